From an optimization exercise on the open Yosys and OpenROAD flow, aimed at small area, a short achievable clock period and few clock cycles per item; shortcuts taken in it are not production practice.
Where RTL was checked, it was by simulation tests only, not by an equivalence proof against the original.
Runs are listed by start time; runs that overlapped did not see each other's results, and the first one shown may already differ from the original design.
Not every run is shown, and edits may drop behaviour that the tests do not exercise.
For runs 5 to 11, 13 to 15, 17, 18, 21, 31, 36 and 37, only the layout was checked, not whether the RTL still works.
No driver is modelled on the clock port, so clocking that relies on it looks cheaper here than on a real chip.
Power is estimated from default activity; no workload was simulated.

==> design/flow/design.v <==
module bfp_compress (
    input  wire        clk,
    input  wire        rst,          
    input  wire        in_valid,
    output wire        in_ready,
    input  wire [1:0]  in_fmt,       
    input  wire [23:0] in_i,
    input  wire [23:0] in_q,
    output wire        out_valid,
    input  wire        out_ready,
    output wire [7:0]  out_data,
    output wire        out_last
);
    localparam [1:0] S_COLLECT = 2'd0,
                     S_SEARCH  = 2'd1,
                     S_PACK    = 2'd2,
                     S_SEND    = 2'd3;
    reg [1:0]   state;
    reg [3:0]   cnt;               
    reg [1:0]   fmt;
    reg [3:0]   e;                 
    reg [5:0]   nbytes;            
    reg [575:0] blk;               
    reg [383:0] stream;            
    reg [4:0] b;
    reg [3:0] sh;
    always @(*) begin
        case (fmt)
            2'd1:    begin b = 5'd9;  sh = 4'd15 - e; end
            2'd2:    begin b = 5'd12; sh = 4'd12 - e; end
            default: begin b = 5'd16; sh = 4'd8;      end
        endcase
    end
    function [16:0] quant;
        input [23:0] x;
        input [3:0]  s;
        input [4:0]  bits;
        reg signed [23:0] xs;
        reg signed [23:0] q;
        reg        [23:0] rem;
        reg        [23:0] half;
        reg signed [24:0] r;
        reg signed [24:0] hi;
        reg signed [24:0] lo;
        reg               up;
        begin
            xs   = x;
            q    = xs >>> s;
            rem  = x & ((24'd1 << s) - 24'd1);
            half = (s == 4'd0) ? 24'd0 : (24'd1 << (s - 4'd1));
            up   = (s != 4'd0) && ((rem > half) || ((rem == half) && q[0]));
            r    = {q[23], q} + (up ? 25'sd1 : 25'sd0);
            hi   = (25'sd1 <<< (bits - 5'd1)) - 25'sd1;
            lo   = -(25'sd1 <<< (bits - 5'd1));
            if (r > hi)
                quant = {1'b1, hi[15:0]};
            else if (r < lo)
                quant = {1'b1, lo[15:0]};
            else
                quant = {1'b0, r[15:0]};
        end
    endfunction
    reg [16:0] qv [0:23];
    reg        any_sat;
    integer p;
    always @(*) begin
        any_sat = 1'b0;
        for (p = 0; p < 24; p = p + 1) begin
            qv[p]   = quant(blk[575 - 24*p -: 24], sh, b);
            any_sat = any_sat | qv[p][16];
        end
    end
    reg [383:0] packed_bytes;
    integer k;
    always @(*) begin
        packed_bytes = 384'd0;
        case (fmt)
            2'd1: begin
                packed_bytes[383:376] = {4'd0, e};
                for (k = 0; k < 24; k = k + 1)
                    packed_bytes[375 - 9*k -: 9] = qv[k][8:0];
            end
            2'd2: begin
                packed_bytes[383:376] = {4'd0, e};
                for (k = 0; k < 24; k = k + 1)
                    packed_bytes[375 - 12*k -: 12] = qv[k][11:0];
            end
            default: begin
                for (k = 0; k < 24; k = k + 1)
                    packed_bytes[383 - 16*k -: 16] = qv[k][15:0];
            end
        endcase
    end
    assign in_ready  = (state == S_COLLECT);
    assign out_valid = (state == S_SEND);
    assign out_data  = stream[383:376];
    assign out_last  = (nbytes == 6'd1);
    always @(posedge clk) begin
        if (rst) begin
            state <= S_COLLECT;
            cnt   <= 4'd0;
        end else begin
            case (state)
                S_COLLECT: if (in_valid) begin
                    blk <= {blk[527:0], in_i, in_q};
                    if (cnt == 4'd0)
                        fmt <= in_fmt;
                    if (cnt == 4'd11) begin
                        cnt   <= 4'd0;
                        state <= S_SEARCH;
                        e     <= (fmt == 2'd2) ? 4'd12 : 4'd15;
                    end else begin
                        cnt <= cnt + 4'd1;
                    end
                end
                S_SEARCH: begin
                    if (fmt == 2'd0 || fmt == 2'd3 || !any_sat || e == 4'd0)
                        state <= S_PACK;
                    else
                        e <= e - 4'd1;
                end
                S_PACK: begin
                    stream <= packed_bytes;
                    nbytes <= (fmt == 2'd1) ? 6'd28 : (fmt == 2'd2) ? 6'd37 : 6'd48;
                    state  <= S_SEND;
                end
                S_SEND: if (out_ready) begin
                    stream <= {stream[375:0], 8'd0};
                    nbytes <= nbytes - 6'd1;
                    if (nbytes == 6'd1)
                        state <= S_COLLECT;
                end
            endcase
        end
    end
endmodule
==> design/flow/run.sh <==
#!/bin/bash
# synth_recipe.tcl (not shown) runs the flow's synth.tcl, then flattens the netlist and writes it again
# the make line also repeats each setting of config.mk as NAME=value (left out here)
make -C /OpenROAD-flow-scripts/flow DESIGN_CONFIG=/design/flow/config.mk WORK_HOME=/design/flow/orfs CLKGATE_MAP_FILE= SYNTH_SCRIPT=/design/flow/synth_recipe.tcl finish
==> design/flow/config.mk <==
export PLATFORM = sky130hd
export DESIGN_NAME = bfp_compress
export DESIGN_NICKNAME = bfp_compress
export VERILOG_FILES = /design/flow/design.v
export SDC_FILE = /design/flow/constraint.sdc
export NUM_CORES = 4
export LEC_CHECK = 0
export CAP_MARGIN = 20
export CORE_MARGIN = 2
export CORE_UTILIZATION = 40
export SLEW_MARGIN = 20
==> design/flow/constraint.sdc <==
create_clock -name core_clock -period 12.5 [get_ports {clk}]
set_input_delay 2.5000 -clock core_clock [delete_from_list [all_inputs] [get_ports {clk}]]
set_output_delay 2.5000 -clock core_clock [all_outputs]
set_load 0.01 [all_outputs]
==> results of run 1 <==
[metal layers]
| layer | GRT usage | vias to the layer above | wire length (um) |
|---|---|---|---|
| met2 | 0.578 | 7042 | 258000 |
| met1 | 0.422 | 56453 | 211000 |
| li1 | - | 52387 | - |
| met3 | 0.0841 | 2008 | 56300 |
| met5 | 0 | - | 108 |
| met4 | 0.341 | 16 | 65200 |
[registers in the layout, indices dropped and copies added, names as in the netlist]
| signal | flops |
|---|---|
| stream | 384 |
| nbytes | 6 |
| blk | 576 |
| state | 2 |
| fmt | 2 |
| e | 4 |
| cnt | 4 |
[through the flow]
step / setup slack [ps] / power [mW] / hold WS [ps] / instance area (um2) / util
after global routing: 123 / 26.2 / 502 / 134000 / 0.441
after floorplan: 148 / 14.3 / 421 / 124000 / -
after CTS: 389 / 24.5 / 485 / 133000 / 0.441
after detailed placement: 439 / 20.6 / 472 / 129000 / 0.427
after global placement: 507 / 20.6 / 467 / 129000 / 0.427
final: 455 / 25.2 / 484 / 134000 / 0.442
[power breakdown]
group,switching [mW],internal [mW],total [mW]
combinational,11.5,5.31,16.8
clock,1.68,2.17,3.85
sequential,0.422,4.13,4.55
total,13.6,11.6,25.2
[cell type report]
class | instances | area [um2]
clock buffer | 140 | 3130
tap | 3978 | 4980
fill | 30178 | 169000
clock inverter | 82 | 988
multi-input combinational | 12379 | 90200
antenna | 26 | 65.1
sequential | 978 | 29300
inverter | 349 | 1330
timing repair buffer | 424 | 3730
[path summary, 6_finish.rpt]
| path | from | to | slack (ps) | depth (start not counted) |
|---|---|---|---|---|
| max | fmt[0] | e[2] | 460 | 46 |
| min | blk[456] | blk[504] | 480 | 0 |
| min reg2reg | blk[456] | blk[504] | 480 | 0 |
| max reg2reg | fmt[0] | e[2] | 460 | 46 |
[synthesized netlist by cell type (all sizes together) (120+ instances only)]
library cell     n
a211oi         219
a21o           150
a21oi          805
a31oi          120
and2           221
and3           213
buf            442
clkbuf         398
edfxtp         972
ha            1625
inv            345
mux2           141
mux2i         1367
nand2         1456
nand2b         187
nand3          384
nand4          205
nor2           797
nor2b          284
nor3           190
o211ai         142
o21a           185
o21ai          820
o22ai          153
xnor2          317
xor2           194
[kinds of logic (layout without fill, tap and decap cells)]
logic type / after synthesis / in the layout / synth area share
AND/OR/NAND/NOR: 4379 / 4379 / 0.180
other: 2 / 727 / 0.0000617
adder cells (fa/ha/maj): 1625 / 1625 / 0.167
multiplexers: 1535 / 1535 / 0.131
AO/OA/AOI/OAI: 3628 / 3628 / 0.199
flip-flops: 978 / 978 / 0.241
buffers and inverters: 1189 / 995 / 0.0463
XOR/XNOR: 511 / 511 / 0.0371
==> results.txt, run 1 <==
* Status: complete, no violations
* Buffers on Ports at 64
* GPL Wtd Cong at between 1 and 1.5
* Synth unique cells at 137
* Relative slew margins at 0.126
* Post-route clock period utilization at 0.964
* Worst-Margin Slew at about 1300 ps
* Post-Syn Area at roughly 0.12 mm2
* Tmin final at 12,040 ps
* Number of global-route vias before repair at between 100k and 150k
* Largest area contributor in the synthesized netlist: edfxtp_1
* Die Area at about 0.3 mm2
* Initial antenna violation count at slightly above 50
* Hold Vio Cnt, Final at 0
* CTS H-Tree Depth at 3
* Syn_area_per_cell at 8.79 um2
* Setup crit end kind: register
* LEAKAGE at 56.4 nW
* Pin count of the biggest net entering global routing at 200
* Most common cell on crit path: buf_4
* Drt wl/cell at ~32 um
* Synth top area cells: edfxtp_1 24%, ha_1 17%, mux2i_1 11%, nand2_1 4.5%, a21oi_1 3.3%
* CTS Buf Count at 120
* Setup_tns at 0 ps
* Power density over the cells at approximately 190 mW/mm2
* Critical Path RT at between 10,000 and 15,000 ps
* Prevailing post-synth register cell: edfxtp_1
* Post-DP HPWL at between 400,000 and 500,000 um
* DR DRC count at 0
* Maximum vdd drop at ~0.16 mV
* Clk slew on worst S/H paths at about 70 ps
* Unrepaired setup endpoints after global routing: no
* Layout cell share with drive strength beyond 1 at 0.0691
* Hold_buf cts at 0
* CTS Buffer Depth at 3
* Post-CTS Resized at 0
* First-pass GRT wire length at 826,000 um
* Die X at ~560 um
* Synthesized flop and latch total at 978
* Latest clock arrival within the worst-skew pair at roughly 860 ps
* Most common cell after layout, fill and taps aside: ha_1
* Ports at between 60 and 70
* Initial core utilization at 0.402
* Routed Antenna Nets at 0
* Final WL at 591,000 um
* Critical path class: register to register
* Site Rows at 202
* Via count at ~120k
* Worst hold path type: register to register
* Ys async rst share at 0
* Number of setup buffers added after CTS at 0
* Tot GR Track Use at 0.371
* Max_cap viols at 0
* CP delay by family, top: simple AND/OR/NAND/NOR gates
* Total number of yosys warnings at 2
* Critical Path AT at between 10,000 and 15,000 ps
* 1st-pass router iterations at 9
* Die span in y at 556 um
* CTS Root Cell: clkbuf_16
* Number of synthesized flops with an enable pin at about 970
* Seq/Total Area, Yosys at 0.241
* Post-synth top area share at 0.240
* Vias per cell at roughly 6.4
* Max-slew violations at 0
* Area grow syn2layout at 9.81%
* Final setup vio count at 0
* Max Fclk at 83.0 MHz
* Fin nets at around 16k
* Most frequent cells in the layout: 1,620 x ha_1, 1,434 x nand2_1, 1,358 x mux2i_1
* Finished Layout Cells at approximately 18k
* Crit path launch type: register
* Starting DRC count in detailed routing at 15.3k
* Synthesized instance count at about 14k
* Core area at just over 0.3 mm2
* Slowest CP cell: nor4bb_2
* Setup Skew at between 50 and 60 ps
* Worst-path fanout max at 14
* Total gr overflow at 0
* CP bufs+invs at 6
* CTS tree: done
* CP max stage delay at 770 ps
* Placed cell count at approximately 18k
* Clock Sinks at roughly 980
Testbench counts, summed over its fixed seeds: cycles 25,867, blocks 480.
==> run 2, diff against run 1 <==
==> design/flow/design.v (replaced) <==
module bfp_compress (
    input  wire        clk,
    input  wire        rst,          
    input  wire        in_valid,
    output wire        in_ready,
    input  wire [1:0]  in_fmt,       
    input  wire [23:0] in_i,
    input  wire [23:0] in_q,
    output wire        out_valid,
    input  wire        out_ready,
    output wire [7:0]  out_data,
    output wire        out_last
);
    localparam integer N = 12;       
    localparam [1:0] ST_IDLE = 2'd0, ST_A = 2'd1, ST_B = 2'd2;
    reg        rdy_r;
    reg [1:0]  st;
    reg [23:0] r0_i, r0_q;
    reg [1:0]  fmt_in;
    reg [3:0]  icnt;
    reg        r0_first, r0_last;
    reg [3:0]  s_cur;
    reg        sat_i, sat_q;
    wire take = in_valid & rdy_r;
    function [15:0] nofit;
        input [23:0] x;
        input [4:0]  b;
        integer s, j;
        reg w, o, a, xb;
        begin
            nofit = 16'd0;
            for (s = 0; s <= 15; s = s + 1) begin
                w = 1'b1; o = 1'b0; a = 1'b1; xb = 1'b0;
                for (j = 0; j <= 22; j = j + 1) begin
                    if (s == 0) begin
                        if (j >= b - 1) begin
                            o = o | x[j];
                            a = a & x[j];
                        end
                    end else begin
                        if (j >= s - 1 && j <= b + s - 2)
                            w = w & x[j];
                        if (j >= b - 1 + s)
                            o = o | x[j];
                        if (j >= b + s)
                            a = a & x[j];
                        if (j == b - 1 + s)
                            xb = x[j];
                    end
                end
                if (b - 1 + s == 23)
                    xb = x[23];
                if (s + b <= 24) begin
                    if (s == 0)
                        nofit[s] = x[23] ? ~a : o;
                    else if (x[23])
                        nofit[s] = ~a | (~xb & ~w);
                    else
                        nofit[s] = o | w;
                end
            end
        end
    endfunction
    wire [15:0] nf_i = (fmt_in == 2'd2) ? nofit(r0_i, 5'd12) : nofit(r0_i, 5'd9);
    wire [15:0] nf_q = (fmt_in == 2'd2) ? nofit(r0_q, 5'd12) : nofit(r0_q, 5'd9);
    wire [3:0]  smax = (fmt_in == 2'd2) ? 4'd12 : 4'd15;
    reg [3:0] s_new;
    integer k;
    always @(*) begin
        s_new = r0_first ? 4'd0 : s_cur;
        for (k = 1; k <= 15; k = k + 1)
            if ((nf_i[k-1] | nf_q[k-1]) && k <= smax && s_new < k)
                s_new = k;
    end
    function [13:0] bfp_field;
        input [23:0] x;
        input [3:0]  a;
        input        sat;
        input        b12;
        reg signed [24:0] t;
        reg signed [24:0] v;
        reg               sb;
        integer j;
        begin
            t  = {x, 1'b0};
            v  = t >>> a;
            sb = 1'b0;
            for (j = 0; j <= 22; j = j + 1)
                if (j + 2 <= a)
                    sb = sb | x[j];
            if (sat)
                bfp_field = x[23] ? {(b12 ? 13'h1000 : 13'h1e00), 1'b0}
                                  : {(b12 ? 13'h0ffe : 13'h01fe), 1'b0};
            else if (b12 && v[13:0] == 14'h2fff)
                bfp_field = {13'h1000, 1'b0};
            else
                bfp_field = {v[12:0], sb};
        end
    endfunction
    function [15:0] fix16;
        input [23:0] x;
        reg up;
        begin
            up = x[7] & ((|x[6:0]) | x[8]);
            if (x[23:8] == 16'h7fff)
                fix16 = 16'h7fff;
            else
                fix16 = x[23:8] + {15'd0, up};
        end
    endfunction
    wire        is_bfp_in = (fmt_in != 2'd0);
    wire [31:0] slot_in = is_bfp_in ?
        {bfp_field(r0_i, s_cur, sat_i, fmt_in[1]),
         bfp_field(r0_q, s_cur, sat_q, fmt_in[1]), s_cur} :
        {fix16(r0_i), fix16(r0_q)};
    reg [31:0]  fd [0:N-1];
    reg [N-1:0] fv;
    reg         meta_v;
    reg [1:0]   meta_fmt;
    reg [3:0]   meta_s;
    wire        pop;
    wire        meta_pop;
    wire        full = &fv;
    wire        tail_acc = ~full | pop;
    wire        wr = (st == ST_B) & tail_acc & (~r0_last | ~meta_v | meta_pop);
    reg [N-1:0] shift;
    reg [N-1:0] fv_next;
    integer i;
    always @(*) begin
        for (i = 0; i < N; i = i + 1) begin
            shift[i] = pop | ~(&(fv | ~((2 << i) - 1)));
            if (shift[i])
                fv_next[i] = (i == N - 1) ? wr : fv[i+1];
            else
                fv_next[i] = fv[i];
        end
    end
    always @(posedge clk) begin
        for (i = 0; i < N; i = i + 1)
            if (shift[i])
                fd[i] <= (i == N - 1) ? slot_in : fd[i+1];
    end
    reg [1:0] st_next;
    always @(*) begin
        if (take)                     st_next = ST_A;
        else if (st == ST_A)          st_next = ST_B;
        else if (st == ST_B && !wr)   st_next = ST_B;
        else                          st_next = ST_IDLE;
    end
    always @(posedge clk) begin
        if (take) begin
            r0_i     <= in_i;
            r0_q     <= in_q;
            r0_first <= (icnt == 4'd0);
            r0_last  <= (icnt == 4'd11);
        end
        if (take && icnt == 4'd0)
            fmt_in <= (in_fmt == 2'd3) ? 2'd0 : in_fmt;
        if (st == ST_A) begin
            s_cur <= s_new;
            sat_i <= nf_i[smax];
            sat_q <= nf_q[smax];
        end
    end
    always @(posedge clk) begin
        if (rst) begin
            st     <= ST_IDLE;
            rdy_r  <= 1'b1;
            icnt   <= 4'd0;
            fv     <= {N{1'b0}};
        end else begin
            st    <= st_next;
            rdy_r <= (st_next == ST_IDLE) | ((st_next == ST_B) & ~(&fv_next));
            if (take)
                icnt <= (icnt == 4'd11) ? 4'd0 : icnt + 4'd1;
            fv    <= fv_next;
        end
    end
    reg        ph;           
    reg [3:0]  scnt;         
    reg        qr_v;
    reg [15:0] qr_q;
    reg        qr_up;
    reg        qr_first, qr_last;
    reg [1:0]  qr_fmt;
    wire g_load;
    wire q_go = fv[0] & meta_v & (~qr_v | g_load);
    assign pop      = q_go & ph;
    assign meta_pop = q_go & ph & (scnt == 4'd11);
    wire [31:0] head = fd[0];
    wire [12:0] hv   = ph ? head[17:5] : head[31:19];
    wire        hs   = ph ? head[4]    : head[18];
    wire [3:0]  hd   = meta_s - head[3:0];
    wire [15:0] hm   = ph ? head[15:0] : head[31:16];
    reg signed [16:0] vx;
    reg signed [16:0] qx;
    reg               rb, stk;
    always @(*) begin
        vx  = {{4{hv[12]}}, hv};
        qx  = vx >>> ({1'b0, hd} + 5'd1);
        rb  = vx[hd];
        stk = hs | |(vx[15:0] & ((16'd1 << hd) - 16'd1));
    end
    always @(posedge clk) begin
        if (q_go) begin
            if (meta_fmt == 2'd0) begin
                qr_q  <= hm;
                qr_up <= 1'b0;
            end else begin
                qr_q  <= qx[15:0];
                qr_up <= rb & (stk | qx[0]);
            end
            qr_first <= ~ph & (scnt == 4'd0);
            qr_last  <= ph & (scnt == 4'd11);
            qr_fmt   <= meta_fmt;
        end
    end
    always @(posedge clk) begin
        if (rst) begin
            ph     <= 1'b0;
            scnt   <= 4'd0;
            qr_v   <= 1'b0;
            meta_v <= 1'b0;
        end else begin
            if (q_go) begin
                ph <= ~ph;
                if (ph)
                    scnt <= (scnt == 4'd11) ? 4'd0 : scnt + 4'd1;
            end
            if (q_go)
                qr_v <= 1'b1;
            else if (g_load)
                qr_v <= 1'b0;
            if (wr && r0_last)
                meta_v <= 1'b1;
            else if (meta_pop)
                meta_v <= 1'b0;
        end
        if (wr && r0_last) begin
            meta_fmt <= fmt_in;
            meta_s   <= s_cur;
        end
    end
    reg [15:0] gb;
    reg [4:0]  gc;
    reg        gexp;
    reg [3:0]  ge;
    reg        glast;
    reg        sk_v;
    wire       emit     = ~sk_v & (gexp | gc[4] | gc[3]);
    wire       emit_buf = emit & ~gexp;
    wire [4:0] c_after  = emit_buf ? gc - 5'd8 : gc;
    assign g_load = qr_v & (c_after < 5'd8);
    wire [15:0] m = {qr_q[15:12], qr_q[11:0] + {11'd0, qr_up}};
    reg  [15:0] gb_ld;
    reg  [4:0]  gb_b;
    always @(*) begin
        case (qr_fmt)
            2'd1:    begin gb_ld = {gb[6:0], m[8:0]};  gb_b = 5'd9;  end
            2'd2:    begin gb_ld = {gb[3:0], m[11:0]}; gb_b = 5'd12; end
            default: begin gb_ld = m;                  gb_b = 5'd16; end
        endcase
    end
    wire [3:0] meta_e = (meta_fmt == 2'd1) ? ~meta_s : 4'd12 - meta_s;
    wire [7:0] core_byte = gexp ? {4'd0, ge} : gb[gc - 5'd1 -: 8];
    wire       core_last = ~gexp & glast & (gc == 5'd8);
    always @(posedge clk) begin
        if (g_load) begin
            gb <= gb_ld;
            if (qr_first)
                ge <= meta_e;
        end
    end
    always @(posedge clk) begin
        if (rst) begin
            gc    <= 5'd0;
            gexp  <= 1'b0;
            glast <= 1'b0;
        end else begin
            if (g_load) begin
                gc    <= c_after + gb_b;
                glast <= qr_last;
            end else begin
                gc    <= c_after;
            end
            if (g_load && qr_first)
                gexp <= (qr_fmt != 2'd0);
            else if (emit)
                gexp <= 1'b0;
        end
    end
    reg       ov, ol, sk_l;
    reg [7:0] od, sk_d;
    wire      acc = ~ov | out_ready;
    always @(posedge clk) begin
        if (rst) begin
            ov   <= 1'b0;
            sk_v <= 1'b0;
        end else if (acc) begin
            ov   <= sk_v | emit;
            sk_v <= 1'b0;
        end else if (emit) begin
            sk_v <= 1'b1;
        end
        if (acc) begin
            od <= sk_v ? sk_d : core_byte;
            ol <= sk_v ? sk_l : core_last;
        end
        if (!acc && emit) begin
            sk_d <= core_byte;
            sk_l <= core_last;
        end
    end
    assign in_ready  = rdy_r;
    assign out_valid = ov;
    assign out_data  = od;
    assign out_last  = ol;
endmodule
==> design/flow/config.mk (replaced) <==
export PLATFORM = sky130hd
export DESIGN_NAME = bfp_compress
export DESIGN_NICKNAME = bfp_compress
export VERILOG_FILES = /design/flow/design.v
export SDC_FILE = /design/flow/constraint.sdc
export NUM_CORES = 4
export LEC_CHECK = 0
export CAP_MARGIN = 50
export CORE_MARGIN = 2
export CORE_UTILIZATION = 65
export PLACE_DENSITY = 0.75
export SLEW_MARGIN = 70
==> results.txt, run 2 <==
* Status: complete, no violations
* Simple-gate portion of the synthesized area at 0.121 (-0.0583)
* CP max stage delay at 550 ps (-220 ps)
* Hold_buf cts at 0 (unchanged)
* Most common cell after layout, fill and taps aside: edfxtp_1
* Total gr overflow at 0 (unchanged)
* Worst Hold Path EP: fd[5][3]
* Worst-Margin Slew at 465 ps (-836 ps)
* Pin count of the biggest net entering global routing at 58 (-71%)
* Tmin final at 4040 ps (-8000 ps)
* Initial core utilization at 0.661 (+0.258)
* Inserted Diodes at 0 (-100%)
* Fin nets at 2,168 (-86%)
* Max Fclk at 247 MHz (+200%)
* Post-synthesis adder-cell area fraction at 0.0166 (-0.150)
* Die span in y at 203 um (-64%)
* 1st-pass router iterations at 6 (-3)
* CTS H-Tree Depth at 2 (-1)
* Max_cap viols at 0 (unchanged)
* Count leader, synth: edfxtp_1
* Mux cell area share after synthesis at 0.0888 (-0.0420)
* Reg2Reg Depth at 14 (-70%)
* Die X at 203 um (-64%)
* Setup_tns at 0 ps (unchanged)
* Latest clock arrival within the worst-skew pair at 640 ps (-220 ps)
* CTS tree: done
* Synthesized flop and latch total at 542 (-45%)
* Seq/Total Area, Yosys at 0.621 (+0.380)
* Final setup vio count at 0 (unchanged)
* Power density over the cells at 145 mW/mm2 (-23%)
* Top flop regs: fd: 384 flops, r0_i: 24 flops, r0_q: 24 flops
* Launching point of the worst reg2reg path: meta_s[0]
* Number of flip-flops in the largest register at 384 (-33%)
* Synthesized instance count at 2,001 (-86%)
* CTS Root Cell: clkbuf_16
* Post-Syn Area at 0.0256 mm2 (-79%)
* Drt wl/cell at 24.3 um (-25%)
* Number of setup buffers added after CTS at 0 (unchanged)
* CTS Buf Count at 52 (-57%)
* CP bufs+invs at 1 (-5)
* Largest Register: fd
* Main combinational cell family by area after synthesis: simple AND/OR/NAND/NOR gates
* Final WL at 64,100 um (-89%)
* Crit path launch type: register
* Reg2reg end: qr_up
* Max-slew violations at 0 (unchanged)
* Maximum vdd drop at 0.128 mV (-18%)
* Post-DP Area at 0.0272 mm2 (-79%)
* Buffers on Ports at 64 (unchanged)
* DR DRC count at 0 (unchanged)
* Synth top area cells: edfxtp_1 59%, mux4_2 5.0%, a21oi_1 2.9%, dfxtp_1 2.7%, mux2i_1 2.7%
* Critical path class: register to output port
* Post-route clock period utilization at 0.324 (-0.640)
* Area grow syn2layout at 12.6%
* Setup crit end kind: output port
* Largest area contributor in the synthesized netlist: edfxtp_1
* Hold Vio Cnt, Final at 0 (unchanged)
* Ports at 65 (unchanged)
* Critical Path AT at 1540 ps (-11,080 ps)
* Post-DP HPWL at 42,500 um (-90%)
* Syn_area_per_cell at 12.8 um2 (+46%)
* Initial antenna violation count at 0 (-100%)
* Clk slew on worst S/H paths at 70 ps (about the same)
* CP delay by family, top: buffers and inverters
* Starting DRC count in detailed routing at 1,873 (-88%)
* Number of synthesized flops with an enable pin at 507 (-48%)
* Number of global-route vias before repair at 17.2k (-85%)
* First-pass GRT wire length at 98,600 um (-88%)
* Hold_sp: fd[6][3]
* Relative slew margins at 0.689 (+0.563)
* FILL cells at 2,439 (-92%)
* Layout cell share with drive strength beyond 1 at 0.153 (+0.0836)
* Worst hold path type: register to register
* Core area at 0.0388 mm2 (-87%)
* CTS Buffer Depth at 3 (unchanged)
* Tot GR Track Use at 0.314 (-0.0563)
* Critical Path RT at 10,000 ps (-3070 ps)
* Ys async rst share at 0 (unchanged)
* Via count at 17.7k (-85%)
* Vias per cell at 6.69 (+4.2%)
* Post-CTS Resized at 0 (unchanged)
* Most frequent cells in the layout: 507 x edfxtp_1, 179 x nand2_1, 148 x a21oi_1
* Die Area at 0.0411 mm2 (-87%)
* Compound-gate portion of the synthesized area at 0.103 (-0.0959)
* Total number of yosys warnings at 2 (unchanged)
* Worst path cell trace: clkdlybuf4s50_1
* Site Rows at 72 (-64%)
* Final hold slack at 406 ps (-77.4 ps)
* Post-synthesis xor/xnor area fraction at 0.0188 (-0.0183)
* Most frequent cells after synthesis: 507 x edfxtp_1, 182 x nand2_1, 151 x a21oi_1
* Slowest CP cell: clkdlybuf4s50_1
* Worst-path fanout max at 2 (-12)
* Prevailing post-synth register cell: edfxtp_1
* Setup Skew at 68.2 ps (+9.55 ps)
* LEAKAGE at 10.3 nW (-82%)
* GPL Wtd Cong at 0.993 (-4.6%)
* Hold Path Depth at 0 (unchanged)
* Routed Antenna Nets at 0 (unchanged)
* Clock Sinks at 542 (-45%)
* Unrepaired setup endpoints after global routing: no
* Post-synth top area share at 0.594 (+0.354)
* Worst reg2reg setup slack at 8680 ps (+8220 ps)
* Design area at 0.0289 mm2 (-78%)
* Synth unique cells at 86 (-37%)
[run 2: kinds of logic after synthesis]
| kind of cell | after synthesis |
|---|---|
| fa+ha+maj | 34 |
| xor+xnor | 55 |
| buf+inv | 183 |
| compound gates | 415 |
| simple gates | 619 |
| mux | 153 |
| flops | 542 |
[run 2: stage by stage]
step                      power (mW)  setup slack, ps  cells   util
after floorplan                 2.55             7960   2001      -
after global routing            4.31             8330   2639  0.744
after CTS                       4.19             8430   2636  0.740
after global placement          2.68             7820   2473  0.683
after detailed placement        2.71             8270   2544  0.700
final                           4.18             8460   2639  0.744
[run 2: worst max-delay path by stage]
stage,from,end,cells past startpoint
final,rdy_r,in_ready,1
after global routing,meta_s[0],qr_up,14
after CTS,rdy_r,in_ready,1
after detailed placement,in_valid,fmt_in[0],4
after global placement,out_ready,sk_d[0],3
after floorplan,in_valid,fmt_in[0],3
[run 2: area by class of cell]
type / count / area [um2] / share of cell area
clock inverters: 22 / 189 / 0.00654
multi-input cells: 1276 / 9180 / 0.318
repair buffers: 158 / 1320 / 0.0458
flip-flops and latches: 542 / 15900 / 0.552
clock buffers: 70 / 1380 / 0.0478
inverters: 53 / 215 / 0.00745
well taps: 518 / 648 / 0.0224
[run 2: report_power, final]
part	total (mW)	switching, mW	internal, mW
clock network	1.47	0.684	0.784
registers	2.26	0.0799	2.18
logic	0.443	0.267	0.176
[run 2: layer usage]
layer	share of wire	vias to the layer above	global-route usage
met5	0	-	0
met4	0.052	0	0.139
met3	0.086	250	0.0599
met2	0.49	1066	0.532
met1	0.37	8513	0.399
li1	-	7831	-
Testbench counts for the RTL of run 2, summed over its fixed seeds: cycles 17,459, blocks 480.
==> run 3, diff against run 2 <==
==> design/flow/config.mk (replaced) <==
export PLATFORM = sky130hd
export DESIGN_NAME = bfp_compress
export DESIGN_NICKNAME = bfp_compress
export VERILOG_FILES = /design/flow/design.v
export SDC_FILE = /design/flow/constraint.sdc
export NUM_CORES = 4
export LEC_CHECK = 0
export CAP_MARGIN = 80
export CORE_MARGIN = 2
export CORE_UTILIZATION = 40
export SLEW_MARGIN = 80
==> results.txt, run 3 <==
* Max_cap viols at 0 (unchanged)
* Clock Sinks at 542 (unchanged)
* Relative slew margins at 0.801 (+0.112)
* Synthesized instance count at 2,001 (unchanged)
* Clk slew on worst S/H paths at 60 ps (about the same)
* CTS Root Cell: clkbuf_16
* Site Rows at 92 (+28%)
* Starting DRC count in detailed routing at 1,301 (-31%)
* Most common cell after layout, fill and taps aside: edfxtp_1
* Tmin final at 4440 ps (+391 ps)
* Routed Antenna Nets at 0 (unchanged)
* Pre-CTS setup slack at 8050 ps (-226 ps)
* Die span in y at 257 um (+27%)
* CP bufs+invs at 5 (+4)
* CTS tree: done
* Largest area contributor in the synthesized netlist: edfxtp_1
* Placed cell count at 2,980 (+17%)
* Latest clock arrival within the worst-skew pair at 610 ps (-30 ps)
* Design area at 0.0314 mm2 (+8.6%)
* Via count at 17.0k (-4.0%)
* Crit path launch type: register
* CP max stage delay at 650 ps (+100 ps)
* Number of global-route vias before repair at 17.4k (+1.5%)
* CTS H-Tree Depth at 2 (unchanged)
* Worst hold path type: register to register
* Synth top area cells: edfxtp_1 59%, mux4_2 5.0%, a21oi_1 2.9%, dfxtp_1 2.7%, mux2i_1 2.7%
* Die X at 257 um (+27%)
* Core area at 0.0632 mm2 (+63%)
* CP delay by family, top: adder cells
* Fin nets at 2,286 (+5.4%)
* Synthesized flop and latch total at 542 (unchanged)
* Prevailing post-synth register cell: edfxtp_1
* Inserted Diodes at 0 (unchanged)
* 1st-pass router iterations at 5 (-1)
* Power Total at 4.32 mW (+3.5%)
* Ys async rst share at 0 (unchanged)
* Power density over the cells at 138 mW/mm2 (-4.7%)
* Max Fclk at 225 MHz (-8.8%)
* Total gr overflow at 0 (unchanged)
* Initial antenna violation count at 0 (unchanged)
* Slowest CP cell: fa_2
* Most frequent cells after synthesis: 507 x edfxtp_1, 182 x nand2_1, 151 x a21oi_1
* Worst path cell trace: inv_1 > ha_4 > fa_2 > inv_1 > ha_1 > ha_2 > a21oi_1 > nand2_1 > a31oi_4 > a2111oi_2 > clkdlybuf4s50_1 > or3_1 > nor4_2 > buf_1 > a311oi_4 > buf_1
* Finished Layout Cells at 3,092 (+17%)
* Post-Syn Area at 0.0256 mm2 (unchanged)
* Tot GR Track Use at 0.187 (-0.128)
* Post-CTS Resized at 0 (unchanged)
* CTS Buf Count at 55 (+5.8%)
* CTS Buffer Depth at 3 (unchanged)
* Maximum vdd drop at 0.113 mV (-12%)
* Unrepaired setup endpoints after global routing: no
* Critical path class: register to register
* Post-route clock period utilization at 0.355 (+0.0313)
* Critical Path RT at 12,840 ps (+2840 ps)
* Number of setup buffers added after CTS at 0 (unchanged)
* First-pass GRT wire length at 97,500 um (-1.1%)
* DR DRC count at 0 (unchanged)
* Status: complete, no violations
* Final setup margin at 8060 ps (-391 ps)
* Post-DP HPWL at 45,500 um (+7.2%)
* Seq/Total Area, Yosys at 0.621 (unchanged)
* Pin count of the biggest net entering global routing at 45 (-22%)
* Total number of yosys warnings at 2 (unchanged)
* Count leader, synth: edfxtp_1
* Worst-Margin Slew at 290 ps (-175 ps)
* Hold_buf cts at 0 (unchanged)
* Die Area at 0.0662 mm2 (+61%)
* Number of synthesized flops with an enable pin at 507 (unchanged)
* Post-DP Area at 0.0292 mm2 (+7.6%)
* Setup crit end kind: register
* Layout cell share with drive strength beyond 1 at 0.232 (+0.0792)
* Largest Register: fd
* Syn_area_per_cell at 12.8 um2 (unchanged)
* Max-slew violations at 0 (unchanged)
* Synth unique cells at 86 (unchanged)
* Final WL at 61,400 um (-4.1%)
* Area grow syn2layout at 22.3%
* Post-synth top area share at 0.594 (unchanged)
* Drt wl/cell at 19.9 um (-18%)
* LEAKAGE at 11.2 nW (+7.8%)
* Buffers on Ports at 64 (unchanged)
* GPL Wtd Cong at 0.888 (-11%)
* Final setup vio count at 0 (unchanged)
* Ports at 65 (unchanged)
* Number of flip-flops in the largest register at 384 (unchanged)
* Setup Skew at 28.1 ps (-40.1 ps)
* Hold Vio Cnt, Final at 0 (unchanged)
* Initial core utilization at 0.406 (-0.255)
* Setup_tns at 0 ps (unchanged)
* Critical Path AT at 4770 ps (+3230 ps)
* Vias per cell at 5.48 (-18%)
* Most frequent cells in the layout: 507 x edfxtp_1, 174 x nand2_1, 142 x a21oi_1
* Worst-path fanout max at 11 (+9)
* Top flop regs: fd: 384 flops, r0_i: 24 flops, r0_q: 24 flops
-- run 3: logic make-up (layout without fill, tap and decap cells) --
family	after synthesis	count (layout)	share of synthesized area
multiplexers	153	153	0.0888
AO/OA/AOI/OAI	415	415	0.103
buffers and inverters	183	428	0.0310
AND/OR/NAND/NOR	619	619	0.121
flip-flops	542	542	0.621
XOR/XNOR	55	55	0.0188
adder cells (fa/ha/maj)	34	34	0.0166
-- run 3: where the power goes --
| part | switching [mW] | total [mW] | leakage (nW) | internal [mW] |
|---|---|---|---|---|
| registers | 0.0564 | 2.24 | 5.52 | 2.18 |
| logic | 0.304 | 0.527 | 4.80 | 0.223 |
| clock network | 0.662 | 1.55 | 0.846 | 0.893 |
-- run 3: metal layers --
metal,GRT usage,up-vias,wire [um]
li1,-,8071,-
met1,0.225,8262,24500
met2,0.331,471,31600
met3,0.0311,147,2730
met4,0.0764,0,2610
met5,0,-,0
-- run 3: cell type report --
cell class,instances,area (um2)
Clock inverter,34,298
Timing Repair Buffer,273,2490
Sequential cell,542,16000
Fill cell,5428,31800
Clock buffer,68,1430
Inverter,53,216
Tap cell,846,1060
Multi-Input combinational cell,1276,9930
-- run 3: path summary, 6_finish.rpt --
kind                                 end  cells past startpoint  slack [ps]  startpoint
worst max-delay path               qr_up                     16        8060   meta_s[0]
worst min-delay path            fd[7][7]                      0         400    fd[8][7]
worst max register to register     qr_up                     16        8060   meta_s[0]
worst min register to register  fd[7][7]                      0         400    fd[8][7]
-- run 3: per-stage QoR --
step	util	hold WS, ps
floorplan	-	400
global placement	0.426	400
detailed placement	0.463	405
CTS	0.490	398
global route	0.496	411
finish	0.496	402
-- run 3: worst reg2reg max path, stage by stage, from the launching register on --
cell and delay, ps:
edfxtp_1 440, inv_1 130, ha_4 180, fa_2 650, inv_1 150, ha_1 280
ha_2 280, a21oi_1 150, nand2_1 120, a31oi_4 260, a2111oi_2 100, clkdlybuf4s50_1 430
or3_1 380, nor4_2 160, buf_1 170, a311oi_4 110, buf_1 170
==> run 4, diff against run 3 <==
--- a/design/flow/config.mk
+++ b/design/flow/config.mk
@@ -5,7 +5,7 @@
 export SDC_FILE = /design/flow/constraint.sdc
 export NUM_CORES = 4
 export LEC_CHECK = 0
-export CAP_MARGIN = 80
+export CAP_MARGIN = 20
 export CORE_MARGIN = 2
 export CORE_UTILIZATION = 40
-export SLEW_MARGIN = 80
+export SLEW_MARGIN = 20
==> results.txt, run 4 <==
* Critical path class: register to register
* LEAKAGE at 10.1 nW (-9.2%)
* Clk slew on worst S/H paths at 60 ps (about the same)
* Clock Sinks at 542 (unchanged)
* Inserted Diodes at 0 (unchanged)
* Power Total at 4.32 mW (about the same)
* Number of synthesized flops with an enable pin at 507 (unchanged)
* Syn_area_per_cell at 12.8 um2 (unchanged)
* Setup_tns at 0 ps (unchanged)
* Vias per cell at 5.61 (+2.4%)
* Post-synth top area share at 0.594 (unchanged)
* Tmin final at 4650 ps (+218 ps)
* CTS Buf Count at 54 (-1.8%)
* Launching point of the worst reg2reg path: gc[0]
* Reg area at 0.0159 mm2 (-0.16%)
* Largest Register: fd
* DR DRC count at 0 (unchanged)
* Max_cap viols at 0 (unchanged)
* Fin nets at 2,097 (-8.3%)
* Hold Vio Cnt, Final at 0 (unchanged)
* Final setup vio count at 0 (unchanged)
* Maximum vdd drop at 0.122 mV (+8.4%)
* Post-DP HPWL at 42,200 um (-7.3%)
* Crit path launch type: register
* Max Fclk at 215 MHz (-4.7%)
* Ys async rst share at 0 (unchanged)
* Largest area contributor in the synthesized netlist: edfxtp_1
* Synth top area cells: edfxtp_1 59%, mux4_2 5.0%, a21oi_1 2.9%, dfxtp_1 2.7%, mux2i_1 2.7%
* Die span in y at 257 um (unchanged)
* 1st-pass router iterations at 5 (unchanged)
* Latest clock arrival within the worst-skew pair at 620 ps (about the same)
* Core area at 0.0632 mm2 (unchanged)
* Count leader, synth: edfxtp_1
* Critical Path AT at 5020 ps (+250 ps)
* CTS tree: done
* First-pass GRT wire length at 93,600 um (-4.0%)
* Reg2reg end: od[3]
* Most frequent cells after synthesis: 507 x edfxtp_1, 182 x nand2_1, 151 x a21oi_1
* Site Rows at 92 (unchanged)
* Area grow syn2layout at 12.2%
* Final WL at 60,000 um (-2.3%)
* Total number of yosys warnings at 2 (unchanged)
* Layout cell share with drive strength beyond 1 at 0.106 (-0.126)
* Number of global-route vias before repair at 16.3k (-6.5%)
* Routed Antenna Nets at 0 (unchanged)
* Hold_buf cts at 0 (unchanged)
* Pin count of the biggest net entering global routing at 58 (+29%)
* Worst reg2reg setup slack at 7850 ps (-220 ps)
* Initial antenna violation count at 1 (+1)
* Max-slew violations at 0 (unchanged)
* Starting DRC count in detailed routing at 1,306 (+0.38%)
* Ports at 65 (unchanged)
* Hold_sp: fd[8][12]
* Number of setup buffers added after CTS at 0 (unchanged)
* Synth unique cells at 86 (unchanged)
* Reg2Reg Depth at 9 (-7)
* Worst hold path type: register to register
* Unrepaired setup endpoints after global routing: no
* Power density over the cells at 150 mW/mm2 (+9.0%)
* Worst-Margin Slew at 1010 ps (+725 ps)
* Relative slew margins at 0.322 (-0.479)
* Top flop regs: fd: 384 flops, r0_i: 24 flops, r0_q: 24 flops
* CP max stage delay at 1000 ps (+350 ps)
* Post-Syn Area at 0.0256 mm2 (unchanged)
* Hold Path Depth at 0 (unchanged)
* Synthesized instance count at 2,001 (unchanged)
* Initial core utilization at 0.406 (unchanged)
* CTS Root Cell: clkbuf_16
* Prevailing post-synth register cell: edfxtp_1
* Synthesized flop and latch total at 542 (unchanged)
* Post-route clock period utilization at 0.372 (+0.0175)
* Most frequent cells in the layout: 507 x edfxtp_1, 179 x nand2_1, 151 x a21oi_1
* Tot GR Track Use at 0.180 (-0.00695)
* Slowest CP cell: ha_1
* Seq/Total Area, Yosys at 0.621 (unchanged)
* Die Area at 0.0662 mm2 (unchanged)
* Worst path cell trace: inv_1 > ha_1 > mux2i_1 > o21ai_0 > and2_1 > mux4_2 > a21oi_1 > o21ai_1 > mux2_2
* CTS H-Tree Depth at 2 (unchanged)
* Worst Hold Path EP: fd[7][12]
* Setup crit end kind: register
* Critical Path RT at 12,860 ps (+20 ps)
* Worst Setup SP: gc[0]
* Die X at 257 um (unchanged)
* GPL Wtd Cong at 0.888 (unchanged)
* Area of the multi-input gates at 0.00895 mm2 (-9.8%)
* Drt wl/cell at 20.7 um (+4.1%)
* Status: complete, no violations
* CTS Buffer Depth at 3 (unchanged)
* Setup Skew at 36.6 ps (+8.48 ps)
* Worst-path fanout max at 27 (+16)
* Via count at 16.3k (-3.9%)
* Buffers on Ports at 64 (unchanged)
* Number of flip-flops in the largest register at 384 (unchanged)
* FILL cells at 5,600 (+3.2%)
* Most common cell after layout, fill and taps aside: edfxtp_1
* Post-CTS Resized at 0 (unchanged)
* Total gr overflow at 0 (unchanged)
-- run 4: layout make-up --
class | instances | area share
Sequential cell | 542 | 0.553
Multi-Input combinational cell | 1276 | 0.311
Clock buffer | 66 | 0.0492
Tap cell | 846 | 0.0368
Timing Repair Buffer | 85 | 0.0277
Clock inverter | 36 | 0.0153
Inverter | 53 | 0.00695
-- run 4: layer usage --
| metal | vias to the layer above | routed length, um | track usage |
|---|---|---|---|
| li1 | 7677 | - | - |
| met2 | 491 | 30700 | 0.320 |
| met1 | 8009 | 24100 | 0.217 |
| met5 | - | 0 | 0 |
| met3 | 118 | 2940 | 0.0296 |
| met4 | 0 | 2250 | 0.0717 |
-- run 4: cell families after synthesis --
kind of cell             synth area share
AND/OR/NAND/NOR                     0.121
flip-flops                          0.621
AO/OA/AOI/OAI                       0.103
buffers and inverters              0.0310
multiplexers                       0.0888
XOR/XNOR                           0.0188
adder cells (fa/ha/maj)            0.0166
-- run 4: critical path, delay by kind of cell (launching register included) --
family | cells | cell delay (ps)
flops | 1 | 990
compound gates | 3 | 470
buf+inv | 1 | 290
fa+ha+maj | 1 | 1000
mux | 3 | 1100
simple gates | 1 | 550
-- run 4: per-stage QoR --
| step | std cells | util | hold WS (ps) | worst slack, ps | instance area (um2) |
|---|---|---|---|---|---|
| 2_1_floorplan | 2001 | - | 400 | 7960 | 25600 |
| 3_3_place_gp | 2802 | 0.426 | 400 | 7800 | 26900 |
| 3_5_place_dp | 2802 | 0.426 | 405 | 7640 | 26900 |
| 4_1_cts | 2904 | 0.455 | 395 | 7790 | 28800 |
| 5_1_grt | 2904 | 0.456 | 392 | 7380 | 28800 |
| 6_report | 2904 | 0.456 | 391 | 7850 | 28800 |
-- run 4: worst max-delay path by stage --
| stage | to | slack [ps] | depth (start not counted) |
|---|---|---|---|
| 5_1_grt | od[3] | 7380 | 9 |
| 6_report | od[3] | 7850 | 9 |
| 2_1_floorplan | fmt_in[0] | 7960 | 3 |
| 3_3_place_gp | sk_d[4] | 7800 | 3 |
| 4_1_cts | od[3] | 7790 | 9 |
| 3_5_place_dp | sk_d[7] | 7640 | 3 |
-- run 4: report_power, final --
group	switching (mW)	internal [mW]	total, mW	leakage, nW
clock	0.665	0.995	1.66	0.906
combinational	0.227	0.160	0.387	3.71
sequential	0.0914	2.18	2.27	5.51
==> run 5, diff against run 4 <==
--- a/design/flow/design.v
+++ b/design/flow/design.v
@@ -64,14 +64,24 @@
     wire [15:0] nf_i = (fmt_in == 2'd2) ? nofit(r0_i, 5'd12) : nofit(r0_i, 5'd9);
     wire [15:0] nf_q = (fmt_in == 2'd2) ? nofit(r0_q, 5'd12) : nofit(r0_q, 5'd9);
     wire [3:0]  smax = (fmt_in == 2'd2) ? 4'd12 : 4'd15;
-    reg [3:0] s_new;
-    integer k;
-    always @(*) begin
-        s_new = r0_first ? 4'd0 : s_cur;
-        for (k = 1; k <= 15; k = k + 1)
-            if ((nf_i[k-1] | nf_q[k-1]) && k <= smax && s_new < k)
-                s_new = k;
-    end
+    wire [14:0] base_t;
+    genvar gk;
+    generate
+        for (gk = 1; gk <= 15; gk = gk + 1) begin : g_bt
+            assign base_t[gk-1] = ~r0_first & (s_cur >= gk);
+        end
+    endgenerate
+    wire [14:0] lim_t  = (fmt_in == 2'd2) ? 15'h0fff : 15'h7fff;
+    wire [14:0] new_t  = (base_t | nf_i[14:0] | nf_q[14:0]) & lim_t;
+    wire [3:0]  s_new;
+    assign s_new[3] = new_t[7];
+    assign s_new[2] = (new_t[3] & ~new_t[7]) | new_t[11];
+    assign s_new[1] = (new_t[1] & ~new_t[3]) | (new_t[5] & ~new_t[7]) |
+                      (new_t[9] & ~new_t[11]) | new_t[13];
+    assign s_new[0] = (new_t[0] & ~new_t[1]) | (new_t[2] & ~new_t[3]) |
+                      (new_t[4] & ~new_t[5]) | (new_t[6] & ~new_t[7]) |
+                      (new_t[8] & ~new_t[9]) | (new_t[10] & ~new_t[11]) |
+                      (new_t[12] & ~new_t[13]) | new_t[14];
     function [13:0] bfp_field;
         input [23:0] x;
         input [3:0]  a;
@@ -91,7 +101,7 @@
             if (sat)
                 bfp_field = x[23] ? {(b12 ? 13'h1000 : 13'h1e00), 1'b0}
                                   : {(b12 ? 13'h0ffe : 13'h01fe), 1'b0};
-            else if (b12 && v[13:0] == 14'h2fff)
+            else if (b12 && (v[13] ^ v[12]))
                 bfp_field = {13'h1000, 1'b0};
             else
                 bfp_field = {v[12:0], sb};
@@ -148,7 +158,7 @@
         else                          st_next = ST_IDLE;
     end
     always @(posedge clk) begin
-        if (take) begin
+        if (rdy_r) begin
             r0_i     <= in_i;
             r0_q     <= in_q;
             r0_first <= (icnt == 4'd0);
@@ -197,9 +207,9 @@
     reg               rb, stk;
     always @(*) begin
         vx  = {{4{hv[12]}}, hv};
-        qx  = vx >>> ({1'b0, hd} + 5'd1);
+        qx  = (vx >>> 1) >>> hd;
         rb  = vx[hd];
-        stk = hs | |(vx[15:0] & ((16'd1 << hd) - 16'd1));
+        stk = hs | |(vx[15:0] & ~(16'hffff << hd));
     end
     always @(posedge clk) begin
         if (q_go) begin
@@ -262,9 +272,20 @@
         endcase
     end
     wire [3:0] meta_e = (meta_fmt == 2'd1) ? ~meta_s : 4'd12 - meta_s;
-    wire [7:0] core_byte = gexp ? {4'd0, ge} : gb[gc - 5'd1 -: 8];
+    reg  [8:0] gsel;
+    wire [4:0] gc_next = g_load ? c_after + gb_b : c_after;
+    reg  [7:0] sel_byte;
+    integer sb;
+    always @(*) begin
+        sel_byte = 8'd0;
+        for (sb = 0; sb <= 8; sb = sb + 1)
+            sel_byte = sel_byte | ({8{gsel[sb]}} & gb[sb + 7 -: 8]);
+    end
+    wire [7:0] core_byte = gexp ? {4'd0, ge} : sel_byte;
     wire       core_last = ~gexp & glast & (gc == 5'd8);
     always @(posedge clk) begin
+        for (sb = 0; sb <= 8; sb = sb + 1)
+            gsel[sb] <= (gc_next == sb + 8);
         if (g_load) begin
             gb <= gb_ld;
             if (qr_first)
@@ -277,12 +298,9 @@
             gexp  <= 1'b0;
             glast <= 1'b0;
         end else begin
-            if (g_load) begin
-                gc    <= c_after + gb_b;
+            gc <= gc_next;
+            if (g_load)
                 glast <= qr_last;
-            end else begin
-                gc    <= c_after;
-            end
             if (g_load && qr_first)
                 gexp <= (qr_fmt != 2'd0);
             else if (emit)
==> results.txt, run 5 <==
* FILL cells at 5,419 (-3.2%)
* Post-route clock period utilization at 0.328 (-0.0443)
* Ys async rst share at 0 (unchanged)
* Initial antenna violation count at 0 (-1)
* Sequential power share at 0.541 (+0.015)
* CP bufs+invs at 1 (unchanged)
* Pin count of the biggest net entering global routing at 67 (+16%)
* Critical Path RT at 10,000 ps (-2860 ps)
* Critical Path AT at 1600 ps (-3420 ps)
* Unrepaired setup endpoints after global routing: no
* 1st-pass router iterations at 6 (+1)
* Buffers on Ports at 64 (unchanged)
* Seq/Total Area, Yosys at 0.653 (+0.0320)
* Mux cell area share after synthesis at 0.0736 (-0.0152)
* Post-DP HPWL at 38,200 um (-9.4%)
* Ports at 65 (unchanged)
* Die Area at 0.0637 mm2 (-3.8%)
* Max_cap viols at 0 (unchanged)
* Critical path class: register to output port
* Main combinational cell family by area after synthesis: compound AO/OA/AOI/OAI gates
* Synth unique cells at 76 (-12%)
* Worst reg2reg setup slack at 8900 ps (+1050 ps)
* Number of flip-flops in the largest register at 384 (unchanged)
* Hold Vio Cnt, Final at 0 (unchanged)
* Latest clock arrival within the worst-skew pair at 630 ps (about the same)
* Area of the multi-input gates at 0.00789 mm2 (-12%)
* Largest area contributor in the synthesized netlist: edfxtp_1
* Synthesized instance count at 1,862 (-6.9%)
* Power Total at 4.32 mW (-0.11%)
* Reg area at 0.0161 mm2 (+1.1%)
* Vias per cell at 5.78 (+2.9%)
* Most frequent cells after synthesis: 507 x edfxtp_1, 130 x nand2_1, 120 x clkbuf_1, 120 x nor2_1, 108 x a21oi_1
* Hold_sp: fd[8][28]
* Synth top area cells: edfxtp_1 62%, dfxtp_1 3.6%, mux4_2 3.4%, mux2i_1 2.8%, a21oi_1 2.2%
* Worst path cell trace: clkdlybuf4s50_1
* Tot GR Track Use at 0.177 (-0.00313)
* Worst-path fanout max at 3 (-89%)
* Setup crit end kind: output port
* CTS H-Tree Depth at 2 (unchanged)
* Most common cell after layout, fill and taps aside: edfxtp_1
* GPL Wtd Cong at 0.889 (+0.18%)
* Prevailing post-synth register cell: edfxtp_1
* Number of synthesized flops with an enable pin at 507 (unchanged)
* Post-Syn Area at 0.0247 mm2 (-3.8%)
* Total gr overflow at 0 (unchanged)
* CTS Root Cell: clkbuf_16
* Power density over the cells at 155 mW/mm2 (+3.2%)
* Relative slew margins at 0.309 (-0.0133)
* Starting DRC count in detailed routing at 1,172 (-10%)
* Status: complete, no violations
* Max-slew violations at 0 (unchanged)
* Compound-gate portion of the synthesized area at 0.110 (+0.00733)
* LEAKAGE at 9.79 nW (-3.3%)
* Final setup vio count at 0 (unchanged)
* Die span in y at 252 um (-1.9%)
* Clock Sinks at 551 (+1.7%)
* Core area at 0.0614 mm2 (-2.9%)
* Max Fclk at 244 MHz (+14%)
* Synthesized flop and latch total at 551 (+1.7%)
* Hold_buf cts at 0 (unchanged)
* CTS tree: done
* Largest Register: fd
* Number of global-route vias before repair at 15.3k (-5.9%)
* Sw power at 0.986 mW (+0.34%)
* First-pass GRT wire length at 88,200 um (-5.7%)
* Die X at 252 um (-1.9%)
* Gate power share at 0.071 (-0.019)
* Pint at 3.33 mW (-0.24%)
* Fin nets at 1,948 (-7.1%)
* Layout cell share with drive strength beyond 1 at 0.105 (-0.00173)
* Via count at 15.7k (-3.9%)
* Area grow syn2layout at 13.0%
* Clk slew on worst S/H paths at 70 ps (about the same)
* Setup Skew at 25.8 ps (-10.8 ps)
* Top flop regs: fd: 384 flops, r0_i: 24 flops, r0_q: 24 flops
* Slowest CP cell: clkdlybuf4s50_1
* DR DRC count at 0 (unchanged)
* Site Rows at 91 (-1.1%)
* Count leader, synth: edfxtp_1
* Drt wl/cell at 21.0 um (+1.4%)
* Clock power frac at 0.387 (+0.003)
* Inserted Diodes at 0 (unchanged)
* Setup_tns at 0 ps (unchanged)
* Finished Core Util at 0.454 (-0.00156)
* Syn_area_per_cell at 13.2 um2 (+3.4%)
* Initial core utilization at 0.402 (-0.00391)
* Most frequent cells in the layout: 507 x edfxtp_1, 130 x nand2_1, 119 x nor2_1
* CP delay by family, top: buffers and inverters
* Number of setup buffers added after CTS at 0 (unchanged)
* Worst-Margin Slew at 1030 ps (+19.2 ps)
* Post-synthesis xor/xnor area fraction at 0.0181 (-0.000673)
* Simple-gate portion of the synthesized area at 0.107 (-0.0147)
* Post-synth top area share at 0.617 (+0.0236)
* Post-CTS Resized at 0 (unchanged)
* Tmin final at 4100 ps (-554 ps)
* Maximum vdd drop at 0.108 mV (-11%)
* Worst hold path type: register to register
* Routed Antenna Nets at 0 (unchanged)
* Final WL at 56,800 um (-5.4%)
* Worst Setup SP: rdy_r
* Net Sw Frac at 0.229 (+0.00102)
* CTS Buffer Depth at 3 (unchanged)
* Crit path launch type: register
* Post-synthesis adder-cell area fraction at 0.0110 (-0.00563)
* CTS Buf Count at 55 (+1.9%)
* CP max stage delay at 570 ps (-430 ps)
* Total number of yosys warnings at 2 (unchanged)
* Launching point of the worst reg2reg path: sk_v
run 5: cell count changes in the layout (fill, tap and decap cells not counted), moves of 14 or more:
cell,delta
a31oi_1,+14
a21oi_1,-43
a22oi_1,+18
mux4_2,-20
nand3_1,-20
nand2_1,-49
run 5: metrics by stage:
step                hold WS (ps)  instance area [um2]  setup WS [ps]  instances
global route                 420                27900           8300       2710
detailed placement           405                26000           7720       2606
global placement             400                26000           7880       2606
CTS                          407                27900           8350       2710
finish                       407                27900           8400       2710
floorplan                    400                24700           8500       1862
run 5: layout make-up:
type | count | share of cell area
clock buffers | 61 | 0.0502
clock inverters | 43 | 0.0172
inverters | 39 | 0.00525
multi-input cells | 1134 | 0.283
flip-flops and latches | 551 | 0.578
well taps | 790 | 0.0355
repair buffers | 92 | 0.0305
run 5: kinds of logic after synthesis:
kind of cell | Yosys count
XOR/XNOR | 51
multiplexers | 132
flip-flops | 551
AO/OA/AOI/OAI | 413
adder cells (fa/ha/maj) | 21
buffers and inverters | 177
AND/OR/NAND/NOR | 517
run 5: power groups by stage:
stage / clock (mW) / sequential (mW) / combinational (mW)
floorplan: 0 / 2.31 / 0.235
global placement: 0 / 2.37 / 0.304
detailed placement: 0 / 2.38 / 0.305
CTS: 1.72 / 2.34 / 0.306
global route: 1.80 / 2.36 / 0.338
finish: 1.67 / 2.34 / 0.308
run 5: worst paths after layout:
| path | endpoint | cells past startpoint |
|---|---|---|
| setup / recovery | in_ready | 1 |
| hold / removal | fd[7][28] | 0 |
| setup reg to reg | fd[10][3] | 6 |
| hold reg to reg | fd[7][28] | 0 |
run 5: metal layers:
metal | global-route usage | vias to the layer above | wire (um)
met5 | 0 | - | 0
li1 | - | 7252 | -
met2 | 0.304 | 591 | 28400
met1 | 0.224 | 7687 | 23200
met4 | 0.0605 | 0 | 1800
met3 | 0.0332 | 124 | 3420
==> run 6, diff against run 5 <==
==> design/flow/flow/run.sh (new file) <==
#!/bin/bash
# Standard ORFS layout, with the port buffers made of buf_4 cells instead of
# the resizer's default choice. All tool output goes to make_finish.log.
set -euo pipefail
export BUFFER_PORTS_ARGS="-buffer_cell sky130_fd_sc_hd__buf_4"
bash standard.sh > make_finish.log 2>&1
==> design/flow/standard.sh (new file) <==
#!/bin/bash
# synth_recipe.tcl (not shown) runs the flow's synth.tcl, then flattens the netlist and writes it again
# the make line also repeats each setting of config.mk as NAME=value (left out here)
make -C /OpenROAD-flow-scripts/flow DESIGN_CONFIG=/design/flow/config.mk WORK_HOME=/design/flow/orfs CLKGATE_MAP_FILE= SYNTH_SCRIPT=/design/flow/synth_recipe.tcl "${@:-finish}"
removed: design/flow/run.sh
==> results.txt, run 6 <==
* Status: complete, no violations
* Max_cap viols at 0 (unchanged)
* Max Fclk at 263 MHz (+8.0%)
* Area grow syn2layout at 12.2%
* Most frequent cells after synthesis: 507 x edfxtp_1, 130 x nand2_1, 120 x clkbuf_1, 120 x nor2_1, 108 x a21oi_1
* Post-DP Area at 0.0258 mm2 (-0.62%)
* 1st-pass router iterations at 6 (unchanged)
* Setup_tns at 0 ps (unchanged)
* Synth unique cells at 76 (unchanged)
* Pin count of the biggest net entering global routing at 65 (-3.0%)
* Number of global-route vias before repair at 15.1k (-1.1%)
* Worst-Margin Slew at 1080 ps (+48.1 ps)
* Area of the multi-input gates at 0.00789 mm2 (about the same)
* Total gr overflow at 0 (unchanged)
* Design area at 0.0277 mm2 (-0.66%)
* Hold Vio Cnt, Final at 0 (unchanged)
* FILL cells at 5,443 (+0.44%)
* Starting DRC count in detailed routing at 1,337 (+14%)
* Synth top area cells: edfxtp_1 62%, dfxtp_1 3.6%, mux4_2 3.4%, mux2i_1 2.8%, a21oi_1 2.2%
* Reg area at 0.0161 mm2 (unchanged)
* Drt wl/cell at 20.6 um (-1.8%)
* Synthesized flop and latch total at 551 (unchanged)
* LEAKAGE at 9.85 nW (+0.59%)
* Critical Path AT at 1300 ps (-300 ps)
* Power Total at 4.30 mW (-0.40%)
* Slowest CP cell: dfxtp_2
* CTS Buf Count at 55 (unchanged)
* Setup crit end kind: output port
* Final WL at 55,800 um (-1.8%)
* Total number of yosys warnings at 2 (unchanged)
* Tot GR Track Use at 0.174 (-0.00227)
* Number of synthesized flops with an enable pin at 507 (unchanged)
* Hold Path Depth at 0 (unchanged)
* Layout cell share with drive strength beyond 1 at 0.137 (+0.0318)
* Post-route clock period utilization at 0.304 (-0.0243)
* Most frequent cells in the layout: 507 x edfxtp_1, 130 x nand2_1, 120 x nor2_1
* Crit path launch type: register
* Prevailing post-synth register cell: edfxtp_1
* Reg2Reg Depth at 6 (unchanged)
* Finished Core Util at 0.451 (-0.00302)
* Seq/Total Area, Yosys at 0.653 (unchanged)
* CTS Root Cell: clkbuf_16
* Buffers on Ports at 64 (unchanged)
* Fin nets at 1,948 (unchanged)
* Die Area at 0.0637 mm2 (unchanged)
* CTS Buffer Depth at 3 (unchanged)
* Power density over the cells at 155 mW/mm2 (+0.26%)
* DR DRC count at 0 (unchanged)
* CP delay by family, top: flip-flops
* CP bufs+invs at 1 (unchanged)
* Largest Register: fd
* Post-DP HPWL at 37,300 um (-2.4%)
* Setup Skew at 37.8 ps (+12.0 ps)
* Critical path class: register to output port
* Ports at 65 (unchanged)
* Routed Antenna Nets at 0 (unchanged)
* Finished Layout Cells at 2,709 (-0.037%)
* Post-synth top area share at 0.617 (unchanged)
* Die span in y at 252 um (unchanged)
* Synthesized instance count at 1,862 (unchanged)
* Placed cell count at 2,606 (unchanged)
* GPL Wtd Cong at 0.902 (+1.5%)
* Latest clock arrival within the worst-skew pair at 630 ps (about the same)
* Worst path cell trace: buf_4
* Critical Path RT at 10,000 ps (about the same)
* Initial antenna violation count at 0 (unchanged)
* Final setup vio count at 0 (unchanged)
* Count leader, synth: edfxtp_1
* Most common cell after layout, fill and taps aside: edfxtp_1
* Maximum vdd drop at 0.0964 mV (-11%)
* Clock Sinks at 551 (unchanged)
* Syn_area_per_cell at 13.2 um2 (unchanged)
* Site Rows at 91 (unchanged)
* Core area at 0.0614 mm2 (unchanged)
* Worst-path fanout max at 8 (+5)
* Unrepaired setup endpoints after global routing: no
* Worst hold path type: register to register
* Post-Syn Area at 0.0247 mm2 (unchanged)
* Tmin final at 3800 ps (-304 ps)
* Number of setup buffers added after CTS at 0 (unchanged)
* Critical Path Stages at 1 (unchanged)
* Hold_buf cts at 0 (unchanged)
* Clk slew on worst S/H paths at 60 ps (about the same)
* Ys async rst share at 0 (unchanged)
* Top flop regs: fd: 384 flops, r0_i: 24 flops, r0_q: 24 flops
* CTS H-Tree Depth at 2 (unchanged)
* Die X at 252 um (unchanged)
* Max-slew violations at 0 (unchanged)
* Number of flip-flops in the largest register at 384 (unchanged)
* Inserted Diodes at 0 (unchanged)
* Via count at 15.5k (-0.78%)
* CP max stage delay at 490 ps (-80 ps)
* Post-CTS Resized at 0 (unchanged)
* First-pass GRT wire length at 87,700 um (-0.55%)
* Largest area contributor in the synthesized netlist: edfxtp_1
* Initial core utilization at 0.402 (unchanged)
* CTS tree: done
* Relative slew margins at 0.276 (-0.0333)
* Vias per cell at 5.73 (-0.74%)
## run 6: worst paths after layout
kind	startpoint	end	slack, ps
worst max register to register	gexp	fd[10][4]	8860
worst min register to register	fd[5][1]	fd[4][1]	390
worst min-delay path	fd[5][1]	fd[4][1]	390
worst max-delay path	rdy_r	in_ready	8700
## run 6: cell families (layout without fill, tap and decap cells)
kind of cell / Yosys count / in the layout / synth area share
compound gates: 413 / 413 / 0.110
xor+xnor: 51 / 51 / 0.0181
fa+ha+maj: 21 / 21 / 0.0110
buf+inv: 177 / 234 / 0.0278
flops: 551 / 551 / 0.653
mux: 132 / 132 / 0.0736
simple gates: 517 / 517 / 0.107
## run 6: routing by layer
layer  share of wire  global-route usage
met5               0                   0
met4           0.032              0.0583
met3           0.055              0.0274
met2            0.50               0.297
met1            0.42               0.228
## run 6: layout make-up
cell class	instances	share of cell area
Sequential cell	551	0.582
Multi-Input combinational cell	1134	0.285
Clock buffer	66	0.0516
Tap cell	790	0.0357
Timing Repair Buffer	92	0.0250
Clock inverter	37	0.0155
Inverter	39	0.00529
## run 6: report_power, final
group          internal (mW)  switching, mW  total (mW)  leakage (nW)
Combinational          0.128          0.177       0.305          3.29
Clock                  0.968          0.691        1.66         0.893
Sequential              2.23          0.103        2.34          5.67
Total                   3.33          0.970        4.30          9.85
## run 6: metrics by stage
step / setup slack [ps] / hold slack (ps)
2_1_floorplan: 8500 / 400
3_3_place_gp: 8190 / 400
3_5_place_dp: 7990 / 405
4_1_cts: 8660 / 383
5_1_grt: 8500 / 396
6_report: 8700 / 393
==> run 7, diff against run 6 <==
==> design/flow/flow/run.sh (replaced) <==
#!/bin/bash
set -euo pipefail
export BUFFER_PORTS_ARGS="-buffer_cell sky130_fd_sc_hd__buf_4"
export CTS_ARGS="-sink_clustering_enable -repair_clock_nets -dont_use_dummy_load -sink_clustering_size 25 -sink_clustering_max_diameter 100 -buf_list {sky130_fd_sc_hd__clkbuf_8 sky130_fd_sc_hd__clkbuf_16}"
bash standard.sh > make_finish.log 2>&1
==> results.txt, run 7 <==
* GPL Wtd Cong at 0.902 (unchanged)
* Hold Vio Cnt, Final at 0 (unchanged)
* Core area at 0.0614 mm2 (unchanged)
* DR DRC count at 0 (unchanged)
* Relative slew margins at 0.306 (+0.0305)
* Initial core utilization at 0.402 (unchanged)
* Number of flip-flops in the largest register at 384 (unchanged)
* Area grow syn2layout at 7.52%
* Crit path launch type: register
* Latest clock arrival within the worst-skew pair at 610 ps (-20 ps)
* Die span in y at 252 um (unchanged)
* FILL cells at 5,542 (+1.8%)
* CTS H-Tree Depth at 1 (-1)
* Syn_area_per_cell at 13.2 um2 (unchanged)
* CP max stage delay at 500 ps (about the same)
* Setup_tns at 0 ps (unchanged)
* Post-DP HPWL at 37,300 um (unchanged)
* Synth top area cells: edfxtp_1 62%, dfxtp_1 3.6%, mux4_2 3.4%, mux2i_1 2.8%, a21oi_1 2.2%
* Initial antenna violation count at 0 (unchanged)
* Unrepaired setup endpoints after global routing: no
* Layout cell share with drive strength beyond 1 at 0.110 (-0.0264)
* Worst path cell trace: buf_4
* Routed Antenna Nets at 0 (unchanged)
* Ys async rst share at 0 (unchanged)
* Total number of yosys warnings at 2 (unchanged)
* Synth unique cells at 76 (unchanged)
* Number of setup buffers added after CTS at 0 (unchanged)
* CTS Root Cell: clkbuf_16
* Fin nets at 1,921 (-1.4%)
* Prevailing post-synth register cell: edfxtp_1
* Die Area at 0.0637 mm2 (unchanged)
* First-pass GRT wire length at 86,000 um (-2.0%)
* CTS Buf Count at 28 (-49%)
* CTS Buffer Depth at 3 (unchanged)
* Setup crit end kind: output port
* Clk slew on worst S/H paths at 100 ps (+40 ps)
* Top flop regs: fd: 384 flops, r0_i: 24 flops, r0_q: 24 flops
* Worst hold path type: register to register
* Post-synth top area share at 0.617 (unchanged)
* Power density over the cells at 134 mW/mm2 (-14%)
* Synthesized instance count at 1,862 (unchanged)
* Number of global-route vias before repair at 14.9k (-1.9%)
* CP delay by family, top: flip-flops
* Pin count of the biggest net entering global routing at 65 (unchanged)
* Number of synthesized flops with an enable pin at 507 (unchanged)
* Max_cap viols at 0 (unchanged)
* Via count at 15.2k (-1.8%)
* Worst reg2reg setup slack at 8840 ps (-20 ps)
* Worst-Margin Slew at 1040 ps (-45.6 ps)
* Critical Path AT at 1280 ps (-20 ps)
* 1st-pass router iterations at 7 (+1)
* Critical Path RT at 10,000 ps (about the same)
* Power Total at 3.55 mW (-17%)
* Post-Syn Area at 0.0247 mm2 (unchanged)
* Synthesized flop and latch total at 551 (unchanged)
* Site Rows at 91 (unchanged)
* Max-slew violations at 0 (unchanged)
* Post-CTS Resized at 0 (unchanged)
* Count leader, synth: edfxtp_1
* Most frequent cells after synthesis: 507 x edfxtp_1, 130 x nand2_1, 120 x clkbuf_1, 120 x nor2_1, 108 x a21oi_1
* Final setup vio count at 0 (unchanged)
* Buffers on Ports at 64 (unchanged)
* Inserted Diodes at 0 (unchanged)
* Setup Skew at 91.1 ps (+53.3 ps)
* Seq/Total Area, Yosys at 0.653 (unchanged)
* Final hold slack at 375 ps (-18.3 ps)
* Post-route clock period utilization at 0.302 (-0.00129)
* Status: complete, no violations
* Most frequent cells in the layout: 507 x edfxtp_1, 130 x nand2_1, 120 x nor2_1
* Starting DRC count in detailed routing at 1,448 (+8.3%)
* Finished Layout Cells at 2,634 (-2.8%)
* Drt wl/cell at 20.8 um (+1.3%)
* Final WL at 54,900 um (-1.5%)
* CTS tree: done
* Critical path class: register to output port
* Largest area contributor in the synthesized netlist: edfxtp_1
* Hold_buf cts at 0 (unchanged)
* CP bufs+invs at 1 (unchanged)
* Ports at 65 (unchanged)
* LEAKAGE at 9.30 nW (-5.6%)
* Vias per cell at 5.79 (+0.95%)
* Maximum vdd drop at 0.100 mV (+3.9%)
* Total gr overflow at 0 (unchanged)
* Max Fclk at 265 MHz (+0.43%)
* Tot GR Track Use at 0.170 (-0.00488)
* Tmin final at 3780 ps (-16.1 ps)
* Worst-path fanout max at 8 (unchanged)
* Most common cell after layout, fill and taps aside: edfxtp_1
* Die X at 252 um (unchanged)
* Slowest CP cell: dfxtp_2
* Placed cell count at 2,606 (unchanged)
* Largest Register: fd
* Clock Sinks at 551 (unchanged)
## run 7: final timing paths
check	cells after the start	from	to
max	1	rdy_r	in_ready
min reg2reg	0	fd[10][9]	fd[9][9]
max reg2reg	6	sk_v	fd[10][9]
min	0	fd[10][9]	fd[9][9]
## run 7: final cells by class
type	instances	area [um2]	share of cell area
Clock buffer	28	701	0.0264
Inverter	39	146	0.00552
Multi-Input combinational cell	1134	7890	0.297
Sequential cell	551	16100	0.607
Tap cell	790	988	0.0373
Timing Repair Buffer	92	691	0.0260
## run 7: power breakdown
group	switching (mW)	leakage (nW)	total [mW]	internal, mW
registers	0.103	5.67	2.33	2.23
clock network	0.517	0.345	0.914	0.397
logic	0.177	3.29	0.305	0.128
total	0.796	9.30	3.55	2.76
## run 7: kinds of logic after synthesis
logic type | count (synthesis) | share of synthesized area
compound gates | 413 | 0.110
xor+xnor | 51 | 0.0181
fa+ha+maj | 21 | 0.0110
buf+inv | 177 | 0.0278
flops | 551 | 0.653
mux | 132 | 0.0736
simple gates | 517 | 0.107
## run 7: stage by stage
stage | setup WS [ps] | area [um2] | utilization
6_report | 8720 | 26500 | 0.432
5_1_grt | 8450 | 26500 | 0.432
4_1_cts | 8640 | 26500 | 0.432
3_5_place_dp | 7990 | 25800 | 0.421
3_3_place_gp | 8190 | 25800 | 0.421
2_1_floorplan | 8500 | 24700 | -
## run 7: layer usage
metal	track usage	routed length (um)	vias to the layer above
li1	-	-	7153
met1	0.227	23100	7470
met2	0.295	27700	520
met3	0.0172	2520	102
met4	0.0455	1510	0
met5	0	0	-
==> run 8, diff against run 7 <==
==> design/flow/flow/run.sh (replaced) <==
#!/bin/bash
set -euo pipefail
export BUFFER_PORTS_ARGS="-buffer_cell sky130_fd_sc_hd__buf_4"
export CTS_ARGS="-sink_clustering_enable -repair_clock_nets -dont_use_dummy_load"
bash standard.sh > make_finish.log 2>&1
==> results.txt, run 8 <==
* CTS Buf Count at 55 (+96%)
* CTS Buffer Depth at 3 (unchanged)
* Sw power at 0.876 mW (+10%)
* Top flop regs: fd: 384 flops, r0_i: 24 flops, r0_q: 24 flops
* Pin count of the biggest net entering global routing at 65 (unchanged)
* Area grow syn2layout at 10.3%
* Reg2reg end: fd[10][4]
* Site Rows at 91 (unchanged)
* Initial core utilization at 0.402 (unchanged)
* Worst hold path type: register to register
* Most frequent cells in the layout: 507 x edfxtp_1, 130 x nand2_1, 120 x nor2_1
* Synth unique cells at 76 (unchanged)
* Finished Core Util at 0.443 (+0.0110)
* Critical Path RT at 10,000 ps (about the same)
* Post-synthesis adder-cell area fraction at 0.0110 (unchanged)
* Pint at 3.13 mW (+14%)
* Placed cell count at 2,606 (unchanged)
* Reg2Reg Depth at 6 (unchanged)
* Unrepaired setup endpoints after global routing: no
* Die Area at 0.0637 mm2 (unchanged)
* Clock Sinks at 551 (unchanged)
* Die span in y at 252 um (unchanged)
* Tmin final at 3790 ps (+10.5 ps)
* Core area at 0.0614 mm2 (unchanged)
* Net Sw Frac at 0.219 (-0.00539)
* Final WL at 55,400 um (+0.98%)
* Relative slew margins at 0.309 (+0.00299)
* Total gr overflow at 0 (unchanged)
* Worst path cell trace: buf_4
* Power Total at 4.00 mW (+13%)
* Seq/Total Area, Yosys at 0.653 (unchanged)
* First-pass GRT wire length at 87,000 um (+1.2%)
* Via count at 15.4k (+1.3%)
* Worst Setup EP: in_ready
* Most common cell after layout, fill and taps aside: edfxtp_1
* Post-synthesis xor/xnor area fraction at 0.0181 (unchanged)
* Final hold slack at 367 ps (-7.87 ps)
* Hold_buf cts at 0 (unchanged)
* Worst-Margin Slew at 1030 ps (-4.46 ps)
* Clock power frac at 0.340 (+0.083)
* Final setup margin at 8710 ps (-10.5 ps)
* 1st-pass router iterations at 8 (+1)
* Most frequent cells after synthesis: 507 x edfxtp_1, 130 x nand2_1, 120 x clkbuf_1, 120 x nor2_1, 108 x a21oi_1
* Number of flip-flops in the largest register at 384 (unchanged)
* Vias per cell at 5.80 (+0.27%)
* Synthesized flop and latch total at 551 (unchanged)
* Largest Register: fd
* Setup_tns at 0 ps (unchanged)
* Layout cell share with drive strength beyond 1 at 0.123 (+0.0128)
* Ys async rst share at 0 (unchanged)
* GPL Wtd Cong at 0.902 (unchanged)
* Max_cap viols at 0 (unchanged)
* Fin nets at 1,948 (+1.4%)
* Drt wl/cell at 20.8 um (about the same)
* Gate power share at 0.076 (-0.010)
* Worst Setup SP: rdy_r
* Finished Layout Cells at 2,661 (+1.0%)
* Critical path class: register to output port
* Starting DRC count in detailed routing at 1,342 (-7.3%)
* CTS Root Cell: clkbuf_16
* Synthesized instance count at 1,862 (unchanged)
* Sequential power share at 0.584 (-0.073)
* Compound-gate portion of the synthesized area at 0.110 (unchanged)
* Routed Antenna Nets at 0 (unchanged)
* CP bufs+invs at 1 (unchanged)
* Main combinational cell family by area after synthesis: compound AO/OA/AOI/OAI gates
* Slowest CP cell: dfxtp_2
* Max Fclk at 264 MHz (-0.28%)
* Total number of yosys warnings at 2 (unchanged)
* Clk slew on worst S/H paths at 60 ps (-40 ps)
* Synth top area cells: edfxtp_1 62%, dfxtp_1 3.6%, mux4_2 3.4%, mux2i_1 2.8%, a21oi_1 2.2%
* Number of global-route vias before repair at 15.1k (+1.4%)
* Hold Vio Cnt, Final at 0 (unchanged)
* Syn_area_per_cell at 13.2 um2 (unchanged)
* Post-route clock period utilization at 0.303 (+0.000843)
* Max-slew violations at 0 (unchanged)
* Power density over the cells at 147 mW/mm2 (+10%)
* CTS H-Tree Depth at 2 (+1)
* Number of synthesized flops with an enable pin at 507 (unchanged)
* Ports at 65 (unchanged)
* Largest area contributor in the synthesized netlist: edfxtp_1
* Launching point of the worst reg2reg path: sk_v
* Simple-gate portion of the synthesized area at 0.107 (unchanged)
* Design area at 0.0272 mm2 (+2.5%)
* DR DRC count at 0 (unchanged)
* Mux cell area share after synthesis at 0.0736 (unchanged)
* Setup Skew at 85.6 ps (-5.55 ps)
* Worst-path fanout max at 8 (unchanged)
* CTS tree: done
* Post-Syn Area at 0.0247 mm2 (unchanged)
* Latest clock arrival within the worst-skew pair at 630 ps (+20 ps)
* Critical Path Stages at 1 (unchanged)
* Post-synth top area share at 0.617 (unchanged)
* Die X at 252 um (unchanged)
* CP delay by family, top: flip-flops
* Maximum vdd drop at 0.0948 mV (-5.3%)
* Initial antenna violation count at 0 (unchanged)
* Worst reg2reg setup slack at 8820 ps (-20 ps)
* Buffers on Ports at 64 (unchanged)
* Count leader, synth: edfxtp_1
* Setup crit end kind: output port
* Crit path launch type: register
* Critical Path AT at 1290 ps (about the same)
* Tot GR Track Use at 0.173 (+0.00380)
* Post-CTS Resized at 0 (unchanged)
* Pre-CTS setup slack at 7990 ps (unchanged)
* Status: complete, no violations
* CP max stage delay at 480 ps (-20 ps)
* LEAKAGE at 9.64 nW (+3.6%)
* Inserted Diodes at 0 (unchanged)
* Final setup vio count at 0 (unchanged)
* Post-DP Area at 0.0258 mm2 (unchanged)
* Prevailing post-synth register cell: edfxtp_1
* Number of setup buffers added after CTS at 0 (unchanged)
* Post-DP HPWL at 37,300 um (unchanged)
[run 8: cell counts after synthesis]
Identical to the previous run, type by type.
[run 8: power by group through the flow]
stage	logic (mW)	clock network, mW	registers [mW]
floorplan	0.235	0	2.31
global placement	0.300	0	2.37
detailed placement	0.301	0	2.37
CTS	0.302	1.41	2.34
global route	0.332	1.48	2.36
finish	0.305	1.36	2.34
[run 8: worst min path at each step]
stage,to,start,cells past startpoint
after detailed placement,fd[0][10],fd[1][10],0
after global routing,fd[4][1],fd[5][1],0
after CTS,fd[4][1],fd[5][1],0
after floorplan,fd[0][0],fd[1][0],0
after global placement,fd[1][27],fd[2][27],0
final,fd[4][1],fd[5][1],0
[run 8: cell type report]
cell class              instances  area [um2]
repair buffers                 92         691
clock buffers                  55        1380
flip-flops and latches        551       16100
inverters                      39         146
fillers                      5468       34200
multi-input cells            1134        7890
well taps                     790         988
[run 8: cells by family after synthesis]
kind of cell	Yosys count
compound gates	413
fa+ha+maj	21
buf+inv	177
mux	132
flops	551
xor+xnor	51
simple gates	517
[run 8: metal layers]
layer / global-route usage / vias to the layer above / wire length, um
met3: 0.0271 / 124 / 2860
met4: 0.0577 / 0 / 1750
met2: 0.296 / 538 / 27600
met5: 0 / - / 0
met1: 0.226 / 7568 / 23300
li1: - / 7213 / -
==> run 9, diff against run 8 <==
--- a/design/flow/design.v
+++ b/design/flow/design.v
@@ -150,6 +150,7 @@
             if (shift[i])
                 fd[i] <= (i == N - 1) ? slot_in : fd[i+1];
     end
+    wire      r0_free = (st == ST_IDLE) | ((st == ST_B) & wr);
     reg [1:0] st_next;
     always @(*) begin
         if (take)                     st_next = ST_A;
@@ -158,7 +159,7 @@
         else                          st_next = ST_IDLE;
     end
     always @(posedge clk) begin
-        if (rdy_r) begin
+        if (r0_free) begin
             r0_i     <= in_i;
             r0_q     <= in_q;
             r0_first <= (icnt == 4'd0);
@@ -251,6 +252,9 @@
             meta_s   <= s_cur;
         end
     end
+    reg       ov, ol, sk_l;
+    reg [7:0] od, sk_d;
+    wire      acc = ~ov | out_ready;
     reg [15:0] gb;
     reg [4:0]  gc;
     reg        gexp;
@@ -260,7 +264,8 @@
     wire       emit     = ~sk_v & (gexp | gc[4] | gc[3]);
     wire       emit_buf = emit & ~gexp;
     wire [4:0] c_after  = emit_buf ? gc - 5'd8 : gc;
-    assign g_load = qr_v & (c_after < 5'd8);
+    reg        cl_r;         
+    assign g_load = qr_v & cl_r;
     wire [15:0] m = {qr_q[15:12], qr_q[11:0] + {11'd0, qr_up}};
     reg  [15:0] gb_ld;
     reg  [4:0]  gb_b;
@@ -292,24 +297,22 @@
                 ge <= meta_e;
         end
     end
+    wire gexp_next = (g_load & qr_first) ? (qr_fmt != 2'd0) : (gexp & ~emit);
+    wire sk_v_next = ~acc & (sk_v | emit);
     always @(posedge clk) begin
         if (rst) begin
             gc    <= 5'd0;
             gexp  <= 1'b0;
             glast <= 1'b0;
+            cl_r  <= 1'b1;
         end else begin
-            gc <= gc_next;
+            gc    <= gc_next;
+            gexp  <= gexp_next;
+            cl_r  <= (gc_next < 5'd8) | (~gc_next[4] & ~gexp_next & ~sk_v_next);
             if (g_load)
                 glast <= qr_last;
-            if (g_load && qr_first)
-                gexp <= (qr_fmt != 2'd0);
-            else if (emit)
-                gexp <= 1'b0;
         end
     end
-    reg       ov, ol, sk_l;
-    reg [7:0] od, sk_d;
-    wire      acc = ~ov | out_ready;
     always @(posedge clk) begin
         if (rst) begin
             ov   <= 1'b0;
==> design/flow/flow/run.sh (replaced) <==
#!/bin/bash
set -euo pipefail
export BUFFER_PORTS_ARGS="-buffer_cell sky130_fd_sc_hd__buf_4"
export CTS_ARGS="-sink_clustering_enable -repair_clock_nets -dont_use_dummy_load -sink_clustering_size 25 -sink_clustering_max_diameter 100 -buf_list {sky130_fd_sc_hd__clkbuf_8 sky130_fd_sc_hd__clkbuf_16}"
bash standard.sh > make_finish.log 2>&1
==> results.txt, run 9 <==
* Status: complete, no violations
* Area grow syn2layout at 7.42%
* Most frequent cells after synthesis: 507 x edfxtp_1, 144 x nand2_1, 123 x nor2_1
* Inserted Diodes at 0 (unchanged)
* Clock Sinks at 552 (+0.18%)
* DR DRC count at 0 (unchanged)
* Pin count of the biggest net entering global routing at 55 (-15%)
* Maximum vdd drop at 0.113 mV (+19%)
* Worst-Margin Slew at 933 ps (-99.1 ps)
* Unrepaired setup endpoints after global routing: no
* Post-DP Area at 0.0259 mm2 (+0.36%)
* Worst-path fanout max at 6 (-2)
* Die span in y at 253 um (+0.13%)
* Max_cap viols at 0 (unchanged)
* GPL Wtd Cong at 0.910 (+0.84%)
* Drt wl/cell at 19.9 um (-4.3%)
* Post-route clock period utilization at 0.296 (-0.00752)
* Tmin final at 3700 ps (-94.0 ps)
* Synthesized instance count at 1,896 (+1.8%)
* Critical Path AT at 1200 ps (-90 ps)
* Power Total at 3.63 mW (-9.3%)
* Design area at 0.0266 mm2 (-2.3%)
* CTS Buffer Depth at 3 (unchanged)
* 1st-pass router iterations at 9 (+1)
* Vias per cell at 5.78 (-0.46%)
* Core area at 0.0614 mm2 (unchanged)
* Synthesized flop and latch total at 552 (+0.18%)
* Ports at 65 (unchanged)
* Initial core utilization at 0.403 (+0.00104)
* Crit path launch type: register
* Latest clock arrival within the worst-skew pair at 580 ps (-50 ps)
* Final setup margin at 8800 ps (+94.0 ps)
* Initial antenna violation count at 0 (unchanged)
* First-pass GRT wire length at 83,500 um (-4.0%)
* Number of flip-flops in the largest register at 384 (unchanged)
* Placed cell count at 2,644 (+1.5%)
* Buffers on Ports at 64 (unchanged)
* Die Area at 0.0638 mm2 (+0.26%)
* CP delay by family, top: flip-flops
* Site Rows at 91 (unchanged)
* LEAKAGE at 9.39 nW (-2.6%)
* Count leader, synth: edfxtp_1
* Tot GR Track Use at 0.164 (-0.00916)
* Largest area contributor in the synthesized netlist: edfxtp_1
* Number of global-route vias before repair at 14.9k (-1.3%)
* Relative slew margins at 0.378 (+0.0686)
* Setup Skew at 40.2 ps (-45.3 ps)
* Slowest CP cell: dfxtp_1
* CP bufs+invs at 1 (unchanged)
* Setup_tns at 0 ps (unchanged)
* Number of setup buffers added after CTS at 0 (unchanged)
* Finished Layout Cells at 2,670 (+0.34%)
* Hold Vio Cnt, Final at 0 (unchanged)
* Routed Antenna Nets at 0 (unchanged)
* CTS Buf Count at 26 (-53%)
* Power density over the cells at 137 mW/mm2 (-7.2%)
* CTS tree: done
* Seq/Total Area, Yosys at 0.652 (-0.000875)
* CTS H-Tree Depth at 1 (-1)
* Max-slew violations at 0 (unchanged)
* Synth unique cells at 76 (unchanged)
* Pre-CTS setup slack at 8060 ps (+64.2 ps)
* Final setup vio count at 0 (unchanged)
* Post-CTS Resized at 0 (unchanged)
* Total gr overflow at 0 (unchanged)
* Ys async rst share at 0 (unchanged)
* Worst path cell trace: buf_4
* Final hold slack at 404 ps (+36.9 ps)
* Post-synth top area share at 0.616 (-0.00159)
* Critical path class: register to output port
* Max Fclk at 270 MHz (+2.5%)
* Number of synthesized flops with an enable pin at 507 (unchanged)
* CTS Root Cell: clkbuf_16
* Finished Core Util at 0.433 (-0.0103)
* Syn_area_per_cell at 13.0 um2 (-1.5%)
* Synth top area cells: edfxtp_1 62%, dfxtp_1 3.6%, mux2i_1 3.0%, mux4_2 2.7%, a21oi_1 2.4%
* Prevailing post-synth register cell: edfxtp_1
* Clk slew on worst S/H paths at 100 ps (+40 ps)
* Most common cell after layout, fill and taps aside: edfxtp_1
* Setup crit end kind: output port
* Layout cell share with drive strength beyond 1 at 0.112 (-0.0107)
* Largest Register: fd
* Post-Syn Area at 0.0247 mm2 (+0.26%)
* FILL cells at 5,551 (+1.5%)
* Starting DRC count in detailed routing at 1,421 (+5.9%)
* Via count at 15.4k (-0.12%)
* Most frequent cells in the layout: 507 x edfxtp_1, 144 x nand2_1, 122 x nor2_1
* Top flop regs: fd: 384 flops, r0_i: 24 flops, r0_q: 24 flops
* Worst hold path type: register to register
* Post-DP HPWL at 37,900 um (+1.6%)
* Hold_buf cts at 0 (unchanged)
* Critical Path RT at 10,000 ps (about the same)
* Final WL at 53,300 um (-4.0%)
* Die X at 253 um (+0.13%)
* CP max stage delay at 450 ps (-30 ps)
* Total number of yosys warnings at 2 (unchanged)
* Fin nets at 1,957 (+0.46%)
-- run 9: layer usage --
layer,vias to the layer above,GRT usage,routed length (um)
li1,7224,-,-
met1,7588,0.208,21600
met2,512,0.293,27200
met3,100,0.0211,2880
met4,0,0.0482,1600
met5,-,0,0
-- run 9: cell type report --
cell class | count | area (um2) | share of cell area
timing repair buffer | 93 | 706 | 0.0266
clock buffer | 26 | 651 | 0.0245
multi-input combinational | 1171 | 7950 | 0.299
inverter | 38 | 143 | 0.00537
sequential | 552 | 16100 | 0.607
tap | 790 | 988 | 0.0372
-- run 9: path summary, 6_finish.rpt --
kind / start / endpoint / slack (ps) / cells past startpoint
max: rdy_r / in_ready / 8800 / 1
min: fd[8][0] / fd[7][0] / 400 / 0
max reg2reg: s_cur[1] / fd[11][24] / 8840 / 8
min reg2reg: fd[8][0] / fd[7][0] / 400 / 0
-- run 9: cells by family after synthesis --
family          after synthesis  share of synthesized area
simple gates                556                      0.112
flops                       552                      0.652
compound gates              403                      0.105
buf+inv                     173                     0.0279
mux                         138                     0.0727
xor+xnor                     52                     0.0184
fa+ha+maj                    22                     0.0113
-- run 9: power by group --
group | internal, mW | switching (mW)
Sequential | 2.28 | 0.121
Clock | 0.371 | 0.503
Combinational | 0.153 | 0.202
Total | 2.81 | 0.826
==> run 10, diff against run 9 <==
--- a/design/flow/config.mk
+++ b/design/flow/config.mk
@@ -7,5 +7,6 @@
 export LEC_CHECK = 0
 export CAP_MARGIN = 20
 export CORE_MARGIN = 2
-export CORE_UTILIZATION = 40
+export CORE_UTILIZATION = 60
+export PLACE_DENSITY = 0.7
 export SLEW_MARGIN = 20
==> results.txt, run 10 <==
* Status: complete, no violations
* Layout cell share with drive strength beyond 1 at 0.112 (unchanged)
* Maximum vdd drop at 0.174 mV (+54%)
* Hold Vio Cnt, Final at 0 (unchanged)
* CTS Buf Count at 27 (+3.8%)
* CP max stage delay at 470 ps (+20 ps)
* First-pass GRT wire length at 87,100 um (+4.2%)
* Site Rows at 74 (-19%)
* Max-slew violations at 0 (unchanged)
* Synth unique cells at 76 (unchanged)
* Fin nets at 1,957 (unchanged)
* Number of flip-flops in the largest register at 384 (unchanged)
* LEAKAGE at 9.39 nW (about the same)
* Post-CTS Resized at 0 (unchanged)
* Final WL at 55,600 um (+4.5%)
* Total gr overflow at 0 (unchanged)
* Number of synthesized flops with an enable pin at 507 (unchanged)
* Die span in y at 207 um (-18%)
* Design area at 0.0263 mm2 (-1.2%)
* Pin count of the biggest net entering global routing at 55 (unchanged)
* Ys async rst share at 0 (unchanged)
* Total number of yosys warnings at 2 (unchanged)
* Buffers on Ports at 64 (unchanged)
* Most frequent cells after synthesis: 507 x edfxtp_1, 144 x nand2_1, 123 x nor2_1
* Post-Syn Area at 0.0247 mm2 (unchanged)
* Area grow syn2layout at 6.17%
* Latest clock arrival within the worst-skew pair at 600 ps (+20 ps)
* Slowest CP cell: dfxtp_1
* Setup crit end kind: output port
* Inserted Diodes at 0 (unchanged)
* Synthesized instance count at 1,896 (unchanged)
* Top flop regs: fd: 384 flops, r0_i: 24 flops, r0_q: 24 flops
* Tot GR Track Use at 0.257 (+0.0931)
* Most common cell after layout, fill and taps aside: edfxtp_1
* Syn_area_per_cell at 13.0 um2 (unchanged)
* CTS tree: done
* CTS H-Tree Depth at 1 (unchanged)
* Post-route clock period utilization at 0.297 (+0.00102)
* Number of setup buffers added after CTS at 0 (unchanged)
* Setup_tns at 0 ps (unchanged)
* Routed Antenna Nets at 0 (unchanged)
* Setup Skew at 74.9 ps (+34.7 ps)
* Worst path cell trace: buf_4
* Worst hold path type: register to register
* CP delay by family, top: flip-flops
* CTS Root Cell: clkbuf_16
* Post-DP Area at 0.0256 mm2 (-1.3%)
* Relative slew margins at 0.343 (-0.0347)
* Worst-path fanout max at 6 (unchanged)
* CTS Buffer Depth at 3 (unchanged)
* Most frequent cells in the layout: 507 x edfxtp_1, 143 x nand2_1, 121 x nor2_1, 121 x a21oi_1, 92 x buf_4
* CP bufs+invs at 1 (unchanged)
* Hold_buf cts at 0 (unchanged)
* 1st-pass router iterations at 9 (unchanged)
* Initial core utilization at 0.607 (+0.204)
* Clock Sinks at 552 (unchanged)
* Max Fclk at 270 MHz (-0.34%)
* Core area at 0.0407 mm2 (-34%)
* DR DRC count at 0 (unchanged)
* Power density over the cells at 140 mW/mm2 (+2.2%)
* Critical Path RT at 10,000 ps (about the same)
* Post-DP HPWL at 38,400 um (+1.3%)
* Vias per cell at 6.50 (+12%)
* Die X at 207 um (-18%)
* Count leader, synth: edfxtp_1
* Tmin final at 3710 ps (+12.7 ps)
* Post-synth top area share at 0.616 (unchanged)
* Die Area at 0.0429 mm2 (-33%)
* Worst-Margin Slew at 985 ps (+52.0 ps)
* Unrepaired setup endpoints after global routing: no
* Critical Path AT at 1210 ps (about the same)
* Ports at 65 (unchanged)
* Largest area contributor in the synthesized netlist: edfxtp_1
* Critical path class: register to output port
* Prevailing post-synth register cell: edfxtp_1
* Via count at 15.7k (+1.6%)
* GPL Wtd Cong at 0.968 (+6.4%)
* Number of global-route vias before repair at 15.2k (+2.1%)
* Starting DRC count in detailed routing at 2,156 (+52%)
* Clk slew on worst S/H paths at 100 ps (about the same)
* Synthesized flop and latch total at 552 (unchanged)
* Largest Register: fd
* Synth top area cells: edfxtp_1 62%, dfxtp_1 3.6%, mux2i_1 3.0%, mux4_2 2.7%, a21oi_1 2.4%
* Seq/Total Area, Yosys at 0.652 (unchanged)
* Initial antenna violation count at 1 (+1)
* Drt wl/cell at 23.1 um (+16%)
* Crit path launch type: register
* Final setup vio count at 0 (unchanged)
* Max_cap viols at 0 (unchanged)
## run 10: cell counts after synthesis
No cell type changed its count.
## run 10: power breakdown
| part | internal, mW | leakage (nW) | switching [mW] |
|---|---|---|---|
| Combinational | 0.152 | 3.40 | 0.204 |
| Sequential | 2.28 | 5.66 | 0.134 |
| Clock | 0.384 | 0.333 | 0.510 |
| Total | 2.82 | 9.39 | 0.848 |
## run 10: worst paths after layout
check,startpoint,slack (ps),end,cells past startpoint
worst max-delay path,rdy_r,8790,in_ready,1
worst min-delay path,fd[1][17],390,fd[0][17],0
worst max register to register,ph,8910,r0_i[10],9
worst min register to register,fd[1][17],390,fd[0][17],0
## run 10: metrics by stage
stage / hold WS [ps] / setup WS, ps / power (mW) / cells / utilization
CTS: 405 / 8680 / 3.69 / 2412 / 0.644
global route: 398 / 8600 / 3.81 / 2412 / 0.645
finish: 395 / 8790 / 3.67 / 2412 / 0.645
floorplan: 400 / 7600 / 2.65 / 1896 / -
detailed placement: 405 / 8060 / 2.81 / 2385 / 0.628
global placement: 401 / 8200 / 2.80 / 2385 / 0.628
## run 10: final cells by class
class	count	area, um2
clock buffers	27	676
fillers	3036	14500
inverters	38	143
multi-input cells	1171	7960
flip-flops and latches	552	16100
well taps	532	666
repair buffers	92	691
## run 10: kinds of logic after synthesis
family | count (synthesis) | share of synthesized area
and+or+nand+nor | 556 | 0.112
DFF | 552 | 0.652
AOI/OAI and AO/OA | 403 | 0.105
buffers and inverters | 173 | 0.0279
muxes | 138 | 0.0727
xor gates and xnor gates | 52 | 0.0184
adders and majority gates | 22 | 0.0113
## run 10: layer usage
layer	GRT usage	vias to the layer above	share of wire
li1	-	7226	-
met1	0.341	7649	0.40
met2	0.435	650	0.50
met3	0.0305	145	0.066
met4	0.106	0	0.040
met5	0	-	0
==> run 11, diff against run 10 <==
==> design/flow/flow/run.sh (replaced) <==
#!/bin/bash
set -euo pipefail
export BUFFER_PORTS_ARGS="-buffer_cell sky130_fd_sc_hd__buf_4"
export CTS_ARGS="-sink_clustering_enable -repair_clock_nets -dont_use_dummy_load -sink_clustering_size 25 -sink_clustering_max_diameter 100 -buf_list {sky130_fd_sc_hd__clkbuf_8 sky130_fd_sc_hd__clkbuf_16}"
export SETUP_SLACK_MARGIN=9.0
bash standard.sh > make_finish.log 2>&1
--- a/design/flow/config.mk
+++ b/design/flow/config.mk
@@ -7,6 +7,5 @@
 export LEC_CHECK = 0
 export CAP_MARGIN = 20
 export CORE_MARGIN = 2
-export CORE_UTILIZATION = 60
-export PLACE_DENSITY = 0.7
+export CORE_UTILIZATION = 40
 export SLEW_MARGIN = 20
==> results.txt, run 11 <==
* Synthesized instance count at 1,896 (unchanged)
* Synthesized flop and latch total at 552 (unchanged)
* Finished Core Util at 0.434 (-0.210)
* Max Fclk at 276 MHz (+2.3%)
* Syn_area_per_cell at 13.0 um2 (unchanged)
* Worst hold path type: register to register
* Hold_sp: fd[6][2]
* Power Total at 3.66 mW (-0.28%)
* Launching point of the worst reg2reg path: s_cur[1]
* Setup crit end kind: output port
* Area of the multi-input gates at 0.00799 mm2 (+0.39%)
* Most common cell after layout, fill and taps aside: edfxtp_1
* Slowest CP cell: edfxtp_1
* Grt met1 use at 0.216 (-0.126)
* Unrepaired setup endpoints after global routing: yes
* CTS Buffer Depth at 3 (unchanged)
* CTS Buf Count at 27 (unchanged)
* Synth top area cells: edfxtp_1 62%, dfxtp_1 3.6%, mux2i_1 3.0%, mux4_2 2.7%, a21oi_1 2.4%
* CTS Root Cell: clkbuf_16
* Tot GR Track Use at 0.167 (-0.0900)
* Starting DRC count in detailed routing at 1,333 (-38%)
* Clk slew on worst S/H paths at 100 ps (about the same)
* Critical Path Stages at 1 (unchanged)
* Layout cell share with drive strength beyond 1 at 0.115 (+0.00319)
* Total gr overflow at 0 (unchanged)
* Critical Path RT at 10,000 ps (about the same)
* Post-synth top area share at 0.616 (unchanged)
* Number of flip-flops in the largest register at 384 (unchanged)
* Met2 usage at 0.295 (-0.140)
* Area grow syn2layout at 7.76%
* CP max stage delay at 400 ps (-70 ps)
* Top flop regs: fd: 384 flops, r0_i: 24 flops, r0_q: 24 flops
* Maximum vdd drop at 0.0990 mV (-43%)
* Crit path launch type: register
* Worst-Margin Slew at 1020 ps (+39.5 ps)
* Power density over the cells at 137 mW/mm2 (-1.8%)
* Post-route clock period utilization at 0.290 (-0.00672)
* Total number of yosys warnings at 2 (unchanged)
* Number of synthesized flops with an enable pin at 507 (unchanged)
* Worst Hold Path EP: fd[5][2]
* Via count at 15.3k (-2.2%)
* Tmin final at 3630 ps (-84.0 ps)
* Buffers on Ports at 64 (unchanged)
* Worst path cell trace: buf_6
* Post-Syn Area at 0.0247 mm2 (unchanged)
* Count leader, synth: edfxtp_1
* Site Rows at 91 (+23%)
* Critical Path AT at 1130 ps (-80 ps)
* GPL Wtd Cong at 0.917 (-5.3%)
* Worst-path fanout max at 1 (-5)
* Setup Skew at 64.3 ps (-10.7 ps)
* Synth unique cells at 76 (unchanged)
* Fin nets at 1,957 (unchanged)
* CTS tree: done
* Most frequent cells after synthesis: 507 x edfxtp_1, 144 x nand2_1, 123 x nor2_1
* Final setup vio count at 0 (unchanged)
* FILL cells at 5,499 (+81%)
* CP bufs+invs at 1 (unchanged)
* Status: complete, no violations
* Ys async rst share at 0 (unchanged)
* Setup_tns at 0 ps (unchanged)
* Inserted Diodes at 0 (unchanged)
* Final WL at 54,400 um (-2.2%)
* First-pass GRT wire length at 84,900 um (-2.5%)
* Latest clock arrival within the worst-skew pair at 590 ps (about the same)
* CP delay by family, top: flip-flops
* Hold Vio Cnt, Final at 0 (unchanged)
* Die X at 253 um (+22%)
* Clock Sinks at 552 (unchanged)
* Reg2Reg Depth at 7 (-2)
* Initial antenna violation count at 0 (-1)
* Number of global-route vias before repair at 14.9k (-1.6%)
* GRT busiest layer: met2
* Routed Antenna Nets at 0 (unchanged)
* Worst reg2reg setup slack at 9210 ps (+300 ps)
* Post-DP HPWL at 38,100 um (-0.89%)
* Most frequent cells in the layout: 507 x edfxtp_1, 144 x nand2_1, 122 x nor2_1
* 1st-pass router iterations at 6 (-3)
* Reg2reg end: fd[11][24]
* Initial core utilization at 0.403 (-0.204)
* Hold Path Depth at 0 (unchanged)
* Core area at 0.0614 mm2 (+51%)
* Die span in y at 253 um (+22%)
* Largest area contributor in the synthesized netlist: edfxtp_1
* LEAKAGE at 9.40 nW (about the same)
* Met3 usage in global routing at 0.0214 (-0.00905)
* CTS H-Tree Depth at 1 (unchanged)
* Die Area at 0.0638 mm2 (+49%)
* Prevailing post-synth register cell: edfxtp_1
* Ports at 65 (unchanged)
* DR DRC count at 0 (unchanged)
* Pin count of the biggest net entering global routing at 57 (+3.6%)
* Max_cap viols at 0 (unchanged)
* Seq/Total Area, Yosys at 0.652 (unchanged)
* Largest Register: fd
* Max-slew violations at 0 (unchanged)
* Reg area at 0.0161 mm2 (about the same)
* Vias per cell at 5.74 (-12%)
* Relative slew margins at 0.311 (-0.0326)
* Critical path class: register to output port
* Drt wl/cell at 20.4 um (-12%)
run 11: cell counts after synthesis:
Identical to the previous run, type by type.
run 11: area by class of cell:
class                   instances  area share
clock buffers                  27      0.0254
inverters                      38     0.00535
flip-flops and latches        552       0.605
multi-input cells            1172       0.300
repair buffers                 91      0.0272
well taps                     790      0.0371
run 11: timing repair:
item | CTS | global route
endpoints found under the setup margin | 18 | 59
hold buffers | 0 | 0
hold endpoints to repair | 0 | 0
pin swaps | 0 | 1
gates cloned | 0 | 1
resized for setup | 9 | 9
setup buffers | 2 | 1
run 11: how the worst max path moves through the flow:
stage | slack (ps) | from | end
3_5_place_dp | 8710 | qr_v | rdy_r
3_3_place_gp | 8830 | out_ready | sk_d[3]
6_report | 8870 | od[0] | out_data[0]
4_1_cts | 8820 | od[6] | out_data[6]
2_1_floorplan | 9050 | out_ready | sk_d[0]
5_1_grt | 8810 | od[0] | out_data[0]
run 11: stage by stage:
step                worst slack (ps)  instances  hold WS [ps]  instance area [um2]
floorplan                       9050       1896           400                24800
global placement                8830       2639           400                25900
detailed placement              8710       2639           405                25900
CTS                             8820       2668           393                26600
global route                    8810       2670           395                26700
finish                          8870       2670           410                26700
run 11: logic make-up (layout without fill, tap and decap cells):
family / Yosys count / after routing / synth area share
xor gates and xnor gates: 52 / 52 / 0.0184
DFF: 552 / 552 / 0.652
AOI/OAI and AO/OA: 403 / 403 / 0.105
buffers and inverters: 173 / 156 / 0.0279
adders and majority gates: 22 / 22 / 0.0113
muxes: 138 / 138 / 0.0727
and+or+nand+nor: 556 / 557 / 0.112
run 11: where the power goes:
part,internal [mW],total [mW],switching [mW]
clock network,0.384,0.900,0.516
registers,2.28,2.41,0.126
logic,0.152,0.350,0.198
run 11: routing by layer:
| layer | up-vias | share of wire |
|---|---|---|
| met5 | - | 0 |
| met3 | 87 | 0.046 |
| li1 | 7234 | - |
| met2 | 459 | 0.51 |
| met1 | 7551 | 0.42 |
| met4 | 0 | 0.029 |
==> run 12, diff against run 11 <==
--- a/design/flow/design.v
+++ b/design/flow/design.v
@@ -189,65 +189,49 @@
     end
     reg        ph;           
     reg [3:0]  scnt;         
-    reg        qr_v;
-    reg [15:0] qr_q;
-    reg        qr_up;
-    reg        qr_first, qr_last;
-    reg [1:0]  qr_fmt;
+    reg [3:0]  hd;           
     wire g_load;
-    wire q_go = fv[0] & meta_v & (~qr_v | g_load);
-    assign pop      = q_go & ph;
-    assign meta_pop = q_go & ph & (scnt == 4'd11);
+    assign pop      = g_load & ph;
+    assign meta_pop = g_load & ph & (scnt == 4'd11);
+    wire   g_first  = ~ph & (scnt == 4'd0);
+    wire   g_last   = ph & (scnt == 4'd11);
     wire [31:0] head = fd[0];
     wire [12:0] hv   = ph ? head[17:5] : head[31:19];
     wire        hs   = ph ? head[4]    : head[18];
-    wire [3:0]  hd   = meta_s - head[3:0];
     wire [15:0] hm   = ph ? head[15:0] : head[31:16];
     reg signed [16:0] vx;
     reg signed [16:0] qx;
-    reg               rb, stk;
+    reg               rb, stk, hup;
     always @(*) begin
         vx  = {{4{hv[12]}}, hv};
         qx  = (vx >>> 1) >>> hd;
         rb  = vx[hd];
         stk = hs | |(vx[15:0] & ~(16'hffff << hd));
+        hup = rb & (stk | qx[0]);
     end
+    wire        mset      = wr & r0_last;
+    wire [31:0] head_next = shift[0] ? ((N == 1) ? slot_in : fd[1]) : fd[0];
+    wire [3:0]  ms_next   = mset ? s_cur : meta_s;
     always @(posedge clk) begin
-        if (q_go) begin
-            if (meta_fmt == 2'd0) begin
-                qr_q  <= hm;
-                qr_up <= 1'b0;
-            end else begin
-                qr_q  <= qx[15:0];
-                qr_up <= rb & (stk | qx[0]);
-            end
-            qr_first <= ~ph & (scnt == 4'd0);
-            qr_last  <= ph & (scnt == 4'd11);
-            qr_fmt   <= meta_fmt;
-        end
+        hd <= ms_next - head_next[3:0];
     end
     always @(posedge clk) begin
         if (rst) begin
             ph     <= 1'b0;
             scnt   <= 4'd0;
-            qr_v   <= 1'b0;
             meta_v <= 1'b0;
         end else begin
-            if (q_go) begin
+            if (g_load) begin
                 ph <= ~ph;
                 if (ph)
                     scnt <= (scnt == 4'd11) ? 4'd0 : scnt + 4'd1;
             end
-            if (q_go)
-                qr_v <= 1'b1;
-            else if (g_load)
-                qr_v <= 1'b0;
-            if (wr && r0_last)
+            if (mset)
                 meta_v <= 1'b1;
             else if (meta_pop)
                 meta_v <= 1'b0;
         end
-        if (wr && r0_last) begin
+        if (mset) begin
             meta_fmt <= fmt_in;
             meta_s   <= s_cur;
         end
@@ -265,12 +249,12 @@
     wire       emit_buf = emit & ~gexp;
     wire [4:0] c_after  = emit_buf ? gc - 5'd8 : gc;
     reg        cl_r;         
-    assign g_load = qr_v & cl_r;
-    wire [15:0] m = {qr_q[15:12], qr_q[11:0] + {11'd0, qr_up}};
+    assign g_load = fv[0] & meta_v & cl_r;
+    wire [15:0] m = (meta_fmt == 2'd0) ? hm : {4'd0, qx[11:0] + {11'd0, hup}};
     reg  [15:0] gb_ld;
     reg  [4:0]  gb_b;
     always @(*) begin
-        case (qr_fmt)
+        case (meta_fmt)
             2'd1:    begin gb_ld = {gb[6:0], m[8:0]};  gb_b = 5'd9;  end
             2'd2:    begin gb_ld = {gb[3:0], m[11:0]}; gb_b = 5'd12; end
             default: begin gb_ld = m;                  gb_b = 5'd16; end
@@ -293,11 +277,11 @@
             gsel[sb] <= (gc_next == sb + 8);
         if (g_load) begin
             gb <= gb_ld;
-            if (qr_first)
+            if (g_first)
                 ge <= meta_e;
         end
     end
-    wire gexp_next = (g_load & qr_first) ? (qr_fmt != 2'd0) : (gexp & ~emit);
+    wire gexp_next = (g_load & g_first) ? (meta_fmt != 2'd0) : (gexp & ~emit);
     wire sk_v_next = ~acc & (sk_v | emit);
     always @(posedge clk) begin
         if (rst) begin
@@ -310,7 +294,7 @@
             gexp  <= gexp_next;
             cl_r  <= (gc_next < 5'd8) | (~gc_next[4] & ~gexp_next & ~sk_v_next);
             if (g_load)
-                glast <= qr_last;
+                glast <= g_last;
         end
     end
     always @(posedge clk) begin
==> design/flow/flow/run.sh (replaced) <==
#!/bin/bash
set -euo pipefail
export BUFFER_PORTS_ARGS="-buffer_cell sky130_fd_sc_hd__buf_4"
export CTS_ARGS="-sink_clustering_enable -repair_clock_nets -dont_use_dummy_load -sink_clustering_size 25 -sink_clustering_max_diameter 100 -buf_list {sky130_fd_sc_hd__clkbuf_8 sky130_fd_sc_hd__clkbuf_16}"
bash standard.sh > make_finish.log 2>&1
--- a/design/flow/config.mk
+++ b/design/flow/config.mk
@@ -7,5 +7,6 @@
 export LEC_CHECK = 0
 export CAP_MARGIN = 20
 export CORE_MARGIN = 2
-export CORE_UTILIZATION = 40
+export CORE_UTILIZATION = 60
+export PLACE_DENSITY = 0.7
 export SLEW_MARGIN = 20
==> results.txt, run 12 <==
* Setup crit end kind: register
* Setup Skew at 64.4 ps (+0.107 ps)
* Buffers on Ports at 64 (unchanged)
* Prevailing post-synth register cell: edfxtp_1
* LEAKAGE at 9.21 nW (-2.0%)
* Worst hold path type: register to register
* Most frequent cells after synthesis: 478 x edfxtp_1, 129 x nand2_1, 118 x nor2_1
* Pin count of the biggest net entering global routing at 53 (-7.0%)
* Post-CTS Resized at 0 (-9)
* First-pass GRT wire length at 86,200 um (+1.5%)
* Most frequent cells in the layout: 478 x edfxtp_1, 125 x nand2_1, 117 x nor2_1
* CTS tree: done
* Die Area at 0.0425 mm2 (-33%)
* Fin nets at 1,925 (-1.6%)
* Number of global-route vias before repair at 14.9k (-0.13%)
* Syn_area_per_cell at 13.0 um2 (about the same)
* Inserted Diodes at 0 (unchanged)
* Max_cap viols at 0 (unchanged)
* Post-route clock period utilization at 0.348 (+0.0584)
* Tot GR Track Use at 0.264 (+0.0965)
* Post-synth top area share at 0.586 (-0.0301)
* GPL Wtd Cong at 0.942 (+2.7%)
* Maximum vdd drop at 0.127 mV (+28%)
* Hold_buf cts at 0 (unchanged)
* Drt wl/cell at 23.6 um (+16%)
* Via count at 15.6k (+1.6%)
* Number of setup buffers added after CTS at 0 (-2)
* Worst-path fanout max at 26 (+25)
* Max Fclk at 230 MHz (-17%)
* Count leader, synth: edfxtp_1
* Largest area contributor in the synthesized netlist: edfxtp_1
* Synthesized flop and latch total at 534 (-3.3%)
* Largest Register: fd
* Ys async rst share at 0 (unchanged)
* Crit path launch type: register
* Max-slew violations at 0 (unchanged)
* Synthesized instance count at 1,880 (-0.84%)
* Pre-CTS setup slack at 8070 ps (-640 ps)
* Post-DP Area at 0.0252 mm2 (-2.5%)
* Number of flip-flops in the largest register at 384 (unchanged)
* Initial antenna violation count at 0 (unchanged)
* Vias per cell at 6.55 (+14%)
* Core area at 0.0406 mm2 (-34%)
* Synth unique cells at 85 (+12%)
* 1st-pass router iterations at 6 (unchanged)
* Status: complete, no violations
* Total number of yosys warnings at 2 (unchanged)
* Unrepaired setup endpoints after global routing: no
* Layout cell share with drive strength beyond 1 at 0.124 (+0.00849)
* Final setup margin at 8140 ps (-730 ps)
* Clk slew on worst S/H paths at 90 ps (about the same)
* CTS Buf Count at 27 (unchanged)
* Ports at 65 (unchanged)
* Worst-Margin Slew at 918 ps (-106 ps)
* Critical Path RT at 13,010 ps (+3010 ps)
* Power Total at 3.64 mW (-0.42%)
* CTS H-Tree Depth at 1 (unchanged)
* DR DRC count at 0 (unchanged)
* Most common cell after layout, fill and taps aside: edfxtp_1
* Die X at 206 um (-18%)
* Hold Vio Cnt, Final at 0 (unchanged)
* Total gr overflow at 0 (unchanged)
* CTS Buffer Depth at 3 (unchanged)
* Post-Syn Area at 0.0245 mm2 (-0.88%)
* Post-DP HPWL at 38,500 um (+1.0%)
* FILL cells at 3,028 (-45%)
* Routed Antenna Nets at 0 (unchanged)
* Tmin final at 4360 ps (+730 ps)
* Seq/Total Area, Yosys at 0.631 (-0.0207)
* Critical Path AT at 4860 ps (+3730 ps)
* Critical path class: register to register
* Power density over the cells at 141 mW/mm2 (+2.4%)
* Final WL at 56,100 um (+3.2%)
* Latest clock arrival within the worst-skew pair at 590 ps (about the same)
* Top flop regs: fd: 384 flops, r0_i: 24 flops, r0_q: 24 flops
* Setup_tns at 0 ps (unchanged)
* CTS Root Cell: clkbuf_16
* Initial core utilization at 0.604 (+0.201)
* Clock Sinks at 534 (-3.3%)
* Die span in y at 206 um (-18%)
* Starting DRC count in detailed routing at 1,560 (+17%)
* Area grow syn2layout at 5.74%
* Relative slew margins at 0.386 (+0.0750)
* Design area at 0.0259 mm2 (-2.7%)
* Final setup vio count at 0 (unchanged)
* Number of synthesized flops with an enable pin at 478 (-5.7%)
* Site Rows at 74 (-19%)
* Synth top area cells: edfxtp_1 59%, dfxtp_1 4.6%, mux4_2 4.0%, mux2i_1 3.0%, nand2_1 2.0%
-- run 12: stage by stage --
step                hold slack, ps  utilization  cells
detailed placement             405        0.622   2353
CTS                            356        0.639   2380
global route                   347        0.639   2380
global placement               400        0.622   2353
floorplan                      400            -   1880
finish                         359        0.639   2380
-- run 12: kinds of logic after synthesis --
| family | synth area share |
|---|---|
| fa+ha+maj | 0.0110 |
| flops | 0.631 |
| simple gates | 0.106 |
| buf+inv | 0.0323 |
| compound gates | 0.114 |
| mux | 0.0881 |
| xor+xnor | 0.0175 |
-- run 12: report_power, final --
group	internal, mW	switching [mW]	total [mW]
combinational	0.197	0.251	0.449
clock	0.383	0.496	0.879
sequential	2.17	0.140	2.31
-- run 12: routing by layer --
metal	GRT usage	wire, um	vias to the layer above
li1	-	-	7193
met1	0.352	22900	7737
met2	0.456	28500	537
met3	0.0251	2870	113
met4	0.0916	1910	0
met5	0	0	-
-- run 12: area by class of cell --
class | instances | area [um2] | area share
inverters | 42 | 158 | 0.00608
multi-input cells | 1156 | 8280 | 0.319
well taps | 532 | 666 | 0.0257
flip-flops and latches | 534 | 15500 | 0.597
clock buffers | 27 | 676 | 0.0261
repair buffers | 89 | 668 | 0.0258
-- run 12: worst max-delay path, stage by stage (launching register included) --
cell and delay (ps):
dfxtp_1 400, nand3_1 410, inv_1 840, nand3_1 250
or3b_2 530, nand2_1 110, nand4_1 330, o21ai_0 500
ha_1 320, a21o_1 160, a21oi_1 170, xnor2_1 150
xnor2_1 130
-- run 12: final timing paths --
kind | cells after the start | slack (ps) | from | to
worst min register to register | 0 | 360 | fd[10][20] | fd[9][20]
worst max-delay path | 12 | 8140 | fv[0] | hd[3]
worst max register to register | 12 | 8140 | fv[0] | hd[3]
worst min-delay path | 0 | 360 | fd[10][20] | fd[9][20]
Testbench counts for the RTL of run 12, summed over its fixed seeds: cycles 17,451, blocks 480.
==> run 13, diff against run 12 <==
--- a/design/flow/design.v
+++ b/design/flow/design.v
@@ -209,11 +209,20 @@
         stk = hs | |(vx[15:0] & ~(16'hffff << hd));
         hup = rb & (stk | qx[0]);
     end
-    wire        mset      = wr & r0_last;
-    wire [31:0] head_next = shift[0] ? ((N == 1) ? slot_in : fd[1]) : fd[0];
-    wire [3:0]  ms_next   = mset ? s_cur : meta_s;
+    wire        mset = wr & r0_last;
+    wire [3:0]  t0   = fd[0][3:0];
+    wire [3:0]  t1   = (N == 1) ? slot_in[3:0] : fd[1][3:0];
+    wire [3:0]  d00  = meta_s - t0;
+    wire [3:0]  d01  = meta_s - t1;
+    wire [3:0]  d10  = s_cur - t0;
+    wire [3:0]  d11  = s_cur - t1;
     always @(posedge clk) begin
-        hd <= ms_next - head_next[3:0];
+        case ({mset, shift[0]})
+            2'b00: hd <= d00;
+            2'b01: hd <= d01;
+            2'b10: hd <= d10;
+            default: hd <= d11;
+        endcase
     end
     always @(posedge clk) begin
         if (rst) begin
==> design/flow/flow/run.sh (replaced) <==
#!/bin/bash
set -euo pipefail
export BUFFER_PORTS_ARGS="-buffer_cell sky130_fd_sc_hd__buf_4"
export CTS_ARGS="-sink_clustering_enable -repair_clock_nets -dont_use_dummy_load -sink_clustering_size 25 -sink_clustering_max_diameter 100 -buf_list {sky130_fd_sc_hd__clkbuf_8 sky130_fd_sc_hd__clkbuf_16}"
export SETUP_SLACK_MARGIN=9.2
bash standard.sh > make_finish.log 2>&1
==> results.txt, run 13 <==
* Status: complete, no violations
* Synthesized flop and latch total at 534 (unchanged)
* Most frequent cells after synthesis: 486 x edfxtp_1, 153 x nor2_1, 141 x a21oi_1
* Number of global-route vias before repair at 15.3k (+2.3%)
* Core area at 0.0406 mm2 (+0.23%)
* CTS Buf Count at 25 (-7.4%)
* Worst Setup SP: od[2]
* Drt wl/cell at 23.2 um (-1.7%)
* Post-Syn Area at 0.0246 mm2 (+0.51%)
* Clock Sinks at 534 (unchanged)
* Critical Path RT at 10,000 ps (-3010 ps)
* CTS H-Tree Depth at 1 (unchanged)
* Max_cap viols at 0 (unchanged)
* Prevailing post-synth register cell: edfxtp_1
* Worst reg2reg setup slack at 9220 ps (+1080 ps)
* Max-slew violations at 0 (unchanged)
* Initial core utilization at 0.606 (+0.00167)
* Maximum vdd drop at 0.125 mV (-1.6%)
* Post-synth top area share at 0.592 (+0.00681)
* CTS tree: done
* Inserted Diodes at 0 (unchanged)
* Synthesized instance count at 1,926 (+2.4%)
* Slowest CP cell: edfxtp_1
* Finished Layout Cells at 2,480 (+4.2%)
* Setup_tns at 0 ps (unchanged)
* Relative slew margins at 0.303 (-0.0827)
* Synth top area cells: edfxtp_1 59%, mux2i_1 4.1%, dfxtp_1 3.9%, a21oi_1 2.9%, mux4_2 2.4%
* Setup crit end kind: output port
* Post-route clock period utilization at 0.287 (-0.0611)
* Net Sw Frac at 0.235 (-0.00885)
* Synth unique cells at 101 (+19%)
* Ys async rst share at 0 (unchanged)
* Max Fclk at 278 MHz (+21%)
* Die Area at 0.0427 mm2 (+0.50%)
* LEAKAGE at 9.59 nW (+4.2%)
* Worst-Margin Slew at 1040 ps (+118 ps)
* Vias per cell at 6.46 (-1.4%)
* Tot GR Track Use at 0.267 (+0.00289)
* Final WL at 57,500 um (+2.4%)
* Largest Register: fd
* Pint at 2.70 mW (-2.1%)
* Pin count of the biggest net entering global routing at 58 (+9.4%)
* Sequential power share at 0.648 (+0.013)
* Most common cell after layout, fill and taps aside: edfxtp_1
* Unrepaired setup endpoints after global routing: yes
* Power density over the cells at 133 mW/mm2 (-5.6%)
* Buffers on Ports at 64 (unchanged)
* 1st-pass router iterations at 6 (unchanged)
* Die span in y at 207 um (+0.25%)
* Top flop regs: fd: 384 flops, r0_i: 24 flops, r0_q: 24 flops
* Worst hold path type: register to register
* CTS Buffer Depth at 3 (unchanged)
* Routed Antenna Nets at 0 (unchanged)
* Site Rows at 74 (unchanged)
* Crit path launch type: register
* Die X at 207 um (+0.25%)
* Starting DRC count in detailed routing at 1,516 (-2.8%)
* Latest clock arrival within the worst-skew pair at 570 ps (-20 ps)
* Critical path class: register to output port
* Clock power frac at 0.238 (-0.003)
* GPL Wtd Cong at 0.955 (+1.4%)
* Hold Vio Cnt, Final at 0 (unchanged)
* Largest area contributor in the synthesized netlist: edfxtp_1
* Launching point of the worst reg2reg path: ph
* Area grow syn2layout at 7.87%
* Number of synthesized flops with an enable pin at 486 (+1.7%)
* Tmin final at 3590 ps (-764 ps)
* CP delay by family, top: flip-flops
* Fin nets at 2,029 (+5.4%)
* Worst path cell trace: buf_6
* Worst-path fanout max at 1 (-96%)
* First-pass GRT wire length at 87,200 um (+1.2%)
* Critical Path AT at 1090 ps (-3770 ps)
* CTS Root Cell: clkbuf_16
* Hold_buf cts at 0 (unchanged)
* Syn_area_per_cell at 12.8 um2 (-1.9%)
* Hold_sp: fd[3][2]
* Final setup vio count at 0 (unchanged)
* Placed cell count at 2,408 (+2.3%)
* Total gr overflow at 0 (unchanged)
* Number of flip-flops in the largest register at 384 (unchanged)
* Seq/Total Area, Yosys at 0.631 (about the same)
* Gate power share at 0.114 (-0.009)
* Initial antenna violation count at 0 (unchanged)
* CP bufs+invs at 1 (unchanged)
* Total number of yosys warnings at 2 (unchanged)
* Via count at 16.0k (+2.8%)
* Count leader, synth: edfxtp_1
* Setup Skew at 53.6 ps (-10.8 ps)
* Layout cell share with drive strength beyond 1 at 0.142 (+0.0183)
* CP max stage delay at 410 ps (-430 ps)
* Sw power at 0.828 mW (-6.7%)
* Post-DP HPWL at 39,100 um (+1.5%)
* Ports at 65 (unchanged)
* DR DRC count at 0 (unchanged)
* Clk slew on worst S/H paths at 90 ps (about the same)
* Most frequent cells in the layout: 486 x edfxtp_1, 152 x nor2_1, 138 x a21oi_1
==> run 13: cells by family (layout without fill, tap and decap cells) <==
| kind of cell | count (synthesis) | count (layout) | synth area share |
|---|---|---|---|
| muxes | 163 | 163 | 0.0819 |
| adders and majority gates | 27 | 27 | 0.0141 |
| AOI/OAI and AO/OA | 424 | 424 | 0.110 |
| DFF | 534 | 534 | 0.631 |
| buffers and inverters | 185 | 206 | 0.0342 |
| and+or+nand+nor | 545 | 546 | 0.111 |
| xor gates and xnor gates | 48 | 48 | 0.0171 |
==> run 13: final timing paths <==
check,end,cells past startpoint
min,fd[2][2],0
max reg2reg,hd[3],17
max,out_data[2],1
min reg2reg,fd[2][2],0
==> run 13: metrics by stage <==
| step | power, mW | hold WS (ps) | utilization | area (um2) | setup slack, ps |
|---|---|---|---|---|---|
| global route | 3.66 | 409 | 0.654 | 26600 | 8860 |
| floorplan | 2.55 | 400 | - | 24700 | 9100 |
| CTS | 3.53 | 407 | 0.646 | 26300 | 8870 |
| detailed placement | 2.69 | 405 | 0.625 | 25400 | 8000 |
| global placement | 2.68 | 400 | 0.625 | 25400 | 8220 |
| finish | 3.53 | 404 | 0.654 | 26600 | 8910 |
==> run 13: worst register-to-register path, cell delays in order, from the launching register on <==
cell and delay (ps):
dfxtp_4 400, nand3_2 60, and2_4 170, nand3_4 100, nor2_4 240, clkinv_8 90, nor4_4 270, buf_4 170
nand4_1 160, nand3_4 180, nor2_4 60, mux2i_2 250, ha_1 270, a21o_1 190, a21oi_2 140, xnor2_1 80
mux2i_1 220, xnor2_1 150
==> run 13: final cells by class <==
| class | count | area, um2 |
|---|---|---|
| Clock buffer | 25 | 626 |
| Timing Repair inverter | 2 | 13.8 |
| Tap cell | 532 | 666 |
| Multi-Input combinational cell | 1208 | 8420 |
| Sequential cell | 534 | 15600 |
| Timing Repair Buffer | 132 | 1070 |
| Inverter | 47 | 204 |
| Fill cell | 2983 | 14100 |
==> run 13: per-layer routing <==
layer / vias to the layer above / GRT usage / wire length, um
met1: 7861 / 0.347 / 22800
li1: 7365 / - / -
met4: 0 / 0.0934 / 2150
met2: 648 / 0.466 / 29200
met3: 140 / 0.0306 / 3410
met5: - / 0 / 0
==> run 13: power groups by stage <==
stage,logic [mW],clock network (mW),registers [mW]
final,0.402,0.840,2.28
after floorplan,0.306,0,2.24
after detailed placement,0.368,0,2.32
after global placement,0.367,0,2.32
after CTS,0.375,0.867,2.29
after global routing,0.434,0.921,2.30
==> run 13: repair_timing <==
item,in CTS,in global routing
gates cloned,2,1
setup buffers,18,26
endpoints found under the setup margin,111,41
gates resized for setup,24,24
pin swaps,5,7
==> run 14, diff against run 13 <==
==> design/flow/flow/run.sh (replaced) <==
#!/bin/bash
set -euo pipefail
export BUFFER_PORTS_ARGS="-buffer_cell sky130_fd_sc_hd__buf_4"
export CTS_ARGS="-sink_clustering_enable -repair_clock_nets -dont_use_dummy_load -sink_clustering_size 30 -sink_clustering_max_diameter 120 -buf_list {sky130_fd_sc_hd__clkbuf_8 sky130_fd_sc_hd__clkbuf_16}"
export SETUP_SLACK_MARGIN=9.2
bash standard.sh > make_finish.log 2>&1
==> results.txt, run 14 <==
* Status: complete, no violations
* GPL Wtd Cong at 0.955 (unchanged)
* Finished Layout Cells at 2,486 (+0.24%)
* Most frequent cells in the layout: 486 x edfxtp_1, 152 x nor2_1, 137 x a21oi_1
* Worst-path fanout max at 1 (unchanged)
* Compound-gate portion of the synthesized area at 0.110 (unchanged)
* Initial antenna violation count at 0 (unchanged)
* Count leader, synth: edfxtp_1
* Total number of yosys warnings at 2 (unchanged)
* Synthesized instance count at 1,926 (unchanged)
* CTS Root Cell: clkbuf_16
* Critical path class: register to output port
* Relative slew margins at 0.307 (+0.00360)
* Core area at 0.0406 mm2 (unchanged)
* Slowest CP cell: edfxtp_1
* LEAKAGE at 9.60 nW (about the same)
* CTS Buffer Depth at 3 (unchanged)
* CTS tree: done
* Most common cell after layout, fill and taps aside: edfxtp_1
* Tot GR Track Use at 0.267 (about the same)
* Hold Vio Cnt, Final at 0 (unchanged)
* Pin count of the biggest net entering global routing at 58 (unchanged)
* Crit path launch type: register
* Prevailing post-synth register cell: edfxtp_1
* Critical Path RT at 10,000 ps (about the same)
* CP bufs+invs at 1 (unchanged)
* Number of global-route vias before repair at 15.2k (-0.23%)
* Latest clock arrival within the worst-skew pair at 580 ps (about the same)
* Final setup vio count at 0 (unchanged)
* Die span in y at 207 um (unchanged)
* Ys async rst share at 0 (unchanged)
* First-pass GRT wire length at 87,400 um (+0.17%)
* Buffers on Ports at 64 (unchanged)
* Setup_tns at 0 ps (unchanged)
* Number of flip-flops in the largest register at 384 (unchanged)
* Via count at 16.0k (+0.012%)
* Inserted Diodes at 0 (unchanged)
* CTS Buf Count at 22 (-12%)
* Power density over the cells at 131 mW/mm2 (-1.0%)
* Vias per cell at 6.44 (-0.23%)
* Setup crit end kind: output port
* Largest Register: fd
* Site Rows at 74 (unchanged)
* Routed Antenna Nets at 0 (unchanged)
* Hold Path Depth at 0 (unchanged)
* Final WL at 57,600 um (+0.13%)
* Simple-gate portion of the synthesized area at 0.111 (unchanged)
* Hold_buf cts at 0 (unchanged)
* CP delay by family, top: flip-flops
* CTS H-Tree Depth at 1 (unchanged)
* Fin nets at 2,035 (+0.30%)
* Worst hold path type: register to register
* Die Area at 0.0427 mm2 (unchanged)
* Largest area contributor in the synthesized netlist: edfxtp_1
* Worst path cell trace: buf_6
* Placed cell count at 2,408 (unchanged)
* Post-DP HPWL at 39,100 um (unchanged)
* DR DRC count at 0 (unchanged)
* Drt wl/cell at 23.2 um (-0.11%)
* Unrepaired setup endpoints after global routing: yes
* Reg2Reg Depth at 17 (unchanged)
* Mux cell area share after synthesis at 0.0819 (unchanged)
* Worst-Margin Slew at 1030 ps (-5.35 ps)
* Synth top area cells: edfxtp_1 59%, mux2i_1 4.1%, dfxtp_1 3.9%, a21oi_1 2.9%, mux4_2 2.4%
* CP max stage delay at 420 ps (about the same)
* 1st-pass router iterations at 7 (+1)
* Post-route clock period utilization at 0.287 (about the same)
* Post-synthesis xor/xnor area fraction at 0.0171 (unchanged)
* Top flop regs: fd: 384 flops, r0_i: 24 flops, r0_q: 24 flops
* Max-slew violations at 0 (unchanged)
* Tmin final at 3590 ps (-2.83 ps)
* Max_cap viols at 0 (unchanged)
* Most frequent cells after synthesis: 486 x edfxtp_1, 153 x nor2_1, 141 x a21oi_1
* Clock Sinks at 534 (unchanged)
* Syn_area_per_cell at 12.8 um2 (unchanged)
* Clk slew on worst S/H paths at 110 ps (+20 ps)
* FILL cells at 2,981 (-0.067%)
* Post-synthesis adder-cell area fraction at 0.0141 (unchanged)
* Total gr overflow at 0 (unchanged)
* Area grow syn2layout at 7.87% (unchanged)
* Layout cell share with drive strength beyond 1 at 0.146 (+0.00417)
* Post-synth top area share at 0.592 (unchanged)
* Starting DRC count in detailed routing at 1,577 (+4.0%)
* Synth unique cells at 101 (unchanged)
* Critical Path AT at 1090 ps (about the same)
* Power Total at 3.49 mW (-1.0%)
* Number of synthesized flops with an enable pin at 486 (unchanged)
* Main combinational cell family by area after synthesis: simple AND/OR/NAND/NOR gates
* Die X at 207 um (unchanged)
* Initial core utilization at 0.606 (unchanged)
* Maximum vdd drop at 0.155 mV (+24%)
* Seq/Total Area, Yosys at 0.631 (unchanged)
* Ports at 65 (unchanged)
* Critical Path Stages at 1 (unchanged)
* Setup Skew at 89.2 ps (+35.6 ps)
* Max Fclk at 279 MHz (about the same)
* Synthesized flop and latch total at 534 (unchanged)
* Post-Syn Area at 0.0246 mm2 (unchanged)
run 14: final timing paths:
check / startpoint / to / slack (ps)
hold / removal: fd[10][0] / fd[9][0] / 350
setup reg to reg: fv[2] / hd[3] / 9250
setup / recovery: od[2] / out_data[2] / 8910
hold reg to reg: fd[10][0] / fd[9][0] / 350
run 14: report_power, final:
part	leakage (nW)	total (mW)	switching (mW)	internal, mW
clock network	0.271	0.797	0.480	0.317
logic	3.83	0.412	0.231	0.181
registers	5.50	2.28	0.116	2.16
total	9.60	3.49	0.827	2.66
run 14: repair_timing:
| action | 4_1_cts | 5_1_grt |
|---|---|---|
| resized for setup | 25 | 26 |
| setup buffers | 21 | 32 |
| pin swaps | 5 | 8 |
| cloned | 2 | 1 |
| endpoints found under the setup margin | 116 | 37 |
run 14: logic make-up (layout without fill, tap and decap cells):
kind of cell / after synthesis / count (layout)
and+or+nand+nor: 545 / 546
DFF: 534 / 534
AOI/OAI and AO/OA: 424 / 424
buffers and inverters: 185 / 212
muxes: 163 / 163
xor gates and xnor gates: 48 / 48
adders and majority gates: 27 / 27
run 14: final cells by class:
cell class / instances / area [um2] / share of cell area
well taps: 532 / 666 / 0.0250
inverters: 47 / 204 / 0.00767
repair inverters: 2 / 13.8 / 0.000518
repair buffers: 141 / 1140 / 0.0430
multi-input cells: 1208 / 8430 / 0.317
flip-flops and latches: 534 / 15600 / 0.586
clock buffers: 22 / 551 / 0.0207
run 14: per-stage QoR:
stage / utilization / setup WS (ps) / cell area, um2 / hold WS, ps
detailed placement: 0.625 / 8000 / 25400 / 405
global placement: 0.625 / 8220 / 25400 / 400
global route: 0.654 / 8870 / 26600 / 361
finish: 0.654 / 8910 / 26600 / 355
floorplan: - / 9100 / 24700 / 400
CTS: 0.645 / 8880 / 26200 / 344
run 14: worst register-to-register path: stages (launching register included):
cell and delay (ps):
dfxtp_2 370, inv_1 90, nor2_4 150, nand3_4 110, nor2_4 240, clkinv_8 100, nor4_4 280, buf_4 170
nand4_1 160, nand3_4 180, nor2_4 60, mux2i_2 260, ha_1 270, a21o_1 190, a21oi_2 140, xnor2_1 90
mux2i_1 210, xnor2_1 150
run 14: metal layers:
metal  GRT usage  wire [um]  vias to the layer above
met5           0          0                        -
met4      0.0934       2240                        0
met3      0.0279       3300                      149
met2       0.462      28900                      644
met1       0.352      23100                     7853
li1            -          -                     7370
==> run 15, diff against run 14 <==
==> design/flow/flow/run.sh (replaced) <==
#!/bin/bash
# Standard ORFS layout (bash standard.sh) with these changes:
#  - port buffers placed by flow/ports.tcl (buf_1 on inputs, buf_4 on outputs)
#  - clock tree without dummy loads, larger sink clusters
#  - repair_timing aimed at a setup slack of 9.2 ns
# All tool output goes to make_finish.log (ORFS keeps per-step logs under orfs/logs).
set -euo pipefail
export DONT_BUFFER_PORTS=1
export PRE_GLOBAL_PLACE_TCL="$PWD/flow/ports.tcl"
export CTS_ARGS="-sink_clustering_enable -repair_clock_nets -dont_use_dummy_load -sink_clustering_size 30 -sink_clustering_max_diameter 120 -buf_list {sky130_fd_sc_hd__clkbuf_8 sky130_fd_sc_hd__clkbuf_16}"
export SETUP_SLACK_MARGIN=9.2
bash standard.sh > make_finish.log 2>&1
==> design/flow/flow/ports.tcl (new file) <==
# Port buffers: small buffers on the inputs, buf_4 on the outputs.
buffer_ports -inputs -buffer_cell sky130_fd_sc_hd__buf_1
buffer_ports -outputs -buffer_cell sky130_fd_sc_hd__buf_4
==> results.txt, run 15 <==
* Initial antenna violation count at 1 (+1)
* Sw power at 0.808 mW (-2.4%)
* Most common cell after layout, fill and taps aside: edfxtp_1
* Critical Path AT at 1000 ps (-90 ps)
* Hold Vio Cnt, Final at 0 (unchanged)
* CTS Root Cell: clkbuf_16
* Prevailing post-synth register cell: edfxtp_1
* Max_cap viols at 0 (unchanged)
* Layout cell share with drive strength beyond 1 at 0.107 (-0.0395)
* Maximum vdd drop at 0.134 mV (-13%)
* Largest Register: fd
* Die span in y at 207 um (unchanged)
* Setup crit end kind: output port
* Worst hold path type: register to register
* DR DRC count at 0 (unchanged)
* Site Rows at 74 (unchanged)
* Setup Skew at 31.4 ps (-57.8 ps)
* GPL Wtd Cong at 1.01 (+5.3%)
* Starting DRC count in detailed routing at 1,743 (+11%)
* Synthesized instance count at 1,926 (unchanged)
* CTS tree: done
* Synth top area cells: edfxtp_1 59%, mux2i_1 4.1%, dfxtp_1 3.9%, a21oi_1 2.9%, mux4_2 2.4%
* Pin count of the biggest net entering global routing at 66 (+14%)
* Net Sw Frac at 0.235 (-0.00256)
* Initial core utilization at 0.606 (unchanged)
* Status: complete, no violations
* Number of global-route vias before repair at 14.9k (-2.1%)
* Clock power frac at 0.225 (-0.003)
* Most frequent cells in the layout: 486 x edfxtp_1, 152 x nor2_1, 137 x a21oi_1
* Post-synth top area share at 0.592 (unchanged)
* Sequential power share at 0.660 (+0.007)
* Area of the multi-input gates at 0.00842 mm2 (about the same)
* Via count at 15.5k (-3.1%)
* Tmin final at 3500 ps (-87.8 ps)
* Die Area at 0.0427 mm2 (unchanged)
* Total number of yosys warnings at 2 (unchanged)
* Final WL at 56,200 um (-2.4%)
* Setup_tns at 0 ps (unchanged)
* Crit path launch type: register
* Total gr overflow at 0 (unchanged)
* Die X at 207 um (unchanged)
* Clk slew on worst S/H paths at 100 ps (about the same)
* Post-DP HPWL at 38,800 um (-0.75%)
* Number of flip-flops in the largest register at 384 (unchanged)
* Critical path class: register to output port
* Fin nets at 1,953 (-4.0%)
* Count leader, synth: edfxtp_1
* 1st-pass router iterations at 8 (+1)
* Area grow syn2layout at 5.28%
* Post-Syn Area at 0.0246 mm2 (unchanged)
* Placed cell count at 2,345 (-2.6%)
* FILL cells at 3,046 (+2.2%)
* Buffers on Ports at 63 (-1.6%)
* Relative slew margins at 0.338 (+0.0314)
* Clock Sinks at 534 (unchanged)
* Ys async rst share at 0 (unchanged)
* Final setup vio count at 0 (unchanged)
* Tot GR Track Use at 0.264 (-0.00270)
* First-pass GRT wire length at 85,900 um (-1.7%)
* Ports at 65 (unchanged)
* Worst-Margin Slew at 993 ps (-37.6 ps)
* Power density over the cells at 133 mW/mm2 (+1.1%)
* Top flop regs: fd: 384 flops, r0_i: 24 flops, r0_q: 24 flops
* Largest area contributor in the synthesized netlist: edfxtp_1
* CTS Buf Count at 21 (-4.5%)
* Drt wl/cell at 23.4 um (+0.84%)
* Post-route clock period utilization at 0.280 (-0.00702)
* CTS Buffer Depth at 3 (unchanged)
* Latest clock arrival within the worst-skew pair at 560 ps (-20 ps)
* Final hold slack at 412 ps (+57.3 ps)
* Finished Layout Cells at 2,406 (-3.2%)
* Max-slew violations at 0 (unchanged)
* CTS H-Tree Depth at 1 (unchanged)
* Synth unique cells at 101 (unchanged)
* Unrepaired setup endpoints after global routing: yes
* Worst-path fanout max at 1 (unchanged)
* Routed Antenna Nets at 0 (unchanged)
* LEAKAGE at 9.21 nW (-4.0%)
* Seq/Total Area, Yosys at 0.631 (unchanged)
* Vias per cell at 6.45 (about the same)
* Syn_area_per_cell at 12.8 um2 (unchanged)
* Pint at 2.64 mW (-0.98%)
* Reg area at 0.0156 mm2 (about the same)
* Core area at 0.0406 mm2 (unchanged)
* Gate power share at 0.115 (-0.003)
* Max Fclk at 286 MHz (+2.5%)
* Number of synthesized flops with an enable pin at 486 (unchanged)
* Synthesized flop and latch total at 534 (unchanged)
* Critical Path RT at 10,000 ps (about the same)
* Most frequent cells after synthesis: 486 x edfxtp_1, 153 x nor2_1, 141 x a21oi_1
run 15: cell count changes in the layout (fill, tap and decap cells not counted), moves of 2 or more:
cell     change
dfxtp_4      +2
buf_4       -72
nand2_1      +2
buf_6       -10
buf_12       +2
diode_2      +2
nand2_2      -2
dfxtp_2      -3
run 15: cells by family (layout without fill, tap and decap cells):
| group | count (synthesis) | in the layout | share of synthesized area |
|---|---|---|---|
| flip-flops | 534 | 534 | 0.631 |
| AO/OA/AOI/OAI | 424 | 424 | 0.110 |
| AND/OR/NAND/NOR | 545 | 546 | 0.111 |
| other | 0 | 2 | 0 |
| multiplexers | 163 | 163 | 0.0819 |
| adder cells (fa/ha/maj) | 27 | 27 | 0.0141 |
| XOR/XNOR | 48 | 48 | 0.0171 |
| buffers and inverters | 185 | 130 | 0.0342 |
run 15: worst paths after layout:
| path | from | to | cells past startpoint | slack [ps] |
|---|---|---|---|---|
| worst max register to register | fv[2] | hd[3] | 16 | 9280 |
| worst min register to register | fd[1][30] | fd[0][30] | 0 | 410 |
| worst min-delay path | fd[1][30] | fd[0][30] | 0 | 410 |
| worst max-delay path | od[6] | out_data[6] | 0 | 9000 |
run 15: stage by stage:
stage | cell area (um2) | worst slack (ps) | util | power (mW)
floorplan | 24700 | 9100 | - | 2.55
global placement | 24900 | 8220 | 0.613 | 2.67
detailed placement | 24900 | 8080 | 0.613 | 2.68
CTS | 25700 | 8970 | 0.632 | 3.45
global route | 25900 | 8940 | 0.638 | 3.58
finish | 25900 | 9000 | 0.638 | 3.44
run 15: layout make-up:
cell class,count,area share
inverters,47,0.00752
flip-flops and latches,534,0.600
clock buffers,21,0.0203
repair inverters,1,0.000193
well taps,532,0.0257
repair buffers,61,0.0211
multi-input cells,1208,0.325
diodes,2,0.000193
run 15: worst reg2reg max path, delay by kind of cell (launching register included):
family | cells | cell delay (ps)
xor gates and xnor gates | 2 | 230
DFF | 1 | 390
buffers and inverters | 2 | 220
AOI/OAI and AO/OA | 2 | 300
muxes | 2 | 480
and+or+nand+nor | 7 | 1250
adders and majority gates | 1 | 280
run 15: power by group through the flow:
stage / sequential [mW] / combinational, mW / clock (mW)
6_report: 2.27 / 0.395 / 0.775
5_1_grt: 2.29 / 0.426 / 0.861
4_1_cts: 2.28 / 0.367 / 0.802
3_5_place_dp: 2.32 / 0.356 / 0
3_3_place_gp: 2.31 / 0.356 / 0
2_1_floorplan: 2.24 / 0.306 / 0
run 15: layer usage:
layer | GRT usage | routed length, um | vias up
li1 | - | - | 7206
met1 | 0.346 | 22700 | 7607
met2 | 0.456 | 28300 | 562
met3 | 0.0311 | 3180 | 137
met4 | 0.0964 | 2070 | 0
met5 | 0 | 0 | -
run 15: what timing repair did:
action                     4_1_cts  5_1_grt
gates resized for setup         22       18
hold buffers                     0        0
gates cloned                     3        0
setup buffers                   13       22
setup endpoints to repair      139       27
pin swaps                        5        7
==> run 16, diff against run 15 <==
--- a/design/flow/design.v
+++ b/design/flow/design.v
@@ -209,20 +209,11 @@
         stk = hs | |(vx[15:0] & ~(16'hffff << hd));
         hup = rb & (stk | qx[0]);
     end
-    wire        mset = wr & r0_last;
-    wire [3:0]  t0   = fd[0][3:0];
-    wire [3:0]  t1   = (N == 1) ? slot_in[3:0] : fd[1][3:0];
-    wire [3:0]  d00  = meta_s - t0;
-    wire [3:0]  d01  = meta_s - t1;
-    wire [3:0]  d10  = s_cur - t0;
-    wire [3:0]  d11  = s_cur - t1;
+    wire        mset      = wr & r0_last;
+    wire [31:0] head_next = shift[0] ? ((N == 1) ? slot_in : fd[1]) : fd[0];
+    wire [3:0]  ms_next   = mset ? s_cur : meta_s;
     always @(posedge clk) begin
-        case ({mset, shift[0]})
-            2'b00: hd <= d00;
-            2'b01: hd <= d01;
-            2'b10: hd <= d10;
-            default: hd <= d11;
-        endcase
+        hd <= ms_next - head_next[3:0];
     end
     always @(posedge clk) begin
         if (rst) begin
==> design/flow/flow/run.sh (replaced) <==
#!/bin/bash
set -euo pipefail
export BUFFER_PORTS_ARGS="-buffer_cell sky130_fd_sc_hd__buf_4"
export CTS_ARGS="-sink_clustering_enable -repair_clock_nets -dont_use_dummy_load -sink_clustering_size 30 -sink_clustering_max_diameter 120 -buf_list {sky130_fd_sc_hd__clkbuf_8 sky130_fd_sc_hd__clkbuf_16}"
export SETUP_SLACK_MARGIN=9.2
bash standard.sh > make_finish.log 2>&1
removed: design/flow/flow/ports.tcl
==> results.txt, run 16 <==
* Worst-path fanout max at 1 (unchanged)
* Largest area contributor in the synthesized netlist: edfxtp_1
* Final WL at 57,600 um (+2.5%)
* Mux cell area share after synthesis at 0.0881 (+0.00623)
* Site Rows at 74 (unchanged)
* Vias per cell at 6.59 (+2.2%)
* Simple-gate portion of the synthesized area at 0.106 (-0.00521)
* CP max stage delay at roughly 420 ps
* Latest clock arrival within the worst-skew pair at 570 ps (about the same)
* Status: complete, no violations
* Critical Path RT at 10,000 ps (about the same)
* Tmin final at 3590 ps (+88.6 ps)
* Core area at 0.0406 mm2 (-0.23%)
* Post-synthesis adder-cell area fraction at 0.0110 (-0.00309)
* Synthesized instance count at 1,880 (-2.4%)
* Setup crit end kind: output port
* Syn_area_per_cell at 13.0 um2 (+1.9%)
* Seq/Total Area, Yosys at 0.631 (about the same)
* Post-Syn Area at 0.0245 mm2 (-0.50%)
* LEAKAGE at 9.37 nW (+1.7%)
* Number of synthesized flops with an enable pin at 478 (-1.6%)
* CP delay by family, top: flip-flops
* Drt wl/cell at 23.9 um (+2.1%)
* CTS tree: done
* Pin count of the biggest net entering global routing at 66 (unchanged)
* Max-slew violations at 0 (unchanged)
* Die span in y at 206 um (-0.25%)
* Most frequent cells in the layout: 478 x edfxtp_1, 125 x nand2_1, 118 x nor2_1
* Initial antenna violation count at 1 (unchanged)
* CTS Buffer Depth at 3 (unchanged)
* Max_cap viols at 0 (unchanged)
* Worst path cell trace: buf_6
* Synth unique cells at 85 (-16%)
* Reg2Reg Depth at 12 (-4)
* CTS Buf Count at 22 (+4.8%)
* Area grow syn2layout at 7.26%
* Slowest CP cell: edfxtp_1
* Total gr overflow at 0 (unchanged)
* Via count at 15.9k (+2.6%)
* Critical path class: register to output port
* Finished Core Util at 0.648 (+0.0102)
* Pre-CTS setup slack at 8300 ps (+218 ps)
* Layout cell share with drive strength beyond 1 at 0.153 (+0.0461)
* DR DRC count at 0 (unchanged)
* Ports at 65 (unchanged)
* Critical Path Stages at 1 (+1)
* Maximum vdd drop at 0.118 mV (-12%)
* Compound-gate portion of the synthesized area at 0.114 (+0.00362)
* Number of global-route vias before repair at 15.0k (+0.39%)
* Unrepaired setup endpoints after global routing: yes
* Routed Antenna Nets at 0 (unchanged)
* Fin nets at 1,960 (+0.36%)
* Synthesized flop and latch total at 534 (unchanged)
* Clk slew on worst S/H paths at 100 ps (about the same)
* Main combinational cell family by area after synthesis: compound AO/OA/AOI/OAI gates
* Starting DRC count in detailed routing at 1,563 (-10%)
* Critical Path AT at 1090 ps (+90 ps)
* CTS Root Cell: clkbuf_16
* CP bufs+invs at 1
* 1st-pass router iterations at 5 (-3)
* Buffers on Ports at 64 (+1.6%)
* Setup_tns at 0 ps (unchanged)
* Largest Register: fd
* First-pass GRT wire length at 87,800 um (+2.3%)
* Most frequent cells after synthesis: 478 x edfxtp_1, 129 x nand2_1, 118 x nor2_1
* Clock Sinks at 534 (unchanged)
* Final setup margin at 8910 ps (-88.6 ps)
* Top flop regs: fd: 384 flops, r0_i: 24 flops, r0_q: 24 flops
* Max Fclk at 279 MHz (-2.5%)
* Worst hold path type: register to register
* Tot GR Track Use at 0.271 (+0.00693)
* Count leader, synth: edfxtp_1
* Worst-Margin Slew at 945 ps (-47.7 ps)
* Power density over the cells at 136 mW/mm2 (+2.8%)
* Crit path launch type: register
* Ys async rst share at 0 (unchanged)
* Most common cell after layout, fill and taps aside: edfxtp_1
* Post-DP HPWL at 39,200 um (+1.2%)
* Die Area at 0.0425 mm2 (-0.49%)
* Synth top area cells: edfxtp_1 59%, dfxtp_1 4.6%, mux4_2 4.0%, mux2i_1 3.0%, nand2_1 2.0%
* Prevailing post-synth register cell: edfxtp_1
* Final setup vio count at 0 (unchanged)
* CTS H-Tree Depth at 1 (unchanged)
* Hold Vio Cnt, Final at 0 (unchanged)
* GPL Wtd Cong at 0.947 (-5.8%)
* Relative slew margins at 0.369 (+0.0305)
* Total number of yosys warnings at 2 (unchanged)
* Hold Path Depth at 0 (unchanged)
* Post-route clock period utilization at 0.287 (+0.00709)
* Die X at 206 um (-0.25%)
* Number of flip-flops in the largest register at 384 (unchanged)
* Initial core utilization at 0.604 (-0.00167)
* Post-synthesis xor/xnor area fraction at 0.0175 (+0.000443)
* Setup Skew at 66.3 ps (+34.9 ps)
* Inserted Diodes at 0 (-2)
* Post-synth top area share at 0.586 (-0.00681)
run 16: worst paths after layout:
path | from | endpoint | slack [ps]
worst min-delay path | fd[6][4] | fd[5][4] | 390
worst max-delay path | od[1] | out_data[1] | 8910
worst max register to register | meta_v | hd[3] | 9270
worst min register to register | fd[6][4] | fd[5][4] | 390
run 16: cell type report:
| class | count | area [um2] |
|---|---|---|
| Multi-Input combinational cell | 1156 | 8360 |
| Clock buffer | 22 | 551 |
| Timing Repair Buffer | 128 | 1060 |
| Timing Repair inverter | 1 | 5.00 |
| Inverter | 42 | 166 |
| Tap cell | 532 | 666 |
| Sequential cell | 534 | 15500 |
| Fill cell | 3006 | 14300 |
run 16: what timing repair did:
action                                 CTS  global route
hold buffers                             0             0
setup endpoints to repair              110            37
pin swaps                                1             1
gates cloned                             2             0
setup buffers                            3            31
endpoints found under the hold margin    0             0
gates resized for setup                 25            15
run 16: cell families after synthesis:
group | after synthesis
xor+xnor | 49
flops | 534
buf+inv | 190
fa+ha+maj | 21
compound gates | 421
simple gates | 508
mux | 157
run 16: power breakdown:
group          internal, mW  switching (mW)  total, mW
logic                 0.213           0.279      0.492
clock network         0.317           0.474      0.792
registers              2.17           0.129       2.30
total                  2.70           0.882       3.59
run 16: metal layers:
| metal | track usage | up-vias | wire [um] |
|---|---|---|---|
| li1 | - | 7268 | - |
| met1 | 0.370 | 7863 | 23200 |
| met2 | 0.462 | 649 | 28900 |
| met3 | 0.0243 | 129 | 3360 |
| met4 | 0.0898 | 0 | 2220 |
| met5 | 0 | - | 0 |
run 16: through the flow:
step / power, mW / instances / instance area, um2 / hold WS [ps]
2_1_floorplan: 2.63 / 1880 / 24600 / 400
3_3_place_gp: 2.80 / 2357 / 25300 / 401
3_5_place_dp: 2.80 / 2357 / 25300 / 405
4_1_cts: 3.59 / 2384 / 26000 / 384
5_1_grt: 3.73 / 2415 / 26300 / 387
6_report: 3.59 / 2415 / 26300 / 386
Testbench counts for the RTL of run 16, summed over its fixed seeds: cycles 17,451, blocks 480.
==> run 17, diff against run 16 <==
--- a/design/flow/design.v
+++ b/design/flow/design.v
@@ -20,7 +20,7 @@
     reg [3:0]  icnt;
     reg        r0_first, r0_last;
     reg [3:0]  s_cur;
-    reg        sat_i, sat_q;
+    reg        sat_i;
     wire take = in_valid & rdy_r;
     function [15:0] nofit;
         input [23:0] x;
@@ -61,18 +61,21 @@
             end
         end
     endfunction
-    wire [15:0] nf_i = (fmt_in == 2'd2) ? nofit(r0_i, 5'd12) : nofit(r0_i, 5'd9);
-    wire [15:0] nf_q = (fmt_in == 2'd2) ? nofit(r0_q, 5'd12) : nofit(r0_q, 5'd9);
+    wire [23:0] nf_x = (st == ST_A) ? r0_i : r0_q;
+    wire [15:0] nf   = (fmt_in == 2'd2) ? nofit(nf_x, 5'd12) : nofit(nf_x, 5'd9);
     wire [3:0]  smax = (fmt_in == 2'd2) ? 4'd12 : 4'd15;
+    wire        nf_sat = nf[smax];
+    reg  [3:0]  s_tmp;
+    wire [3:0]  s_base = (st == ST_A) ? (r0_first ? 4'd0 : s_cur) : s_tmp;
     wire [14:0] base_t;
     genvar gk;
     generate
         for (gk = 1; gk <= 15; gk = gk + 1) begin : g_bt
-            assign base_t[gk-1] = ~r0_first & (s_cur >= gk);
+            assign base_t[gk-1] = (s_base >= gk);
         end
     endgenerate
     wire [14:0] lim_t  = (fmt_in == 2'd2) ? 15'h0fff : 15'h7fff;
-    wire [14:0] new_t  = (base_t | nf_i[14:0] | nf_q[14:0]) & lim_t;
+    wire [14:0] new_t  = (base_t | nf[14:0]) & lim_t;
     wire [3:0]  s_new;
     assign s_new[3] = new_t[7];
     assign s_new[2] = (new_t[3] & ~new_t[7]) | new_t[11];
@@ -120,8 +123,8 @@
     endfunction
     wire        is_bfp_in = (fmt_in != 2'd0);
     wire [31:0] slot_in = is_bfp_in ?
-        {bfp_field(r0_i, s_cur, sat_i, fmt_in[1]),
-         bfp_field(r0_q, s_cur, sat_q, fmt_in[1]), s_cur} :
+        {bfp_field(r0_i, s_new, sat_i, fmt_in[1]),
+         bfp_field(r0_q, s_new, nf_sat, fmt_in[1]), s_new} :
         {fix16(r0_i), fix16(r0_q)};
     reg [31:0]  fd [0:N-1];
     reg [N-1:0] fv;
@@ -168,10 +171,11 @@
         if (take && icnt == 4'd0)
             fmt_in <= (in_fmt == 2'd3) ? 2'd0 : in_fmt;
         if (st == ST_A) begin
-            s_cur <= s_new;
-            sat_i <= nf_i[smax];
-            sat_q <= nf_q[smax];
+            s_tmp <= s_new;
+            sat_i <= nf_sat;
         end
+        if (wr)
+            s_cur <= s_new;
     end
     always @(posedge clk) begin
         if (rst) begin
@@ -211,7 +215,7 @@
     end
     wire        mset      = wr & r0_last;
     wire [31:0] head_next = shift[0] ? ((N == 1) ? slot_in : fd[1]) : fd[0];
-    wire [3:0]  ms_next   = mset ? s_cur : meta_s;
+    wire [3:0]  ms_next   = mset ? s_new : meta_s;
     always @(posedge clk) begin
         hd <= ms_next - head_next[3:0];
     end
@@ -233,7 +237,7 @@
         end
         if (mset) begin
             meta_fmt <= fmt_in;
-            meta_s   <= s_cur;
+            meta_s   <= s_new;
         end
     end
     reg       ov, ol, sk_l;
==> results.txt, run 17 <==
* Status: complete, no violations
* Initial antenna violation count at 3 (+2)
* Site Rows at 73 (-1.4%)
* Maximum vdd drop at 0.156 mV (+32%)
* Top flop regs: fd: 384 flops, r0_i: 24 flops, r0_q: 24 flops
* Tmin final at 4880 ps (+1290 ps)
* Worst hold path type: register to register
* Hold_buf cts at 0 (unchanged)
* Count leader, synth: edfxtp_1
* Die X at 206 um (-0.11%)
* Die span in y at 206 um (-0.11%)
* Relative slew margins at 0.360 (-0.00903)
* Setup_tns at 0 ps (unchanged)
* Starting DRC count in detailed routing at 2,615 (+67%)
* Number of flip-flops in the largest register at 384 (unchanged)
* Crit path launch type: register
* Most frequent cells after synthesis: 481 x edfxtp_1, 161 x mux2i_1, 150 x nor2_1
* Synth unique cells at 92 (+8.2%)
* Post-route clock period utilization at 0.391 (+0.103)
* Final WL at 76,500 um (+33%)
* Most common cell after layout, fill and taps aside: edfxtp_1
* Synth top area cells: edfxtp_1 59%, mux2i_1 6.6%, dfxtp_1 4.6%, nor2_1 2.3%, nand2_1 2.3%
* Synthesized instance count at 1,899 (+1.0%)
* Total gr overflow at 0 (unchanged)
* Worst-path fanout max at 13 (+12)
* Most frequent cells in the layout: 481 x edfxtp_1, 190 x buf_4, 139 x nand2_1
* Final hold slack at 380 ps (-5.29 ps)
* Max-slew violations at 0 (unchanged)
* Number of global-route vias before repair at 17.2k (+15%)
* Ports at 65 (unchanged)
* Final setup vio count at 0 (unchanged)
* Largest area contributor in the synthesized netlist: edfxtp_1
* Number of synthesized flops with an enable pin at 481 (+0.63%)
* GPL Wtd Cong at 1.01 (+6.3%)
* CTS H-Tree Depth at 1 (unchanged)
* Post-synth top area share at 0.591 (+0.00503)
* Clock Sinks at 537 (+0.56%)
* Post-Syn Area at 0.0245 mm2 (-0.23%)
* Routed Antenna Nets at 0 (unchanged)
* CTS Root Cell: clkbuf_16
* Critical Path AT at 5170 ps (+4080 ps)
* Fin nets at 2,128 (+8.6%)
* LEAKAGE at 10.7 nW (+14%)
* Critical path class: register to register
* First-pass GRT wire length at 109,000 um (+25%)
* Total number of yosys warnings at 2 (unchanged)
* Setup crit end kind: register
* Initial core utilization at 0.611 (+0.00687)
* Seq/Total Area, Yosys at 0.636 (+0.00514)
* Max Fclk at 205 MHz (-26%)
* Critical Path RT at 12,790 ps (+2790 ps)
* CTS tree: done
* Buffers on Ports at 64 (unchanged)
* Setup Skew at 57.3 ps (-8.97 ps)
* Tot GR Track Use at 0.353 (+0.0825)
* Post-DP HPWL at 46,900 um (+20%)
* Pin count of the biggest net entering global routing at 51 (-23%)
* Core area at 0.0400 mm2 (-1.4%)
* Worst-Margin Slew at 957 ps (+12.0 ps)
* Largest Register: fd
* Power Total at 4.80 mW (+34%)
* Via count at 17.8k (+12%)
* Vias per cell at 6.89 (+4.7%)
* Clk slew on worst S/H paths at 100 ps (about the same)
* Layout cell share with drive strength beyond 1 at 0.253 (+0.100)
* Syn_area_per_cell at 12.9 um2 (-1.2%)
* Power density over the cells at 167 mW/mm2 (+22%)
* Ys async rst share at 0 (unchanged)
* Die Area at 0.0424 mm2 (-0.23%)
* CTS Buf Count at 22 (unchanged)
* DR DRC count at 0 (unchanged)
* Area grow syn2layout at 17.5%
* Hold Vio Cnt, Final at 0 (unchanged)
* 1st-pass router iterations at 8 (+3)
* Synthesized flop and latch total at 537 (+0.56%)
* Latest clock arrival within the worst-skew pair at 580 ps (about the same)
* Drt wl/cell at 29.7 um (+24%)
* Prevailing post-synth register cell: edfxtp_1
* CTS Buffer Depth at 3 (unchanged)
* Max_cap viols at 0 (unchanged)
* Unrepaired setup endpoints after global routing: yes
run 17: changes by cell type in the layout (fill, tap and decap cells not counted), sizes merged, moves of 20 or more:
| cell | change |
|---|---|
| mux4 | -36 |
| nand2 | +20 |
| and4 | -24 |
| mux2i | +88 |
| o21ai | -20 |
| nor2 | +32 |
| buf | +112 |
| a31oi | -24 |
run 17: worst paths after layout:
kind | start | end | slack, ps | cells past startpoint
max reg2reg | r0_i[21] | fd[11][29] | 7620 | 16
max | r0_i[21] | fd[11][29] | 7620 | 16
min reg2reg | fd[10][30] | fd[9][30] | 380 | 0
min | fd[10][30] | fd[9][30] | 380 | 0
run 17: metal layers:
layer  track usage  part of all wire  vias up
met4         0.192             0.071        2
li1              -                 -     7544
met1         0.440              0.36     8670
met3        0.0781             0.099      345
met2         0.579              0.47     1212
met5             0           0.00017        -
run 17: where the power goes:
part           leakage (nW)  total [mW]  switching (mW)  internal [mW]
clock                 0.271       0.818           0.500          0.318
combinational          4.97        1.25           0.712          0.543
sequential             5.46        2.73           0.269           2.46
total                  10.7        4.80            1.48           3.32
run 17: cell type report:
cell class                 count  area, um2
fill                        2607      11300
antenna                        1       2.50
inverter                      43        194
sequential                   537      15600
tap                          525        657
clock buffer                  22        551
timing repair inverter         3       22.5
multi-input combinational   1202       9400
timing repair buffer         245       2330
run 17: cell families (layout without fill, tap and decap cells):
group,after synthesis,after routing,share of synthesized area
DFF,537,537,0.636
and+or+nand+nor,529,531,0.104
AOI/OAI and AO/OA,394,394,0.112
muxes,211,211,0.0924
buffers and inverters,162,313,0.0284
xor gates and xnor gates,46,46,0.0165
adders and majority gates,20,20,0.0105
other,0,1,0
run 17: timing repair:
action | 4_1_cts | 5_1_grt
gates cloned | 15 | 0
setup buffers | 111 | 32
pin swaps | 58 | 59
gates resized for setup | 191 | 94
endpoints found under the setup margin | 131 | 114
run 17: metrics by stage:
stage | cell area, um2 | util | worst slack, ps | instances
floorplan | 24700 | - | 7970 | 1899
global placement | 25500 | 0.636 | 5890 | 2397
detailed placement | 25500 | 0.636 | 5750 | 2397
CTS | 28000 | 0.700 | 7870 | 2545
global route | 28700 | 0.718 | 7460 | 2577
finish | 28700 | 0.718 | 7620 | 2578
run 17: critical path, cell delays in order (launching register included):
cell	delay (ps)
edfxtp_1	510
or4b_4	610
o31a_1	190
a2111oi_4	280
buf_4	190
buf_12	110
buf_4	110
o211ai_1	80
a2111o_2	570
o21ai_4	240
buf_12	210
mux2i_1	310
mux2_2	270
a221oi_4	90
nor4b_4	400
o21ba_4	250
and3b_1	180
==> run 18, diff against run 17 <==
--- a/design/flow/design.v
+++ b/design/flow/design.v
@@ -20,7 +20,7 @@
     reg [3:0]  icnt;
     reg        r0_first, r0_last;
     reg [3:0]  s_cur;
-    reg        sat_i;
+    reg        sat_i, sat_q;
     wire take = in_valid & rdy_r;
     function [15:0] nofit;
         input [23:0] x;
@@ -61,21 +61,18 @@
             end
         end
     endfunction
-    wire [23:0] nf_x = (st == ST_A) ? r0_i : r0_q;
-    wire [15:0] nf   = (fmt_in == 2'd2) ? nofit(nf_x, 5'd12) : nofit(nf_x, 5'd9);
+    wire [15:0] nf_i = (fmt_in == 2'd2) ? nofit(r0_i, 5'd12) : nofit(r0_i, 5'd9);
+    wire [15:0] nf_q = (fmt_in == 2'd2) ? nofit(r0_q, 5'd12) : nofit(r0_q, 5'd9);
     wire [3:0]  smax = (fmt_in == 2'd2) ? 4'd12 : 4'd15;
-    wire        nf_sat = nf[smax];
-    reg  [3:0]  s_tmp;
-    wire [3:0]  s_base = (st == ST_A) ? (r0_first ? 4'd0 : s_cur) : s_tmp;
     wire [14:0] base_t;
     genvar gk;
     generate
         for (gk = 1; gk <= 15; gk = gk + 1) begin : g_bt
-            assign base_t[gk-1] = (s_base >= gk);
+            assign base_t[gk-1] = ~r0_first & (s_cur >= gk);
         end
     endgenerate
     wire [14:0] lim_t  = (fmt_in == 2'd2) ? 15'h0fff : 15'h7fff;
-    wire [14:0] new_t  = (base_t | nf[14:0]) & lim_t;
+    wire [14:0] new_t  = (base_t | nf_i[14:0] | nf_q[14:0]) & lim_t;
     wire [3:0]  s_new;
     assign s_new[3] = new_t[7];
     assign s_new[2] = (new_t[3] & ~new_t[7]) | new_t[11];
@@ -123,8 +120,8 @@
     endfunction
     wire        is_bfp_in = (fmt_in != 2'd0);
     wire [31:0] slot_in = is_bfp_in ?
-        {bfp_field(r0_i, s_new, sat_i, fmt_in[1]),
-         bfp_field(r0_q, s_new, nf_sat, fmt_in[1]), s_new} :
+        {bfp_field(r0_i, s_cur, sat_i, fmt_in[1]),
+         bfp_field(r0_q, s_cur, sat_q, fmt_in[1]), s_cur} :
         {fix16(r0_i), fix16(r0_q)};
     reg [31:0]  fd [0:N-1];
     reg [N-1:0] fv;
@@ -171,11 +168,10 @@
         if (take && icnt == 4'd0)
             fmt_in <= (in_fmt == 2'd3) ? 2'd0 : in_fmt;
         if (st == ST_A) begin
-            s_tmp <= s_new;
-            sat_i <= nf_sat;
-        end
-        if (wr)
             s_cur <= s_new;
+            sat_i <= nf_i[smax];
+            sat_q <= nf_q[smax];
+        end
     end
     always @(posedge clk) begin
         if (rst) begin
@@ -215,7 +211,7 @@
     end
     wire        mset      = wr & r0_last;
     wire [31:0] head_next = shift[0] ? ((N == 1) ? slot_in : fd[1]) : fd[0];
-    wire [3:0]  ms_next   = mset ? s_new : meta_s;
+    wire [3:0]  ms_next   = mset ? s_cur : meta_s;
     always @(posedge clk) begin
         hd <= ms_next - head_next[3:0];
     end
@@ -237,7 +233,7 @@
         end
         if (mset) begin
             meta_fmt <= fmt_in;
-            meta_s   <= s_new;
+            meta_s   <= s_cur;
         end
     end
     reg       ov, ol, sk_l;
@@ -301,20 +297,19 @@
                 glast <= g_last;
         end
     end
+    wire [7:0] od_new = sk_v ? sk_d : core_byte;
+    wire       ol_new = sk_v ? sk_l : core_last;
     always @(posedge clk) begin
         if (rst) begin
-            ov   <= 1'b0;
             sk_v <= 1'b0;
         end else if (acc) begin
-            ov   <= sk_v | emit;
             sk_v <= 1'b0;
         end else if (emit) begin
             sk_v <= 1'b1;
         end
-        if (acc) begin
-            od <= sk_v ? sk_d : core_byte;
-            ol <= sk_v ? sk_l : core_last;
-        end
+        ov <= ~rst & ((acc & (sk_v | emit)) | (~acc & ov));
+        od <= (od_new & {8{acc}}) | (od & {8{~acc}});
+        ol <= (ol_new & acc) | (ol & ~acc);
         if (!acc && emit) begin
             sk_d <= core_byte;
             sk_l <= core_last;
==> design/flow/flow/run.sh (replaced) <==
#!/bin/bash
# Standard ORFS layout (bash standard.sh) with these changes:
#  - port buffers placed by flow/ports.tcl (buf_1 on inputs, buf_4 on outputs)
#  - clock tree without dummy loads, larger sink clusters
#  - repair_timing aimed at a setup slack of 9.2 ns
# All tool output goes to make_finish.log (ORFS keeps per-step logs under orfs/logs).
set -euo pipefail
export DONT_BUFFER_PORTS=1
export PRE_GLOBAL_PLACE_TCL="$PWD/flow/ports.tcl"
export CTS_ARGS="-sink_clustering_enable -repair_clock_nets -dont_use_dummy_load -sink_clustering_size 25 -sink_clustering_max_diameter 100 -buf_list {sky130_fd_sc_hd__clkbuf_8 sky130_fd_sc_hd__clkbuf_16}"
export SETUP_SLACK_MARGIN=9.2
bash standard.sh > make_finish.log 2>&1
==> design/flow/flow/ports.tcl (new file) <==
# Port buffers: small buffers on the inputs, buf_4 on the outputs.
buffer_ports -inputs -buffer_cell sky130_fd_sc_hd__buf_1
buffer_ports -outputs -buffer_cell sky130_fd_sc_hd__buf_4
==> results.txt, run 18 <==
* Status: complete, no violations
* Hold Vio Cnt, Final at 0 (unchanged)
* Tmin final at 3490 ps (-1390 ps)
* Number of global-route vias before repair at 14.6k (-15%)
* Worst reg2reg setup slack at 9300 ps (+1680 ps)
* Setup Skew at 73.5 ps (+16.2 ps)
* Synthesized flop and latch total at 534 (-0.56%)
* Syn_area_per_cell at 13.3 um2 (+3.0%)
* Max-slew violations at 0 (unchanged)
* Total gr overflow at 0 (unchanged)
* Starting DRC count in detailed routing at 1,748 (-33%)
* Max_cap viols at 0 (unchanged)
* Post-synth top area share at 0.584 (-0.00667)
* Launching point of the worst reg2reg path: fv[0]
* Prevailing post-synth register cell: edfxtp_1
* Hold_sp: fd[11][18]
* Max Fclk at 286 MHz (+40%)
* Final setup vio count at 0 (unchanged)
* Post-DP Area at 0.0249 mm2 (-2.3%)
* GPL Wtd Cong at 0.963 (-4.3%)
* Hold_buf cts at 0 (unchanged)
* Total number of yosys warnings at 2 (unchanged)
* Synthesized instance count at 1,853 (-2.4%)
* Site Rows at 74 (+1.4%)
* Worst-path fanout max at 1 (-12)
* Post-route clock period utilization at 0.279 (-0.111)
* 1st-pass router iterations at 9 (+1)
* Die span in y at 206 um (+0.25%)
* Worst-Margin Slew at 956 ps (-0.806 ps)
* Inserted Diodes at 0 (-1)
* Setup crit end kind: output port
* Ys async rst share at 0 (unchanged)
* Critical Path AT at 990 ps (-4180 ps)
* Layout cell share with drive strength beyond 1 at 0.116 (-0.137)
* Synth top area cells: edfxtp_1 58%, mux4_2 4.6%, dfxtp_1 4.6%, mux2i_1 3.5%, a21oi_1 2.1%
* Die Area at 0.0426 mm2 (+0.50%)
* Vias per cell at 6.68 (-3.2%)
* Buffers on Ports at 63 (-1.6%)
* Final WL at 55,200 um (-28%)
* Drt wl/cell at 23.9 um (-19%)
* Via count at 15.4k (-13%)
* Setup_tns at 0 ps (unchanged)
* Hold Path Depth at 0 (unchanged)
* Maximum vdd drop at 0.121 mV (-22%)
* DR DRC count at 0 (unchanged)
* CTS Buf Count at 26 (+18%)
* LEAKAGE at 9.07 nW (-15%)
* Ports at 65 (unchanged)
* Die X at 206 um (+0.25%)
* Latest clock arrival within the worst-skew pair at 590 ps (about the same)
* Most frequent cells after synthesis: 478 x edfxtp_1, 127 x nand2_1, 105 x a21oi_1
* Synth unique cells at 89 (-3.3%)
* Largest Register: fd
* Initial antenna violation count at 0 (-3)
* Seq/Total Area, Yosys at 0.629 (-0.00690)
* Critical Path RT at 10,000 ps (-2790 ps)
* First-pass GRT wire length at 84,200 um (-23%)
* Pin count of the biggest net entering global routing at 62 (+22%)
* Fin nets at 1,855 (-13%)
* Area grow syn2layout at 5.11%
* Top flop regs: fd: 384 flops, r0_i: 24 flops, r0_q: 24 flops
* Clk slew on worst S/H paths at 100 ps (about the same)
* Worst hold path type: register to register
* CTS tree: done
* Largest area contributor in the synthesized netlist: edfxtp_1
* Most frequent cells in the layout: 478 x edfxtp_1, 124 x nand2_1, 104 x a21oi_1
* Worst Hold Path EP: fd[10][18]
* Design area at 0.0258 mm2 (-10%)
* Reg2Reg Depth at 14 (-2)
* CTS H-Tree Depth at 1 (unchanged)
* Clock Sinks at 534 (-0.56%)
* Post-DP HPWL at 37,300 um (-21%)
* Most common cell after layout, fill and taps aside: edfxtp_1
* CTS Buffer Depth at 3 (unchanged)
* Core area at 0.0406 mm2 (+1.6%)
* Routed Antenna Nets at 0 (unchanged)
* Power density over the cells at 148 mW/mm2 (-11%)
* Count leader, synth: edfxtp_1
* Number of synthesized flops with an enable pin at 478 (-0.62%)
* Unrepaired setup endpoints after global routing: yes
* Relative slew margins at 0.357 (-0.00299)
* Post-Syn Area at 0.0246 mm2 (+0.51%)
* Critical path class: register to output port
* Power Total at 3.83 mW (-20%)
* CTS Root Cell: clkbuf_16
* Initial core utilization at 0.605 (-0.00656)
* Number of flip-flops in the largest register at 384 (unchanged)
* Final hold slack at 379 ps (-1.03 ps)
* Crit path launch type: register
* Reg2reg end: hd[3]
* Tot GR Track Use at 0.258 (-0.0955)
==> run 18: changes by cell type after synthesis, sizes merged, moves of 15 or more <==
cell,before,now
mux2i,162,85
nand4,12,28
and4,3,20
mux4,7,50
a41oi,2,17
nor2,150,101
a31oi,19,47
nand2,149,129
==> run 18: worst max-delay path by stage <==
stage / start / end / slack (ps) / cells past startpoint
final: register / out_data[2] / 9010 / 0
after global routing: register / out_data[6] / 8960 / 0
after CTS: register / out_data[2] / 8980 / 0
after detailed placement: fv[0] / hd[3] / 8510 / 10
after global placement: fv[0] / fd[8][12] / 8630 / 6
after floorplan: out_ready / sk_d[0] / 9170 / 2
==> run 18: metrics by stage <==
stage          worst slack, ps  utilization  std cells
2_1_floorplan             9170            -       1853
3_3_place_gp              8630        0.612       2267
3_5_place_dp              8510        0.612       2267
4_1_cts                   8980        0.631       2301
5_1_grt                   8960        0.636       2310
6_report                  9010        0.636       2310
==> run 18: power by group <==
group          internal, mW  switching (mW)  total [mW]  leakage, nW
combinational         0.271           0.344       0.615         3.26
sequential             2.20           0.155        2.35         5.49
clock                 0.370           0.486       0.856        0.320
total                  2.84           0.985        3.83         9.07
==> run 18: repair_timing <==
item | 4_1_cts | 5_1_grt
endpoints found under the hold margin | 0 | 0
resized for setup | 16 | 22
cloned | 3 | 1
pin swaps | 2 | 5
endpoints found under the setup margin | 118 | 46
setup buffers | 5 | 8
==> run 18: cell type report <==
class                           instances  area [um2]
Timing Repair inverter                  1        5.00
Multi-Input combinational cell       1142        8530
Tap cell                              532         666
Sequential cell                       534       15500
Clock buffer                           26         651
Inverter                               41         161
Timing Repair Buffer                   34         342
Fill cell                            3004       14800
==> run 18: layer usage <==
layer | routed length, um | share of wire | vias to the layer above | track usage
met3 | 3760 | 0.068 | 151 | 0.0397
li1 | - | - | 7027 | -
met4 | 2230 | 0.040 | 0 | 0.0929
met1 | 22000 | 0.40 | 7550 | 0.341
met2 | 27200 | 0.49 | 692 | 0.434
met5 | 0 | 0 | - | 0
==> run 18: kinds of logic (layout without fill, tap and decap cells) <==
family                     after synthesis  in the layout  share of synthesized area
AOI/OAI and AO/OA                      416            416                      0.114
xor gates and xnor gates                50             50                     0.0178
adders and majority gates               21             21                     0.0110
buffers and inverters                  178            102                     0.0308
DFF                                    534            534                      0.629
muxes                                  168            168                     0.0955
and+or+nand+nor                        486            487                      0.102
==> run 19, diff against run 18 <==
--- a/design/flow/design.v
+++ b/design/flow/design.v
@@ -297,19 +297,20 @@
                 glast <= g_last;
         end
     end
-    wire [7:0] od_new = sk_v ? sk_d : core_byte;
-    wire       ol_new = sk_v ? sk_l : core_last;
     always @(posedge clk) begin
         if (rst) begin
+            ov   <= 1'b0;
             sk_v <= 1'b0;
         end else if (acc) begin
+            ov   <= sk_v | emit;
             sk_v <= 1'b0;
         end else if (emit) begin
             sk_v <= 1'b1;
         end
-        ov <= ~rst & ((acc & (sk_v | emit)) | (~acc & ov));
-        od <= (od_new & {8{acc}}) | (od & {8{~acc}});
-        ol <= (ol_new & acc) | (ol & ~acc);
+        if (acc) begin
+            od <= sk_v ? sk_d : core_byte;
+            ol <= sk_v ? sk_l : core_last;
+        end
         if (!acc && emit) begin
             sk_d <= core_byte;
             sk_l <= core_last;
==> results.txt, run 19 <==
* Pin count of the biggest net entering global routing at 53 (-15%)
* Synthesized flop and latch total at 534 (unchanged)
* Hold_buf cts at 0 (unchanged)
* CTS Root Cell: clkbuf_16
* Via count at 15.6k (+0.93%)
* Number of flip-flops in the largest register at 384 (unchanged)
* Largest area contributor in the synthesized netlist: edfxtp_1
* FILL cells at 3,075 (+2.4%)
* Design area at 0.0257 mm2 (-0.54%)
* Worst-Margin Slew at 895 ps (-61.4 ps)
* Max_cap viols at 0 (unchanged)
* Final WL at 56,400 um (+2.1%)
* CTS Buf Count at 26 (unchanged)
* Prevailing post-synth register cell: edfxtp_1
* Synth unique cells at 85 (-4.5%)
* Most frequent cells after synthesis: 478 x edfxtp_1, 129 x nand2_1, 118 x nor2_1
* Top flop regs: fd: 384 flops, r0_i: 24 flops, r0_q: 24 flops
* Synthesized instance count at 1,880 (+1.5%)
* Maximum vdd drop at 0.121 mV (-0.60%)
* Crit path launch type: register
* Clock Sinks at 534 (unchanged)
* Latest clock arrival within the worst-skew pair at 580 ps (about the same)
* Tot GR Track Use at 0.263 (+0.00563)
* Synth top area cells: edfxtp_1 59%, dfxtp_1 4.6%, mux4_2 4.0%, mux2i_1 3.0%, nand2_1 2.0%
* DR DRC count at 0 (unchanged)
* Post-route clock period utilization at 0.281 (+0.00170)
* Max-slew violations at 0 (unchanged)
* Final setup vio count at 0 (unchanged)
* Critical path class: register to output port
* CTS tree: done
* LEAKAGE at 8.98 nW (-0.92%)
* First-pass GRT wire length at 86,100 um (+2.3%)
* CTS H-Tree Depth at 1 (unchanged)
* Die span in y at 206 um (-0.14%)
* Final setup margin at 8990 ps (-21.3 ps)
* Unrepaired setup endpoints after global routing: yes
* Count leader, synth: edfxtp_1
* Critical Path RT at 10,000 ps (about the same)
* Worst hold path type: register to register
* Most common cell after layout, fill and taps aside: edfxtp_1
* Seq/Total Area, Yosys at 0.631 (+0.00177)
* Post-Syn Area at 0.0245 mm2 (-0.28%)
* Syn_area_per_cell at 13.0 um2 (-1.7%)
* Number of synthesized flops with an enable pin at 478 (unchanged)
* Tmin final at 3510 ps (+21.3 ps)
* Max Fclk at 285 MHz (-0.60%)
* Power density over the cells at 141 mW/mm2 (-4.9%)
* Routed Antenna Nets at 0 (unchanged)
* Most frequent cells in the layout: 478 x edfxtp_1, 125 x nand2_1, 116 x nor2_1
* Core area at 0.0406 mm2 (-0.23%)
* Setup Skew at 52.6 ps (-20.9 ps)
* Clk slew on worst S/H paths at 100 ps (about the same)
* Inserted Diodes at 0 (unchanged)
* Largest Register: fd
* Worst-path fanout max at 1 (unchanged)
* Total number of yosys warnings at 2 (unchanged)
* Ys async rst share at 0 (unchanged)
* Area grow syn2layout at 4.84%
* CTS Buffer Depth at 3 (unchanged)
* Hold Vio Cnt, Final at 0 (unchanged)
* 1st-pass router iterations at 7 (-2)
* Die Area at 0.0425 mm2 (-0.27%)
* Ports at 65 (unchanged)
* Setup crit end kind: output port
* Vias per cell at 6.67 (-0.15%)
* Fin nets at 1,880 (+1.3%)
* Post-synth top area share at 0.586 (+0.00164)
* Starting DRC count in detailed routing at 1,620 (-7.3%)
* Pre-CTS setup slack at 8290 ps (-224 ps)
* Critical Path AT at 1010 ps (+20 ps)
* Setup_tns at 0 ps (unchanged)
* Post-DP Area at 0.0248 mm2 (-0.25%)
* Die X at 206 um (-0.14%)
* Initial core utilization at 0.604 (about the same)
* Initial antenna violation count at 0 (unchanged)
* Total gr overflow at 0 (unchanged)
* Drt wl/cell at 24.1 um (+0.98%)
* Layout cell share with drive strength beyond 1 at 0.115 (-0.00161)
* Site Rows at 74 (unchanged)
* Buffers on Ports at 63 (unchanged)
* Relative slew margins at 0.402 (+0.0456)
* GPL Wtd Cong at 0.945 (-1.8%)
* Number of global-route vias before repair at 14.6k (+0.14%)
* Post-DP HPWL at 38,200 um (+2.6%)
* Status: complete, no violations
run 19: cell types whose count changed after synthesis, sizes merged, moves of 10 or more:
cell	delta
mux2i	-11
nor2	+17
o21ai	+28
a21oi	-10
clkbuf	+22
buf	-11
run 19: through the flow:
| stage | std cells | utilization | total power [mW] | hold WS, ps |
|---|---|---|---|---|
| final | 2335 | 0.634 | 3.62 | 375 |
| after global placement | 2291 | 0.612 | 2.78 | 400 |
| after floorplan | 1880 | - | 2.63 | 400 |
| after global routing | 2335 | 0.634 | 3.76 | 371 |
| after detailed placement | 2291 | 0.612 | 2.78 | 405 |
| after CTS | 2319 | 0.629 | 3.63 | 367 |
run 19: what timing repair did:
action | 4_1_cts | 5_1_grt
setup buffers | 1 | 15
pin swaps | 0 | 1
gates resized for setup | 11 | 14
setup endpoints to repair | 77 | 53
gates cloned | 1 | 1
run 19: cell type report:
type / instances / area, um2 / area share
multi-input cells: 1156 / 8350 / 0.325
inverters: 42 / 165 / 0.00643
flip-flops and latches: 534 / 15500 / 0.603
repair inverters: 1 / 5.00 / 0.000195
well taps: 532 / 666 / 0.0259
repair buffers: 44 / 379 / 0.0148
clock buffers: 26 / 651 / 0.0253
run 19: per-layer routing:
metal	GRT usage	wire length (um)	vias to the layer above	share of wire
li1	-	-	7125	-
met1	0.358	22900	7668	0.41
met2	0.453	28600	657	0.51
met3	0.0262	3090	114	0.055
met4	0.0768	1730	0	0.031
met5	0	0	-	0
run 19: cell families after synthesis:
kind of cell / count (synthesis) / share of synthesized area
simple gates: 508 / 0.106
buf+inv: 190 / 0.0323
compound gates: 421 / 0.114
flops: 534 / 0.631
mux: 157 / 0.0881
fa+ha+maj: 21 / 0.0110
xor+xnor: 49 / 0.0175
run 19: power breakdown:
part,leakage (nW),internal [mW],switching [mW]
combinational,3.14,0.196,0.260
clock,0.320,0.371,0.487
sequential,5.52,2.17,0.134
total,8.98,2.74,0.880
run 19: final timing paths:
| check | start | slack (ps) | cells after the start | endpoint |
|---|---|---|---|---|
| worst min-delay path | fd[10][31] | 370 | 0 | fd[9][31] |
| worst max-delay path | od[3] | 8990 | 0 | out_data[3] |
| worst min register to register | fd[10][31] | 370 | 0 | fd[9][31] |
| worst max register to register | hd[1] | 9320 | 13 | gb[2] |
Testbench counts for the RTL of run 19, summed over its fixed seeds: cycles 17,451, blocks 480.
==> run 20, diff against run 19 <==
==> design/flow/flow/run.sh (replaced) <==
#!/bin/bash
# Standard ORFS layout (bash standard.sh) with these changes:
#  - port buffers are buf_1 cells (the timing repair upsizes the ones on
#    critical paths) instead of the resizer's default choice
#  - clock tree without dummy loads, with larger sink clusters
#  - repair_timing aims at a setup slack of 9.0 ns
# make's output goes to make_finish.log; ORFS keeps per-step logs under orfs/logs.
set -euo pipefail
export BUFFER_PORTS_ARGS="-buffer_cell sky130_fd_sc_hd__buf_1"
export CTS_ARGS="-sink_clustering_enable -repair_clock_nets -dont_use_dummy_load -sink_clustering_size 25 -sink_clustering_max_diameter 100 -buf_list {sky130_fd_sc_hd__clkbuf_8 sky130_fd_sc_hd__clkbuf_16}"
export SETUP_SLACK_MARGIN=9.0
bash standard.sh > make_finish.log 2>&1
removed: design/flow/flow/ports.tcl
==> results.txt, run 20 <==
* Hold Vio Cnt, Final at 0 (unchanged)
* CTS tree: done
* CTS Buffer Depth at 3 (unchanged)
* Clk slew on worst S/H paths at 90 ps (about the same)
* Power density over the cells at 140 mW/mm2 (-0.44%)
* Synthesized flop and latch total at 534 (unchanged)
* Post-Syn Area at 0.0245 mm2 (unchanged)
* Max-slew violations at 0 (unchanged)
* Layout cell share with drive strength beyond 1 at 0.112 (-0.00256)
* Number of synthesized flops with an enable pin at 478 (unchanged)
* CTS Root Cell: clkbuf_16
* Drt wl/cell at 23.8 um (-1.3%)
* Gate power share at 0.127 (about the same)
* Starting DRC count in detailed routing at 1,626 (+0.37%)
* Reg area at 0.0155 mm2 (about the same)
* Pint at 2.74 mW (about the same)
* Number of flip-flops in the largest register at 384 (unchanged)
* Seq/Total Area, Yosys at 0.631 (unchanged)
* Largest Register: fd
* Final WL at 57,100 um (+1.2%)
* Synthesized instance count at 1,880 (unchanged)
* Post-DP HPWL at 38,500 um (+0.73%)
* Worst-Margin Slew at 1050 ps (+159 ps)
* Status: complete, no violations
* Initial antenna violation count at 2 (+2)
* CP bufs+invs at 1
* Tmin final at 3570 ps (+59.0 ps)
* Finished Layout Cells at 2,394 (+2.5%)
* Unrepaired setup endpoints after global routing: yes
* Setup_tns at 0 ps (unchanged)
* Core area at 0.0406 mm2 (unchanged)
* Relative slew margins at 0.296 (-0.106)
* Initial core utilization at 0.604 (unchanged)
* Area of the multi-input gates at 0.00834 mm2 (-0.15%)
* Most frequent cells after synthesis: 478 x edfxtp_1, 129 x nand2_1, 118 x nor2_1
* Sw power at 0.893 mW (+1.4%)
* Max_cap viols at 0 (unchanged)
* Routed Antenna Nets at 0 (unchanged)
* Critical Path AT at 1070 ps (+60 ps)
* Total number of yosys warnings at 2 (unchanged)
* 1st-pass router iterations at 6 (-1)
* Top flop regs: fd: 384 flops, r0_i: 24 flops, r0_q: 24 flops
* Most frequent cells in the layout: 478 x edfxtp_1, 126 x nand2_1, 117 x nor2_1
* Largest area contributor in the synthesized netlist: edfxtp_1
* Ys async rst share at 0 (unchanged)
* Inserted Diodes at 0 (unchanged)
* Area grow syn2layout at 5.66%
* Worst path cell trace: clkbuf_2
* FILL cells at 3,002 (-2.4%)
* Die Area at 0.0425 mm2 (unchanged)
* Tot GR Track Use at 0.269 (+0.00556)
* Buffers on Ports at 64 (+1.6%)
* Clock Sinks at 534 (unchanged)
* CTS H-Tree Depth at 1 (unchanged)
* Net Sw Frac at 0.246 (+0.00262)
* Final setup vio count at 0 (unchanged)
* Setup Skew at 74.6 ps (+22.0 ps)
* CP delay by family, top: flip-flops
* Site Rows at 74 (unchanged)
* Setup crit end kind: output port
* Via count at 15.7k (+0.92%)
* Clock power frac at 0.238 (about the same)
* Maximum vdd drop at 0.154 mV (+28%)
* Latest clock arrival within the worst-skew pair at 590 ps (about the same)
* GPL Wtd Cong at 0.928 (-1.8%)
* Post-synth top area share at 0.586 (unchanged)
* Worst hold path type: register to register
* Vias per cell at 6.56 (-1.6%)
* LEAKAGE at 9.07 nW (+0.92%)
* CTS Buf Count at 26 (unchanged)
* Pin count of the biggest net entering global routing at 70 (+32%)
* Die span in y at 206 um (unchanged)
* Synth unique cells at 85 (unchanged)
* Slowest CP cell: edfxtp_1
* Number of global-route vias before repair at 14.8k (+1.3%)
* Most common cell after layout, fill and taps aside: edfxtp_1
* Critical Path RT at 10,000 ps (about the same)
* Die X at 206 um (unchanged)
* Sequential power share at 0.635 (-0.002)
* Critical path class: register to output port
* Syn_area_per_cell at 13.0 um2 (unchanged)
* Total gr overflow at 0 (unchanged)
* Post-route clock period utilization at 0.286 (+0.00472)
* Prevailing post-synth register cell: edfxtp_1
* Max Fclk at 280 MHz (-1.7%)
* Worst-path fanout max at 1 (unchanged)
* Count leader, synth: edfxtp_1
* Ports at 65 (unchanged)
* Crit path launch type: register
* DR DRC count at 0 (unchanged)
* CP max stage delay at just under 400 ps
* Synth top area cells: edfxtp_1 59%, dfxtp_1 4.6%, mux4_2 4.0%, mux2i_1 3.0%, nand2_1 2.0%
* First-pass GRT wire length at 87,700 um (+1.8%)
* Placed cell count at 2,355 (+2.8%)
* Fin nets at 1,939 (+3.1%)
run 20: cell counts after synthesis:
Identical to the previous run, type by type.
run 20: path summary, 6_finish.rpt:
check | start | to | slack (ps) | depth (start not counted)
max | od[1] | out_data[1] | 8930 | 1
min | fd[10][2] | fd[9][2] | 370 | 0
max reg2reg | hd[0] | gb[10] | 9190 | 11
min reg2reg | fd[10][2] | fd[9][2] | 370 | 0
run 20: logic make-up (layout without fill, tap and decap cells):
family / count (synthesis) / after routing / share of synthesized area
buffers and inverters: 190 / 172 / 0.0323
and+or+nand+nor: 508 / 508 / 0.106
muxes: 157 / 157 / 0.0881
DFF: 534 / 534 / 0.631
AOI/OAI and AO/OA: 421 / 421 / 0.114
xor gates and xnor gates: 49 / 49 / 0.0175
adders and majority gates: 21 / 21 / 0.0110
run 20: power groups by stage:
| stage | clock, mW | combinational [mW] | sequential, mW |
|---|---|---|---|
| floorplan | 0 | 0.374 | 2.26 |
| global placement | 0 | 0.448 | 2.34 |
| detailed placement | 0 | 0.448 | 2.35 |
| finish | 0.864 | 0.463 | 2.31 |
| global route | 0.944 | 0.507 | 2.33 |
| CTS | 0.891 | 0.451 | 2.31 |
run 20: cell type report:
| type | instances | area share |
|---|---|---|
| Timing Repair Buffer | 103 | 0.0231 |
| Tap cell | 532 | 0.0257 |
| Multi-Input combinational cell | 1156 | 0.322 |
| Clock buffer | 26 | 0.0251 |
| Timing Repair inverter | 1 | 0.000193 |
| Inverter | 42 | 0.00638 |
| Sequential cell | 534 | 0.598 |
run 20: layer usage:
metal  global-route usage  up-vias  share of wire
met5                    0        -        0.00018
met4               0.0704        2          0.026
met3               0.0303      103          0.062
met2                0.465      619           0.51
met1                0.365     7735           0.41
li1                     -     7248              -
run 20: metrics by stage:
stage	hold WS (ps)	util	total power, mW	instance area (um2)	setup slack (ps)
floorplan	400	-	2.63	24600	8700
global placement	400	0.618	2.78	25100	8530
detailed placement	405	0.618	2.79	25100	8310
CTS	356	0.635	3.65	25800	8900
global route	374	0.639	3.78	25900	8870
finish	370	0.639	3.63	25900	8930
run 20: repair_timing:
item / in CTS / in global routing
setup endpoints to repair: 67 / 53
gates resized for setup: 9 / 19
pin swaps: 0 / 1
setup buffers: 3 / 8
gates cloned: 1 / 1
hold buffers: 0 / 0
==> run 21, diff against run 20 <==
--- a/design/flow/design.v
+++ b/design/flow/design.v
@@ -11,7 +11,7 @@
     output wire [7:0]  out_data,
     output wire        out_last
 );
-    localparam integer N = 12;       
+    localparam integer N = 11;       
     localparam [1:0] ST_IDLE = 2'd0, ST_A = 2'd1, ST_B = 2'd2;
     reg        rdy_r;
     reg [1:0]  st;
@@ -132,7 +132,7 @@
     wire        meta_pop;
     wire        full = &fv;
     wire        tail_acc = ~full | pop;
-    wire        wr = (st == ST_B) & tail_acc & (~r0_last | ~meta_v | meta_pop);
+    wire        wr = (st == ST_B) & tail_acc;
     reg [N-1:0] shift;
     reg [N-1:0] fv_next;
     integer i;
@@ -176,12 +176,10 @@
     always @(posedge clk) begin
         if (rst) begin
             st     <= ST_IDLE;
-            rdy_r  <= 1'b1;
             icnt   <= 4'd0;
             fv     <= {N{1'b0}};
         end else begin
             st    <= st_next;
-            rdy_r <= (st_next == ST_IDLE) | ((st_next == ST_B) & ~(&fv_next));
             if (take)
                 icnt <= (icnt == 4'd11) ? 4'd0 : icnt + 4'd1;
             fv    <= fv_next;
@@ -209,9 +207,9 @@
         stk = hs | |(vx[15:0] & ~(16'hffff << hd));
         hup = rb & (stk | qx[0]);
     end
-    wire        mset      = wr & r0_last;
+    wire        mset      = (st == ST_A) & r0_last;    
     wire [31:0] head_next = shift[0] ? ((N == 1) ? slot_in : fd[1]) : fd[0];
-    wire [3:0]  ms_next   = mset ? s_cur : meta_s;
+    wire [3:0]  ms_next   = mset ? s_new : meta_s;
     always @(posedge clk) begin
         hd <= ms_next - head_next[3:0];
     end
@@ -233,7 +231,7 @@
         end
         if (mset) begin
             meta_fmt <= fmt_in;
-            meta_s   <= s_cur;
+            meta_s   <= s_new;
         end
     end
     reg       ov, ol, sk_l;
@@ -316,6 +314,17 @@
             sk_l <= core_last;
         end
     end
+    wire ph_next     = g_load ? ~ph : ph;
+    wire mv_next     = mset | (meta_v & ~meta_pop);
+    wire cl_next     = (gc_next < 5'd8) | (~gc_next[4] & ~gexp_next & ~sk_v_next);
+    wire pop_next    = fv_next[0] & mv_next & cl_next & ph_next;
+    always @(posedge clk) begin
+        if (rst)
+            rdy_r <= 1'b1;
+        else
+            rdy_r <= (st_next == ST_IDLE) |
+                     ((st_next == ST_B) & (~(&fv_next) | pop_next));
+    end
     assign in_ready  = rdy_r;
     assign out_valid = ov;
     assign out_data  = od;
==> results.txt, run 21 <==
* GPL Wtd Cong at 0.947 (+2.0%)
* Tmin final at 3580 ps (+13.0 ps)
* Finished Layout Cells at 2,485 (+3.8%)
* Fin nets at 2,045 (+5.5%)
* Final hold slack at 376 ps (+6.46 ps)
* Post-synth top area share at 0.571 (-0.0143)
* Worst-Margin Slew at 944 ps (-110 ps)
* Hold Vio Cnt, Final at 0 (unchanged)
* Reg2reg end: hd[2]
* Vias per cell at 6.48 (-1.2%)
* Max_cap viols at 0 (unchanged)
* CTS H-Tree Depth at 1 (unchanged)
* FILL cells at 2,805 (-6.6%)
* Sw power at 0.946 mW (+6.0%)
* Number of synthesized flops with an enable pin at 446 (-6.7%)
* Drt wl/cell at 23.8 um (-0.31%)
* Setup Skew at 62.5 ps (-12.1 ps)
* Routed Antenna Nets at 0 (unchanged)
* Area grow syn2layout at 11.2%
* Worst Setup EP: hd[2]
* Seq/Total Area, Yosys at 0.618 (-0.0131)
* Synthesized instance count at 1,851 (-1.5%)
* Total gr overflow at 0 (unchanged)
* Initial antenna violation count at 1 (-1)
* Tot GR Track Use at 0.284 (+0.0148)
* Layout cell share with drive strength beyond 1 at 0.174 (+0.0616)
* Total number of yosys warnings at 2 (unchanged)
* Reg area at 0.0145 mm2 (-6.3%)
* Gate power share at 0.189 (+0.062)
* Power density over the cells at 140 mW/mm2 (-0.37%)
* Die span in y at 202 um (-2.2%)
* Most frequent cells after synthesis: 446 x edfxtp_1, 156 x nor2_1, 135 x nand2_1
* Ys async rst share at 0 (unchanged)
* DR DRC count at 0 (unchanged)
* Pint at 2.70 mW (-1.6%)
* Maximum vdd drop at 0.157 mV (+1.6%)
* 1st-pass router iterations at 7 (+1)
* Syn_area_per_cell at 12.7 um2 (-2.9%)
* Starting DRC count in detailed routing at 1,589 (-2.3%)
* Clock Sinks at 501 (-6.2%)
* Most frequent cells in the layout: 446 x edfxtp_1, 156 x nor2_1, 152 x buf_4
* Latest clock arrival within the worst-skew pair at 580 ps (about the same)
* Hold_buf cts at 0 (unchanged)
* LEAKAGE at 9.52 nW (+4.9%)
* Clk slew on worst S/H paths at 100 ps (about the same)
* Die Area at 0.0407 mm2 (-4.3%)
* Post-Syn Area at 0.0234 mm2 (-4.4%)
* Final setup vio count at 0 (unchanged)
* CTS Buf Count at 24 (-7.7%)
* Post-DP HPWL at 39,600 um (+2.8%)
* Max Fclk at 279 MHz (-0.36%)
* CTS tree: done
* Site Rows at 72 (-2.7%)
* Launching point of the worst reg2reg path: r0_i[15]
* Via count at 16.1k (+2.5%)
* Synth unique cells at 84 (-1.2%)
* Crit path launch type: register
* Clock power frac at 0.220 (-0.018)
* Net Sw Frac at 0.260 (+0.0140)
* Worst hold path type: register to register
* Most common cell after layout, fill and taps aside: edfxtp_1
* Top flop regs: fd: 352 flops, r0_i: 24 flops, r0_q: 24 flops
* Relative slew margins at 0.371 (+0.0745)
* First-pass GRT wire length at 88,900 um (+1.4%)
* Reg2Reg Depth at 12 (+1)
* Critical Path RT at 12,940 ps (+2940 ps)
* Final WL at 59,100 um (+3.5%)
* Setup_tns at 0 ps (unchanged)
* Finished Core Util at 0.675 (+0.0359)
* Pin count of the biggest net entering global routing at 63 (-10%)
* Ports at 65 (unchanged)
* Max-slew violations at 0 (unchanged)
* Placed cell count at 2,318 (-1.6%)
* Initial core utilization at 0.607 (+0.00221)
* Synthesized flop and latch total at 501 (-6.2%)
* Synth top area cells: edfxtp_1 57%, dfxtp_1 4.7%, mux4_2 4.3%, mux2i_1 3.5%, nor2_1 2.5%
* Inserted Diodes at 0 (unchanged)
* Sequential power share at 0.592 (-0.043)
* Post-route clock period utilization at 0.287 (+0.00104)
* Status: complete, no violations
* Critical path class: register to register
* Power Total at 3.64 mW (+0.27%)
* Worst reg2reg setup slack at 8920 ps (-270 ps)
* Die X at 202 um (-2.2%)
* Unrepaired setup endpoints after global routing: yes
* Number of flip-flops in the largest register at 352 (-8.3%)
* Area of the multi-input gates at 0.00852 mm2 (+2.2%)
* CTS Buffer Depth at 3 (unchanged)
* Largest area contributor in the synthesized netlist: edfxtp_1
* Buffers on Ports at 64 (unchanged)
* CTS Root Cell: clkbuf_16
* Core area at 0.0386 mm2 (-4.7%)
* Worst-path fanout max at 8 (+7)
* Largest Register: fd
* Worst Setup SP: r0_i[15]
* Number of global-route vias before repair at 15.2k (+2.7%)
* Critical Path AT at 4020 ps (+2950 ps)
* Setup crit end kind: register
* Prevailing post-synth register cell: edfxtp_1
* Count leader, synth: edfxtp_1
run 21: cell types whose count changed after synthesis, sizes merged, moves of 7 or more:
cell / before / now
nor2: 118 / 156
edfxtp: 478 / 446
o21ai: 88 / 70
mux2i: 74 / 83
nor2b: 11 / 20
inv: 40 / 48
nand3: 50 / 43
run 21: critical path, stage by stage (launching register included):
cell and delay [ps]:
edfxtp_1 540, nand4_1 340, or3_1 480, o32ai_1 470, nand3_1 220, o41ai_4 120
a2bb2oi_2 90, nand4b_1 230, mux2i_1 130, ha_2 210, buf_4 130, fa_1 380
xnor2_1 140
run 21: layer usage:
| metal | GRT usage | up-vias | wire [um] |
|---|---|---|---|
| met2 | 0.487 | 742 | 29300 |
| met4 | 0.110 | 0 | 2680 |
| met1 | 0.375 | 7843 | 23500 |
| li1 | - | 7345 | - |
| met5 | 0 | - | 0 |
| met3 | 0.0300 | 171 | 3540 |
run 21: worst min-delay path by stage:
stage / startpoint / to / slack, ps / cells past startpoint
5_1_grt: fd[10][16] / fd[9][16] / 390 / 0
3_3_place_gp: fd[4][9] / fd[3][9] / 400 / 0
4_1_cts: fd[1][15] / fd[0][15] / 370 / 0
2_1_floorplan: fd[1][10] / fd[0][10] / 400 / 0
3_5_place_dp: fd[2][13] / fd[1][13] / 400 / 0
6_report: fd[1][15] / fd[0][15] / 380 / 0
run 21: repair_timing:
item / CTS / global route
setup endpoints to repair: 80 / 144
pin swaps: 6 / 14
setup buffers: 83 / 58
cloned: 0 / 2
gates resized for setup: 35 / 55
run 21: power by group through the flow:
stage          sequential, mW  clock, mW  combinational [mW]
6_report                 2.16      0.801               0.687
5_1_grt                  2.17      0.876               0.738
4_1_cts                  2.16      0.822               0.625
3_5_place_dp             2.21          0               0.563
3_3_place_gp             2.20          0               0.564
2_1_floorplan            2.12          0               0.464
run 21: cell type report:
type | instances | area share
Sequential cell | 501 | 0.556
Multi-Input combinational cell | 1163 | 0.327
Timing Repair Buffer | 229 | 0.0614
Tap cell | 518 | 0.0249
Clock buffer | 24 | 0.0230
Inverter | 50 | 0.00758
run 21: kinds of logic (layout without fill, tap and decap cells):
family | after synthesis | count (layout) | synth area share
xor gates and xnor gates | 48 | 48 | 0.0179
buffers and inverters | 187 | 303 | 0.0314
muxes | 162 | 162 | 0.0951
adders and majority gates | 22 | 22 | 0.0121
DFF | 501 | 501 | 0.618
and+or+nand+nor | 542 | 542 | 0.115
AOI/OAI and AO/OA | 389 | 389 | 0.111
run 21: stage by stage:
step | worst slack, ps | area [um2]
floorplan | 8960 | 23500
global placement | 8180 | 24000
detailed placement | 8330 | 24000
CTS | 8890 | 25400
global route | 8830 | 26100
finish | 8920 | 26100
==> run 22, diff against run 21 <==
--- a/design/flow/design.v
+++ b/design/flow/design.v
@@ -207,9 +207,11 @@
         stk = hs | |(vx[15:0] & ~(16'hffff << hd));
         hup = rb & (stk | qx[0]);
     end
-    wire        mset      = (st == ST_A) & r0_last;    
+    reg         b_first;
+    always @(posedge clk) b_first <= (st == ST_A);
+    wire        mset      = (st == ST_B) & b_first & r0_last;
     wire [31:0] head_next = shift[0] ? ((N == 1) ? slot_in : fd[1]) : fd[0];
-    wire [3:0]  ms_next   = mset ? s_new : meta_s;
+    wire [3:0]  ms_next   = mset ? s_cur : meta_s;
     always @(posedge clk) begin
         hd <= ms_next - head_next[3:0];
     end
@@ -231,7 +233,7 @@
         end
         if (mset) begin
             meta_fmt <= fmt_in;
-            meta_s   <= s_new;
+            meta_s   <= s_cur;
         end
     end
     reg       ov, ol, sk_l;
@@ -243,8 +245,11 @@
     reg [3:0]  ge;
     reg        glast;
     reg        sk_v;
-    wire       emit     = ~sk_v & (gexp | gc[4] | gc[3]);
-    wire       emit_buf = emit & ~gexp;
+    wire       g_bfp    = (meta_fmt != 2'd0);
+    wire       exp_now  = g_load & g_first & g_bfp & ~sk_v & ~gc[4] & ~gc[3];
+    wire       dir_now  = g_load & ~g_bfp & ~sk_v & ~gc[4] & ~gc[3];
+    wire       emit     = ~sk_v & (gexp | gc[4] | gc[3] | exp_now | dir_now);
+    wire       emit_buf = emit & ~gexp & ~exp_now & ~dir_now;
     wire [4:0] c_after  = emit_buf ? gc - 5'd8 : gc;
     reg        cl_r;         
     assign g_load = fv[0] & meta_v & cl_r;
@@ -260,7 +265,7 @@
     end
     wire [3:0] meta_e = (meta_fmt == 2'd1) ? ~meta_s : 4'd12 - meta_s;
     reg  [8:0] gsel;
-    wire [4:0] gc_next = g_load ? c_after + gb_b : c_after;
+    wire [4:0] gc_next = g_load ? (dir_now ? 5'd8 : c_after + gb_b) : c_after;
     reg  [7:0] sel_byte;
     integer sb;
     always @(*) begin
@@ -268,8 +273,9 @@
         for (sb = 0; sb <= 8; sb = sb + 1)
             sel_byte = sel_byte | ({8{gsel[sb]}} & gb[sb + 7 -: 8]);
     end
-    wire [7:0] core_byte = gexp ? {4'd0, ge} : sel_byte;
-    wire       core_last = ~gexp & glast & (gc == 5'd8);
+    wire [7:0] core_byte = gexp ? {4'd0, ge} : exp_now ? {4'd0, meta_e} :
+                           dir_now ? hm[15:8] : sel_byte;
+    wire       core_last = ~gexp & ~exp_now & ~dir_now & glast & (gc == 5'd8);
     always @(posedge clk) begin
         for (sb = 0; sb <= 8; sb = sb + 1)
             gsel[sb] <= (gc_next == sb + 8);
@@ -279,7 +285,7 @@
                 ge <= meta_e;
         end
     end
-    wire gexp_next = (g_load & g_first) ? (meta_fmt != 2'd0) : (gexp & ~emit);
+    wire gexp_next = (g_load & g_first) ? (g_bfp & ~exp_now) : (gexp & ~emit);
     wire sk_v_next = ~acc & (sk_v | emit);
     always @(posedge clk) begin
         if (rst) begin
--- a/design/flow/config.mk
+++ b/design/flow/config.mk
@@ -7,6 +7,6 @@
 export LEC_CHECK = 0
 export CAP_MARGIN = 20
 export CORE_MARGIN = 2
-export CORE_UTILIZATION = 60
-export PLACE_DENSITY = 0.7
+export CORE_UTILIZATION = 70
+export PLACE_DENSITY = 0.8
 export SLEW_MARGIN = 20
==> results.txt, run 22 <==
* Latest clock arrival within the worst-skew pair at 580 ps (about the same)
* Worst-Margin Slew at 1190 ps (+248 ps)
* Ys async rst share at 0 (unchanged)
* Total gr overflow at 0 (unchanged)
* Worst hold path type: register to register
* Synthesized instance count at 1,912 (+3.3%)
* Hold_buf cts at 0 (unchanged)
* Post-DP HPWL at 40,600 um (+2.6%)
* Final setup margin at 8920 ps (+0.200 ps)
* CTS tree: done
* Die span in y at 188 um (-6.7%)
* Number of flip-flops in the largest register at 352 (unchanged)
* Hold Vio Cnt, Final at 0 (unchanged)
* Max Fclk at 279 MHz (about the same)
* Number of synthesized flops with an enable pin at 446 (unchanged)
* Area grow syn2layout at 5.81%
* First-pass GRT wire length at 93,300 um (+4.9%)
* Die X at 188 um (-6.7%)
* Die Area at 0.0354 mm2 (-13%)
* Syn_area_per_cell at 12.4 um2 (-2.0%)
* Total number of yosys warnings at 2 (unchanged)
* Relative slew margins at 0.203 (-0.167)
* Starting DRC count in detailed routing at 2,440 (+54%)
* Worst Setup SP: od[7]
* CTS Buffer Depth at 3 (unchanged)
* GPL Wtd Cong at 1.02 (+7.4%)
* Inserted Diodes at 0 (unchanged)
* Tmin final at 3580 ps (-0.200 ps)
* CTS H-Tree Depth at 1 (unchanged)
* CP delay by family, top: flip-flops
* FILL cells at 2,056 (-27%)
* Seq/Total Area, Yosys at 0.611 (-0.00688)
* Number of global-route vias before repair at 16.0k (+5.2%)
* Largest area contributor in the synthesized netlist: edfxtp_1
* LEAKAGE at 9.04 nW (-5.1%)
* Status: complete, no violations
* Finished Layout Cells at 2,357 (-5.2%)
* Clock Sinks at 502 (+0.20%)
* CP max stage delay at 410 ps (-130 ps)
* Maximum vdd drop at 0.124 mV (-21%)
* DR DRC count at 0 (unchanged)
* Critical path class: register to output port
* Count leader, synth: edfxtp_1
* Worst reg2reg setup slack at 8990 ps (+70 ps)
* Unrepaired setup endpoints after global routing: yes
* Launching point of the worst reg2reg path: r0_i[23]
* Initial antenna violation count at 0 (-1)
* Final WL at 62,400 um (+5.6%)
* Critical Path RT at 10,000 ps (-2940 ps)
* Tot GR Track Use at 0.345 (+0.0611)
* CP bufs+invs at 1 (unchanged)
* Setup_tns at 0 ps (unchanged)
* CTS Root Cell: clkbuf_16
* Placed cell count at 2,310 (-0.35%)
* Post-synth top area share at 0.564 (-0.00713)
* Critical Path AT at 1080 ps (-2940 ps)
* Post-Syn Area at 0.0237 mm2 (+1.3%)
* Initial core utilization at 0.710 (+0.103)
* Final setup vio count at 0 (unchanged)
* Pin count of the biggest net entering global routing at 71 (+13%)
* Most frequent cells in the layout: 446 x edfxtp_1, 150 x nand2_1, 139 x nor2_1
* Most common cell after layout, fill and taps aside: edfxtp_1
* Site Rows at 67 (-6.9%)
* Top flop regs: fd: 352 flops, r0_i: 24 flops, r0_q: 24 flops
* Worst path cell trace: clkbuf_2
* Setup Skew at 65.1 ps (+2.59 ps)
* Fin nets at 1,987 (-2.8%)
* Buffers on Ports at 64 (unchanged)
* Synth top area cells: edfxtp_1 56%, dfxtp_1 4.7%, mux2i_1 3.2%, a21oi_1 2.4%, nand2_1 2.4%
* Synthesized flop and latch total at 502 (+0.20%)
* Ports at 65 (unchanged)
* Crit path launch type: register
* Largest Register: fd
* 1st-pass router iterations at 6 (-1)
* Slowest CP cell: edfxtp_1
* Via count at 16.9k (+4.8%)
* Prevailing post-synth register cell: edfxtp_1
* Clk slew on worst S/H paths at 110 ps (about the same)
* Routed Antenna Nets at 0 (unchanged)
* Max_cap viols at 0 (unchanged)
* Hold_sp: fd[4][0]
* Vias per cell at 7.16 (+10%)
* Max-slew violations at 0 (unchanged)
* Layout cell share with drive strength beyond 1 at 0.114 (-0.0602)
* Worst-path fanout max at 1 (-7)
* Pre-CTS setup slack at 8390 ps (+57.9 ps)
* Post-route clock period utilization at 0.287 (about the same)
* Setup crit end kind: output port
* Core area at 0.0334 mm2 (-13%)
* Drt wl/cell at 26.5 um (+11%)
* CTS Buf Count at 24 (unchanged)
* Most frequent cells after synthesis: 446 x edfxtp_1, 152 x nand2_1, 140 x nor2_1
* Power density over the cells at 136 mW/mm2 (-2.4%)
* Synth unique cells at 94 (+12%)
## run 22: report_power, final
group | switching [mW] | internal [mW]
Clock | 0.479 | 0.343
Sequential | 0.142 | 2.03
Combinational | 0.247 | 0.180
Total | 0.868 | 2.56
## run 22: logic make-up (layout without fill, tap and decap cells)
kind of cell / Yosys count / in the layout / share of synthesized area
AND/OR/NAND/NOR: 551 / 551 / 0.117
buffers and inverters: 183 / 180 / 0.0335
adder cells (fa/ha/maj): 26 / 26 / 0.0136
flip-flops: 502 / 502 / 0.611
XOR/XNOR: 45 / 45 / 0.0166
multiplexers: 158 / 158 / 0.0870
AO/OA/AOI/OAI: 447 / 447 / 0.121
## run 22: per-layer routing
| metal | GRT usage | vias up | share of wire |
|---|---|---|---|
| met2 | 0.585 | 1223 | 0.49 |
| met4 | 0.199 | 0 | 0.071 |
| met3 | 0.0458 | 337 | 0.088 |
| met1 | 0.429 | 8025 | 0.35 |
| li1 | - | 7286 | - |
| met5 | 0 | - | 0 |
## run 22: cell type report
type	instances	area, um2	share of cell area
repair inverters	2	12.5	0.000498
flip-flops and latches	502	14500	0.579
inverters	48	189	0.00752
clock buffers	24	601	0.0239
well taps	448	561	0.0223
repair buffers	106	676	0.0269
multi-input cells	1227	8550	0.340
## run 22: final timing paths
| path | endpoint | depth (start not counted) |
|---|---|---|
| max | out_data[7] | 1 |
| min reg2reg | fd[3][0] | 0 |
| min | fd[3][0] | 0 |
| max reg2reg | s_cur[0] | 7 |
## run 22: stage by stage
| step | hold WS [ps] | instance area, um2 | total power, mW | utilization |
|---|---|---|---|---|
| after floorplan | 400 | 23800 | 2.43 | - |
| after global placement | 400 | 24200 | 2.56 | 0.722 |
| after detailed placement | 405 | 24200 | 2.58 | 0.722 |
| after CTS | 384 | 24900 | 3.39 | 0.746 |
| after global routing | 394 | 25100 | 3.52 | 0.751 |
| final | 385 | 25100 | 3.43 | 0.751 |
## run 22: timing repair
action	4_1_cts	5_1_grt
setup endpoints to repair	163	84
cloned	3	1
pin swaps	0	3
setup buffers	7	12
gates resized for setup	25	30
Testbench counts for the RTL of run 22, summed over its fixed seeds: cycles 17,443, blocks 480.
==> run 23, diff against run 22 <==
--- a/design/flow/config.mk
+++ b/design/flow/config.mk
@@ -7,6 +7,6 @@
 export LEC_CHECK = 0
 export CAP_MARGIN = 20
 export CORE_MARGIN = 2
-export CORE_UTILIZATION = 70
-export PLACE_DENSITY = 0.8
+export CORE_UTILIZATION = 60
+export PLACE_DENSITY = 0.7
 export SLEW_MARGIN = 20
==> results.txt, run 23 <==
* Total number of yosys warnings at 2 (unchanged)
* Core area at 0.0388 mm2 (+16%)
* Final setup margin at 8920 ps (+6.67 ps)
* Ports at 65 (unchanged)
* Max_cap viols at 0 (unchanged)
* Die Area at 0.0412 mm2 (+16%)
* Max-slew violations at 0 (unchanged)
* Setup_tns at 0 ps (unchanged)
* Sequential power share at 0.635 (about the same)
* Prevailing post-synth register cell: edfxtp_1
* Worst-path fanout max at 1 (unchanged)
* First-pass GRT wire length at 86,600 um (-7.2%)
* Number of global-route vias before repair at 15.2k (-4.8%)
* Critical path class: register to output port
* Ys async rst share at 0 (unchanged)
* Synthesized flop and latch total at 502 (unchanged)
* Most frequent cells in the layout: 446 x edfxtp_1, 149 x nand2_1, 139 x nor2_1
* FILL cells at 2,872 (+40%)
* Tmin final at 3580 ps (-6.67 ps)
* Worst-Margin Slew at 827 ps (-366 ps)
* Seq/Total Area, Yosys at 0.611 (unchanged)
* Synth unique cells at 94 (unchanged)
* Area grow syn2layout at 7.22%
* Pin count of the biggest net entering global routing at 71 (unchanged)
* Power density over the cells at 133 mW/mm2 (-2.3%)
* Inserted Diodes at 0 (unchanged)
* CP bufs+invs at 1 (unchanged)
* Hold_buf cts at 0 (unchanged)
* Critical Path AT at 1080 ps (about the same)
* Buffers on Ports at 64 (unchanged)
* Latest clock arrival within the worst-skew pair at 570 ps (about the same)
* Count leader, synth: edfxtp_1
* Placed cell count at 2,382 (+3.1%)
* CTS tree: done
* GPL Wtd Cong at 0.994 (-2.3%)
* Post-synth top area share at 0.564 (unchanged)
* Maximum vdd drop at 0.148 mV (+19%)
* Site Rows at 72 (+7.5%)
* Net Sw Frac at 0.242 (-0.0115)
* Critical Path RT at 10,000 ps (about the same)
* Starting DRC count in detailed routing at 1,407 (-42%)
* CTS Buffer Depth at 3 (unchanged)
* Pint at 2.57 mW (+0.53%)
* Die span in y at 203 um (+7.8%)
* Status: complete, no violations
* Routed Antenna Nets at 0 (unchanged)
* Relative slew margins at 0.447 (+0.243)
* CP delay by family, top: flip-flops
* CTS H-Tree Depth at 1 (unchanged)
* Synthesized instance count at 1,912 (unchanged)
* Clock Sinks at 502 (unchanged)
* Number of flip-flops in the largest register at 352 (unchanged)
* Initial antenna violation count at 2 (+2)
* Via count at 16.1k (-4.9%)
* Finished Layout Cells at 2,459 (+4.3%)
* Post-Syn Area at 0.0237 mm2 (unchanged)
* Final setup vio count at 0 (unchanged)
* Layout cell share with drive strength beyond 1 at 0.127 (+0.0131)
* Sw power at 0.820 mW (-5.5%)
* 1st-pass router iterations at 6 (unchanged)
* Fin nets at 2,019 (+1.6%)
* Post-route clock period utilization at 0.286 (-0.000534)
* Most frequent cells after synthesis: 446 x edfxtp_1, 152 x nand2_1, 140 x nor2_1
* Worst path cell trace: clkbuf_2
* Drt wl/cell at 22.8 um (-14%)
* CTS Root Cell: clkbuf_16
* Setup crit end kind: output port
* Slowest CP cell: edfxtp_1
* CTS Buf Count at 25 (+4.2%)
* Most common cell after layout, fill and taps aside: edfxtp_1
* Synth top area cells: edfxtp_1 56%, dfxtp_1 4.7%, mux2i_1 3.2%, a21oi_1 2.4%, nand2_1 2.4%
* Tot GR Track Use at 0.271 (-0.0741)
* Syn_area_per_cell at 12.4 um2 (unchanged)
* DR DRC count at 0 (unchanged)
* CP max stage delay at 380 ps (-30 ps)
* Number of synthesized flops with an enable pin at 446 (unchanged)
* LEAKAGE at 9.21 nW (+1.9%)
* Top flop regs: fd: 352 flops, r0_i: 24 flops, r0_q: 24 flops
* Unrepaired setup endpoints after global routing: yes
* Largest Register: fd
* Worst hold path type: register to register
* Initial core utilization at 0.612 (-0.0983)
* Post-DP HPWL at 38,600 um (-5.0%)
* Hold Vio Cnt, Final at 0 (unchanged)
* Max Fclk at 279 MHz (+0.19%)
* Crit path launch type: register
* Clk slew on worst S/H paths at 100 ps (about the same)
* Gate power share at 0.122 (-0.003)
* Clock power frac at 0.242 (+0.002)
* Final WL at 56,100 um (-10%)
* Total gr overflow at 0 (unchanged)
* Pre-CTS setup slack at 8330 ps (-58.4 ps)
* Die X at 203 um (+7.8%)
* Largest area contributor in the synthesized netlist: edfxtp_1
* Setup Skew at 39.4 ps (-25.7 ps)
* Vias per cell at 6.53 (-8.8%)
## run 23: cell count changes in the layout (fill, tap and decap cells not counted), sizes merged
cell / change
buf: +30
clkinv: -1
inv: +1
clkbuf: +2
## run 23: logic make-up (layout without fill, tap and decap cells)
kind of cell	count (synthesis)	count (layout)	synth area share
xor gates and xnor gates	45	45	0.0166
muxes	158	158	0.0870
DFF	502	502	0.611
buffers and inverters	183	212	0.0335
adders and majority gates	26	26	0.0136
and+or+nand+nor	551	551	0.117
AOI/OAI and AO/OA	447	447	0.121
## run 23: what timing repair did
| action | in CTS | in global routing |
|---|---|---|
| gates resized for setup | 21 | 27 |
| setup buffers | 6 | 42 |
| setup endpoints to repair | 190 | 127 |
| cloned | 3 | 1 |
## run 23: layout make-up
class	instances	area [um2]	share of cell area
flip-flops and latches	502	14500	0.571
multi-input cells	1227	8540	0.335
repair buffers	137	910	0.0357
well taps	518	648	0.0255
clock buffers	25	626	0.0246
inverters	48	188	0.00737
repair inverters	2	12.5	0.000491
## run 23: worst register-to-register path: cells and delay by family (launching register included)
family / cells / cell delay, ps
mux: 1 / 180
simple gates: 5 / 2090
compound gates: 2 / 260
flops: 1 / 660
## run 23: metrics by stage
step                      power (mW)  instance area, um2   util  hold WS, ps
after global placement          2.57               24300  0.625          400
after detailed placement        2.57               24300  0.625          405
final                           3.39               25500  0.656          375
after global routing            3.52               25500  0.656          388
after CTS                       3.39               25100  0.645          376
after floorplan                 2.43               23800      -          400
## run 23: metal layers
layer,up-vias,global-route usage,wire length (um)
met1,7718,0.351,22200
met2,786,0.455,27500
met3,175,0.0321,3560
met4,2,0.134,2900
li1,7369,-,-
met5,-,0,19
## run 23: power groups by stage
stage | clock network [mW] | logic (mW) | registers [mW]
after floorplan | 0 | 0.321 | 2.11
after CTS | 0.850 | 0.378 | 2.16
after detailed placement | 0 | 0.372 | 2.20
final | 0.822 | 0.415 | 2.15
after global routing | 0.897 | 0.452 | 2.17
after global placement | 0 | 0.372 | 2.20
## run 23: worst paths after layout
path              from           to  slack (ps)  cells past startpoint
min          fd[8][26]    fd[7][26]         370                      0
min reg2reg  fd[8][26]    fd[7][26]         370                      0
max reg2reg   r0_q[20]     s_cur[0]        9060                      8
max              od[3]  out_data[3]        8920                      1
==> run 24, diff against run 23 <==
--- a/design/flow/design.v
+++ b/design/flow/design.v
@@ -242,7 +242,6 @@
     reg [15:0] gb;
     reg [4:0]  gc;
     reg        gexp;
-    reg [3:0]  ge;
     reg        glast;
     reg        sk_v;
     wire       g_bfp    = (meta_fmt != 2'd0);
@@ -273,7 +272,7 @@
         for (sb = 0; sb <= 8; sb = sb + 1)
             sel_byte = sel_byte | ({8{gsel[sb]}} & gb[sb + 7 -: 8]);
     end
-    wire [7:0] core_byte = gexp ? {4'd0, ge} : exp_now ? {4'd0, meta_e} :
+    wire [7:0] core_byte = (gexp | exp_now) ? {4'd0, meta_e} :
                            dir_now ? hm[15:8] : sel_byte;
     wire       core_last = ~gexp & ~exp_now & ~dir_now & glast & (gc == 5'd8);
     always @(posedge clk) begin
@@ -281,8 +280,6 @@
             gsel[sb] <= (gc_next == sb + 8);
         if (g_load) begin
             gb <= gb_ld;
-            if (g_first)
-                ge <= meta_e;
         end
     end
     wire gexp_next = (g_load & g_first) ? (g_bfp & ~exp_now) : (gexp & ~emit);
--- a/design/flow/config.mk
+++ b/design/flow/config.mk
@@ -7,6 +7,6 @@
 export LEC_CHECK = 0
 export CAP_MARGIN = 20
 export CORE_MARGIN = 2
-export CORE_UTILIZATION = 60
-export PLACE_DENSITY = 0.7
+export CORE_UTILIZATION = 70
+export PLACE_DENSITY = 0.8
 export SLEW_MARGIN = 20
==> results.txt, run 24 <==
* Status: complete, no violations
* CTS H-Tree Depth at 1 (unchanged)
* GPL Wtd Cong at 0.982 (-1.2%)
* Unrepaired setup endpoints after global routing: yes
* Max_cap viols at 0 (unchanged)
* Synthesized flop and latch total at 498 (-0.80%)
* Compound-gate portion of the synthesized area at 0.114 (-0.00740)
* Slowest CP cell: edfxtp_1
* Number of flip-flops in the largest register at 352 (unchanged)
* Routed Antenna Nets at 0 (unchanged)
* Post-synthesis adder-cell area fraction at 0.0121 (-0.00149)
* CP max stage delay at 380 ps (about the same)
* Die span in y at 187 um (-8.0%)
* Largest Register: fd
* Power density over the cells at 137 mW/mm2 (+3.0%)
* Hold Vio Cnt, Final at 0 (unchanged)
* Initial core utilization at 0.714 (+0.103)
* Initial antenna violation count at 0 (-2)
* Die X at 187 um (-8.0%)
* Drt wl/cell at 27.4 um (+20%)
* Max-slew violations at 0 (unchanged)
* Tot GR Track Use at 0.356 (+0.0853)
* Simple-gate portion of the synthesized area at 0.114 (-0.00324)
* Worst path cell trace: clkbuf_2
* Vias per cell at 7.36 (+13%)
* Prevailing post-synth register cell: edfxtp_1
* Power Total at 3.41 mW (+0.45%)
* Synth top area cells: edfxtp_1 57%, dfxtp_1 4.8%, mux4_2 4.2%, mux2i_1 3.6%, a21oi_1 2.7%
* Post-route clock period utilization at 0.284 (-0.00199)
* First-pass GRT wire length at 95,800 um (+11%)
* Worst-path fanout max at 1 (unchanged)
* Fin nets at 1,930 (-4.4%)
* Finished Layout Cells at 2,294 (-6.7%)
* Number of synthesized flops with an enable pin at 442 (-0.90%)
* Setup crit end kind: output port
* Clock Sinks at 498 (-0.80%)
* Mux cell area share after synthesis at 0.0953 (+0.00827)
* Final hold slack at 390 ps (+15.3 ps)
* Relative slew margins at 0.212 (-0.235)
* Post-DP Area at 0.0239 mm2 (-1.6%)
* Critical path class: register to output port
* Clk slew on worst S/H paths at 80 ps (-20 ps)
* Critical Path RT at 10,000 ps (about the same)
* Ys async rst share at 0 (unchanged)
* Design area at 0.0248 mm2 (-2.4%)
* Site Rows at 66 (-8.3%)
* Post-synthesis xor/xnor area fraction at 0.0180 (+0.00139)
* Worst-Margin Slew at 1180 ps (+353 ps)
* Top flop regs: fd: 352 flops, r0_i: 24 flops, r0_q: 24 flops
* Buffers on Ports at 64 (unchanged)
* Total number of yosys warnings at 2 (unchanged)
* Die Area at 0.0349 mm2 (-15%)
* CP bufs+invs at 1 (unchanged)
* Starting DRC count in detailed routing at 2,915 (+110%)
* Final setup margin at 8950 ps (+24.9 ps)
* Worst hold path type: register to register
* Main combinational cell family by area after synthesis: simple AND/OR/NAND/NOR gates
* Latest clock arrival within the worst-skew pair at 580 ps (about the same)
* CTS tree: done
* Total gr overflow at 0 (unchanged)
* Max Fclk at 281 MHz (+0.70%)
* Most common cell after layout, fill and taps aside: edfxtp_1
* Critical Path AT at 1050 ps (-30 ps)
* Setup_tns at 0 ps (unchanged)
* Core area at 0.0327 mm2 (-16%)
* Pin count of the biggest net entering global routing at 68 (-4.2%)
* Setup Skew at 60.9 ps (+21.6 ps)
* Most frequent cells in the layout: 442 x edfxtp_1, 148 x nand2_1, 124 x nor2_1
* CP delay by family, top: flip-flops
* Maximum vdd drop at 0.140 mV (-5.3%)
* Via count at 16.9k (+5.2%)
* Number of global-route vias before repair at 16.3k (+7.0%)
* LEAKAGE at 8.99 nW (-2.4%)
* Ports at 65 (unchanged)
* Pre-CTS setup slack at 7310 ps (-1030 ps)
* Placed cell count at 2,245 (-5.8%)
* Final WL at 62,800 um (+12%)
* Final setup vio count at 0 (unchanged)
* Crit path launch type: register
* Syn_area_per_cell at 12.6 um2 (+1.3%)
* Post-Syn Area at 0.0234 mm2 (-1.6%)
* Post-DP HPWL at 40,300 um (+4.4%)
* 1st-pass router iterations at 9 (+3)
* Synthesized instance count at 1,858 (-2.8%)
* CTS Buffer Depth at 3 (unchanged)
* Area grow syn2layout at 6.30%
* Largest area contributor in the synthesized netlist: edfxtp_1
* Count leader, synth: edfxtp_1
* CTS Buf Count at 25 (unchanged)
* Finished Core Util at 0.759 (+0.104)
* Layout cell share with drive strength beyond 1 at 0.107 (-0.0198)
* DR DRC count at 0 (unchanged)
* Most frequent cells after synthesis: 442 x edfxtp_1, 151 x nand2_1, 126 x nor2_1
* Post-synth top area share at 0.568 (+0.00404)
* CTS Root Cell: clkbuf_16
* Inserted Diodes at 0 (unchanged)
* Seq/Total Area, Yosys at 0.616 (+0.00481)
* Tmin final at 3550 ps (-24.9 ps)
* Synth unique cells at 76 (-19%)
-- run 24: cell count changes after synthesis, sizes merged, moves of 14 or more --
| cell | delta |
|---|---|
| clkbuf | +29 |
| buf | -26 |
| o21ai | -22 |
| mux2 | -16 |
| nor2 | -15 |
| mux4 | +14 |
-- run 24: final timing paths --
check | startpoint | endpoint | slack (ps) | cells past startpoint
worst max register to register | r0_i[19] | fd[10][30] | 8990 | 7
worst min-delay path | fd[9][11] | fd[8][11] | 390 | 0
worst max-delay path | od[4] | out_data[4] | 8950 | 1
worst min register to register | fd[9][11] | fd[8][11] | 390 | 0
-- run 24: what timing repair did --
action                                  in CTS  in global routing
hold buffers                                 0                  0
endpoints found under the setup margin     219                 46
pin swaps                                    3                  2
setup buffers                                7                 13
resized for setup                           16                 20
hold endpoints to repair                     0                  0
cloned                                       3                  1
-- run 24: layout make-up --
cell class,instances,area [um2]
repair inverters,1,7.51
well taps,442,553
clock buffers,25,626
repair buffers,104,622
inverters,48,208
flip-flops and latches,498,14400
fillers,1961,7870
multi-input cells,1176,8420
-- run 24: per-layer routing --
layer | vias to the layer above | wire length [um] | global-route usage | share of wire
met2 | 1430 | 29900 | 0.593 | 0.48
met4 | 0 | 4370 | 0.176 | 0.070
li1 | 7140 | - | - | -
met1 | 7889 | 21300 | 0.450 | 0.34
met5 | - | 0 | 0 | 0
met3 | 426 | 7210 | 0.0709 | 0.11
-- run 24: kinds of logic after synthesis --
| logic type | count (synthesis) |
|---|---|
| flip-flops | 498 |
| multiplexers | 163 |
| buffers and inverters | 186 |
| AO/OA/AOI/OAI | 413 |
| AND/OR/NAND/NOR | 528 |
| XOR/XNOR | 48 |
| adder cells (fa/ha/maj) | 22 |
-- run 24: power breakdown --
part,leakage (nW),internal [mW],switching [mW],total [mW]
registers,5.19,2.02,0.132,2.16
logic,3.50,0.166,0.256,0.421
clock network,0.308,0.357,0.473,0.830
Testbench counts for the RTL of run 24, summed over its fixed seeds: cycles 17,443, blocks 480.
==> run 25, diff against run 24 <==
==> design/flow/flow/run.sh (replaced) <==
#!/bin/bash
# Standard ORFS layout (bash standard.sh) with these changes:
#  - port buffers are buf_1 cells (the timing repair upsizes the ones on
#    critical paths) instead of the resizer's default choice
#  - clock tree without dummy loads, with larger sink clusters
#  - repair_timing aims at a setup slack of 8.93 ns
# make's output goes to make_finish.log; ORFS keeps per-step logs under orfs/logs.
set -euo pipefail
export BUFFER_PORTS_ARGS="-buffer_cell sky130_fd_sc_hd__buf_1"
export CTS_ARGS="-sink_clustering_enable -repair_clock_nets -dont_use_dummy_load -sink_clustering_size 25 -sink_clustering_max_diameter 100 -buf_list {sky130_fd_sc_hd__clkbuf_8 sky130_fd_sc_hd__clkbuf_16}"
export SETUP_SLACK_MARGIN=8.93
bash standard.sh > make_finish.log 2>&1
--- a/design/flow/config.mk
+++ b/design/flow/config.mk
@@ -5,8 +5,9 @@
 export SDC_FILE = /design/flow/constraint.sdc
 export NUM_CORES = 4
 export LEC_CHECK = 0
+export ABC_AREA = 1
 export CAP_MARGIN = 20
 export CORE_MARGIN = 2
-export CORE_UTILIZATION = 70
-export PLACE_DENSITY = 0.8
+export CORE_UTILIZATION = 60
+export PLACE_DENSITY = 0.7
 export SLEW_MARGIN = 20
==> results.txt, run 25 <==
* Drt wl/cell at 22.2 um (-19%)
* Reg2Reg Depth at 6 (-1)
* Hold Path Depth at 0 (unchanged)
* Count leader, synth: nand2_1
* CTS Buf Count at 25 (unchanged)
* CTS H-Tree Depth at 1 (unchanged)
* Synthesized flop and latch total at 498 (unchanged)
* Setup crit end kind: output port
* Most frequent cells in the layout: 629 x nand2_1, 442 x edfxtp_1, 212 x inv_1
* Net Sw Frac at 0.261 (+0.00834)
* Synth unique cells at 70 (-7.9%)
* Critical Path AT at 1120 ps (+70 ps)
* Pint at 2.52 mW (-1.2%)
* Synth top area cells: edfxtp_1 57%, nand2_1 10%, dfxtp_1 4.8%, inv_1 3.4%, o21ai_0 3.3%
* Most frequent cells after synthesis: 629 x nand2_1, 442 x edfxtp_1, 215 x inv_1
* Placed cell count at 2,889 (+29%)
* Clk slew on worst S/H paths at 100 ps (+20 ps)
* Number of flip-flops in the largest register at 352 (unchanged)
* Worst-Margin Slew at 896 ps (-284 ps)
* Unrepaired setup endpoints after global routing: yes
* Clock Sinks at 498 (unchanged)
* Post-DP HPWL at 46,800 um (+16%)
* Gate power share at 0.127 (+0.003)
* Pin count of the biggest net entering global routing at 84 (+24%)
* Finished Layout Cells at 2,925 (+28%)
* Status: complete, no violations
* Final setup vio count at 0 (unchanged)
* Tmin final at 3620 ps (+63.4 ps)
* Worst reg2reg setup slack at 9010 ps (+20 ps)
* Total gr overflow at 0 (unchanged)
* Final hold slack at 375 ps (-14.9 ps)
* Critical Path RT at 10,000 ps (about the same)
* Slowest CP cell: edfxtp_1
* Power density over the cells at 137 mW/mm2 (about the same)
* Latest clock arrival within the worst-skew pair at 580 ps (about the same)
* Largest area contributor in the synthesized netlist: edfxtp_1
* Initial core utilization at 0.607 (-0.107)
* Ports at 65 (unchanged)
* Maximum vdd drop at 0.162 mV (+15%)
* Clock power frac at 0.246 (+0.002)
* Post-synth top area share at 0.567 (-0.000972)
* Prevailing post-synth register cell: edfxtp_1
* Layout cell share with drive strength beyond 1 at 0.0681 (-0.0388)
* Most common cell after layout, fill and taps aside: nand2_1
* Worst Setup SP: od[1]
* Area grow syn2layout at 6.08%
* Finished Core Util at 0.644 (-0.116)
* Hold_sp: fd[9][18]
* CP bufs+invs at 1 (unchanged)
* Synthesized instance count at 2,367 (+27%)
* Number of global-route vias before repair at 17.2k (+5.5%)
* CP delay by family, top: flip-flops
* Max Fclk at 277 MHz (-1.8%)
* CTS Root Cell: clkbuf_16
* Relative slew margins at 0.397 (+0.186)
* Die span in y at 202 um (+7.9%)
* Largest Register: fd
* FILL cells at 3,157 (+61%)
* CP max stage delay at 410 ps (+30 ps)
* LEAKAGE at 9.90 nW (+10%)
* Core area at 0.0386 mm2 (+18%)
* Post-Syn Area at 0.0234 mm2 (+0.17%)
* Sequential power share at 0.627 (-0.006)
* Routed Antenna Nets at 0 (unchanged)
* GPL Wtd Cong at 0.997 (+1.5%)
* Design area at 0.0248 mm2 (about the same)
* Max-slew violations at 0 (unchanged)
* 1st-pass router iterations at 8 (-1)
* First-pass GRT wire length at 99,200 um (+3.5%)
* Syn_area_per_cell at 9.89 um2 (-21%)
* Critical path class: register to output port
* Inserted Diodes at 0 (unchanged)
* Die X at 202 um (+7.9%)
* Site Rows at 72 (+9.1%)
* Die Area at 0.0406 mm2 (+16%)
* Initial antenna violation count at 0 (unchanged)
* Max_cap viols at 0 (unchanged)
* Via count at 17.7k (+4.7%)
* Crit path launch type: register
* Worst Hold Path EP: fd[8][18]
* Tot GR Track Use at 0.320 (-0.0359)
* Total number of yosys warnings at 2 (unchanged)
* Worst path cell trace: clkbuf_2
* Post-route clock period utilization at 0.289 (+0.00508)
* Top flop regs: fd: 352 flops, r0_i: 24 flops, r0_q: 24 flops
* Ys async rst share at 0 (unchanged)
* Buffers on Ports at 64 (unchanged)
* Number of synthesized flops with an enable pin at 442 (unchanged)
* Setup Skew at 38.5 ps (-22.4 ps)
* Final WL at 64,800 um (+3.2%)
* Sw power at 0.888 mW (+3.2%)
* Vias per cell at 6.05 (-18%)
* Post-DP Area at 0.0241 mm2 (+0.91%)
* DR DRC count at 0 (unchanged)
* Worst hold path type: register to register
* CTS Buffer Depth at 3 (unchanged)
* Starting DRC count in detailed routing at 2,239 (-23%)
* Setup_tns at 0 ps (unchanged)
* Fin nets at 2,485 (+29%)
* Seq/Total Area, Yosys at 0.615 (-0.00105)
* Worst-path fanout max at 1 (unchanged)
* Hold Vio Cnt, Final at 0 (unchanged)
* Launching point of the worst reg2reg path: s_cur[2]
* Reg2reg end: fd[10][25]
* CTS tree: done
## run 25: cell count changes after synthesis, sizes merged, moves of 85 or more
cell,previous run,this run
inv,48,233
nor2,126,211
nand2,151,648
nand3,45,157
o21ai,88,210
clkbuf,115,30
## run 25: logic make-up after synthesis
group / after synthesis / share of synthesized area
AOI/OAI and AO/OA: 397 / 0.100
and+or+nand+nor: 1106 / 0.205
muxes: 3 / 0.00128
buffers and inverters: 313 / 0.0561
xor gates and xnor gates: 28 / 0.0105
adders and majority gates: 22 / 0.0121
DFF: 498 / 0.615
## run 25: worst max path at each step
stage	slack, ps	depth (start not counted)	end
after global routing	8850	1	out_data[1]
after floorplan	8840	15	rdy_r
after global placement	7980	15	rdy_r
final	8880	1	out_data[1]
after CTS	8870	1	out_data[1]
after detailed placement	7750	15	rdy_r
## run 25: layout make-up
class	count	area, um2	area share
timing repair inverter	2	12.5	0.000504
inverter	238	911	0.0367
sequential	498	14400	0.580
tap	518	648	0.0261
timing repair buffer	87	430	0.0173
clock buffer	25	626	0.0252
multi-input combinational	1557	7790	0.314
## run 25: repair_timing
item / CTS / global route
setup buffers: 4 / 4
setup endpoints to repair: 96 / 29
cloned: 3 / 0
pin swaps: 0 / 1
gates resized for setup: 6 / 11
hold buffers: 0 / 0
## run 25: through the flow
stage | total power, mW | setup WS (ps)
finish | 3.40 | 8880
global route | 3.53 | 8850
CTS | 3.41 | 8870
detailed placement | 2.59 | 7750
global placement | 2.57 | 7980
floorplan | 2.41 | 8840
## run 25: power groups by stage
stage                     combinational, mW  sequential, mW  clock, mW
after floorplan                       0.308            2.11          0
final                                 0.434            2.13      0.836
after global placement                0.422            2.15          0
after CTS                             0.424            2.13      0.852
after detailed placement              0.422            2.17          0
after global routing                  0.476            2.15      0.897
## run 25: metal layers
metal  track usage  share of wire  wire length, um
met5             0              0                0
met4         0.154          0.058             3790
met3        0.0376          0.073             4760
met2         0.561           0.50            32300
met1         0.397           0.37            24000
==> run 26, diff against run 25 <==
--- a/design/flow/config.mk
+++ b/design/flow/config.mk
@@ -5,7 +5,6 @@
 export SDC_FILE = /design/flow/constraint.sdc
 export NUM_CORES = 4
 export LEC_CHECK = 0
-export ABC_AREA = 1
 export CAP_MARGIN = 20
 export CORE_MARGIN = 2
 export CORE_UTILIZATION = 60
==> results.txt, run 26 <==
* Routed Antenna Nets at 0 (unchanged)
* Post-Syn Area at 0.0234 mm2 (-0.17%)
* Crit path launch type: register
* Number of global-route vias before repair at 14.8k (-14%)
* Ys async rst share at 0 (unchanged)
* Number of flip-flops in the largest register at 352 (unchanged)
* Via count at 15.4k (-13%)
* Tot GR Track Use at 0.260 (-0.0606)
* Top flop regs: fd: 352 flops, r0_i: 24 flops, r0_q: 24 flops
* Synthesized flop and latch total at 498 (unchanged)
* Final WL at 52,700 um (-19%)
* Total gr overflow at 0 (unchanged)
* Max Fclk at 282 MHz (+2.0%)
* Initial antenna violation count at 0 (unchanged)
* Sequential power share at 0.641 (+0.014)
* CP delay by family, top: flip-flops
* Seq/Total Area, Yosys at 0.616 (+0.00105)
* CP max stage delay at 370 ps (-40 ps)
* Die Area at 0.0405 mm2 (-0.17%)
* Worst-Margin Slew at 1000 ps (+109 ps)
* Worst-path fanout max at 1 (unchanged)
* Gate power share at 0.118 (-0.009)
* Unrepaired setup endpoints after global routing: yes
* Synth top area cells: edfxtp_1 57%, dfxtp_1 4.8%, mux4_2 4.2%, mux2i_1 3.6%, a21oi_1 2.7%
* Buffers on Ports at 64 (unchanged)
* Pre-CTS setup slack at 7660 ps (-91.5 ps)
* Worst path cell trace: clkbuf_2
* Setup_tns at 0 ps (unchanged)
* Post-DP HPWL at 36,300 um (-22%)
* Fin nets at 1,934 (-22%)
* CTS H-Tree Depth at 1 (unchanged)
* Largest area contributor in the synthesized netlist: edfxtp_1
* Slowest CP cell: edfxtp_1
* Relative slew margins at 0.329 (-0.0684)
* Placed cell count at 2,328 (-19%)
* Max_cap viols at 0 (unchanged)
* Inserted Diodes at 0 (unchanged)
* Post-synth top area share at 0.568 (+0.000972)
* Latest clock arrival within the worst-skew pair at 560 ps (-20 ps)
* Layout cell share with drive strength beyond 1 at 0.102 (+0.0342)
* Core area at 0.0386 mm2 (unchanged)
* Ports at 65 (unchanged)
* First-pass GRT wire length at 83,100 um (-16%)
* Pint at 2.53 mW (+0.50%)
* CTS Buffer Depth at 3 (unchanged)
* Most common cell after layout, fill and taps aside: edfxtp_1
* Setup Skew at 68.5 ps (+29.9 ps)
* Hold Vio Cnt, Final at 0 (unchanged)
* Synth unique cells at 76 (+8.6%)
* Site Rows at 72 (unchanged)
* Most frequent cells after synthesis: 442 x edfxtp_1, 151 x nand2_1, 126 x nor2_1
* Synthesized instance count at 1,858 (-22%)
* Maximum vdd drop at 0.0888 mV (-45%)
* Max-slew violations at 0 (unchanged)
* Vias per cell at 6.51 (+7.6%)
* 1st-pass router iterations at 7 (-1)
* Sw power at 0.790 mW (-11%)
* Critical path class: register to output port
* Critical Path AT at 1040 ps (-80 ps)
* CTS Buf Count at 24 (-4.0%)
* GPL Wtd Cong at 0.941 (-5.7%)
* Final setup margin at 8960 ps (+72.2 ps)
* DR DRC count at 0 (unchanged)
* CTS tree: done
* Status: complete, no violations
* Final hold slack at 382 ps (+7.07 ps)
* Finished Layout Cells at 2,374 (-19%)
* Pin count of the biggest net entering global routing at 74 (-12%)
* Final setup vio count at 0 (unchanged)
* Net Sw Frac at 0.238 (-0.0228)
* CTS Root Cell: clkbuf_16
* Power density over the cells at 134 mW/mm2 (-2.6%)
* Largest Register: fd
* Drt wl/cell at 22.2 um (+0.24%)
* Setup crit end kind: output port
* Syn_area_per_cell at 12.6 um2 (+27%)
* Tmin final at 3540 ps (-72.2 ps)
* Area grow syn2layout at 6.40%
* LEAKAGE at 8.96 nW (-9.5%)
* Initial core utilization at 0.606 (-0.00104)
* Critical Path RT at 10,000 ps (about the same)
* Clock Sinks at 498 (unchanged)
* Die X at 201 um (about the same)
* Worst hold path type: register to register
* Most frequent cells in the layout: 442 x edfxtp_1, 151 x nand2_1, 124 x nor2_1
* Starting DRC count in detailed routing at 1,330 (-41%)
* Die span in y at 201 um (about the same)
* Finished Core Util at 0.645 (+0.000811)
* Clock power frac at 0.240 (-0.006)
* Count leader, synth: edfxtp_1
* Clk slew on worst S/H paths at 90 ps (about the same)
* Hold_buf cts at 0 (unchanged)
* Number of synthesized flops with an enable pin at 442 (unchanged)
* CP bufs+invs at 1 (unchanged)
* Total number of yosys warnings at 2 (unchanged)
* Prevailing post-synth register cell: edfxtp_1
* Post-route clock period utilization at 0.284 (-0.00577)
[run 26: cell count changes after synthesis, sizes merged, moves of 85 or more]
cell / delta
nand2: -497
o21ai: -122
clkbuf: +85
nor2: -85
inv: -185
nand3: -112
[run 26: cell type report]
cell class / count / area (um2)
clock buffers: 24 / 601
inverters: 48 / 208
flip-flops and latches: 498 / 14400
repair buffers: 109 / 616
well taps: 518 / 648
multi-input cells: 1176 / 8380
fillers: 3000 / 13700
repair inverters: 1 / 7.51
[run 26: metal layers]
metal	track usage	up-vias	share of wire
met5	0	-	0
met4	0.0956	0	0.038
met3	0.0261	126	0.054
met2	0.459	632	0.51
met1	0.334	7531	0.40
li1	-	7155	-
[run 26: path summary, 6_finish.rpt]
check	from	endpoint	slack [ps]	cells after the start
hold reg to reg	fd[10][31]	fd[9][31]	380	0
hold / removal	fd[10][31]	fd[9][31]	380	0
setup / recovery	od[6]	out_data[6]	8960	1
setup reg to reg	r0_i[21]	s_cur[0]	9040	7
[run 26: through the flow]
stage | power, mW | cell area (um2)
global route | 3.46 | 24900
floorplan | 2.40 | 23500
detailed placement | 2.55 | 24000
global placement | 2.54 | 24000
CTS | 3.34 | 24700
finish | 3.32 | 24900
[run 26: cell families after synthesis]
family / Yosys count / synth area share
simple gates: 528 / 0.114
fa+ha+maj: 22 / 0.0121
flops: 498 / 0.616
compound gates: 413 / 0.114
buf+inv: 186 / 0.0311
mux: 163 / 0.0953
xor+xnor: 48 / 0.0180
[run 26: timing repair]
action	CTS	global route
endpoints found under the setup margin	167	91
gates resized for setup	9	13
setup buffers	6	13
cloned	3	0
pin swaps	3	2
[run 26: power by group through the flow]
| stage | clock (mW) | sequential, mW | combinational (mW) |
|---|---|---|---|
| 2_1_floorplan | 0 | 2.10 | 0.304 |
| 3_3_place_gp | 0 | 2.16 | 0.379 |
| 3_5_place_dp | 0 | 2.17 | 0.378 |
| 4_1_cts | 0.826 | 2.13 | 0.380 |
| 5_1_grt | 0.882 | 2.15 | 0.428 |
| 6_report | 0.798 | 2.13 | 0.392 |
==> run 27, diff against run 26 <==
--- a/design/flow/config.mk
+++ b/design/flow/config.mk
@@ -5,8 +5,8 @@
 export SDC_FILE = /design/flow/constraint.sdc
 export NUM_CORES = 4
 export LEC_CHECK = 0
-export CAP_MARGIN = 20
+export CAP_MARGIN = 0
 export CORE_MARGIN = 2
 export CORE_UTILIZATION = 60
 export PLACE_DENSITY = 0.7
-export SLEW_MARGIN = 20
+export SLEW_MARGIN = 0
==> results.txt, run 27 <==
* Critical Path RT at 10,000 ps (about the same)
* Post-route clock period utilization at 0.284 (unchanged)
* CTS Buffer Depth at 3 (unchanged)
* Starting DRC count in detailed routing at 1,330 (unchanged)
* Critical Path AT at 1040 ps (about the same)
* Vias per cell at 6.51 (unchanged)
* Final setup vio count at 0 (unchanged)
* Worst path cell trace: clkbuf_2
* Most frequent cells after synthesis: 442 x edfxtp_1, 151 x nand2_1, 126 x nor2_1
* Area grow syn2layout at 6.40% (unchanged)
* CTS Root Cell: clkbuf_16
* Via count at 15.4k (unchanged)
* First-pass GRT wire length at 83,100 um (unchanged)
* Die X at 201 um (unchanged)
* Final WL at 52,700 um (unchanged)
* Relative slew margins at 0.329 (unchanged)
* CTS Buf Count at 24 (unchanged)
* Top flop regs: fd: 352 flops, r0_i: 24 flops, r0_q: 24 flops
* CP bufs+invs at 1 (unchanged)
* Power density over the cells at 134 mW/mm2 (unchanged)
* Ys async rst share at 0 (unchanged)
* Post-synth top area share at 0.568 (unchanged)
* Status: complete, no violations
* Synth top area cells: edfxtp_1 57%, dfxtp_1 4.8%, mux4_2 4.2%, mux2i_1 3.6%, a21oi_1 2.7%
* Core area at 0.0386 mm2 (unchanged)
* Synthesized flop and latch total at 498 (unchanged)
* Total gr overflow at 0 (unchanged)
* Hold_buf cts at 0 (unchanged)
* Number of flip-flops in the largest register at 352 (unchanged)
* Critical path class: register to output port
* Tot GR Track Use at 0.260 (unchanged)
* Prevailing post-synth register cell: edfxtp_1
* CP max stage delay at 370 ps (about the same)
* Largest area contributor in the synthesized netlist: edfxtp_1
* Final setup margin at 8960 ps (unchanged)
* Slowest CP cell: edfxtp_1
* Routed Antenna Nets at 0 (unchanged)
* GPL Wtd Cong at 0.941 (unchanged)
* Initial core utilization at 0.606 (unchanged)
* Synthesized instance count at 1,858 (unchanged)
* Seq/Total Area, Yosys at 0.616 (unchanged)
* CP delay by family, top: flip-flops
* Most common cell after layout, fill and taps aside: edfxtp_1
* Synth unique cells at 76 (unchanged)
* CTS tree: done
* Most frequent cells in the layout: 442 x edfxtp_1, 151 x nand2_1, 124 x nor2_1
* Ports at 65 (unchanged)
* Worst-path fanout max at 1 (unchanged)
* Tmin final at 3540 ps (unchanged)
* Die Area at 0.0405 mm2 (unchanged)
* Pin count of the biggest net entering global routing at 74 (unchanged)
* Post-Syn Area at 0.0234 mm2 (unchanged)
* Max-slew violations at 0 (unchanged)
* Total number of yosys warnings at 2 (unchanged)
* Layout cell share with drive strength beyond 1 at 0.102 (unchanged)
* Number of synthesized flops with an enable pin at 442 (unchanged)
* Setup Skew at 68.5 ps (unchanged)
* Hold Vio Cnt, Final at 0 (unchanged)
* LEAKAGE at 8.96 nW (unchanged)
* DR DRC count at 0 (unchanged)
* Setup crit end kind: output port
* Die span in y at 201 um (unchanged)
* Max_cap viols at 0 (unchanged)
* Initial antenna violation count at 0 (unchanged)
* Fin nets at 1,934 (unchanged)
* Buffers on Ports at 64 (unchanged)
* Maximum vdd drop at 0.0888 mV (unchanged)
* Post-DP HPWL at 36,300 um (unchanged)
* Unrepaired setup endpoints after global routing: yes
* Drt wl/cell at 22.2 um (unchanged)
* Worst hold path type: register to register
* Inserted Diodes at 0 (unchanged)
* Pre-CTS setup slack at 7660 ps (unchanged)
* Latest clock arrival within the worst-skew pair at 560 ps (about the same)
* Largest Register: fd
* Clk slew on worst S/H paths at 90 ps (about the same)
* Clock Sinks at 498 (unchanged)
* 1st-pass router iterations at 7 (unchanged)
* Setup_tns at 0 ps (unchanged)
* Max Fclk at 282 MHz (unchanged)
* Count leader, synth: edfxtp_1
* Site Rows at 72 (unchanged)
* Crit path launch type: register
* Worst-Margin Slew at 1000 ps (unchanged)
* CTS H-Tree Depth at 1 (unchanged)
* Number of global-route vias before repair at 14.8k (unchanged)
* Syn_area_per_cell at 12.6 um2 (unchanged)
## run 27: cell counts after synthesis
No cell type changed its count.
## run 27: cell type report
cell class / count / area [um2]
well taps: 518 / 648
fillers: 3000 / 13700
clock buffers: 24 / 601
flip-flops and latches: 498 / 14400
inverters: 48 / 208
repair buffers: 109 / 616
repair inverters: 1 / 7.51
multi-input cells: 1176 / 8380
## run 27: per-layer routing
layer,up-vias,track usage,part of all wire
li1,7155,-,-
met1,7531,0.334,0.40
met2,632,0.459,0.51
met3,126,0.0261,0.054
met4,0,0.0956,0.038
met5,-,0,0
## run 27: kinds of logic (layout without fill, tap and decap cells)
logic type | after synthesis | count (layout) | share of synthesized area
xor gates and xnor gates | 48 | 48 | 0.0180
buffers and inverters | 186 | 182 | 0.0311
DFF | 498 | 498 | 0.616
and+or+nand+nor | 528 | 530 | 0.114
muxes | 163 | 163 | 0.0953
adders and majority gates | 22 | 22 | 0.0121
AOI/OAI and AO/OA | 413 | 413 | 0.114
## run 27: what timing repair did
| item | CTS | global route |
|---|---|---|
| pin swaps | 3 | 2 |
| setup buffers | 6 | 13 |
| gates resized for setup | 9 | 13 |
| cloned | 3 | 0 |
| setup endpoints to repair | 167 | 91 |
## run 27: where the power goes
| group | internal [mW] | switching [mW] |
|---|---|---|
| logic | 0.165 | 0.227 |
| registers | 2.02 | 0.108 |
| clock network | 0.343 | 0.455 |
## run 27: worst paths after layout
check | start | endpoint | slack (ps) | cells after the start
max | od[6] | out_data[6] | 8960 | 1
min | fd[10][31] | fd[9][31] | 380 | 0
max reg2reg | r0_i[21] | s_cur[0] | 9040 | 7
min reg2reg | fd[10][31] | fd[9][31] | 380 | 0
## run 27: through the flow
stage               instance area, um2  hold slack (ps)  instances   util  power (mW)
floorplan                        23500              400       1858      -        2.40
global placement                 24000              400       2328  0.623        2.54
detailed placement               24000              405       2328  0.623        2.55
CTS                              24700              375       2361  0.641        3.34
global route                     24900              390       2374  0.645        3.46
finish                           24900              382       2374  0.645        3.32
==> run 28, diff against run 27 <==
--- a/design/flow/flow/run.sh
+++ b/design/flow/flow/run.sh
@@ -7,6 +7,6 @@
 # make's output goes to make_finish.log; ORFS keeps per-step logs under orfs/logs.
 set -euo pipefail
 export BUFFER_PORTS_ARGS="-buffer_cell sky130_fd_sc_hd__buf_1"
-export CTS_ARGS="-sink_clustering_enable -repair_clock_nets -dont_use_dummy_load -sink_clustering_size 25 -sink_clustering_max_diameter 100 -buf_list {sky130_fd_sc_hd__clkbuf_8 sky130_fd_sc_hd__clkbuf_16}"
+export CTS_ARGS="-sink_clustering_enable -repair_clock_nets -dont_use_dummy_load -sink_clustering_size 20 -sink_clustering_max_diameter 100 -buf_list {sky130_fd_sc_hd__clkbuf_8}"
 export SETUP_SLACK_MARGIN=8.93
 bash standard.sh > make_finish.log 2>&1
--- a/design/flow/config.mk
+++ b/design/flow/config.mk
@@ -5,8 +5,8 @@
 export SDC_FILE = /design/flow/constraint.sdc
 export NUM_CORES = 4
 export LEC_CHECK = 0
-export CAP_MARGIN = 0
+export CAP_MARGIN = 20
 export CORE_MARGIN = 2
 export CORE_UTILIZATION = 60
 export PLACE_DENSITY = 0.7
-export SLEW_MARGIN = 0
+export SLEW_MARGIN = 20
==> results.txt, run 28 <==
* Initial core utilization at 0.606 (unchanged)
* Power density over the cells at 129 mW/mm2 (-3.6%)
* Critical Path AT at 1180 ps (+140 ps)
* Crit path launch type: register
* Max_cap viols at 0 (unchanged)
* 1st-pass router iterations at 6 (-1)
* Pin count of the biggest net entering global routing at 74 (unchanged)
* Maximum vdd drop at 0.103 mV (+16%)
* Synthesized flop and latch total at 498 (unchanged)
* Starting DRC count in detailed routing at 1,469 (+10%)
* Inserted Diodes at 0 (unchanged)
* Drt wl/cell at 22.0 um (-1.2%)
* Setup_tns at 0 ps (unchanged)
* Placed cell count at 2,328 (unchanged)
* Ports at 65 (unchanged)
* Relative slew margins at 0.348 (+0.0192)
* Synthesized instance count at 1,858 (unchanged)
* Syn_area_per_cell at 12.6 um2 (unchanged)
* Post-DP Area at 0.0240 mm2 (unchanged)
* Clk slew on worst S/H paths at 120 ps (+30 ps)
* Most common cell after layout, fill and taps aside: edfxtp_1
* Latest clock arrival within the worst-skew pair at 650 ps (+90 ps)
* Max Fclk at 272 MHz (-3.6%)
* CTS Buffer Depth at 3 (unchanged)
* Design area at 0.0246 mm2 (-1.1%)
* Layout cell share with drive strength beyond 1 at 0.0989 (-0.00345)
* Final WL at 52,000 um (-1.4%)
* DR DRC count at 0 (unchanged)
* Post-route clock period utilization at 0.294 (+0.0105)
* Post-DP HPWL at 36,300 um (unchanged)
* Die X at 201 um (unchanged)
* Most frequent cells after synthesis: 442 x edfxtp_1, 151 x nand2_1, 126 x nor2_1
* CP delay by family, top: flip-flops
* Total gr overflow at 0 (unchanged)
* Worst-path fanout max at 1 (unchanged)
* Synth unique cells at 76 (unchanged)
* Net Sw Frac at 0.244 (+0.00632)
* Area grow syn2layout at 5.23%
* Hold Vio Cnt, Final at 0 (unchanged)
* Sw power at 0.773 mW (-2.1%)
* Seq/Total Area, Yosys at 0.616 (unchanged)
* Vias per cell at 6.47 (-0.50%)
* Pint at 2.39 mW (-5.5%)
* Gate power share at 0.122 (+0.004)
* Hold_sp: fd[9][19]
* Count leader, synth: edfxtp_1
* Die Area at 0.0405 mm2 (unchanged)
* Post-synthesis adder-cell area fraction at 0.0121 (unchanged)
* Ys async rst share at 0 (unchanged)
* Worst-Margin Slew at 976 ps (-28.7 ps)
* Synth top area cells: edfxtp_1 57%, dfxtp_1 4.8%, mux4_2 4.2%, mux2i_1 3.6%, a21oi_1 2.7%
* Prevailing post-synth register cell: edfxtp_1
* LEAKAGE at 8.82 nW (-1.5%)
* Clock Sinks at 498 (unchanged)
* Worst hold path type: register to register
* Final setup margin at 8820 ps (-131 ps)
* Status: complete, no violations
* Compound-gate portion of the synthesized area at 0.114 (unchanged)
* Finished Layout Cells at 2,368 (-0.25%)
* Setup crit end kind: output port
* Number of global-route vias before repair at 14.8k (+0.020%)
* CTS Root Cell: clkbuf_8
* Top flop regs: fd: 352 flops, r0_i: 24 flops, r0_q: 24 flops
* Sequential power share at 0.674 (+0.033)
* Critical path class: register to output port
* Launching point of the worst reg2reg path: r0_i[22]
* Number of synthesized flops with an enable pin at 442 (unchanged)
* Total number of yosys warnings at 2 (unchanged)
* Buffers on Ports at 64 (unchanged)
* Die span in y at 201 um (unchanged)
* CP max stage delay at 380 ps (about the same)
* Max-slew violations at 0 (unchanged)
* Most frequent cells in the layout: 442 x edfxtp_1, 151 x nand2_1, 124 x nor2_1
* Clock power frac at 0.205 (-0.035)
* Worst path cell trace: clkbuf_2
* Final setup vio count at 0 (unchanged)
* Setup Skew at 99.3 ps (+30.9 ps)
* CTS H-Tree Depth at 1 (unchanged)
* Post-synth top area share at 0.568 (unchanged)
* Tmin final at 3680 ps (+131 ps)
* Pre-CTS setup slack at 7660 ps (unchanged)
* Fin nets at 1,928 (-0.31%)
* First-pass GRT wire length at 82,500 um (-0.67%)
* GPL Wtd Cong at 0.941 (unchanged)
* Tot GR Track Use at 0.257 (-0.00221)
* Largest Register: fd
* Simple-gate portion of the synthesized area at 0.114 (unchanged)
* Power Total at 3.16 mW (-4.7%)
* CTS Buf Count at 29 (+21%)
* CP bufs+invs at 1 (unchanged)
* Post-Syn Area at 0.0234 mm2 (unchanged)
* Site Rows at 72 (unchanged)
* Hold_buf cts at 0 (unchanged)
* Slowest CP cell: edfxtp_1
* Unrepaired setup endpoints after global routing: yes
* Initial antenna violation count at 0 (unchanged)
* Largest area contributor in the synthesized netlist: edfxtp_1
* Critical Path RT at 10,000 ps (about the same)
* Mux cell area share after synthesis at 0.0953 (unchanged)
* Core area at 0.0386 mm2 (unchanged)
* CTS tree: done
* Post-synthesis xor/xnor area fraction at 0.0180 (unchanged)
* Number of flip-flops in the largest register at 352 (unchanged)
* Via count at 15.3k (-0.75%)
* Worst Setup SP: od[6]
* Main combinational cell family by area after synthesis: simple AND/OR/NAND/NOR gates
* Routed Antenna Nets at 0 (unchanged)
## run 28: layout make-up
class | count | area [um2]
flip-flops and latches | 498 | 14400
fillers | 3032 | 14000
multi-input cells | 1176 | 8370
well taps | 518 | 648
repair buffers | 98 | 548
clock buffers | 29 | 399
inverters | 48 | 208
repair inverters | 1 | 7.51
## run 28: path summary, 6_finish.rpt
| check | endpoint | slack [ps] | depth (start not counted) |
|---|---|---|---|
| setup / recovery | out_data[6] | 8820 | 1 |
| hold / removal | fd[8][19] | 320 | 0 |
| setup reg to reg | s_cur[0] | 9030 | 7 |
| hold reg to reg | fd[8][19] | 320 | 0 |
## run 28: through the flow
stage	utilization	hold slack, ps
detailed placement	0.623	405
global route	0.638	312
global placement	0.623	400
finish	0.638	322
CTS	0.636	283
floorplan	-	400
## run 28: cells by family after synthesis
kind of cell	Yosys count
AOI/OAI and AO/OA	413
xor gates and xnor gates	48
adders and majority gates	22
buffers and inverters	186
DFF	498
muxes	163
and+or+nand+nor	528
## run 28: power groups by stage
stage	clock network, mW	registers [mW]	logic (mW)
after global placement	0	2.16	0.379
after global routing	0.728	2.15	0.421
after floorplan	0	2.10	0.304
after CTS	0.677	2.13	0.380
after detailed placement	0	2.17	0.378
final	0.648	2.13	0.385
## run 28: routing by layer
metal | global-route usage | share of wire
met1 | 0.329 | 0.40
met2 | 0.455 | 0.51
met3 | 0.0287 | 0.055
met4 | 0.0982 | 0.041
met5 | 0 | 0
## run 28: what timing repair did
| action | in CTS | in global routing |
|---|---|---|
| resized for setup | 12 | 12 |
| cloned | 3 | 0 |
| endpoints found under the hold margin | 0 | 0 |
| setup endpoints to repair | 196 | 91 |
| setup buffers | 7 | 1 |
| pin swaps | 3 | 2 |
==> run 29, diff against run 28 <==
--- a/design/flow/flow/run.sh
+++ b/design/flow/flow/run.sh
@@ -7,6 +7,6 @@
 # make's output goes to make_finish.log; ORFS keeps per-step logs under orfs/logs.
 set -euo pipefail
 export BUFFER_PORTS_ARGS="-buffer_cell sky130_fd_sc_hd__buf_1"
-export CTS_ARGS="-sink_clustering_enable -repair_clock_nets -dont_use_dummy_load -sink_clustering_size 20 -sink_clustering_max_diameter 100 -buf_list {sky130_fd_sc_hd__clkbuf_8}"
+export CTS_ARGS="-sink_clustering_enable -repair_clock_nets -dont_use_dummy_load -sink_clustering_size 20 -sink_clustering_max_diameter 80 -buf_list {sky130_fd_sc_hd__clkbuf_8 sky130_fd_sc_hd__clkbuf_16}"
 export SETUP_SLACK_MARGIN=8.93
 bash standard.sh > make_finish.log 2>&1
==> results.txt, run 29 <==
* Ys async rst share at 0 (unchanged)
* Initial core utilization at 0.606 (unchanged)
* Largest Register: fd
* Die Area at 0.0405 mm2 (unchanged)
* Prevailing post-synth register cell: edfxtp_1
* Finished Core Util at 0.648 (+0.0106)
* Core area at 0.0386 mm2 (unchanged)
* Pin count of the biggest net entering global routing at 74 (unchanged)
* Drt wl/cell at 22.2 um (+1.1%)
* Vias per cell at 6.49 (+0.29%)
* Relative slew margins at 0.332 (-0.0161)
* Die X at 201 um (unchanged)
* Synthesized flop and latch total at 498 (unchanged)
* Ports at 65 (unchanged)
* Die span in y at 201 um (unchanged)
* Via count at 15.4k (+0.46%)
* Clock Sinks at 498 (unchanged)
* Area grow syn2layout at 6.98%
* Final WL at 52,700 um (+1.3%)
* CP bufs+invs at 1 (unchanged)
* Worst-Margin Slew at 1000 ps (+24.3 ps)
* Most frequent cells in the layout: 442 x edfxtp_1, 151 x nand2_1, 124 x nor2_1
* Total number of yosys warnings at 2 (unchanged)
* Seq/Total Area, Yosys at 0.616 (unchanged)
* Latest clock arrival within the worst-skew pair at 610 ps (-40 ps)
* Critical path class: register to output port
* CTS Buf Count at 31 (+6.9%)
* Post-synth top area share at 0.568 (unchanged)
* Setup_tns at 0 ps (unchanged)
* Number of global-route vias before repair at 14.8k (+0.074%)
* Post-DP HPWL at 36,300 um (unchanged)
* Crit path launch type: register
* Post-Syn Area at 0.0234 mm2 (unchanged)
* Number of synthesized flops with an enable pin at 442 (unchanged)
* Worst hold path type: register to register
* Largest area contributor in the synthesized netlist: edfxtp_1
* Slowest CP cell: edfxtp_1
* DR DRC count at 0 (unchanged)
* Max Fclk at 277 MHz (+2.0%)
* CP delay by family, top: flip-flops
* Syn_area_per_cell at 12.6 um2 (unchanged)
* Final setup vio count at 0 (unchanged)
* 1st-pass router iterations at 6 (unchanged)
* Count leader, synth: edfxtp_1
* FILL cells at 2,990 (-1.4%)
* Maximum vdd drop at 0.110 mV (+7.0%)
* Critical Path AT at 1100 ps (-80 ps)
* Routed Antenna Nets at 0 (unchanged)
* CTS H-Tree Depth at 1 (unchanged)
* Gate power share at 0.113 (-0.009)
* LEAKAGE at 9.01 nW (+2.1%)
* Final hold slack at 331 ps (+9.33 ps)
* Max-slew violations at 0 (unchanged)
* Clock power frac at 0.265 (+0.060)
* Synthesized instance count at 1,858 (unchanged)
* Worst path cell trace: buf_1
* Power density over the cells at 137 mW/mm2 (+6.6%)
* CTS Root Cell: clkbuf_16
* Worst-path fanout max at 1 (unchanged)
* Status: complete, no violations
* Synth unique cells at 76 (unchanged)
* Inserted Diodes at 0 (unchanged)
* Setup Skew at 86.7 ps (-12.6 ps)
* Site Rows at 72 (unchanged)
* Initial antenna violation count at 0 (unchanged)
* Setup crit end kind: output port
* Clk slew on worst S/H paths at 90 ps (-30 ps)
* Tot GR Track Use at 0.259 (+0.00161)
* Layout cell share with drive strength beyond 1 at 0.101 (+0.00194)
* CTS tree: done
* Fin nets at 1,932 (+0.21%)
* Top flop regs: fd: 352 flops, r0_i: 24 flops, r0_q: 24 flops
* CTS Buffer Depth at 3 (unchanged)
* Sequential power share at 0.622 (-0.052)
* First-pass GRT wire length at 82,900 um (+0.49%)
* Unrepaired setup endpoints after global routing: yes
* Synth top area cells: edfxtp_1 57%, dfxtp_1 4.8%, mux4_2 4.2%, mux2i_1 3.6%, a21oi_1 2.7%
* GPL Wtd Cong at 0.941 (unchanged)
* Number of flip-flops in the largest register at 352 (unchanged)
* Critical Path RT at 10,000 ps (about the same)
* Sw power at 0.810 mW (+4.7%)
* Starting DRC count in detailed routing at 1,536 (+4.6%)
* Most common cell after layout, fill and taps aside: edfxtp_1
* CP max stage delay at 360 ps (-20 ps)
* Tmin final at 3600 ps (-70.8 ps)
* Pint at 2.62 mW (+9.6%)
* Total gr overflow at 0 (unchanged)
* Hold Vio Cnt, Final at 0 (unchanged)
* Max_cap viols at 0 (unchanged)
* Most frequent cells after synthesis: 442 x edfxtp_1, 151 x nand2_1, 126 x nor2_1
* Net Sw Frac at 0.236 (-0.00822)
* Buffers on Ports at 64 (unchanged)
* Post-route clock period utilization at 0.288 (-0.00566)
==> run 29: cell count changes in the layout (fill, tap and decap cells not counted), sizes merged <==
cell    previous run  this run
clkbuf            35        38
buf               92        93
==> run 29: final cells by class <==
class | count | area, um2 | share of cell area
Clock buffer | 31 | 776 | 0.0310
Timing Repair inverter | 1 | 7.51 | 0.000300
Sequential cell | 498 | 14400 | 0.576
Timing Repair Buffer | 100 | 581 | 0.0232
Tap cell | 518 | 648 | 0.0259
Inverter | 48 | 208 | 0.00831
Multi-Input combinational cell | 1176 | 8370 | 0.335
==> run 29: power by group through the flow <==
stage	registers [mW]	clock network [mW]	logic, mW
floorplan	2.10	0	0.304
global placement	2.16	0	0.379
detailed placement	2.17	0	0.378
CTS	2.13	0.937	0.381
global route	2.15	0.989	0.421
finish	2.13	0.909	0.387
==> run 29: what timing repair did <==
| action | CTS | global route |
|---|---|---|
| hold endpoints to repair | 0 | 0 |
| hold buffers | 0 | 0 |
| setup buffers | 8 | 1 |
| pin swaps | 3 | 2 |
| endpoints found under the setup margin | 196 | 77 |
| cloned | 3 | 1 |
| resized for setup | 13 | 11 |
==> run 29: logic make-up after synthesis <==
kind of cell | count (synthesis) | share of synthesized area
DFF | 498 | 0.616
buffers and inverters | 186 | 0.0311
AOI/OAI and AO/OA | 413 | 0.114
muxes | 163 | 0.0953
and+or+nand+nor | 528 | 0.114
xor gates and xnor gates | 48 | 0.0180
adders and majority gates | 22 | 0.0121
==> run 29: through the flow <==
step	std cells	area, um2	total power, mW	setup WS (ps)
final	2372	25000	3.43	8900
after global routing	2372	25000	3.56	8830
after CTS	2370	24900	3.45	8850
after detailed placement	2328	24000	2.55	7660
after global placement	2328	24000	2.54	7820
after floorplan	1858	23500	2.40	8910
==> run 29: final timing paths <==
kind             start        end  slack [ps]  cells after the start
max                 ol   out_last        8900                      1
min          fd[9][19]  fd[8][19]         330                      0
max reg2reg   r0_i[22]   s_cur[0]        9070                      7
min reg2reg  fd[9][19]  fd[8][19]         330                      0
==> run 29: layer usage <==
metal / global-route usage / vias to the layer above / part of all wire
met5: 0 / - / 0
met4: 0.0990 / 0 / 0.039
met3: 0.0293 / 134 / 0.055
met2: 0.457 / 614 / 0.51
met1: 0.330 / 7504 / 0.39
li1: - / 7146 / -
==> run 30, diff against run 29 <==
--- a/design/flow/flow/run.sh
+++ b/design/flow/flow/run.sh
@@ -7,6 +7,6 @@
 # make's output goes to make_finish.log; ORFS keeps per-step logs under orfs/logs.
 set -euo pipefail
 export BUFFER_PORTS_ARGS="-buffer_cell sky130_fd_sc_hd__buf_1"
-export CTS_ARGS="-sink_clustering_enable -repair_clock_nets -dont_use_dummy_load -sink_clustering_size 20 -sink_clustering_max_diameter 80 -buf_list {sky130_fd_sc_hd__clkbuf_8 sky130_fd_sc_hd__clkbuf_16}"
+export CTS_ARGS="-sink_clustering_enable -repair_clock_nets -dont_use_dummy_load -sink_clustering_size 30 -sink_clustering_max_diameter 100 -buf_list {sky130_fd_sc_hd__clkbuf_8 sky130_fd_sc_hd__clkbuf_16}"
 export SETUP_SLACK_MARGIN=8.93
 bash standard.sh > make_finish.log 2>&1
==> results.txt, run 30 <==
* Status: complete, no violations
* Drt wl/cell at 22.1 um (-0.57%)
* Inserted Diodes at 0 (unchanged)
* Clock Sinks at 498 (unchanged)
* Vias per cell at 6.45 (-0.61%)
* Number of flip-flops in the largest register at 352 (unchanged)
* Clk slew on worst S/H paths at 110 ps (+20 ps)
* CTS Root Cell: clkbuf_16
* Number of synthesized flops with an enable pin at 442 (unchanged)
* DR DRC count at 0 (unchanged)
* CP delay by family, top: flip-flops
* Hold_buf cts at 0 (unchanged)
* CP max stage delay at 380 ps (+20 ps)
* Launching point of the worst reg2reg path: r0_i[21]
* Relative slew margins at 0.359 (+0.0272)
* Core area at 0.0386 mm2 (unchanged)
* Buffers on Ports at 64 (unchanged)
* Tmin final at 3590 ps (-12.7 ps)
* Initial antenna violation count at 0 (unchanged)
* Synth top area cells: edfxtp_1 57%, dfxtp_1 4.8%, mux4_2 4.2%, mux2i_1 3.6%, a21oi_1 2.7%
* Placed cell count at 2,328 (unchanged)
* Post-Syn Area at 0.0234 mm2 (unchanged)
* Hold Vio Cnt, Final at 0 (unchanged)
* Setup Skew at 67.2 ps (-19.5 ps)
* Max Fclk at 278 MHz (+0.35%)
* Top flop regs: fd: 352 flops, r0_i: 24 flops, r0_q: 24 flops
* Critical path class: register to output port
* GPL Wtd Cong at 0.941 (unchanged)
* Hold Path Depth at 0 (unchanged)
* Unrepaired setup endpoints after global routing: yes
* Critical Path AT at 1090 ps (about the same)
* Max-slew violations at 0 (unchanged)
* Post-route clock period utilization at 0.287 (-0.00101)
* LEAKAGE at 8.91 nW (-1.2%)
* Critical Path RT at 10,000 ps (about the same)
* Tot GR Track Use at 0.257 (-0.00199)
* Critical Path Stages at 1 (unchanged)
* Finished Layout Cells at 2,366 (-0.25%)
* Seq/Total Area, Yosys at 0.616 (unchanged)
* Final setup margin at 8910 ps (+12.7 ps)
* Latest clock arrival within the worst-skew pair at 570 ps (-40 ps)
* Post-DP HPWL at 36,300 um (unchanged)
* 1st-pass router iterations at 7 (+1)
* CTS Buffer Depth at 3 (unchanged)
* CP bufs+invs at 1 (unchanged)
* Hold_sp: fd[9][19]
* Power Total at 3.26 mW (-4.8%)
* Syn_area_per_cell at 12.6 um2 (unchanged)
* Finished Core Util at 0.642 (-0.00578)
* Power density over the cells at 132 mW/mm2 (-4.0%)
* Synth unique cells at 76 (unchanged)
* Starting DRC count in detailed routing at 1,521 (-0.98%)
* Routed Antenna Nets at 0 (unchanged)
* Pre-CTS setup slack at 7660 ps (unchanged)
* Worst Setup SP: od[6]
* Worst-path fanout max at 1 (unchanged)
* Count leader, synth: edfxtp_1
* First-pass GRT wire length at 82,400 um (-0.63%)
* Reg2Reg Depth at 7 (unchanged)
* Total number of yosys warnings at 2 (unchanged)
* Ports at 65 (unchanged)
* Prevailing post-synth register cell: edfxtp_1
* Fin nets at 1,926 (-0.31%)
* Final WL at 52,200 um (-0.82%)
* CTS tree: done
* Area of the multi-input gates at 0.00837 mm2 (unchanged)
* CTS Buf Count at 21 (-32%)
* Pin count of the biggest net entering global routing at 74 (unchanged)
* Post-DP Area at 0.0240 mm2 (unchanged)
* Die span in y at 201 um (unchanged)
* Final hold slack at 373 ps (+41.7 ps)
* Synthesized instance count at 1,858 (unchanged)
* Crit path launch type: register
* FILL cells at 3,016 (+0.87%)
* Reg area at 0.0144 mm2 (unchanged)
* Site Rows at 72 (unchanged)
* Most frequent cells in the layout: 442 x edfxtp_1, 151 x nand2_1, 124 x nor2_1
* Largest Register: fd
* Ys async rst share at 0 (unchanged)
* Most frequent cells after synthesis: 442 x edfxtp_1, 151 x nand2_1, 126 x nor2_1
* Setup_tns at 0 ps (unchanged)
* Number of global-route vias before repair at 14.8k (-0.40%)
* Die X at 201 um (unchanged)
* Most common cell after layout, fill and taps aside: edfxtp_1
* Worst hold path type: register to register
* Design area at 0.0248 mm2 (-0.89%)
* Maximum vdd drop at 0.136 mV (+23%)
* Total gr overflow at 0 (unchanged)
* Largest area contributor in the synthesized netlist: edfxtp_1
* Die Area at 0.0405 mm2 (unchanged)
* Via count at 15.3k (-0.86%)
* Synthesized flop and latch total at 498 (unchanged)
* Area grow syn2layout at 6.02%
* Slowest CP cell: edfxtp_1
* Layout cell share with drive strength beyond 1 at 0.0979 (-0.00292)
* Post-synth top area share at 0.568 (unchanged)
* Worst path cell trace: clkbuf_2
* CTS H-Tree Depth at 1 (unchanged)
* Final setup vio count at 0 (unchanged)
* Initial core utilization at 0.606 (unchanged)
* Setup crit end kind: output port
* Max_cap viols at 0 (unchanged)
* Worst-Margin Slew at 959 ps (-40.8 ps)
==> run 30: where the power goes <==
part           switching [mW]  leakage, nW  internal [mW]
clock                   0.443        0.259          0.303
sequential              0.110         5.19           2.02
combinational           0.224         3.46          0.164
total                   0.777         8.91           2.49
==> run 30: cell families after synthesis <==
kind of cell,count (synthesis),synth area share
and+or+nand+nor,528,0.114
DFF,498,0.616
AOI/OAI and AO/OA,413,0.114
buffers and inverters,186,0.0311
muxes,163,0.0953
xor gates and xnor gates,48,0.0180
adders and majority gates,22,0.0121
==> run 30: area by class of cell <==
class | instances | share of cell area
Clock buffer | 21 | 0.0212
Inverter | 48 | 0.00838
Timing Repair inverter | 1 | 0.000303
Multi-Input combinational cell | 1176 | 0.338
Timing Repair Buffer | 104 | 0.0245
Tap cell | 518 | 0.0262
Sequential cell | 498 | 0.581
==> run 30: final timing paths <==
path	endpoint	slack [ps]
max reg2reg	s_cur[0]	9060
max	out_data[6]	8910
min	fd[8][19]	370
min reg2reg	fd[8][19]	370
==> run 30: per-layer routing <==
metal  track usage  vias to the layer above  part of all wire
met4        0.0956                        0             0.039
met3        0.0279                      126             0.055
li1              -                     7137                 -
met1         0.330                     7411              0.39
met2         0.454                      592              0.51
met5             0                        -                 0
==> run 30: what timing repair did <==
item                       4_1_cts  5_1_grt
setup buffers                    8        5
gates resized for setup         12       11
cloned                           3        1
setup endpoints to repair      196       83
pin swaps                        3        0
==> run 31, diff against run 30 <==
--- a/design/flow/design.v
+++ b/design/flow/design.v
@@ -93,7 +93,10 @@
         integer j;
         begin
             t  = {x, 1'b0};
-            v  = t >>> a;
+            v  = a[3] ? (t >>> 8) : t;
+            v  = a[2] ? (v >>> 4) : v;
+            v  = a[1] ? (v >>> 2) : v;
+            v  = a[0] ? (v >>> 1) : v;
             sb = 1'b0;
             for (j = 0; j <= 22; j = j + 1)
                 if (j + 2 <= a)
--- a/design/flow/flow/run.sh
+++ b/design/flow/flow/run.sh
@@ -7,6 +7,6 @@
 # make's output goes to make_finish.log; ORFS keeps per-step logs under orfs/logs.
 set -euo pipefail
 export BUFFER_PORTS_ARGS="-buffer_cell sky130_fd_sc_hd__buf_1"
-export CTS_ARGS="-sink_clustering_enable -repair_clock_nets -dont_use_dummy_load -sink_clustering_size 30 -sink_clustering_max_diameter 100 -buf_list {sky130_fd_sc_hd__clkbuf_8 sky130_fd_sc_hd__clkbuf_16}"
+export CTS_ARGS="-sink_clustering_enable -repair_clock_nets -dont_use_dummy_load -sink_clustering_size 25 -sink_clustering_max_diameter 100 -buf_list {sky130_fd_sc_hd__clkbuf_8 sky130_fd_sc_hd__clkbuf_16}"
 export SETUP_SLACK_MARGIN=8.93
 bash standard.sh > make_finish.log 2>&1
==> results.txt, run 31 <==
* CTS H-Tree Depth at 1 (unchanged)
* Clk slew on worst S/H paths at 100 ps (about the same)
* Setup Skew at 57.0 ps (-10.2 ps)
* GRT busiest layer: met2
* CTS Buf Count at 24 (+14%)
* Synthesized flop and latch total at 498 (unchanged)
* Power density over the cells at 135 mW/mm2 (+2.7%)
* Post-route clock period utilization at 0.289 (+0.00176)
* Die X at 201 um (-0.30%)
* Hold Vio Cnt, Final at 0 (unchanged)
* Initial antenna violation count at 0 (unchanged)
* LEAKAGE at 8.95 nW (+0.48%)
* Post-Syn Area at 0.0232 mm2 (-0.61%)
* Number of global-route vias before repair at 14.5k (-1.6%)
* Finished Layout Cells at 2,285 (-3.4%)
* Most frequent cells in the layout: 442 x edfxtp_1, 109 x nand2_1, 104 x mux2i_1
* Worst-Margin Slew at 1110 ps (+147 ps)
* Synthesized instance count at 1,764 (-5.1%)
* CP bufs+invs at 2 (+1)
* DR DRC count at 0 (unchanged)
* Critical Path AT at 3910 ps (+2820 ps)
* CTS Buffer Depth at 3 (unchanged)
* Number of synthesized flops with an enable pin at 442 (unchanged)
* Vias per cell at 6.46 (+0.11%)
* Inserted Diodes at 0 (unchanged)
* Die Area at 0.0403 mm2 (-0.60%)
* Total number of yosys warnings at 2 (unchanged)
* Grt met1 use at 0.336 (+0.00663)
* Critical Path RT at 12,800 ps (+2800 ps)
* Worst reg2reg setup slack at 8890 ps (-170 ps)
* Worst-path fanout max at 8 (+7)
* CP max stage delay at 520 ps (+140 ps)
* Largest Register: fd
* Final WL at 53,000 um (+1.5%)
* Die span in y at 201 um (-0.30%)
* Most common cell after layout, fill and taps aside: edfxtp_1
* CTS Root Cell: clkbuf_16
* CTS tree: done
* Initial core utilization at 0.604 (-0.00226)
* Tmin final at 3610 ps (+22.1 ps)
* Via count at 14.8k (-3.3%)
* Buffers on Ports at 64 (unchanged)
* Setup_tns at 0 ps (unchanged)
* Drt wl/cell at 23.2 um (+5.1%)
* Max Fclk at 277 MHz (-0.61%)
* Setup crit end kind: register
* Relative slew margins at 0.261 (-0.0980)
* Status: complete, no violations
* First-pass GRT wire length at 82,800 um (+0.44%)
* Critical path class: register to register
* Area grow syn2layout at 6.98%
* Met3 usage in global routing at 0.0308 (+0.00299)
* Prevailing post-synth register cell: edfxtp_1
* Pin count of the biggest net entering global routing at 61 (-18%)
* Starting DRC count in detailed routing at 1,321 (-13%)
* Total gr overflow at 0 (unchanged)
* Count leader, synth: edfxtp_1
* Hold_buf cts at 0 (unchanged)
* Ports at 65 (unchanged)
* Fin nets at 1,845 (-4.2%)
* Ys async rst share at 0 (unchanged)
* Worst path cell trace: buf_12 > mux4_2 > mux2_4 > mux4_2 > o221a_4 > ha_4 > ha_4 > nand2_4 > nor2_4 > a311oi_4 > buf_6 > nor4_2 > xnor2_1 > mux2i_1
* Crit path launch type: register
* Routed Antenna Nets at 0 (unchanged)
* Synth top area cells: edfxtp_1 57%, dfxtp_1 4.8%, mux2i_1 4.5%, mux4_2 3.1%, a21oi_1 2.2%
* Clock Sinks at 498 (unchanged)
* Syn_area_per_cell at 13.2 um2 (+4.7%)
* Met2 usage at 0.452 (-0.00156)
* Worst hold path type: register to register
* Maximum vdd drop at 0.107 mV (-22%)
* Most frequent cells after synthesis: 442 x edfxtp_1, 111 x nand2_1, 104 x mux2i_1
* Final setup vio count at 0 (unchanged)
* Largest area contributor in the synthesized netlist: edfxtp_1
* Layout cell share with drive strength beyond 1 at 0.114 (+0.0164)
* Post-synth top area share at 0.572 (+0.00346)
* GPL Wtd Cong at 0.929 (-1.3%)
* 1st-pass router iterations at 6 (-1)
* Max_cap viols at 0 (unchanged)
* Max-slew violations at 0 (unchanged)
* Synth unique cells at 87 (+14%)
* Unrepaired setup endpoints after global routing: yes
* Post-DP HPWL at 36,600 um (+0.75%)
* Slowest CP cell: mux4_2
* Site Rows at 72 (unchanged)
* CP delay by family, top: multiplexers
* Tot GR Track Use at 0.263 (+0.00554)
* Latest clock arrival within the worst-skew pair at 580 ps (about the same)
* Seq/Total Area, Yosys at 0.620 (+0.00375)
* Top flop regs: fd: 352 flops, r0_i: 24 flops, r0_q: 24 flops
* Placed cell count at 2,239 (-3.8%)
* Core area at 0.0385 mm2 (-0.23%)
* Number of flip-flops in the largest register at 352 (unchanged)
## run 31: cell count changes in the layout (fill, tap and decap cells not counted), moves of 10 or more
cell,previous run,this run
a21o_1,5,16
a21oi_1,123,97
mux2i_1,84,104
mux4_2,44,34
nand2_1,151,109
nor2_1,124,94
o21ai_0,67,50
o21ai_1,21,3
xnor2_1,20,31
xor2_1,28,14
## run 31: timing repair
| item | 4_1_cts | 5_1_grt |
|---|---|---|
| hold endpoints to repair | 0 | 0 |
| pin swaps | 3 | 6 |
| resized for setup | 35 | 30 |
| cloned | 3 | 1 |
| setup buffers | 11 | 7 |
| endpoints found under the setup margin | 171 | 93 |
## run 31: cell type report
class / instances / area [um2]
tap: 518 / 648
timing repair buffer: 107 / 699
clock buffer: 24 / 601
fill: 2874 / 13600
multi-input combinational: 1091 / 8300
inverter: 46 / 181
timing repair inverter: 1 / 7.51
sequential: 498 / 14400
## run 31: stage by stage
| step | worst slack [ps] | util | hold WS (ps) | area [um2] | total power [mW] |
|---|---|---|---|---|---|
| global placement | 8140 | 0.618 | 401 | 23800 | 2.54 |
| CTS | 8870 | 0.641 | 384 | 24700 | 3.37 |
| floorplan | 8940 | - | 400 | 23300 | 2.41 |
| detailed placement | 7870 | 0.618 | 405 | 23800 | 2.55 |
| finish | 8890 | 0.646 | 395 | 24800 | 3.36 |
| global route | 8780 | 0.646 | 397 | 24800 | 3.50 |
## run 31: cell families (layout without fill, tap and decap cells)
family,Yosys count,after routing,synth area share
flip-flops,498,498,0.620
AND/OR/NAND/NOR,475,475,0.107
AO/OA/AOI/OAI,375,375,0.114
buffers and inverters,175,178,0.0316
multiplexers,173,173,0.0984
XOR/XNOR,46,46,0.0173
adder cells (fa/ha/maj),22,22,0.0122
## run 31: report_power, final
part           internal, mW  switching [mW]  leakage (nW)  total, mW
registers              2.02           0.117          5.14       2.14
logic                 0.190           0.236          3.51      0.426
clock network         0.343           0.455         0.296      0.798
## run 31: metal layers
| metal | up-vias | wire [um] |
|---|---|---|
| li1 | 6863 | - |
| met1 | 7192 | 20800 |
| met2 | 568 | 26900 |
| met3 | 137 | 2830 |
| met4 | 0 | 2500 |
| met5 | - | 0 |
## run 31: final timing paths
kind / from / to / cells past startpoint
hold reg to reg: fd[3][3] / fd[2][3] / 0
hold / removal: fd[3][3] / fd[2][3] / 0
setup reg to reg: hd[0] / gb[8] / 14
setup / recovery: hd[0] / gb[8] / 14
==> run 32, diff against run 31 <==
--- a/design/flow/design.v
+++ b/design/flow/design.v
@@ -22,47 +22,44 @@
     reg [3:0]  s_cur;
     reg        sat_i, sat_q;
     wire take = in_valid & rdy_r;
-    function [15:0] nofit;
+    function [15:0] nofit2;
         input [23:0] x;
-        input [4:0]  b;
+        input        f12;
+        reg [24:0] o, a;         
+        reg [15:0] w9, n9, n12;
+        reg        w12, xb;
         integer s, j;
-        reg w, o, a, xb;
         begin
-            nofit = 16'd0;
-            for (s = 0; s <= 15; s = s + 1) begin
-                w = 1'b1; o = 1'b0; a = 1'b1; xb = 1'b0;
-                for (j = 0; j <= 22; j = j + 1) begin
-                    if (s == 0) begin
-                        if (j >= b - 1) begin
-                            o = o | x[j];
-                            a = a & x[j];
-                        end
-                    end else begin
-                        if (j >= s - 1 && j <= b + s - 2)
-                            w = w & x[j];
-                        if (j >= b - 1 + s)
-                            o = o | x[j];
-                        if (j >= b + s)
-                            a = a & x[j];
-                        if (j == b - 1 + s)
-                            xb = x[j];
-                    end
-                end
-                if (b - 1 + s == 23)
-                    xb = x[23];
-                if (s + b <= 24) begin
-                    if (s == 0)
-                        nofit[s] = x[23] ? ~a : o;
-                    else if (x[23])
-                        nofit[s] = ~a | (~xb & ~w);
-                    else
-                        nofit[s] = o | w;
-                end
+            o[24] = 1'b0; a[24] = 1'b1;
+            o[23] = 1'b0; a[23] = 1'b1;
+            for (j = 22; j >= 0; j = j - 1) begin
+                o[j] = o[j+1] | x[j];
+                a[j] = a[j+1] & x[j];
             end
+            w9 = 16'd0;
+            for (s = 1; s <= 15; s = s + 1) begin
+                w9[s] = 1'b1;
+                for (j = s - 1; j <= s + 7; j = j + 1)
+                    w9[s] = w9[s] & x[j];
+            end
+            n9  = 16'd0;
+            n12 = 16'd0;
+            n9[0]  = x[23] ? ~a[8]  : o[8];
+            n12[0] = x[23] ? ~a[11] : o[11];
+            for (s = 1; s <= 15; s = s + 1) begin
+                xb = x[8 + s];
+                n9[s] = x[23] ? (~a[9 + s] | (~xb & ~w9[s])) : (o[8 + s] | w9[s]);
+            end
+            for (s = 1; s <= 12; s = s + 1) begin
+                xb  = x[11 + s];
+                w12 = w9[s + 3] & x[s + 1] & x[s] & x[s - 1];
+                n12[s] = x[23] ? (~a[12 + s] | (~xb & ~w12)) : (o[11 + s] | w12);
+            end
+            nofit2 = f12 ? n12 : n9;
         end
     endfunction
-    wire [15:0] nf_i = (fmt_in == 2'd2) ? nofit(r0_i, 5'd12) : nofit(r0_i, 5'd9);
-    wire [15:0] nf_q = (fmt_in == 2'd2) ? nofit(r0_q, 5'd12) : nofit(r0_q, 5'd9);
+    wire [15:0] nf_i = nofit2(r0_i, fmt_in == 2'd2);
+    wire [15:0] nf_q = nofit2(r0_q, fmt_in == 2'd2);
     wire [3:0]  smax = (fmt_in == 2'd2) ? 4'd12 : 4'd15;
     wire [14:0] base_t;
     genvar gk;
==> design/flow/flow/run.sh (replaced) <==
#!/bin/bash
# Standard ORFS layout (bash standard.sh) with these changes:
#  - port buffers are buf_1 cells (the timing repair upsizes the ones on
#    critical paths) instead of the resizer's default choice
#  - clock tree without dummy loads, with larger sink clusters
#  - output port buffers set to buf_8 after clock tree synthesis (flow/post_cts.tcl)
#  - repair_timing aims at a setup slack of 8.93 ns
# make's output goes to make_finish.log; ORFS keeps per-step logs under orfs/logs.
set -euo pipefail
export BUFFER_PORTS_ARGS="-buffer_cell sky130_fd_sc_hd__buf_1"
export CTS_ARGS="-sink_clustering_enable -repair_clock_nets -dont_use_dummy_load -sink_clustering_size 25 -sink_clustering_max_diameter 100 -buf_list {sky130_fd_sc_hd__clkbuf_8 sky130_fd_sc_hd__clkbuf_16}"
export SETUP_SLACK_MARGIN=8.93
export POST_CTS_TCL="$PWD/flow/post_cts.tcl"
bash standard.sh > make_finish.log 2>&1
==> design/flow/flow/post_cts.tcl (new file) <==
# Resize the buffer of each output port to buf_8 (same footprint), then
# re-legalize the placement.
foreach port [get_ports -filter "direction == output"] {
  set net [get_nets -of_objects $port]
  foreach pin [get_pins -of_objects $net -filter "direction == output"] {
    set inst [get_cells -of_objects $pin]
    set cell [get_property [get_lib_cells -of_objects $inst] name]
    if {[string match "sky130_fd_sc_hd__*buf_*" $cell]} {
      puts "output buffer [get_full_name $inst] $cell -> sky130_fd_sc_hd__buf_8"
      replace_cell $inst sky130_fd_sc_hd__buf_8
    }
  }
}
detailed_placement
check_placement -verbose
==> results.txt, run 32 <==
* Status: stopped before the end
* Failing step: clock tree synthesis
* Err: [ERROR STA-0100] unsupported object type Port.
* Post-DP Area at 0.0237 mm2 (-0.34%)
* Count leader, synth: edfxtp_1
* Total number of yosys warnings at 2 (unchanged)
* Die span in y at 200 um (-0.13%)
* Clock Sinks at 498 (unchanged)
* Synth unique cells at 82 (-5.7%)
* Synthesized flop and latch total at 498 (unchanged)
* Site Rows at 71 (-1.4%)
* Placed cell count at 2,301 (+2.8%)
* Initial core utilization at 0.612 (+0.00825)
* Ports at 65 (unchanged)
* Syn_area_per_cell at 12.6 um2 (-4.5%)
* Buffers on Ports at 64 (unchanged)
* Ys async rst share at 0 (unchanged)
* Synthesized instance count at 1,843 (+4.5%)
* Prevailing post-synth register cell: edfxtp_1
* Synth top area cells: edfxtp_1 57%, dfxtp_1 4.8%, mux2i_1 4.3%, mux4_2 2.5%, nand2_1 2.4%
* Largest area contributor in the synthesized netlist: edfxtp_1
* GPL Wtd Cong at 0.971 (+4.5%)
* Number of synthesized flops with an enable pin at 442 (unchanged)
* Seq/Total Area, Yosys at 0.622 (+0.00171)
* Post-synth top area share at 0.573 (+0.00157)
* Post-DP HPWL at 36,400 um (-0.44%)
* Die X at 200 um (-0.13%)
* Most frequent cells after synthesis: 442 x edfxtp_1, 149 x nand2_1, 131 x nor2_1
* Post-Syn Area at 0.0232 mm2 (-0.27%)
-- run 32: changes by cell type after synthesis, moves of 10 or more --
cell     previous run  this run
nand3_1            41        51
nor2_1             98       131
nand2_1           111       149
buf_1               6        17
o22ai_1             5        18
o21ai_0            50        63
-- run 32: cells by family after synthesis --
logic type               synth area share
multiplexers                       0.0838
XOR/XNOR                           0.0163
AO/OA/AOI/OAI                       0.118
AND/OR/NAND/NOR                     0.117
adder cells (fa/ha/maj)            0.0122
buffers and inverters              0.0314
flip-flops                          0.622
-- run 32: worst max path at each step --
stage	startpoint	end	slack, ps	depth (start not counted)
2_1_floorplan	out_ready	cl_r	8930	5
3_3_place_gp	ph	rdy_r	8370	11
3_5_place_dp	ph	rdy_r	8270	11
-- run 32: power by group through the flow --
| stage | sequential [mW] | clock, mW | combinational, mW |
|---|---|---|---|
| 2_1_floorplan | 2.09 | 0 | 0.298 |
| 3_3_place_gp | 2.17 | 0 | 0.352 |
| 3_5_place_dp | 2.17 | 0 | 0.353 |
-- run 32: stage by stage --
step                      utilization  hold WS, ps  worst slack (ps)
after global placement          0.626          400              8370
after floorplan                     -          400              8930
after detailed placement        0.626          405              8270
Testbench counts for the RTL of run 32, summed over its fixed seeds: cycles 17,443, blocks 480.
==> run 33, diff against run 32 <==
==> design/flow/flow/run.sh (replaced) <==
#!/bin/bash
# Standard ORFS layout (bash standard.sh) with these changes:
#  - port buffers are buf_1 cells (the timing repair upsizes the ones on
#    critical paths) instead of the resizer's default choice
#  - clock tree without dummy loads, with larger sink clusters
#  - repair_timing aims at a setup slack of 8.93 ns
# make's output goes to make_finish.log; ORFS keeps per-step logs under orfs/logs.
set -euo pipefail
export BUFFER_PORTS_ARGS="-buffer_cell sky130_fd_sc_hd__buf_1"
export CTS_ARGS="-sink_clustering_enable -repair_clock_nets -dont_use_dummy_load -sink_clustering_size 25 -sink_clustering_max_diameter 100 -buf_list {sky130_fd_sc_hd__clkbuf_8 sky130_fd_sc_hd__clkbuf_16}"
export SETUP_SLACK_MARGIN=8.93
bash standard.sh > make_finish.log 2>&1
removed: design/flow/flow/post_cts.tcl
==> results.txt, run 33 <==
* Critical path class: register to output port
* Count leader, synth: edfxtp_1
* Inserted Diodes at 0
* Critical Path AT at between 1000 and 1500 ps
* Synth top area cells: edfxtp_1 57%, dfxtp_1 4.8%, mux2i_1 4.3%, mux4_2 2.5%, nand2_1 2.4%
* Largest area contributor in the synthesized netlist: edfxtp_1
* Mux cell area share after synthesis at 0.0838 (unchanged)
* Latest clock arrival within the worst-skew pair at around 580 ps
* CP delay by family, top: flip-flops
* Clock Sinks at 498 (unchanged)
* Hold Vio Cnt, Final at 0
* Drt wl/cell at about 23 um
* Total number of yosys warnings at 2 (unchanged)
* Post-synthesis adder-cell area fraction at 0.0122 (unchanged)
* Buffers on Ports at 64 (unchanged)
* Worst-Margin Slew at between 1000 and 1500 ps
* CTS Buf Count at 24
* Tmin final at about 3500 ps
* Initial antenna violation count at 0
* Number of synthesized flops with an enable pin at 442 (unchanged)
* Ports at 65 (unchanged)
* DR DRC count at 0
* Layout cell share with drive strength beyond 1 at 0.0920
* Post-synthesis xor/xnor area fraction at 0.0163 (unchanged)
* Compound-gate portion of the synthesized area at 0.118 (unchanged)
* Post-synth top area share at 0.573 (unchanged)
* Simple-gate portion of the synthesized area at 0.117 (unchanged)
* Core area at approximately 0.038 mm2
* Worst hold path type: register to register
* CP max stage delay at approximately 380 ps
* Final setup margin at approximately 9000 ps
* Worst-path fanout max at 1
* Max_cap viols at 0
* Most frequent cells in the layout: 442 x edfxtp_1, 147 x nand2_1, 130 x nor2_1
* Post-route clock period utilization at 0.284
* CTS tree: done
* Relative slew margins at 0.327
* Worst path cell trace: clkbuf_2
* Synthesized instance count at 1,843 (unchanged)
* Die span in y at 200 um (unchanged)
* Post-DP HPWL at 36,400 um (unchanged)
* Total gr overflow at 0
* Area grow syn2layout at 5.75%
* Final setup vio count at 0
* Hold_buf cts at 0
* Number of global-route vias before repair at 14.5k
* Die Area at ~0.04 mm2
* CP bufs+invs at 1
* First-pass GRT wire length at 82,100 um
* Maximum vdd drop at about 0.13 mV
* Starting DRC count in detailed routing at 1,622
* LEAKAGE at between 8 and 9 nW
* Pin count of the biggest net entering global routing at 61
* CTS H-Tree Depth at 1
* Critical Path RT at roughly 10,000 ps
* Max-slew violations at 0
* Final WL at 52,700 um
* Site Rows at 71 (unchanged)
* Slowest CP cell: edfxtp_1
* FILL cells at 2,962
* Initial core utilization at 0.612 (unchanged)
* Post-Syn Area at 0.0232 mm2 (unchanged)
* Most frequent cells after synthesis: 442 x edfxtp_1, 149 x nand2_1, 131 x nor2_1
* Vias per cell at 6.49
* Die X at 200 um (unchanged)
* Clk slew on worst S/H paths at roughly 90 ps
* Setup_tns at 0 ps
* Tot GR Track Use at 0.258
* Max Fclk at ~280 MHz
* Setup Skew at ~87 ps
* GPL Wtd Cong at 0.971 (unchanged)
* CTS Root Cell: clkbuf_16
* Number of flip-flops in the largest register at ~350
* Prevailing post-synth register cell: edfxtp_1
* Seq/Total Area, Yosys at 0.622 (unchanged)
* Main combinational cell family by area after synthesis: compound AO/OA/AOI/OAI gates
* Largest Register: fd
* Setup crit end kind: output port
* Status: complete, no violations
* Most common cell after layout, fill and taps aside: edfxtp_1
* Fin nets at ~1.9k
* Top flop regs: fd: 352 flops, r0_i: 24 flops, r0_q: 24 flops
* Power density over the cells at ~130 mW/mm2
* Synthesized flop and latch total at 498 (unchanged)
* Crit path launch type: register
* Pre-CTS setup slack at 8270 ps (unchanged)
* 1st-pass router iterations at 7
* Ys async rst share at 0 (unchanged)
* Routed Antenna Nets at 0
* Synth unique cells at 82 (unchanged)
* Unrepaired setup endpoints after global routing: yes
* Syn_area_per_cell at 12.6 um2 (unchanged)
* CTS Buffer Depth at 3
* Via count at 15.2k
-- run 33: power by group --
group          internal, mW  switching [mW]
combinational         0.156           0.209
clock                 0.342           0.453
sequential             2.02           0.117
-- run 33: final cells by class --
cell class	count	area (um2)	area share
flip-flops and latches	498	14400	0.588
multi-input cells	1167	8150	0.333
well taps	511	639	0.0261
clock buffers	24	601	0.0245
repair buffers	93	510	0.0208
inverters	43	181	0.00741
repair inverters	1	7.51	0.000307
-- run 33: metal layers --
| metal | global-route usage | vias up | share of wire |
|---|---|---|---|
| li1 | - | 7040 | - |
| met1 | 0.348 | 7297 | 0.40 |
| met2 | 0.441 | 682 | 0.49 |
| met3 | 0.0273 | 143 | 0.064 |
| met4 | 0.0902 | 0 | 0.037 |
| met5 | 0 | - | 0 |
-- run 33: worst register-to-register path: cells and delay by family (launching register included) --
kind / cells / cell delay, ps
and+or+nand+nor: 5 / 2080
DFF: 1 / 610
AOI/OAI and AO/OA: 2 / 490
-- run 33: timing repair --
action,CTS,global route
pin swaps,0,1
endpoints found under the hold margin,0,0
resized for setup,7,20
setup endpoints to repair,103,96
gates cloned,2,0
setup buffers,4,6
-- run 33: cells by family (layout without fill, tap and decap cells) --
kind of cell / Yosys count / in the layout
compound gates: 403 / 403
xor+xnor: 43 / 43
fa+ha+maj: 22 / 22
buf+inv: 179 / 161
flops: 498 / 498
mux: 156 / 156
simple gates: 542 / 543
-- run 33: worst paths after layout --
check | from | slack, ps | depth (start not counted) | to
hold / removal | fd[4][15] | 380 | 0 | fd[3][15]
setup / recovery | od[3] | 8960 | 1 | out_data[3]
hold reg to reg | fd[4][15] | 380 | 0 | fd[3][15]
setup reg to reg | r0_i[22] | 9050 | 7 | s_cur[0]
-- run 33: stage by stage --
stage / cell area [um2] / power, mW / utilization / instances / hold slack (ps)
floorplan: 23300 / 2.39 / - / 1843 / 400
global placement: 23700 / 2.52 / 0.626 / 2301 / 400
detailed placement: 23700 / 2.53 / 0.626 / 2301 / 405
CTS: 24400 / 3.32 / 0.644 / 2331 / 369
global route: 24500 / 3.43 / 0.647 / 2337 / 387
finish: 24500 / 3.29 / 0.647 / 2337 / 378
==> run 34, diff against run 33 <==
==> design/flow/flow/run.sh (replaced) <==
#!/bin/bash
# Standard ORFS layout (bash standard.sh) with these changes:
#  - port buffers are buf_1 cells (the timing repair upsizes the ones on
#    critical paths) instead of the resizer's default choice
#  - clock tree without dummy loads, with larger sink clusters
#  - output port buffers set to buf_8 after clock tree synthesis (flow/post_cts.tcl)
#  - repair_timing aims at a setup slack of 8.93 ns
# make's output goes to make_finish.log; ORFS keeps per-step logs under orfs/logs.
set -euo pipefail
export BUFFER_PORTS_ARGS="-buffer_cell sky130_fd_sc_hd__buf_1"
export CTS_ARGS="-sink_clustering_enable -repair_clock_nets -dont_use_dummy_load -sink_clustering_size 25 -sink_clustering_max_diameter 100 -buf_list {sky130_fd_sc_hd__clkbuf_8 sky130_fd_sc_hd__clkbuf_16}"
export SETUP_SLACK_MARGIN=8.93
export POST_CTS_TCL="$PWD/flow/post_cts.tcl"
bash standard.sh > make_finish.log 2>&1
==> design/flow/flow/post_cts.tcl (new file) <==
# Resize the buffer that drives each output port to buf_8 (same footprint),
# then re-legalize the placement.
set block [ord::get_db_block]
foreach bterm [$block getBTerms] {
  if {[$bterm getIoType] != "OUTPUT"} { continue }
  set net [$bterm getNet]
  foreach iterm [$net getITerms] {
    if {![$iterm isOutputSignal]} { continue }
    set inst [$iterm getInst]
    set master [[$inst getMaster] getName]
    if {[string match "sky130_fd_sc_hd__*buf_*" $master]} {
      puts "output buffer [$inst getName] $master -> sky130_fd_sc_hd__buf_8"
      replace_cell [get_cells [$inst getName]] sky130_fd_sc_hd__buf_8
    }
  }
}
detailed_placement
check_placement -verbose
==> results.txt, run 34 <==
* LEAKAGE at 8.87 nW (+0.37%)
* Worst-Margin Slew at 1030 ps (+19.6 ps)
* Post-route clock period utilization at 0.288 (+0.00436)
* Critical Path AT at 1100 ps (+60 ps)
* Count leader, synth: edfxtp_1
* Clock power frac at 0.241 (about the same)
* Core area at 0.0378 mm2 (unchanged)
* Critical path class: register to output port
* Worst hold path type: register to register
* Max_cap viols at 0 (unchanged)
* Total gr overflow at 0 (unchanged)
* Most common cell after layout, fill and taps aside: edfxtp_1
* Post-synth top area share at 0.573 (unchanged)
* CP bufs+invs at 1 (unchanged)
* Sequential power share at 0.648 (about the same)
* Die span in y at 200 um (unchanged)
* Drt wl/cell at 22.6 um (+0.12%)
* Setup Skew at 84.7 ps (-2.57 ps)
* Number of synthesized flops with an enable pin at 442 (unchanged)
* Most frequent cells in the layout: 442 x edfxtp_1, 147 x nand2_1, 130 x nor2_1
* Worst reg2reg setup slack at 9070 ps (+20 ps)
* Total number of yosys warnings at 2 (unchanged)
* Largest area contributor in the synthesized netlist: edfxtp_1
* Inserted Diodes at 0 (unchanged)
* Setup crit end kind: output port
* Tot GR Track Use at 0.259 (+0.000721)
* DR DRC count at 0 (unchanged)
* Pin count of the biggest net entering global routing at 61 (unchanged)
* Initial antenna violation count at 0 (unchanged)
* Layout cell share with drive strength beyond 1 at 0.0931 (+0.00110)
* Worst-path fanout max at 1 (unchanged)
* Prevailing post-synth register cell: edfxtp_1
* Crit path launch type: register
* CP max stage delay at 430 ps (+50 ps)
* Post-Syn Area at 0.0232 mm2 (unchanged)
* Area of the multi-input gates at 0.00815 mm2 (unchanged)
* Latest clock arrival within the worst-skew pair at 580 ps (about the same)
* Largest Register: fd
* Unrepaired setup endpoints after global routing: yes
* Number of global-route vias before repair at 14.5k (+0.23%)
* Final setup vio count at 0 (unchanged)
* Number of flip-flops in the largest register at 352 (unchanged)
* Vias per cell at 6.49 (about the same)
* Most frequent cells after synthesis: 442 x edfxtp_1, 149 x nand2_1, 131 x nor2_1
* Seq/Total Area, Yosys at 0.622 (unchanged)
* Initial core utilization at 0.612 (unchanged)
* Syn_area_per_cell at 12.6 um2 (unchanged)
* Die Area at 0.0402 mm2 (unchanged)
* Reg area at 0.0144 mm2 (unchanged)
* Hold Vio Cnt, Final at 0 (unchanged)
* Fin nets at 1,904 (unchanged)
* Power density over the cells at 134 mW/mm2 (-0.41%)
* Maximum vdd drop at 0.134 mV (about the same)
* Clk slew on worst S/H paths at 100 ps (about the same)
* Tmin final at 3600 ps (+54.5 ps)
* Routed Antenna Nets at 0 (unchanged)
* Via count at 15.2k (+0.0066%)
* Top flop regs: fd: 352 flops, r0_i: 24 flops, r0_q: 24 flops
* GPL Wtd Cong at 0.971 (unchanged)
* Site Rows at 71 (unchanged)
* Setup_tns at 0 ps (unchanged)
* Ys async rst share at 0 (unchanged)
* Placed cell count at 2,301 (unchanged)
* Worst path cell trace: buf_8
* Relative slew margins at 0.314 (-0.0131)
* Ports at 65 (unchanged)
* Gate power share at 0.111 (about the same)
* Area grow syn2layout at 6.21%
* Pint at 2.52 mW (about the same)
* Final WL at 52,800 um (+0.12%)
* Synthesized instance count at 1,843 (unchanged)
* Buffers on Ports at 64 (unchanged)
* Post-DP HPWL at 36,400 um (unchanged)
* FILL cells at 2,948 (-0.47%)
* Synth top area cells: edfxtp_1 57%, dfxtp_1 4.8%, mux2i_1 4.3%, mux4_2 2.5%, nand2_1 2.4%
* Net Sw Frac at 0.236 (about the same)
* Slowest CP cell: edfxtp_1
* Final hold slack at 380 ps (+2.86 ps)
* CTS tree: done
* 1st-pass router iterations at 9 (+2)
* Finished Layout Cells at 2,337 (unchanged)
* Starting DRC count in detailed routing at 1,576 (-2.8%)
* Max-slew violations at 0 (unchanged)
* Status: complete, no violations
* Max Fclk at 278 MHz (-1.5%)
* Clock Sinks at 498 (unchanged)
* First-pass GRT wire length at 82,300 um (+0.26%)
* Critical Path RT at 10,000 ps (about the same)
* Synth unique cells at 82 (unchanged)
* Die X at 200 um (unchanged)
* CP delay by family, top: flip-flops
* Synthesized flop and latch total at 498 (unchanged)
* Sw power at 0.779 mW (about the same)
==> run 34: power groups by stage <==
stage	logic [mW]	registers [mW]	clock network, mW
global placement	0.352	2.17	0
floorplan	0.298	2.09	0
global route	0.398	2.15	0.875
finish	0.365	2.13	0.795
detailed placement	0.353	2.17	0
==> run 34: cells by family after synthesis <==
| logic type | count (synthesis) | share of synthesized area |
|---|---|---|
| and+or+nand+nor | 542 | 0.117 |
| DFF | 498 | 0.622 |
| AOI/OAI and AO/OA | 403 | 0.118 |
| buffers and inverters | 179 | 0.0314 |
| muxes | 156 | 0.0838 |
| xor gates and xnor gates | 43 | 0.0163 |
| adders and majority gates | 22 | 0.0122 |
==> run 34: per-layer routing <==
layer,GRT usage,share of wire,vias to the layer above
met5,0,0,-
met4,0.0902,0.036,0
met3,0.0273,0.061,131
met2,0.443,0.50,654
met1,0.349,0.41,7336
li1,-,-,7042
==> run 34: per-stage QoR <==
step	cell area, um2	worst slack (ps)	utilization	power [mW]
finish	24600	8900	0.650	3.30
global route	24600	8850	0.650	3.43
detailed placement	23700	8270	0.626	2.53
global placement	23700	8370	0.626	2.52
floorplan	23300	8930	-	2.39
==> run 34: path summary, 6_finish.rpt <==
path	startpoint	end	depth (start not counted)
max reg2reg	r0_i[22]	s_cur[0]	7
max	od[5]	out_data[5]	1
min reg2reg	fd[4][28]	fd[3][28]	0
min	fd[4][28]	fd[3][28]	0
==> run 34: layout make-up <==
cell class              count  share of cell area
multi-input cells        1167               0.331
flip-flops and latches    498               0.585
repair inverters            1            0.000305
clock buffers              24              0.0244
repair buffers             93              0.0251
inverters                  43             0.00738
well taps                 511              0.0260
==> run 35, diff against run 34 <==
==> design/flow/flow/run.sh (replaced) <==
#!/bin/bash
# Standard ORFS layout (bash standard.sh) with these changes:
#  - port buffers are buf_1 cells (the timing repair upsizes the ones on
#    critical paths) instead of the resizer's default choice
#  - clock tree without dummy loads, with larger sink clusters
#  - output port buffers set to buf_4 after clock tree synthesis (flow/post_cts.tcl)
#  - repair_timing aims at a setup slack of 8.93 ns
# make's output goes to make_finish.log; ORFS keeps per-step logs under orfs/logs.
set -euo pipefail
export BUFFER_PORTS_ARGS="-buffer_cell sky130_fd_sc_hd__buf_1"
export CTS_ARGS="-sink_clustering_enable -repair_clock_nets -dont_use_dummy_load -sink_clustering_size 25 -sink_clustering_max_diameter 100 -buf_list {sky130_fd_sc_hd__clkbuf_4 sky130_fd_sc_hd__clkbuf_16}"
export SETUP_SLACK_MARGIN=8.93
export POST_CTS_TCL="$PWD/flow/post_cts.tcl"
bash standard.sh > make_finish.log 2>&1
==> design/flow/flow/post_cts.tcl (replaced) <==
# Resize the buffer that drives each output port to buf_4 (same footprint),
# then re-legalize the placement.
set block [ord::get_db_block]
foreach bterm [$block getBTerms] {
  if {[$bterm getIoType] != "OUTPUT"} { continue }
  set net [$bterm getNet]
  foreach iterm [$net getITerms] {
    if {![$iterm isOutputSignal]} { continue }
    set inst [$iterm getInst]
    set master [[$inst getMaster] getName]
    if {[string match "sky130_fd_sc_hd__*buf_*" $master]} {
      puts "output buffer [$inst getName] $master -> sky130_fd_sc_hd__buf_4"
      replace_cell [get_cells [$inst getName]] sky130_fd_sc_hd__buf_4
    }
  }
}
detailed_placement
check_placement -verbose
==> results.txt, run 35 <==
* Status: complete, no violations
* Initial antenna violation count at 0 (unchanged)
* Crit path launch type: register
* CP bufs+invs at 1 (unchanged)
* GPL Wtd Cong at 0.971 (unchanged)
* Worst hold path type: register to register
* FILL cells at 2,955 (+0.24%)
* Latest clock arrival within the worst-skew pair at 580 ps (about the same)
* Unrepaired setup endpoints after global routing: yes
* Finished Core Util at 0.648 (-0.00149)
* Finished Layout Cells at 2,337 (unchanged)
* Syn_area_per_cell at 12.6 um2 (unchanged)
* Critical Path AT at 1070 ps (-30 ps)
* First-pass GRT wire length at 82,200 um (-0.14%)
* Post-DP HPWL at 36,400 um (unchanged)
* Most common cell after layout, fill and taps aside: edfxtp_1
* Number of synthesized flops with an enable pin at 442 (unchanged)
* Post-synthesis xor/xnor area fraction at 0.0163 (unchanged)
* Die span in y at 200 um (unchanged)
* Synth top area cells: edfxtp_1 57%, dfxtp_1 4.8%, mux2i_1 4.3%, mux4_2 2.5%, nand2_1 2.4%
* DR DRC count at 0 (unchanged)
* Critical Path RT at 10,000 ps (about the same)
* Site Rows at 71 (unchanged)
* Most frequent cells after synthesis: 442 x edfxtp_1, 149 x nand2_1, 131 x nor2_1
* Pin count of the biggest net entering global routing at 61 (unchanged)
* Setup Skew at 86.6 ps (+1.91 ps)
* Clk slew on worst S/H paths at 100 ps (about the same)
* Routed Antenna Nets at 0 (unchanged)
* Total gr overflow at 0 (unchanged)
* 1st-pass router iterations at 7 (-2)
* Fin nets at 1,904 (unchanged)
* Slowest CP cell: edfxtp_1
* CP max stage delay at 390 ps (-40 ps)
* Worst-path fanout max at 1 (unchanged)
* Simple-gate portion of the synthesized area at 0.117 (unchanged)
* Most frequent cells in the layout: 442 x edfxtp_1, 147 x nand2_1, 130 x nor2_1
* Tot GR Track Use at 0.259 (-0.000360)
* Die Area at 0.0402 mm2 (unchanged)
* LEAKAGE at 8.86 nW (-0.17%)
* Layout cell share with drive strength beyond 1 at 0.0931 (unchanged)
* Max Fclk at 280 MHz (+0.78%)
* Total number of yosys warnings at 2 (unchanged)
* Tmin final at 3570 ps (-27.8 ps)
* Clock Sinks at 498 (unchanged)
* Initial core utilization at 0.612 (unchanged)
* Ys async rst share at 0 (unchanged)
* Number of flip-flops in the largest register at 352 (unchanged)
* Post-route clock period utilization at 0.286 (-0.00222)
* Worst path cell trace: buf_4
* Die X at 200 um (unchanged)
* Ports at 65 (unchanged)
* Prevailing post-synth register cell: edfxtp_1
* Max_cap viols at 0 (unchanged)
* Relative slew margins at 0.325 (+0.0112)
* CTS tree: done
* Setup_tns at 0 ps (unchanged)
* Post-synth top area share at 0.573 (unchanged)
* Power density over the cells at 134 mW/mm2 (+0.23%)
* Via count at 15.1k (-0.30%)
* Core area at 0.0378 mm2 (unchanged)
* Count leader, synth: edfxtp_1
* Number of global-route vias before repair at 14.5k (-0.17%)
* Vias per cell at 6.47 (-0.30%)
* Compound-gate portion of the synthesized area at 0.118 (unchanged)
* Final setup vio count at 0 (unchanged)
* Starting DRC count in detailed routing at 1,686 (+7.0%)
* Post-Syn Area at 0.0232 mm2 (unchanged)
* Post-DP Area at 0.0237 mm2 (unchanged)
* Inserted Diodes at 0 (unchanged)
* Maximum vdd drop at 0.135 mV (+0.39%)
* Post-synthesis adder-cell area fraction at 0.0122 (unchanged)
* Synthesized flop and latch total at 498 (unchanged)
* Largest area contributor in the synthesized netlist: edfxtp_1
* Seq/Total Area, Yosys at 0.622 (unchanged)
* Max-slew violations at 0 (unchanged)
* Worst-Margin Slew at 1010 ps (-16.7 ps)
* Final WL at 52,800 um (about the same)
* Largest Register: fd
* Critical path class: register to output port
* Setup crit end kind: output port
* Design area at 0.0245 mm2 (-0.23%)
* Hold Vio Cnt, Final at 0 (unchanged)
* Top flop regs: fd: 352 flops, r0_i: 24 flops, r0_q: 24 flops
* Mux cell area share after synthesis at 0.0838 (unchanged)
* Buffers on Ports at 64 (unchanged)
* Placed cell count at 2,301 (unchanged)
* Area grow syn2layout at 5.97%
* Main combinational cell family by area after synthesis: compound AO/OA/AOI/OAI gates
* Synth unique cells at 82 (unchanged)
* Drt wl/cell at 22.6 um (about the same)
* CP delay by family, top: flip-flops
* Synthesized instance count at 1,843 (unchanged)
run 35: metrics by stage:
| step | power, mW | hold slack [ps] | worst slack (ps) |
|---|---|---|---|
| floorplan | 2.39 | 400 | 8930 |
| global placement | 2.52 | 400 | 8370 |
| detailed placement | 2.53 | 405 | 8270 |
| global route | 3.43 | 387 | 8880 |
| finish | 3.30 | 378 | 8930 |
run 35: path summary, 6_finish.rpt:
kind | start | end | slack (ps) | cells after the start
hold / removal | fd[4][15] | fd[3][15] | 380 | 0
setup / recovery | od[4] | out_data[4] | 8930 | 1
setup reg to reg | r0_i[22] | s_cur[0] | 9050 | 7
hold reg to reg | fd[4][15] | fd[3][15] | 380 | 0
run 35: logic make-up (layout without fill, tap and decap cells):
group / count (synthesis) / after routing
AOI/OAI and AO/OA: 403 / 403
DFF: 498 / 498
xor gates and xnor gates: 43 / 43
muxes: 156 / 156
buffers and inverters: 179 / 161
adders and majority gates: 22 / 22
and+or+nand+nor: 542 / 543
run 35: layer usage:
| layer | vias up | GRT usage | routed length [um] | part of all wire |
|---|---|---|---|---|
| met5 | - | 0 | 0 | 0 |
| met4 | 0 | 0.0902 | 1890 | 0.036 |
| met3 | 126 | 0.0273 | 3190 | 0.060 |
| met2 | 643 | 0.442 | 26100 | 0.50 |
| met1 | 7315 | 0.348 | 21600 | 0.41 |
| li1 | 7034 | - | - | - |
run 35: layout make-up:
type | count | area, um2 | area share
flip-flops and latches | 498 | 14400 | 0.587
clock buffers | 24 | 601 | 0.0245
repair inverters | 1 | 7.51 | 0.000306
inverters | 43 | 181 | 0.00739
well taps | 511 | 639 | 0.0261
multi-input cells | 1167 | 8150 | 0.332
repair buffers | 93 | 561 | 0.0228
run 35: where the power goes:
part           total, mW  internal (mW)  leakage (nW)  switching, mW
clock network      0.796          0.342         0.296          0.453
logic              0.365          0.156          3.41          0.209
registers           2.13           2.02          5.15          0.117
==> run 36, diff against run 35 <==
--- a/design/flow/design.v
+++ b/design/flow/design.v
@@ -263,21 +263,12 @@
         endcase
     end
     wire [3:0] meta_e = (meta_fmt == 2'd1) ? ~meta_s : 4'd12 - meta_s;
-    reg  [8:0] gsel;
     wire [4:0] gc_next = g_load ? (dir_now ? 5'd8 : c_after + gb_b) : c_after;
-    reg  [7:0] sel_byte;
-    integer sb;
-    always @(*) begin
-        sel_byte = 8'd0;
-        for (sb = 0; sb <= 8; sb = sb + 1)
-            sel_byte = sel_byte | ({8{gsel[sb]}} & gb[sb + 7 -: 8]);
-    end
+    wire [7:0] sel_byte = gb[gc - 5'd1 -: 8];
     wire [7:0] core_byte = (gexp | exp_now) ? {4'd0, meta_e} :
                            dir_now ? hm[15:8] : sel_byte;
     wire       core_last = ~gexp & ~exp_now & ~dir_now & glast & (gc == 5'd8);
     always @(posedge clk) begin
-        for (sb = 0; sb <= 8; sb = sb + 1)
-            gsel[sb] <= (gc_next == sb + 8);
         if (g_load) begin
             gb <= gb_ld;
         end
==> design/flow/flow/run.sh (replaced) <==
#!/bin/bash
# Standard ORFS layout (bash standard.sh) with these changes:
#  - port buffers are buf_1 cells (the timing repair upsizes the ones on
#    critical paths) instead of the resizer's default choice
#  - clock tree without dummy loads, with larger sink clusters
#  - repair_timing aims at a setup slack of 8.93 ns
# make's output goes to make_finish.log; ORFS keeps per-step logs under orfs/logs.
set -euo pipefail
export BUFFER_PORTS_ARGS="-buffer_cell sky130_fd_sc_hd__buf_1"
export CTS_ARGS="-sink_clustering_enable -repair_clock_nets -dont_use_dummy_load -sink_clustering_size 25 -sink_clustering_max_diameter 100 -buf_list {sky130_fd_sc_hd__clkbuf_8 sky130_fd_sc_hd__clkbuf_16}"
export SETUP_SLACK_MARGIN=8.93
bash standard.sh > make_finish.log 2>&1
removed: design/flow/flow/post_cts.tcl
==> results.txt, run 36 <==
* Synth unique cells at 84 (+2.4%)
* Via count at 15.8k (+4.3%)
* Setup Skew at 59.7 ps (-26.9 ps)
* Fin nets at 1,958 (+2.8%)
* Die Area at 0.0409 mm2 (+1.8%)
* Clk slew on worst S/H paths at 90 ps (about the same)
* Die span in y at 202 um (+0.92%)
* Largest Register: fd
* Routed Antenna Nets at 0 (unchanged)
* Worst-path fanout max at 1 (unchanged)
* DR DRC count at 0 (unchanged)
* Clock Sinks at 489 (-1.8%)
* Hold_sp: fd[8][27]
* Tmin final at 3570 ps (-4.06 ps)
* Max Fclk at 280 MHz (+0.11%)
* Area grow syn2layout at 6.87%
* Inserted Diodes at 0 (unchanged)
* Ys async rst share at 0 (unchanged)
* Prevailing post-synth register cell: edfxtp_1
* Number of flip-flops in the largest register at 352 (unchanged)
* Tot GR Track Use at 0.274 (+0.0158)
* Post-synth top area share at 0.563 (-0.0106)
* Initial core utilization at 0.609 (-0.00287)
* Largest area contributor in the synthesized netlist: edfxtp_1
* Launching point of the worst reg2reg path: fd[0][28]
* Critical Path AT at 1070 ps (about the same)
* Latest clock arrival within the worst-skew pair at 580 ps (about the same)
* Worst-Margin Slew at 936 ps (-76.4 ps)
* Drt wl/cell at 23.5 um (+4.0%)
* Slowest CP cell: edfxtp_1
* Setup crit end kind: output port
* Final WL at 56,300 um (+6.6%)
* Post-Syn Area at 0.0236 mm2 (+1.9%)
* Syn_area_per_cell at 12.6 um2 (+0.30%)
* FILL cells at 2,957 (+0.068%)
* Total number of yosys warnings at 2 (unchanged)
* Top flop regs: fd: 352 flops, r0_i: 24 flops, r0_q: 24 flops
* Core area at 0.0387 mm2 (+2.4%)
* Ports at 65 (unchanged)
* CTS Buffer Depth at 3
* Die X at 202 um (+0.92%)
* Setup_tns at 0 ps (unchanged)
* Critical path class: register to output port
* Power density over the cells at 132 mW/mm2 (-2.1%)
* Most common cell after layout, fill and taps aside: edfxtp_1
* CTS H-Tree Depth at 1
* Hold Vio Cnt, Final at 0 (unchanged)
* Seq/Total Area, Yosys at 0.602 (-0.0191)
* Count leader, synth: edfxtp_1
* Final setup vio count at 0 (unchanged)
* Hold_buf cts at 0
* CTS Root Cell: clkbuf_16
* Crit path launch type: register
* Worst hold path type: register to register
* Relative slew margins at 0.375 (+0.0501)
* Number of synthesized flops with an enable pin at 442 (unchanged)
* Layout cell share with drive strength beyond 1 at 0.116 (+0.0230)
* Number of global-route vias before repair at 15.0k (+3.6%)
* Synth top area cells: edfxtp_1 56%, mux4_2 4.6%, dfxtp_1 4.0%, mux2i_1 3.6%, a21oi_1 2.4%
* First-pass GRT wire length at 87,100 um (+5.9%)
* Vias per cell at 6.58 (+1.8%)
* 1st-pass router iterations at 7 (unchanged)
* CP delay by family, top: flip-flops
* Critical Path RT at 10,000 ps (about the same)
* Total gr overflow at 0 (unchanged)
* CTS Buf Count at 24
* Most frequent cells in the layout: 442 x edfxtp_1, 135 x nor2_1, 125 x nand2_1
* Synthesized instance count at 1,872 (+1.6%)
* Initial antenna violation count at 0 (unchanged)
* Synthesized flop and latch total at 489 (-1.8%)
* Pin count of the biggest net entering global routing at 56 (-8.2%)
* Power Total at 3.32 mW (+0.62%)
* CP max stage delay at 390 ps (about the same)
* Starting DRC count in detailed routing at 1,377 (-18%)
* Maximum vdd drop at 0.145 mV (+7.4%)
* Site Rows at 72 (+1.4%)
* Worst path cell trace: clkbuf_2
* Max-slew violations at 0 (unchanged)
* Finished Core Util at 0.651 (+0.00242)
* Post-route clock period utilization at 0.285 (-0.000325)
* Unrepaired setup endpoints after global routing: yes
* Most frequent cells after synthesis: 442 x edfxtp_1, 138 x nor2_1, 128 x nand2_1
* Post-DP HPWL at 38,500 um (+5.8%)
* LEAKAGE at 9.01 nW (+1.7%)
* Max_cap viols at 0 (unchanged)
* Status: complete, no violations
* Buffers on Ports at 64 (unchanged)
* CTS tree: done
* GPL Wtd Cong at 0.962 (-0.92%)
* CP bufs+invs at 1 (unchanged)
* Worst Setup SP: od[4]
run 36: changes by cell type after synthesis, sizes merged, moves of 10 or more:
cell | before | now
mux4 | 27 | 57
inv | 39 | 60
nand2 | 149 | 128
o21ai | 63 | 79
mux2i | 99 | 86
a221o | 13 | 2
a22oi | 18 | 7
mux2 | 30 | 20
run 36: final timing paths:
kind                 end  slack, ps  depth (start not counted)
max reg2reg       gb[10]       9020                         11
min            fd[7][27]        390                          0
max          out_data[4]       8930                          1
min reg2reg    fd[7][27]        390                          0
run 36: kinds of logic (layout without fill, tap and decap cells):
| family | after synthesis | after routing | share of synthesized area |
|---|---|---|---|
| AND/OR/NAND/NOR | 541 | 542 | 0.116 |
| multiplexers | 163 | 163 | 0.102 |
| flip-flops | 489 | 489 | 0.602 |
| XOR/XNOR | 50 | 50 | 0.0186 |
| buffers and inverters | 194 | 199 | 0.0335 |
| AO/OA/AOI/OAI | 411 | 411 | 0.115 |
| adder cells (fa/ha/maj) | 24 | 24 | 0.0130 |
run 36: final cells by class:
type | instances | area, um2 | share of cell area
clock buffer | 24 | 601 | 0.0238
inverter | 61 | 239 | 0.00948
multi-input combinational | 1190 | 8780 | 0.348
sequential | 489 | 14200 | 0.565
tap | 518 | 648 | 0.0257
timing repair buffer | 113 | 706 | 0.0280
timing repair inverter | 1 | 7.51 | 0.000298
run 36: where the power goes:
part           leakage (nW)  total, mW  switching [mW]  internal (mW)
logic                  3.66      0.410           0.229          0.181
registers              5.06       2.11           0.125           1.99
clock network         0.296      0.792           0.450          0.342
run 36: stage by stage:
stage          setup WS, ps  instances  hold slack [ps]  cell area [um2]
4_1_cts                8890       2380              377            25000
2_1_floorplan          8950       1872              400            23700
5_1_grt                8880       2396              376            25200
3_5_place_dp           8130       2342              405            24200
6_report               8930       2396              386            25200
3_3_place_gp           8180       2342              401            24200
run 36: what timing repair did:
action	in CTS	in global routing
pin swaps	2	4
resized for setup	22	33
endpoints found under the setup margin	129	89
cloned	3	0
setup buffers	11	15
run 36: layer usage:
layer,part of all wire,global-route usage,vias to the layer above
li1,-,-,7220
met1,0.40,0.368,7750
met2,0.50,0.470,675
met3,0.061,0.0263,129
met4,0.037,0.0998,0
met5,0,0,-
==> run 37, diff against run 36 <==
--- a/design/flow/design.v
+++ b/design/flow/design.v
@@ -187,7 +187,6 @@
     end
     reg        ph;           
     reg [3:0]  scnt;         
-    reg [3:0]  hd;           
     wire g_load;
     assign pop      = g_load & ph;
     assign meta_pop = g_load & ph & (scnt == 4'd11);
@@ -197,6 +196,7 @@
     wire [12:0] hv   = ph ? head[17:5] : head[31:19];
     wire        hs   = ph ? head[4]    : head[18];
     wire [15:0] hm   = ph ? head[15:0] : head[31:16];
+    wire [3:0]  hd   = meta_s - head[3:0];    
     reg signed [16:0] vx;
     reg signed [16:0] qx;
     reg               rb, stk, hup;
@@ -210,11 +210,6 @@
     reg         b_first;
     always @(posedge clk) b_first <= (st == ST_A);
     wire        mset      = (st == ST_B) & b_first & r0_last;
-    wire [31:0] head_next = shift[0] ? ((N == 1) ? slot_in : fd[1]) : fd[0];
-    wire [3:0]  ms_next   = mset ? s_cur : meta_s;
-    always @(posedge clk) begin
-        hd <= ms_next - head_next[3:0];
-    end
     always @(posedge clk) begin
         if (rst) begin
             ph     <= 1'b0;
@@ -263,12 +258,21 @@
         endcase
     end
     wire [3:0] meta_e = (meta_fmt == 2'd1) ? ~meta_s : 4'd12 - meta_s;
+    reg  [8:0] gsel;
     wire [4:0] gc_next = g_load ? (dir_now ? 5'd8 : c_after + gb_b) : c_after;
-    wire [7:0] sel_byte = gb[gc - 5'd1 -: 8];
+    reg  [7:0] sel_byte;
+    integer sb;
+    always @(*) begin
+        sel_byte = 8'd0;
+        for (sb = 0; sb <= 8; sb = sb + 1)
+            sel_byte = sel_byte | ({8{gsel[sb]}} & gb[sb + 7 -: 8]);
+    end
     wire [7:0] core_byte = (gexp | exp_now) ? {4'd0, meta_e} :
                            dir_now ? hm[15:8] : sel_byte;
     wire       core_last = ~gexp & ~exp_now & ~dir_now & glast & (gc == 5'd8);
     always @(posedge clk) begin
+        for (sb = 0; sb <= 8; sb = sb + 1)
+            gsel[sb] <= (gc_next == sb + 8);
         if (g_load) begin
             gb <= gb_ld;
         end
==> results.txt, run 37 <==
* Starting DRC count in detailed routing at 1,306 (-5.2%)
* Critical Path Stages at 17 (+16)
* Max Fclk at 279 MHz (-0.61%)
* GPL Wtd Cong at 0.988 (+2.7%)
* Die span in y at 199 um (-1.9%)
* Prevailing post-synth register cell: edfxtp_1
* CP bufs+invs at 4 (+3)
* Synthesized flop and latch total at 494 (+1.0%)
* Critical path class: register to register
* Seq/Total Area, Yosys at 0.634 (+0.0314)
* Drt wl/cell at 22.8 um (-2.9%)
* Total gr overflow at 0 (unchanged)
* Number of global-route vias before repair at 13.9k (-7.5%)
* Reg area at 0.0144 mm2 (+1.1%)
* Worst path cell trace: inv_2 > ha_4 > inv_2 > fa_2 > clkinvlp_4 > buf_6 > o31ai_4 > a21oi_1 > a21oi_1 > nor4_2 > a211oi_2 > ha_2 > ha_4 > nand3_4 > and2_4 > a211oi_2 > a31oi_1
* Die Area at 0.0394 mm2 (-3.7%)
* Critical Path AT at 3860 ps (+2790 ps)
* Max-slew violations at 0 (unchanged)
* Final WL at 52,400 um (-7.0%)
* CTS Root Cell: clkbuf_16
* CTS Buffer Depth at 3 (unchanged)
* Initial core utilization at 0.606 (-0.00334)
* Setup_tns at 0 ps (unchanged)
* Worst-Margin Slew at 1010 ps (+77.0 ps)
* Unrepaired setup endpoints after global routing: yes
* DR DRC count at 0 (unchanged)
* CP delay by family, top: adder cells
* Synth unique cells at 78 (-7.1%)
* Largest area contributor in the synthesized netlist: edfxtp_1
* Ys async rst share at 0 (unchanged)
* Die X at 199 um (-1.9%)
* Total number of yosys warnings at 2 (unchanged)
* Tmin final at 3590 ps (+21.9 ps)
* CTS Buf Count at 24 (unchanged)
* Power density over the cells at 135 mW/mm2 (+3.0%)
* Setup Skew at 63.2 ps (+3.49 ps)
* Hold Path Depth at 0 (unchanged)
* Synthesized instance count at 1,775 (-5.2%)
* FILL cells at 2,816 (-4.8%)
* Most frequent cells after synthesis: 450 x edfxtp_1, 141 x nand2_1, 123 x nor2_1
* Maximum vdd drop at 0.119 mV (-17%)
* Crit path launch type: register
* Post-synth top area share at 0.595 (+0.0325)
* Routed Antenna Nets at 0 (unchanged)
* Worst reg2reg setup slack at 8910 ps (-110 ps)
* Status: complete, no violations
* Tot GR Track Use at 0.267 (-0.00736)
* Post-route clock period utilization at 0.287 (+0.00175)
* Relative slew margins at 0.323 (-0.0519)
* Via count at 14.7k (-6.9%)
* Inserted Diodes at 0 (unchanged)
* Core area at 0.0375 mm2 (-3.2%)
* Latest clock arrival within the worst-skew pair at 570 ps (about the same)
* Area of the multi-input gates at 0.00802 mm2 (-8.6%)
* CP max stage delay at 590 ps (+200 ps)
* Hold_buf cts at 0 (unchanged)
* 1st-pass router iterations at 5 (-2)
* Critical Path RT at 12,770 ps (+2770 ps)
* Vias per cell at 6.39 (-2.9%)
* Post-Syn Area at 0.0227 mm2 (-3.8%)
* Most frequent cells in the layout: 450 x edfxtp_1, 139 x nand2_1, 120 x nor2_1
* Max_cap viols at 0 (unchanged)
* Largest Register: fd
* Layout cell share with drive strength beyond 1 at 0.117 (+0.000446)
* Design area at 0.0244 mm2 (-3.1%)
* Synth top area cells: edfxtp_1 60%, dfxtp_1 3.9%, mux2i_1 3.7%, mux4_2 3.3%, a21oi_1 2.4%
* Ports at 65 (unchanged)
* Syn_area_per_cell at 12.8 um2 (+1.5%)
* Number of flip-flops in the largest register at 352 (unchanged)
* Top flop regs: fd: 352 flops, r0_i: 24 flops, r0_q: 24 flops
* LEAKAGE at 8.65 nW (-4.0%)
* Final setup vio count at 0 (unchanged)
* Pin count of the biggest net entering global routing at 66 (+18%)
* Worst hold path type: register to register
* First-pass GRT wire length at 80,900 um (-7.1%)
* CTS H-Tree Depth at 1 (unchanged)
* Worst-path fanout max at 5 (+4)
* Clock Sinks at 494 (+1.0%)
* CTS tree: done
* Post-DP Area at 0.0233 mm2 (-3.6%)
* Setup crit end kind: register
* Area grow syn2layout at 7.57%
* Post-DP HPWL at 35,800 um (-7.0%)
* Reg2Reg Depth at 17 (+6)
* Fin nets at 1,863 (-4.9%)
* Site Rows at 71 (-1.4%)
* Count leader, synth: edfxtp_1
* Slowest CP cell: fa_2
* Buffers on Ports at 64 (unchanged)
* Number of synthesized flops with an enable pin at 450 (+1.8%)
* Initial antenna violation count at 0 (unchanged)
* Hold Vio Cnt, Final at 0 (unchanged)
* Clk slew on worst S/H paths at 100 ps (about the same)
* Most common cell after layout, fill and taps aside: edfxtp_1
run 37: changes by cell type in the layout (fill, tap and decap cells not counted), moves of 8 or more:
cell      before  now
a222oi_1       1   10
edfxtp_1     442  450
xor2_1        14   23
o22ai_1       24   13
nor2_1       135  120
nand2_1      125  139
inv_1         56   23
o31ai_1       16    2
a22oi_1        7   17
xnor2_1       34   20
o21ai_0       77   60
mux4_2        50   33
o21ai_1        2   15
or3_1         13    5
run 37: cell families (layout without fill, tap and decap cells):
group,count (synthesis),in the layout,share of synthesized area
DFF,494,494,0.634
muxes,144,144,0.0831
buffers and inverters,155,164,0.0270
and+or+nand+nor,534,535,0.117
xor gates and xnor gates,46,46,0.0177
adders and majority gates,22,22,0.0125
AOI/OAI and AO/OA,380,380,0.109
run 37: final cells by class:
type | count | share of cell area
Inverter | 30 | 0.00507
Multi-Input combinational cell | 1127 | 0.328
Sequential cell | 494 | 0.590
Clock buffer | 24 | 0.0246
Timing Repair Buffer | 110 | 0.0264
Tap cell | 511 | 0.0262
run 37: worst reg2reg max path: cells and delay by family, from the launching register on:
kind                     cells  cell delay (ps)
AO/OA/AOI/OAI                6              890
AND/OR/NAND/NOR              3              410
flip-flops                   1              420
buffers and inverters        4              440
adder cells (fa/ha/maj)      4             1150
run 37: metal layers:
metal,vias up,part of all wire,GRT usage
li1,6819,-,-
met3,112,0.054,0.0242
met5,-,0,0
met2,593,0.50,0.464
met4,0,0.036,0.0818
met1,7158,0.41,0.361
run 37: what timing repair did:
action | 4_1_cts | 5_1_grt
gates cloned | 2 | 1
endpoints found under the hold margin | 0 | 0
gates resized for setup | 30 | 56
pin swaps | 8 | 14
endpoints found under the setup margin | 113 | 149
setup buffers | 13 | 9
run 37: stage by stage:
step	setup WS, ps	total power, mW	hold WS (ps)	util	std cells
6_report	8910	3.31	385	0.652	2296
5_1_grt	8710	3.43	391	0.652	2296
4_1_cts	8900	3.29	381	0.644	2286
3_5_place_dp	7910	2.48	405	0.622	2247
3_3_place_gp	7960	2.47	400	0.622	2247
2_1_floorplan	8940	2.35	400	-	1775
run 37: where the power goes:
part	internal, mW	leakage [nW]	switching [mW]	total, mW
Clock	0.343	0.296	0.458	0.801
Combinational	0.169	3.27	0.234	0.404
Sequential	2.01	5.08	0.0983	2.10
run 37: final timing paths:
kind / end / from
min reg2reg: fd[2][17] / fd[3][17]
max: gb[4] / meta_s[0]
max reg2reg: gb[4] / meta_s[0]
min: fd[2][17] / fd[3][17]
==> run 38, diff against run 37 <==
--- a/design/flow/design.v
+++ b/design/flow/design.v
@@ -187,6 +187,7 @@
     end
     reg        ph;           
     reg [3:0]  scnt;         
+    reg [3:0]  hd;           
     wire g_load;
     assign pop      = g_load & ph;
     assign meta_pop = g_load & ph & (scnt == 4'd11);
@@ -196,7 +197,6 @@
     wire [12:0] hv   = ph ? head[17:5] : head[31:19];
     wire        hs   = ph ? head[4]    : head[18];
     wire [15:0] hm   = ph ? head[15:0] : head[31:16];
-    wire [3:0]  hd   = meta_s - head[3:0];    
     reg signed [16:0] vx;
     reg signed [16:0] qx;
     reg               rb, stk, hup;
@@ -210,6 +210,11 @@
     reg         b_first;
     always @(posedge clk) b_first <= (st == ST_A);
     wire        mset      = (st == ST_B) & b_first & r0_last;
+    wire [31:0] head_next = shift[0] ? ((N == 1) ? slot_in : fd[1]) : fd[0];
+    wire [3:0]  ms_next   = mset ? s_cur : meta_s;
+    always @(posedge clk) begin
+        hd <= ms_next - head_next[3:0];
+    end
     always @(posedge clk) begin
         if (rst) begin
             ph     <= 1'b0;
==> design/flow/flow/run.sh (replaced) <==
#!/bin/bash
# Standard ORFS layout (bash standard.sh) with these changes:
#  - port buffers are buf_1 cells (the timing repair upsizes the ones on
#    critical paths) instead of the resizer's default choice
#  - clock tree without dummy loads, with larger sink clusters
#  - repair_timing aims at a setup slack of 8.97 ns
# make's output goes to make_finish.log; ORFS keeps per-step logs under orfs/logs.
set -euo pipefail
export BUFFER_PORTS_ARGS="-buffer_cell sky130_fd_sc_hd__buf_1"
export CTS_ARGS="-sink_clustering_enable -repair_clock_nets -dont_use_dummy_load -sink_clustering_size 25 -sink_clustering_max_diameter 100 -buf_list {sky130_fd_sc_hd__clkbuf_8 sky130_fd_sc_hd__clkbuf_16}"
export SETUP_SLACK_MARGIN=8.97
bash standard.sh > make_finish.log 2>&1
==> results.txt, run 38 <==
* Final setup vio count at 0 (unchanged)
* Worst-path fanout max at 1 (-4)
* Unrepaired setup endpoints after global routing: yes
* Syn_area_per_cell at 12.6 um2 (-1.8%)
* Largest area contributor in the synthesized netlist: edfxtp_1
* Synth top area cells: edfxtp_1 57%, dfxtp_1 4.8%, mux2i_1 4.3%, mux4_2 2.5%, nand2_1 2.4%
* GPL Wtd Cong at 0.946 (-4.2%)
* Most frequent cells after synthesis: 442 x edfxtp_1, 149 x nand2_1, 131 x nor2_1
* Net Sw Frac at 0.237 (-0.00172)
* CTS tree: done
* Initial core utilization at 0.612 (+0.00621)
* DR DRC count at 0 (unchanged)
* Tmin final at 3570 ps (-19.3 ps)
* Hold Vio Cnt, Final at 0 (unchanged)
* Critical Path RT at 10,000 ps (-2770 ps)
* Most common cell after layout, fill and taps aside: edfxtp_1
* Latest clock arrival within the worst-skew pair at 580 ps (about the same)
* Max Fclk at 280 MHz (+0.54%)
* Launching point of the worst reg2reg path: r0_i[22]
* Worst-Margin Slew at 908 ps (-105 ps)
* Die X at 200 um (+0.97%)
* Starting DRC count in detailed routing at 1,531 (+17%)
* Critical path class: register to output port
* Post-Syn Area at 0.0232 mm2 (+2.0%)
* Largest Register: fd
* Count leader, synth: edfxtp_1
* Total number of yosys warnings at 2 (unchanged)
* Inserted Diodes at 0 (unchanged)
* Critical Path AT at 1070 ps (-2790 ps)
* Routed Antenna Nets at 0 (unchanged)
* FILL cells at 2,874 (+2.1%)
* Ys async rst share at 0 (unchanged)
* CTS Root Cell: clkbuf_16
* Crit path launch type: register
* CP bufs+invs at 1 (-3)
* Power density over the cells at 134 mW/mm2 (-0.75%)
* Pin count of the biggest net entering global routing at 61 (-7.6%)
* Sequential power share at 0.646 (+0.010)
* Site Rows at 71 (unchanged)
* Via count at 15.2k (+3.7%)
* Post-DP HPWL at 35,800 um (-0.11%)
* LEAKAGE at 8.88 nW (+2.6%)
* Initial antenna violation count at 0 (unchanged)
* Die Area at 0.0402 mm2 (+1.9%)
* First-pass GRT wire length at 81,700 um (+1.0%)
* Setup_tns at 0 ps (unchanged)
* Top flop regs: fd: 352 flops, r0_i: 24 flops, r0_q: 24 flops
* Post-route clock period utilization at 0.286 (-0.00154)
* Vias per cell at 6.50 (+1.7%)
* Worst hold path type: register to register
* Sw power at 0.783 mW (-0.90%)
* Tot GR Track Use at 0.257 (-0.00968)
* CTS H-Tree Depth at 1 (unchanged)
* Clock power frac at 0.242 (about the same)
* Number of global-route vias before repair at 14.5k (+4.5%)
* Synth unique cells at 82 (+5.1%)
* Critical Path Stages at 1 (-16)
* Worst path cell trace: clkbuf_2
* Ports at 65 (unchanged)
* Area grow syn2layout at 6.09%
* Synthesized flop and latch total at 498 (+0.81%)
* Final WL at 52,700 um (+0.64%)
* Buffers on Ports at 64 (unchanged)
* Post-synth top area share at 0.573 (-0.0219)
* Max_cap viols at 0 (unchanged)
* Reg2reg end: s_cur[0]
* Number of synthesized flops with an enable pin at 442 (-1.8%)
* Worst Setup EP: out_data[0]
* 1st-pass router iterations at 10 (+5)
* Hold_sp: fd[4][15]
* Hold_buf cts at 0 (unchanged)
* Worst Setup SP: od[0]
* CP delay by family, top: flip-flops
* Core area at 0.0378 mm2 (+0.95%)
* Reg2Reg Depth at 7 (-10)
* Pint at 2.52 mW (about the same)
* Placed cell count at 2,303 (+2.5%)
* Clk slew on worst S/H paths at 100 ps (about the same)
* CP max stage delay at 380 ps (-210 ps)
* Die span in y at 200 um (+0.97%)
* Number of flip-flops in the largest register at 352 (unchanged)
* Status: complete, no violations
* Setup Skew at 56.2 ps (-7.01 ps)
* CTS Buf Count at 24 (unchanged)
* Worst reg2reg setup slack at 9050 ps (+140 ps)
* Slowest CP cell: edfxtp_1
* Gate power share at 0.112 (-0.010)
* Layout cell share with drive strength beyond 1 at 0.0967 (-0.0199)
* CTS Buffer Depth at 3 (unchanged)
* Prevailing post-synth register cell: edfxtp_1
* Finished Layout Cells at 2,342 (+2.0%)
* Setup crit end kind: output port
* Drt wl/cell at 22.5 um (-1.3%)
* Most frequent cells in the layout: 442 x edfxtp_1, 149 x nand2_1, 129 x nor2_1
* Maximum vdd drop at 0.110 mV (-8.0%)
* Total gr overflow at 0 (unchanged)
* Synthesized instance count at 1,843 (+3.8%)
* Relative slew margins at 0.394 (+0.0708)
* Max-slew violations at 0 (unchanged)
* Fin nets at 1,909 (+2.5%)
* Clock Sinks at 498 (+0.81%)
* Seq/Total Area, Yosys at 0.622 (-0.0123)
-- run 38: cell count changes in the layout (fill, tap and decap cells not counted), moves of 9 or more --
cell / previous run / this run
nor2_1: 120 / 129
nand3_1: 58 / 49
mux2i_1: 81 / 99
a221o_1: 0 / 13
xnor2_1: 20 / 29
dfxtp_1: 41 / 50
nand2_1: 139 / 149
o21ai_1: 15 / 0
xor2_1: 23 / 14
inv_1: 23 / 38
-- run 38: cell type report --
class	instances	area (um2)	share of cell area
clock buffers	24	601	0.0244
flip-flops and latches	498	14400	0.586
inverters	43	181	0.00738
well taps	511	639	0.0260
multi-input cells	1167	8170	0.332
repair buffers	98	571	0.0232
repair inverters	1	7.51	0.000306
-- run 38: power by group through the flow --
| stage | Combinational, mW | Clock (mW) | Sequential, mW |
|---|---|---|---|
| after detailed placement | 0.353 | 0 | 2.17 |
| after global placement | 0.351 | 0 | 2.16 |
| after floorplan | 0.298 | 0 | 2.09 |
| after global routing | 0.404 | 0.873 | 2.15 |
| after CTS | 0.359 | 0.828 | 2.13 |
| final | 0.372 | 0.798 | 2.13 |
-- run 38: per-layer routing --
metal / track usage / vias up / wire (um)
li1: - / 7037 / -
met1: 0.349 / 7460 / 21800
met2: 0.440 / 612 / 25900
met3: 0.0222 / 123 / 2970
met4: 0.0918 / 0 / 1950
met5: 0 / - / 0
-- run 38: how the worst min path moves through the flow --
stage | cells past startpoint | endpoint
after floorplan | 0 | fd[0][10]
after CTS | 0 | fd[3][15]
after detailed placement | 0 | fd[0][20]
after global routing | 0 | fd[3][15]
after global placement | 0 | fd[6][3]
final | 0 | fd[3][15]
-- run 38: cells by family (layout without fill, tap and decap cells) --
kind of cell | count (synthesis) | after routing | share of synthesized area
buf+inv | 179 | 166 | 0.0314
mux | 156 | 156 | 0.0838
flops | 498 | 498 | 0.622
compound gates | 403 | 403 | 0.118
fa+ha+maj | 22 | 22 | 0.0122
simple gates | 542 | 543 | 0.117
xor+xnor | 43 | 43 | 0.0163
-- run 38: through the flow --
| step | cell area [um2] | hold WS (ps) | power [mW] | util | worst slack, ps |
|---|---|---|---|---|---|
| after floorplan | 23300 | 400 | 2.39 | - | 8980 |
| after global placement | 23700 | 400 | 2.52 | 0.627 | 8430 |
| after detailed placement | 23700 | 405 | 2.53 | 0.627 | 8300 |
| after CTS | 24400 | 382 | 3.32 | 0.645 | 8900 |
| after global routing | 24600 | 398 | 3.43 | 0.649 | 8880 |
| final | 24600 | 401 | 3.30 | 0.649 | 8930 |
-- run 38: timing repair --
action | 4_1_cts | 5_1_grt
gates resized for setup | 8 | 26
hold endpoints to repair | 0 | 0
setup buffers | 8 | 4
pin swaps | 0 | 1
setup endpoints to repair | 111 | 106
gates cloned | 2 | 1
Testbench counts for the RTL of run 38, summed over its fixed seeds: cycles 17,443, blocks 480.
==> run 39, diff against run 38 <==
==> design/flow/flow/run.sh (replaced) <==
#!/bin/bash
# Standard ORFS layout (bash standard.sh) with these changes:
#  - port buffers are buf_1 cells (the timing repair upsizes the ones on
#    critical paths) instead of the resizer's default choice
#  - clock tree without dummy loads, with larger sink clusters
#  - repair_timing aims at a setup slack of 8.88 ns
# make's output goes to make_finish.log; ORFS keeps per-step logs under orfs/logs.
set -euo pipefail
export BUFFER_PORTS_ARGS="-buffer_cell sky130_fd_sc_hd__buf_1"
export CTS_ARGS="-sink_clustering_enable -repair_clock_nets -dont_use_dummy_load -sink_clustering_size 25 -sink_clustering_max_diameter 100 -buf_list {sky130_fd_sc_hd__clkbuf_8 sky130_fd_sc_hd__clkbuf_16}"
export SETUP_SLACK_MARGIN=8.88
bash standard.sh > make_finish.log 2>&1
==> results.txt, run 39 <==
* Most common cell after layout, fill and taps aside: edfxtp_1
* Top Metal Used: met5
* Relative slew margins at 0.311 (-0.0825)
* Status: complete, no violations
* Ys async rst share at 0 (unchanged)
* Worst-Margin Slew at 1030 ps (+125 ps)
* Max-slew violations at 0 (unchanged)
* Largest Register: fd
* Post-Syn Area at 0.0232 mm2 (unchanged)
* Reg2reg end: s_cur[0]
* Die span in y at 200 um (unchanged)
* Inserted Diodes at 0 (unchanged)
* Maximum vdd drop at 0.145 mV (+32%)
* Vias per cell at 6.52 (+0.25%)
* Worst reg2reg setup slack at 8950 ps (-100 ps)
* Power density over the cells at 135 mW/mm2 (+0.38%)
* CTS Root Cell: clkbuf_16
* CTS Buffer Depth at 3 (unchanged)
* Final WL at 53,400 um (+1.4%)
* Worst hold path type: register to register
* Routed Antenna Nets at 0 (unchanged)
* Crit path launch type: register
* FILL cells at 2,877 (+0.10%)
* Seq/Total Area, Yosys at 0.622 (unchanged)
* CP max stage delay at 390 ps (about the same)
* Setup Skew at 53.8 ps (-2.39 ps)
* Synth top area cells: edfxtp_1 57%, dfxtp_1 4.8%, mux2i_1 4.3%, mux4_2 2.5%, nand2_1 2.4%
* Initial antenna violation count at 1 (+1)
* Placed cell count at 2,303 (unchanged)
* Critical path class: register to output port
* Final setup vio count at 0 (unchanged)
* Clock Sinks at 498 (unchanged)
* Worst Hold Path EP: fd[3][16]
* CTS Buf Count at 24 (unchanged)
* First-pass GRT wire length at 83,100 um (+1.8%)
* Largest area contributor in the synthesized netlist: edfxtp_1
* CTS tree: done
* Final hold slack at 395 ps (-5.98 ps)
* Max_cap viols at 0 (unchanged)
* Post-route clock period utilization at 0.286 (+0.000329)
* Total gr overflow at 0 (unchanged)
* Tot GR Track Use at 0.262 (+0.00492)
* DR DRC count at 0 (unchanged)
* Count leader, synth: edfxtp_1
* DRT met1 WL at 22,100 um (+1.3%)
* Site Rows at 71 (unchanged)
* Hold_sp: fd[4][16]
* Area grow syn2layout at 5.64%
* Drt wl/cell at 22.9 um (+1.7%)
* DR WL met3 at 3500 um (+18%)
* CP bufs+invs at 1 (unchanged)
* Top flop regs: fd: 352 flops, r0_i: 24 flops, r0_q: 24 flops
* Post-synth top area share at 0.573 (unchanged)
* CP delay by family, top: flip-flops
* Prevailing post-synth register cell: edfxtp_1
* LEAKAGE at 8.83 nW (-0.61%)
* Ports at 65 (unchanged)
* Most frequent cells in the layout: 442 x edfxtp_1, 149 x nand2_1, 129 x nor2_1
* Initial core utilization at 0.612 (unchanged)
* Finished Layout Cells at 2,336 (-0.26%)
* Die Area at 0.0402 mm2 (unchanged)
* Hold Vio Cnt, Final at 0 (unchanged)
* Reg2Reg Depth at 7 (unchanged)
* Synthesized instance count at 1,843 (unchanged)
* Tmin final at 3570 ps (+4.11 ps)
* Critical Path AT at 1070 ps (about the same)
* Unrepaired setup endpoints after global routing: yes
* Launching point of the worst reg2reg path: r0_i[21]
* Setup crit end kind: output port
* 1st-pass router iterations at 8 (-2)
* Number of global-route vias before repair at 14.5k (-0.34%)
* CTS H-Tree Depth at 1 (unchanged)
* GPL Wtd Cong at 0.989 (+4.5%)
* Hold Path Depth at 0 (unchanged)
* Worst-path fanout max at 1 (unchanged)
* Total number of yosys warnings at 2 (unchanged)
* Number of flip-flops in the largest register at 352 (unchanged)
* Core area at 0.0378 mm2 (unchanged)
* Setup_tns at 0 ps (unchanged)
* Starting DRC count in detailed routing at 1,603 (+4.7%)
* Slowest CP cell: edfxtp_1
* Met2 wire len at 26,000 um (about the same)
* Fin nets at 1,903 (-0.31%)
* Buffers on Ports at 64 (unchanged)
* Clk slew on worst S/H paths at 90 ps (about the same)
* Synth unique cells at 82 (unchanged)
* Post-DP HPWL at 36,400 um (+1.6%)
* Most frequent cells after synthesis: 442 x edfxtp_1, 149 x nand2_1, 131 x nor2_1
* Synthesized flop and latch total at 498 (unchanged)
* Latest clock arrival within the worst-skew pair at 570 ps (about the same)
* Max Fclk at 280 MHz (-0.11%)
* Die X at 200 um (unchanged)
* Via count at 15.2k (-0.0066%)
* Worst path cell trace: buf_1
* Number of synthesized flops with an enable pin at 442 (unchanged)
* Pin count of the biggest net entering global routing at 61 (unchanged)
* Critical Path RT at 10,000 ps (about the same)
* Layout cell share with drive strength beyond 1 at 0.0866 (-0.0101)
* Syn_area_per_cell at 12.6 um2 (unchanged)
-- run 39: cell counts after synthesis --
No cell type changed its count.
-- run 39: per-stage QoR --
stage                     power [mW]  setup WS [ps]   util  instance area, um2
after detailed placement        2.53           8220  0.627               23700
final                           3.30           8930  0.646               24500
after floorplan                 2.39           8880      -               23200
after global routing            3.44           8870  0.646               24500
after CTS                       3.32           8880  0.645               24400
after global placement          2.52           8340  0.627               23700
-- run 39: cell families (layout without fill, tap and decap cells) --
family	count (synthesis)	in the layout	synth area share
mux	156	156	0.0838
xor+xnor	43	43	0.0163
fa+ha+maj	22	22	0.0122
buf+inv	179	160	0.0314
flops	498	498	0.622
simple gates	542	543	0.117
compound gates	403	403	0.118
-- run 39: area by class of cell --
type,instances,area [um2],area share
clock buffer,24,601,0.0245
inverter,43,181,0.00742
multi-input combinational,1167,8140,0.333
sequential,498,14400,0.588
tap,511,639,0.0261
timing repair buffer,92,500,0.0205
timing repair inverter,1,7.51,0.000307
-- run 39: power by group --
part	leakage (nW)	internal, mW	switching (mW)
logic	3.38	0.156	0.210
clock network	0.296	0.343	0.457
registers	5.15	2.02	0.119
total	8.83	2.52	0.785
-- run 39: how the worst max path moves through the flow --
stage          startpoint           to  slack, ps  cells after the start
2_1_floorplan       fv[0]     r0_first       8880                     12
6_report            od[3]  out_data[3]       8930                      1
3_5_place_dp           ph        rdy_r       8220                     11
3_3_place_gp           ph        rdy_r       8340                     11
5_1_grt             od[3]  out_data[3]       8870                      1
4_1_cts             rdy_r     in_ready       8880                      1
-- run 39: layer usage --
| metal | track usage | up-vias |
|---|---|---|
| met5 | 0 | - |
| met4 | 0.0897 | 2 |
| met3 | 0.0359 | 140 |
| met2 | 0.443 | 625 |
| met1 | 0.353 | 7423 |
| li1 | - | 7041 |
-- run 39: what timing repair did --
| item | CTS | global route |
|---|---|---|
| gates resized for setup | 5 | 17 |
| cloned | 2 | 0 |
| hold endpoints to repair | 0 | 0 |
| hold buffers | 0 | 0 |
| setup endpoints to repair | 98 | 106 |
| setup buffers | 5 | 2 |
| pin swaps | 0 | 1 |
==> run 40, diff against run 39 <==
==> design/flow/flow/run.sh (replaced) <==
#!/bin/bash
# Standard ORFS layout (bash standard.sh) with these changes:
#  - port buffers are buf_1 cells (the timing repair upsizes the ones on
#    critical paths) instead of the resizer's default choice
#  - clock tree without dummy loads, with larger sink clusters
#  - repair_timing aims at a setup slack of 8.93 ns
# make's output goes to make_finish.log; ORFS keeps per-step logs under orfs/logs.
set -euo pipefail
export BUFFER_PORTS_ARGS="-buffer_cell sky130_fd_sc_hd__buf_1"
export CTS_ARGS="-sink_clustering_enable -repair_clock_nets -dont_use_dummy_load -sink_clustering_size 25 -sink_clustering_max_diameter 100 -buf_list {sky130_fd_sc_hd__clkbuf_8 sky130_fd_sc_hd__clkbuf_16}"
export SETUP_SLACK_MARGIN=8.93
bash standard.sh > make_finish.log 2>&1
--- a/design/flow/config.mk
+++ b/design/flow/config.mk
@@ -7,6 +7,6 @@
 export LEC_CHECK = 0
 export CAP_MARGIN = 20
 export CORE_MARGIN = 2
-export CORE_UTILIZATION = 60
-export PLACE_DENSITY = 0.7
+export CORE_UTILIZATION = 70
+export PLACE_DENSITY = 0.8
 export SLEW_MARGIN = 20
==> results.txt, run 40 <==
* Initial core utilization at 0.712 (+0.0998)
* Hold Path Depth at 0 (unchanged)
* Total gr overflow at 0 (unchanged)
* Routed Antenna Nets at 0 (unchanged)
* Buffers on Ports at 64 (unchanged)
* Synth top area cells: edfxtp_1 57%, dfxtp_1 4.8%, mux2i_1 4.3%, mux4_2 2.5%, nand2_1 2.4%
* Fin nets at 1,913 (+0.53%)
* GPL Wtd Cong at 1.02 (+2.7%)
* Worst-path fanout max at 1 (unchanged)
* Relative slew margins at 0.362 (+0.0502)
* Critical path class: register to output port
* Most frequent cells after synthesis: 442 x edfxtp_1, 149 x nand2_1, 131 x nor2_1
* Maximum vdd drop at 0.147 mV (+1.3%)
* Final hold slack at 372 ps (-22.8 ps)
* Compound-gate portion of the synthesized area at 0.118 (unchanged)
* Critical Path AT at 1040 ps (-30 ps)
* Synthesized instance count at 1,843 (unchanged)
* Simple-gate portion of the synthesized area at 0.117 (unchanged)
* Critical Path RT at 10,000 ps (about the same)
* Number of flip-flops in the largest register at 352 (unchanged)
* Area grow syn2layout at 5.81%
* Final setup vio count at 0 (unchanged)
* Unrepaired setup endpoints after global routing: yes
* CP max stage delay at 370 ps (-20 ps)
* 1st-pass router iterations at 7 (-1)
* Power density over the cells at 136 mW/mm2 (+1.1%)
* Clock Sinks at 498 (unchanged)
* CP delay by family, top: flip-flops
* Status: complete, no violations
* Core area at 0.0325 mm2 (-14%)
* Ports at 65 (unchanged)
* Vias per cell at 7.04 (+8.0%)
* Number of synthesized flops with an enable pin at 442 (unchanged)
* Largest Register: fd
* Finished Layout Cells at 2,278 (-2.5%)
* First-pass GRT wire length at 85,800 um (+3.2%)
* CTS H-Tree Depth at 1 (unchanged)
* Worst path cell trace: buf_1
* Post-synthesis xor/xnor area fraction at 0.0163 (unchanged)
* Latest clock arrival within the worst-skew pair at 590 ps (+20 ps)
* Worst-Margin Slew at 957 ps (-76.3 ps)
* Worst hold path type: register to register
* Prevailing post-synth register cell: edfxtp_1
* Via count at 16.0k (+5.4%)
* Syn_area_per_cell at 12.6 um2 (unchanged)
* Critical Path Stages at 1 (unchanged)
* Total number of yosys warnings at 2 (unchanged)
* Count leader, synth: edfxtp_1
* Setup_tns at 0 ps (unchanged)
* Final WL at 57,000 um (+6.7%)
* Top flop regs: fd: 352 flops, r0_i: 24 flops, r0_q: 24 flops
* LEAKAGE at 8.89 nW (+0.70%)
* Tmin final at 3540 ps (-30.1 ps)
* Slowest CP cell: edfxtp_1
* DR DRC count at 0 (unchanged)
* Setup Skew at 83.2 ps (+29.4 ps)
* Max_cap viols at 0 (unchanged)
* Post-route clock period utilization at 0.284 (-0.00241)
* Power Total at 3.34 mW (+1.3%)
* Die Area at 0.0346 mm2 (-14%)
* Synthesized flop and latch total at 498 (unchanged)
* Drt wl/cell at 25.0 um (+9.4%)
* Mux cell area share after synthesis at 0.0838 (unchanged)
* Largest area contributor in the synthesized netlist: edfxtp_1
* Ys async rst share at 0 (unchanged)
* Die X at 186 um (-7.3%)
* Post-synth top area share at 0.573 (unchanged)
* Seq/Total Area, Yosys at 0.622 (unchanged)
* Finished Core Util at 0.753 (+0.107)
* Crit path launch type: register
* CTS Buf Count at 24 (unchanged)
* Hold Vio Cnt, Final at 0 (unchanged)
* Setup crit end kind: output port
* Most frequent cells in the layout: 442 x edfxtp_1, 149 x nand2_1, 130 x nor2_1
* Number of global-route vias before repair at 14.7k (+1.8%)
* Reg2Reg Depth at 14 (+7)
* Tot GR Track Use at 0.327 (+0.0650)
* Starting DRC count in detailed routing at 1,855 (+16%)
* Max-slew violations at 0 (unchanged)
* CTS Root Cell: clkbuf_16
* Initial antenna violation count at 1 (unchanged)
* CTS tree: done
* CTS Buffer Depth at 3 (unchanged)
* Site Rows at 66 (-7.0%)
* Max Fclk at 282 MHz (+0.85%)
* Layout cell share with drive strength beyond 1 at 0.0943 (+0.00770)
* Post-DP HPWL at 37,300 um (+2.6%)
* Most common cell after layout, fill and taps aside: edfxtp_1
* Clk slew on worst S/H paths at 90 ps (about the same)
* CP bufs+invs at 1 (unchanged)
* Post-Syn Area at 0.0232 mm2 (unchanged)
* Post-synthesis adder-cell area fraction at 0.0122 (unchanged)
* Synth unique cells at 82 (unchanged)
* Main combinational cell family by area after synthesis: compound AO/OA/AOI/OAI gates
* Die span in y at 186 um (-7.3%)
* Placed cell count at 2,236 (-2.9%)
* Pin count of the biggest net entering global routing at 61 (unchanged)
==> run 40: changes by cell type in the layout (fill, tap and decap cells not counted), moves of 2 or more <==
cell and delta:
buf_1 -2, buf_12 +2, dfxtp_2 +2, buf_2 +2
dfxtp_1 -2, buf_4 +8
==> run 40: area by class of cell <==
cell class	instances	area, um2
Tap cell	442	553
Timing Repair inverter	1	7.51
Timing Repair Buffer	102	611
Inverter	43	181
Multi-Input combinational cell	1167	8150
Sequential cell	498	14400
Antenna cell	1	2.50
Fill cell	2071	8030
Clock buffer	24	601
==> run 40: logic make-up after synthesis <==
family / Yosys count
multiplexers: 156
AND/OR/NAND/NOR: 542
buffers and inverters: 179
AO/OA/AOI/OAI: 403
XOR/XNOR: 43
adder cells (fa/ha/maj): 22
flip-flops: 498
==> run 40: through the flow <==
stage          instance area, um2  setup slack (ps)
2_1_floorplan               23300              8930
3_3_place_gp                23600              8420
3_5_place_dp                23600              8210
4_1_cts                     24300              8920
5_1_grt                     24500              8840
6_report                    24500              8960
==> run 40: final timing paths <==
path                   from  slack, ps          end
setup / recovery      od[2]       8960  out_data[2]
hold / removal    fd[2][29]        370    fd[1][29]
setup reg to reg      hd[0]       9050        gb[4]
hold reg to reg   fd[2][29]        370    fd[1][29]
==> run 40: repair_timing <==
action	4_1_cts	5_1_grt
resized for setup	7	20
setup buffers	4	10
setup endpoints to repair	100	99
gates cloned	2	1
hold buffers	0	0
pin swaps	0	1
==> run 40: power breakdown <==
part	internal [mW]	switching, mW	total [mW]
Sequential	2.02	0.131	2.15
Combinational	0.161	0.225	0.386
Clock	0.343	0.466	0.808
Total	2.52	0.821	3.34
==> run 40: routing by layer <==
| layer | vias up | global-route usage | wire (um) |
|---|---|---|---|
| met4 | 0 | 0.132 | 2740 |
| li1 | 7055 | - | - |
| met1 | 7707 | 0.423 | 21100 |
| met2 | 1072 | 0.559 | 27900 |
| met3 | 213 | 0.0501 | 5250 |
| met5 | - | 0 | 0 |
==> run 41, diff against run 40 <==
--- a/design/flow/config.mk
+++ b/design/flow/config.mk
@@ -7,6 +7,6 @@
 export LEC_CHECK = 0
 export CAP_MARGIN = 20
 export CORE_MARGIN = 2
-export CORE_UTILIZATION = 70
-export PLACE_DENSITY = 0.8
+export CORE_UTILIZATION = 52
+export PLACE_DENSITY = 0.65
 export SLEW_MARGIN = 20
==> results.txt, run 41 <==
* Status: complete, no violations
* Number of global-route vias before repair at 14.5k (-1.9%)
* Maximum vdd drop at 0.106 mV (-28%)
* Clock Sinks at 498 (unchanged)
* Initial antenna violation count at 0 (-1)
* Seq/Total Area, Yosys at 0.622 (unchanged)
* Worst path cell trace: clkbuf_2
* Synthesized flop and latch total at 498 (unchanged)
* Post-Syn Area at 0.0232 mm2 (unchanged)
* Ys async rst share at 0 (unchanged)
* Prevailing post-synth register cell: edfxtp_1
* Setup crit end kind: output port
* Mux cell area share after synthesis at 0.0838 (unchanged)
* CP delay by family, top: flip-flops
* Critical Path RT at 10,000 ps (about the same)
* Largest Register: fd
* Starting DRC count in detailed routing at 1,521 (-18%)
* Setup Skew at 56.7 ps (-26.4 ps)
* Main combinational cell family by area after synthesis: compound AO/OA/AOI/OAI gates
* Syn_area_per_cell at 12.6 um2 (unchanged)
* Setup_tns at 0 ps (unchanged)
* Fin nets at 1,911 (-0.10%)
* Area grow syn2layout at 6.46%
* Met2 wire len at 26,500 um (-5.0%)
* DR WL met3 at 2500 um (-52%)
* Unrepaired setup endpoints after global routing: yes
* Largest area contributor in the synthesized netlist: edfxtp_1
* Ports at 65 (unchanged)
* Final WL at 53,400 um (-6.4%)
* Total gr overflow at 0 (unchanged)
* Inserted Diodes at 0 (-1)
* Routed Antenna Nets at 0 (unchanged)
* Synthesized instance count at 1,843 (unchanged)
* Synth top area cells: edfxtp_1 57%, dfxtp_1 4.8%, mux2i_1 4.3%, mux4_2 2.5%, nand2_1 2.4%
* Compound-gate portion of the synthesized area at 0.118 (unchanged)
* Power density over the cells at 134 mW/mm2 (-1.9%)
* Pin count of the biggest net entering global routing at 61 (unchanged)
* Worst-path fanout max at 1 (unchanged)
* LEAKAGE at 8.87 nW (-0.15%)
* Critical Path AT at 1060 ps (+20 ps)
* First-pass GRT wire length at 83,500 um (-2.7%)
* Net Sw Frac at 0.237 (-0.00833)
* Gate power share at 0.114 (about the same)
* Die span in y at 215 um (+16%)
* Simple-gate portion of the synthesized area at 0.117 (unchanged)
* Vias per cell at 6.20 (-12%)
* Post-DP HPWL at 36,700 um (-1.6%)
* Post-route clock period utilization at 0.284 (+0.000890)
* Hold_buf cts at 0 (unchanged)
* Buffers on Ports at 64 (unchanged)
* Max-slew violations at 0 (unchanged)
* Clk slew on worst S/H paths at 90 ps (about the same)
* Via count at 15.0k (-6.2%)
* CTS Root Cell: clkbuf_16
* Layout cell share with drive strength beyond 1 at 0.0911 (-0.00317)
* Clock power frac at 0.243 (about the same)
* Post-synthesis adder-cell area fraction at 0.0122 (unchanged)
* 1st-pass router iterations at 8 (+1)
* Drt wl/cell at 22.0 um (-12%)
* Sequential power share at 0.643 (about the same)
* CP bufs+invs at 1 (unchanged)
* CTS H-Tree Depth at 1 (unchanged)
* Sw power at 0.783 mW (-4.6%)
* Max_cap viols at 0 (unchanged)
* Pint at 2.52 mW (-0.18%)
* Relative slew margins at 0.284 (-0.0772)
* Initial core utilization at 0.525 (-0.187)
* Slowest CP cell: edfxtp_1
* Count leader, synth: edfxtp_1
* Latest clock arrival within the worst-skew pair at 570 ps (-20 ps)
* Site Rows at 77 (+17%)
* Final setup margin at 8940 ps (-11.1 ps)
* Tot GR Track Use at 0.229 (-0.0985)
* Synth unique cells at 82 (unchanged)
* CP max stage delay at 380 ps (about the same)
* GPL Wtd Cong at 0.960 (-5.5%)
* Crit path launch type: register
* Total number of yosys warnings at 2 (unchanged)
* Most frequent cells in the layout: 442 x edfxtp_1, 148 x nand2_1, 130 x nor2_1
* DRT met1 WL at 22,600 um (+7.0%)
* Number of synthesized flops with an enable pin at 442 (unchanged)
* Final setup vio count at 0 (unchanged)
* Max Fclk at 281 MHz (-0.31%)
* Tmin final at 3560 ps (+11.1 ps)
* Most common cell after layout, fill and taps aside: edfxtp_1
* Hold Vio Cnt, Final at 0 (unchanged)
* Top flop regs: fd: 352 flops, r0_i: 24 flops, r0_q: 24 flops
* CTS tree: done
* Pre-CTS setup slack at 8230 ps (+26.7 ps)
* Worst-Margin Slew at 1060 ps (+103 ps)
* Most frequent cells after synthesis: 442 x edfxtp_1, 149 x nand2_1, 131 x nor2_1
* CTS Buf Count at 24 (unchanged)
* Number of flip-flops in the largest register at 352 (unchanged)
* Die Area at 0.0462 mm2 (+34%)
* Worst hold path type: register to register
* CTS Buffer Depth at 3 (unchanged)
* Post-synthesis xor/xnor area fraction at 0.0163 (unchanged)
* Die X at 215 um (+16%)
* Post-synth top area share at 0.573 (unchanged)
* Critical path class: register to output port
* Core area at 0.0441 mm2 (+36%)
* Top Metal Used: met4
* DR DRC count at 0 (unchanged)
-- run 41: path summary, 6_finish.rpt --
check | slack [ps] | start | to | cells past startpoint
min reg2reg | 400 | fd[3][18] | fd[2][18] | 0
max reg2reg | 9050 | r0_i[22] | s_cur[0] | 7
max | 8940 | od[3] | out_data[3] | 1
min | 400 | fd[3][18] | fd[2][18] | 0
-- run 41: layout make-up --
class	instances	area (um2)
fillers	3683	19500
flip-flops and latches	498	14400
multi-input cells	1167	8130
well taps	592	741
clock buffers	24	601
repair buffers	100	592
inverters	43	181
repair inverters	1	7.51
-- run 41: kinds of logic after synthesis --
family	count (synthesis)
AOI/OAI and AO/OA	403
xor gates and xnor gates	43
adders and majority gates	22
buffers and inverters	179
DFF	498
muxes	156
and+or+nand+nor	542
-- run 41: metal layers --
layer,vias to the layer above,GRT usage
li1,7064,-
met1,7353,0.301
met2,519,0.398
met3,109,0.0265
met4,0,0.0743
met5,-,0
-- run 41: power groups by stage --
stage               clock, mW  sequential, mW  combinational, mW
finish                  0.802            2.12              0.375
global route            0.886            2.15              0.410
detailed placement          0            2.17              0.362
global placement            0            2.16              0.360
floorplan                   0            2.09              0.298
CTS                     0.832            2.13              0.365
-- run 41: through the flow --
| step | total power, mW | hold slack, ps | util | instances | area [um2] |
|---|---|---|---|---|---|
| floorplan | 2.39 | 400 | - | 1843 | 23300 |
| global placement | 2.52 | 400 | 0.541 | 2389 | 23900 |
| detailed placement | 2.53 | 405 | 0.541 | 2389 | 23900 |
| CTS | 3.32 | 386 | 0.556 | 2419 | 24600 |
| global route | 3.44 | 401 | 0.559 | 2425 | 24700 |
| finish | 3.30 | 395 | 0.559 | 2425 | 24700 |
-- run 41: worst register-to-register path, stage by stage, from the launching register on --
cell	delay [ps]
edfxtp_1	600
or4_4	560
or4_4	550
nor2_4	140
or4b_1	450
a311o_1	380
o2bb2ai_1	130
or4_1	430
-- run 41: what timing repair did --
| item | 4_1_cts | 5_1_grt |
|---|---|---|
| setup buffers | 4 | 6 |
| pin swaps | 0 | 1 |
| gates cloned | 2 | 0 |
| endpoints found under the setup margin | 100 | 114 |
| gates resized for setup | 9 | 17 |

## afterwards: timing with drivers on the ports
In the flow no input, the clock included, has a driving cell. The finished layouts below were timed again as built, in two steps. Step 1 (the two cells are an assumption about what drives the block):
set clk [get_ports {clk}]
set_driving_cell -lib_cell sky130_fd_sc_hd__clkbuf_16 $clk
set_driving_cell -lib_cell sky130_fd_sc_hd__buf_2 [delete_from_list [all_inputs] $clk]
Step 2 adds t to the input delays and takes it off the output delays; t is the mean of the earliest and latest rising clock arrival at the registers after step 1. Input paths then give back, and output paths get back, about the clock's delay inside the block. Slacks: no drivers / after step 1 / after step 2; pairs: no drivers / after step 1.
run	t (ns)	setup WS [ns]	worst hold slack (ns)
run 1	0.944	0.455 / 0.455 / 0.455	0.484 / 0.484 / 0.484
run 2	0.664	8.455 / 8.398 / 8.279	0.406 / 0.406 / 0.406
run 3	0.651	8.064 / 8.064 / 8.064	0.402 / 0.402 / 0.402
run 4	0.659	7.846 / 7.846 / 7.846	0.391 / 0.391 / 0.391
run 5	0.673	8.400 / 8.340 / 8.167	0.407 / 0.407 / 0.407
run 6	0.670	8.703 / 8.644 / 8.443	0.393 / 0.393 / 0.393
run 7	0.618	8.719 / 8.662 / 8.467	0.375 / 0.375 / 0.375
run 8	0.645	8.709 / 8.649 / 8.470	0.367 / 0.367 / 0.367
run 9	0.617	8.803 / 8.747 / 8.454	0.404 / 0.404 / 0.404
run 10	0.623	8.790 / 8.729 / 8.427	0.395 / 0.395 / 0.395
run 11	0.615	8.874 / 8.817 / 8.805	0.410 / 0.410 / 0.410
run 12	0.619	8.144 / 8.144 / 8.144	0.359 / 0.359 / 0.359
run 13	0.597	8.908 / 8.850 / 8.908	0.404 / 0.404 / 0.404
run 14	0.589	8.911 / 8.855 / 8.914	0.355 / 0.355 / 0.355
run 15	0.603	8.999 / 8.943 / 8.828	0.412 / 0.412 / 0.412
run 16	0.597	8.910 / 8.855 / 8.925	0.386 / 0.386 / 0.386
run 17	0.613	7.617 / 7.617 / 7.617	0.380 / 0.380 / 0.380
run 18	0.611	9.008 / 8.950 / 8.956	0.379 / 0.379 / 0.379
run 19	0.605	8.987 / 8.932 / 8.921	0.375 / 0.375 / 0.375
run 20	0.615	8.928 / 8.868 / 8.790	0.370 / 0.370 / 0.370
run 21	0.603	8.915 / 8.888 / 8.639	0.376 / 0.376 / 0.376
run 22	0.605	8.915 / 8.861 / 8.632	0.385 / 0.385 / 0.385
run 23	0.612	8.922 / 8.864 / 8.731	0.375 / 0.375 / 0.375
run 24	0.605	8.947 / 8.892 / 8.483	0.390 / 0.390 / 0.390
run 25	0.615	8.883 / 8.827 / 8.655	0.375 / 0.375 / 0.375
run 26	0.590	8.956 / 8.896 / 8.521	0.382 / 0.382 / 0.382
run 27	0.590	8.956 / 8.896 / 8.521	0.382 / 0.382 / 0.382
run 28	0.655	8.825 / 8.771 / 8.558	0.322 / 0.322 / 0.322
run 29	0.629	8.896 / 8.836 / 8.527	0.331 / 0.331 / 0.331
run 30	0.593	8.908 / 8.854 / 8.547	0.373 / 0.373 / 0.373
run 31	0.609	8.886 / 8.851 / 8.493	0.395 / 0.395 / 0.395
run 33	0.593	8.955 / 8.898 / 8.524	0.378 / 0.378 / 0.378
run 34	0.593	8.901 / 8.843 / 8.521	0.380 / 0.380 / 0.380
run 35	0.593	8.929 / 8.871 / 8.521	0.378 / 0.378 / 0.378
run 36	0.610	8.933 / 8.875 / 8.714	0.386 / 0.386 / 0.386
run 37	0.594	8.911 / 8.872 / 8.763	0.385 / 0.385 / 0.385
run 38	0.602	8.930 / 8.875 / 8.690	0.401 / 0.401 / 0.401
run 39	0.607	8.926 / 8.866 / 8.603	0.395 / 0.395 / 0.395
run 40	0.595	8.956 / 8.905 / 8.653	0.372 / 0.372 / 0.372
run 41	0.603	8.945 / 8.884 / 8.608	0.395 / 0.395 / 0.395
After both steps every run listed still meets setup and hold. For run 24, which loses most, drivers alone change the setup slack by -0.055 ns; drivers and shift together by -0.464 ns.
